Context: an optimization exercise on an open-source flow, tuned for small area and a short achievable clock period. The choices shown serve that exercise and are no tape-out recipe.
Function was checked by simulation only, so behaviour that the tests miss may differ from the original.
The runs stand in the order in which they began. Some may have run side by side, so a run need not build on the results above it, and the first need not be the original design.
Not every run is shown, and edits may drop behaviour that the tests do not exercise.
Power and IR drop assume default switching activity.

==> flow/design.v <==
module dram_addr_map (
    input  wire        clk,
    input  wire        rst,             
    input  wire [1:0]  cfg_bays,        
    input  wire [1:0]  cfg_first_quad,  
    input  wire [15:0] cfg_chan_mask,   
    input  wire [9:0]  cfg_cap_gib,     
    input  wire [2:0]  cfg_log2_nr,     
    input  wire        in_valid,
    input  wire [42:0] in_pa,
    output reg         out_valid,
    output reg  [3:0]  out_bay,
    output reg  [15:0] out_set,
    output reg  [20:0] out_tag,
    output reg         out_edge,
    output reg  [1:0]  out_slot,
    output reg  [3:0]  out_chan,
    output reg  [32:0] out_line,
    output reg         out_sub,
    output reg  [10:0] out_col,
    output reg  [2:0]  out_bg,
    output reg  [1:0]  out_bank,
    output reg  [3:0]  out_rank,
    output reg  [19:0] out_row
);
    localparam [37:0] HOLE_BASE = 38'd4194303;   
    localparam [42:0] FOUR_GIB  = 43'h001_0000_0000;
    reg        s0_valid;
    reg [42:0] s0_pa;
    always @(posedge clk) begin
        if (rst) s0_valid <= 1'b0;
        else     s0_valid <= in_valid;
        s0_pa <= in_pa;
    end
    wire [34:0] u = s0_pa[42:8];
    wire [1:0]  q = s0_pa[7:6] ^ s0_pa[15:14] ^ s0_pa[23:22]
                  ^ s0_pa[31:30] ^ s0_pa[39:38];
    wire [1:0]  t = u % 3;
    wire [34:0] d = u / 3;
    reg  [3:0]  idx;       
    reg  [2:0]  m;         
    reg  [1:0]  r;         
    reg  [15:0] set_idx;
    reg  [20:0] tag;
    always @(*) begin
        case (cfg_bays)
            2'd0: begin    
                idx     = {t, 2'b00} + {2'b00, q};
                m       = 3'd1;
                r       = 2'd0;
                set_idx = d[15:0];
                tag     = {2'b00, d[34:16]};
            end
            2'd1: begin    
                idx     = {1'b0, t, 1'b0} + {3'b000, q[0]};
                m       = 3'd2;
                r       = {1'b0, s0_pa[7]};
                set_idx = {d[14:0], s0_pa[7]};
                tag     = {1'b0, d[34:15]};
            end
            default: begin  
                idx     = {2'b00, t};
                m       = 3'd4;
                r       = s0_pa[7:6];
                set_idx = {d[13:0], s0_pa[7:6]};
                tag     = d[34:14];
            end
        endcase
    end
    wire [1:0] qpos = idx / 3;             
    wire [1:0] j    = idx % 3;             
    wire [3:0] bay  = 4'd3 * {2'b00, cfg_first_quad} + idx;
    wire [1:0] quad = cfg_first_quad + qpos;
    reg [1:0] a_k;
    always @(*) begin
        case (cfg_bays)
            2'd0:    a_k = (qpos == 2'd0) ? 2'd3 : (qpos == 2'd1) ? 2'd1 : 2'd0;
            2'd1:    a_k = (qpos == 2'd0) ? 2'd2 : 2'd0;
            default: a_k = 2'd1;
        endcase
    end
    wire [37:0] z_raw  = m * (3 * {3'b000, d} + {36'd0, j}) + {36'd0, r};
    wire [37:0] z_hole = m * (HOLE_BASE + {36'd0, a_k});
    wire [37:0] z      = (s0_pa >= FOUR_GIB) ? z_raw - z_hole : z_raw;
    reg        s1_valid;
    reg [3:0]  s1_bay;
    reg [15:0] s1_set;
    reg [20:0] s1_tag;
    reg [1:0]  s1_quad;
    reg [37:0] s1_z;
    always @(posedge clk) begin
        if (rst) s1_valid <= 1'b0;
        else     s1_valid <= s0_valid;
        s1_bay  <= bay;
        s1_set  <= set_idx;
        s1_tag  <= tag;
        s1_quad <= quad;
        s1_z    <= z;
    end
    wire [3:0] mask = cfg_chan_mask[4*s1_quad +: 4];
    wire [2:0] n    = mask[0] + mask[1] + mask[2] + mask[3];
    wire [37:0] n_lines = ({28'd0, cfg_cap_gib} * n) << 24;
    wire        in_edge = s1_z >= n_lines;
    wire [37:0] slot    = s1_z - n_lines;
    reg [37:0] x_full;
    reg [1:0]  zmod;
    always @(*) begin
        case (n)
            3'd1:    begin x_full = s1_z;      zmod = 2'd0;          end
            3'd2:    begin x_full = s1_z >> 1; zmod = {1'b0, s1_z[0]}; end
            3'd3:    begin x_full = s1_z / 3;  zmod = s1_z % 3;      end
            default: begin x_full = s1_z >> 2; zmod = s1_z[1:0];     end
        endcase
    end
    wire [1:0] entry = in_edge ? 2'd0 : zmod;
    reg  [1:0] cpos;
    reg  [2:0] seen;
    integer    b;
    always @(*) begin
        cpos = 2'd0;
        seen = 3'd0;
        for (b = 0; b < 4; b = b + 1) begin
            if (mask[b]) begin
                if (seen == {1'b0, entry}) cpos = b[1:0];
                seen = seen + 3'd1;
            end
        end
    end
    wire [32:0] x    = x_full[32:0];
    wire [19:0] xh   = x[32:13];
    wire [19:0] row  = xh >> cfg_log2_nr;
    wire [19:0] rank = xh & ~(20'hFFFFF << cfg_log2_nr);
    wire [6:0]  cb   = {x[10:6], x[2:1]};
    always @(posedge clk) begin
        if (rst) out_valid <= 1'b0;
        else     out_valid <= s1_valid;
        out_bay  <= s1_bay;
        out_set  <= s1_set;
        out_tag  <= s1_tag;
        out_edge <= in_edge;
        out_slot <= slot[1:0];
        out_chan <= {s1_quad, cpos};
        out_line <= x;
        out_sub  <= x[0];
        out_col  <= {cb, 4'b0000};
        out_bg   <= x[5:3] ^ row[2:0];
        out_bank <= x[12:11] ^ row[4:3];
        out_rank <= rank[3:0];
        out_row  <= row;
    end
endmodule
==> flow/run.sh <==
#!/bin/bash
# synth_recipe.tcl (not shown) runs the flow's synth.tcl, then flattens the netlist and writes it again
# the make line also repeats each setting of config.mk as NAME=value (left out here)
make -C /OpenROAD-flow-scripts/flow DESIGN_CONFIG=/design/flow/config.mk WORK_HOME=/design/flow/orfs CLKGATE_MAP_FILE= SYNTH_SCRIPT=/design/flow/synth_recipe.tcl finish
==> flow/config.mk <==
export PLATFORM = sky130hd
export DESIGN_NAME = dram_addr_map
export DESIGN_NICKNAME = dram_addr_map
export VERILOG_FILES = /design/flow/design.v
export SDC_FILE = /design/flow/constraint.sdc
export NUM_CORES = 4
export LEC_CHECK = 0
export CAP_MARGIN = 20
export CORE_MARGIN = 2
export CORE_UTILIZATION = 40
export SLEW_MARGIN = 20
==> flow/constraint.sdc <==
create_clock -name core_clock -period 22.0 [get_ports {clk}]
set_input_delay 4.4000 -clock core_clock [delete_from_list [all_inputs] [get_ports {clk}]]
set_output_delay 4.4000 -clock core_clock [all_outputs]
set_load 0.01 [all_outputs]
==> results of run 1 <==
[layer usage]
layer  vias up  wire length (um)  global-route usage (%)
li1      12436                 -                       -
met1     10958             31270                   27.33
met2       600             28890                   31.02
met3        44              3249                   2.010
met4         0               836                   3.151
met5         -                 0                       0
[through the flow]
| stage | worst slack [ps] | cells | TNS, ps | area, um2 |
|---|---|---|---|---|
| floorplan | 2997 | 3424 | 0 | 25430 |
| global placement | 1097 | 4373 | 0 | 28510 |
| detailed placement | 1027 | 4373 | 0 | 28510 |
| CTS | 974.1 | 4423 | 0 | 29490 |
| global route | -10.72 | 4434 | -10.72 | 29650 |
| finish | 2007 | 4434 | 0 | 29650 |
[layout make-up]
cell class                 count  share of cell area, %
sequential                   229                  15.50
tap                          846                  3.570
clock inverter                16                 0.8271
inverter                     254                  3.215
multi-input combinational   2699                  63.82
clock buffer                  34                  2.469
timing repair buffer         356                  10.60
[critical path: cells and delay by family (launching register included)]
kind / cells / cell delay (ps)
compound gates: 45 / 8840
simple gates: 31 / 5130
mux: 2 / 490
fa+ha+maj: 9 / 3000
buf+inv: 8 / 1210
xor+xnor: 4 / 730
flops: 1 / 490
[registers in the layout, summed over array words and instances, names as in the netlist, 2 cells and up]
signal    count
s1_z         38
s0_pa        37
out_line     33
out_row      20
out_tag      20
s1_tag       20
out_set      16
s1_set       16
out_bay       4
out_chan      4
out_rank      4
s1_bay        4
out_bg        3
out_bank      2
out_slot      2
s1_quad       2
[cells in the final DEF (no fill, tap or decap), types with 27 or more instances in the layout]
| master | count |
|---|---|
| dfxtp_1 | 224 |
| nor2b_1 | 40 |
| a21oi_1 | 296 |
| ha_1 | 211 |
| nor2_1 | 316 |
| clkdlybuf4s50_1 | 188 |
| clkbuf_16 | 27 |
| and2_1 | 45 |
| or3_1 | 27 |
| mux2i_1 | 57 |
| xnor2_1 | 128 |
| buf_4 | 165 |
| fa_1 | 75 |
| xor2_1 | 41 |
| nand2b_1 | 37 |
| nand3_1 | 74 |
| o21bai_1 | 65 |
| nand2_1 | 350 |
| inv_1 | 242 |
| a211oi_1 | 34 |
| a31oi_1 | 48 |
| o21ai_0 | 203 |
| mux2_2 | 27 |
| a21o_1 | 31 |
| o22ai_1 | 54 |
| nor3_1 | 67 |
[repair_timing]
item | 4_1_cts | 5_1_grt
hold buffers | 0 | 0
setup buffers | 0 | 11
endpoints found under the setup margin | 0 | 14
gates resized for setup | 0 | 25
[worst paths after layout]
check	startpoint	endpoint	slack (ps)	cells past startpoint
worst min-delay path	s1_tag[2]	out_tag[2]	320	0
worst max register to register	s0_pa[38]	s1_z[35]	2010	99
worst min register to register	s1_tag[2]	out_tag[2]	320	0
worst max-delay path	s0_pa[38]	s1_z[35]	2010	99
[logic make-up after synthesis]
kind of cell | after synthesis | share of synthesized area, %
XOR/XNOR | 169 | 5.825
multiplexers | 93 | 4.032
adder cells (fa/ha/maj) | 289 | 16.43
AND/OR/NAND/NOR | 1101 | 20.46
AO/OA/AOI/OAI | 1041 | 27.31
flip-flops | 229 | 18.04
other | 1 | 0.01476
buffers and inverters | 496 | 7.888
==> flow_summary.yaml, run 1 <==
worst_setup_path:
  cp_common_cell: "a21oi_1"
  crit_slowest_cell: "a2111oi_2"
  crit_path_max_fanout: 26
  cp-end-kind: "flop"
  arrival_ps: 20480
  worstPathRequired_ps: 22480
  crit_path_start_kind: "flop"
  cpPeakStageDelay_ps: 560
  crit_type: "reg2reg"
route:
  vias: 24038
  drc: 0
  wl_mm: 64.25
  drt-wirelength-per-cell_um: 14.49
  drtIter0Drc: 1712
  routed_via_density: 5.421
  ant_nets: 0
  first_pass_iters: 7
floorplanning:
  die_width_um: 256.1
  die_h_um: 256.1
  core_area_um2: 62970
  start_util_pct: 40.36
  std_cell_rows: 92
  dieArea_um2: 65560
  io_pins: 202
timing:
  fmax_mhz: 50.02
  period_minus_slack_ps: 19990
  skew_ps: 27.92
  drv_slew: 0
  final_hold_viol_count: 0
  setup_viol: 0
  max_slew_margin_pct: 30.60
  worst_pin_slew_ps: 1033
  hold_ws_ps: 324.0
  period_share_pct: 90.88
synthesis:
  ys_async_sr_fraction_pct: 0
  yosysMostFrequentCell: "nand2_1"
  post_synth_num_cell_types: 116
  synthesis.area_um2: 25410
  synthTopCellsByArea: "dfxtp_1, ha_1, fa_1, a21oi_1, nand2_1"
  synth-seq-area-share_pct: 18.04
  yosysWarnings: 1
  synthCells: 3419
  synthFlopType: "dfxtp_1"
  synth_seq_cells: 229
  synth_top_area_share_pct: 18.04
  synthTopCellsByCount: "nand2_1, nor2_1, a21oi_1"
  synth_edf_count: 0
  syn_avg_cell_area_um2: 7.433
  synth_area_leader_cell: "dfxtp_1"
layout:
  n_antenna_cell: 0
  final_net_count: 3933
  n_fill_cell: 6358
  regArea_um2: 4596
  multi_input_area_um2: 18920
  post-route-util_pct: 47.09
  syn_to_final_growth_pct: 16.68
  drive_gt1_share_pct: 9.783
cts:
  numCtsBuffers: 27
  cts.sinks: 229
  cts_htree_levels: 1
  cts_tree: "built"
  insertion_delay_ps: 570
  root_buffer: "clkbuf_16"
  clk_pin_slew_ps: 60
  cts.path.max_buffers: 3
placement:
  portBuffers: 190
  dpl.hpwl_mm: 48.10
  gp_congestion: 0.9051
global_routing:
  grt_overflow: 0
  grt_pass1_wl_mm: 108.5
  first_global_vias: 21716
  grt_max_degree: 74
  grt_usage_pct: 19.01
  antenna_found_initial: 0
flow_run:
  drv_cap: 0
hold_path:
  min_path_type: "reg2reg"
run_status:
  status: "timing/DRC/antenna clean"
Power of run 1 is left out: the tool's default activity adds up to more than one toggle a clock period on the data nets, which glitch-free logic cannot reach.
==> run 2: changes to the inputs <==
==> flow/design.v (replaced) <==
module dram_addr_map (
    input  wire        clk,
    input  wire        rst,             
    input  wire [1:0]  cfg_bays,        
    input  wire [1:0]  cfg_first_quad,  
    input  wire [15:0] cfg_chan_mask,   
    input  wire [9:0]  cfg_cap_gib,     
    input  wire [2:0]  cfg_log2_nr,     
    input  wire        in_valid,
    input  wire [42:0] in_pa,
    output reg         out_valid,
    output reg  [3:0]  out_bay,
    output reg  [15:0] out_set,
    output reg  [20:0] out_tag,
    output reg         out_edge,
    output reg  [1:0]  out_slot,
    output reg  [3:0]  out_chan,
    output reg  [32:0] out_line,
    output reg         out_sub,
    output reg  [10:0] out_col,
    output reg  [2:0]  out_bg,
    output reg  [1:0]  out_bank,
    output reg  [3:0]  out_rank,
    output reg  [19:0] out_row
);
    function [1:0] add3(input [1:0] a, input [1:0] b);
        begin
            add3[1] = (a[1] & ~b[1] & ~b[0]) | (a[0] & b[0]) | (~a[1] & ~a[0] & b[1]);
            add3[0] = (a[0] & ~b[1] & ~b[0]) | (a[1] & b[1]) | (~a[1] & ~a[0] & b[0]);
        end
    endfunction
    function ge10(input [9:0] a, input [9:0] b);
        reg [15:0] g, e;
        integer i, l;
        begin
            for (i = 0; i < 16; i = i + 1) begin
                g[i] = (i < 10) ? (a[i] & ~b[i]) : 1'b0;
                e[i] = (i < 10) ? ~(a[i] ^ b[i]) : 1'b1;
            end
            for (l = 1; l < 16; l = l * 2)
                for (i = 0; i < 16; i = i + 2 * l) begin
                    g[i] = g[i + l] | (e[i + l] & g[i]);
                    e[i] = e[i + l] & e[i];
                end
            ge10 = g[0] | e[0];
        end
    endfunction
    reg        v0;
    reg [42:6] pa0;
    reg [1:0]  c_bays;
    reg [1:0]  c_fq;
    reg [15:0] c_mask;
    reg [9:0]  c_cap;
    reg [2:0]  c_lg;
    always @(posedge clk) begin
        if (rst) v0 <= 1'b0;
        else     v0 <= in_valid;
        pa0    <= in_pa[42:6];
        c_bays <= cfg_bays;
        c_fq   <= cfg_first_quad;
        c_mask <= cfg_chan_mask;
        c_cap  <= cfg_cap_gib;
        c_lg   <= cfg_log2_nr;
    end
    wire lm1 = (c_bays == 2'd1);       
    wire lm2 = c_bays[1];              
    wire lm0 = ~lm1 & ~lm2;            
    wire [3:0] fmask = c_mask[4*c_fq +: 4];
    wire [2:0] c_n   = fmask[0] + fmask[1] + fmask[2] + fmask[3];
    wire [37:0] pp = lm2 ? {1'b0, pa0[42:6]} : lm1 ? {2'b00, pa0[42:7]} : {3'b000, pa0[42:8]};
    wire [1:0]  q  = pa0[7:6] ^ pa0[15:14] ^ pa0[23:22] ^ pa0[31:30] ^ pa0[39:38];
    wire        hi = |pa0[42:32];
    wire [1:0]  r  = lm2 ? pa0[7:6] : lm1 ? {1'b0, pa0[7]} : 2'b00;
    reg [1:0]  pf [0:18];    
    reg [1:0]  rem;
    reg [37:0] dq;           
    integer k, l;
    always @(*) begin
        for (k = 0; k < 19; k = k + 1)
            pf[k] = {pp[2*(18-k)+1] & ~pp[2*(18-k)], ~pp[2*(18-k)+1] & pp[2*(18-k)]};
        for (l = 0; l < 5; l = l + 1)
            for (k = 0; k < 19; k = k + 1)
                if ((k >> l) & 1)
                    pf[k] = add3(pf[k], pf[((k >> l) << l) - 1]);
        for (k = 0; k < 19; k = k + 1) begin
            rem = (k == 18) ? 2'd0 : pf[17-k];
            case ({rem, pp[2*k+1], pp[2*k]})
                4'b00_11: dq[2*k+1 -: 2] = 2'd1;
                4'b01_00, 4'b01_01: dq[2*k+1 -: 2] = 2'd1;
                4'b01_10, 4'b01_11: dq[2*k+1 -: 2] = 2'd2;
                4'b10_00: dq[2*k+1 -: 2] = 2'd2;
                4'b10_01, 4'b10_10, 4'b10_11: dq[2*k+1 -: 2] = 2'd3;
                default: dq[2*k+1 -: 2] = 2'd0;
            endcase
        end
    end
    wire [1:0] t = lm2 ? pf[17] :
                   lm1 ? add3({pf[17][0], pf[17][1]}, {1'b0, pp[1]}) : pf[18];
    wire [35:0] st = {dq[35:2], lm2 ? pp[1] : dq[1], (lm1 | lm2) ? pp[0] : dq[0]};
    reg [3:0] i_idx;
    reg [1:0] p, j, a;
    always @(*) begin
        case (c_bays)
            2'd0:    i_idx = {t, q};
            2'd1:    i_idx = {1'b0, t, q[0]};
            default: i_idx = {2'b00, t};
        endcase
        case (i_idx)
            4'd0, 4'd1, 4'd2:  p = 2'd0;
            4'd3, 4'd4, 4'd5:  p = 2'd1;
            4'd6, 4'd7, 4'd8:  p = 2'd2;
            default:           p = 2'd3;
        endcase
        case (i_idx)
            4'd0, 4'd3, 4'd6, 4'd9:  j = 2'd0;
            4'd1, 4'd4, 4'd7, 4'd10: j = 2'd1;
            default:                 j = 2'd2;
        endcase
        case (c_bays)
            2'd0:    a = (p == 2'd0) ? 2'd3 : (p == 2'd1) ? 2'd1 : 2'd0;
            2'd1:    a = (p == 2'd0) ? 2'd2 : 2'd0;
            default: a = 2'd1;
        endcase
    end
    wire [3:0] bay  = 4'd3 * {2'b00, c_fq} + i_idx;
    wire [1:0] quad = c_fq + p;
    wire [3:0] mask = c_mask[4*quad +: 4];
    wire [2:0] s  = {1'b0, j} - (hi ? {1'b0, a} : 3'd0);
    wire       sb = s[2];
    wire [1:0] f  = sb ? s[1:0] + 2'd3 : s[1:0];
    wire [3:0] h  = (lm2 ? {f, 2'b00} : lm1 ? {1'b0, f, 1'b0} : {2'b00, f}) | {2'b00, r};
    reg  [1:0] hd, hm;      
    always @(*) begin
        case (h)
            4'd0, 4'd1, 4'd2:   hd = 2'd0;
            4'd3, 4'd4, 4'd5:   hd = 2'd1;
            4'd6, 4'd7, 4'd8:   hd = 2'd2;
            default:            hd = 2'd3;
        endcase
        case (h)
            4'd0, 4'd3, 4'd6, 4'd9:  hm = 2'd0;
            4'd1, 4'd4, 4'd7, 4'd10: hm = 2'd1;
            default:                 hm = 2'd2;
        endcase
    end
    wire [3:0] s2 = {2'b00, j} - {2'b00, t} + (hi ? 4'd1 - {2'b00, a} : 4'd0);
    wire [6:0] ms2 = lm2 ? {s2[3], s2, 2'b00} : lm1 ? {{2{s2[3]}}, s2, 1'b0} : {{3{s2[3]}}, s2};
    wire [6:0] lo = {2'b00, pp[4:0]} + ms2;
    wire       cp = ~lo[6] & lo[5];    
    wire       cn = lo[6];             
    reg [36:0] v;
    reg [36:0] v_ones, v_zeros;        
    reg [36:0] z;
    reg        zc, act;
    integer    bi;
    always @(*) begin
        v = pp[36:0];
        zc = 1'b1;                     
        for (bi = 22; bi < 37; bi = bi + 1) begin
            act = (bi >= 24) | (bi == 23 & ~lm2) | (bi == 22 & lm0);
            v[bi] = pp[bi] ^ (hi & act & zc);
            zc = act ? zc & ~pp[bi] : 1'b1;
        end
        v_ones  = 37'd0;
        v_zeros = 37'd0;
        v_ones[5]  = 1'b1;
        v_zeros[5] = 1'b1;
        for (bi = 6; bi < 37; bi = bi + 1) begin
            v_ones[bi]  = v_ones[bi-1] & v[bi-1];
            v_zeros[bi] = v_zeros[bi-1] & ~v[bi-1];
        end
        z[4:0] = lo[4:0];
        for (bi = 5; bi < 37; bi = bi + 1)
            z[bi] = v[bi] ^ (cp & v_ones[bi]) ^ (cn & v_zeros[bi]);
    end
    reg        v1;
    reg [3:0]  b1_bay;
    reg [1:0]  b1_quad;
    reg [3:0]  b1_mask;
    reg        b1_hi;
    reg        b1_sb;
    reg [1:0]  b1_hd;
    reg [1:0]  b1_hm;
    reg [35:0] b1_st;
    reg [36:0] b1_z;
    reg [2:0]  k_n;
    always @(posedge clk) begin
        if (rst) v1 <= 1'b0;
        else     v1 <= v0;
        b1_bay  <= bay;
        b1_quad <= quad;
        b1_mask <= mask;
        b1_hi   <= hi;
        b1_sb   <= sb;
        b1_hd   <= hd;
        b1_hm   <= hm;
        b1_st   <= st;
        b1_z    <= z;
        k_n     <= c_n;
    end
    reg [33:0] es;
    reg [33:0] ga, pa_, aa, yy;
    integer    ei, el;
    always @(*) begin
        for (ei = 0; ei < 34; ei = ei + 1) begin
            if (ei == 0) begin
                aa[ei] = b1_st[0] | ~lm0;
                yy[ei] = lm0 & ~b1_hi;
            end else if (ei == 1) begin
                aa[ei] = b1_st[1] | lm2;
                yy[ei] = lm0 | (lm1 & ~b1_hi);
            end else begin
                aa[ei] = b1_st[ei];
                yy[ei] = ~(b1_hi & ((ei % 2 == 0) ? ((lm0 & ei <= 20) | (lm2 & ei <= 22))
                                                  : (lm1 & ei <= 21)));
            end
            ga[ei]  = aa[ei] & yy[ei];
            pa_[ei] = aa[ei] ^ yy[ei];
        end
        ga[0] = ga[0] | (pa_[0] & ~b1_sb);
        for (el = 1; el < 34; el = el * 2)
            for (ei = 33; ei >= 0; ei = ei - 1)
                if ((ei / el) % 2 == 1) begin
                    ga[ei]  = ga[ei] | (pa_[ei] & ga[(ei / el) * el - 1]);
                    pa_[ei] = pa_[ei] & pa_[(ei / el) * el - 1];
                end
        es[0] = lm0 ? (aa[0] ^ yy[0] ^ ~b1_sb) : b1_hd[0];
        es[1] = lm2 ? b1_hd[1] : (aa[1] ^ yy[1] ^ ga[0]);
        for (ei = 2; ei < 34; ei = ei + 1)
            es[ei] = aa[ei] ^ yy[ei] ^ ga[ei - 1];
    end
    wire        n3 = (k_n == 3'd3);
    wire        n2 = (k_n == 3'd2);
    wire        n4 = (k_n == 3'd4);
    wire [33:0] x34 = n3 ? es : n4 ? b1_z[35:2] : n2 ? b1_z[34:1] : b1_z[33:0];
    wire [32:0] x = x34[32:0];
    wire        in_edge = ge10(x34[33:24], c_cap);
    wire [1:0]  zmod = n3 ? b1_hm : n4 ? b1_z[1:0] : n2 ? {1'b0, b1_z[0]} : 2'd0;
    wire [1:0] entry = in_edge ? 2'd0 : zmod;
    reg  [1:0] cpos;
    reg  [2:0] seen;
    integer    bb;
    always @(*) begin
        cpos = 2'd0;
        seen = 3'd0;
        for (bb = 0; bb < 4; bb = bb + 1) begin
            if (b1_mask[bb]) begin
                if (seen == {1'b0, entry}) cpos = bb[1:0];
                seen = seen + 3'd1;
            end
        end
    end
    wire [19:0] xh   = x[32:13];
    wire [19:0] row  = xh >> c_lg;
    wire [19:0] rank = xh & ~(20'hFFFFF << c_lg);
    always @(posedge clk) begin
        if (rst) out_valid <= 1'b0;
        else     out_valid <= v1;
        out_bay  <= b1_bay;
        out_set  <= b1_st[15:0];
        out_tag  <= {1'b0, b1_st[35:16]};
        out_edge <= in_edge;
        out_slot <= b1_z[1:0];
        out_chan <= {b1_quad, cpos};
        out_line <= x;
        out_sub  <= x[0];
        out_col  <= {x[10:6], x[2:1], 4'b0000};
        out_bg   <= x[5:3] ^ row[2:0];
        out_bank <= x[12:11] ^ row[4:3];
        out_rank <= rank[3:0];
        out_row  <= row;
    end
endmodule
--- a/flow/config.mk
+++ b/flow/config.mk
@@ -7,2 +7,3 @@
 export LEC_CHECK = 0
+export ABC_AREA = 1
 export CAP_MARGIN = 20
==> flow_summary.yaml, run 2 <==
run_status:
  status: "timing/DRC/antenna clean"
timing:
  fmax_mhz: 77.63
  worst_pin_slew_ps: 1132
  drv_slew: 0
  skew_ps: 28.10
  period_minus_slack_ps: 12880
  max_slew_margin_pct: 24.26
  rsz0062_at_grt: "no"
  finalWorstSetupSlack_ps: 9118
  tns_ps: 0
  final_hold_viol_count: 0
  setup_viol: 0
  hold_ws_ps: 326.9
  period_share_pct: 58.55
floorplanning:
  die_width_um: 202.1
  io_pins: 202
  dieArea_um2: 40830
  start_util_pct: 40.60
  die_h_um: 202.1
  core_area_um2: 38650
  std_cell_rows: 72
synthesis:
  synth_seq_cells: 273
  synthesis.area_um2: 15690
  synth_top_area_share_pct: 34.83
  synth_edf_count: 0
  synth_area_leader_cell: "dfxtp_1"
  ys_async_sr_fraction_pct: 0
  post_synth_num_cell_types: 60
  yosysMostFrequentCell: "nand2_1"
  synthCells: 2210
  synthTopCellsByCount: "nand2_1, inv_1, dfxtp_1"
  synthTopCellsByArea: "dfxtp_1, nand2_1, ha_1, inv_1, nand3_1"
  synthFlopType: "dfxtp_1"
  syn_avg_cell_area_um2: 7.101
  yosysWarnings: 2
  synth-seq-area-share_pct: 34.83
layout:
  max_flop_register: "pa0"
  final_net_count: 2598
  regArea_um2: 5465
  n_antenna_cell: 0
  drive_gt1_share_pct: 5.634
  top_regs: "pa0 (37), b1_st (36), b1_z (36)"
  final_cell_mix: "nand2_1, inv_1, dfxtp_1"
  multi_input_area_um2: 8646
  syn_to_final_growth_pct: 21.26
  final_common_cell: "nand2_1"
  n_fill_cell: 3834
  largest_reg_flops: 37
  design_area_um2: 19030
placement:
  portBuffers: 190
  dpl.hpwl_mm: 34.22
  place_area_um2: 18070
  pre_cts_slack_ps: 9129
  gp_congestion: 0.9012
worst_setup_path:
  cpPeakStageDelay_ps: 940
  crit_slowest_cell: "nor2_1"
  crit_path_max_fanout: 42
  crit_path_start_kind: "flop"
  r2r_start: "c_bays[1]"
  worstPathRequired_ps: 22480
  cp_common_cell: "nand2_1"
  cp-end-kind: "flop"
  r2r_slack_ps: 9120
  worstRegToRegCells: 63
  arrival_ps: 13360
  crit_type: "reg2reg"
  critPathLaunch: "c_bays[1]"
  r2r-end: "b1_z[34]"
cts:
  cts_tree: "built"
  post_cts_buffers: 0
  cts.path.max_buffers: 3
  cts_resized: 0
  insertion_delay_ps: 600
  cts_hold_buf: 0
  numCtsBuffers: 31
  clk_pin_slew_ps: 60
  cts.sinks: 273
  root_buffer: "clkbuf_16"
  cts_htree_levels: 1
global_routing:
  grt_pass1_wl_mm: 69.71
  grt_max_degree: 48
  grt_usage_pct: 21.14
  grt_overflow: 0
  first_global_vias: 13787
  antenna_found_initial: 2
pwr:
  pwr-share-clk_pct: 17.9
  p_per_area_nw_per_um2: 141.1
  peakVddDrop_v: 0.00007025
  intPower_mw: 1.515
  power_mw: 2.686
  p_sw_mw: 1.171
  p_leak_nw: 9.384
  p_comb_share_pct: 54.1
  seq_power_share_pct: 28.0
  switching_share_pct: 43.58
flow_run:
  drv_cap: 0
route:
  routed_via_density: 4.899
  drc: 0
  drt-wirelength-per-cell_um: 14.86
  wl_mm: 43.58
  drtIter0Drc: 711
  vias: 14363
  ant_nets: 0
  first_pass_iters: 7
hold_path:
  hold_depth: 0
  hold_start: "b1_quad[1]"
  holdPathEnd: "out_chan[3]"
  min_path_type: "reg2reg"
## run 2: power groups by stage
| stage | logic (mW) | clock network, mW | registers (mW) |
|---|---|---|---|
| after floorplan | 0.922 | 0 | 0.775 |
| after global placement | 1.42 | 0 | 0.762 |
| after detailed placement | 1.45 | 0 | 0.761 |
| after CTS | 1.46 | 0.495 | 0.752 |
| after global routing | 1.64 | 0.514 | 0.767 |
| final | 1.45 | 0.481 | 0.751 |
## run 2: kinds of logic (layout without fill, tap and decap cells)
logic type | count (synthesis) | in the layout | synth area share (%)
simple gates | 999 | 999 | 27.56
mux | 1 | 1 | 0.06379
compound gates | 343 | 343 | 13.12
fa+ha+maj | 129 | 129 | 10.91
xor+xnor | 59 | 59 | 3.293
other cells | 1 | 5 | 0.02390
flops | 273 | 273 | 34.83
buf+inv | 405 | 605 | 10.21
## run 2: worst max-delay path, delay by kind of cell, from the launching register on
| kind | cells | cell delay (ps) |
|---|---|---|
| AO/OA/AOI/OAI | 6 | 1120 |
| XOR/XNOR | 2 | 450 |
| adder cells (fa/ha/maj) | 6 | 1920 |
| buffers and inverters | 11 | 1740 |
| flip-flops | 1 | 300 |
| AND/OR/NAND/NOR | 38 | 7160 |
## run 2: routing by layer
metal  vias up  track usage, %  share of wire [%]
met5         -               0                  0
met4         0           6.933                3.6
met2       366           35.26                 44
met3        82           3.064                5.4
met1      6450           28.07                 47
li1       7465               -                  -
## run 2: through the flow
stage	utilization, %	instances
5_1_grt	49.24	2932
4_1_cts	49.24	2932
6_report	49.24	2932
3_5_place_dp	46.75	2875
3_3_place_gp	46.75	2875
2_1_floorplan	-	2214
## run 2: area by class of cell
type                       count  share of cell area (%)
multi-input combinational   1536                   45.44
sequential                   273                   28.72
inverter                     341                   6.727
tap                          518                   3.406
clock buffer                  43                   4.471
clock inverter                14                  0.5721
timing repair buffer         207                   10.67
## run 2: worst max path at each step
stage / slack (ps) / cells past startpoint / to
3_5_place_dp: 9130 / 63 / b1_z[34]
4_1_cts: 9120 / 64 / b1_z[35]
2_1_floorplan: 12610 / 63 / b1_z[34]
3_3_place_gp: 9400 / 63 / b1_z[34]
6_report: 9120 / 63 / b1_z[34]
5_1_grt: 7920 / 63 / b1_z[35]
==> run 3: changes to the inputs <==
--- a/flow/design.v
+++ b/flow/design.v
@@ -25,9 +25,10 @@
 );
-    function [1:0] add3(input [1:0] a, input [1:0] b);
+    function [2:0] add3(input [2:0] a, input [2:0] b);
         begin
-            add3[1] = (a[1] & ~b[1] & ~b[0]) | (a[0] & b[0]) | (~a[1] & ~a[0] & b[1]);
-            add3[0] = (a[0] & ~b[1] & ~b[0]) | (a[1] & b[1]) | (~a[1] & ~a[0] & b[0]);
+            add3[0] = (a[0] & b[0]) | (a[1] & b[2]) | (a[2] & b[1]);
+            add3[1] = (a[0] & b[1]) | (a[1] & b[0]) | (a[2] & b[2]);
+            add3[2] = (a[0] & b[2]) | (a[1] & b[1]) | (a[2] & b[0]);
         end
     endfunction
-    function ge10(input [9:0] a, input [9:0] b);
+    function ge13(input [12:0] a, input [12:0] b);
         reg [15:0] g, e;
@@ -36,4 +37,4 @@
             for (i = 0; i < 16; i = i + 1) begin
-                g[i] = (i < 10) ? (a[i] & ~b[i]) : 1'b0;
-                e[i] = (i < 10) ? ~(a[i] ^ b[i]) : 1'b1;
+                g[i] = (i < 13) ? (a[i] & ~b[i]) : 1'b0;
+                e[i] = (i < 13) ? ~(a[i] ^ b[i]) : 1'b1;
             end
@@ -44,3 +45,38 @@
                 end
-            ge10 = g[0] | e[0];
+            ge13 = g[0] | e[0];
+        end
+    endfunction
+    function [6:0] zlow(input [1:0] t, input [1:0] q, input [1:0] bays,
+                        input hi, input [4:0] pl);
+        reg [3:0] i_idx;
+        reg [1:0] p, j, a;
+        reg [3:0] s2;
+        reg [6:0] ms2, lo;
+        begin
+            case (bays)
+                2'd0:    i_idx = {t, q};
+                2'd1:    i_idx = {1'b0, t, q[0]};
+                default: i_idx = {2'b00, t};
+            endcase
+            case (i_idx)
+                4'd0, 4'd1, 4'd2:  p = 2'd0;
+                4'd3, 4'd4, 4'd5:  p = 2'd1;
+                4'd6, 4'd7, 4'd8:  p = 2'd2;
+                default:           p = 2'd3;
+            endcase
+            case (i_idx)
+                4'd0, 4'd3, 4'd6, 4'd9:  j = 2'd0;
+                4'd1, 4'd4, 4'd7, 4'd10: j = 2'd1;
+                default:                 j = 2'd2;
+            endcase
+            case (bays)
+                2'd0:    a = (p == 2'd0) ? 2'd3 : (p == 2'd1) ? 2'd1 : 2'd0;
+                2'd1:    a = (p == 2'd0) ? 2'd2 : 2'd0;
+                default: a = 2'd1;
+            endcase
+            s2  = {2'b00, j} - {2'b00, t} + (hi ? 4'd1 - {2'b00, a} : 4'd0);
+            ms2 = (bays == 2'd0) ? {{3{s2[3]}}, s2} :
+                  (bays == 2'd1) ? {{2{s2[3]}}, s2, 1'b0} : {s2[3], s2, 2'b00};
+            lo  = {2'b00, pl} + ms2;
+            zlow = {~lo[6] & lo[5], lo[6], lo[4:0]};
         end
@@ -48,3 +84,5 @@
     reg        v0;
-    reg [42:6] pa0;
+    reg [36:0] pp0;
+    reg [1:0]  q0;
+    reg        hi0;
     reg [1:0]  c_bays;
@@ -57,3 +95,6 @@
         else     v0 <= in_valid;
-        pa0    <= in_pa[42:6];
+        pp0    <= cfg_bays[1] ? in_pa[42:6] :
+                  (cfg_bays[0] ? {1'b0, in_pa[42:7]} : {2'b00, in_pa[42:8]});
+        q0     <= in_pa[7:6] ^ in_pa[15:14] ^ in_pa[23:22] ^ in_pa[31:30] ^ in_pa[39:38];
+        hi0    <= |in_pa[42:32];
         c_bays <= cfg_bays;
@@ -69,8 +110,28 @@
     wire [2:0] c_n   = fmask[0] + fmask[1] + fmask[2] + fmask[3];
-    wire [37:0] pp = lm2 ? {1'b0, pa0[42:6]} : lm1 ? {2'b00, pa0[42:7]} : {3'b000, pa0[42:8]};
-    wire [1:0]  q  = pa0[7:6] ^ pa0[15:14] ^ pa0[23:22] ^ pa0[31:30] ^ pa0[39:38];
-    wire        hi = |pa0[42:32];
-    wire [1:0]  r  = lm2 ? pa0[7:6] : lm1 ? {1'b0, pa0[7]} : 2'b00;
-    reg [1:0]  pf [0:18];    
-    reg [1:0]  rem;
+    reg [11:0] cap3;
+    reg [11:0] cg, cpr, ca, cb;
+    integer    ci, cl;
+    always @(*) begin
+        ca = {2'b00, c_cap};
+        cb = {1'b0, c_cap, 1'b0};
+        cg  = ca & cb;
+        cpr = ca ^ cb;
+        for (cl = 1; cl < 12; cl = cl * 2)
+            for (ci = 11; ci >= 0; ci = ci - 1)
+                if ((ci / cl) % 2 == 1) begin
+                    cg[ci]  = cg[ci] | (cpr[ci] & cg[(ci / cl) * cl - 1]);
+                    cpr[ci] = cpr[ci] & cpr[(ci / cl) * cl - 1];
+                end
+        cap3 = (ca ^ cb) ^ {cg[10:0], 1'b0};
+    end
+    wire [11:0] c_ncap = (c_n == 3'd1) ? {2'b00, c_cap} :
+                         (c_n == 3'd2) ? {1'b0, c_cap, 1'b0} :
+                         (c_n == 3'd3) ? cap3 : {c_cap, 2'b00};
+    wire [37:0] pp = {1'b0, pp0};
+    wire [1:0]  q  = q0;
+    wire        hi = hi0;
+    wire [1:0]  r  = lm2 ? pp[1:0] : lm1 ? {1'b0, pp[0]} : 2'b00;
+    reg [2:0]  pf [0:18];    
+    reg [2:0]  rem;
+    reg [1:0]  dg;
     reg [37:0] dq;           
@@ -78,4 +139,6 @@
     always @(*) begin
-        for (k = 0; k < 19; k = k + 1)
-            pf[k] = {pp[2*(18-k)+1] & ~pp[2*(18-k)], ~pp[2*(18-k)+1] & pp[2*(18-k)]};
+        for (k = 0; k < 19; k = k + 1) begin
+            dg = pp[2*(18-k) +: 2];
+            pf[k] = {dg == 2'd2, dg == 2'd1, dg == 2'd0 || dg == 2'd3};
+        end
         for (l = 0; l < 5; l = l + 1)
@@ -85,15 +148,11 @@
         for (k = 0; k < 19; k = k + 1) begin
-            rem = (k == 18) ? 2'd0 : pf[17-k];
-            case ({rem, pp[2*k+1], pp[2*k]})
-                4'b00_11: dq[2*k+1 -: 2] = 2'd1;
-                4'b01_00, 4'b01_01: dq[2*k+1 -: 2] = 2'd1;
-                4'b01_10, 4'b01_11: dq[2*k+1 -: 2] = 2'd2;
-                4'b10_00: dq[2*k+1 -: 2] = 2'd2;
-                4'b10_01, 4'b10_10, 4'b10_11: dq[2*k+1 -: 2] = 2'd3;
-                default: dq[2*k+1 -: 2] = 2'd0;
-            endcase
+            rem = (k == 18) ? 3'b001 : pf[17-k];
+            dg  = pp[2*k +: 2];
+            dq[2*k+1] = rem[2] | (rem[1] & dg[1]);
+            dq[2*k]   = (rem[0] & dg[1] & dg[0]) | (rem[1] & ~dg[1]) | (rem[2] & (dg[1] | dg[0]));
         end
     end
-    wire [1:0] t = lm2 ? pf[17] :
-                   lm1 ? add3({pf[17][0], pf[17][1]}, {1'b0, pp[1]}) : pf[18];
+    wire [2:0] t_p1 = add3({pf[17][1], pf[17][2], pf[17][0]}, {1'b0, pp[1], ~pp[1]});
+    wire [2:0] th = lm2 ? pf[17] : lm1 ? t_p1 : pf[18];
+    wire [1:0] t  = {th[2], th[1]};
     wire [35:0] st = {dq[35:2], lm2 ? pp[1] : dq[1], (lm1 | lm2) ? pp[0] : dq[0]};
@@ -145,10 +204,9 @@
     end
-    wire [3:0] s2 = {2'b00, j} - {2'b00, t} + (hi ? 4'd1 - {2'b00, a} : 4'd0);
-    wire [6:0] ms2 = lm2 ? {s2[3], s2, 2'b00} : lm1 ? {{2{s2[3]}}, s2, 1'b0} : {{3{s2[3]}}, s2};
-    wire [6:0] lo = {2'b00, pp[4:0]} + ms2;
-    wire       cp = ~lo[6] & lo[5];    
-    wire       cn = lo[6];             
-    reg [36:0] v;
-    reg [36:0] v_ones, v_zeros;        
-    reg [36:0] z;
+    wire [6:0] zl0 = zlow(2'd0, q, c_bays, hi, pp[4:0]);
+    wire [6:0] zl1 = zlow(2'd1, q, c_bays, hi, pp[4:0]);
+    wire [6:0] zl2 = zlow(2'd2, q, c_bays, hi, pp[4:0]);
+    wire [6:0] zl  = ({7{th[0]}} & zl0) | ({7{th[1]}} & zl1) | ({7{th[2]}} & zl2);
+    wire       cp  = zl[6];
+    wire       cn  = zl[5];
+    reg [36:5] v;
     reg        zc, act;
@@ -156,3 +214,3 @@
     always @(*) begin
-        v = pp[36:0];
+        v = pp[36:5];
         zc = 1'b1;                     
@@ -163,13 +221,2 @@
         end
-        v_ones  = 37'd0;
-        v_zeros = 37'd0;
-        v_ones[5]  = 1'b1;
-        v_zeros[5] = 1'b1;
-        for (bi = 6; bi < 37; bi = bi + 1) begin
-            v_ones[bi]  = v_ones[bi-1] & v[bi-1];
-            v_zeros[bi] = v_zeros[bi-1] & ~v[bi-1];
-        end
-        z[4:0] = lo[4:0];
-        for (bi = 5; bi < 37; bi = bi + 1)
-            z[bi] = v[bi] ^ (cp & v_ones[bi]) ^ (cn & v_zeros[bi]);
     end
@@ -184,4 +231,6 @@
     reg [35:0] b1_st;
-    reg [36:0] b1_z;
+    reg [36:5] b1_v;
+    reg [6:0]  b1_zl;
     reg [2:0]  k_n;
+    reg [11:0] k_ncap;
     always @(posedge clk) begin
@@ -197,4 +246,6 @@
         b1_st   <= st;
-        b1_z    <= z;
+        b1_v    <= v;
+        b1_zl   <= zl;
         k_n     <= c_n;
+        k_ncap  <= c_ncap;
     end
@@ -231,2 +282,16 @@
     end
+    reg [36:0] z;
+    reg [36:5] v_ones, v_zeros;        
+    integer    zi;
+    always @(*) begin
+        v_ones[5]  = 1'b1;
+        v_zeros[5] = 1'b1;
+        for (zi = 6; zi < 37; zi = zi + 1) begin
+            v_ones[zi]  = v_ones[zi-1] & b1_v[zi-1];
+            v_zeros[zi] = v_zeros[zi-1] & ~b1_v[zi-1];
+        end
+        z[4:0] = b1_zl[4:0];
+        for (zi = 5; zi < 37; zi = zi + 1)
+            z[zi] = b1_v[zi] ^ (b1_zl[6] & v_ones[zi]) ^ (b1_zl[5] & v_zeros[zi]);
+    end
     wire        n3 = (k_n == 3'd3);
@@ -234,6 +299,18 @@
     wire        n4 = (k_n == 3'd4);
-    wire [33:0] x34 = n3 ? es : n4 ? b1_z[35:2] : n2 ? b1_z[34:1] : b1_z[33:0];
-    wire [32:0] x = x34[32:0];
-    wire        in_edge = ge10(x34[33:24], c_cap);
-    wire [1:0]  zmod = n3 ? b1_hm : n4 ? b1_z[1:0] : n2 ? {1'b0, b1_z[0]} : 2'd0;
+    wire        n1 = ~n2 & ~n3 & ~n4;
+    wire [32:0] x = n3 ? es[32:0] : n4 ? z[34:2] : n2 ? z[33:1] : z[32:0];
+    wire        in_edge = ge13(z[36:24], {1'b0, k_ncap});
+    wire [1:0]  zmod = n3 ? b1_hm : n4 ? z[1:0] : n2 ? {1'b0, z[0]} : 2'd0;
+    reg [19:0] row;
+    integer    ri, rs;
+    always @(*) begin
+        for (ri = 0; ri < 20; ri = ri + 1) begin
+            row[ri] = 1'b0;
+            for (rs = 0; rs < 8; rs = rs + 1)
+                if (ri + rs < 20)
+                    row[ri] = row[ri] | ((c_lg == rs) &
+                              ((n3 & es[13 + ri + rs]) | (n4 & z[15 + ri + rs]) |
+                               (n2 & z[14 + ri + rs]) | (n1 & z[13 + ri + rs])));
+        end
+    end
     wire [1:0] entry = in_edge ? 2'd0 : zmod;
@@ -253,3 +330,2 @@
     wire [19:0] xh   = x[32:13];
-    wire [19:0] row  = xh >> c_lg;
     wire [19:0] rank = xh & ~(20'hFFFFF << c_lg);
@@ -262,3 +338,3 @@
         out_edge <= in_edge;
-        out_slot <= b1_z[1:0];
+        out_slot <= z[1:0];
         out_chan <= {b1_quad, cpos};
==> flow_summary.yaml, run 3 <==
worst_setup_path:
  cp_top_family: "simple AND/OR/NAND/NOR gates"
  r2r_slack_ps: 15930
  worstRegToRegCells: 32
  r2r_start: "pp0[33]"
  critPathBufInv: 4
  critPathLaunch: "pp0[33]"
  crit_path_start_kind: "flop"
  crit_type: "reg2reg"
  r2r-end: "b1_hm[0]"
  crit_path_max_fanout: 25
  cp-end-kind: "flop"
  worstPathRequired_ps: 22430
  cpPeakStageDelay_ps: 440
  cp_common_cell: "nand2_1"
  arrival_ps: 6500
  crit_slowest_cell: "dfxtp_1"
route:
  drt-wirelength-per-cell_um: 15.24
  wl_mm: 52.49
  drtIter0Drc: 1015
  vias: 17484
  first_pass_iters: 7
  routed_via_density: 5.078
  drc: 0
  ant_nets: 0
pwr:
  power_mw: 2.527
  p_per_area_nw_per_um2: 114.5
  peakVddDrop_v: 0.00007203
  pwr-share-clk_pct: 24.5
  seq_power_share_pct: 31.5
  intPower_mw: 1.522
  switching_share_pct: 39.78
  p_comb_share_pct: 44.0
  p_sw_mw: 1.005
  p_leak_nw: 10.49
cts:
  post_cts_buffers: 0
  cts_hold_buf: 0
  cts.sinks: 291
  root_buffer: "clkbuf_16"
  cts_htree_levels: 2
  clk_pin_slew_ps: 60
  cts_tree: "built"
  numCtsBuffers: 34
  insertion_delay_ps: 550
  cts_resized: 0
  cts.path.max_buffers: 3
hold_path:
  hold_depth: 0
  min_path_type: "reg2reg"
  holdPathEnd: "out_bay[2]"
  hold_start: "b1_bay[2]"
synthesis:
  synth_top_area_share_pct: 31.67
  synthFlopType: "dfxtp_1"
  yosysWarnings: 2
  synthCells: 2647
  synth-seq-area-share_pct: 31.67
  synth_area_leader_cell: "dfxtp_1"
  synth_seq_cells: 291
  yosysMostFrequentCell: "nand2_1"
  post_synth_num_cell_types: 57
  syn_avg_cell_area_um2: 6.948
  synth_edf_count: 0
  ys_async_sr_fraction_pct: 0
  synthTopCellsByArea: "dfxtp_1, nand2_1, ha_1, inv_1, nand3_1"
  synthTopCellsByCount: "nand2_1, inv_1, dfxtp_1"
  synthesis.area_um2: 18390
layout:
  syn_to_final_growth_pct: 19.99
  max_flop_register: "pp0"
  n_antenna_cell: 0
  drive_gt1_share_pct: 6.331
  final_common_cell: "nand2_1"
  fin_cells: 3443
  largest_reg_flops: 37
  top_regs: "pp0 (37), b1_st (36), out_line (33)"
  n_fill_cell: 4542
  final_cell_mix: "nand2_1, inv_1, dfxtp_1"
  final_net_count: 3059
timing:
  hold_ws_ps: 326.7
  fmax_mhz: 164.8
  rsz0062_at_grt: "no"
  worst_pin_slew_ps: 992.7
  final_hold_viol_count: 0
  max_slew_margin_pct: 33.46
  drv_slew: 0
  tns_ps: 0
  period_minus_slack_ps: 6068
  setup_viol: 0
  period_share_pct: 27.58
  skew_ps: 25.57
  finalWorstSetupSlack_ps: 15930
floorplanning:
  io_pins: 202
  die_h_um: 218.4
  core_area_um2: 45380
  start_util_pct: 40.53
  std_cell_rows: 78
  die_width_um: 218.4
  dieArea_um2: 47710
global_routing:
  grt_pass1_wl_mm: 83.90
  grt_max_degree: 73
  first_global_vias: 16219
  grt_overflow: 0
  antenna_found_initial: 0
  grt_usage_pct: 21.91
flow_run:
  drv_cap: 0
placement:
  pre_cts_slack_ps: 15870
  portBuffers: 190
  place_inst: 3382
  gp_congestion: 0.9001
  dpl.hpwl_mm: 41.30
run_status:
  status: "timing/DRC/antenna clean"
[run 3: cell count changes after synthesis, sizes merged, moves of 13 or more]
cell / delta
a21oi: +14
a31oi: -13
clkbuf: +17
dfxtp: +18
ha: +26
inv: +15
nand2: +337
nand3: +64
nand4: +49
nor2: -71
o211ai: +26
o22ai: -20
[run 3: worst max path at each step]
stage / endpoint / slack (ps) / cells after the start
after floorplan: pp0[30] / 16760 / 5
after global placement: pp0[5] / 15890 / 5
after detailed placement: pp0[5] / 15870 / 5
after CTS: b1_hm[0] / 15990 / 32
after global routing: b1_hm[0] / 15350 / 32
final: b1_hm[0] / 15930 / 32
[run 3: routing by layer]
metal | track usage, % | part of all wire, %
met1 | 30.62 | 48
met2 | 33.92 | 42
met3 | 3.716 | 6.0
met4 | 7.551 | 3.2
met5 | 0 | 0
[run 3: per-stage QoR]
step	utilization, %	instance area, um2
2_1_floorplan	-	18410
3_3_place_gp	45.88	20820
3_5_place_dp	45.89	20830
4_1_cts	48.62	22070
5_1_grt	48.63	22070
6_report	48.63	22070
[run 3: worst register-to-register path: cells and delay by family (launching register included)]
| kind | cells | cell delay [ps] |
|---|---|---|
| and+or+nand+nor | 19 | 2960 |
| xor gates and xnor gates | 1 | 280 |
| AOI/OAI and AO/OA | 3 | 320 |
| DFF | 1 | 440 |
| buffers and inverters | 4 | 430 |
| adders and majority gates | 5 | 1480 |
[run 3: logic make-up after synthesis]
| family | share of synthesized area, % |
|---|---|
| and+or+nand+nor | 33.52 |
| buffers and inverters | 9.095 |
| AOI/OAI and AO/OA | 11.14 |
| DFF | 31.67 |
| adders and majority gates | 11.84 |
| xor gates and xnor gates | 2.524 |
| muxes | 0.1701 |
| other | 0.04083 |
[run 3: final cells by class]
cell class	count	area [um2]	area share, %
Tap cell	600	750.7	3.402
Timing Repair Buffer	200	1974	8.947
Inverter	360	1351	6.123
Sequential cell	291	5826	26.40
Clock inverter	21	306.5	1.389
Multi-Input combinational cell	1931	10930	49.51
Clock buffer	40	934.6	4.235
[run 3: power by group through the flow]
stage | clock (mW) | combinational (mW) | sequential [mW]
CTS | 0.636 | 1.11 | 0.796
global placement | 0 | 1.08 | 0.804
global route | 0.657 | 1.24 | 0.810
floorplan | 0 | 0.664 | 0.804
detailed placement | 0 | 1.10 | 0.807
finish | 0.620 | 1.11 | 0.795
==> run 4: changes to the inputs <==
--- a/flow/design.v
+++ b/flow/design.v
@@ -303,14 +303,2 @@
     wire [1:0]  zmod = n3 ? b1_hm : n4 ? z[1:0] : n2 ? {1'b0, z[0]} : 2'd0;
-    reg [19:0] row;
-    integer    ri, rs;
-    always @(*) begin
-        for (ri = 0; ri < 20; ri = ri + 1) begin
-            row[ri] = 1'b0;
-            for (rs = 0; rs < 8; rs = rs + 1)
-                if (ri + rs < 20)
-                    row[ri] = row[ri] | ((c_lg == rs) &
-                              ((n3 & es[13 + ri + rs]) | (n4 & z[15 + ri + rs]) |
-                               (n2 & z[14 + ri + rs]) | (n1 & z[13 + ri + rs])));
-        end
-    end
     wire [1:0] entry = in_edge ? 2'd0 : zmod;
@@ -330,2 +318,3 @@
     wire [19:0] xh   = x[32:13];
+    wire [19:0] row  = xh >> c_lg;
     wire [19:0] rank = xh & ~(20'hFFFFF << c_lg);
==> flow_summary.yaml, run 4 <==
run_status:
  status: "timing/DRC/antenna clean"
layout:
  final_common_cell: "nand2_1"
  max_flop_register: "pp0"
  n_antenna_cell: 0
  design_area_um2: 21160
  drive_gt1_share_pct: 5.078
  final_cell_mix: "nand2_1, inv_1, dfxtp_1"
  post-route-util_pct: 48.90
  syn_to_final_growth_pct: 20.18
  largest_reg_flops: 37
  top_regs: "pp0 (37), b1_st (36), out_line (33)"
  final_net_count: 2897
hold_path:
  hold_start: "b1_st[33]"
  holdPathEnd: "out_tag[17]"
  min_path_type: "reg2reg"
  hold_depth: 0
synthesis:
  synth_seq_cells: 291
  synthFlopType: "dfxtp_1"
  ys_async_sr_fraction_pct: 0
  synth_top_area_share_pct: 33.09
  yosysMostFrequentCell: "nand2_1"
  synthesis.area_um2: 17600
  synth_area_leader_cell: "dfxtp_1"
  synthTopCellsByCount: "nand2_1, inv_1, dfxtp_1"
  yosysWarnings: 2
  syn_avg_cell_area_um2: 7.056
  synthTopCellsByArea: "dfxtp_1, nand2_1, ha_1, inv_1, nand3_1"
  synth_edf_count: 0
  synth-seq-area-share_pct: 33.09
  synthCells: 2495
  post_synth_num_cell_types: 61
cts:
  insertion_delay_ps: 540
  cts_tree: "built"
  cts.sinks: 291
  cts_htree_levels: 2
  cts.path.max_buffers: 3
  post_cts_buffers: 0
  numCtsBuffers: 36
  root_buffer: "clkbuf_16"
  cts_hold_buf: 0
  clk_pin_slew_ps: 50
  cts_resized: 0
route:
  drt-wirelength-per-cell_um: 15.16
  vias: 16472
  wl_mm: 49.46
  first_pass_iters: 6
  drtIter0Drc: 1152
  drc: 0
  routed_via_density: 5.048
  ant_nets: 0
worst_setup_path:
  r2r_start: "pp0[33]"
  cp-end-kind: "flop"
  crit_path_start_kind: "flop"
  crit_slowest_cell: "fa_1"
  cpPeakStageDelay_ps: 470
  worstPathRequired_ps: 22410
  r2r-end: "b1_hm[1]"
  worstRegToRegCells: 32
  cp_common_cell: "nand2_1"
  r2r_slack_ps: 14840
  crit_path_max_fanout: 25
  arrival_ps: 7570
  crit_type: "reg2reg"
global_routing:
  antenna_found_initial: 0
  first_global_vias: 15498
  grt_pass1_wl_mm: 80.32
  grt_max_degree: 73
  grt_usage_pct: 21.95
  grt_overflow: 0
pwr:
  p_leak_nw: 10.02
  peakVddDrop_v: 0.00005659
  p_per_area_nw_per_um2: 116.1
  power_mw: 2.457
placement:
  gp_congestion: 0.8818
  place_area_um2: 19950
  portBuffers: 190
  dpl.hpwl_mm: 38.35
timing:
  setup_viol: 0
  max_slew_margin_pct: 38.34
  period_minus_slack_ps: 7163
  rsz0062_at_grt: "no"
  hold_ws_ps: 324.7
  tns_ps: 0
  drv_slew: 0
  worst_pin_slew_ps: 923.8
  fmax_mhz: 139.6
  final_hold_viol_count: 0
  skew_ps: 14.50
  period_share_pct: 32.56
floorplanning:
  core_area_um2: 43270
  std_cell_rows: 76
  start_util_pct: 40.69
  die_h_um: 213.8
  die_width_um: 213.8
  dieArea_um2: 45700
  io_pins: 202
flow_run:
  drv_cap: 0
-- run 4: cell types whose count changed after synthesis, sizes merged, moves of 13 or more --
cell    before  now
nand4       56   18
nand3      248  230
nand2      857  701
nor2       156  143
o211ai      54   87
o21ai      140  178
-- run 4: area by class of cell --
type,instances,area (um2)
well taps,585,732.0
multi-input cells,1777,10120
clock buffers,45,985.9
repair buffers,198,1959
fillers,4256,22110
inverters,352,1324
flip-flops and latches,291,5826
clock inverters,15,215.2
-- run 4: how the worst max path moves through the flow --
stage                     start        to  slack [ps]  cells past startpoint
global route            pp0[33]  b1_hd[0]       14210                     34
CTS                     pp0[33]  b1_hm[0]       14900                     32
detailed placement      pp0[33]  b1_hm[0]       14920                     32
global placement        pp0[31]  b1_hm[1]       15100                     32
floorplan           cfg_bays[0]   pp0[30]       16760                      5
finish                  pp0[33]  b1_hm[1]       14840                     32
-- run 4: cells by family after synthesis --
family                   count (synthesis)  synth area share (%)
AND/OR/NAND/NOR                       1135                 27.54
buffers and inverters                  432                 9.595
AO/OA/AOI/OAI                          412                 14.20
flip-flops                             291                 33.09
adder cells (fa/ha/maj)                162                 12.37
XOR/XNOR                                58                 2.992
multiplexers                             3                0.1706
other                                    2               0.04266
-- run 4: metrics by stage --
stage               std cells  setup slack [ps]
floorplan                2500             16760
global placement         3203             15100
detailed placement       3203             14920
CTS                      3263             14900
global route             3263             14210
finish                   3263             14840
-- run 4: power breakdown --
group          leakage, nW  total [mW]  switching, mW  internal, mW
combinational         7.00        1.07          0.631         0.434
clock                0.583       0.605          0.230         0.376
sequential            2.44       0.786         0.0985         0.687
-- run 4: per-layer routing --
metal | share of wire (%) | GRT usage [%] | up-vias
met4 | 2.5 | 6.992 | 0
met5 | 0 | 0 | -
met2 | 42 | 33.63 | 541
met1 | 49 | 31.62 | 7453
li1 | - | - | 8405
met3 | 6.7 | 3.237 | 73
-- run 4: worst max-delay path: cells and delay by family, from the launching register on --
| kind | cells | cell delay (ps) |
|---|---|---|
| DFF | 1 | 460 |
| buffers and inverters | 3 | 390 |
| and+or+nand+nor | 17 | 3460 |
| AOI/OAI and AO/OA | 6 | 680 |
| adders and majority gates | 5 | 1700 |
| xor gates and xnor gates | 1 | 330 |
==> run 5: changes to the inputs <==
--- a/flow/design.v
+++ b/flow/design.v
@@ -48,35 +48,25 @@
     endfunction
-    function [6:0] zlow(input [1:0] t, input [1:0] q, input [1:0] bays,
-                        input hi, input [4:0] pl);
-        reg [3:0] i_idx;
-        reg [1:0] p, j, a;
-        reg [3:0] s2;
-        reg [6:0] ms2, lo;
+    function [15:0] t_logic(input [6:0] x);
+        reg [3:0] i;
+        reg [1:0] p, f;
+        reg       sb;
+        reg [6:0] ms2;
         begin
-            case (bays)
-                2'd0:    i_idx = {t, q};
-                2'd1:    i_idx = {1'b0, t, q[0]};
-                default: i_idx = {2'b00, t};
-            endcase
-            case (i_idx)
-                4'd0, 4'd1, 4'd2:  p = 2'd0;
-                4'd3, 4'd4, 4'd5:  p = 2'd1;
-                4'd6, 4'd7, 4'd8:  p = 2'd2;
-                default:           p = 2'd3;
-            endcase
-            case (i_idx)
-                4'd0, 4'd3, 4'd6, 4'd9:  j = 2'd0;
-                4'd1, 4'd4, 4'd7, 4'd10: j = 2'd1;
-                default:                 j = 2'd2;
-            endcase
-            case (bays)
-                2'd0:    a = (p == 2'd0) ? 2'd3 : (p == 2'd1) ? 2'd1 : 2'd0;
-                2'd1:    a = (p == 2'd0) ? 2'd2 : 2'd0;
-                default: a = 2'd1;
-            endcase
-            s2  = {2'b00, j} - {2'b00, t} + (hi ? 4'd1 - {2'b00, a} : 4'd0);
-            ms2 = (bays == 2'd0) ? {{3{s2[3]}}, s2} :
-                  (bays == 2'd1) ? {{2{s2[3]}}, s2, 1'b0} : {s2[3], s2, 2'b00};
-            lo  = {2'b00, pl} + ms2;
-            zlow = {~lo[6] & lo[5], lo[6], lo[4:0]};
+            i[0] = (x == 7'd2) | (x == 7'd3) | (x == 7'd6) | (x == 7'd7) | (x == 7'd10) | (x == 7'd11) | (x == 7'd14) | (x == 7'd15) | (x == 7'd18) | (x == 7'd19) | (x == 7'd22) | (x == 7'd23) | (x == 7'd34) | (x == 7'd35) | (x == 7'd38) | (x == 7'd39) | (x == 7'd42) | (x == 7'd43) | (x == 7'd46) | (x == 7'd47) | (x == 7'd50) | (x == 7'd51) | (x == 7'd54) | (x == 7'd55) | (x == 7'd72) | (x == 7'd73) | (x == 7'd74) | (x == 7'd75) | (x == 7'd76) | (x == 7'd77) | (x == 7'd78) | (x == 7'd79) | (x == 7'd104) | (x == 7'd105) | (x == 7'd106) | (x == 7'd107) | (x == 7'd108) | (x == 7'd109) | (x == 7'd110) | (x == 7'd111);
+            i[1] = (x == 7'd4) | (x == 7'd5) | (x == 7'd6) | (x == 7'd7) | (x == 7'd12) | (x == 7'd13) | (x == 7'd14) | (x == 7'd15) | (x == 7'd20) | (x == 7'd21) | (x == 7'd22) | (x == 7'd23) | (x == 7'd40) | (x == 7'd41) | (x == 7'd42) | (x == 7'd43) | (x == 7'd44) | (x == 7'd45) | (x == 7'd46) | (x == 7'd47) | (x == 7'd80) | (x == 7'd81) | (x == 7'd82) | (x == 7'd83) | (x == 7'd84) | (x == 7'd85) | (x == 7'd86) | (x == 7'd87) | (x == 7'd112) | (x == 7'd113) | (x == 7'd114) | (x == 7'd115) | (x == 7'd116) | (x == 7'd117) | (x == 7'd118) | (x == 7'd119);
+            i[2] = (x == 7'd8) | (x == 7'd9) | (x == 7'd10) | (x == 7'd11) | (x == 7'd12) | (x == 7'd13) | (x == 7'd14) | (x == 7'd15) | (x == 7'd48) | (x == 7'd49) | (x == 7'd50) | (x == 7'd51) | (x == 7'd52) | (x == 7'd53) | (x == 7'd54) | (x == 7'd55);
+            i[3] = (x == 7'd16) | (x == 7'd17) | (x == 7'd18) | (x == 7'd19) | (x == 7'd20) | (x == 7'd21) | (x == 7'd22) | (x == 7'd23);
+            p[0] = (x == 7'd6) | (x == 7'd7) | (x == 7'd8) | (x == 7'd9) | (x == 7'd10) | (x == 7'd11) | (x == 7'd18) | (x == 7'd19) | (x == 7'd20) | (x == 7'd21) | (x == 7'd22) | (x == 7'd23) | (x == 7'd42) | (x == 7'd43) | (x == 7'd46) | (x == 7'd47) | (x == 7'd48) | (x == 7'd49) | (x == 7'd50) | (x == 7'd51) | (x == 7'd52) | (x == 7'd53) | (x == 7'd54) | (x == 7'd55);
+            p[1] = (x == 7'd12) | (x == 7'd13) | (x == 7'd14) | (x == 7'd15) | (x == 7'd16) | (x == 7'd17) | (x == 7'd18) | (x == 7'd19) | (x == 7'd20) | (x == 7'd21) | (x == 7'd22) | (x == 7'd23);
+            sb = (x == 7'd1) | (x == 7'd3) | (x == 7'd5) | (x == 7'd7) | (x == 7'd33) | (x == 7'd35) | (x == 7'd37) | (x == 7'd39) | (x == 7'd65) | (x == 7'd67) | (x == 7'd69) | (x == 7'd71) | (x == 7'd97) | (x == 7'd99) | (x == 7'd101) | (x == 7'd103);
+            f[0] = (x == 7'd2) | (x == 7'd3) | (x == 7'd8) | (x == 7'd11) | (x == 7'd14) | (x == 7'd15) | (x == 7'd20) | (x == 7'd21) | (x == 7'd33) | (x == 7'd34) | (x == 7'd37) | (x == 7'd38) | (x == 7'd48) | (x == 7'd49) | (x == 7'd52) | (x == 7'd53) | (x == 7'd72) | (x == 7'd74) | (x == 7'd76) | (x == 7'd78) | (x == 7'd81) | (x == 7'd83) | (x == 7'd85) | (x == 7'd87) | (x == 7'd104) | (x == 7'd106) | (x == 7'd108) | (x == 7'd110) | (x == 7'd113) | (x == 7'd115) | (x == 7'd117) | (x == 7'd119);
+            f[1] = (x == 7'd4) | (x == 7'd5) | (x == 7'd7) | (x == 7'd10) | (x == 7'd16) | (x == 7'd17) | (x == 7'd22) | (x == 7'd23) | (x == 7'd35) | (x == 7'd39) | (x == 7'd40) | (x == 7'd44) | (x == 7'd50) | (x == 7'd51) | (x == 7'd54) | (x == 7'd55) | (x == 7'd65) | (x == 7'd67) | (x == 7'd69) | (x == 7'd71) | (x == 7'd80) | (x == 7'd82) | (x == 7'd84) | (x == 7'd86) | (x == 7'd97) | (x == 7'd99) | (x == 7'd101) | (x == 7'd103) | (x == 7'd112) | (x == 7'd114) | (x == 7'd116) | (x == 7'd118);
+            ms2[0] = (x == 7'd2) | (x == 7'd3) | (x == 7'd10) | (x == 7'd11) | (x == 7'd12) | (x == 7'd15) | (x == 7'd17) | (x == 7'd19) | (x == 7'd20) | (x == 7'd23);
+            ms2[1] = (x == 7'd1) | (x == 7'd3) | (x == 7'd4) | (x == 7'd12) | (x == 7'd18) | (x == 7'd19) | (x == 7'd20) | (x == 7'd33) | (x == 7'd34) | (x == 7'd37) | (x == 7'd38) | (x == 7'd40) | (x == 7'd42) | (x == 7'd44) | (x == 7'd46) | (x == 7'd48) | (x == 7'd51) | (x == 7'd52) | (x == 7'd55);
+            ms2[2] = (x == 7'd1) | (x == 7'd3) | (x == 7'd12) | (x == 7'd18) | (x == 7'd19) | (x == 7'd20) | (x == 7'd33) | (x == 7'd37) | (x == 7'd42) | (x == 7'd46) | (x == 7'd48) | (x == 7'd52);
+            ms2[3] = (x == 7'd1) | (x == 7'd3) | (x == 7'd12) | (x == 7'd18) | (x == 7'd19) | (x == 7'd20) | (x == 7'd33) | (x == 7'd37) | (x == 7'd42) | (x == 7'd46) | (x == 7'd48) | (x == 7'd52);
+            ms2[4] = (x == 7'd1) | (x == 7'd3) | (x == 7'd12) | (x == 7'd18) | (x == 7'd19) | (x == 7'd20) | (x == 7'd33) | (x == 7'd37) | (x == 7'd42) | (x == 7'd46) | (x == 7'd48) | (x == 7'd52);
+            ms2[5] = (x == 7'd1) | (x == 7'd3) | (x == 7'd12) | (x == 7'd18) | (x == 7'd19) | (x == 7'd20) | (x == 7'd33) | (x == 7'd37) | (x == 7'd42) | (x == 7'd46) | (x == 7'd48) | (x == 7'd52);
+            ms2[6] = (x == 7'd1) | (x == 7'd3) | (x == 7'd12) | (x == 7'd18) | (x == 7'd19) | (x == 7'd20) | (x == 7'd33) | (x == 7'd37) | (x == 7'd42) | (x == 7'd46) | (x == 7'd48) | (x == 7'd52);
+            t_logic = {i, p, sb, f, ms2};
         end
@@ -158,54 +148,26 @@
     wire [35:0] st = {dq[35:2], lm2 ? pp[1] : dq[1], (lm1 | lm2) ? pp[0] : dq[0]};
-    reg [3:0] i_idx;
-    reg [1:0] p, j, a;
-    always @(*) begin
-        case (c_bays)
-            2'd0:    i_idx = {t, q};
-            2'd1:    i_idx = {1'b0, t, q[0]};
-            default: i_idx = {2'b00, t};
-        endcase
-        case (i_idx)
-            4'd0, 4'd1, 4'd2:  p = 2'd0;
-            4'd3, 4'd4, 4'd5:  p = 2'd1;
-            4'd6, 4'd7, 4'd8:  p = 2'd2;
-            default:           p = 2'd3;
-        endcase
-        case (i_idx)
-            4'd0, 4'd3, 4'd6, 4'd9:  j = 2'd0;
-            4'd1, 4'd4, 4'd7, 4'd10: j = 2'd1;
-            default:                 j = 2'd2;
-        endcase
-        case (c_bays)
-            2'd0:    a = (p == 2'd0) ? 2'd3 : (p == 2'd1) ? 2'd1 : 2'd0;
-            2'd1:    a = (p == 2'd0) ? 2'd2 : 2'd0;
-            default: a = 2'd1;
-        endcase
-    end
-    wire [3:0] bay  = 4'd3 * {2'b00, c_fq} + i_idx;
-    wire [1:0] quad = c_fq + p;
-    wire [3:0] mask = c_mask[4*quad +: 4];
-    wire [2:0] s  = {1'b0, j} - (hi ? {1'b0, a} : 3'd0);
-    wire       sb = s[2];
-    wire [1:0] f  = sb ? s[1:0] + 2'd3 : s[1:0];
-    wire [3:0] h  = (lm2 ? {f, 2'b00} : lm1 ? {1'b0, f, 1'b0} : {2'b00, f}) | {2'b00, r};
-    reg  [1:0] hd, hm;      
-    always @(*) begin
-        case (h)
-            4'd0, 4'd1, 4'd2:   hd = 2'd0;
-            4'd3, 4'd4, 4'd5:   hd = 2'd1;
-            4'd6, 4'd7, 4'd8:   hd = 2'd2;
-            default:            hd = 2'd3;
-        endcase
-        case (h)
-            4'd0, 4'd3, 4'd6, 4'd9:  hm = 2'd0;
-            4'd1, 4'd4, 4'd7, 4'd10: hm = 2'd1;
-            default:                 hm = 2'd2;
-        endcase
+    wire [15:0] tl = t_logic({c_bays, t, q, hi});
+    wire [3:0]  i_idx = tl[15:12];
+    wire [1:0]  p     = tl[11:10];
+    wire        sb    = tl[9];
+    wire [1:0]  f     = tl[8:7];
+    wire [6:0]  ms2   = tl[6:0];
+    wire [4:0] lo = pp[4:0] + ms2[4:0];
+    reg [7:0]  cg5, ce5;
+    reg        c5;
+    integer    li, ll;
+    always @(*) begin
+        for (li = 0; li < 8; li = li + 1) begin
+            cg5[li] = (li < 5) ? (pp[li] & ms2[li]) : 1'b0;
+            ce5[li] = (li < 5) ? (pp[li] ^ ms2[li]) : 1'b1;
+        end
+        for (ll = 1; ll < 8; ll = ll * 2)
+            for (li = 0; li < 8; li = li + 2 * ll) begin
+                cg5[li] = cg5[li + ll] | (ce5[li + ll] & cg5[li]);
+                ce5[li] = ce5[li + ll] & ce5[li];
+            end
+        c5 = cg5[0];
     end
-    wire [6:0] zl0 = zlow(2'd0, q, c_bays, hi, pp[4:0]);
-    wire [6:0] zl1 = zlow(2'd1, q, c_bays, hi, pp[4:0]);
-    wire [6:0] zl2 = zlow(2'd2, q, c_bays, hi, pp[4:0]);
-    wire [6:0] zl  = ({7{th[0]}} & zl0) | ({7{th[1]}} & zl1) | ({7{th[2]}} & zl2);
-    wire       cp  = zl[6];
-    wire       cn  = zl[5];
+    wire cp = c5 & ~ms2[6];
+    wire cn = ~c5 & ms2[6];
     reg [36:5] v;
@@ -223,12 +185,12 @@
     reg        v1;
-    reg [3:0]  b1_bay;
-    reg [1:0]  b1_quad;
-    reg [3:0]  b1_mask;
+    reg [3:0]  b1_i;
+    reg [1:0]  b1_p;
     reg        b1_hi;
     reg        b1_sb;
-    reg [1:0]  b1_hd;
-    reg [1:0]  b1_hm;
+    reg [1:0]  b1_f;
+    reg [4:0]  b1_lo;
+    reg        b1_cp, b1_cn;
+    reg [1:0]  b1_r;
     reg [35:0] b1_st;
     reg [36:5] b1_v;
-    reg [6:0]  b1_zl;
     reg [2:0]  k_n;
@@ -238,12 +200,13 @@
         else     v1 <= v0;
-        b1_bay  <= bay;
-        b1_quad <= quad;
-        b1_mask <= mask;
+        b1_i    <= i_idx;
+        b1_p    <= p;
         b1_hi   <= hi;
         b1_sb   <= sb;
-        b1_hd   <= hd;
-        b1_hm   <= hm;
+        b1_f    <= f;
+        b1_lo   <= lo;
+        b1_cp   <= cp;
+        b1_cn   <= cn;
+        b1_r    <= r;
         b1_st   <= st;
         b1_v    <= v;
-        b1_zl   <= zl;
         k_n     <= c_n;
@@ -251,2 +214,11 @@
     end
+    wire [3:0] bay  = 4'd3 * {2'b00, c_fq} + b1_i;
+    wire [1:0] quad = c_fq + b1_p;
+    wire [3:0] mask = c_mask[4*quad +: 4];
+    wire [3:0] h  = (lm2 ? {b1_f, 2'b00} : lm1 ? {1'b0, b1_f, 1'b0} : {2'b00, b1_f}) | {2'b00, b1_r};
+    reg  [1:0] hd, hm;
+    always @(*) begin
+        hd = (h >= 4'd9) ? 2'd3 : (h >= 4'd6) ? 2'd2 : (h >= 4'd3) ? 2'd1 : 2'd0;
+        hm = h - 4'd3 * {2'b00, hd};
+    end
     reg [33:0] es;
@@ -277,4 +249,4 @@
                 end
-        es[0] = lm0 ? (aa[0] ^ yy[0] ^ ~b1_sb) : b1_hd[0];
-        es[1] = lm2 ? b1_hd[1] : (aa[1] ^ yy[1] ^ ga[0]);
+        es[0] = lm0 ? (aa[0] ^ yy[0] ^ ~b1_sb) : hd[0];
+        es[1] = lm2 ? hd[1] : (aa[1] ^ yy[1] ^ ga[0]);
         for (ei = 2; ei < 34; ei = ei + 1)
@@ -292,5 +264,5 @@
         end
-        z[4:0] = b1_zl[4:0];
+        z[4:0] = b1_lo;
         for (zi = 5; zi < 37; zi = zi + 1)
-            z[zi] = b1_v[zi] ^ (b1_zl[6] & v_ones[zi]) ^ (b1_zl[5] & v_zeros[zi]);
+            z[zi] = b1_v[zi] ^ (b1_cp & v_ones[zi]) ^ (b1_cn & v_zeros[zi]);
     end
@@ -302,3 +274,3 @@
     wire        in_edge = ge13(z[36:24], {1'b0, k_ncap});
-    wire [1:0]  zmod = n3 ? b1_hm : n4 ? z[1:0] : n2 ? {1'b0, z[0]} : 2'd0;
+    wire [1:0]  zmod = n3 ? hm : n4 ? z[1:0] : n2 ? {1'b0, z[0]} : 2'd0;
     wire [1:0] entry = in_edge ? 2'd0 : zmod;
@@ -311,3 +283,3 @@
         for (bb = 0; bb < 4; bb = bb + 1) begin
-            if (b1_mask[bb]) begin
+            if (mask[bb]) begin
                 if (seen == {1'b0, entry}) cpos = bb[1:0];
@@ -323,3 +295,3 @@
         else     out_valid <= v1;
-        out_bay  <= b1_bay;
+        out_bay  <= bay;
         out_set  <= b1_st[15:0];
@@ -328,3 +300,3 @@
         out_slot <= z[1:0];
-        out_chan <= {b1_quad, cpos};
+        out_chan <= {quad, cpos};
         out_line <= x;
==> flow_summary.yaml, run 5 <==
hold_path:
  hold_depth: 0
  min_path_type: "reg2reg"
  hold_start: "b1_st[33]"
  holdPathEnd: "out_tag[17]"
timing:
  max_slew_margin_pct: 43.04
  fmax_mhz: 166.6
  rsz0062_at_grt: "no"
  setup_viol: 0
  finalWorstSetupSlack_ps: 16000
  worst_pin_slew_ps: 853.2
  drv_slew: 0
  period_minus_slack_ps: 6003
  tns_ps: 0
  final_hold_viol_count: 0
  period_share_pct: 27.29
  skew_ps: 14.68
cts:
  cts_htree_levels: 2
  clk_pin_slew_ps: 60
  cts.path.max_buffers: 3
  cts_tree: "built"
  insertion_delay_ps: 540
  cts_resized: 0
  post_cts_buffers: 0
  cts_hold_buf: 0
  cts.sinks: 287
  numCtsBuffers: 34
  root_buffer: "clkbuf_16"
worst_setup_path:
  crit_type: "reg2out"
  critPathBufInv: 1
  arrival_ps: 1600
  r2r-end: "b1_lo[4]"
  crit_slowest_cell: "clkdlybuf4s50_1"
  crit_path_max_fanout: 2
  r2r_start: "pp0[32]"
  r2r_slack_ps: 16030
  cp-end-kind: "primary output"
  cpPeakStageDelay_ps: 610
  cp_top_family: "buffers and inverters"
  crit_chain: "clkdlybuf4s50_1"
  worstRegToRegCells: 30
  worstPathRequired_ps: 17600
  crit_path_start_kind: "flop"
placement:
  dpl.hpwl_mm: 40.00
  place_area_um2: 19740
  place_inst: 3199
  portBuffers: 190
  gp_congestion: 0.8884
  pre_cts_slack_ps: 15930
floorplanning:
  die_h_um: 212.5
  core_area_um2: 42980
  io_pins: 202
  dieArea_um2: 45170
  start_util_pct: 40.47
  die_width_um: 212.5
  std_cell_rows: 76
synthesis:
  synthFlopType: "dfxtp_1"
  yosysWarnings: 2
  synthCells: 2488
  post_synth_num_cell_types: 67
  synth_edf_count: 0
  synthesis.area_um2: 17390
  synthTopCellsByArea: "dfxtp_1, nand2_1, ha_1, inv_1, nand3_1"
  synthTopCellsByCount: "nand2_1, inv_1, dfxtp_1"
  syn_avg_cell_area_um2: 6.991
  synth_top_area_share_pct: 33.03
  synth_seq_cells: 287
  yosysMostFrequentCell: "nand2_1"
  synth_area_leader_cell: "dfxtp_1"
  ys_async_sr_fraction_pct: 0
  synth-seq-area-share_pct: 33.03
layout:
  design_area_um2: 21010
  fin_cells: 3259
  largest_reg_flops: 37
  final_cell_mix: "nand2_1, inv_1, dfxtp_1"
  syn_to_final_growth_pct: 20.80
  drive_gt1_share_pct: 6.694
  n_antenna_cell: 0
  top_regs: "pp0 (37), b1_st (36), out_line (33)"
  final_net_count: 2859
  max_flop_register: "pp0"
  final_common_cell: "nand2_1"
global_routing:
  grt_overflow: 0
  first_global_vias: 15168
  antenna_found_initial: 0
  grt_usage_pct: 21.99
  grt_max_degree: 73
  grt_pass1_wl_mm: 79.12
pwr:
  p_per_area_nw_per_um2: 114.6
  peakVddDrop_v: 0.00005649
  p_leak_nw: 9.979
route:
  drc: 0
  drtIter0Drc: 1333
  vias: 16453
  ant_nets: 0
  routed_via_density: 5.048
  first_pass_iters: 8
  wl_mm: 50.35
  drt-wirelength-per-cell_um: 15.45
flow_run:
  drv_cap: 0
run_status:
  status: "timing/DRC/antenna clean"
==> run 5: cell types whose count changed after synthesis, moves of 7 or more <==
| cell | before | now |
|---|---|---|
| a21oi_1 | 86 | 76 |
| a31oi_1 | 11 | 3 |
| buf_2 | 1 | 8 |
| clkbuf_1 | 56 | 43 |
| ha_1 | 142 | 116 |
| inv_1 | 336 | 317 |
| nand2_1 | 692 | 731 |
| nand2_2 | 8 | 15 |
| nand3_1 | 217 | 236 |
| nand4_1 | 13 | 32 |
| nor2_1 | 132 | 124 |
| o21ai_0 | 164 | 131 |
==> run 5: kinds of logic (layout without fill, tap and decap cells) <==
family | count (synthesis) | after routing | synth area share (%)
buffers and inverters | 416 | 598 | 9.459
DFF | 287 | 287 | 33.03
and+or+nand+nor | 1247 | 1247 | 32.23
xor gates and xnor gates | 52 | 52 | 2.705
adders and majority gates | 130 | 130 | 9.955
AOI/OAI and AO/OA | 355 | 355 | 12.60
other | 1 | 5 | 0.02156
==> run 5: area by class of cell <==
class                      count  area (um2)
clock buffer                  45        1016
clock inverter                15       252.7
fill                        4247       21970
inverter                     340        1286
multi-input combinational   1789       10020
sequential                   287        5746
tap                          585       732.0
timing repair buffer         198        1959
==> run 5: worst register-to-register path, delay by kind of cell (launching register included) <==
| family | cells | cell delay [ps] |
|---|---|---|
| simple gates | 17 | 3010 |
| fa+ha+maj | 4 | 1480 |
| buf+inv | 6 | 500 |
| flops | 1 | 480 |
| compound gates | 3 | 440 |
==> run 5: layer usage <==
metal,global-route usage (%),wire [um]
met1,30.69,24150
met2,35.03,22170
met3,3.471,2913
met4,6.221,1113
met5,0,0
==> run 5: per-stage QoR <==
step	hold WS [ps]	utilization, %	power (mW)
floorplan	309.6	-	1.378
global placement	316.8	45.93	1.767
detailed placement	315.7	45.93	1.784
CTS	329.2	48.88	2.420
global route	331.3	48.89	2.569
finish	326.6	48.89	2.407
==> run 5: power by group <==
group | leakage (nW) | switching (mW) | internal [mW]
Sequential | 2.41 | 0.109 | 0.672
Clock | 0.628 | 0.220 | 0.406
Combinational | 6.94 | 0.590 | 0.411
Total | 9.98 | 0.919 | 1.49
==> run 5: how the worst max path moves through the flow <==
stage | startpoint | endpoint | depth (start not counted)
4_1_cts | out_line[10] | out_line[10] | 1
3_5_place_dp | cfg_bays[1] | pp0[31] | 5
3_3_place_gp | cfg_bays[1] | pp0[29] | 5
6_report | out_line[9] | out_line[9] | 1
5_1_grt | pp0[32] | b1_lo[4] | 30
2_1_floorplan | cfg_bays[0] | pp0[30] | 5
==> run 6: changes to the inputs <==
==> flow/flow/run.sh (new file) <==
#!/bin/bash
# Standard layout, with plain buf_2 cells as the port buffers (the default
# choice is a slow delay buffer).
set -euo pipefail
export BUFFER_PORTS_ARGS="-buffer_cell sky130_fd_sc_hd__buf_2"
bash standard.sh > standard.log 2>&1
==> flow/standard.sh (new file) <==
#!/bin/bash
# synth_recipe.tcl (not shown) runs the flow's synth.tcl, then flattens the netlist and writes it again
# the make line also repeats each setting of config.mk as NAME=value (left out here)
make -C /OpenROAD-flow-scripts/flow DESIGN_CONFIG=/design/flow/config.mk WORK_HOME=/design/flow/orfs CLKGATE_MAP_FILE= SYNTH_SCRIPT=/design/flow/synth_recipe.tcl "${@:-finish}"
--- a/flow/config.mk
+++ b/flow/config.mk
@@ -11,2 +11,4 @@
 export CORE_UTILIZATION = 40
+export CTS_CLUSTER_DIAMETER = 100
+export CTS_CLUSTER_SIZE = 30
 export SLEW_MARGIN = 20
removed: flow/run.sh
==> flow_summary.yaml, run 6 <==
synthesis:
  synthCells: 2488
  synthTopCellsByCount: "nand2_1, inv_1, dfxtp_1"
  yosysWarnings: 2
  syn_avg_cell_area_um2: 6.991
  yosysMostFrequentCell: "nand2_1"
  synth_top_area_share_pct: 33.03
  synth_seq_cells: 287
  synthTopCellsByArea: "dfxtp_1, nand2_1, ha_1, inv_1, nand3_1"
  post_synth_num_cell_types: 67
  synthFlopType: "dfxtp_1"
  synthesis.area_um2: 17390
  synth-seq-area-share_pct: 33.03
  ys_async_sr_fraction_pct: 0
  synth_area_leader_cell: "dfxtp_1"
  synth_edf_count: 0
worst_setup_path:
  cp-end-kind: "flop"
  crit_slowest_cell: "dfxtp_1"
  crit_path_max_fanout: 25
  cp_common_cell: "nand2_1"
  crit_path_start_kind: "flop"
  worstRegToRegCells: 30
  arrival_ps: 6570
  cpPeakStageDelay_ps: 510
  r2r_start: "pp0[33]"
  worstPathRequired_ps: 22490
  r2r-end: "b1_lo[4]"
  crit_type: "reg2reg"
  r2r_slack_ps: 15920
global_routing:
  grt_usage_pct: 21.80
  first_global_vias: 15141
  grt_overflow: 0
  grt_pass1_wl_mm: 79.07
  antenna_found_initial: 1
  grt_max_degree: 73
layout:
  final_cell_mix: "nand2_1, inv_1, dfxtp_1"
  max_flop_register: "pp0"
  multi_input_area_um2: 10020
  final_net_count: 2840
  fin_cells: 3221
  largest_reg_flops: 37
  final_common_cell: "nand2_1"
  n_antenna_cell: 0
  design_area_um2: 19280
  drive_gt1_share_pct: 12.56
  regArea_um2: 5746
  n_fill_cell: 4367
  syn_to_final_growth_pct: 10.85
  top_regs: "pp0 (37), b1_st (36), out_line (33)"
route:
  vias: 16384
  routed_via_density: 5.087
  drc: 0
  drt-wirelength-per-cell_um: 15.55
  wl_mm: 50.10
  first_pass_iters: 6
  drtIter0Drc: 1288
  ant_nets: 0
cts:
  cts_hold_buf: 0
  clk_pin_slew_ps: 120
  cts_resized: 0
  root_buffer: "clkbuf_16"
  cts_htree_levels: 1
  cts_tree: "built"
  post_cts_buffers: 0
  cts.sinks: 287
  insertion_delay_ps: 530
  cts.path.max_buffers: 3
  numCtsBuffers: 15
timing:
  setup_viol: 0
  final_hold_viol_count: 0
  period_minus_slack_ps: 6079
  skew_ps: 27.47
  period_share_pct: 27.63
  max_slew_margin_pct: 33.36
  drv_slew: 0
  rsz0062_at_grt: "no"
  tns_ps: 0
  worst_pin_slew_ps: 974.5
  fmax_mhz: 164.5
floorplanning:
  die_width_um: 212.5
  io_pins: 202
  dieArea_um2: 45170
  die_h_um: 212.5
  std_cell_rows: 76
  start_util_pct: 40.47
  core_area_um2: 42980
placement:
  dpl.hpwl_mm: 40.13
  portBuffers: 190
  place_area_um2: 18800
  place_inst: 3199
  gp_congestion: 0.8714
pwr:
  p_leak_nw: 9.654
  p_per_area_nw_per_um2: 104.5
  peakVddDrop_v: 0.00005461
hold_path:
  hold_start: "b1_st[33]"
  hold_depth: 0
  min_path_type: "reg2reg"
  holdPathEnd: "out_tag[17]"
flow_run:
  drv_cap: 0
run_status:
  status: "timing/DRC/antenna clean"
## run 6: changes by cell type in the layout (fill, tap and decap cells not counted), moves of 3 or more
cell / before / now
clkbuf_8: 6 / 2
clkbuf_16: 37 / 15
buf_2: 0 / 189
clkdlybuf4s50_1: 189 / 0
clkinv_2: 7 / 0
bufinv_16: 7 / 0
inv_16: 0 / 3
## run 6: final cells by class
| cell class | count | share of cell area [%] |
|---|---|---|
| Multi-Input combinational cell | 1789 | 51.97 |
| Sequential cell | 287 | 29.80 |
| Inverter | 340 | 6.671 |
| Timing Repair Buffer | 198 | 5.256 |
| Tap cell | 585 | 3.796 |
| Clock buffer | 18 | 2.109 |
| Clock inverter | 4 | 0.3958 |
## run 6: critical path, delay by kind of cell (launching register included)
family,cells,cell delay (ps)
AOI/OAI and AO/OA,3,480
buffers and inverters,6,530
DFF,1,510
and+or+nand+nor,17,3030
adders and majority gates,4,1480
## run 6: cell families after synthesis
logic type / count (synthesis) / share of synthesized area, %
adder cells (fa/ha/maj): 130 / 9.955
AND/OR/NAND/NOR: 1247 / 32.23
buffers and inverters: 416 / 9.459
flip-flops: 287 / 33.03
XOR/XNOR: 52 / 2.705
other: 1 / 0.02156
AO/OA/AOI/OAI: 355 / 12.60
## run 6: how the worst max path moves through the flow
| stage | startpoint | endpoint | slack (ps) | cells after the start |
|---|---|---|---|---|
| after global placement | pp0[33] | b1_lo[4] | 16090 | 30 |
| after CTS | pp0[33] | b1_lo[4] | 16030 | 30 |
| after detailed placement | pp0[33] | b1_lo[4] | 16070 | 30 |
| final | pp0[33] | b1_lo[4] | 15920 | 30 |
| after floorplan | cfg_bays[0] | pp0[30] | 16760 | 5 |
| after global routing | pp0[33] | b1_lo[4] | 15390 | 30 |
## run 6: per-layer routing
layer,track usage (%),vias up,share of wire [%]
li1,-,8340,-
met1,30.93,7495,49
met2,34.83,474,44
met3,2.157,75,5.3
met4,6.728,0,2.7
met5,0,-,0
## run 6: power by group
part           internal [mW]  switching (mW)  leakage (nW)  total [mW]
Sequential             0.670           0.108          2.41       0.778
Clock                  0.141           0.187         0.237       0.328
Combinational          0.318           0.590          7.01       0.909
## run 6: metrics by stage
| step | hold WS [ps] | power, mW | utilization (%) | setup slack, ps |
|---|---|---|---|---|
| finish | 334.7 | 2.014 | 44.86 | 15920 |
| global route | 342.9 | 2.174 | 44.86 | 15390 |
| CTS | 337.8 | 2.025 | 44.85 | 16030 |
| detailed placement | 315.7 | 1.691 | 43.73 | 16070 |
| global placement | 314.6 | 1.673 | 43.73 | 16090 |
| floorplan | 309.6 | 1.378 | - | 16760 |
==> run 7: changes to the inputs <==
--- a/flow/design.v
+++ b/flow/design.v
@@ -32,4 +32,6 @@
     endfunction
-    function ge13(input [12:0] a, input [12:0] b);
+    function [2:0] cmp13(input [12:0] a, input [12:0] b);
         reg [15:0] g, e;
+        reg [12:0] ones;
+        reg        eqm;
         integer i, l;
@@ -45,3 +47,8 @@
                 end
-            ge13 = g[0] | e[0];
+            ones = a ^ b;
+            eqm = ones[0];
+            for (i = 0; i < 13; i = i + 1)
+                eqm = eqm & (i == 12 ? ~ones[i] | ~a[i]
+                                     : (~ones[i+1] | ones[i]) & (~ones[i] | (a[i] == ones[i+1])));
+            cmp13 = {g[0] | e[0], e[0], eqm};
         end
@@ -73,2 +80,18 @@
     endfunction
+    function [1:0] carry5(input [4:0] pl, input [15:0] tl);
+        reg [7:0] g, e;
+        integer   i, l;
+        begin
+            for (i = 0; i < 8; i = i + 1) begin
+                g[i] = (i < 5) ? (pl[i] & tl[i]) : 1'b0;
+                e[i] = (i < 5) ? (pl[i] ^ tl[i]) : 1'b1;
+            end
+            for (l = 1; l < 8; l = l * 2)
+                for (i = 0; i < 8; i = i + 2 * l) begin
+                    g[i] = g[i + l] | (e[i + l] & g[i]);
+                    e[i] = e[i + l] & e[i];
+                end
+            carry5 = {g[0] & ~tl[6], ~g[0] & tl[6]};
+        end
+    endfunction
     reg        v0;
@@ -82,2 +105,4 @@
     reg [2:0]  c_lg;
+    reg [4:1]  c_nh;     
+    wire [3:0] fmask = cfg_chan_mask[4*cfg_first_quad +: 4];
     always @(posedge clk) begin
@@ -94,2 +119,7 @@
         c_lg   <= cfg_log2_nr;
+        c_nh[1] <= (fmask == 4'd1) | (fmask == 4'd2) | (fmask == 4'd4) | (fmask == 4'd8);
+        c_nh[2] <= (fmask == 4'd3) | (fmask == 4'd5) | (fmask == 4'd6) | (fmask == 4'd9) |
+                   (fmask == 4'd10) | (fmask == 4'd12);
+        c_nh[3] <= (fmask == 4'd7) | (fmask == 4'd11) | (fmask == 4'd13) | (fmask == 4'd14);
+        c_nh[4] <= (fmask == 4'd15);
     end
@@ -98,4 +128,2 @@
     wire lm0 = ~lm1 & ~lm2;            
-    wire [3:0] fmask = c_mask[4*c_fq +: 4];
-    wire [2:0] c_n   = fmask[0] + fmask[1] + fmask[2] + fmask[3];
     reg [11:0] cap3;
@@ -116,5 +144,4 @@
     end
-    wire [11:0] c_ncap = (c_n == 3'd1) ? {2'b00, c_cap} :
-                         (c_n == 3'd2) ? {1'b0, c_cap, 1'b0} :
-                         (c_n == 3'd3) ? cap3 : {c_cap, 2'b00};
+    wire [11:0] c_ncap = ({12{c_nh[1]}} & {2'b00, c_cap}) | ({12{c_nh[2]}} & {1'b0, c_cap, 1'b0}) |
+                         ({12{c_nh[3]}} & cap3) | ({12{c_nh[4]}} & {c_cap, 2'b00});
     wire [37:0] pp = {1'b0, pp0};
@@ -154,22 +181,10 @@
     wire [6:0]  ms2   = tl[6:0];
-    wire [4:0] lo = pp[4:0] + ms2[4:0];
-    reg [7:0]  cg5, ce5;
-    reg        c5;
-    integer    li, ll;
-    always @(*) begin
-        for (li = 0; li < 8; li = li + 1) begin
-            cg5[li] = (li < 5) ? (pp[li] & ms2[li]) : 1'b0;
-            ce5[li] = (li < 5) ? (pp[li] ^ ms2[li]) : 1'b1;
-        end
-        for (ll = 1; ll < 8; ll = ll * 2)
-            for (li = 0; li < 8; li = li + 2 * ll) begin
-                cg5[li] = cg5[li + ll] | (ce5[li + ll] & cg5[li]);
-                ce5[li] = ce5[li + ll] & ce5[li];
-            end
-        c5 = cg5[0];
-    end
-    wire cp = c5 & ~ms2[6];
-    wire cn = ~c5 & ms2[6];
+    wire [1:0] cc0 = carry5(pp[4:0], t_logic({c_bays, 2'd0, q, hi}));
+    wire [1:0] cc1 = carry5(pp[4:0], t_logic({c_bays, 2'd1, q, hi}));
+    wire [1:0] cc2 = carry5(pp[4:0], t_logic({c_bays, 2'd2, q, hi}));
+    wire [1:0] cc  = ({2{th[0]}} & cc0) | ({2{th[1]}} & cc1) | ({2{th[2]}} & cc2);
+    wire       cp  = cc[1];
+    wire       cn  = cc[0];
     reg [36:5] v;
-    reg        zc, act;
+    reg [36:22] vz;                    
     integer    bi;
@@ -177,9 +192,14 @@
         v = pp[36:5];
-        zc = 1'b1;                     
         for (bi = 22; bi < 37; bi = bi + 1) begin
-            act = (bi >= 24) | (bi == 23 & ~lm2) | (bi == 22 & lm0);
-            v[bi] = pp[bi] ^ (hi & act & zc);
-            zc = act ? zc & ~pp[bi] : 1'b1;
+            vz[bi] = ~|(pp[36:22] & ~({15{1'b1}} << (bi - 22)) &
+                        ({15{1'b1}} << (lm2 ? 2 : lm1 ? 1 : 0)));
+            if (bi >= 24 || (bi == 23 && ~lm2) || (bi == 22 && lm0))
+                v[bi] = pp[bi] ^ (hi & vz[bi]);
         end
     end
+    wire [2:0] vc    = cmp13(v[36:24], {1'b0, c_ncap});
+    wire       ones24  = &v[23:5];
+    wire       zeros24 = ~|v[23:5];
+    wire       in_edge = (cp & ones24) ? (vc[2] | vc[0]) :
+                         (cn & zeros24) ? (vc[2] & ~vc[1]) : vc[2];
     reg        v1;
@@ -190,3 +210,4 @@
     reg [1:0]  b1_f;
-    reg [4:0]  b1_lo;
+    reg [4:0]  b1_pl;
+    reg [4:0]  b1_ms2;
     reg        b1_cp, b1_cn;
@@ -195,4 +216,3 @@
     reg [36:5] b1_v;
-    reg [2:0]  k_n;
-    reg [11:0] k_ncap;
+    reg        b1_edge;
     always @(posedge clk) begin
@@ -205,3 +225,4 @@
         b1_f    <= f;
-        b1_lo   <= lo;
+        b1_pl   <= pp[4:0];
+        b1_ms2  <= ms2[4:0];
         b1_cp   <= cp;
@@ -211,4 +232,3 @@
         b1_v    <= v;
-        k_n     <= c_n;
-        k_ncap  <= c_ncap;
+        b1_edge <= in_edge;
     end
@@ -264,3 +284,3 @@
         end
-        z[4:0] = b1_lo;
+        z[4:0] = b1_pl + b1_ms2;
         for (zi = 5; zi < 37; zi = zi + 1)
@@ -268,10 +288,8 @@
     end
-    wire        n3 = (k_n == 3'd3);
-    wire        n2 = (k_n == 3'd2);
-    wire        n4 = (k_n == 3'd4);
-    wire        n1 = ~n2 & ~n3 & ~n4;
+    wire        n2 = c_nh[2];
+    wire        n3 = c_nh[3];
+    wire        n4 = c_nh[4];
     wire [32:0] x = n3 ? es[32:0] : n4 ? z[34:2] : n2 ? z[33:1] : z[32:0];
-    wire        in_edge = ge13(z[36:24], {1'b0, k_ncap});
     wire [1:0]  zmod = n3 ? hm : n4 ? z[1:0] : n2 ? {1'b0, z[0]} : 2'd0;
-    wire [1:0] entry = in_edge ? 2'd0 : zmod;
+    wire [1:0] entry = b1_edge ? 2'd0 : zmod;
     reg  [1:0] cpos;
@@ -298,3 +316,3 @@
         out_tag  <= {1'b0, b1_st[35:16]};
-        out_edge <= in_edge;
+        out_edge <= b1_edge;
         out_slot <= z[1:0];
--- a/flow/config.mk
+++ b/flow/config.mk
@@ -11,4 +11,2 @@
 export CORE_UTILIZATION = 40
-export CTS_CLUSTER_DIAMETER = 100
-export CTS_CLUSTER_SIZE = 30
 export SLEW_MARGIN = 20
==> flow_summary.yaml, run 7 <==
run_status:
  status: "timing/DRC/antenna clean"
placement:
  place_area_um2: 18720
  portBuffers: 190
  pre_cts_slack_ps: 16160
  gp_congestion: 0.8788
  dpl.hpwl_mm: 39.37
floorplanning:
  start_util_pct: 40.42
  dieArea_um2: 45020
  die_h_um: 212.2
  io_pins: 202
  die_width_um: 212.2
  core_area_um2: 42890
  std_cell_rows: 76
layout:
  multi_input_area_um2: 10280
  final_net_count: 2863
  top_regs: "pp0 (37), b1_st (36), out_line (33)"
  max_flop_register: "pp0"
  final_cell_mix: "nand2_1, inv_1, dfxtp_1"
  regArea_um2: 5567
  n_antenna_cell: 0
  n_fill_cell: 4370
  design_area_um2: 19770
  final_common_cell: "nand2_1"
  syn_to_final_growth_pct: 14.03
  drive_gt1_share_pct: 12.59
  largest_reg_flops: 37
synthesis:
  syn_avg_cell_area_um2: 6.959
  yosysWarnings: 2
  synth_top_area_share_pct: 32.11
  synthFlopType: "dfxtp_1"
  synth_seq_cells: 278
  synthCells: 2491
  ys_async_sr_fraction_pct: 0
  yosysMostFrequentCell: "nand2_1"
  post_synth_num_cell_types: 61
  synthTopCellsByCount: "nand2_1, inv_1, dfxtp_1"
  synth_area_leader_cell: "dfxtp_1"
  synth-seq-area-share_pct: 32.11
  synthesis.area_um2: 17330
  synthTopCellsByArea: "dfxtp_1, nand2_1, ha_1, nand3_1, inv_1"
  synth_edf_count: 0
timing:
  period_minus_slack_ps: 5818
  drv_slew: 0
  skew_ps: 19.42
  worst_pin_slew_ps: 1103
  period_share_pct: 26.45
  setup_viol: 0
  tns_ps: 0
  rsz0062_at_grt: "no"
  final_hold_viol_count: 0
  fmax_mhz: 171.9
  max_slew_margin_pct: 25.66
  finalWorstSetupSlack_ps: 16180
worst_setup_path:
  crit_chain: "nor2_2, nor2_1, inv_1, ha_1, nand2_1, nor2_1, a211oi_1, o21ai_1, nand2_1, nand2_1, a21oi_2, o21ai_2, inv_1, fa_1, or2_2, nand3_1, nand3_1, nand3_1, nand2_1, nand2_1, nand2_1"
  crit_path_max_fanout: 14
  cpPeakStageDelay_ps: 880
  crit_path_start_kind: "flop"
  crit_slowest_cell: "nor2_1"
  worstRegToRegCells: 21
  cp_common_cell: "nand2_1"
  cp-end-kind: "flop"
  worstPathRequired_ps: 22470
  arrival_ps: 6290
  crit_type: "reg2reg"
global_routing:
  antenna_found_initial: 0
  first_global_vias: 15439
  grt_overflow: 0
  grt_max_degree: 73
  grt_usage_pct: 21.96
  grt_pass1_wl_mm: 79.80
cts:
  insertion_delay_ps: 580
  cts.path.max_buffers: 3
  cts_hold_buf: 0
  cts_resized: 0
  cts_tree: "built"
  clk_pin_slew_ps: 60
  cts_htree_levels: 1
  cts.sinks: 278
  numCtsBuffers: 30
  root_buffer: "clkbuf_16"
  post_cts_buffers: 0
route:
  routed_via_density: 5.103
  vias: 16601
  wl_mm: 50.03
  ant_nets: 0
  drtIter0Drc: 1173
  drc: 0
  first_pass_iters: 5
  drt-wirelength-per-cell_um: 15.38
hold_path:
  hold_depth: 0
  min_path_type: "reg2reg"
flow_run:
  drv_cap: 0
pwr:
  p_leak_nw: 9.953
  peakVddDrop_v: 0.00005934
  p_per_area_nw_per_um2: 105.2
[run 7: path summary, 6_finish.rpt]
| kind | start | slack (ps) | to |
|---|---|---|---|
| setup / recovery | c_bays[1] | 16180 | out_bg[1] |
| hold / removal | b1_st[34] | 330 | out_tag[18] |
| setup reg to reg | c_bays[1] | 16180 | out_bg[1] |
| hold reg to reg | b1_st[34] | 330 | out_tag[18] |
[run 7: worst max-delay path: cells and delay by family, from the launching register on]
family | cells | cell delay (ps)
and+or+nand+nor | 13 | 2330
adders and majority gates | 2 | 850
DFF | 1 | 700
AOI/OAI and AO/OA | 4 | 1120
buffers and inverters | 2 | 740
[run 7: layout make-up]
class	instances	area share (%)
inverter	304	5.773
tap	585	3.703
sequential	278	28.16
multi-input combinational	1835	52.01
clock buffer	45	4.596
clock inverter	10	0.7216
timing repair buffer	196	5.039
[run 7: report_power, final]
group	switching [mW]	leakage [nW]	internal [mW]
Sequential	0.0854	2.33	0.631
Combinational	0.544	7.11	0.294
Clock	0.205	0.515	0.320
Total	0.834	9.95	1.25
[run 7: cell families after synthesis]
| kind of cell | after synthesis | share of synthesized area [%] |
|---|---|---|
| and+or+nand+nor | 1279 | 32.66 |
| buffers and inverters | 382 | 8.676 |
| AOI/OAI and AO/OA | 342 | 12.36 |
| DFF | 278 | 32.11 |
| adders and majority gates | 139 | 10.55 |
| xor gates and xnor gates | 63 | 3.183 |
| muxes | 7 | 0.4331 |
| other | 1 | 0.02163 |
[run 7: routing by layer]
| layer | GRT usage (%) | share of wire [%] | vias up |
|---|---|---|---|
| met2 | 35.92 | 45 | 455 |
| met1 | 30.73 | 47 | 7640 |
| li1 | - | - | 8450 |
| met4 | 5.828 | 2.1 | 0 |
| met3 | 2.304 | 5.3 | 56 |
| met5 | 0 | 0 | - |
[run 7: through the flow]
step | util (%) | power [mW] | cells | hold slack, ps
floorplan | - | 1.290 | 2495 | 309.6
global placement | 43.64 | 1.547 | 3198 | 313.6
detailed placement | 43.64 | 1.561 | 3198 | 315.4
CTS | 46.09 | 2.092 | 3253 | 328.0
global route | 46.09 | 2.237 | 3253 | 336.3
finish | 46.09 | 2.079 | 3253 | 327.2
==> run 8: changes to the inputs <==
--- a/flow/design.v
+++ b/flow/design.v
@@ -100,5 +100,4 @@
     reg        hi0;
-    reg [1:0]  c_bays;
+    reg        c_lm0, c_lm1, c_lm2;    
     reg [1:0]  c_fq;
-    reg [15:0] c_mask;
     reg [9:0]  c_cap;
@@ -114,5 +113,6 @@
         hi0    <= |in_pa[42:32];
-        c_bays <= cfg_bays;
+        c_lm0  <= (cfg_bays == 2'd0);
+        c_lm1  <= (cfg_bays == 2'd1);
+        c_lm2  <= cfg_bays[1];           
         c_fq   <= cfg_first_quad;
-        c_mask <= cfg_chan_mask;
         c_cap  <= cfg_cap_gib;
@@ -125,5 +125,6 @@
     end
-    wire lm1 = (c_bays == 2'd1);       
-    wire lm2 = c_bays[1];              
-    wire lm0 = ~lm1 & ~lm2;            
+    wire lm0 = c_lm0;                  
+    wire lm1 = c_lm1;                  
+    wire lm2 = c_lm2;                  
+    wire [1:0] c_bays = {lm2, lm1};    
     reg [11:0] cap3;
@@ -160,6 +161,8 @@
         end
-        for (l = 0; l < 5; l = l + 1)
-            for (k = 0; k < 19; k = k + 1)
-                if ((k >> l) & 1)
-                    pf[k] = add3(pf[k], pf[((k >> l) << l) - 1]);
+        for (l = 1; l < 32; l = l * 2)
+            for (k = 2*l - 1; k < 19; k = k + 2*l)
+                pf[k] = add3(pf[k], pf[k - l]);
+        for (l = 8; l >= 1; l = l / 2)
+            for (k = 3*l - 1; k < 19; k = k + 2*l)
+                pf[k] = add3(pf[k], pf[k - l]);
         for (k = 0; k < 19; k = k + 1) begin
@@ -199,7 +202,18 @@
     end
+    reg [36:5] z_hi;
+    reg [36:5] v_ones, v_zeros;        
+    integer    zi;
+    always @(*) begin
+        v_ones[5]  = 1'b1;
+        v_zeros[5] = 1'b1;
+        for (zi = 6; zi < 37; zi = zi + 1) begin
+            v_ones[zi]  = v_ones[zi-1] & v[zi-1];
+            v_zeros[zi] = v_zeros[zi-1] & ~v[zi-1];
+        end
+        for (zi = 5; zi < 37; zi = zi + 1)
+            z_hi[zi] = v[zi] ^ (cp & v_ones[zi]) ^ (cn & v_zeros[zi]);
+    end
     wire [2:0] vc    = cmp13(v[36:24], {1'b0, c_ncap});
-    wire       ones24  = &v[23:5];
-    wire       zeros24 = ~|v[23:5];
-    wire       in_edge = (cp & ones24) ? (vc[2] | vc[0]) :
-                         (cn & zeros24) ? (vc[2] & ~vc[1]) : vc[2];
+    wire       in_edge = (cp & v_ones[24]) ? (vc[2] | vc[0]) :
+                         (cn & v_zeros[24]) ? (vc[2] & ~vc[1]) : vc[2];
     reg        v1;
@@ -207,3 +221,5 @@
     reg [1:0]  b1_p;
-    reg        b1_hi;
+    reg [3:0]  b1_mask;
+    reg        b1_hk0, b1_hk1, b1_hk2;    
+    reg        b1_a0, b1_a1;
     reg        b1_sb;
@@ -212,6 +228,5 @@
     reg [4:0]  b1_ms2;
-    reg        b1_cp, b1_cn;
     reg [1:0]  b1_r;
     reg [35:0] b1_st;
-    reg [36:5] b1_v;
+    reg [36:5] b1_zh;
     reg        b1_edge;
@@ -222,3 +237,8 @@
         b1_p    <= p;
-        b1_hi   <= hi;
+        b1_mask <= cfg_chan_mask[4*(c_fq + p) +: 4];    
+        b1_hk0  <= hi & lm0;
+        b1_hk1  <= hi & lm1;
+        b1_hk2  <= hi & lm2;
+        b1_a0   <= st[0] | ~lm0;
+        b1_a1   <= st[1] | lm2;
         b1_sb   <= sb;
@@ -227,7 +247,5 @@
         b1_ms2  <= ms2[4:0];
-        b1_cp   <= cp;
-        b1_cn   <= cn;
         b1_r    <= r;
         b1_st   <= st;
-        b1_v    <= v;
+        b1_zh   <= z_hi;
         b1_edge <= in_edge;
@@ -236,3 +254,2 @@
     wire [1:0] quad = c_fq + b1_p;
-    wire [3:0] mask = c_mask[4*quad +: 4];
     wire [3:0] h  = (lm2 ? {b1_f, 2'b00} : lm1 ? {1'b0, b1_f, 1'b0} : {2'b00, b1_f}) | {2'b00, b1_r};
@@ -249,11 +266,11 @@
             if (ei == 0) begin
-                aa[ei] = b1_st[0] | ~lm0;
-                yy[ei] = lm0 & ~b1_hi;
+                aa[ei] = b1_a0;
+                yy[ei] = lm0 & ~b1_hk0;
             end else if (ei == 1) begin
-                aa[ei] = b1_st[1] | lm2;
-                yy[ei] = lm0 | (lm1 & ~b1_hi);
+                aa[ei] = b1_a1;
+                yy[ei] = lm0 | (lm1 & ~b1_hk1);
             end else begin
                 aa[ei] = b1_st[ei];
-                yy[ei] = ~(b1_hi & ((ei % 2 == 0) ? ((lm0 & ei <= 20) | (lm2 & ei <= 22))
-                                                  : (lm1 & ei <= 21)));
+                yy[ei] = ~((ei % 2 == 0) ? ((b1_hk0 & ei <= 20) | (b1_hk2 & ei <= 22))
+                                         : (b1_hk1 & ei <= 21));
             end
@@ -274,16 +291,3 @@
     end
-    reg [36:0] z;
-    reg [36:5] v_ones, v_zeros;        
-    integer    zi;
-    always @(*) begin
-        v_ones[5]  = 1'b1;
-        v_zeros[5] = 1'b1;
-        for (zi = 6; zi < 37; zi = zi + 1) begin
-            v_ones[zi]  = v_ones[zi-1] & b1_v[zi-1];
-            v_zeros[zi] = v_zeros[zi-1] & ~b1_v[zi-1];
-        end
-        z[4:0] = b1_pl + b1_ms2;
-        for (zi = 5; zi < 37; zi = zi + 1)
-            z[zi] = b1_v[zi] ^ (b1_cp & v_ones[zi]) ^ (b1_cn & v_zeros[zi]);
-    end
+    wire [36:0] z = {b1_zh, b1_pl + b1_ms2};
     wire        n2 = c_nh[2];
@@ -301,3 +305,3 @@
         for (bb = 0; bb < 4; bb = bb + 1) begin
-            if (mask[bb]) begin
+            if (b1_mask[bb]) begin
                 if (seen == {1'b0, entry}) cpos = bb[1:0];
==> flow_summary.yaml, run 8 <==
run_status:
  status: "timing/DRC/antenna clean"
timing:
  skew_ps: 15.49
  period_share_pct: 26.58
  tns_ps: 0
  setup_viol: 0
  max_slew_margin_pct: 35.87
  drv_slew: 0
  finalWorstSetupSlack_ps: 16150
  period_minus_slack_ps: 5849
  final_hold_viol_count: 0
  fmax_mhz: 171.0
  worst_pin_slew_ps: 961.0
  rsz0062_at_grt: "no"
worst_setup_path:
  crit_path_max_fanout: 11
  arrival_ps: 6300
  cp_top_family: "simple AND/OR/NAND/NOR gates"
  crit_path_start_kind: "flop"
  crit_type: "reg2reg"
  cpPeakStageDelay_ps: 590
  cp_common_cell: "nand2_1"
  cp-end-kind: "flop"
  worstPathRequired_ps: 22450
  crit_slowest_cell: "fa_1"
  critPathBufInv: 5
floorplanning:
  die_width_um: 210.0
  core_area_um2: 41950
  io_pins: 202
  start_util_pct: 40.46
  std_cell_rows: 75
  dieArea_um2: 44090
  die_h_um: 210.0
route:
  wl_mm: 49.92
  vias: 16661
  drt-wirelength-per-cell_um: 15.47
  routed_via_density: 5.163
  ant_nets: 0
  first_pass_iters: 7
  drc: 0
  drtIter0Drc: 1069
layout:
  final_cell_mix: "nand2_1, inv_1, dfxtp_1"
  regArea_um2: 5388
  post-route-util_pct: 46.20
  n_fill_cell: 4312
  multi_input_area_um2: 9901
  design_area_um2: 19380
  max_flop_register: "pp0"
  drive_gt1_share_pct: 11.31
  syn_to_final_growth_pct: 14.18
  top_regs: "pp0 (37), b1_st (36), out_line (33)"
  largest_reg_flops: 37
  final_net_count: 2882
  final_common_cell: "nand2_1"
cts:
  numCtsBuffers: 34
  cts_resized: 0
  cts_htree_levels: 2
  cts_hold_buf: 0
  cts.path.max_buffers: 3
  cts_tree: "built"
  insertion_delay_ps: 530
  cts.sinks: 269
  root_buffer: "clkbuf_16"
  post_cts_buffers: 0
  clk_pin_slew_ps: 60
synthesis:
  post_synth_num_cell_types: 52
  synthTopCellsByCount: "nand2_1, inv_1, dfxtp_1"
  synth_seq_cells: 269
  synthTopCellsByArea: "dfxtp_1, nand2_1, ha_1, inv_1, nand3_1"
  synth_edf_count: 0
  synth-seq-area-share_pct: 31.73
  synth_top_area_share_pct: 31.73
  ys_async_sr_fraction_pct: 0
  synthCells: 2498
  synth_area_leader_cell: "dfxtp_1"
  synthesis.area_um2: 16970
  yosysWarnings: 2
  syn_avg_cell_area_um2: 6.794
  yosysMostFrequentCell: "nand2_1"
  synthFlopType: "dfxtp_1"
pwr:
  peakVddDrop_v: 0.00004953
  p_leak_nw: 10.11
  p_per_area_nw_per_um2: 105.5
placement:
  pre_cts_slack_ps: 15770
  portBuffers: 190
  place_area_um2: 18330
  dpl.hpwl_mm: 38.88
  gp_congestion: 0.9104
global_routing:
  antenna_found_initial: 2
  grt_usage_pct: 22.34
  grt_overflow: 0
  first_global_vias: 15663
  grt_max_degree: 59
  grt_pass1_wl_mm: 79.52
flow_run:
  drv_cap: 0
hold_path:
  min_path_type: "reg2reg"
run 8: worst paths after layout:
kind	start	endpoint	slack, ps	cells after the start
min reg2reg	b1_st[34]	out_tag[18]	330	0
min	b1_st[34]	out_tag[18]	330	0
max	pp0[21]	b1_mask[3]	16150	29
max reg2reg	pp0[21]	b1_mask[3]	16150	29
run 8: per-layer routing:
| layer | routed length, um | global-route usage [%] | share of wire, % | vias up |
|---|---|---|---|---|
| met3 | 2815 | 2.577 | 5.6 | 81 |
| met4 | 1195 | 7.214 | 2.4 | 0 |
| met5 | 0 | 0 | 0 | - |
| li1 | - | - | - | 8471 |
| met1 | 23350 | 30.11 | 47 | 7561 |
| met2 | 22550 | 37.38 | 45 | 548 |
run 8: power breakdown:
part           total, mW  switching [mW]  leakage, nW  internal (mW)
sequential         0.692          0.0721         2.25          0.620
clock              0.523           0.213        0.521          0.311
combinational      0.829           0.543         7.34          0.286
total               2.05           0.828         10.1           1.22
run 8: per-stage QoR:
| step | hold WS, ps | total power, mW | cells |
|---|---|---|---|
| global placement | 314.8 | 1.509 | 3168 |
| floorplan | 309.6 | 1.260 | 2502 |
| CTS | 329.0 | 2.058 | 3226 |
| global route | 331.2 | 2.202 | 3226 |
| detailed placement | 312.1 | 1.525 | 3168 |
| finish | 326.0 | 2.045 | 3227 |
run 8: final cells by class:
cell class              count  area share (%)
diodes                      1         0.01291
clock buffers              46           5.043
clock inverters            12          0.3745
inverters                 348           6.741
multi-input cells        1808           51.09
flip-flops and latches    269           27.80
well taps                 539           3.480
repair buffers            204           5.450
run 8: cells by family (layout without fill, tap and decap cells):
kind of cell	Yosys count	count (layout)	share of synthesized area (%)
AND/OR/NAND/NOR	1270	1270	32.35
buffers and inverters	425	610	10.03
AO/OA/AOI/OAI	346	346	12.58
flip-flops	269	269	31.73
adder cells (fa/ha/maj)	138	138	10.75
XOR/XNOR	48	48	2.477
other	1	6	0.02210
multiplexers	1	1	0.05898
==> run 9: changes to the inputs <==
--- a/flow/config.mk
+++ b/flow/config.mk
@@ -11,2 +11,4 @@
 export CORE_UTILIZATION = 40
+export CTS_CLUSTER_DIAMETER = 80
+export CTS_CLUSTER_SIZE = 24
 export SLEW_MARGIN = 20
==> flow_summary.yaml, run 9 <==
run_status:
  status: "timing/DRC/antenna clean"
worst_setup_path:
  worstPathRequired_ps: 22450
  arrival_ps: 6300
  crit_path_start_kind: "flop"
  crit_path_max_fanout: 11
  crit_slowest_cell: "fa_1"
  critPathCapture: "b1_mask[2]"
  r2r_start: "pp0[21]"
  critPathLaunch: "pp0[21]"
  r2r-end: "b1_mask[2]"
  r2r_slack_ps: 16140
  worstRegToRegCells: 29
  crit_type: "reg2reg"
  cp_common_cell: "nand2_1"
  cp-end-kind: "flop"
  cpPeakStageDelay_ps: 590
cts:
  cts_hold_buf: 0
  cts.sinks: 269
  clk_pin_slew_ps: 80
  cts_resized: 0
  insertion_delay_ps: 550
  cts_tree: "built"
  post_cts_buffers: 0
  numCtsBuffers: 22
  cts.path.max_buffers: 3
  root_buffer: "clkbuf_16"
  cts_htree_levels: 1
layout:
  syn_to_final_growth_pct: 12.47
  largest_reg_flops: 37
  regArea_um2: 5388
  drive_gt1_share_pct: 10.80
  final_cell_mix: "nand2_1, inv_1, dfxtp_1"
  max_flop_register: "pp0"
  n_fill_cell: 4306
  final_common_cell: "nand2_1"
  top_regs: "pp0 (37), b1_st (36), out_line (33)"
  multi_input_area_um2: 9901
  final_net_count: 2870
floorplanning:
  start_util_pct: 40.46
  io_pins: 202
  die_width_um: 210.0
  core_area_um2: 41950
  dieArea_um2: 44090
  std_cell_rows: 75
  die_h_um: 210.0
placement:
  gp_congestion: 0.9104
  portBuffers: 190
  dpl.hpwl_mm: 38.88
timing:
  tns_ps: 0
  period_share_pct: 26.63
  drv_slew: 0
  final_hold_viol_count: 0
  rsz0062_at_grt: "no"
  fmax_mhz: 170.7
  skew_ps: 29.86
  worst_pin_slew_ps: 969.1
  setup_viol: 0
  period_minus_slack_ps: 5858
  max_slew_margin_pct: 35.31
global_routing:
  grt_pass1_wl_mm: 79.34
  first_global_vias: 15509
  grt_usage_pct: 22.16
  antenna_found_initial: 1
  grt_max_degree: 59
  grt_overflow: 0
synthesis:
  post_synth_num_cell_types: 52
  ys_async_sr_fraction_pct: 0
  synth_area_leader_cell: "dfxtp_1"
  synthTopCellsByArea: "dfxtp_1, nand2_1, ha_1, inv_1, nand3_1"
  synth_edf_count: 0
  synth-seq-area-share_pct: 31.73
  synthCells: 2498
  synthesis.area_um2: 16970
  synthTopCellsByCount: "nand2_1, inv_1, dfxtp_1"
  syn_avg_cell_area_um2: 6.794
  synth_seq_cells: 269
  synthFlopType: "dfxtp_1"
  synth_top_area_share_pct: 31.73
  yosysMostFrequentCell: "nand2_1"
  yosysWarnings: 2
route:
  drc: 0
  ant_nets: 0
  wl_mm: 49.73
  first_pass_iters: 5
  routed_via_density: 5.141
  drt-wirelength-per-cell_um: 15.51
  drtIter0Drc: 1207
  vias: 16483
pwr:
  p_leak_nw: 9.957
  peakVddDrop_v: 0.00005826
  p_per_area_nw_per_um2: 101.7
  power_mw: 1.942
hold_path:
  min_path_type: "reg2reg"
flow_run:
  drv_cap: 0
run 9: changes by cell type in the layout (fill, tap and decap cells not counted), sizes merged:
cell | previous run | this run
inv | 342 | 346
bufinv | 0 | 1
clkbuf | 46 | 24
clkinv | 16 | 12
run 9: final cells by class:
class | count | share of cell area [%]
clock buffers | 24 | 3.087
repair buffers | 204 | 5.532
diodes | 1 | 0.01311
well taps | 539 | 3.533
clock inverters | 13 | 0.8980
multi-input cells | 1808 | 51.87
flip-flops and latches | 269 | 28.22
inverters | 348 | 6.843
run 9: worst max-delay path: cells and delay by family, from the launching register on:
kind	cells	cell delay [ps]
buf+inv	5	820
fa+ha+maj	3	1150
simple gates	18	2930
compound gates	3	370
flops	1	490
run 9: routing by layer:
metal,GRT usage [%],part of all wire [%],vias up
met5,0,0,-
met4,5.478,2.3,0
met3,2.414,4.6,66
met2,37.44,45,470
met1,30.29,48,7508
li1,-,-,8439
run 9: worst min-delay path by stage:
stage                     startpoint    endpoint  cells after the start
after floorplan             b1_st[0]  out_set[0]                      0
after global placement      b1_st[1]  out_set[1]                      0
after detailed placement    b1_st[1]  out_set[1]                      0
after CTS                   b1_st[0]  out_set[0]                      0
after global routing        b1_st[0]  out_set[0]                      0
final                       b1_st[0]  out_set[0]                      0
run 9: kinds of logic after synthesis:
group           count (synthesis)  share of synthesized area, %
simple gates                 1270                         32.35
flops                         269                         31.73
compound gates                346                         12.58
mux                             1                       0.05898
fa+ha+maj                     138                         10.75
buf+inv                       425                         10.03
xor+xnor                       48                         2.477
other cells                     1                       0.02210
run 9: power by group:
group | leakage (nW) | internal [mW] | total [mW] | switching, mW
clock network | 0.365 | 0.215 | 0.422 | 0.207
registers | 2.25 | 0.619 | 0.690 | 0.0717
logic | 7.34 | 0.286 | 0.830 | 0.543
total | 9.96 | 1.12 | 1.94 | 0.822
run 9: stage by stage:
stage	util (%)	cells	setup WS (ps)	hold WS [ps]	area, um2
after global placement	43.69	3168	15830	314.8	18330
after CTS	45.50	3205	16280	325.6	19090
after floorplan	-	2502	16530	309.6	16990
after global routing	45.50	3205	15620	328.5	19090
final	45.51	3206	16140	323.2	19090
after detailed placement	43.69	3168	15770	312.1	18330
==> run 10: changes to the inputs <==
==> flow/flow/run.sh (replaced) <==
#!/bin/bash
# Standard layout, with plain buf_2 cells as the port buffers (the default
# choice is a slow delay buffer), and timing repair aimed at a 16.0 ns setup
# margin on the design's clock (the SDC is unchanged).
set -euo pipefail
export BUFFER_PORTS_ARGS="-buffer_cell sky130_fd_sc_hd__buf_2"
export SETUP_SLACK_MARGIN=16.0
bash standard.sh > standard.log 2>&1
--- a/flow/config.mk
+++ b/flow/config.mk
@@ -11,4 +11,2 @@
 export CORE_UTILIZATION = 40
-export CTS_CLUSTER_DIAMETER = 80
-export CTS_CLUSTER_SIZE = 24
 export SLEW_MARGIN = 20
==> flow_summary.yaml, run 10 <==
placement:
  place_inst: 3168
  dpl.hpwl_mm: 38.88
  gp_congestion: 0.9104
  portBuffers: 190
flow_run:
  drv_cap: 0
route:
  vias: 16657
  dr_wl_met3_mm: 2.709
  ant_nets: 0
  wirelength_met1_mm: 23.47
  drtIter0Drc: 1071
  top_layer: "met4"
  first_pass_iters: 5
  drc: 0
  routed_via_density: 5.160
  wl_met2_mm: 22.57
  wl_mm: 49.99
  drt-wirelength-per-cell_um: 15.49
synthesis:
  synth_edf_count: 0
  synth-adder-area-share_pct: 10.75
  muxShareOfSynthArea_pct: 0.05898
  yosysMostFrequentCell: "nand2_1"
  syn_avg_cell_area_um2: 6.794
  synthFlopType: "dfxtp_1"
  synthTopCellsByArea: "dfxtp_1, nand2_1, ha_1, inv_1, nand3_1"
  synth_seq_cells: 269
  synthTopCellsByCount: "nand2_1, inv_1, dfxtp_1"
  ys_async_sr_fraction_pct: 0
  post_synth_num_cell_types: 52
  synth_top_area_share_pct: 31.73
  synth_area_leader_cell: "dfxtp_1"
  synth-compound-area-share_pct: 12.58
  synthXorXnorAreaFrac_pct: 2.477
  synth_comb_area_leader: "simple AND/OR/NAND/NOR gates"
  synth-simple-area-share_pct: 32.35
  yosysWarnings: 2
  synthCells: 2498
  synth-seq-area-share_pct: 31.73
  synthesis.area_um2: 16970
cts:
  cts_tree: "built"
  cts_htree_levels: 2
  cts.sinks: 269
  numCtsBuffers: 34
  insertion_delay_ps: 530
  cts_hold_buf: 0
  cts.path.max_buffers: 3
  root_buffer: "clkbuf_16"
  clk_pin_slew_ps: 50
timing:
  fmax_mhz: 176.2
  period_share_pct: 25.80
  skew_ps: 15.85
  tns_ps: 0
  drv_slew: 0
  final_hold_viol_count: 0
  max_slew_margin_pct: 34.45
  worst_pin_slew_ps: 982.2
  period_minus_slack_ps: 5676
  setup_viol: 0
  rsz0062_at_grt: "no"
floorplanning:
  die_h_um: 210.0
  io_pins: 202
  die_width_um: 210.0
  std_cell_rows: 75
  core_area_um2: 41950
  start_util_pct: 40.46
  dieArea_um2: 44090
worst_setup_path:
  cp-end-kind: "flop"
  crit_path_start_kind: "primary input"
  crit_path_max_fanout: 32
  arrival_ps: 6050
  crit_slowest_cell: "inv_1"
  cpPeakStageDelay_ps: 590
  worstPathRequired_ps: 22370
  crit_chain: "buf_2, nor2_1, buf_4, inv_1, o21ai_0"
  crit_type: "in2reg"
layout:
  n_fill_cell: 4305
  regArea_um2: 5388
  max_flop_register: "pp0"
  largest_reg_flops: 37
  final_cell_mix: "nand2_1, inv_1, dfxtp_1"
  multi_input_area_um2: 9913
  fin_cells: 3228
  final_common_cell: "nand2_1"
  drive_gt1_share_pct: 11.53
  final_net_count: 2883
  top_regs: "pp0 (37), b1_st (36), out_line (33)"
  syn_to_final_growth_pct: 14.34
pwr:
  p_leak_nw: 10.13
  peakVddDrop_v: 0.00004954
  p_per_area_nw_per_um2: 105.6
  power_mw: 2.049
global_routing:
  antenna_found_initial: 2
  grt_overflow: 0
  grt_pass1_wl_mm: 79.52
  grt_usage_pct: 22.34
  first_global_vias: 15663
  grt_max_degree: 59
hold_path:
  min_path_type: "reg2reg"
run_status:
  status: "timing/DRC/antenna clean"
run 10: cell counts after synthesis:
No cell type changed its count.
run 10: worst max-delay path, delay by kind of cell:
kind | cells | cell delay [ps]
AO/OA/AOI/OAI | 1 | 220
buffers and inverters | 3 | 1290
AND/OR/NAND/NOR | 1 | 110
run 10: final timing paths:
path         cells past startpoint         from  slack [ps]           to
max                              5  cfg_bays[1]       16320       pp0[9]
min                              0    b1_st[34]         330  out_tag[18]
max reg2reg                     28      pp0[20]       16470   b1_mask[3]
min reg2reg                      0    b1_st[34]         330  out_tag[18]
run 10: repair_timing:
| item | CTS | global route |
|---|---|---|
| setup endpoints to repair | 0 | 4 |
| setup buffers | 0 | 1 |
| resized for setup | 0 | 5 |
| endpoints found under the hold margin | 0 | 0 |
run 10: layout make-up:
cell class | count | share of cell area [%]
tap | 539 | 3.475
inverter | 348 | 6.770
clock inverter | 12 | 0.3740
sequential | 269 | 27.76
antenna | 1 | 0.01290
multi-input combinational | 1808 | 51.09
clock buffer | 46 | 5.036
timing repair buffer | 205 | 5.481
run 10: cells by family after synthesis:
logic type      count (synthesis)
mux                             1
compound gates                346
xor+xnor                       48
buf+inv                       425
flops                         269
simple gates                 1270
other cells                     1
fa+ha+maj                     138
run 10: where the power goes:
group	internal, mW	leakage (nW)	switching [mW]
registers	0.620	2.25	0.0725
logic	0.287	7.35	0.545
clock network	0.311	0.521	0.214
total	1.22	10.1	0.831
run 10: stage by stage:
step	worst slack (ps)	util (%)	hold WS (ps)	instance area (um2)
after global routing	16010	46.26	331.2	19400
final	16320	46.26	326.0	19400
after detailed placement	15770	43.69	312.1	18330
after global placement	15830	43.69	314.8	18330
after floorplan	16530	-	309.6	16990
after CTS	16250	46.19	329.0	19370
run 10: layer usage:
metal  GRT usage [%]  up-vias
met5               0        -
met4           7.214        0
met3           2.577       81
met2           37.38      536
met1           30.11     7560
li1                -     8480
==> run 11: changes to the inputs <==
==> flow/flow/run.sh (replaced) <==
#!/bin/bash
# Standard layout, with plain buf_2 cells as the port buffers (the default
# choice is a slow delay buffer), and timing repair aimed at a 16.6 ns setup
# margin on the design's clock (the SDC is unchanged).
set -euo pipefail
export BUFFER_PORTS_ARGS="-buffer_cell sky130_fd_sc_hd__buf_2"
export SETUP_SLACK_MARGIN=16.6
bash standard.sh > standard.log 2>&1
==> flow_summary.yaml, run 11 <==
pwr:
  p_sw_mw: 0.8399
  peakVddDrop_v: 0.00006026
  switching_share_pct: 39.32
  p_per_area_nw_per_um2: 107.6
  seq_power_share_pct: 32.9
  p_leak_nw: 10.25
  p_comb_share_pct: 40.5
  pwr-share-clk_pct: 26.6
  intPower_mw: 1.296
  power_mw: 2.136
synthesis:
  synth-compound-area-share_pct: 12.58
  synth-seq-area-share_pct: 31.73
  post_synth_num_cell_types: 52
  ys_async_sr_fraction_pct: 0
  synthTopCellsByArea: "dfxtp_1, nand2_1, ha_1, inv_1, nand3_1"
  syn_avg_cell_area_um2: 6.794
  yosysWarnings: 2
  synth_seq_cells: 269
  synth_comb_area_leader: "simple AND/OR/NAND/NOR gates"
  yosysMostFrequentCell: "nand2_1"
  synth_edf_count: 0
  synthesis.area_um2: 16970
  synth-adder-area-share_pct: 10.75
  synthFlopType: "dfxtp_1"
  synthTopCellsByCount: "nand2_1, inv_1, dfxtp_1"
  synth_top_area_share_pct: 31.73
  muxShareOfSynthArea_pct: 0.05898
  synth_area_leader_cell: "dfxtp_1"
  synthCells: 2498
  synth-simple-area-share_pct: 32.35
  synthXorXnorAreaFrac_pct: 2.477
route:
  wl_met2_mm: 22.86
  top_layer: "met5"
  routed_via_density: 5.144
  wirelength_met1_mm: 23.38
  vias: 16624
  drt-wirelength-per-cell_um: 15.54
  drc: 0
  first_pass_iters: 6
  dr_wl_met3_mm: 2.713
  ant_nets: 0
  wl_mm: 50.24
  drtIter0Drc: 1061
timing:
  period_share_pct: 24.49
  drv_slew: 0
  setup_viol: 0
  skew_ps: 15.43
  final_hold_viol_count: 0
  fmax_mhz: 185.6
  tns_ps: 0
  rsz0062_at_grt: "yes"
  max_slew_margin_pct: 35.01
  hold_ws_ps: 321.8
  period_minus_slack_ps: 5389
  worst_pin_slew_ps: 973.5
worst_setup_path:
  r2r_slack_ps: 16950
  cpPeakStageDelay_ps: 350
  worstRegToRegCells: 29
  crit_path_start_kind: "flop"
  crit_chain: "buf_6"
  crit_type: "reg2out"
  cp_top_family: "flip-flops"
  r2r-end: "b1_mask[3]"
  crit_path_max_fanout: 1
  critPathBufInv: 1
  cp-end-kind: "primary output"
  worstPathRequired_ps: 17600
  critPathCapture: "out_tag[6]"
  crit_slowest_cell: "dfxtp_2"
  r2r_start: "pp0[20]"
  arrival_ps: 990
  path_depth: 1
  critPathLaunch: "out_tag[6]"
floorplanning:
  die_h_um: 210.0
  start_util_pct: 40.46
  std_cell_rows: 75
  dieArea_um2: 44090
  io_pins: 202
  die_width_um: 210.0
  core_area_um2: 41950
cts:
  numCtsBuffers: 34
  cts.sinks: 269
  cts_htree_levels: 2
  insertion_delay_ps: 540
  cts_tree: "built"
  clk_pin_slew_ps: 60
  cts.path.max_buffers: 3
  cts_hold_buf: 0
  root_buffer: "clkbuf_16"
layout:
  final_cell_mix: "nand2_1, inv_1, nand3_1"
  syn_to_final_growth_pct: 16.96
  max_flop_register: "pp0"
  drive_gt1_share_pct: 13.59
  post-route-util_pct: 47.32
  top_regs: "pp0 (37), b1_st (36), out_line (33)"
  final_common_cell: "nand2_1"
  fin_cells: 3232
  n_antenna_cell: 0
  final_net_count: 2884
  largest_reg_flops: 37
placement:
  place_inst: 3168
  portBuffers: 190
  gp_congestion: 0.8661
  dpl.hpwl_mm: 38.66
hold_path:
  min_path_type: "reg2reg"
global_routing:
  first_global_vias: 15623
  grt_max_degree: 59
  grt_usage_pct: 22.50
  grt_overflow: 0
  antenna_found_initial: 1
  grt_pass1_wl_mm: 79.90
run_status:
  status: "timing/DRC/antenna clean"
flow_run:
  drv_cap: 0
[run 11: cell counts after synthesis]
No cell type changed its count.
[run 11: worst reg2reg max path: cells and delay by family (launching register included)]
family	cells	cell delay, ps
simple gates	18	2620
buf+inv	4	380
flops	1	470
compound gates	4	480
fa+ha+maj	3	1040
[run 11: metal layers]
| layer | GRT usage, % | vias to the layer above |
|---|---|---|
| li1 | - | 8484 |
| met1 | 30.23 | 7572 |
| met2 | 37.79 | 484 |
| met3 | 2.667 | 82 |
| met4 | 7.043 | 2 |
| met5 | 0 | - |
[run 11: power by group through the flow]
| stage | combinational (mW) | clock (mW) | sequential, mW |
|---|---|---|---|
| 3_3_place_gp | 0.811 | 0 | 0.699 |
| 4_1_cts | 0.849 | 0.584 | 0.699 |
| 3_5_place_dp | 0.827 | 0 | 0.700 |
| 2_1_floorplan | 0.542 | 0 | 0.718 |
| 6_report | 0.865 | 0.569 | 0.702 |
| 5_1_grt | 0.972 | 0.602 | 0.717 |
[run 11: area by class of cell]
cell class	instances	area, um2
fill	4224	22100
multi-input combinational	1808	9958
sequential	269	5451
inverter	348	1318
timing repair buffer	205	1289
clock buffer	50	1005
tap	539	674.4
clock inverter	12	146.4
timing repair inverter	1	7.507
[run 11: worst min path at each step]
stage | start | endpoint | cells past startpoint
5_1_grt | b1_st[1] | out_set[1] | 0
6_report | b1_st[35] | out_tag[19] | 0
3_5_place_dp | b1_st[35] | out_tag[19] | 0
2_1_floorplan | b1_st[0] | out_set[0] | 0
3_3_place_gp | b1_st[33] | out_tag[17] | 0
4_1_cts | b1_st[1] | out_set[1] | 0
[run 11: kinds of logic after synthesis]
logic type | Yosys count
XOR/XNOR | 48
adder cells (fa/ha/maj) | 138
other | 1
buffers and inverters | 425
multiplexers | 1
AO/OA/AOI/OAI | 346
AND/OR/NAND/NOR | 1270
flip-flops | 269
[run 11: through the flow]
step,cell area (um2),setup WS [ps]
floorplan,16990,16630
global placement,18320,15830
detailed placement,18320,15880
CTS,19680,16570
global route,19850,16580
finish,19850,16610
[run 11: timing repair]
item,in CTS,in global routing
setup endpoints to repair,79,65
resized for setup,59,46
pin swaps,0,0
gates cloned,0,1
setup buffers,0,1
==> run 12: changes to the inputs <==
--- a/flow/design.v
+++ b/flow/design.v
@@ -32,6 +32,4 @@
     endfunction
-    function [2:0] cmp13(input [12:0] a, input [12:0] b);
+    function ge10(input [9:0] a, input [9:0] b);
         reg [15:0] g, e;
-        reg [12:0] ones;
-        reg        eqm;
         integer i, l;
@@ -39,4 +37,4 @@
             for (i = 0; i < 16; i = i + 1) begin
-                g[i] = (i < 13) ? (a[i] & ~b[i]) : 1'b0;
-                e[i] = (i < 13) ? ~(a[i] ^ b[i]) : 1'b1;
+                g[i] = (i < 10) ? (a[i] & ~b[i]) : 1'b0;
+                e[i] = (i < 10) ? ~(a[i] ^ b[i]) : 1'b1;
             end
@@ -47,8 +45,3 @@
                 end
-            ones = a ^ b;
-            eqm = ones[0];
-            for (i = 0; i < 13; i = i + 1)
-                eqm = eqm & (i == 12 ? ~ones[i] | ~a[i]
-                                     : (~ones[i+1] | ones[i]) & (~ones[i] | (a[i] == ones[i+1])));
-            cmp13 = {g[0] | e[0], e[0], eqm};
+            ge10 = g[0] | e[0];
         end
@@ -129,20 +122,2 @@
     wire [1:0] c_bays = {lm2, lm1};    
-    reg [11:0] cap3;
-    reg [11:0] cg, cpr, ca, cb;
-    integer    ci, cl;
-    always @(*) begin
-        ca = {2'b00, c_cap};
-        cb = {1'b0, c_cap, 1'b0};
-        cg  = ca & cb;
-        cpr = ca ^ cb;
-        for (cl = 1; cl < 12; cl = cl * 2)
-            for (ci = 11; ci >= 0; ci = ci - 1)
-                if ((ci / cl) % 2 == 1) begin
-                    cg[ci]  = cg[ci] | (cpr[ci] & cg[(ci / cl) * cl - 1]);
-                    cpr[ci] = cpr[ci] & cpr[(ci / cl) * cl - 1];
-                end
-        cap3 = (ca ^ cb) ^ {cg[10:0], 1'b0};
-    end
-    wire [11:0] c_ncap = ({12{c_nh[1]}} & {2'b00, c_cap}) | ({12{c_nh[2]}} & {1'b0, c_cap, 1'b0}) |
-                         ({12{c_nh[3]}} & cap3) | ({12{c_nh[4]}} & {c_cap, 2'b00});
     wire [37:0] pp = {1'b0, pp0};
@@ -215,5 +190,2 @@
     end
-    wire [2:0] vc    = cmp13(v[36:24], {1'b0, c_ncap});
-    wire       in_edge = (cp & v_ones[24]) ? (vc[2] | vc[0]) :
-                         (cn & v_zeros[24]) ? (vc[2] & ~vc[1]) : vc[2];
     reg        v1;
@@ -221,5 +193,3 @@
     reg [1:0]  b1_p;
-    reg [3:0]  b1_mask;
     reg        b1_hk0, b1_hk1, b1_hk2;    
-    reg        b1_a0, b1_a1;
     reg        b1_sb;
@@ -228,6 +198,4 @@
     reg [4:0]  b1_ms2;
-    reg [1:0]  b1_r;
     reg [35:0] b1_st;
     reg [36:5] b1_zh;
-    reg        b1_edge;
     always @(posedge clk) begin
@@ -237,3 +205,2 @@
         b1_p    <= p;
-        b1_mask <= cfg_chan_mask[4*(c_fq + p) +: 4];    
         b1_hk0  <= hi & lm0;
@@ -241,4 +208,2 @@
         b1_hk2  <= hi & lm2;
-        b1_a0   <= st[0] | ~lm0;
-        b1_a1   <= st[1] | lm2;
         b1_sb   <= sb;
@@ -247,6 +212,4 @@
         b1_ms2  <= ms2[4:0];
-        b1_r    <= r;
         b1_st   <= st;
         b1_zh   <= z_hi;
-        b1_edge <= in_edge;
     end
@@ -254,2 +217,4 @@
     wire [1:0] quad = c_fq + b1_p;
+    wire [3:0] mask = cfg_chan_mask[4*quad +: 4];    
+    wire [1:0] b1_r = lm2 ? b1_st[1:0] : lm1 ? {1'b0, b1_st[0]} : 2'b00;
     wire [3:0] h  = (lm2 ? {b1_f, 2'b00} : lm1 ? {1'b0, b1_f, 1'b0} : {2'b00, b1_f}) | {2'b00, b1_r};
@@ -266,6 +231,6 @@
             if (ei == 0) begin
-                aa[ei] = b1_a0;
+                aa[ei] = b1_st[0] | ~lm0;
                 yy[ei] = lm0 & ~b1_hk0;
             end else if (ei == 1) begin
-                aa[ei] = b1_a1;
+                aa[ei] = b1_st[1] | lm2;
                 yy[ei] = lm0 | (lm1 & ~b1_hk1);
@@ -295,18 +260,13 @@
     wire        n4 = c_nh[4];
-    wire [32:0] x = n3 ? es[32:0] : n4 ? z[34:2] : n2 ? z[33:1] : z[32:0];
+    wire [33:0] x34 = n3 ? es[33:0] : n4 ? z[35:2] : n2 ? z[34:1] : z[33:0];
+    wire [32:0] x = x34[32:0];
+    wire        in_edge = ge10(x34[33:24], c_cap);
     wire [1:0]  zmod = n3 ? hm : n4 ? z[1:0] : n2 ? {1'b0, z[0]} : 2'd0;
-    wire [1:0] entry = b1_edge ? 2'd0 : zmod;
-    reg  [1:0] cpos;
-    reg  [2:0] seen;
-    integer    bb;
-    always @(*) begin
-        cpos = 2'd0;
-        seen = 3'd0;
-        for (bb = 0; bb < 4; bb = bb + 1) begin
-            if (b1_mask[bb]) begin
-                if (seen == {1'b0, entry}) cpos = bb[1:0];
-                seen = seen + 3'd1;
-            end
-        end
-    end
+    wire [5:0] em = {zmod, mask};
+    wire [1:0] cpos_z, cpos_0;
+    assign cpos_z[0] = (em == 6'd2) | (em == 6'd6) | (em == 6'd8) | (em == 6'd10) | (em == 6'd14) | (em == 6'd19) | (em == 6'd23) | (em == 6'd25) | (em == 6'd26) | (em == 6'd27) | (em == 6'd28) | (em == 6'd31) | (em == 6'd43) | (em == 6'd45) | (em == 6'd46) | (em == 6'd63);
+    assign cpos_z[1] = (em == 6'd4) | (em == 6'd8) | (em == 6'd12) | (em == 6'd21) | (em == 6'd22) | (em == 6'd25) | (em == 6'd26) | (em == 6'd28) | (em == 6'd29) | (em == 6'd30) | (em == 6'd39) | (em == 6'd43) | (em == 6'd45) | (em == 6'd46) | (em == 6'd47) | (em == 6'd63);
+    assign cpos_0[0] = (mask == 4'd2) | (mask == 4'd6) | (mask == 4'd8) | (mask == 4'd10) | (mask == 4'd14);
+    assign cpos_0[1] = (mask == 4'd4) | (mask == 4'd8) | (mask == 4'd12);
+    wire [1:0] cpos = in_edge ? cpos_0 : cpos_z;
     wire [19:0] xh   = x[32:13];
@@ -320,3 +280,3 @@
         out_tag  <= {1'b0, b1_st[35:16]};
-        out_edge <= b1_edge;
+        out_edge <= in_edge;
         out_slot <= z[1:0];
==> flow_summary.yaml, run 12 <==
floorplanning:
  die_h_um: 203.0
  dieArea_um2: 41190
  core_area_um2: 38830
  std_cell_rows: 72
  io_pins: 202
  start_util_pct: 40.78
  die_width_um: 203.0
worst_setup_path:
  r2r_slack_ps: 17020
  crit_path_max_fanout: 1
  cp-end-kind: "primary output"
  crit_chain: "buf_6"
  r2r-end: "out_chan[0]"
  worstRegToRegCells: 33
  path_depth: 1
  cp_top_family: "flip-flops"
  critPathLaunch: "out_set[14]"
  r2r_start: "c_lm0"
  crit_path_start_kind: "flop"
  worstPathRequired_ps: 17600
  cpPeakStageDelay_ps: 360
  critPathBufInv: 1
  arrival_ps: 1040
  critPathCapture: "out_set[14]"
  crit_slowest_cell: "dfxtp_4"
  crit_type: "reg2out"
timing:
  tns_ps: 0
  period_share_pct: 24.73
  hold_ws_ps: 336.4
  rsz0062_at_grt: "yes"
  setup_viol: 0
  drv_slew: 0
  max_slew_margin_pct: 45.32
  skew_ps: 13.50
  final_hold_viol_count: 0
  period_minus_slack_ps: 5440
  worst_pin_slew_ps: 819.0
  fmax_mhz: 183.8
hold_path:
  hold_start: "b1_st[35]"
  min_path_type: "reg2reg"
synthesis:
  synthFlopType: "dfxtp_1"
  ys_async_sr_fraction_pct: 0
  synthTopCellsByArea: "dfxtp_1, nand2_1, ha_1, inv_1, nand3_1"
  post_synth_num_cell_types: 58
  synth_top_area_share_pct: 32.87
  synth-seq-area-share_pct: 32.87
  synth_edf_count: 0
  yosysMostFrequentCell: "nand2_1"
  yosysWarnings: 2
  synthesis.area_um2: 15840
  synthTopCellsByCount: "nand2_1, inv_1, dfxtp_1"
  synth_area_leader_cell: "dfxtp_1"
  synthCells: 2226
  synth_seq_cells: 260
  syn_avg_cell_area_um2: 7.114
placement:
  portBuffers: 190
  gp_congestion: 0.8680
  place_area_um2: 17280
  dpl.hpwl_mm: 34.73
  place_inst: 2880
global_routing:
  grt_max_degree: 44
  antenna_found_initial: 1
  first_global_vias: 13608
  grt_overflow: 0
  grt_pass1_wl_mm: 70.35
  grt_usage_pct: 20.88
layout:
  max_flop_register: "pp0"
  final_net_count: 2599
  drive_gt1_share_pct: 18.25
  fin_cells: 2940
  n_fill_cell: 3785
  final_cell_mix: "nand2_1, inv_1, nand3_1"
  largest_reg_flops: 37
  syn_to_final_growth_pct: 19.26
  regArea_um2: 5288
  multi_input_area_um2: 9284
  design_area_um2: 18880
  post-route-util_pct: 48.64
  n_antenna_cell: 0
  final_common_cell: "nand2_1"
  top_regs: "pp0 (37), b1_st (36), out_line (33)"
pwr:
  p_leak_nw: 9.640
  peakVddDrop_v: 0.00005686
  p_per_area_nw_per_um2: 108.0
cts:
  cts.path.max_buffers: 3
  clk_pin_slew_ps: 60
  cts_hold_buf: 0
  numCtsBuffers: 28
  root_buffer: "clkbuf_16"
  cts_tree: "built"
  insertion_delay_ps: 560
  cts_htree_levels: 1
  cts.sinks: 260
run_status:
  status: "timing/DRC/antenna clean"
route:
  wl_mm: 44.47
  drt-wirelength-per-cell_um: 15.12
  drtIter0Drc: 1210
  first_pass_iters: 6
  vias: 14804
  drc: 0
  wl_met2_mm: 18.92
  routed_via_density: 5.035
  dr_wl_met3_mm: 2.826
  top_layer: "met4"
  ant_nets: 0
  wirelength_met1_mm: 21.73
flow_run:
  drv_cap: 0
-- run 12: changes by cell type after synthesis, sizes merged, moves of 9 or more --
| cell | delta |
|---|---|
| a21oi | -26 |
| buf | -12 |
| nor2 | -18 |
| o221ai | -10 |
| nand2 | -127 |
| nand3 | -44 |
| dfxtp | -9 |
| ha | -14 |
| o21ai | -11 |
| inv | -35 |
| xor2 | +24 |
-- run 12: how the worst min path moves through the flow --
stage | end | slack, ps | cells past startpoint
2_1_floorplan | out_tag[18] | 310 | 0
3_3_place_gp | out_tag[19] | 310 | 0
3_5_place_dp | out_tag[18] | 320 | 0
4_1_cts | out_tag[19] | 340 | 0
5_1_grt | out_tag[19] | 340 | 0
6_report | out_tag[19] | 340 | 0
-- run 12: layout make-up --
cell class	instances	share of cell area, %
Clock buffer	33	4.028
Sequential cell	260	28.00
Inverter	310	6.182
Clock inverter	19	1.106
Multi-Input combinational cell	1592	49.16
Tap cell	518	3.432
Timing Repair Buffer	207	8.050
Timing Repair inverter	1	0.03975
-- run 12: report_power, final --
group          switching [mW]  total, mW  internal (mW)
Clock                   0.203      0.488          0.285
Combinational           0.512      0.855          0.343
Sequential             0.0923      0.697          0.605
-- run 12: routing by layer --
| metal | track usage (%) | vias up |
|---|---|---|
| li1 | - | 7610 |
| met5 | 0 | - |
| met2 | 32.23 | 468 |
| met4 | 5.370 | 0 |
| met1 | 30.23 | 6660 |
| met3 | 3.274 | 66 |
-- run 12: cell families after synthesis --
family / count (synthesis) / share of synthesized area, %
AOI/OAI and AO/OA: 306 / 12.19
xor gates and xnor gates: 74 / 4.614
adders and majority gates: 120 / 9.908
buffers and inverters: 378 / 9.450
DFF: 260 / 32.87
muxes: 4 / 0.2844
other: 1 / 0.02368
and+or+nand+nor: 1083 / 30.66
-- run 12: metrics by stage --
stage	total power [mW]	worst slack, ps
floorplan	1.209	16360
global placement	1.444	15880
detailed placement	1.459	15830
CTS	1.998	16530
global route	2.189	16500
finish	2.040	16560
-- run 12: repair_timing --
item	CTS	global route
cloned	0	1
endpoints found under the setup margin	152	138
pin swaps	0	12
setup buffers	0	7
gates resized for setup	69	84
==> run 13: changes to the inputs <==
==> flow/flow/run.sh (replaced) <==
#!/bin/bash
# Standard layout, with plain buf_2 cells as the port buffers (the default
# choice is a slow delay buffer), and timing repair aimed at a 17.0 ns setup
# margin on the design's clock (the SDC is unchanged).
set -euo pipefail
export BUFFER_PORTS_ARGS="-buffer_cell sky130_fd_sc_hd__buf_2"
export SETUP_SLACK_MARGIN=17.0
bash standard.sh > standard.log 2>&1
==> flow_summary.yaml, run 13 <==
cts:
  cts_htree_levels: 1
  cts_tree: "built"
  cts_hold_buf: 0
  root_buffer: "clkbuf_16"
  clk_pin_slew_ps: 70
  insertion_delay_ps: 570
  numCtsBuffers: 30
  cts.path.max_buffers: 3
  cts.sinks: 260
floorplanning:
  core_area_um2: 38830
  io_pins: 202
  dieArea_um2: 41190
  die_h_um: 203.0
  std_cell_rows: 72
  die_width_um: 203.0
  start_util_pct: 40.78
timing:
  hold_ws_ps: 333.2
  period_share_pct: 24.73
  drv_slew: 0
  max_slew_margin_pct: 47.96
  setup_viol: 0
  rsz0062_at_grt: "yes"
  period_minus_slack_ps: 5440
  fmax_mhz: 183.8
  skew_ps: 13.09
  final_hold_viol_count: 0
  tns_ps: 0
  worst_pin_slew_ps: 779.6
  finalWorstSetupSlack_ps: 16560
flow_run:
  drv_cap: 0
synthesis:
  post_synth_num_cell_types: 58
  synthCells: 2226
  synthTopCellsByCount: "nand2_1, inv_1, dfxtp_1"
  synthFlopType: "dfxtp_1"
  ys_async_sr_fraction_pct: 0
  synth-seq-area-share_pct: 32.87
  yosysWarnings: 2
  synth_area_leader_cell: "dfxtp_1"
  syn_avg_cell_area_um2: 7.114
  synthTopCellsByArea: "dfxtp_1, nand2_1, ha_1, inv_1, nand3_1"
  synth_top_area_share_pct: 32.87
  yosysMostFrequentCell: "nand2_1"
  synthesis.area_um2: 15840
  synth_edf_count: 0
  synth_seq_cells: 260
route:
  routed_via_density: 5.033
  drc: 0
  drtIter0Drc: 1158
  vias: 14868
  ant_nets: 0
  drt-wirelength-per-cell_um: 15.24
  first_pass_iters: 8
  wl_mm: 45.03
run_status:
  status: "timing/DRC/antenna clean"
worst_setup_path:
  cp_top_family: "flip-flops"
  worstPathRequired_ps: 17600
  arrival_ps: 1040
  crit_path_max_fanout: 1
  crit_slowest_cell: "dfxtp_4"
  crit_path_start_kind: "flop"
  cpPeakStageDelay_ps: 350
  crit_chain: "buf_6"
  critPathBufInv: 1
  crit_type: "reg2out"
  cp-end-kind: "primary output"
placement:
  pre_cts_slack_ps: 16040
  gp_congestion: 0.8847
  dpl.hpwl_mm: 35.02
  place_inst: 2880
  portBuffers: 190
layout:
  fin_cells: 2954
  syn_to_final_growth_pct: 20.78
  largest_reg_flops: 37
  n_fill_cell: 3831
  max_flop_register: "pp0"
  final_net_count: 2611
  drive_gt1_share_pct: 18.64
  final_common_cell: "nand2_1"
  n_antenna_cell: 0
  top_regs: "pp0 (37), b1_st (36), out_line (33)"
  final_cell_mix: "nand2_1, inv_1, nand3_1"
hold_path:
  min_path_type: "reg2reg"
global_routing:
  grt_pass1_wl_mm: 71.42
  antenna_found_initial: 0
  grt_usage_pct: 21.27
  first_global_vias: 13845
  grt_overflow: 0
  grt_max_degree: 44
pwr:
  p_per_area_nw_per_um2: 110.1
  p_leak_nw: 9.790
  power_mw: 2.105
  peakVddDrop_v: 0.00006212
## run 13: cell counts after synthesis
Identical to the previous run, type by type.
## run 13: logic make-up (layout without fill, tap and decap cells)
| family | count (synthesis) | after routing | share of synthesized area, % |
|---|---|---|---|
| AOI/OAI and AO/OA | 306 | 306 | 12.19 |
| xor gates and xnor gates | 74 | 74 | 4.614 |
| muxes | 4 | 4 | 0.2844 |
| buffers and inverters | 378 | 582 | 9.450 |
| other | 1 | 5 | 0.02368 |
| and+or+nand+nor | 1083 | 1085 | 30.66 |
| DFF | 260 | 260 | 32.87 |
| adders and majority gates | 120 | 120 | 9.908 |
## run 13: cell type report
type                    count  area, um2  share of cell area (%)
clock inverters            20      287.8                   1.505
flip-flops and latches    260       5273                   27.57
repair buffers            216       1560                   8.158
well taps                 518      648.1                   3.389
multi-input cells        1594       9366                   48.97
inverters                 310       1176                   6.149
clock buffers              36      814.5                   4.259
## run 13: worst reg2reg max path, delay by kind of cell (launching register included)
family / cells / cell delay [ps]
flops: 1 / 400
buf+inv: 4 / 410
compound gates: 7 / 1170
simple gates: 19 / 2100
fa+ha+maj: 3 / 860
## run 13: per-stage QoR
step	instance area (um2)	util, %
2_1_floorplan	16100	-
3_3_place_gp	17300	44.57
3_5_place_dp	17300	44.57
4_1_cts	18790	48.40
5_1_grt	19130	49.26
6_report	19130	49.26
## run 13: final timing paths
check / start / endpoint / slack, ps / cells past startpoint
worst max-delay path: out_tag[0] / out_tag[0] / 16560 / 1
worst min-delay path: b1_st[35] / out_tag[19] / 330 / 0
worst max register to register: c_lm0 / out_chan[0] / 16970 / 33
worst min register to register: b1_st[35] / out_tag[19] / 330 / 0
## run 13: where the power goes
| group | internal, mW | switching [mW] |
|---|---|---|
| Sequential | 0.604 | 0.0935 |
| Clock | 0.337 | 0.205 |
| Combinational | 0.348 | 0.519 |
## run 13: repair_timing
item | 4_1_cts | 5_1_grt
setup buffers | 7 | 9
pin swaps | 8 | 17
resized for setup | 80 | 72
gates cloned | 1 | 1
endpoints found under the setup margin | 157 | 132
## run 13: per-layer routing
layer	global-route usage (%)	up-vias	wire (um)
met2	32.99	477	19520
met1	31.15	6696	21810
met4	5.657	0	1013
met5	0	-	0
li1	-	7633	-
met3	2.456	62	2680
==> run 14: changes to the inputs <==
--- a/flow/design.v
+++ b/flow/design.v
@@ -193,2 +193,3 @@
     reg [1:0]  b1_p;
+    reg [3:0]  b1_mask;
     reg        b1_hk0, b1_hk1, b1_hk2;    
@@ -205,2 +206,3 @@
         b1_p    <= p;
+        b1_mask <= cfg_chan_mask[4*(c_fq + p) +: 4];    
         b1_hk0  <= hi & lm0;
@@ -217,3 +219,3 @@
     wire [1:0] quad = c_fq + b1_p;
-    wire [3:0] mask = cfg_chan_mask[4*quad +: 4];    
+    wire [3:0] mask = b1_mask;
     wire [1:0] b1_r = lm2 ? b1_st[1:0] : lm1 ? {1'b0, b1_st[0]} : 2'b00;
==> flow/flow/run.sh (replaced) <==
#!/bin/bash
# Standard layout, with plain buf_2 cells as the port buffers (the default
# choice is a slow delay buffer), and timing repair aimed at a 16.6 ns setup
# margin on the design's clock (the SDC is unchanged).
set -euo pipefail
export BUFFER_PORTS_ARGS="-buffer_cell sky130_fd_sc_hd__buf_2"
export SETUP_SLACK_MARGIN=16.6
bash standard.sh > standard.log 2>&1
==> flow_summary.yaml, run 14 <==
run_status:
  status: "timing/DRC/antenna clean"
timing:
  period_minus_slack_ps: 5409
  max_slew_margin_pct: 40.39
  setup_viol: 0
  worst_pin_slew_ps: 894.1
  hold_ws_ps: 336.9
  final_hold_viol_count: 0
  period_share_pct: 24.58
  drv_slew: 0
  tns_ps: 0
  rsz0062_at_grt: "yes"
  fmax_mhz: 184.9
  skew_ps: 26.86
worst_setup_path:
  cpPeakStageDelay_ps: 360
  critPathCapture: "out_line[0]"
  crit_type: "reg2out"
  path_depth: 1
  cp-end-kind: "primary output"
  cp_top_family: "flip-flops"
  worstRegToRegCells: 26
  r2r_start: "c_lm0"
  crit_path_max_fanout: 2
  crit_chain: "buf_6"
  crit_path_start_kind: "flop"
  r2r-end: "out_chan[0]"
  crit_slowest_cell: "dfxtp_2"
  worstPathRequired_ps: 17600
  critPathLaunch: "out_line[0]"
  critPathBufInv: 1
  r2r_slack_ps: 16990
  arrival_ps: 1010
cts:
  clk_pin_slew_ps: 60
  insertion_delay_ps: 560
  cts_tree: "built"
  cts_htree_levels: 1
  cts.path.max_buffers: 3
  cts_hold_buf: 0
  numCtsBuffers: 29
  cts.sinks: 264
  root_buffer: "clkbuf_16"
global_routing:
  grt_max_degree: 42
  grt_pass1_wl_mm: 73.66
  grt_usage_pct: 21.93
  antenna_found_initial: 1
  first_global_vias: 14233
  grt_overflow: 0
placement:
  dpl.hpwl_mm: 36.29
  place_inst: 2895
  portBuffers: 190
  gp_congestion: 0.9109
floorplanning:
  io_pins: 202
  die_h_um: 202.7
  std_cell_rows: 72
  dieArea_um2: 41070
  start_util_pct: 40.66
  core_area_um2: 38830
  die_width_um: 202.7
layout:
  syn_to_final_growth_pct: 18.32
  final_net_count: 2614
  largest_reg_flops: 37
  final_common_cell: "nand2_1"
  final_cell_mix: "nand2_1, inv_1, nand3_1"
  post-route-util_pct: 48.11
  fin_cells: 2949
  drive_gt1_share_pct: 16.29
  top_regs: "pp0 (37), b1_st (36), out_line (33)"
  max_flop_register: "pp0"
  n_antenna_cell: 0
pwr:
  p_leak_nw: 9.306
  p_per_area_nw_per_um2: 108.0
  peakVddDrop_v: 0.00005475
synthesis:
  synthTopCellsByCount: "nand2_1, inv_1, dfxtp_1"
  post_synth_num_cell_types: 59
  synth_area_leader_cell: "dfxtp_1"
  synth-seq-area-share_pct: 33.48
  synth_top_area_share_pct: 33.48
  yosysMostFrequentCell: "nand2_1"
  synthTopCellsByArea: "dfxtp_1, nand2_1, ha_1, inv_1, nand3_1"
  synthCells: 2246
  synthFlopType: "dfxtp_1"
  ys_async_sr_fraction_pct: 0
  synth_edf_count: 0
  synthesis.area_um2: 15790
  synth_seq_cells: 264
  syn_avg_cell_area_um2: 7.029
  yosysWarnings: 2
flow_run:
  drv_cap: 0
route:
  vias: 15234
  first_pass_iters: 5
  wl_mm: 45.99
  drc: 0
  drtIter0Drc: 1266
  ant_nets: 0
  drt-wirelength-per-cell_um: 15.60
  routed_via_density: 5.166
hold_path:
  min_path_type: "reg2reg"
run 14: stage by stage:
step                      total power, mW  worst slack [ps]  instance area [um2]
after floorplan                     1.210             16650                15800
after global placement              1.452             15780                17100
after detailed placement            1.466             15760                17100
after CTS                           1.973             16570                18280
after global routing                2.161             16550                18680
final                               2.017             16590                18680
run 14: area by class of cell:
| class | instances | area [um2] |
|---|---|---|
| Inverter | 307 | 1156 |
| Clock inverter | 14 | 116.4 |
| Timing Repair inverter | 1 | 7.507 |
| Fill cell | 3917 | 20150 |
| Sequential cell | 264 | 5381 |
| Multi-Input combinational cell | 1609 | 9119 |
| Tap cell | 518 | 648.1 |
| Clock buffer | 35 | 798.3 |
| Timing Repair Buffer | 201 | 1453 |
run 14: cell families (layout without fill, tap and decap cells):
| logic type | Yosys count | after routing | share of synthesized area (%) |
|---|---|---|---|
| simple gates | 1092 | 1092 | 30.21 |
| xor+xnor | 66 | 66 | 3.757 |
| other cells | 1 | 5 | 0.02375 |
| compound gates | 324 | 324 | 12.82 |
| fa+ha+maj | 122 | 122 | 10.15 |
| buf+inv | 377 | 558 | 9.566 |
| flops | 264 | 264 | 33.48 |
run 14: routing by layer:
| layer | up-vias | track usage (%) | wire length [um] |
|---|---|---|---|
| met5 | - | 0 | 0 |
| met4 | 0 | 6.048 | 1037 |
| met3 | 63 | 2.648 | 2811 |
| met2 | 508 | 34.64 | 19810 |
| met1 | 7002 | 31.47 | 22330 |
| li1 | 7661 | - | - |
run 14: worst min path at each step:
stage / to / depth (start not counted) / slack (ps) / start
floorplan: out_tag[18] / 0 / 310 / b1_st[34]
global placement: out_tag[19] / 0 / 320 / b1_st[35]
detailed placement: out_tag[18] / 0 / 320 / b1_st[34]
CTS: out_tag[18] / 0 / 340 / b1_st[34]
global route: out_tag[18] / 0 / 350 / b1_st[34]
finish: out_tag[19] / 0 / 340 / b1_st[35]
run 14: power breakdown:
part | switching [mW] | total, mW | internal, mW
Sequential | 0.0973 | 0.715 | 0.618
Combinational | 0.506 | 0.837 | 0.330
Clock | 0.196 | 0.465 | 0.269
run 14: timing repair:
item | 4_1_cts | 5_1_grt
gates resized for setup | 72 | 97
pin swaps | 0 | 2
gates cloned | 1 | 0
setup buffers | 0 | 4
setup endpoints to repair | 112 | 137
endpoints found under the hold margin | 0 | 0
==> run 15: changes to the inputs <==
==> flow/flow/run.sh (replaced) <==
#!/bin/bash
# Standard layout, with plain buf_1 cells as the port buffers (the default
# choice is a slow delay buffer), and timing repair aimed at a 16.6 ns setup
# margin on the design's clock (the SDC is unchanged).
set -euo pipefail
export BUFFER_PORTS_ARGS="-buffer_cell sky130_fd_sc_hd__buf_1"
export SETUP_SLACK_MARGIN=16.6
bash standard.sh > standard.log 2>&1
==> flow_summary.yaml, run 15 <==
run_status:
  status: "timing/DRC/antenna clean"
cts:
  root_buffer: "clkbuf_16"
  cts_tree: "built"
  cts_hold_buf: 0
  cts.path.max_buffers: 3
  clk_pin_slew_ps: 60
  cts.sinks: 264
  insertion_delay_ps: 560
  numCtsBuffers: 29
  cts_htree_levels: 1
layout:
  final_common_cell: "nand2_1"
  largest_reg_flops: 37
  post-route-util_pct: 48.10
  final_net_count: 2616
  drive_gt1_share_pct: 13.30
  top_regs: "pp0 (37), b1_st (36), out_line (33)"
  final_cell_mix: "nand2_1, inv_1, nand3_1"
  fin_cells: 2956
  syn_to_final_growth_pct: 18.31
  max_flop_register: "pp0"
  design_area_um2: 18680
timing:
  fmax_mhz: 184.7
  period_minus_slack_ps: 5415
  skew_ps: 19.46
  drv_slew: 0
  tns_ps: 0
  worst_pin_slew_ps: 842.1
  finalWorstSetupSlack_ps: 16590
  rsz0062_at_grt: "yes"
  period_share_pct: 24.61
  setup_viol: 0
  max_slew_margin_pct: 43.79
  final_hold_viol_count: 0
  hold_ws_ps: 331.7
synthesis:
  synthesis.area_um2: 15790
  synth_area_leader_cell: "dfxtp_1"
  yosysWarnings: 2
  synth_edf_count: 0
  post_synth_num_cell_types: 59
  synthTopCellsByArea: "dfxtp_1, nand2_1, ha_1, inv_1, nand3_1"
  synthCells: 2246
  yosysMostFrequentCell: "nand2_1"
  synth_seq_cells: 264
  synthTopCellsByCount: "nand2_1, inv_1, dfxtp_1"
  synth_top_area_share_pct: 33.48
  synth-seq-area-share_pct: 33.48
  synthFlopType: "dfxtp_1"
  ys_async_sr_fraction_pct: 0
  syn_avg_cell_area_um2: 7.029
placement:
  pre_cts_slack_ps: 15740
  portBuffers: 190
  place_area_um2: 16870
  gp_congestion: 0.8992
  place_inst: 2896
  dpl.hpwl_mm: 35.90
floorplanning:
  start_util_pct: 40.66
  die_width_um: 202.7
  die_h_um: 202.7
  core_area_um2: 38830
  std_cell_rows: 72
  dieArea_um2: 41070
  io_pins: 202
route:
  ant_nets: 0
  drtIter0Drc: 1308
  vias: 15234
  routed_via_density: 5.154
  first_pass_iters: 5
  wl_mm: 46.06
  drc: 0
  drt-wirelength-per-cell_um: 15.58
worst_setup_path:
  crit_type: "reg2out"
  critPathLaunch: "out_line[9]"
  arrival_ps: 1010
  crit_path_start_kind: "flop"
  path_depth: 1
  crit_path_max_fanout: 2
  r2r_start: "c_lm0"
  cp-end-kind: "primary output"
  worstRegToRegCells: 31
  cpPeakStageDelay_ps: 350
  critPathBufInv: 1
  r2r-end: "out_chan[0]"
  r2r_slack_ps: 17020
  critPathCapture: "out_col[9]"
  crit_chain: "buf_6"
  cp_top_family: "flip-flops"
  worstPathRequired_ps: 17600
  crit_slowest_cell: "dfxtp_2"
global_routing:
  grt_pass1_wl_mm: 73.66
  grt_max_degree: 42
  antenna_found_initial: 1
  grt_usage_pct: 21.91
  grt_overflow: 0
  first_global_vias: 14091
hold_path:
  min_path_type: "reg2reg"
pwr:
  p_leak_nw: 9.159
  p_per_area_nw_per_um2: 110.1
  peakVddDrop_v: 0.00006092
  power_mw: 2.056
flow_run:
  drv_cap: 0
run 15: cell counts after synthesis:
Identical to the previous run, type by type.
run 15: what timing repair did:
item                       CTS  global route
gates resized for setup    186            95
pin swaps                    0             2
gates cloned                 1             0
setup endpoints to repair  149           110
setup buffers                0             5
run 15: logic make-up (layout without fill, tap and decap cells):
group | count (synthesis) | count (layout) | synth area share (%)
and+or+nand+nor | 1092 | 1092 | 30.21
buffers and inverters | 377 | 564 | 9.566
AOI/OAI and AO/OA | 324 | 324 | 12.82
DFF | 264 | 264 | 33.48
adders and majority gates | 122 | 122 | 10.15
xor gates and xnor gates | 66 | 66 | 3.757
other | 1 | 6 | 0.02375
run 15: routing by layer:
metal  wire [um]  share of wire [%]  GRT usage (%)  vias up
li1            -                  -              -     7673
met1       22330                 48          31.72     6984
met2       19830                 43          34.45      516
met3        2839                6.2          2.520       61
met4        1057                2.3          5.839        0
met5           0                  0              0        -
run 15: layout make-up:
class                   count  area, um2
fillers                  3845      20150
multi-input cells        1609       9094
flip-flops and latches    264       5381
repair buffers            203       1384
inverters                 307       1156
clock buffers              33      770.7
well taps                 518      648.1
clock inverters            20      232.7
repair inverters            1      7.507
diodes                      1      2.502
run 15: where the power goes:
| group | total (mW) | internal [mW] | leakage, nW | switching [mW] |
|---|---|---|---|---|
| clock | 0.504 | 0.300 | 0.486 | 0.204 |
| combinational | 0.839 | 0.329 | 6.45 | 0.509 |
| sequential | 0.713 | 0.617 | 2.22 | 0.0964 |
| total | 2.06 | 1.25 | 9.16 | 0.810 |
run 15: how the worst min path moves through the flow:
stage               depth (start not counted)           to       from
floorplan                                   0  out_tag[18]  b1_st[34]
global placement                            0  out_tag[19]  b1_st[35]
detailed placement                          0  out_tag[18]  b1_st[34]
CTS                                         0  out_tag[18]  b1_st[34]
global route                                0  out_tag[18]  b1_st[34]
finish                                      0  out_tag[18]  b1_st[34]
==> run 16: changes to the inputs <==
--- a/flow/design.v
+++ b/flow/design.v
@@ -159,6 +159,3 @@
     wire [6:0]  ms2   = tl[6:0];
-    wire [1:0] cc0 = carry5(pp[4:0], t_logic({c_bays, 2'd0, q, hi}));
-    wire [1:0] cc1 = carry5(pp[4:0], t_logic({c_bays, 2'd1, q, hi}));
-    wire [1:0] cc2 = carry5(pp[4:0], t_logic({c_bays, 2'd2, q, hi}));
-    wire [1:0] cc  = ({2{th[0]}} & cc0) | ({2{th[1]}} & cc1) | ({2{th[2]}} & cc2);
+    wire [1:0] cc  = carry5(pp[4:0], tl);
     wire       cp  = cc[1];
==> flow/flow/run.sh (replaced) <==
#!/bin/bash
# Standard layout, with plain buf_2 cells as the port buffers (the default
# choice is a slow delay buffer), and timing repair aimed at a 16.6 ns setup
# margin on the design's clock (the SDC is unchanged).
set -euo pipefail
export BUFFER_PORTS_ARGS="-buffer_cell sky130_fd_sc_hd__buf_2"
export SETUP_SLACK_MARGIN=16.6
bash standard.sh > standard.log 2>&1
==> flow_summary.yaml, run 16 <==
run_status:
  status: "timing/DRC/antenna clean"
cts:
  cts_htree_levels: 1
  cts_tree: "built"
  cts.sinks: 264
  numCtsBuffers: 31
  cts_hold_buf: 0
  insertion_delay_ps: 580
  cts.path.max_buffers: 3
  clk_pin_slew_ps: 60
  root_buffer: "clkbuf_16"
worst_setup_path:
  cp-end-kind: "primary output"
  critPathBufInv: 1
  crit_path_start_kind: "flop"
  crit_slowest_cell: "dfxtp_2"
  crit_type: "reg2out"
  cpPeakStageDelay_ps: 360
  crit_chain: "buf_6"
  worstPathRequired_ps: 17600
  crit_path_max_fanout: 2
  arrival_ps: 1050
  cp_top_family: "flip-flops"
synthesis:
  synth-seq-area-share_pct: 34.01
  yosysMostFrequentCell: "nand2_1"
  synth_seq_cells: 264
  post_synth_num_cell_types: 57
  ys_async_sr_fraction_pct: 0
  synthFlopType: "dfxtp_1"
  synth_top_area_share_pct: 34.01
  yosysWarnings: 2
  synth_area_leader_cell: "dfxtp_1"
  synthTopCellsByArea: "dfxtp_1, nand2_1, ha_1, inv_1, nand3_1"
  synthCells: 2227
  synth_edf_count: 0
  synthesis.area_um2: 15540
  syn_avg_cell_area_um2: 6.977
  synthTopCellsByCount: "nand2_1, inv_1, dfxtp_1"
timing:
  finalWorstSetupSlack_ps: 16550
  drv_slew: 0
  period_minus_slack_ps: 5448
  fmax_mhz: 183.6
  rsz0062_at_grt: "yes"
  worst_pin_slew_ps: 899.7
  setup_viol: 0
  period_share_pct: 24.76
  tns_ps: 0
  max_slew_margin_pct: 39.96
  final_hold_viol_count: 0
  skew_ps: 18.51
route:
  ant_nets: 0
  first_pass_iters: 6
  vias: 15185
  routed_via_density: 5.096
  drtIter0Drc: 1044
  drc: 0
  wl_mm: 46.21
  drt-wirelength-per-cell_um: 15.51
floorplanning:
  io_pins: 202
  die_h_um: 201.1
  die_width_um: 201.1
  start_util_pct: 40.39
  core_area_um2: 38470
  std_cell_rows: 72
  dieArea_um2: 40440
layout:
  largest_reg_flops: 37
  n_antenna_cell: 0
  max_flop_register: "pp0"
  design_area_um2: 19620
  n_fill_cell: 3678
  regArea_um2: 5448
  drive_gt1_share_pct: 23.76
  top_regs: "pp0 (37), b1_st (36), out_line (33)"
  syn_to_final_growth_pct: 26.27
  final_common_cell: "nand2_1"
  multi_input_area_um2: 9273
  final_cell_mix: "nand2_1, inv_1, dfxtp_1"
  final_net_count: 2630
global_routing:
  grt_overflow: 0
  grt-busiest-layer: "met2"
  grt_pass1_wl_mm: 72.94
  grt_max_degree: 40
  grt_usage_pct: 21.97
  use_met3_pct: 2.932
  met2_usage_pct: 34.79
  antenna_found_initial: 1
  first_global_vias: 14149
  grtUsageMet1_pct: 30.67
pwr:
  peakVddDrop_v: 0.00006789
  p_per_area_nw_per_um2: 109.3
  p_leak_nw: 9.888
placement:
  pre_cts_slack_ps: 15280
  place_area_um2: 16860
  dpl.hpwl_mm: 34.64
  portBuffers: 190
  gp_congestion: 0.8705
flow_run:
  drv_cap: 0
hold_path:
  min_path_type: "reg2reg"
run 16: cell count changes in the layout (fill, tap and decap cells not counted), sizes merged, moves of 10 or more:
cell | before | now
buf | 203 | 237
inv | 303 | 339
nand2 | 647 | 627
nand3 | 224 | 213
o21ai | 110 | 130
xnor2 | 27 | 15
xor2 | 39 | 29
run 16: power by group:
group          internal, mW  switching, mW
clock                 0.339          0.206
combinational         0.364          0.528
sequential            0.619         0.0889
total                  1.32          0.823
run 16: logic make-up (layout without fill, tap and decap cells):
kind of cell | Yosys count | after routing | share of synthesized area, %
AND/OR/NAND/NOR | 1054 | 1056 | 29.64
other | 1 | 5 | 0.02413
buffers and inverters | 409 | 638 | 10.69
AO/OA/AOI/OAI | 338 | 338 | 13.30
adder cells (fa/ha/maj) | 114 | 114 | 9.663
XOR/XNOR | 44 | 44 | 2.480
multiplexers | 3 | 3 | 0.1933
flip-flops | 264 | 264 | 34.01
run 16: path summary, 6_finish.rpt:
check,start,endpoint,slack [ps],cells after the start
worst max-delay path,out_line[0],out_line[0],16550,1
worst max register to register,pp0[31],b1_zh[1],16820,39
worst min register to register,b1_st[35],out_tag[19],330,0
worst min-delay path,b1_st[35],out_tag[19],330,0
run 16: final cells by class:
| type | count | share of cell area (%) |
|---|---|---|
| Clock inverter | 16 | 1.154 |
| Multi-Input combinational cell | 1560 | 47.26 |
| Inverter | 341 | 6.607 |
| Tap cell | 518 | 3.303 |
| Timing Repair inverter | 1 | 0.03826 |
| Clock buffer | 42 | 4.470 |
| Sequential cell | 264 | 27.77 |
| Timing Repair Buffer | 238 | 9.400 |
run 16: what timing repair did:
action,in CTS,in global routing
resized for setup,143,221
setup buffers,9,29
setup endpoints to repair,189,172
pin swaps,8,25
gates cloned,3,1
run 16: stage by stage:
| stage | power [mW] | hold slack, ps | instances | util (%) |
|---|---|---|---|---|
| global route | 2.284 | 332.5 | 2980 | 51.01 |
| finish | 2.144 | 329.2 | 2980 | 51.01 |
| detailed placement | 1.437 | 316.4 | 2880 | 43.82 |
| floorplan | 1.191 | 309.6 | 2231 | - |
| CTS | 2.071 | 332.2 | 2950 | 48.38 |
| global placement | 1.420 | 317.9 | 2879 | 43.78 |
run 16: layer usage:
metal  vias to the layer above  wire (um)
li1                       7665          -
met1                      6923      21180
met2                       514      20570
met3                        83       3058
met4                         0       1399
met5                         -          0
==> run 17: changes to the inputs <==
--- a/flow/design.v
+++ b/flow/design.v
@@ -244,8 +244,12 @@
         ga[0] = ga[0] | (pa_[0] & ~b1_sb);
-        for (el = 1; el < 34; el = el * 2)
-            for (ei = 33; ei >= 0; ei = ei - 1)
-                if ((ei / el) % 2 == 1) begin
-                    ga[ei]  = ga[ei] | (pa_[ei] & ga[(ei / el) * el - 1]);
-                    pa_[ei] = pa_[ei] & pa_[(ei / el) * el - 1];
-                end
+        for (el = 1; el < 64; el = el * 2)
+            for (ei = 2*el - 1; ei < 34; ei = ei + 2*el) begin
+                ga[ei]  = ga[ei] | (pa_[ei] & ga[ei - el]);
+                pa_[ei] = pa_[ei] & pa_[ei - el];
+            end
+        for (el = 16; el >= 1; el = el / 2)
+            for (ei = 3*el - 1; ei < 34; ei = ei + 2*el) begin
+                ga[ei]  = ga[ei] | (pa_[ei] & ga[ei - el]);
+                pa_[ei] = pa_[ei] & pa_[ei - el];
+            end
         es[0] = lm0 ? (aa[0] ^ yy[0] ^ ~b1_sb) : hd[0];
==> flow_summary.yaml, run 17 <==
global_routing:
  grt_pass1_wl_mm: 76.28
  grt_max_degree: 46
  grt_usage_pct: 22.79
  antenna_found_initial: 2
  first_global_vias: 14452
  grt_overflow: 0
timing:
  period_share_pct: 24.63
  finalWorstSetupSlack_ps: 16580
  period_minus_slack_ps: 5418
  worst_pin_slew_ps: 821.0
  final_hold_viol_count: 0
  skew_ps: 12.67
  fmax_mhz: 184.6
  tns_ps: 0
  setup_viol: 0
  rsz0062_at_grt: "yes"
  drv_slew: 0
  hold_ws_ps: 325.4
  max_slew_margin_pct: 45.19
placement:
  pre_cts_slack_ps: 15430
  gp_congestion: 0.8956
  place_inst: 2889
  portBuffers: 190
  dpl.hpwl_mm: 36.39
synthesis:
  post_synth_num_cell_types: 61
  synth_area_leader_cell: "dfxtp_1"
  synth-adder-area-share_pct: 10.62
  synthCells: 2226
  synthTopCellsByCount: "nand2_1, inv_1, dfxtp_1"
  synthXorXnorAreaFrac_pct: 2.748
  synthTopCellsByArea: "dfxtp_1, nand2_1, ha_1, inv_1, nand3_1"
  muxShareOfSynthArea_pct: 0.1884
  synth-simple-area-share_pct: 29.42
  ys_async_sr_fraction_pct: 0
  yosysWarnings: 2
  yosysMostFrequentCell: "nand2_1"
  synth_edf_count: 0
  syn_avg_cell_area_um2: 7.159
  synthesis.area_um2: 15940
  synth_seq_cells: 264
  synth-compound-area-share_pct: 13.17
  synth-seq-area-share_pct: 33.17
  synthFlopType: "dfxtp_1"
  synth_top_area_share_pct: 33.17
  synth_comb_area_leader: "simple AND/OR/NAND/NOR gates"
route:
  drc: 0
  drtIter0Drc: 1258
  first_pass_iters: 8
  wl_mm: 48.96
  routed_via_density: 5.127
  ant_nets: 0
  drt-wirelength-per-cell_um: 16.21
  vias: 15485
cts:
  numCtsBuffers: 30
  root_buffer: "clkbuf_16"
  cts.path.max_buffers: 3
  clk_pin_slew_ps: 60
  cts_htree_levels: 1
  cts.sinks: 264
  cts_tree: "built"
  insertion_delay_ps: 560
floorplanning:
  dieArea_um2: 41450
  start_util_pct: 40.29
  core_area_um2: 39550
  die_width_um: 203.6
  std_cell_rows: 73
  io_pins: 202
  die_h_um: 203.6
worst_setup_path:
  critPathBufInv: 1
  crit_path_start_kind: "flop"
  cp-end-kind: "primary output"
  crit_type: "reg2out"
  critPathLaunch: "out_line[6]"
  crit_slowest_cell: "dfxtp_2"
  r2r-end: "out_chan[0]"
  worstRegToRegCells: 37
  arrival_ps: 1020
  r2r_start: "c_lm0"
  path_depth: 1
  crit_path_max_fanout: 2
  r2r_slack_ps: 16790
  cpPeakStageDelay_ps: 350
  crit_chain: "buf_6"
  cp_top_family: "flip-flops"
  critPathCapture: "out_col[6]"
  worstPathRequired_ps: 17600
layout:
  fin_cells: 3020
  regArea_um2: 5438
  drive_gt1_share_pct: 26.01
  n_antenna_cell: 0
  final_net_count: 2677
  multi_input_area_um2: 9635
  top_regs: "pp0 (37), b1_st (36), out_line (33)"
  largest_reg_flops: 37
  final_cell_mix: "nand2_1, inv_1, dfxtp_1"
  max_flop_register: "pp0"
  n_fill_cell: 3824
  final_common_cell: "nand2_1"
  syn_to_final_growth_pct: 26.45
pwr:
  p_leak_nw: 9.987
  peakVddDrop_v: 0.00006489
  p_per_area_nw_per_um2: 108.7
hold_path:
  min_path_type: "reg2reg"
run_status:
  status: "timing/DRC/antenna clean"
flow_run:
  drv_cap: 0
run 17: cell count changes in the layout (fill, tap and decap cells not counted), sizes merged, moves of 6 or more:
cell / previous run / this run
nand3: 213 / 181
o211ai: 25 / 16
a22oi: 37 / 31
clkinv: 11 / 17
buf: 237 / 269
o221ai: 25 / 32
fa: 10 / 17
xnor2: 15 / 22
clkinvlp: 3 / 9
a21oi: 74 / 63
nor2: 142 / 152
a211oi: 0 / 6
run 17: stage by stage:
| stage | cell area [um2] | util, % | power, mW |
|---|---|---|---|
| after global routing | 20150 | 50.95 | 2.333 |
| after floorplan | 15950 | - | 1.222 |
| after detailed placement | 17240 | 43.59 | 1.478 |
| after CTS | 19230 | 48.62 | 2.114 |
| final | 20150 | 50.95 | 2.190 |
| after global placement | 17240 | 43.59 | 1.466 |
run 17: repair_timing:
action,4_1_cts,5_1_grt
hold buffers,0,0
gates resized for setup,181,162
pin swaps,29,40
setup buffers,31,40
endpoints found under the setup margin,202,166
cloned,5,1
run 17: logic make-up after synthesis:
family / after synthesis
XOR/XNOR: 50
flip-flops: 264
AND/OR/NAND/NOR: 1033
other: 1
multiplexers: 3
buffers and inverters: 414
AO/OA/AOI/OAI: 336
adder cells (fa/ha/maj): 125
run 17: cell type report:
cell class	instances	area share, %
Timing Repair inverter	2	0.09314
Clock inverter	14	0.6892
Clock buffer	40	4.216
Tap cell	525	3.260
Sequential cell	264	26.99
Multi-Input combinational cell	1554	47.82
Inverter	350	6.687
Timing Repair Buffer	271	10.25
run 17: metal layers:
layer	vias up	share of wire [%]	track usage, %
met4	0	2.3	5.579
li1	7716	-	-
met3	74	5.8	2.860
met2	506	45	37.03
met5	-	0	0
met1	7189	47	32.04
run 17: how the worst min path moves through the flow:
stage          slack, ps       from  depth (start not counted)           to
6_report             330  b1_st[34]                          0  out_tag[18]
4_1_cts              330  b1_st[34]                          0  out_tag[18]
3_3_place_gp         310  b1_st[35]                          0  out_tag[19]
3_5_place_dp         320  b1_st[34]                          0  out_tag[18]
2_1_floorplan        310  b1_st[34]                          0  out_tag[18]
5_1_grt              330  b1_st[34]                          0  out_tag[18]
run 17: power by group:
part           internal [mW]  total [mW]  leakage [nW]  switching (mW)
clock network          0.294       0.491         0.482           0.197
logic                  0.415       0.982          7.28           0.567
registers              0.620       0.717          2.23          0.0967
total                   1.33        2.19          9.99           0.861
==> run 18: changes to the inputs <==
--- a/flow/design.v
+++ b/flow/design.v
@@ -159,3 +159,6 @@
     wire [6:0]  ms2   = tl[6:0];
-    wire [1:0] cc  = carry5(pp[4:0], tl);
+    wire [1:0] cc0 = carry5(pp[4:0], t_logic({c_bays, 2'd0, q, hi}));
+    wire [1:0] cc1 = carry5(pp[4:0], t_logic({c_bays, 2'd1, q, hi}));
+    wire [1:0] cc2 = carry5(pp[4:0], t_logic({c_bays, 2'd2, q, hi}));
+    wire [1:0] cc  = ({2{th[0]}} & cc0) | ({2{th[1]}} & cc1) | ({2{th[2]}} & cc2);
     wire       cp  = cc[1];
@@ -244,12 +247,8 @@
         ga[0] = ga[0] | (pa_[0] & ~b1_sb);
-        for (el = 1; el < 64; el = el * 2)
-            for (ei = 2*el - 1; ei < 34; ei = ei + 2*el) begin
-                ga[ei]  = ga[ei] | (pa_[ei] & ga[ei - el]);
-                pa_[ei] = pa_[ei] & pa_[ei - el];
-            end
-        for (el = 16; el >= 1; el = el / 2)
-            for (ei = 3*el - 1; ei < 34; ei = ei + 2*el) begin
-                ga[ei]  = ga[ei] | (pa_[ei] & ga[ei - el]);
-                pa_[ei] = pa_[ei] & pa_[ei - el];
-            end
+        for (el = 1; el < 34; el = el * 2)
+            for (ei = 33; ei >= 0; ei = ei - 1)
+                if ((ei / el) % 2 == 1) begin
+                    ga[ei]  = ga[ei] | (pa_[ei] & ga[(ei / el) * el - 1]);
+                    pa_[ei] = pa_[ei] & pa_[(ei / el) * el - 1];
+                end
         es[0] = lm0 ? (aa[0] ^ yy[0] ^ ~b1_sb) : hd[0];
--- a/flow/config.mk
+++ b/flow/config.mk
@@ -11,2 +11,4 @@
 export CORE_UTILIZATION = 40
+export CTS_CLUSTER_DIAMETER = 100
+export CTS_CLUSTER_SIZE = 27
 export SLEW_MARGIN = 20
==> flow_summary.yaml, run 18 <==
run_status:
  status: "timing/DRC/antenna clean"
worst_setup_path:
  crit_path_start_kind: "flop"
  arrival_ps: 1010
  r2r_start: "c_lm0"
  crit_type: "reg2out"
  crit_chain: "buf_6"
  worstPathRequired_ps: 17600
  crit_slowest_cell: "dfxtp_2"
  r2r_slack_ps: 16950
  r2r-end: "out_chan[0]"
  cp-end-kind: "primary output"
  crit_path_max_fanout: 2
  cpPeakStageDelay_ps: 370
  worstRegToRegCells: 26
  critPathBufInv: 1
  cp_top_family: "flip-flops"
synthesis:
  synthesis.area_um2: 15790
  synthTopCellsByCount: "nand2_1, inv_1, dfxtp_1"
  ys_async_sr_fraction_pct: 0
  synthCells: 2246
  synth_area_leader_cell: "dfxtp_1"
  synthTopCellsByArea: "dfxtp_1, nand2_1, ha_1, inv_1, nand3_1"
  synth_edf_count: 0
  synth_seq_cells: 264
  post_synth_num_cell_types: 59
  synth_top_area_share_pct: 33.48
  synth-seq-area-share_pct: 33.48
  syn_avg_cell_area_um2: 7.029
  yosysWarnings: 2
  synthFlopType: "dfxtp_1"
  yosysMostFrequentCell: "nand2_1"
timing:
  drv_slew: 0
  worst_pin_slew_ps: 879.9
  tns_ps: 0
  setup_viol: 0
  rsz0062_at_grt: "yes"
  period_share_pct: 24.59
  skew_ps: 35.20
  period_minus_slack_ps: 5410
  fmax_mhz: 184.9
  max_slew_margin_pct: 41.34
  final_hold_viol_count: 0
  hold_ws_ps: 341.6
layout:
  final_cell_mix: "nand2_1, inv_1, dfxtp_1"
  fin_cells: 2921
  largest_reg_flops: 37
  final_net_count: 2600
  n_antenna_cell: 0
  multi_input_area_um2: 9114
  syn_to_final_growth_pct: 14.68
  top_regs: "pp0 (37), b1_st (36), out_line (33)"
  post-route-util_pct: 46.63
  drive_gt1_share_pct: 14.65
  regArea_um2: 5359
  max_flop_register: "pp0"
  final_common_cell: "nand2_1"
  n_fill_cell: 3980
pwr:
  p_sw_mw: 0.7721
  power_mw: 1.839
  p_per_area_nw_per_um2: 101.6
  p_comb_share_pct: 44.9
  intPower_mw: 1.067
  peakVddDrop_v: 0.00004816
  p_leak_nw: 9.059
  pwr-share-clk_pct: 16.5
  switching_share_pct: 41.99
  seq_power_share_pct: 38.6
cts:
  cts_tree: "built"
  cts_htree_levels: 1
  numCtsBuffers: 15
  insertion_delay_ps: 530
  cts.path.max_buffers: 3
  root_buffer: "clkbuf_16"
  cts.sinks: 264
  cts_hold_buf: 0
  clk_pin_slew_ps: 100
floorplanning:
  std_cell_rows: 72
  io_pins: 202
  die_h_um: 202.7
  die_width_um: 202.7
  start_util_pct: 40.66
  core_area_um2: 38830
  dieArea_um2: 41070
global_routing:
  grt_max_degree: 42
  grt_overflow: 0
  grtUsageMet1_pct: 31.43
  grt_pass1_wl_mm: 73.08
  antenna_found_initial: 1
  grt_usage_pct: 21.70
  use_met3_pct: 2.263
  first_global_vias: 14062
  met2_usage_pct: 34.61
  grt-busiest-layer: "met2"
hold_path:
  min_path_type: "reg2reg"
  hold_start: "b1_st[34]"
  holdPathEnd: "out_tag[18]"
  hold_depth: 0
placement:
  portBuffers: 190
  place_inst: 2895
  dpl.hpwl_mm: 36.29
  gp_congestion: 0.9109
route:
  routed_via_density: 5.187
  wl_mm: 45.65
  first_pass_iters: 5
  vias: 15151
  ant_nets: 0
  drc: 0
  drtIter0Drc: 1150
  drt-wirelength-per-cell_um: 15.63
flow_run:
  drv_cap: 0
## run 18: cell types whose count changed after synthesis, moves of 6 or more
| cell | delta |
|---|---|
| nand3_1 | +40 |
| xor2_1 | +9 |
| nand2_2 | -29 |
| nor2_4 | -10 |
| nor3_1 | -6 |
| inv_2 | -16 |
| o21ai_0 | -21 |
| nor2_1 | +13 |
| o211ai_1 | +13 |
| fa_1 | -7 |
| a211oi_1 | -6 |
| inv_1 | -23 |
| nand2_1 | +54 |
| clkbuf_1 | +6 |
## run 18: per-layer routing
| metal | vias to the layer above | share of wire, % | wire length [um] |
|---|---|---|---|
| met3 | 53 | 5.4 | 2450 |
| li1 | 7621 | - | - |
| met5 | - | 0 | 0 |
| met1 | 6989 | 49 | 22410 |
| met2 | 488 | 43 | 19770 |
| met4 | 0 | 2.2 | 1013 |
## run 18: per-stage QoR
stage	worst slack [ps]	area (um2)
floorplan	16650	15800
global placement	15780	17100
detailed placement	15760	17100
CTS	16570	17730
global route	16550	18100
finish	16590	18100
## run 18: final cells by class
| type | count | area share (%) |
|---|---|---|
| clock buffer | 15 | 2.073 |
| clock inverter | 6 | 0.4354 |
| inverter | 307 | 6.386 |
| multi-input combinational | 1609 | 50.34 |
| sequential | 264 | 29.60 |
| tap | 518 | 3.580 |
| timing repair buffer | 201 | 7.540 |
| timing repair inverter | 1 | 0.04147 |
## run 18: power by group through the flow
stage / combinational (mW) / sequential [mW] / clock [mW]
global route: 0.926 / 0.723 / 0.329
CTS: 0.784 / 0.701 / 0.313
floorplan: 0.506 / 0.704 / 0
finish: 0.826 / 0.709 / 0.304
detailed placement: 0.762 / 0.704 / 0
global placement: 0.749 / 0.703 / 0
## run 18: worst max-delay path by stage
| stage | startpoint | end | slack (ps) | cells past startpoint |
|---|---|---|---|---|
| 4_1_cts | out_line[0] | out_line[0] | 16570 | 1 |
| 2_1_floorplan | cfg_first_quad[0] | c_nh[3] | 16650 | 9 |
| 3_3_place_gp | cfg_bays[1] | pp0[22] | 15780 | 4 |
| 3_5_place_dp | cfg_bays[1] | pp0[23] | 15760 | 4 |
| 5_1_grt | out_line[0] | out_line[0] | 16550 | 1 |
| 6_report | out_line[0] | out_line[0] | 16590 | 1 |
## run 18: cell families (layout without fill, tap and decap cells)
group | count (synthesis) | count (layout) | synth area share (%)
buf+inv | 377 | 530 | 9.566
fa+ha+maj | 122 | 122 | 10.15
xor+xnor | 66 | 66 | 3.757
compound gates | 324 | 324 | 12.82
other cells | 1 | 5 | 0.02375
simple gates | 1092 | 1092 | 30.21
flops | 264 | 264 | 33.48
## run 18: timing repair
| item | CTS | global route |
|---|---|---|
| pin swaps | 0 | 2 |
| setup endpoints to repair | 67 | 78 |
| hold endpoints to repair | 0 | 0 |
| cloned | 1 | 0 |
| setup buffers | 0 | 4 |
| gates resized for setup | 51 | 86 |
==> run 19: changes to the inputs <==
==> flow/flow/run.sh (replaced) <==
#!/bin/bash
# Standard layout, with plain buf_2 cells as the port buffers (the default
# choice is a slow delay buffer), and timing repair aimed at a 16.5 ns setup
# margin on the design's clock (the SDC is unchanged).
set -euo pipefail
export BUFFER_PORTS_ARGS="-buffer_cell sky130_fd_sc_hd__buf_2"
export SETUP_SLACK_MARGIN=16.5
bash standard.sh > standard.log 2>&1
==> flow_summary.yaml, run 19 <==
pwr:
  p_per_area_nw_per_um2: 100.1
  peakVddDrop_v: 0.00004465
  p_leak_nw: 8.942
  power_mw: 1.767
cts:
  cts_hold_buf: 0
  cts.path.max_buffers: 3
  cts_htree_levels: 1
  root_buffer: "clkbuf_16"
  cts_tree: "built"
  cts.sinks: 264
  numCtsBuffers: 15
  clk_pin_slew_ps: 100
  insertion_delay_ps: 510
worst_setup_path:
  crit_path_max_fanout: 1
  crit_chain: "buf_2"
  r2r_start: "c_lm0"
  cp_top_family: "flip-flops"
  cpPeakStageDelay_ps: 370
  arrival_ps: 1020
  crit_path_start_kind: "flop"
  cp-end-kind: "primary output"
  crit_slowest_cell: "dfxtp_1"
  crit_type: "reg2out"
  critPathLaunch: "out_line[22]"
  critPathBufInv: 1
  worstPathRequired_ps: 17600
placement:
  gp_congestion: 0.8989
  portBuffers: 190
  dpl.hpwl_mm: 35.92
  place_inst: 2895
synthesis:
  synthCells: 2246
  synthTopCellsByCount: "nand2_1, inv_1, dfxtp_1"
  synth-compound-area-share_pct: 12.82
  synth_top_area_share_pct: 33.48
  synth-simple-area-share_pct: 30.21
  synth-adder-area-share_pct: 10.15
  syn_avg_cell_area_um2: 7.029
  synth_area_leader_cell: "dfxtp_1"
  synth-seq-area-share_pct: 33.48
  ys_async_sr_fraction_pct: 0
  synth_seq_cells: 264
  synthXorXnorAreaFrac_pct: 3.757
  post_synth_num_cell_types: 59
  synthFlopType: "dfxtp_1"
  synthTopCellsByArea: "dfxtp_1, nand2_1, ha_1, inv_1, nand3_1"
  yosysWarnings: 2
  muxShareOfSynthArea_pct: 0
  synthesis.area_um2: 15790
  yosysMostFrequentCell: "nand2_1"
  synth_comb_area_leader: "simple AND/OR/NAND/NOR gates"
  synth_edf_count: 0
global_routing:
  grt_pass1_wl_mm: 71.67
  antenna_found_initial: 0
  grt_usage_pct: 21.43
  grt_max_degree: 42
  first_global_vias: 13668
  grt_overflow: 0
timing:
  period_minus_slack_ps: 5422
  setup_viol: 0
  rsz0062_at_grt: "no"
  max_slew_margin_pct: 41.66
  final_hold_viol_count: 0
  fmax_mhz: 184.4
  tns_ps: 0
  worst_pin_slew_ps: 874.0
  drv_slew: 0
  period_share_pct: 24.65
  skew_ps: 32.34
layout:
  final_net_count: 2597
  syn_to_final_growth_pct: 11.89
  n_antenna_cell: 0
  drive_gt1_share_pct: 12.33
  largest_reg_flops: 37
  max_flop_register: "pp0"
  final_common_cell: "nand2_1"
  fin_cells: 2918
  final_cell_mix: "nand2_1, inv_1, dfxtp_1"
  top_regs: "pp0 (37), b1_st (36), out_line (33)"
route:
  first_pass_iters: 6
  drtIter0Drc: 1394
  drt-wirelength-per-cell_um: 15.46
  routed_via_density: 5.146
  ant_nets: 0
  vias: 15017
  wl_mm: 45.11
  drc: 0
floorplanning:
  die_h_um: 202.7
  std_cell_rows: 72
  dieArea_um2: 41070
  start_util_pct: 40.66
  core_area_um2: 38830
  die_width_um: 202.7
  io_pins: 202
hold_path:
  hold_start: "b1_st[35]"
  min_path_type: "reg2reg"
run_status:
  status: "timing/DRC/antenna clean"
flow_run:
  drv_cap: 0
run 19: cell counts after synthesis:
No cell type changed its count.
run 19: layer usage:
| layer | vias to the layer above | global-route usage, % | wire [um] |
|---|---|---|---|
| met3 | 46 | 2.697 | 3086 |
| met2 | 518 | 33.83 | 19230 |
| met4 | 0 | 4.901 | 798 |
| li1 | 7608 | - | - |
| met1 | 6845 | 31.10 | 22000 |
| met5 | - | 0 | 0 |
run 19: cell type report:
cell class / count / area (um2)
Timing Repair Buffer: 198 / 1011
Clock buffer: 15 / 375.4
Fill cell: 3916 / 21160
Inverter: 307 / 1156
Multi-Input combinational cell: 1609 / 9084
Sequential cell: 264 / 5309
Timing Repair inverter: 1 / 7.507
Clock inverter: 6 / 72.57
Tap cell: 518 / 648.1
run 19: worst paths after layout:
check	end	slack [ps]	cells past startpoint
worst min-delay path	out_tag[19]	340	0
worst min register to register	out_tag[19]	340	0
worst max register to register	out_chan[0]	16960	29
worst max-delay path	out_line[22]	16580	1
run 19: what timing repair did:
action | in CTS | in global routing
resized for setup | 1 | 32
gates cloned | 0 | 1
pin swaps | 0 | 1
setup buffers | 0 | 1
endpoints found under the setup margin | 29 | 38
run 19: logic make-up (layout without fill, tap and decap cells):
logic type | after synthesis | count (layout)
other | 1 | 5
XOR/XNOR | 66 | 66
buffers and inverters | 377 | 527
AND/OR/NAND/NOR | 1092 | 1092
flip-flops | 264 | 264
AO/OA/AOI/OAI | 324 | 324
adder cells (fa/ha/maj) | 122 | 122
run 19: report_power, final:
group	leakage, nW	switching (mW)	internal, mW
clock	0.220	0.167	0.131
combinational	6.51	0.503	0.274
sequential	2.21	0.0848	0.607
run 19: per-stage QoR:
stage / hold slack, ps / worst slack [ps] / util (%) / cell area [um2]
floorplan: 309.6 / 16550 / - / 15800
global placement: 315.7 / 15750 / 44.04 / 17100
detailed placement: 320.1 / 15710 / 44.04 / 17100
CTS: 346.2 / 16490 / 45.20 / 17550
global route: 361.5 / 16500 / 45.49 / 17660
finish: 343.4 / 16580 / 45.49 / 17660
==> run 20: changes to the inputs <==
--- a/flow/design.v
+++ b/flow/design.v
@@ -73,18 +73,2 @@
     endfunction
-    function [1:0] carry5(input [4:0] pl, input [15:0] tl);
-        reg [7:0] g, e;
-        integer   i, l;
-        begin
-            for (i = 0; i < 8; i = i + 1) begin
-                g[i] = (i < 5) ? (pl[i] & tl[i]) : 1'b0;
-                e[i] = (i < 5) ? (pl[i] ^ tl[i]) : 1'b1;
-            end
-            for (l = 1; l < 8; l = l * 2)
-                for (i = 0; i < 8; i = i + 2 * l) begin
-                    g[i] = g[i + l] | (e[i + l] & g[i]);
-                    e[i] = e[i + l] & e[i];
-                end
-            carry5 = {g[0] & ~tl[6], ~g[0] & tl[6]};
-        end
-    endfunction
     reg        v0;
@@ -159,32 +143,40 @@
     wire [6:0]  ms2   = tl[6:0];
-    wire [1:0] cc0 = carry5(pp[4:0], t_logic({c_bays, 2'd0, q, hi}));
-    wire [1:0] cc1 = carry5(pp[4:0], t_logic({c_bays, 2'd1, q, hi}));
-    wire [1:0] cc2 = carry5(pp[4:0], t_logic({c_bays, 2'd2, q, hi}));
-    wire [1:0] cc  = ({2{th[0]}} & cc0) | ({2{th[1]}} & cc1) | ({2{th[2]}} & cc2);
-    wire       cp  = cc[1];
-    wire       cn  = cc[0];
-    reg [36:5] v;
-    reg [36:22] vz;                    
-    integer    bi;
-    always @(*) begin
-        v = pp[36:5];
-        for (bi = 22; bi < 37; bi = bi + 1) begin
-            vz[bi] = ~|(pp[36:22] & ~({15{1'b1}} << (bi - 22)) &
-                        ({15{1'b1}} << (lm2 ? 2 : lm1 ? 1 : 0)));
-            if (bi >= 24 || (bi == 23 && ~lm2) || (bi == 22 && lm0))
-                v[bi] = pp[bi] ^ (hi & vz[bi]);
-        end
-    end
-    reg [36:5] z_hi;
-    reg [36:5] v_ones, v_zeros;        
-    integer    zi;
-    always @(*) begin
-        v_ones[5]  = 1'b1;
-        v_zeros[5] = 1'b1;
-        for (zi = 6; zi < 37; zi = zi + 1) begin
-            v_ones[zi]  = v_ones[zi-1] & v[zi-1];
-            v_zeros[zi] = v_zeros[zi-1] & ~v[zi-1];
-        end
-        for (zi = 5; zi < 37; zi = zi + 1)
-            z_hi[zi] = v[zi] ^ (cp & v_ones[zi]) ^ (cn & v_zeros[zi]);
+    wire [3:0] h  = (lm2 ? {f, 2'b00} : lm1 ? {1'b0, f, 1'b0} : {2'b00, f}) | {2'b00, r};
+    reg  [1:0] hd, hm;
+    always @(*) begin
+        hd = (h >= 4'd9) ? 2'd3 : (h >= 4'd6) ? 2'd2 : (h >= 4'd3) ? 2'd1 : 2'd0;
+        hm = h - 4'd3 * {2'b00, hd};
+    end
+    reg [33:0] es;
+    reg [33:0] ga, pa_, aa, yy, cy;
+    integer    ei, el;
+    always @(*) begin
+        for (ei = 0; ei < 34; ei = ei + 1) begin
+            if (ei == 0) begin
+                aa[ei] = st[0] | ~lm0;
+                yy[ei] = lm0 & ~hi;
+            end else if (ei == 1) begin
+                aa[ei] = st[1] | lm2;
+                yy[ei] = lm0 | (lm1 & ~hi);
+            end else begin
+                aa[ei] = st[ei];
+                yy[ei] = ~(hi & ((ei % 2 == 0) ? ((lm0 & ei <= 20) | (lm2 & ei <= 22))
+                                               : (lm1 & ei <= 21)));
+            end
+            ga[ei]  = aa[ei] & yy[ei];
+            pa_[ei] = aa[ei] ^ yy[ei];
+        end
+        for (el = 1; el < 34; el = el * 2)
+            for (ei = 33; ei >= 0; ei = ei - 1)
+                if ((ei / el) % 2 == 1) begin
+                    ga[ei]  = ga[ei] | (pa_[ei] & ga[(ei / el) * el - 1]);
+                    pa_[ei] = pa_[ei] & pa_[(ei / el) * el - 1];
+                end
+        cy[0] = ~sb;
+        for (ei = 1; ei < 34; ei = ei + 1)
+            cy[ei] = ga[ei - 1] | (pa_[ei - 1] & ~sb);
+        for (ei = 0; ei < 34; ei = ei + 1)
+            es[ei] = aa[ei] ^ yy[ei] ^ cy[ei];
+        if (~lm0) es[0] = hd[0];
+        if (lm2)  es[1] = hd[1];
     end
@@ -194,9 +186,5 @@
     reg [3:0]  b1_mask;
-    reg        b1_hk0, b1_hk1, b1_hk2;    
-    reg        b1_sb;
-    reg [1:0]  b1_f;
-    reg [4:0]  b1_pl;
-    reg [4:0]  b1_ms2;
+    reg [1:0]  b1_hm;
     reg [35:0] b1_st;
-    reg [36:5] b1_zh;
+    reg [33:0] b1_es;
     always @(posedge clk) begin
@@ -207,11 +195,5 @@
         b1_mask <= cfg_chan_mask[4*(c_fq + p) +: 4];    
-        b1_hk0  <= hi & lm0;
-        b1_hk1  <= hi & lm1;
-        b1_hk2  <= hi & lm2;
-        b1_sb   <= sb;
-        b1_f    <= f;
-        b1_pl   <= pp[4:0];
-        b1_ms2  <= ms2[4:0];
+        b1_hm   <= hm;
         b1_st   <= st;
-        b1_zh   <= z_hi;
+        b1_es   <= es;
     end
@@ -220,41 +202,19 @@
     wire [3:0] mask = b1_mask;
-    wire [1:0] b1_r = lm2 ? b1_st[1:0] : lm1 ? {1'b0, b1_st[0]} : 2'b00;
-    wire [3:0] h  = (lm2 ? {b1_f, 2'b00} : lm1 ? {1'b0, b1_f, 1'b0} : {2'b00, b1_f}) | {2'b00, b1_r};
-    reg  [1:0] hd, hm;
-    always @(*) begin
-        hd = (h >= 4'd9) ? 2'd3 : (h >= 4'd6) ? 2'd2 : (h >= 4'd3) ? 2'd1 : 2'd0;
-        hm = h - 4'd3 * {2'b00, hd};
-    end
-    reg [33:0] es;
-    reg [33:0] ga, pa_, aa, yy;
-    integer    ei, el;
-    always @(*) begin
-        for (ei = 0; ei < 34; ei = ei + 1) begin
-            if (ei == 0) begin
-                aa[ei] = b1_st[0] | ~lm0;
-                yy[ei] = lm0 & ~b1_hk0;
-            end else if (ei == 1) begin
-                aa[ei] = b1_st[1] | lm2;
-                yy[ei] = lm0 | (lm1 & ~b1_hk1);
-            end else begin
-                aa[ei] = b1_st[ei];
-                yy[ei] = ~((ei % 2 == 0) ? ((b1_hk0 & ei <= 20) | (b1_hk2 & ei <= 22))
-                                         : (b1_hk1 & ei <= 21));
-            end
-            ga[ei]  = aa[ei] & yy[ei];
-            pa_[ei] = aa[ei] ^ yy[ei];
-        end
-        ga[0] = ga[0] | (pa_[0] & ~b1_sb);
-        for (el = 1; el < 34; el = el * 2)
-            for (ei = 33; ei >= 0; ei = ei - 1)
-                if ((ei / el) % 2 == 1) begin
-                    ga[ei]  = ga[ei] | (pa_[ei] & ga[(ei / el) * el - 1]);
-                    pa_[ei] = pa_[ei] & pa_[(ei / el) * el - 1];
+    reg [35:0] z;
+    reg [35:0] za, zb, zg, zp;
+    integer    zi, zl;
+    always @(*) begin
+        za = {2'b00, b1_es};
+        zb = {1'b0, b1_es, b1_hm[0] | b1_hm[1]};
+        zg = za & zb;
+        zp = za ^ zb;
+        zg[0] = zg[0] | (zp[0] & b1_hm[1]);
+        for (zl = 1; zl < 36; zl = zl * 2)
+            for (zi = 35; zi >= 0; zi = zi - 1)
+                if ((zi / zl) % 2 == 1) begin
+                    zg[zi] = zg[zi] | (zp[zi] & zg[(zi / zl) * zl - 1]);
+                    zp[zi] = zp[zi] & zp[(zi / zl) * zl - 1];
                 end
-        es[0] = lm0 ? (aa[0] ^ yy[0] ^ ~b1_sb) : hd[0];
-        es[1] = lm2 ? hd[1] : (aa[1] ^ yy[1] ^ ga[0]);
-        for (ei = 2; ei < 34; ei = ei + 1)
-            es[ei] = aa[ei] ^ yy[ei] ^ ga[ei - 1];
-    end
-    wire [36:0] z = {b1_zh, b1_pl + b1_ms2};
+        z = za ^ zb ^ {zg[34:0], b1_hm[1]};
+    end
     wire        n2 = c_nh[2];
@@ -262,6 +222,6 @@
     wire        n4 = c_nh[4];
-    wire [33:0] x34 = n3 ? es[33:0] : n4 ? z[35:2] : n2 ? z[34:1] : z[33:0];
+    wire [33:0] x34 = n3 ? b1_es : n4 ? z[35:2] : n2 ? z[34:1] : z[33:0];
     wire [32:0] x = x34[32:0];
     wire        in_edge = ge10(x34[33:24], c_cap);
-    wire [1:0]  zmod = n3 ? hm : n4 ? z[1:0] : n2 ? {1'b0, z[0]} : 2'd0;
+    wire [1:0]  zmod = n3 ? b1_hm : n4 ? z[1:0] : n2 ? {1'b0, z[0]} : 2'd0;
     wire [5:0] em = {zmod, mask};
==> flow_summary.yaml, run 20 <==
synthesis:
  synthCells: 2174
  synthXorXnorAreaFrac_pct: 3.442
  synth_area_leader_cell: "dfxtp_1"
  synthesis.area_um2: 15480
  muxShareOfSynthArea_pct: 0
  synth_comb_area_leader: "simple AND/OR/NAND/NOR gates"
  synth-compound-area-share_pct: 13.38
  yosysMostFrequentCell: "nand2_1"
  synth-simple-area-share_pct: 28.91
  synth_top_area_share_pct: 32.97
  synth-adder-area-share_pct: 11.76
  synthFlopType: "dfxtp_1"
  synthTopCellsByCount: "nand2_1, inv_1, dfxtp_1"
  ys_async_sr_fraction_pct: 0
  synth-seq-area-share_pct: 32.97
  synthTopCellsByArea: "dfxtp_1, nand2_1, ha_1, inv_1, nand3_1"
  post_synth_num_cell_types: 63
  synth_edf_count: 0
  syn_avg_cell_area_um2: 7.123
  synth_seq_cells: 255
  yosysWarnings: 2
timing:
  worst_pin_slew_ps: 856.8
  rsz0062_at_grt: "yes"
  period_minus_slack_ps: 5427
  fmax_mhz: 184.3
  drv_slew: 0
  max_slew_margin_pct: 42.80
  period_share_pct: 24.67
  skew_ps: 25.67
  final_hold_viol_count: 0
  setup_viol: 0
  tns_ps: 0
  hold_ws_ps: 331.5
hold_path:
  min_path_type: "reg2reg"
global_routing:
  grt_max_degree: 38
  grt_usage_pct: 19.50
  grt_overflow: 0
  grt_pass1_wl_mm: 65.65
  antenna_found_initial: 0
  first_global_vias: 13162
pwr:
  p_per_area_nw_per_um2: 147.8
  peakVddDrop_v: 0.00005864
  power_mw: 2.682
  p_leak_nw: 9.284
worst_setup_path:
  cpPeakStageDelay_ps: 360
  crit_slowest_cell: "dfxtp_1"
  arrival_ps: 1030
  crit_path_max_fanout: 1
  worstPathRequired_ps: 17600
  crit_chain: "buf_2"
  r2r_slack_ps: 16740
  cp_top_family: "flip-flops"
  crit_type: "reg2out"
  crit_path_start_kind: "flop"
  critPathBufInv: 1
  cp-end-kind: "primary output"
route:
  first_pass_iters: 5
  ant_nets: 0
  drc: 0
  wl_mm: 41.25
  drtIter0Drc: 983
  drt-wirelength-per-cell_um: 14.31
  routed_via_density: 4.971
  vias: 14330
cts:
  root_buffer: "clkbuf_16"
  cts_htree_levels: 1
  insertion_delay_ps: 530
  numCtsBuffers: 15
  cts.sinks: 255
  cts.path.max_buffers: 3
  cts_tree: "built"
  clk_pin_slew_ps: 100
floorplanning:
  core_area_um2: 38470
  dieArea_um2: 40300
  start_util_pct: 40.26
  die_width_um: 200.8
  die_h_um: 200.8
  std_cell_rows: 72
  io_pins: 202
run_status:
  status: "timing/DRC/antenna clean"
placement:
  portBuffers: 190
  gp_congestion: 0.8670
  dpl.hpwl_mm: 31.89
  place_area_um2: 16840
layout:
  final_common_cell: "nand2_1"
  design_area_um2: 18140
  top_regs: "pp0 (37), b1_st (36), b1_es (34)"
  largest_reg_flops: 37
  n_fill_cell: 3874
  drive_gt1_share_pct: 18.69
  final_net_count: 2576
  n_antenna_cell: 0
  final_cell_mix: "nand2_1, inv_1, dfxtp_1"
  syn_to_final_growth_pct: 17.18
  max_flop_register: "pp0"
flow_run:
  drv_cap: 0
[run 20: cell types whose count changed after synthesis, sizes merged, moves of 6 or more]
cell	delta
a21oi	+19
dfxtp	-9
ha	+16
nand2	-26
nand3	-20
nand4	-6
nor2	-12
o221ai	-12
xnor2	-12
xor2	+6
[run 20: layout make-up]
type	count	area [um2]	share of cell area [%]
Multi-Input combinational cell	1557	9528	52.51
Inverter	306	1155	6.365
Timing Repair inverter	1	7.507	0.04137
Timing Repair Buffer	222	1191	6.565
Clock inverter	8	101.3	0.5585
Sequential cell	255	5135	28.30
Tap cell	518	648.1	3.572
Clock buffer	16	379.1	2.089
[run 20: layer usage]
| metal | track usage [%] | part of all wire (%) | vias to the layer above |
|---|---|---|---|
| met1 | 27.40 | 48 | 6448 |
| met3 | 2.175 | 4.9 | 55 |
| met5 | 0 | 0 | - |
| met2 | 31.66 | 44 | 396 |
| li1 | - | - | 7431 |
| met4 | 5.503 | 2.6 | 0 |
[run 20: logic make-up after synthesis]
| logic type | count (synthesis) |
|---|---|
| compound gates | 333 |
| simple gates | 1019 |
| xor+xnor | 60 |
| buf+inv | 367 |
| other cells | 1 |
| fa+ha+maj | 139 |
| flops | 255 |
[run 20: path summary, 6_finish.rpt]
check	end	start	depth (start not counted)
min reg2reg	out_tag[14]	b1_st[30]	0
min	out_tag[14]	b1_st[30]	0
max	out_line[23]	out_line[23]	1
max reg2reg	b1_es[33]	pp0[32]	32
[run 20: power breakdown]
part	switching, mW	internal (mW)
registers	0.0872	0.637
clock network	0.169	0.133
logic	1.04	0.619
total	1.29	1.39
[run 20: through the flow]
stage	std cells	setup slack [ps]	utilization (%)
6_report	2883	16570	47.17
5_1_grt	2883	16390	47.17
4_1_cts	2864	16490	45.60
3_5_place_dp	2833	15600	43.77
3_3_place_gp	2833	15610	43.77
2_1_floorplan	2178	16550	-
[run 20: repair_timing]
action,4_1_cts,5_1_grt
hold buffers,0,0
pin swaps,5,17
gates cloned,1,1
endpoints found under the setup margin,55,25
setup buffers,6,18
resized for setup,35,133
==> run 21: changes to the inputs <==
==> flow/design.v: back to that of run 14 <==
==> flow/flow/run.sh (replaced) <==
#!/bin/bash
# Standard layout, with plain buf_2 cells as the port buffers (the default
# choice is a slow delay buffer), and timing repair aimed at a 16.3 ns setup
# margin on the design's clock (the SDC is unchanged).
set -euo pipefail
export BUFFER_PORTS_ARGS="-buffer_cell sky130_fd_sc_hd__buf_2"
export SETUP_SLACK_MARGIN=16.3
bash standard.sh > standard.log 2>&1
==> flow_summary.yaml, run 21 <==
run_status:
  status: "timing/DRC/antenna clean"
synthesis:
  post_synth_num_cell_types: 59
  syn_avg_cell_area_um2: 7.029
  yosysMostFrequentCell: "nand2_1"
  synthesis.area_um2: 15790
  ys_async_sr_fraction_pct: 0
  synth-simple-area-share_pct: 30.21
  synthCells: 2246
  synth_seq_cells: 264
  synth-compound-area-share_pct: 12.82
  yosysWarnings: 2
  synth-seq-area-share_pct: 33.48
  synthXorXnorAreaFrac_pct: 3.757
  synthTopCellsByArea: "dfxtp_1, nand2_1, ha_1, inv_1, nand3_1"
  synthFlopType: "dfxtp_1"
  synth_edf_count: 0
  muxShareOfSynthArea_pct: 0
  synth_area_leader_cell: "dfxtp_1"
  synth_top_area_share_pct: 33.48
  synthTopCellsByCount: "nand2_1, inv_1, dfxtp_1"
  synth_comb_area_leader: "simple AND/OR/NAND/NOR gates"
  synth-adder-area-share_pct: 10.15
worst_setup_path:
  crit_type: "in2reg"
  crit_path_start_kind: "primary input"
  critPathBufInv: 2
  crit_slowest_cell: "inv_1"
  crit_chain: "buf_2, nor2_2, inv_1, o21ai_0"
  worstPathRequired_ps: 22350
  cp_top_family: "buffers and inverters"
  crit_path_max_fanout: 32
  cp-end-kind: "flop"
  r2r-end: "out_chan[0]"
  r2r_start: "c_lm0"
  arrival_ps: 5890
  worstRegToRegCells: 27
  cpPeakStageDelay_ps: 570
  critPathCapture: "pp0[16]"
  r2r_slack_ps: 16730
  path_depth: 4
  critPathLaunch: "cfg_bays[1]"
cts:
  numCtsBuffers: 15
  cts_htree_levels: 1
  cts.path.max_buffers: 3
  cts_tree: "built"
  clk_pin_slew_ps: 90
  root_buffer: "clkbuf_16"
  cts.sinks: 264
  insertion_delay_ps: 510
layout:
  drive_gt1_share_pct: 11.92
  final_cell_mix: "nand2_1, inv_1, dfxtp_1"
  final_common_cell: "nand2_1"
  regArea_um2: 5293
  largest_reg_flops: 37
  multi_input_area_um2: 9037
  n_fill_cell: 3922
  max_flop_register: "pp0"
  final_net_count: 2596
  top_regs: "pp0 (37), b1_st (36), out_line (33)"
  n_antenna_cell: 0
  syn_to_final_growth_pct: 11.42
global_routing:
  grt_usage_pct: 21.43
  grt_overflow: 0
  grt_pass1_wl_mm: 71.68
  antenna_found_initial: 0
  grt_max_degree: 42
  first_global_vias: 13669
pwr:
  p_leak_nw: 8.930
  power_mw: 1.762
  p_per_area_nw_per_um2: 100.2
  peakVddDrop_v: 0.00004466
floorplanning:
  dieArea_um2: 41070
  core_area_um2: 38830
  die_width_um: 202.7
  std_cell_rows: 72
  die_h_um: 202.7
  start_util_pct: 40.66
  io_pins: 202
route:
  drtIter0Drc: 1327
  dr_wl_met3_mm: 2.977
  routed_via_density: 5.157
  drc: 0
  vias: 15044
  wirelength_met1_mm: 21.95
  wl_mm: 44.96
  wl_met2_mm: 19.24
  top_layer: "met4"
  drt-wirelength-per-cell_um: 15.41
  first_pass_iters: 6
  ant_nets: 0
timing:
  max_slew_margin_pct: 33.12
  hold_ws_ps: 343.1
  setup_viol: 0
  worst_pin_slew_ps: 1000
  skew_ps: 29.55
  period_share_pct: 25.18
  rsz0062_at_grt: "no"
  drv_slew: 0
  final_hold_viol_count: 0
  period_minus_slack_ps: 5541
  tns_ps: 0
  fmax_mhz: 180.5
flow_run:
  drv_cap: 0
placement:
  dpl.hpwl_mm: 35.92
  portBuffers: 190
  gp_congestion: 0.8989
hold_path:
  min_path_type: "reg2reg"
==> run 21: changes by cell type after synthesis, moves of 8 or more <==
| cell | change |
|---|---|
| ha_1 | -16 |
| dfxtp_1 | +9 |
| nand2_1 | +35 |
| nor2_2 | +8 |
| nand3_1 | +19 |
| o221ai_1 | +12 |
| xnor2_1 | +12 |
| a21oi_1 | -19 |
==> run 21: layout make-up <==
type                    count  area share (%)
multi-input cells        1609           51.38
flip-flops and latches    264           30.09
inverters                 307           6.551
repair buffers            198           5.748
well taps                 518           3.685
clock buffers              15           2.134
clock inverters             6          0.4126
==> run 21: cells by family after synthesis <==
logic type	count (synthesis)
buf+inv	377
fa+ha+maj	122
simple gates	1092
compound gates	324
other cells	1
xor+xnor	66
flops	264
==> run 21: how the worst min path moves through the flow <==
| stage | from | to | slack [ps] | depth (start not counted) |
|---|---|---|---|---|
| floorplan | b1_st[34] | out_tag[18] | 310 | 0 |
| global placement | b1_st[35] | out_tag[19] | 320 | 0 |
| detailed placement | b1_st[35] | out_tag[19] | 320 | 0 |
| CTS | b1_st[35] | out_tag[19] | 350 | 0 |
| global route | b1_st[35] | out_tag[19] | 360 | 0 |
| finish | b1_st[35] | out_tag[19] | 340 | 0 |
==> run 21: metrics by stage <==
step	utilization [%]	instances	instance area (um2)	worst slack, ps
CTS	45.20	2916	17550	16490
floorplan	-	2250	15800	16550
detailed placement	44.04	2895	17100	15710
global placement	44.04	2895	17100	15750
finish	45.30	2917	17590	16460
global route	45.30	2917	17590	16300
==> run 21: where the power goes <==
group	internal [mW]	switching, mW
clock network	0.131	0.167
registers	0.607	0.0846
logic	0.272	0.501
total	1.01	0.753
==> run 21: layer usage <==
layer  vias to the layer above  global-route usage, %
li1                       7606                      -
met1                      6851                  31.18
met2                       534                  33.90
met3                        53                  2.536
met4                         0                  4.797
met5                         -                      0
==> run 21: timing repair <==
item                                    CTS  global route
resized for setup                         1            12
endpoints found under the hold margin     0             0
setup buffers                             0             1
endpoints found under the setup margin    2             7
hold buffers                              0             0
pin swaps                                 0             1
==> run 21: worst register-to-register path, stage by stage, from the launching register on <==
cell and delay [ps]:
dfxtp_2 390, inv_1 100, or2_2 290, fa_1 360
inv_1 70, fa_1 220, nand3_1 90, nand2_1 130
nand3_1 90, nand2_1 120, nand2_1 90, nand3b_1 80
o21ai_0 220, o21ai_2 310, nand3_1 150, nand2_1 150
nor2_1 120, xor2_1 160, o32ai_1 510, ha_1 400
a21oi_1 150, o31ai_1 80, nand2_1 60, o211ai_1 80
a221o_1 300, a31oi_1 190, nand2_1 100, a21o_1 190
==> run 22: changes to the inputs <==
==> flow/flow/run.sh (replaced) <==
#!/bin/bash
# Standard layout, with plain buf_2 cells as the port buffers (the default
# choice is a slow delay buffer), and timing repair aimed at a 16.5 ns setup
# margin on the design's clock (the SDC is unchanged).
set -euo pipefail
export BUFFER_PORTS_ARGS="-buffer_cell sky130_fd_sc_hd__buf_2"
export SETUP_SLACK_MARGIN=16.5
bash standard.sh > standard.log 2>&1
--- a/flow/config.mk
+++ b/flow/config.mk
@@ -10,3 +10,3 @@
 export CORE_MARGIN = 2
-export CORE_UTILIZATION = 40
+export CORE_UTILIZATION = 60
 export CTS_CLUSTER_DIAMETER = 100
==> flow_summary.yaml, run 22 <==
run_status:
  status: "timing/DRC/antenna clean"
timing:
  period_share_pct: 24.90
  drv_slew: 0
  worst_pin_slew_ps: 815.1
  final_hold_viol_count: 0
  finalWorstSetupSlack_ps: 16520
  tns_ps: 0
  period_minus_slack_ps: 5478
  rsz0062_at_grt: "yes"
  fmax_mhz: 182.5
  skew_ps: 13.44
  setup_viol: 0
  max_slew_margin_pct: 45.66
global_routing:
  grt_pass1_wl_mm: 69.93
  met2_usage_pct: 49.50
  antenna_found_initial: 0
  grt-busiest-layer: "met2"
  grt_usage_pct: 30.19
  grt_max_degree: 42
  grtUsageMet1_pct: 42.11
  first_global_vias: 14047
  grt_overflow: 0
  use_met3_pct: 4.218
floorplanning:
  die_h_um: 166.2
  dieArea_um2: 27620
  io_pins: 202
  std_cell_rows: 59
  start_util_pct: 60.93
  die_width_um: 166.2
  core_area_um2: 25910
worst_setup_path:
  crit_chain: "buf_2"
  r2r_slack_ps: 16860
  crit_type: "reg2out"
  path_depth: 1
  cp-end-kind: "primary output"
  cpPeakStageDelay_ps: 420
  crit_path_max_fanout: 1
  critPathCapture: "out_tag[6]"
  r2r-end: "out_chan[0]"
  arrival_ps: 1080
  crit_path_start_kind: "flop"
  critPathBufInv: 1
  worstPathRequired_ps: 17600
  r2r_start: "c_lm0"
  crit_slowest_cell: "dfxtp_1"
  cp_top_family: "flip-flops"
  worstRegToRegCells: 27
  critPathLaunch: "out_tag[6]"
layout:
  post-route-util_pct: 67.25
  largest_reg_flops: 37
  design_area_um2: 17430
  final_common_cell: "nand2_1"
  syn_to_final_growth_pct: 10.38
  final_cell_mix: "nand2_1, inv_1, dfxtp_1"
  final_net_count: 2598
  drive_gt1_share_pct: 12.00
  top_regs: "pp0 (37), b1_st (36), out_line (33)"
  n_antenna_cell: 0
  max_flop_register: "pp0"
  fin_cells: 2735
synthesis:
  synth_edf_count: 0
  synthXorXnorAreaFrac_pct: 3.757
  synthTopCellsByCount: "nand2_1, inv_1, dfxtp_1"
  synthCells: 2246
  ys_async_sr_fraction_pct: 0
  synth_comb_area_leader: "simple AND/OR/NAND/NOR gates"
  synth-simple-area-share_pct: 30.21
  synth-compound-area-share_pct: 12.82
  synth_seq_cells: 264
  synthTopCellsByArea: "dfxtp_1, nand2_1, ha_1, inv_1, nand3_1"
  synthesis.area_um2: 15790
  synth_area_leader_cell: "dfxtp_1"
  yosysWarnings: 2
  synth-seq-area-share_pct: 33.48
  post_synth_num_cell_types: 59
  syn_avg_cell_area_um2: 7.029
  muxShareOfSynthArea_pct: 0
  synth-adder-area-share_pct: 10.15
  synthFlopType: "dfxtp_1"
  yosysMostFrequentCell: "nand2_1"
  synth_top_area_share_pct: 33.48
placement:
  place_area_um2: 16870
  place_inst: 2712
  portBuffers: 190
  pre_cts_slack_ps: 15760
  dpl.hpwl_mm: 33.21
  gp_congestion: 0.9346
cts:
  cts_tree: "built"
  clk_pin_slew_ps: 100
  cts_htree_levels: 1
  cts.sinks: 264
  root_buffer: "clkbuf_16"
  numCtsBuffers: 14
  insertion_delay_ps: 490
  cts.path.max_buffers: 3
pwr:
  p_sw_mw: 0.7402
  p_leak_nw: 8.948
  intPower_mw: 1.032
  p_per_area_nw_per_um2: 101.7
  switching_share_pct: 41.77
  peakVddDrop_v: 0.00009967
  pwr-share-clk_pct: 17.4
  p_comb_share_pct: 43.8
  seq_power_share_pct: 38.8
route:
  drtIter0Drc: 1506
  drc: 0
  drt-wirelength-per-cell_um: 15.61
  ant_nets: 0
  vias: 15297
  routed_via_density: 5.593
  first_pass_iters: 6
  wl_mm: 42.70
flow_run:
  drv_cap: 0
hold_path:
  min_path_type: "reg2reg"
==> run 22: cell counts after synthesis <==
Identical to the previous run, type by type.
==> run 22: through the flow <==
step	total power, mW	hold WS, ps
6_report	1.772	341.3
2_1_floorplan	1.210	309.6
4_1_cts	1.757	343.4
5_1_grt	1.898	351.3
3_3_place_gp	1.433	312.1
3_5_place_dp	1.452	316.4
==> run 22: cell type report <==
type | instances | area, um2
Clock inverter | 4 | 88.84
Clock buffer | 15 | 375.4
Fill cell | 2289 | 8486
Inverter | 307 | 1156
Sequential cell | 264 | 5293
Multi-Input combinational cell | 1609 | 9060
Timing Repair Buffer | 200 | 1026
Timing Repair inverter | 1 | 7.507
Tap cell | 335 | 419.2
==> run 22: what timing repair did <==
action,4_1_cts,5_1_grt
setup endpoints to repair,29,36
cloned,0,1
hold buffers,0,0
endpoints found under the hold margin,0,0
setup buffers,0,3
gates resized for setup,1,19
pin swaps,0,1
==> run 22: worst min path at each step <==
| stage | start | endpoint | depth (start not counted) |
|---|---|---|---|
| 2_1_floorplan | b1_st[34] | out_tag[18] | 0 |
| 3_3_place_gp | b1_st[34] | out_tag[18] | 0 |
| 3_5_place_dp | b1_st[35] | out_tag[19] | 0 |
| 4_1_cts | b1_st[35] | out_tag[19] | 0 |
| 5_1_grt | b1_st[34] | out_tag[18] | 0 |
| 6_report | b1_st[35] | out_tag[19] | 0 |
==> run 22: per-layer routing <==
layer / routed length (um) / up-vias
li1: - / 7616
met1: 19160 / 6942
met2: 18930 / 665
met3: 3505 / 74
met4: 1105 / 0
met5: 0 / -
==> run 22: power by group through the flow <==
stage	Combinational [mW]	Clock [mW]	Sequential [mW]
floorplan	0.506	0	0.704
global placement	0.737	0	0.697
detailed placement	0.753	0	0.698
CTS	0.759	0.312	0.687
global route	0.869	0.329	0.700
finish	0.776	0.308	0.688
==> run 22: cell families (layout without fill, tap and decap cells) <==
family | Yosys count | count (layout)
DFF | 264 | 264
buffers and inverters | 377 | 527
AOI/OAI and AO/OA | 324 | 324
xor gates and xnor gates | 66 | 66
and+or+nand+nor | 1092 | 1092
other | 1 | 5
adders and majority gates | 122 | 122
==> run 22: worst register-to-register path, stage by stage, from the launching register on <==
cell,delay (ps)
dfxtp_1,420
inv_1,120
or2_2,300
fa_1,360
inv_1,70
fa_1,230
nand3_1,100
nand2_1,120
nand3_1,80
nand2_1,110
nand2_1,90
nand3b_1,90
o21ai_1,160
o21ai_2,270
nand3_1,170
nand2_1,140
nor2_1,110
xor2_1,160
o32ai_1,390
ha_1,390
a21oi_1,170
o31ai_1,90
nand2_1,60
o211ai_1,80
a221o_1,300
a31oi_1,190
nand2_1,100
a21o_1,190
==> run 23: changes to the inputs <==
==> flow/flow/run.sh (replaced) <==
#!/bin/bash
# Standard layout, with plain buf_1 cells as the port buffers (the default
# choice is a slow delay buffer), and timing repair aimed at a 16.5 ns setup
# margin on the design's clock (the SDC is unchanged).
set -euo pipefail
export BUFFER_PORTS_ARGS="-buffer_cell sky130_fd_sc_hd__buf_1"
export SETUP_SLACK_MARGIN=16.5
bash standard.sh > standard.log 2>&1
--- a/flow/config.mk
+++ b/flow/config.mk
@@ -10,3 +10,3 @@
 export CORE_MARGIN = 2
-export CORE_UTILIZATION = 60
+export CORE_UTILIZATION = 40
 export CTS_CLUSTER_DIAMETER = 100
==> flow_summary.yaml, run 23 <==
run_status:
  status: "timing/DRC/antenna clean"
synthesis:
  synthTopCellsByArea: "dfxtp_1, nand2_1, ha_1, inv_1, nand3_1"
  synth_edf_count: 0
  synthTopCellsByCount: "nand2_1, inv_1, dfxtp_1"
  synth_area_leader_cell: "dfxtp_1"
  synth_top_area_share_pct: 33.48
  synth-seq-area-share_pct: 33.48
  post_synth_num_cell_types: 59
  syn_avg_cell_area_um2: 7.029
  yosysWarnings: 2
  synthCells: 2246
  yosysMostFrequentCell: "nand2_1"
  synthFlopType: "dfxtp_1"
  ys_async_sr_fraction_pct: 0
  synthesis.area_um2: 15790
  synth_seq_cells: 264
layout:
  n_antenna_cell: 0
  design_area_um2: 17490
  post-route-util_pct: 45.05
  final_common_cell: "nand2_1"
  max_flop_register: "pp0"
  syn_to_final_growth_pct: 10.81
  top_regs: "pp0 (37), b1_st (36), out_line (33)"
  largest_reg_flops: 37
  n_fill_cell: 4014
  final_cell_mix: "nand2_1, inv_1, dfxtp_1"
  final_net_count: 2604
  fin_cells: 2926
  drive_gt1_share_pct: 4.610
worst_setup_path:
  cp-end-kind: "primary output"
  critPathBufInv: 1
  crit_type: "reg2out"
  crit_slowest_cell: "dfxtp_1"
  crit_path_max_fanout: 2
  arrival_ps: 1050
  crit_chain: "buf_1"
  cp_top_family: "flip-flops"
  crit_path_start_kind: "flop"
  worstPathRequired_ps: 17600
  cpPeakStageDelay_ps: 380
pwr:
  power_mw: 1.766
  seq_power_share_pct: 39.1
  intPower_mw: 1.007
  p_comb_share_pct: 43.3
  p_leak_nw: 8.413
  switching_share_pct: 42.99
  peakVddDrop_v: 0.00005870
  pwr-share-clk_pct: 17.6
  p_sw_mw: 0.7591
  p_per_area_nw_per_um2: 100.9
route:
  wl_mm: 44.70
  drtIter0Drc: 1414
  routed_via_density: 5.133
  drt-wirelength-per-cell_um: 15.28
  first_pass_iters: 6
  vias: 15018
  ant_nets: 0
  drc: 0
cts:
  root_buffer: "clkbuf_16"
  numCtsBuffers: 15
  clk_pin_slew_ps: 100
  cts_hold_buf: 0
  cts.path.max_buffers: 3
  cts_tree: "built"
  cts.sinks: 264
  cts_htree_levels: 1
  insertion_delay_ps: 510
timing:
  period_minus_slack_ps: 5453
  worst_pin_slew_ps: 844.3
  period_share_pct: 24.79
  setup_viol: 0
  max_slew_margin_pct: 43.71
  fmax_mhz: 183.4
  final_hold_viol_count: 0
  rsz0062_at_grt: "yes"
  tns_ps: 0
  hold_ws_ps: 343.4
  finalWorstSetupSlack_ps: 16550
  skew_ps: 15.46
  drv_slew: 0
placement:
  place_inst: 2897
  pre_cts_slack_ps: 15790
  place_area_um2: 16870
  portBuffers: 190
  gp_congestion: 0.9118
  dpl.hpwl_mm: 35.74
global_routing:
  grt_overflow: 0
  grt_max_degree: 42
  grt_usage_pct: 21.38
  first_global_vias: 13678
  grt_pass1_wl_mm: 71.90
  antenna_found_initial: 1
floorplanning:
  dieArea_um2: 41070
  io_pins: 202
  die_width_um: 202.7
  die_h_um: 202.7
  core_area_um2: 38830
  std_cell_rows: 72
  start_util_pct: 40.66
hold_path:
  min_path_type: "reg2reg"
flow_run:
  drv_cap: 0
==> run 23: layout make-up <==
type	instances	area, um2	share of cell area, %
clock buffer	15	375.4	2.146
clock inverter	7	105.1	0.6008
inverter	307	1156	6.609
multi-input combinational	1609	9075	51.88
sequential	264	5299	30.29
tap	518	648.1	3.705
timing repair buffer	205	827.0	4.728
timing repair inverter	1	7.507	0.04292
==> run 23: power by group through the flow <==
stage                     Sequential (mW)  Combinational (mW)  Clock [mW]
after CTS                           0.692               0.749       0.321
after detailed placement            0.703               0.745           0
after floorplan                     0.704               0.506           0
final                               0.690               0.765       0.310
after global placement              0.702               0.733           0
after global routing                0.705               0.866       0.339
==> run 23: routing by layer <==
layer  routed length [um]  vias to the layer above  GRT usage (%)
met5                    0                        -              0
met4                  884                        0          5.162
met3                 2631                       57          2.279
met2                18780                      506          32.95
met1                22410                     6839          31.82
li1                     -                     7616              -
==> run 23: cell families after synthesis <==
logic type / count (synthesis) / share of synthesized area [%]
fa+ha+maj: 122 / 10.15
other cells: 1 / 0.02375
buf+inv: 377 / 9.566
flops: 264 / 33.48
simple gates: 1092 / 30.21
xor+xnor: 66 / 3.757
compound gates: 324 / 12.82
==> run 23: repair_timing <==
action | 4_1_cts | 5_1_grt
endpoints found under the setup margin | 29 | 43
setup buffers | 0 | 6
gates resized for setup | 2 | 24
pin swaps | 0 | 2
gates cloned | 0 | 1
==> run 23: path summary, 6_finish.rpt <==
kind,start,to,slack (ps),cells past startpoint
setup / recovery,out_line[1],out_col[4],16550,1
hold / removal,b1_st[35],out_tag[19],340,0
setup reg to reg,c_lm0,out_chan[0],16960,31
hold reg to reg,b1_st[35],out_tag[19],340,0
==> run 23: worst reg2reg max path: cells and delay by family, from the launching register on <==
| kind | cells | cell delay (ps) |
|---|---|---|
| AO/OA/AOI/OAI | 7 | 1430 |
| buffers and inverters | 4 | 300 |
| AND/OR/NAND/NOR | 17 | 1960 |
| flip-flops | 1 | 370 |
| adder cells (fa/ha/maj) | 3 | 910 |
==> run 24: changes to the inputs <==
--- a/flow/design.v
+++ b/flow/design.v
@@ -95,3 +95,2 @@
     reg [1:0]  c_fq;
-    reg [9:0]  c_cap;
     reg [2:0]  c_lg;
@@ -110,3 +109,2 @@
         c_fq   <= cfg_first_quad;
-        c_cap  <= cfg_cap_gib;
         c_lg   <= cfg_log2_nr;
@@ -264,3 +262,3 @@
     wire [32:0] x = x34[32:0];
-    wire        in_edge = ge10(x34[33:24], c_cap);
+    wire        in_edge = ge10(x34[33:24], cfg_cap_gib);
     wire [1:0]  zmod = n3 ? hm : n4 ? z[1:0] : n2 ? {1'b0, z[0]} : 2'd0;
==> flow_summary.yaml, run 24 <==
cts:
  root_buffer: "clkbuf_16"
  clk_pin_slew_ps: 90
  cts_tree: "built"
  insertion_delay_ps: 540
  cts_hold_buf: 0
  cts.path.max_buffers: 3
  cts.sinks: 254
  cts_htree_levels: 1
  numCtsBuffers: 16
synthesis:
  synth_area_leader_cell: "dfxtp_1"
  ys_async_sr_fraction_pct: 0
  post_synth_num_cell_types: 53
  synthCells: 2311
  synth_seq_cells: 254
  synthFlopType: "dfxtp_1"
  synth_edf_count: 0
  synth_top_area_share_pct: 32.15
  synthTopCellsByCount: "nand2_1, inv_1, dfxtp_1"
  syn_avg_cell_area_um2: 6.843
  synthesis.area_um2: 15820
  yosysMostFrequentCell: "nand2_1"
  synth-seq-area-share_pct: 32.15
  yosysWarnings: 2
  synthTopCellsByArea: "dfxtp_1, nand2_1, ha_1, inv_1, nand3_1"
layout:
  n_fill_cell: 3939
  largest_reg_flops: 37
  final_common_cell: "nand2_1"
  drive_gt1_share_pct: 6.081
  n_antenna_cell: 0
  final_cell_mix: "nand2_1, inv_1, dfxtp_1"
  post-route-util_pct: 45.81
  syn_to_final_growth_pct: 12.46
  top_regs: "pp0 (37), b1_st (36), out_line (33)"
  max_flop_register: "pp0"
  multi_input_area_um2: 9313
  regArea_um2: 5106
  final_net_count: 2678
worst_setup_path:
  cp_top_family: "flip-flops"
  worstPathRequired_ps: 17600
  crit_type: "reg2out"
  critPathBufInv: 1
  worstRegToRegCells: 30
  cp-end-kind: "primary output"
  arrival_ps: 1070
  r2r_start: "pp0[27]"
  path_depth: 1
  crit_chain: "buf_1"
  crit_slowest_cell: "dfxtp_2"
  cpPeakStageDelay_ps: 380
  critPathLaunch: "out_set[4]"
  crit_path_max_fanout: 1
  crit_path_start_kind: "flop"
hold_path:
  hold_start: "b1_st[35]"
  hold_depth: 0
  min_path_type: "reg2reg"
global_routing:
  antenna_found_initial: 1
  grt_max_degree: 39
  grt_overflow: 0
  first_global_vias: 13824
  grt_pass1_wl_mm: 73.40
  grt_usage_pct: 21.84
pwr:
  p_per_area_nw_per_um2: 102.1
  peakVddDrop_v: 0.00004244
  p_leak_nw: 8.675
floorplanning:
  die_h_um: 202.8
  dieArea_um2: 41140
  io_pins: 202
  core_area_um2: 38830
  std_cell_rows: 72
  start_util_pct: 40.73
  die_width_um: 202.8
route:
  drt-wirelength-per-cell_um: 15.29
  vias: 15349
  drtIter0Drc: 1157
  first_pass_iters: 8
  ant_nets: 0
  drc: 0
  routed_via_density: 5.115
  wl_mm: 45.88
timing:
  max_slew_margin_pct: 33.40
  rsz0062_at_grt: "yes"
  worst_pin_slew_ps: 986.5
  setup_viol: 0
  final_hold_viol_count: 0
  drv_slew: 0
  tns_ps: 0
  period_share_pct: 24.87
  fmax_mhz: 182.8
  period_minus_slack_ps: 5471
  skew_ps: 39.57
placement:
  dpl.hpwl_mm: 36.10
  gp_congestion: 0.9012
  portBuffers: 190
flow_run:
  drv_cap: 0
run_status:
  status: "timing/DRC/antenna clean"
## run 24: kinds of logic after synthesis
group,Yosys count,share of synthesized area (%)
DFF,254,32.15
other,1,0.02371
buffers and inverters,404,10.29
xor gates and xnor gates,69,3.821
and+or+nand+nor,1127,30.36
AOI/OAI and AO/OA,334,13.22
adders and majority gates,122,10.13
## run 24: layer usage
metal / up-vias / track usage, % / routed length [um]
met3: 56 / 2.729 / 3020
met1: 6950 / 33.00 / 22860
met4: 0 / 5.266 / 966
li1: 7803 / - / -
met2: 540 / 32.74 / 19040
met5: - / 0 / 0
## run 24: timing repair
item / CTS / global route
gates cloned: 1 / 0
pin swaps: 0 / 3
setup endpoints to repair: 42 / 44
resized for setup: 13 / 48
setup buffers: 0 / 9
## run 24: worst paths after layout
check | end | slack (ps)
max | out_set[4] | 16530
min | out_tag[19] | 340
max reg2reg | b1_mask[2] | 16870
min reg2reg | out_tag[19] | 340
## run 24: power breakdown
| part | internal [mW] | total (mW) | switching (mW) |
|---|---|---|---|
| registers | 0.591 | 0.674 | 0.0831 |
| logic | 0.277 | 0.811 | 0.534 |
| clock network | 0.152 | 0.331 | 0.179 |
| total | 1.02 | 1.82 | 0.797 |
## run 24: layout make-up
| type | instances | share of cell area, % |
|---|---|---|
| Multi-Input combinational cell | 1657 | 52.36 |
| Sequential cell | 254 | 28.71 |
| Inverter | 337 | 7.211 |
| Timing Repair Buffer | 210 | 4.960 |
| Tap cell | 518 | 3.644 |
| Clock buffer | 18 | 2.413 |
| Clock inverter | 6 | 0.6613 |
| Timing Repair inverter | 1 | 0.04221 |
## run 24: per-stage QoR
| step | instances | setup WS, ps | hold WS (ps) | total power [mW] | cell area (um2) |
|---|---|---|---|---|---|
| 6_report | 3001 | 16530 | 343.5 | 1.817 | 17790 |
| 4_1_cts | 2992 | 16400 | 347.6 | 1.803 | 17560 |
| 3_5_place_dp | 2967 | 15640 | 319.0 | 1.464 | 16980 |
| 5_1_grt | 3001 | 16470 | 357.7 | 1.964 | 17790 |
| 3_3_place_gp | 2967 | 15770 | 320.1 | 1.450 | 16980 |
| 2_1_floorplan | 2315 | 16480 | 309.6 | 1.219 | 15900 |
==> run 25: changes to the inputs <==
--- a/flow/design.v
+++ b/flow/design.v
@@ -95,2 +95,3 @@
     reg [1:0]  c_fq;
+    reg [9:0]  c_cap;
     reg [2:0]  c_lg;
@@ -109,2 +110,3 @@
         c_fq   <= cfg_first_quad;
+        c_cap  <= cfg_cap_gib;
         c_lg   <= cfg_log2_nr;
@@ -262,3 +264,3 @@
     wire [32:0] x = x34[32:0];
-    wire        in_edge = ge10(x34[33:24], cfg_cap_gib);
+    wire        in_edge = ge10(x34[33:24], c_cap);
     wire [1:0]  zmod = n3 ? hm : n4 ? z[1:0] : n2 ? {1'b0, z[0]} : 2'd0;
--- a/flow/config.mk
+++ b/flow/config.mk
@@ -7,3 +7,3 @@
 export LEC_CHECK = 0
-export ABC_AREA = 1
+export ABC_AREA = 0
 export CAP_MARGIN = 20
==> flow_summary.yaml, run 25 <==
synthesis:
  synthCells: 1810
  synth-seq-area-share_pct: 33.90
  post_synth_num_cell_types: 79
  synth_edf_count: 0
  synthFlopType: "dfxtp_1"
  synthTopCellsByArea: "dfxtp_1, ha_1, mux2i_1, nand2_1, o21ai_0"
  yosysMostFrequentCell: "dfxtp_1"
  synth_seq_cells: 264
  synth_area_leader_cell: "dfxtp_1"
  ys_async_sr_fraction_pct: 0
  synth_top_area_share_pct: 33.90
  syn_avg_cell_area_um2: 8.614
  synthTopCellsByCount: "dfxtp_1, nand2_1, nor2_1"
  yosysWarnings: 2
  synthesis.area_um2: 15590
layout:
  top_regs: "pp0 (37), b1_st (36), out_line (33)"
  final_common_cell: "dfxtp_1"
  design_area_um2: 18340
  regArea_um2: 5371
  fin_cells: 2536
  final_cell_mix: "dfxtp_1, buf_1, nand2_1"
  max_flop_register: "pp0"
  n_fill_cell: 3799
  final_net_count: 2213
  multi_input_area_um2: 10080
  drive_gt1_share_pct: 13.58
  post-route-util_pct: 47.56
  syn_to_final_growth_pct: 17.62
  n_antenna_cell: 0
  largest_reg_flops: 37
timing:
  setup_viol: 0
  skew_ps: 17.94
  period_share_pct: 24.75
  rsz0062_at_grt: "yes"
  fmax_mhz: 183.6
  period_minus_slack_ps: 5445
  tns_ps: 0
  final_hold_viol_count: 0
  max_slew_margin_pct: 30.94
  finalWorstSetupSlack_ps: 16550
  worst_pin_slew_ps: 1036
  drv_slew: 0
placement:
  portBuffers: 190
  place_area_um2: 16720
  gp_congestion: 0.8716
  dpl.hpwl_mm: 32.37
  place_inst: 2447
  pre_cts_slack_ps: 15300
cts:
  cts.sinks: 264
  cts.path.max_buffers: 3
  cts_tree: "built"
  insertion_delay_ps: 500
  cts_hold_buf: 0
  clk_pin_slew_ps: 100
  cts_htree_levels: 1
  root_buffer: "clkbuf_16"
  numCtsBuffers: 14
route:
  routed_via_density: 5.374
  drtIter0Drc: 999
  vias: 13628
  wl_mm: 42.27
  first_pass_iters: 8
  ant_nets: 0
  drc: 0
  drt-wirelength-per-cell_um: 16.67
worst_setup_path:
  worstPathRequired_ps: 22410
  cp-end-kind: "flop"
  arrival_ps: 5850
  crit_path_max_fanout: 5
  cpPeakStageDelay_ps: 400
  cp_common_cell: "a21oi_2"
  critPathBufInv: 3
  cp_top_family: "compound AO/OA/AOI/OAI gates"
  crit_type: "reg2reg"
  crit_path_start_kind: "flop"
  crit_slowest_cell: "dfxtp_4"
floorplanning:
  dieArea_um2: 40570
  std_cell_rows: 72
  start_util_pct: 40.44
  core_area_um2: 38560
  die_h_um: 201.4
  io_pins: 202
  die_width_um: 201.4
global_routing:
  grt_overflow: 0
  first_global_vias: 12329
  antenna_found_initial: 0
  grt_usage_pct: 19.73
  grt_pass1_wl_mm: 65.98
  grt_max_degree: 77
flow_run:
  drv_cap: 0
pwr:
  peakVddDrop_v: 0.00004553
  p_leak_nw: 7.579
  p_per_area_nw_per_um2: 104.1
hold_path:
  min_path_type: "reg2reg"
run_status:
  status: "timing/DRC/antenna clean"
run 25: timing repair:
| item | CTS | global route |
|---|---|---|
| gates cloned | 1 | 2 |
| setup buffers | 28 | 36 |
| endpoints found under the setup margin | 38 | 35 |
| resized for setup | 64 | 94 |
| pin swaps | 34 | 29 |
run 25: per-stage QoR:
step / total power [mW] / hold WS (ps)
finish: 1.910 / 338.6
floorplan: 1.275 / 309.6
CTS: 1.857 / 342.2
global route: 2.044 / 346.0
global placement: 1.489 / 312.6
detailed placement: 1.508 / 322.2
run 25: kinds of logic after synthesis:
| logic type | Yosys count | share of synthesized area, % |
|---|---|---|
| buffers and inverters | 203 | 5.296 |
| muxes | 131 | 9.437 |
| AOI/OAI and AO/OA | 474 | 20.32 |
| DFF | 264 | 33.90 |
| xor gates and xnor gates | 87 | 4.887 |
| adders and majority gates | 123 | 10.34 |
| other | 1 | 0.02405 |
| and+or+nand+nor | 527 | 15.80 |
run 25: where the power goes:
part	internal (mW)	total (mW)	switching (mW)
Sequential	0.615	0.717	0.102
Combinational	0.381	0.898	0.517
Clock	0.140	0.295	0.155
Total	1.14	1.91	0.774
run 25: final timing paths:
path / startpoint / to / slack, ps / cells past startpoint
worst min register to register: b1_st[34] / out_tag[18] / 340 / 0
worst max register to register: c_lm0 / out_chan[1] / 16550 / 33
worst min-delay path: b1_st[34] / out_tag[18] / 340 / 0
worst max-delay path: c_lm0 / out_chan[1] / 16550 / 33
run 25: layout make-up:
class | instances | share of cell area [%]
clock buffers | 18 | 2.108
multi-input cells | 1348 | 54.98
well taps | 518 | 3.534
inverters | 114 | 2.463
clock inverters | 4 | 0.3275
repair buffers | 270 | 7.294
flip-flops and latches | 264 | 29.29
run 25: worst reg2reg max path, delay by kind of cell (launching register included):
kind	cells	cell delay, ps
buf+inv	3	350
flops	1	400
compound gates	19	2910
fa+ha+maj	3	810
simple gates	8	900
run 25: routing by layer:
layer	GRT usage [%]	routed length, um
met1	30.00	21290
met2	29.96	17900
met3	2.268	2296
met4	3.913	784
met5	0	0
==> run 26: changes to the inputs <==
--- a/flow/design.v
+++ b/flow/design.v
@@ -159,8 +159,2 @@
     wire [6:0]  ms2   = tl[6:0];
-    wire [1:0] cc0 = carry5(pp[4:0], t_logic({c_bays, 2'd0, q, hi}));
-    wire [1:0] cc1 = carry5(pp[4:0], t_logic({c_bays, 2'd1, q, hi}));
-    wire [1:0] cc2 = carry5(pp[4:0], t_logic({c_bays, 2'd2, q, hi}));
-    wire [1:0] cc  = ({2{th[0]}} & cc0) | ({2{th[1]}} & cc1) | ({2{th[2]}} & cc2);
-    wire       cp  = cc[1];
-    wire       cn  = cc[0];
     reg [36:5] v;
@@ -176,15 +170,2 @@
         end
-    end
-    reg [36:5] z_hi;
-    reg [36:5] v_ones, v_zeros;        
-    integer    zi;
-    always @(*) begin
-        v_ones[5]  = 1'b1;
-        v_zeros[5] = 1'b1;
-        for (zi = 6; zi < 37; zi = zi + 1) begin
-            v_ones[zi]  = v_ones[zi-1] & v[zi-1];
-            v_zeros[zi] = v_zeros[zi-1] & ~v[zi-1];
-        end
-        for (zi = 5; zi < 37; zi = zi + 1)
-            z_hi[zi] = v[zi] ^ (cp & v_ones[zi]) ^ (cn & v_zeros[zi]);
     end
@@ -198,5 +179,5 @@
     reg [4:0]  b1_pl;
-    reg [4:0]  b1_ms2;
+    reg [6:0]  b1_ms2;
     reg [35:0] b1_st;
-    reg [36:5] b1_zh;
+    reg [36:5] b1_v;
     always @(posedge clk) begin
@@ -213,5 +194,5 @@
         b1_pl   <= pp[4:0];
-        b1_ms2  <= ms2[4:0];
+        b1_ms2  <= ms2;
         b1_st   <= st;
-        b1_zh   <= z_hi;
+        b1_v    <= v;
     end
@@ -258,3 +239,19 @@
     end
-    wire [36:0] z = {b1_zh, b1_pl + b1_ms2};
+    wire [1:0]  cc = carry5(b1_pl, {9'd0, b1_ms2});
+    wire        cp = cc[1];
+    wire        cn = cc[0];
+    reg  [36:5] z_hi;
+    reg  [36:5] v_ones, v_zeros;       
+    integer     zi;
+    always @(*) begin
+        v_ones[5]  = 1'b1;
+        v_zeros[5] = 1'b1;
+        for (zi = 6; zi < 37; zi = zi + 1) begin
+            v_ones[zi]  = v_ones[zi-1] & b1_v[zi-1];
+            v_zeros[zi] = v_zeros[zi-1] & ~b1_v[zi-1];
+        end
+        for (zi = 5; zi < 37; zi = zi + 1)
+            z_hi[zi] = b1_v[zi] ^ (cp & v_ones[zi]) ^ (cn & v_zeros[zi]);
+    end
+    wire [36:0] z = {z_hi, b1_pl + b1_ms2[4:0]};
     wire        n2 = c_nh[2];
--- a/flow/config.mk
+++ b/flow/config.mk
@@ -7,3 +7,3 @@
 export LEC_CHECK = 0
-export ABC_AREA = 0
+export ABC_AREA = 1
 export CAP_MARGIN = 20
==> flow_summary.yaml, run 26 <==
run_status:
  status: "timing/DRC/antenna clean"
pwr:
  p_leak_nw: 8.300
  pwr-share-clk_pct: 16.5
  p_sw_mw: 0.7469
  peakVddDrop_v: 0.00004725
  intPower_mw: 0.9868
  p_per_area_nw_per_um2: 100.7
  seq_power_share_pct: 40.3
  switching_share_pct: 43.08
  p_comb_share_pct: 43.2
cts:
  numCtsBuffers: 14
  cts.sinks: 264
  root_buffer: "clkbuf_16"
  cts.path.max_buffers: 3
  cts_tree: "built"
  insertion_delay_ps: 520
  cts_htree_levels: 1
  clk_pin_slew_ps: 100
route:
  routed_via_density: 5.028
  wl_mm: 42.39
  ant_nets: 0
  drtIter0Drc: 1064
  first_pass_iters: 5
  drc: 0
  drt-wirelength-per-cell_um: 14.59
  vias: 14606
worst_setup_path:
  worstRegToRegCells: 32
  cpPeakStageDelay_ps: 380
  crit_path_start_kind: "flop"
  critPathBufInv: 1
  arrival_ps: 1060
  crit_type: "reg2out"
  cp_top_family: "flip-flops"
  crit_chain: "buf_1"
  crit_path_max_fanout: 2
  path_depth: 1
  crit_slowest_cell: "dfxtp_1"
  worstPathRequired_ps: 17600
  cp-end-kind: "primary output"
synthesis:
  syn_avg_cell_area_um2: 7.018
  synth_area_leader_cell: "dfxtp_1"
  synth_top_area_share_pct: 33.89
  synth_edf_count: 0
  synth_seq_cells: 264
  post_synth_num_cell_types: 58
  synthFlopType: "dfxtp_1"
  synthTopCellsByArea: "dfxtp_1, nand2_1, nand3_1, ha_1, inv_1"
  yosysWarnings: 2
  synthesis.area_um2: 15590
  synthTopCellsByCount: "nand2_1, inv_1, nand3_1"
  synth-seq-area-share_pct: 33.89
  synthCells: 2222
  ys_async_sr_fraction_pct: 0
  yosysMostFrequentCell: "nand2_1"
flow_run:
  drv_cap: 0
timing:
  hold_ws_ps: 334.9
  skew_ps: 39.11
  tns_ps: 0
  max_slew_margin_pct: 48.50
  drv_slew: 0
  period_share_pct: 24.82
  setup_viol: 0
  period_minus_slack_ps: 5461
  worst_pin_slew_ps: 771.4
  fmax_mhz: 183.1
  final_hold_viol_count: 0
  rsz0062_at_grt: "yes"
hold_path:
  hold_depth: 0
  min_path_type: "reg2reg"
placement:
  dpl.hpwl_mm: 34.48
  gp_congestion: 0.9490
  portBuffers: 190
floorplanning:
  die_h_um: 201.4
  core_area_um2: 38560
  std_cell_rows: 72
  die_width_um: 201.4
  dieArea_um2: 40580
  start_util_pct: 40.44
  io_pins: 202
layout:
  top_regs: "pp0 (37), b1_st (36), out_line (33)"
  final_net_count: 2573
  syn_to_final_growth_pct: 10.41
  final_cell_mix: "nand2_1, inv_1, nand3_1"
  drive_gt1_share_pct: 5.404
  post-route-util_pct: 44.65
  max_flop_register: "pp0"
  final_common_cell: "nand2_1"
  n_antenna_cell: 0
  largest_reg_flops: 37
global_routing:
  grt_pass1_wl_mm: 68.97
  antenna_found_initial: 0
  first_global_vias: 13486
  grt_overflow: 0
  grt_max_degree: 40
  grt_usage_pct: 20.59
==> run 26: cell types whose count changed after synthesis, sizes merged, moves of 19 or more <==
cell    delta
inv      +181
a31oi     -24
a221o     -20
xnor2     -54
nand3    +256
o211ai    +19
and2      -19
o21ai     -30
nor2b     -30
a21oi     -34
nand2b    -27
mux2i    -104
nand2    +477
clkbuf    -24
==> run 26: worst reg2reg max path: cells and delay by family, from the launching register on <==
family                     cells  cell delay, ps
AOI/OAI and AO/OA              8            1120
and+or+nand+nor               19            2110
buffers and inverters          2             210
DFF                            1             390
adders and majority gates      3            1110
==> run 26: stage by stage <==
stage | worst slack [ps] | instances | instance area, um2 | power [mW]
finish | 16540 | 2905 | 17220 | 1.734
global placement | 15750 | 2880 | 16710 | 1.435
floorplan | 16550 | 2226 | 15610 | 1.224
CTS | 16510 | 2901 | 17150 | 1.741
global route | 16440 | 2905 | 17220 | 1.878
detailed placement | 15660 | 2880 | 16710 | 1.450
==> run 26: worst paths after layout <==
check	startpoint	to	slack [ps]
worst max-delay path	out_line[8]	out_col[8]	16540
worst min register to register	b1_st[35]	out_tag[19]	330
worst min-delay path	b1_st[35]	out_tag[19]	330
worst max register to register	b1_ms2[2]	out_chan[0]	16900
==> run 26: repair_timing <==
item,4_1_cts,5_1_grt
setup endpoints to repair,33,26
setup buffers,0,4
resized for setup,5,11
hold buffers,0,0
cloned,1,0
pin swaps,0,3
==> run 26: kinds of logic (layout without fill, tap and decap cells) <==
group	count (synthesis)	count (layout)	synth area share, %
AO/OA/AOI/OAI	277	277	11.06
XOR/XNOR	41	41	2.303
adder cells (fa/ha/maj)	111	111	9.436
buffers and inverters	357	518	9.195
flip-flops	264	264	33.89
multiplexers	1	1	0.06419
other	1	5	0.02405
AND/OR/NAND/NOR	1170	1170	34.02
==> run 26: final cells by class <==
class	count	area (um2)
Clock buffer	17	382.9
Clock inverter	3	41.29
Fill cell	3982	21340
Inverter	294	1107
Multi-Input combinational cell	1605	8930
Sequential cell	264	5285
Tap cell	518	648.1
Timing Repair Buffer	203	814.5
Timing Repair inverter	1	7.507
==> run 26: power groups by stage <==
stage	registers [mW]	logic, mW	clock network (mW)
after detailed placement	0.709	0.741	0
final	0.698	0.750	0.286
after CTS	0.698	0.745	0.298
after floorplan	0.704	0.520	0
after global routing	0.710	0.855	0.313
after global placement	0.708	0.727	0
==> run 26: metal layers <==
metal / global-route usage (%) / vias up / wire [um]
li1: - / 7547 / -
met1: 30.17 / 6565 / 21020
met2: 31.66 / 430 / 17780
met3: 2.543 / 64 / 2456
met4: 5.830 / 0 / 1130
met5: 0 / - / 0
==> run 27: changes to the inputs <==
==> flow/flow/run.sh (replaced) <==
#!/bin/bash
# Standard layout (standard.sh), with two changes made through the
# environment ORFS reads:
#  - plain buf_1 cells as the port buffers (buffer_ports otherwise picks a slow
#    delay buffer); every input and output port still gets one;
#  - timing repair aimed at a 16.5 ns setup margin on the design's clock,
#    i.e. the resizer works until paths fit in 22 - 16.5 ns. The SDC, the
#    clock period and all constraints are unchanged.
# All tool output goes to standard.log here and to ORFS's own logs under orfs/.
set -euo pipefail
export BUFFER_PORTS_ARGS="-buffer_cell sky130_fd_sc_hd__buf_1"
export SETUP_SLACK_MARGIN=16.5
bash standard.sh > standard.log 2>&1
==> flow_summary.yaml, run 27 <==
layout:
  drive_gt1_share_pct: 5.404
  design_area_um2: 17220
  final_common_cell: "nand2_1"
  top_regs: "pp0 (37), b1_st (36), out_line (33)"
  largest_reg_flops: 37
  syn_to_final_growth_pct: 10.41
  max_flop_register: "pp0"
  final_net_count: 2573
  final_cell_mix: "nand2_1, inv_1, nand3_1"
  n_antenna_cell: 0
hold_path:
  hold_start: "b1_st[35]"
  holdPathEnd: "out_tag[19]"
  hold_depth: 0
  min_path_type: "reg2reg"
route:
  vias: 14606
  drc: 0
  first_pass_iters: 5
  wl_mm: 42.39
  drt-wirelength-per-cell_um: 14.59
  ant_nets: 0
  drtIter0Drc: 1064
  routed_via_density: 5.028
worst_setup_path:
  arrival_ps: 1060
  r2r-end: "out_chan[0]"
  critPathBufInv: 1
  crit_path_max_fanout: 2
  r2r_slack_ps: 16900
  crit_path_start_kind: "flop"
  r2r_start: "b1_ms2[2]"
  path_depth: 1
  cpPeakStageDelay_ps: 380
  worstRegToRegCells: 32
  crit_slowest_cell: "dfxtp_1"
  cp-end-kind: "primary output"
  cp_top_family: "flip-flops"
  crit_type: "reg2out"
  worstPathRequired_ps: 17600
  crit_chain: "buf_1"
pwr:
  pwr-share-clk_pct: 16.5
  p_leak_nw: 8.300
  power_mw: 1.734
  p_comb_share_pct: 43.2
  seq_power_share_pct: 40.3
  intPower_mw: 0.9868
  switching_share_pct: 43.08
  peakVddDrop_v: 0.00004725
  p_per_area_nw_per_um2: 100.7
  p_sw_mw: 0.7469
timing:
  rsz0062_at_grt: "yes"
  period_share_pct: 24.82
  worst_pin_slew_ps: 771.4
  period_minus_slack_ps: 5461
  skew_ps: 39.11
  tns_ps: 0
  setup_viol: 0
  max_slew_margin_pct: 48.50
  fmax_mhz: 183.1
  drv_slew: 0
  final_hold_viol_count: 0
cts:
  cts.path.max_buffers: 3
  clk_pin_slew_ps: 100
  cts_tree: "built"
  insertion_delay_ps: 520
  cts_hold_buf: 0
  cts.sinks: 264
  numCtsBuffers: 14
  cts_htree_levels: 1
  root_buffer: "clkbuf_16"
synthesis:
  synth_edf_count: 0
  synth_area_leader_cell: "dfxtp_1"
  synth-seq-area-share_pct: 33.89
  post_synth_num_cell_types: 58
  synthFlopType: "dfxtp_1"
  synthTopCellsByCount: "nand2_1, inv_1, nand3_1"
  synthCells: 2222
  synthTopCellsByArea: "dfxtp_1, nand2_1, nand3_1, ha_1, inv_1"
  synth_seq_cells: 264
  syn_avg_cell_area_um2: 7.018
  yosysMostFrequentCell: "nand2_1"
  synthesis.area_um2: 15590
  yosysWarnings: 2
  synth_top_area_share_pct: 33.89
  ys_async_sr_fraction_pct: 0
placement:
  portBuffers: 190
  gp_congestion: 0.9490
  dpl.hpwl_mm: 34.48
  place_area_um2: 16710
floorplanning:
  start_util_pct: 40.44
  io_pins: 202
  die_width_um: 201.4
  die_h_um: 201.4
  dieArea_um2: 40580
  std_cell_rows: 72
  core_area_um2: 38560
global_routing:
  grt_max_degree: 40
  grt_usage_pct: 20.59
  first_global_vias: 13486
  grt_pass1_wl_mm: 68.97
  grt_overflow: 0
  antenna_found_initial: 0
run_status:
  status: "timing/DRC/antenna clean"
flow_run:
  drv_cap: 0
-- run 27: per-stage QoR --
stage                     util, %  instances  setup WS (ps)  hold WS [ps]
after detailed placement    43.34       2880          15660         315.7
final                       44.65       2905          16540         334.9
after floorplan                 -       2226          16550         309.6
after CTS                   44.49       2901          16510         338.8
after global routing        44.65       2905          16440         344.8
after global placement      43.34       2880          15750         315.2
-- run 27: final cells by class --
| cell class | count | area [um2] |
|---|---|---|
| Multi-Input combinational cell | 1605 | 8930 |
| Clock buffer | 17 | 382.9 |
| Inverter | 294 | 1107 |
| Clock inverter | 3 | 41.29 |
| Sequential cell | 264 | 5285 |
| Tap cell | 518 | 648.1 |
| Timing Repair Buffer | 203 | 814.5 |
| Fill cell | 3982 | 21340 |
| Timing Repair inverter | 1 | 7.507 |
-- run 27: worst max path at each step --
stage | startpoint | endpoint | slack [ps]
floorplan | cfg_first_quad[0] | c_nh[3] | 16550
global placement | cfg_bays[1] | pp0[0] | 15750
detailed placement | cfg_bays[1] | pp0[0] | 15660
CTS | cfg_bays[1] | pp0[1] | 16510
global route | b1_ms2[2] | out_chan[0] | 16440
finish | out_line[8] | out_col[8] | 16540
-- run 27: cell families after synthesis --
| family | count (synthesis) | synth area share, % |
|---|---|---|
| flip-flops | 264 | 33.89 |
| other | 1 | 0.02405 |
| adder cells (fa/ha/maj) | 111 | 9.436 |
| AND/OR/NAND/NOR | 1170 | 34.02 |
| XOR/XNOR | 41 | 2.303 |
| multiplexers | 1 | 0.06419 |
| buffers and inverters | 357 | 9.195 |
| AO/OA/AOI/OAI | 277 | 11.06 |
-- run 27: power by group through the flow --
stage / registers (mW) / clock network, mW / logic (mW)
2_1_floorplan: 0.704 / 0 / 0.520
3_3_place_gp: 0.708 / 0 / 0.727
3_5_place_dp: 0.709 / 0 / 0.741
4_1_cts: 0.698 / 0.298 / 0.745
5_1_grt: 0.710 / 0.313 / 0.855
6_report: 0.698 / 0.286 / 0.750
-- run 27: routing by layer --
metal	track usage (%)	vias to the layer above	part of all wire [%]
li1	-	7547	-
met1	30.17	6565	50
met2	31.66	430	42
met3	2.543	64	5.8
met4	5.830	0	2.7
met5	0	-	0
-- run 27: what timing repair did --
item                       CTS  global route
pin swaps                    0             3
setup buffers                0             4
gates resized for setup      5            11
cloned                       1             0
setup endpoints to repair   33            26
==> run 28: changes to the inputs <==
--- a/flow/design.v
+++ b/flow/design.v
@@ -243,13 +243,10 @@
     reg  [36:5] z_hi;
-    reg  [36:5] v_ones, v_zeros;       
+    reg  [37:5] zc;                    
     integer     zi;
     always @(*) begin
-        v_ones[5]  = 1'b1;
-        v_zeros[5] = 1'b1;
-        for (zi = 6; zi < 37; zi = zi + 1) begin
-            v_ones[zi]  = v_ones[zi-1] & b1_v[zi-1];
-            v_zeros[zi] = v_zeros[zi-1] & ~b1_v[zi-1];
-        end
-        for (zi = 5; zi < 37; zi = zi + 1)
-            z_hi[zi] = b1_v[zi] ^ (cp & v_ones[zi]) ^ (cn & v_zeros[zi]);
+        zc[5] = cp | cn;
+        for (zi = 5; zi < 37; zi = zi + 1) begin
+            zc[zi+1] = zc[zi] & (b1_v[zi] ^ cn);
+            z_hi[zi] = b1_v[zi] ^ zc[zi];
+        end
     end
==> flow_summary.yaml, run 28 <==
floorplanning:
  die_h_um: 200.5
  die_width_um: 200.5
  core_area_um2: 37840
  io_pins: 202
  start_util_pct: 40.80
  dieArea_um2: 40190
  std_cell_rows: 71
cts:
  cts.path.max_buffers: 3
  cts_htree_levels: 1
  root_buffer: "clkbuf_16"
  insertion_delay_ps: 510
  cts_tree: "built"
  numCtsBuffers: 15
  clk_pin_slew_ps: 100
  cts.sinks: 264
global_routing:
  grt_usage_pct: 21.01
  grt_max_degree: 38
  first_global_vias: 13875
  antenna_found_initial: 0
  grt_pass1_wl_mm: 69.79
  grt_overflow: 0
hold_path:
  min_path_type: "reg2reg"
route:
  drt-wirelength-per-cell_um: 15.25
  ant_nets: 0
  first_pass_iters: 6
  routed_via_density: 5.116
  drtIter0Drc: 1192
  wl_mm: 44.30
  drc: 0
  vias: 14861
layout:
  final_net_count: 2577
  syn_to_final_growth_pct: 12.76
  final_cell_mix: "nand2_1, inv_1, nand3_1"
  final_common_cell: "nand2_1"
  post-route-util_pct: 46.01
  regArea_um2: 5289
  drive_gt1_share_pct: 6.101
  n_fill_cell: 3880
  max_flop_register: "pp0"
  largest_reg_flops: 37
  multi_input_area_um2: 8909
  top_regs: "pp0 (37), b1_st (36), out_line (33)"
worst_setup_path:
  crit_path_max_fanout: 1
  cp_top_family: "flip-flops"
  crit_slowest_cell: "dfxtp_1"
  cpPeakStageDelay_ps: 350
  crit_path_start_kind: "flop"
  critPathBufInv: 1
  cp-end-kind: "primary output"
  arrival_ps: 1010
  r2r_slack_ps: 16840
  crit_chain: "buf_1"
  worstPathRequired_ps: 17600
  crit_type: "reg2out"
synthesis:
  synth_seq_cells: 264
  synthTopCellsByCount: "nand2_1, inv_1, nand3_1"
  synthTopCellsByArea: "dfxtp_1, nand2_1, nand3_1, ha_1, inv_1"
  yosysMostFrequentCell: "nand2_1"
  post_synth_num_cell_types: 54
  yosysWarnings: 2
  synthesis.area_um2: 15440
  synth-seq-area-share_pct: 34.23
  synth_area_leader_cell: "dfxtp_1"
  ys_async_sr_fraction_pct: 0
  synthCells: 2210
  synthFlopType: "dfxtp_1"
  syn_avg_cell_area_um2: 6.986
  synth_top_area_share_pct: 34.23
  synth_edf_count: 0
timing:
  skew_ps: 23.74
  final_hold_viol_count: 0
  fmax_mhz: 184.7
  setup_viol: 0
  period_minus_slack_ps: 5413
  drv_slew: 0
  max_slew_margin_pct: 36.18
  worst_pin_slew_ps: 956.2
  period_share_pct: 24.60
  tns_ps: 0
  rsz0062_at_grt: "no"
placement:
  portBuffers: 190
  gp_congestion: 0.8610
  dpl.hpwl_mm: 33.44
pwr:
  p_per_area_nw_per_um2: 103.2
  peakVddDrop_v: 0.00005524
  power_mw: 1.797
  p_leak_nw: 8.303
run_status:
  status: "timing/DRC/antenna clean"
flow_run:
  drv_cap: 0
==> run 28: cell count changes in the layout (fill, tap and decap cells not counted), sizes merged, moves of 7 or more <==
cell and change:
nor2 -21, buf +19, inv +11, o21ai +10
nand4 -9, nand3 -8, nor3 -7
==> run 28: worst paths after layout <==
path	depth (start not counted)	end	from
worst max-delay path	1	out_line[4]	out_line[4]
worst min-delay path	0	out_tag[18]	b1_st[34]
worst max register to register	34	out_chan[1]	b1_ms2[0]
worst min register to register	0	out_tag[18]	b1_st[34]
==> run 28: what timing repair did <==
action / 4_1_cts / 5_1_grt
setup buffers: 0 / 22
cloned: 1 / 3
resized for setup: 7 / 48
hold buffers: 0 / 0
pin swaps: 0 / 20
setup endpoints to repair: 34 / 12
==> run 28: cells by family after synthesis <==
logic type / share of synthesized area [%]
AO/OA/AOI/OAI: 11.39
XOR/XNOR: 3.006
adder cells (fa/ha/maj): 9.530
buffers and inverters: 9.514
flip-flops: 34.23
other: 0.02429
AND/OR/NAND/NOR: 32.31
==> run 28: worst reg2reg max path: cells and delay by family, from the launching register on <==
family | cells | cell delay, ps
fa+ha+maj | 5 | 1270
xor+xnor | 1 | 200
flops | 1 | 340
simple gates | 20 | 2330
buf+inv | 1 | 50
compound gates | 7 | 830
==> run 28: layout make-up <==
cell class	instances	share of cell area (%)
Timing Repair Buffer	220	5.390
Tap cell	511	3.672
Clock inverter	6	0.3809
Sequential cell	264	30.38
Timing Repair inverter	4	0.1940
Clock buffer	17	2.257
Antenna cell	1	0.01437
Multi-Input combinational cell	1583	51.17
Inverter	299	6.547
==> run 28: through the flow <==
step | instances | setup slack (ps) | cell area (um2) | hold slack, ps
floorplan | 2214 | 16550 | 15450 | 309.6
finish | 2905 | 16590 | 17410 | 338.2
global route | 2904 | 16490 | 17410 | 348.5
global placement | 2855 | 15480 | 16530 | 322.7
detailed placement | 2855 | 15430 | 16530 | 315.3
CTS | 2879 | 16480 | 17020 | 339.3
==> run 28: metal layers <==
| layer | vias to the layer above | GRT usage, % | routed length (um) |
|---|---|---|---|
| li1 | 7511 | - | - |
| met1 | 6813 | 28.92 | 20680 |
| met2 | 465 | 34.95 | 20090 |
| met3 | 72 | 2.289 | 2497 |
| met4 | 0 | 5.741 | 1034 |
| met5 | - | 0 | 0 |
==> run 28: power breakdown <==
| group | switching [mW] | internal, mW | total, mW |
|---|---|---|---|
| logic | 0.536 | 0.269 | 0.805 |
| clock network | 0.172 | 0.135 | 0.307 |
| registers | 0.0777 | 0.607 | 0.685 |
| total | 0.786 | 1.01 | 1.80 |
==> run 29: changes to the inputs <==
--- a/flow/design.v
+++ b/flow/design.v
@@ -243,10 +243,13 @@
     reg  [36:5] z_hi;
-    reg  [37:5] zc;                    
+    reg  [36:5] v_ones, v_zeros;       
     integer     zi;
     always @(*) begin
-        zc[5] = cp | cn;
-        for (zi = 5; zi < 37; zi = zi + 1) begin
-            zc[zi+1] = zc[zi] & (b1_v[zi] ^ cn);
-            z_hi[zi] = b1_v[zi] ^ zc[zi];
-        end
+        v_ones[5]  = 1'b1;
+        v_zeros[5] = 1'b1;
+        for (zi = 6; zi < 37; zi = zi + 1) begin
+            v_ones[zi]  = v_ones[zi-1] & b1_v[zi-1];
+            v_zeros[zi] = v_zeros[zi-1] & ~b1_v[zi-1];
+        end
+        for (zi = 5; zi < 37; zi = zi + 1)
+            z_hi[zi] = b1_v[zi] ^ (cp & v_ones[zi]) ^ (cn & v_zeros[zi]);
     end
==> flow/run.sh (new file) <==
#!/bin/bash
# synth_recipe.tcl (not shown) runs the flow's synth.tcl, then flattens the netlist and writes it again
# the make line also repeats each setting of config.mk as NAME=value (left out here)
make -C /OpenROAD-flow-scripts/flow DESIGN_CONFIG=/design/flow/config.mk WORK_HOME=/design/flow/orfs CLKGATE_MAP_FILE= SYNTH_SCRIPT=/design/flow/synth_recipe.tcl finish
removed: flow/flow/run.sh
removed: flow/standard.sh
==> flow_summary.yaml, run 29 <==
run_status:
  status: "timing/DRC/antenna clean"
synthesis:
  synth_top_area_share_pct: 33.89
  synth_area_leader_cell: "dfxtp_1"
  yosysMostFrequentCell: "nand2_1"
  syn_avg_cell_area_um2: 7.018
  synthesis.area_um2: 15590
  yosysWarnings: 2
  post_synth_num_cell_types: 58
  synth_edf_count: 0
  synth_seq_cells: 264
  synthTopCellsByArea: "dfxtp_1, nand2_1, nand3_1, ha_1, inv_1"
  synthCells: 2222
  synthTopCellsByCount: "nand2_1, inv_1, nand3_1"
  ys_async_sr_fraction_pct: 0
  synthFlopType: "dfxtp_1"
  synth-seq-area-share_pct: 33.89
worst_setup_path:
  cp-end-kind: "flop"
  worstPathRequired_ps: 22400
  crit_type: "in2reg"
  critPathBufInv: 3
  crit_slowest_cell: "inv_1"
  cpPeakStageDelay_ps: 460
  cp_top_family: "buffers and inverters"
  crit_path_start_kind: "primary input"
  arrival_ps: 6280
  critPathLaunch: "cfg_bays[1]"
  crit_path_max_fanout: 35
  r2r_start: "b1_ms2[2]"
  crit_chain: "clkdlybuf4s50_1, buf_4, nor2_1, inv_1, o21ai_0"
global_routing:
  grt_max_degree: 40
  grt_overflow: 0
  grt_pass1_wl_mm: 67.70
  grt_usage_pct: 20.27
  antenna_found_initial: 0
  first_global_vias: 13235
route:
  top_layer: "met4"
  drc: 0
  drtIter0Drc: 1148
  dr_wl_met3_mm: 2.602
  vias: 14649
  drt-wirelength-per-cell_um: 14.67
  routed_via_density: 5.048
  first_pass_iters: 5
  ant_nets: 0
  wl_met2_mm: 17.92
  wirelength_met1_mm: 20.99
  wl_mm: 42.58
layout:
  post-route-util_pct: 47.60
  final_common_cell: "nand2_1"
  n_fill_cell: 3852
  top_regs: "pp0 (37), b1_st (36), out_line (33)"
  final_cell_mix: "nand2_1, inv_1, nand3_1"
  regArea_um2: 5285
  max_flop_register: "pp0"
  n_antenna_cell: 0
  final_net_count: 2569
  multi_input_area_um2: 8897
  fin_cells: 2902
  largest_reg_flops: 37
  syn_to_final_growth_pct: 17.69
  drive_gt1_share_pct: 4.950
floorplanning:
  start_util_pct: 40.44
  std_cell_rows: 72
  io_pins: 202
  die_h_um: 201.4
  core_area_um2: 38560
  dieArea_um2: 40580
  die_width_um: 201.4
timing:
  period_share_pct: 26.73
  worst_pin_slew_ps: 887.4
  fmax_mhz: 170.0
  max_slew_margin_pct: 40.22
  hold_ws_ps: 334.0
  period_minus_slack_ps: 5881
  setup_viol: 0
  skew_ps: 24.02
  drv_slew: 0
  rsz0062_at_grt: "no"
  tns_ps: 0
  final_hold_viol_count: 0
cts:
  cts.path.max_buffers: 3
  insertion_delay_ps: 510
  clk_pin_slew_ps: 90
  post_cts_buffers: 0
  root_buffer: "clkbuf_16"
  cts_resized: 0
  cts_tree: "built"
  cts_hold_buf: 0
  cts.sinks: 264
  cts_htree_levels: 1
  numCtsBuffers: 15
pwr:
  p_per_area_nw_per_um2: 101.1
  power_mw: 1.855
  p_leak_nw: 8.790
  peakVddDrop_v: 0.00004644
placement:
  portBuffers: 190
  gp_congestion: 0.8955
  place_inst: 2880
  dpl.hpwl_mm: 34.54
hold_path:
  hold_start: "b1_st[35]"
  min_path_type: "reg2reg"
flow_run:
  drv_cap: 0
[run 29: changes by cell type after synthesis, sizes merged, moves of 6 or more]
cell	change
nor3	+7
xnor2	-6
nand4	+9
o21ai	-10
xor2	-6
nor2	+21
nand3	+8
nand2	+6
[run 29: power by group]
group / switching (mW) / internal [mW] / total [mW]
sequential: 0.0912 / 0.605 / 0.697
combinational: 0.499 / 0.360 / 0.858
clock: 0.168 / 0.132 / 0.300
total: 0.758 / 1.10 / 1.86
[run 29: final timing paths]
check	to	slack, ps	cells past startpoint
setup / recovery	pp0[5]	16120	5
hold reg to reg	out_tag[19]	330	0
setup reg to reg	out_chan[1]	16450	33
hold / removal	out_tag[19]	330	0
[run 29: final cells by class]
class	count	share of cell area, %
Clock buffer	16	2.066
Tap cell	518	3.531
Clock inverter	6	0.3818
Multi-Input combinational cell	1605	48.48
Timing Repair Buffer	199	10.73
Sequential cell	264	28.80
Inverter	294	6.013
[run 29: metal layers]
layer  global-route usage [%]  vias up
li1                         -     7555
met2                    31.24      465
met3                    2.268       56
met4                    5.567        0
met1                    29.86     6573
met5                        0        -
[run 29: stage by stage]
| step | worst slack (ps) | area (um2) |
|---|---|---|
| floorplan | 16550 | 15610 |
| global placement | 15330 | 17900 |
| detailed placement | 15260 | 17900 |
| CTS | 15780 | 18350 |
| global route | 15820 | 18350 |
| finish | 16120 | 18350 |
[run 29: kinds of logic after synthesis]
logic type,after synthesis,share of synthesized area (%)
AND/OR/NAND/NOR,1170,34.02
buffers and inverters,357,9.195
AO/OA/AOI/OAI,277,11.06
flip-flops,264,33.89
adder cells (fa/ha/maj),111,9.436
XOR/XNOR,41,2.303
other,1,0.02405
multiplexers,1,0.06419
==> run 30: changes to the inputs <==
==> flow/flow/run.sh (new file) <==
#!/bin/bash
# Standard layout (standard.sh), with two changes made through the
# environment ORFS reads:
#  - plain buf_1 cells as the port buffers (buffer_ports otherwise picks a slow
#    delay buffer); every input and output port still gets one;
#  - timing repair aimed at a 16.5 ns setup margin on the design's clock,
#    i.e. the resizer works until paths fit in 22 - 16.5 ns. The SDC, the
#    clock period and all constraints are unchanged.
# All tool output goes to standard.log here and to ORFS's own logs under orfs/.
set -euo pipefail
export BUFFER_PORTS_ARGS="-buffer_cell sky130_fd_sc_hd__buf_1"
export SETUP_SLACK_MARGIN=16.5
bash standard.sh > standard.log 2>&1
==> flow/standard.sh (new file) <==
#!/bin/bash
# synth_recipe.tcl (not shown) runs the flow's synth.tcl, then flattens the netlist and writes it again
# the make line also repeats each setting of config.mk as NAME=value (left out here)
make -C /OpenROAD-flow-scripts/flow DESIGN_CONFIG=/design/flow/config.mk WORK_HOME=/design/flow/orfs CLKGATE_MAP_FILE= SYNTH_SCRIPT=/design/flow/synth_recipe.tcl "${@:-finish}"
--- a/flow/config.mk
+++ b/flow/config.mk
@@ -8,3 +8,3 @@
 export ABC_AREA = 1
-export CAP_MARGIN = 20
+export CAP_MARGIN = 10
 export CORE_MARGIN = 2
@@ -13,2 +13,2 @@
 export CTS_CLUSTER_SIZE = 27
-export SLEW_MARGIN = 20
+export SLEW_MARGIN = 10
removed: flow/run.sh
==> flow_summary.yaml, run 30 <==
run_status:
  status: "timing/DRC/antenna clean"
timing:
  worst_pin_slew_ps: 771.4
  hold_ws_ps: 334.9
  drv_slew: 0
  max_slew_margin_pct: 48.50
  tns_ps: 0
  fmax_mhz: 183.1
  final_hold_viol_count: 0
  finalWorstSetupSlack_ps: 16540
  rsz0062_at_grt: "yes"
  skew_ps: 39.11
  period_share_pct: 24.82
  setup_viol: 0
  period_minus_slack_ps: 5461
worst_setup_path:
  r2r_slack_ps: 16900
  critPathBufInv: 1
  crit_slowest_cell: "dfxtp_1"
  r2r-end: "out_chan[0]"
  critPathLaunch: "out_line[8]"
  worstPathRequired_ps: 17600
  worstRegToRegCells: 32
  arrival_ps: 1060
  path_depth: 1
  crit_path_max_fanout: 2
  crit_path_start_kind: "flop"
  crit_chain: "buf_1"
  crit_type: "reg2out"
  r2r_start: "b1_ms2[2]"
  cp-end-kind: "primary output"
  cpPeakStageDelay_ps: 380
  cp_top_family: "flip-flops"
synthesis:
  synthTopCellsByArea: "dfxtp_1, nand2_1, nand3_1, ha_1, inv_1"
  post_synth_num_cell_types: 58
  ys_async_sr_fraction_pct: 0
  yosysWarnings: 2
  synth_seq_cells: 264
  synthCells: 2222
  synth_top_area_share_pct: 33.89
  syn_avg_cell_area_um2: 7.018
  synthesis.area_um2: 15590
  yosysMostFrequentCell: "nand2_1"
  synth_edf_count: 0
  synth_area_leader_cell: "dfxtp_1"
  synth-seq-area-share_pct: 33.89
  synthTopCellsByCount: "nand2_1, inv_1, nand3_1"
  synthFlopType: "dfxtp_1"
cts:
  cts.path.max_buffers: 3
  cts_htree_levels: 1
  cts_tree: "built"
  root_buffer: "clkbuf_16"
  clk_pin_slew_ps: 100
  numCtsBuffers: 14
  cts.sinks: 264
  insertion_delay_ps: 520
placement:
  dpl.hpwl_mm: 34.48
  portBuffers: 190
  pre_cts_slack_ps: 15660
  place_inst: 2880
  gp_congestion: 0.9490
floorplanning:
  die_width_um: 201.4
  die_h_um: 201.4
  core_area_um2: 38560
  io_pins: 202
  dieArea_um2: 40580
  start_util_pct: 40.44
  std_cell_rows: 72
global_routing:
  grt_pass1_wl_mm: 68.97
  first_global_vias: 13486
  grt_usage_pct: 20.59
  grt_overflow: 0
  antenna_found_initial: 0
  grt_max_degree: 40
layout:
  final_cell_mix: "nand2_1, inv_1, nand3_1"
  final_common_cell: "nand2_1"
  max_flop_register: "pp0"
  fin_cells: 2905
  n_antenna_cell: 0
  syn_to_final_growth_pct: 10.41
  n_fill_cell: 3982
  drive_gt1_share_pct: 5.404
  largest_reg_flops: 37
  top_regs: "pp0 (37), b1_st (36), out_line (33)"
  final_net_count: 2573
pwr:
  p_per_area_nw_per_um2: 100.7
  peakVddDrop_v: 0.00004725
  p_leak_nw: 8.300
hold_path:
  holdPathEnd: "out_tag[19]"
  min_path_type: "reg2reg"
  hold_depth: 0
  hold_start: "b1_st[35]"
route:
  wl_mm: 42.39
  first_pass_iters: 5
  top_layer: "met4"
  dr_wl_met3_mm: 2.456
  vias: 14606
  drc: 0
  ant_nets: 0
  drtIter0Drc: 1064
  routed_via_density: 5.028
  drt-wirelength-per-cell_um: 14.59
  wl_met2_mm: 17.78
  wirelength_met1_mm: 21.02
flow_run:
  drv_cap: 0
## run 30: cell count changes in the layout (fill, tap and decap cells not counted), moves of 2 or more
cell,before,now
clkinvlp_4,0,2
clkbuf_2,0,2
inv_6,2,0
buf_4,9,13
clkinv_8,0,2
nor2_1,122,120
buf_1,0,187
clkdlybuf4s50_1,190,0
## run 30: cells by family after synthesis
family | after synthesis | share of synthesized area, %
compound gates | 277 | 11.06
xor+xnor | 41 | 2.303
fa+ha+maj | 111 | 9.436
buf+inv | 357 | 9.195
flops | 264 | 33.89
mux | 1 | 0.06419
other cells | 1 | 0.02405
simple gates | 1170 | 34.02
## run 30: repair_timing
item | CTS | global route
setup buffers | 0 | 4
setup endpoints to repair | 33 | 26
pin swaps | 0 | 3
hold buffers | 0 | 0
resized for setup | 5 | 11
cloned | 1 | 0
## run 30: area by class of cell
cell class                      count  area (um2)  area share (%)
Timing Repair inverter              1       7.507         0.04360
Multi-Input combinational cell   1605        8930           51.87
Timing Repair Buffer              203       814.5           4.731
Sequential cell                   264        5285           30.70
Tap cell                          518       648.1           3.765
Clock buffer                       17       382.9           2.224
Clock inverter                      3       41.29          0.2398
Inverter                          294        1107           6.432
## run 30: where the power goes
part | internal (mW) | switching [mW] | total (mW)
combinational | 0.254 | 0.496 | 0.750
sequential | 0.605 | 0.0926 | 0.698
clock | 0.128 | 0.159 | 0.286
total | 0.987 | 0.747 | 1.73
## run 30: how the worst max path moves through the flow
stage / end
5_1_grt: out_chan[0]
4_1_cts: pp0[1]
2_1_floorplan: c_nh[3]
3_5_place_dp: pp0[0]
6_report: out_col[8]
3_3_place_gp: pp0[0]
## run 30: stage by stage
stage               power, mW  area [um2]  utilization (%)
floorplan               1.224       15610                -
global placement        1.435       16710            43.34
detailed placement      1.450       16710            43.34
CTS                     1.741       17150            44.49
global route            1.878       17220            44.65
finish                  1.734       17220            44.65
## run 30: layer usage
| layer | up-vias | track usage [%] |
|---|---|---|
| met5 | - | 0 |
| met4 | 0 | 5.830 |
| met3 | 64 | 2.543 |
| met2 | 430 | 31.66 |
| met1 | 6565 | 30.17 |
| li1 | 7547 | - |
==> run 31: changes to the inputs <==
--- a/flow/design.v
+++ b/flow/design.v
@@ -259,3 +259,5 @@
     wire        n4 = c_nh[4];
-    wire [33:0] x34 = n3 ? es[33:0] : n4 ? z[35:2] : n2 ? z[34:1] : z[33:0];
+    wire        n1 = ~n2 & ~n3 & ~n4;
+    wire [33:0] x34 = ({34{n3}} & es[33:0]) | ({34{n4}} & z[35:2]) |
+                      ({34{n2}} & z[34:1]) | ({34{n1}} & z[33:0]);
     wire [32:0] x = x34[32:0];
--- a/flow/config.mk
+++ b/flow/config.mk
@@ -8,3 +8,3 @@
 export ABC_AREA = 1
-export CAP_MARGIN = 10
+export CAP_MARGIN = 20
 export CORE_MARGIN = 2
@@ -13,2 +13,2 @@
 export CTS_CLUSTER_SIZE = 27
-export SLEW_MARGIN = 10
+export SLEW_MARGIN = 20
==> flow_summary.yaml, run 31 <==
layout:
  drive_gt1_share_pct: 3.869
  max_flop_register: "pp0"
  design_area_um2: 16850
  fin_cells: 2863
  final_cell_mix: "nand2_1, inv_1, dfxtp_1"
  largest_reg_flops: 37
  syn_to_final_growth_pct: 11.07
  n_fill_cell: 3809
  final_common_cell: "nand2_1"
  n_antenna_cell: 0
  top_regs: "pp0 (37), b1_st (36), out_line (33)"
  final_net_count: 2537
hold_path:
  hold_start: "b1_st[35]"
  min_path_type: "reg2reg"
cts:
  cts_htree_levels: 1
  root_buffer: "clkbuf_16"
  cts_tree: "built"
  insertion_delay_ps: 510
  cts.sinks: 264
  cts.path.max_buffers: 3
  cts_hold_buf: 0
  numCtsBuffers: 15
  clk_pin_slew_ps: 100
placement:
  gp_congestion: 0.8819
  place_inst: 2840
  place_area_um2: 16300
  dpl.hpwl_mm: 33.27
  portBuffers: 190
synthesis:
  synth_area_leader_cell: "dfxtp_1"
  synthTopCellsByCount: "nand2_1, inv_1, dfxtp_1"
  synthesis.area_um2: 15170
  ys_async_sr_fraction_pct: 0
  synthCells: 2187
  synth-seq-area-share_pct: 34.83
  synthTopCellsByArea: "dfxtp_1, nand2_1, ha_1, nand3_1, inv_1"
  post_synth_num_cell_types: 54
  synth_seq_cells: 264
  syn_avg_cell_area_um2: 6.938
  synth_edf_count: 0
  synthFlopType: "dfxtp_1"
  yosysWarnings: 2
  synth_top_area_share_pct: 34.83
  yosysMostFrequentCell: "nand2_1"
timing:
  setup_viol: 0
  worst_pin_slew_ps: 817.2
  skew_ps: 20.33
  rsz0062_at_grt: "yes"
  period_share_pct: 24.69
  fmax_mhz: 184.1
  max_slew_margin_pct: 45.45
  tns_ps: 0
  drv_slew: 0
  final_hold_viol_count: 0
  period_minus_slack_ps: 5432
route:
  drt-wirelength-per-cell_um: 14.54
  ant_nets: 0
  first_pass_iters: 6
  drc: 0
  routed_via_density: 5.044
  wl_mm: 41.64
  vias: 14441
  drtIter0Drc: 1051
pwr:
  p_leak_nw: 8.106
  peakVddDrop_v: 0.00004283
  power_mw: 1.697
  p_per_area_nw_per_um2: 100.7
worst_setup_path:
  critPathBufInv: 1
  cp_top_family: "flip-flops"
  cp-end-kind: "primary output"
  arrival_ps: 1030
  crit_path_start_kind: "flop"
  crit_slowest_cell: "dfxtp_1"
  r2r_start: "c_lm0"
  worstPathRequired_ps: 17600
  critPathLaunch: "out_line[0]"
  cpPeakStageDelay_ps: 370
  crit_type: "reg2out"
  crit_path_max_fanout: 2
  crit_chain: "buf_1"
floorplanning:
  io_pins: 202
  start_util_pct: 40.47
  dieArea_um2: 39510
  die_h_um: 198.8
  die_width_um: 198.8
  core_area_um2: 37490
  std_cell_rows: 71
run_status:
  status: "timing/DRC/antenna clean"
flow_run:
  drv_cap: 0
global_routing:
  first_global_vias: 12810
  grt_overflow: 0
  grt_usage_pct: 20.47
  grt_max_degree: 34
  antenna_found_initial: 0
  grt_pass1_wl_mm: 65.43
run 31: through the flow:
stage | utilization [%] | hold slack [ps] | worst slack, ps
2_1_floorplan | - | 309.6 | 16550
3_3_place_gp | 43.48 | 321.4 | 15850
3_5_place_dp | 43.48 | 325.1 | 15750
4_1_cts | 44.77 | 355.2 | 16420
5_1_grt | 44.95 | 355.3 | 16480
6_report | 44.95 | 349.1 | 16570
run 31: area by class of cell:
type / count / area [um2] / area share (%)
timing repair inverter: 1 / 7.507 / 0.04455
inverter: 305 / 1149 / 6.816
multi-input combinational: 1563 / 8528 / 50.61
sequential: 264 / 5285 / 31.36
clock buffer: 17 / 382.9 / 2.272
timing repair buffer: 197 / 767.0 / 4.551
tap: 511 / 639.4 / 3.794
clock inverter: 5 / 93.84 / 0.5568
run 31: logic make-up after synthesis:
kind of cell    Yosys count  synth area share, %
simple gates           1131                32.51
buf+inv                 364                9.532
compound gates          276                11.09
flops                   264                34.83
fa+ha+maj               111                9.697
xor+xnor                 40                2.309
other cells               1              0.02471
run 31: worst reg2reg max path, delay by kind of cell, from the launching register on:
| kind | cells | cell delay (ps) |
|---|---|---|
| flops | 1 | 450 |
| compound gates | 8 | 1470 |
| buf+inv | 5 | 400 |
| simple gates | 16 | 1560 |
| fa+ha+maj | 3 | 990 |
run 31: routing by layer:
layer  track usage, %  wire length [um]  vias to the layer above  part of all wire [%]
li1                 -                 -                     7404                     -
met1            30.18             20430                     6544                    49
met2            31.93             17970                      442                    43
met3            2.052              2377                       51                   5.7
met4            4.947               854                        0                   2.1
met5                0                 0                        -                     0
run 31: worst paths after layout:
path | slack, ps | endpoint | depth (start not counted)
worst max-delay path | 16570 | out_line[0] | 1
worst min-delay path | 350 | out_tag[19] | 0
worst max register to register | 17020 | out_chan[0] | 32
worst min register to register | 350 | out_tag[19] | 0
run 31: report_power, final:
| group | internal [mW] | switching (mW) |
|---|---|---|
| clock | 0.144 | 0.169 |
| combinational | 0.231 | 0.465 |
| sequential | 0.603 | 0.0854 |
| total | 0.978 | 0.720 |
run 31: repair_timing:
item,4_1_cts,5_1_grt
pin swaps,0,2
setup endpoints to repair,30,38
setup buffers,0,0
cloned,0,1
gates resized for setup,2,16
==> run 32: changes to the inputs <==
--- a/flow/design.v
+++ b/flow/design.v
@@ -264,3 +264,3 @@
     wire        in_edge = ge10(x34[33:24], c_cap);
-    wire [1:0]  zmod = n3 ? hm : n4 ? z[1:0] : n2 ? {1'b0, z[0]} : 2'd0;
+    wire [1:0]  zmod = ({2{n3}} & hm) | ({2{n4}} & z[1:0]) | {1'b0, n2 & z[0]};
     wire [5:0] em = {zmod, mask};
==> flow_summary.yaml, run 32 <==
worst_setup_path:
  crit_path_start_kind: "flop"
  cpPeakStageDelay_ps: 320
  crit_type: "reg2out"
  worstPathRequired_ps: 17600
  arrival_ps: 1020
  cp_top_family: "flip-flops"
  r2r-end: "out_chan[1]"
  cp-end-kind: "primary output"
  path_depth: 1
  crit_slowest_cell: "dfxtp_1"
  crit_chain: "buf_1"
  r2r_start: "c_lm0"
  critPathBufInv: 1
  worstRegToRegCells: 32
  crit_path_max_fanout: 1
  r2r_slack_ps: 16960
cts:
  cts.path.max_buffers: 3
  numCtsBuffers: 14
  cts_htree_levels: 1
  clk_pin_slew_ps: 100
  cts.sinks: 264
  cts_tree: "built"
  root_buffer: "clkbuf_16"
  insertion_delay_ps: 510
layout:
  n_fill_cell: 3856
  final_cell_mix: "nand2_1, inv_1, dfxtp_1"
  max_flop_register: "pp0"
  syn_to_final_growth_pct: 10.81
  drive_gt1_share_pct: 5.837
  final_net_count: 2499
  post-route-util_pct: 45.11
  largest_reg_flops: 37
  final_common_cell: "nand2_1"
  top_regs: "pp0 (37), b1_st (36), out_line (33)"
  n_antenna_cell: 0
route:
  wl_met2_mm: 18.38
  vias: 14324
  ant_nets: 0
  wl_mm: 42.16
  wirelength_met1_mm: 20.37
  top_layer: "met4"
  drc: 0
  first_pass_iters: 6
  drtIter0Drc: 1021
  dr_wl_met3_mm: 2.345
  drt-wirelength-per-cell_um: 14.93
  routed_via_density: 5.072
placement:
  gp_congestion: 0.8797
  dpl.hpwl_mm: 33.21
  pre_cts_slack_ps: 15600
  portBuffers: 190
timing:
  skew_ps: 15.46
  period_share_pct: 24.64
  period_minus_slack_ps: 5421
  fmax_mhz: 184.5
  drv_slew: 0
  setup_viol: 0
  worst_pin_slew_ps: 982.1
  finalWorstSetupSlack_ps: 16580
  rsz0062_at_grt: "yes"
  final_hold_viol_count: 0
  max_slew_margin_pct: 34.44
  tns_ps: 0
synthesis:
  ys_async_sr_fraction_pct: 0
  post_synth_num_cell_types: 61
  syn_avg_cell_area_um2: 7.149
  yosysMostFrequentCell: "nand2_1"
  synth_top_area_share_pct: 34.46
  yosysWarnings: 2
  synth_seq_cells: 264
  synthesis.area_um2: 15330
  synth_edf_count: 0
  synthTopCellsByArea: "dfxtp_1, nand2_1, ha_1, nand3_1, inv_1"
  synthTopCellsByCount: "nand2_1, inv_1, dfxtp_1"
  synth_area_leader_cell: "dfxtp_1"
  synth-seq-area-share_pct: 34.46
  synthCells: 2145
  synthFlopType: "dfxtp_1"
floorplanning:
  die_h_um: 199.8
  start_util_pct: 40.71
  io_pins: 202
  std_cell_rows: 71
  dieArea_um2: 39920
  core_area_um2: 37670
  die_width_um: 199.8
global_routing:
  grt_max_degree: 36
  grt_usage_pct: 21.09
  grt_pass1_wl_mm: 67.72
  grt_overflow: 0
  antenna_found_initial: 0
  first_global_vias: 13238
hold_path:
  holdPathEnd: "out_tag[19]"
  hold_depth: 0
  hold_start: "b1_st[35]"
  min_path_type: "reg2reg"
run_status:
  status: "timing/DRC/antenna clean"
flow_run:
  drv_cap: 0
pwr:
  p_per_area_nw_per_um2: 101.6
  peakVddDrop_v: 0.00004474
  p_leak_nw: 7.952
  power_mw: 1.726
[run 32: changes by cell type after synthesis, sizes merged, moves of 7 or more]
cell and change:
o21ai +12, nand3 -7, a21oi -8, nor2 +19, nand2 -66
[run 32: stage by stage]
stage	instance area, um2	instances	hold slack (ps)
final	16990	2824	337.5
after global routing	16990	2824	348.1
after CTS	16900	2821	341.8
after detailed placement	16460	2800	318.6
after global placement	16460	2800	326.9
after floorplan	15350	2149	309.6
[run 32: worst max-delay path by stage]
stage | from | endpoint | slack (ps)
after floorplan | cfg_first_quad[0] | c_nh[2] | 16560
after global placement | cfg_bays[1] | pp0[13] | 15580
after detailed placement | cfg_bays[1] | pp0[14] | 15600
after CTS | b1_hk1 | out_chan[1] | 16520
after global routing | c_lm0 | out_chan[1] | 16450
final | out_tag[6] | out_tag[6] | 16580
[run 32: timing repair]
item | CTS | global route
gates cloned | 1 | 0
gates resized for setup | 4 | 15
pin swaps | 0 | 3
setup buffers | 0 | 3
hold buffers | 0 | 0
hold endpoints to repair | 0 | 0
endpoints found under the setup margin | 31 | 8
[run 32: power by group]
part,leakage (nW),total [mW],internal (mW),switching [mW]
Sequential,2.21,0.684,0.608,0.0762
Clock,0.202,0.290,0.128,0.162
Combinational,5.54,0.752,0.247,0.505
[run 32: cell type report]
class	instances	area (um2)	area share, %
Timing Repair inverter	1	7.507	0.04418
Sequential cell	264	5285	31.10
Clock buffer	17	382.9	2.253
Clock inverter	3	36.28	0.2135
Tap cell	511	639.4	3.763
Multi-Input combinational cell	1522	8685	51.11
Inverter	304	1154	6.789
Timing Repair Buffer	202	803.3	4.727
[run 32: kinds of logic after synthesis]
kind of cell,count (synthesis),synth area share [%]
AOI/OAI and AO/OA,283,11.50
buffers and inverters,363,9.530
and+or+nand+nor,1078,32.29
DFF,264,34.46
other,1,0.02445
muxes,2,0.1306
adders and majority gates,111,9.595
xor gates and xnor gates,43,2.456
[run 32: metal layers]
| metal | up-vias | track usage, % |
|---|---|---|
| li1 | 7321 | - |
| met1 | 6539 | 29.82 |
| met4 | 0 | 5.514 |
| met3 | 61 | 2.436 |
| met2 | 403 | 34.12 |
| met5 | - | 0 |
==> run 33: changes to the inputs <==
--- a/flow/design.v
+++ b/flow/design.v
@@ -102,4 +102,5 @@
         else     v0 <= in_valid;
-        pp0    <= cfg_bays[1] ? in_pa[42:6] :
-                  (cfg_bays[0] ? {1'b0, in_pa[42:7]} : {2'b00, in_pa[42:8]});
+        pp0    <= ({37{cfg_bays[1]}} & in_pa[42:6]) |
+                  ({37{cfg_bays == 2'd1}} & {1'b0, in_pa[42:7]}) |
+                  ({37{cfg_bays == 2'd0}} & {2'b00, in_pa[42:8]});
         q0     <= in_pa[7:6] ^ in_pa[15:14] ^ in_pa[23:22] ^ in_pa[31:30] ^ in_pa[39:38];
==> flow_summary.yaml, run 33 <==
synthesis:
  synthesis.area_um2: 15270
  synth_top_area_share_pct: 34.62
  synthTopCellsByCount: "nand2_1, inv_1, nand3_1"
  synth_area_leader_cell: "dfxtp_1"
  synthCells: 2218
  post_synth_num_cell_types: 52
  synth_seq_cells: 264
  ys_async_sr_fraction_pct: 0
  synthTopCellsByArea: "dfxtp_1, nand2_1, nand3_1, ha_1, inv_1"
  yosysWarnings: 2
  synthFlopType: "dfxtp_1"
  yosysMostFrequentCell: "nand2_1"
  synth-seq-area-share_pct: 34.62
  synth_edf_count: 0
  syn_avg_cell_area_um2: 6.883
timing:
  tns_ps: 0
  period_minus_slack_ps: 5456
  rsz0062_at_grt: "yes"
  hold_ws_ps: 334.0
  worst_pin_slew_ps: 890.7
  setup_viol: 0
  max_slew_margin_pct: 39.87
  fmax_mhz: 183.3
  final_hold_viol_count: 0
  skew_ps: 33.74
  period_share_pct: 24.80
  drv_slew: 0
layout:
  syn_to_final_growth_pct: 11.35
  fin_cells: 2899
  final_net_count: 2571
  top_regs: "pp0 (37), b1_st (36), out_line (33)"
  drive_gt1_share_pct: 3.392
  final_common_cell: "nand2_1"
  final_cell_mix: "nand2_1, inv_1, nand3_1"
  post-route-util_pct: 45.13
  largest_reg_flops: 37
  n_fill_cell: 3925
  max_flop_register: "pp0"
  n_antenna_cell: 0
worst_setup_path:
  crit_path_start_kind: "flop"
  arrival_ps: 1060
  critPathLaunch: "out_tag[11]"
  r2r-end: "out_chan[1]"
  cpPeakStageDelay_ps: 320
  cp-end-kind: "primary output"
  r2r_start: "c_lm0"
  critPathBufInv: 1
  crit_slowest_cell: "dfxtp_1"
  crit_type: "reg2out"
  worstRegToRegCells: 31
  path_depth: 1
  crit_path_max_fanout: 1
  r2r_slack_ps: 16920
  crit_chain: "buf_1"
  critPathCapture: "out_tag[11]"
  worstPathRequired_ps: 17600
  cp_top_family: "flip-flops"
route:
  drc: 0
  drtIter0Drc: 1129
  drt-wirelength-per-cell_um: 14.88
  vias: 14823
  ant_nets: 0
  routed_via_density: 5.113
  wl_mm: 43.15
  first_pass_iters: 6
cts:
  cts_tree: "built"
  insertion_delay_ps: 540
  numCtsBuffers: 16
  cts.sinks: 264
  clk_pin_slew_ps: 100
  root_buffer: "clkbuf_16"
  cts_htree_levels: 1
  cts_hold_buf: 0
  cts.path.max_buffers: 3
floorplanning:
  die_h_um: 199.4
  std_cell_rows: 71
  dieArea_um2: 39740
  core_area_um2: 37670
  io_pins: 202
  start_util_pct: 40.53
  die_width_um: 199.4
run_status:
  status: "timing/DRC/antenna clean"
pwr:
  peakVddDrop_v: 0.00005668
  power_mw: 1.727
  p_per_area_nw_per_um2: 101.6
  p_leak_nw: 8.120
placement:
  portBuffers: 190
  place_inst: 2872
  gp_congestion: 0.9268
  dpl.hpwl_mm: 34.02
global_routing:
  antenna_found_initial: 0
  grt_overflow: 0
  grt_max_degree: 37
  grt_usage_pct: 21.49
  grt_pass1_wl_mm: 68.56
  first_global_vias: 13758
flow_run:
  drv_cap: 0
hold_path:
  min_path_type: "reg2reg"
## run 33: cell type report
class                           instances  area (um2)  area share (%)
Tap cell                              511       639.4           3.761
Timing Repair Buffer                  200       794.5           4.674
Clock buffer                           18       429.2           2.525
Multi-Input combinational cell       1603        8621           50.71
Inverter                              296        1117           6.573
Sequential cell                       264        5285           31.09
Clock inverter                          7       112.6          0.6624
## run 33: per-layer routing
layer  track usage, %  vias to the layer above  wire length [um]
met5                0                        -                 0
met4            5.377                        0              1105
met3            2.565                       66              2368
met2            35.44                      473             19030
met1            29.84                     6784             20650
li1                 -                     7500                 -
## run 33: worst min path at each step
stage                     startpoint     endpoint  slack (ps)  cells after the start
after detailed placement   b1_st[34]  out_tag[18]         320                      0
after floorplan            b1_st[34]  out_tag[18]         310                      0
final                      b1_st[35]  out_tag[19]         330                      0
after global routing       b1_st[35]  out_tag[19]         340                      0
after CTS                  b1_st[35]  out_tag[19]         340                      0
after global placement     b1_st[35]  out_tag[19]         320                      0
## run 33: cells by family (layout without fill, tap and decap cells)
group | after synthesis | after routing | synth area share [%]
other | 1 | 5 | 0.02456
AND/OR/NAND/NOR | 1215 | 1215 | 34.62
adder cells (fa/ha/maj) | 111 | 111 | 9.639
AO/OA/AOI/OAI | 225 | 225 | 9.196
buffers and inverters | 355 | 521 | 9.204
flip-flops | 264 | 264 | 34.62
XOR/XNOR | 47 | 47 | 2.697
## run 33: worst register-to-register path: cells and delay by family (launching register included)
kind | cells | cell delay [ps]
AOI/OAI and AO/OA | 7 | 1060
adders and majority gates | 3 | 1000
buffers and inverters | 3 | 250
DFF | 1 | 440
and+or+nand+nor | 18 | 2210
## run 33: stage by stage
step	cell area, um2	setup slack, ps
detailed placement	16400	15170
finish	17000	16540
global route	17000	16450
CTS	16960	16520
floorplan	15280	16550
global placement	16400	15230
## run 33: power by group
| group | total [mW] | switching (mW) | internal (mW) |
|---|---|---|---|
| combinational | 0.709 | 0.477 | 0.232 |
| sequential | 0.685 | 0.0814 | 0.603 |
| clock | 0.333 | 0.183 | 0.150 |
## run 33: repair_timing
| item | 4_1_cts | 5_1_grt |
|---|---|---|
| setup buffers | 0 | 2 |
| endpoints found under the setup margin | 26 | 11 |
| resized for setup | 4 | 9 |
| pin swaps | 0 | 1 |
==> run 34: changes to the inputs <==
--- a/flow/design.v
+++ b/flow/design.v
@@ -102,5 +102,4 @@
         else     v0 <= in_valid;
-        pp0    <= ({37{cfg_bays[1]}} & in_pa[42:6]) |
-                  ({37{cfg_bays == 2'd1}} & {1'b0, in_pa[42:7]}) |
-                  ({37{cfg_bays == 2'd0}} & {2'b00, in_pa[42:8]});
+        pp0    <= cfg_bays[1] ? in_pa[42:6] :
+                  (cfg_bays[0] ? {1'b0, in_pa[42:7]} : {2'b00, in_pa[42:8]});
         q0     <= in_pa[7:6] ^ in_pa[15:14] ^ in_pa[23:22] ^ in_pa[31:30] ^ in_pa[39:38];
@@ -263,5 +262,5 @@
                       ({34{n2}} & z[34:1]) | ({34{n1}} & z[33:0]);
-    wire [32:0] x = x34[32:0];
+    wire [32:0] x = {x34[32:2], in_edge ? z[1:0] : x34[1:0]};
     wire        in_edge = ge10(x34[33:24], c_cap);
-    wire [1:0]  zmod = ({2{n3}} & hm) | ({2{n4}} & z[1:0]) | {1'b0, n2 & z[0]};
+    wire [1:0]  zmod = n3 ? hm : n4 ? z[1:0] : n2 ? {1'b0, z[0]} : 2'd0;
     wire [5:0] em = {zmod, mask};
@@ -283,3 +282,3 @@
         out_edge <= in_edge;
-        out_slot <= z[1:0];
+        out_slot <= in_edge ? z[1:0] : x34[1:0];
         out_chan <= {quad, cpos};
==> flow_summary.yaml, run 34 <==
synthesis:
  syn_avg_cell_area_um2: 7.112
  synth-seq-area-share_pct: 35.12
  synth_comb_area_leader: "simple AND/OR/NAND/NOR gates"
  synth-compound-area-share_pct: 12.99
  synth_edf_count: 0
  synth-adder-area-share_pct: 9.852
  yosysWarnings: 2
  post_synth_num_cell_types: 62
  muxShareOfSynthArea_pct: 0.2681
  synthTopCellsByCount: "nand2_1, inv_1, dfxtp_1"
  synth_area_leader_cell: "dfxtp_1"
  ys_async_sr_fraction_pct: 0
  synthCells: 2100
  synth_seq_cells: 262
  synth-simple-area-share_pct: 28.54
  synthFlopType: "dfxtp_1"
  yosysMostFrequentCell: "nand2_1"
  synthesis.area_um2: 14940
  synthXorXnorAreaFrac_pct: 3.049
  synthTopCellsByArea: "dfxtp_1, nand2_1, ha_1, inv_1, nand3_1"
  synth_top_area_share_pct: 35.12
route:
  drt-wirelength-per-cell_um: 15.04
  first_pass_iters: 7
  drc: 0
  drtIter0Drc: 838
  vias: 13937
  routed_via_density: 5.070
  ant_nets: 0
  wl_mm: 41.33
global_routing:
  grt_max_degree: 35
  antenna_found_initial: 0
  grt_overflow: 0
  first_global_vias: 12825
  grt_usage_pct: 20.48
  grt_pass1_wl_mm: 64.79
timing:
  hold_ws_ps: 333.8
  skew_ps: 20.50
  final_hold_viol_count: 0
  tns_ps: 0
  rsz0062_at_grt: "yes"
  finalWorstSetupSlack_ps: 16540
  fmax_mhz: 183.1
  max_slew_margin_pct: 40.17
  setup_viol: 0
  period_minus_slack_ps: 5462
  period_share_pct: 24.83
  worst_pin_slew_ps: 896.2
  drv_slew: 0
hold_path:
  hold_start: "b1_st[35]"
  holdPathEnd: "out_tag[19]"
  hold_depth: 0
  min_path_type: "reg2reg"
layout:
  largest_reg_flops: 37
  n_fill_cell: 3714
  drive_gt1_share_pct: 7.058
  syn_to_final_growth_pct: 12.93
  fin_cells: 2749
  n_antenna_cell: 0
  final_cell_mix: "nand2_1, inv_1, dfxtp_1"
  top_regs: "pp0 (37), b1_st (36), out_line (33)"
  design_area_um2: 16870
  final_net_count: 2466
  final_common_cell: "nand2_1"
  post-route-util_pct: 45.96
  max_flop_register: "pp0"
run_status:
  status: "timing/DRC/antenna clean"
cts:
  insertion_delay_ps: 510
  cts_tree: "built"
  numCtsBuffers: 14
  clk_pin_slew_ps: 100
  cts.path.max_buffers: 3
  cts.sinks: 262
  root_buffer: "clkbuf_16"
  cts_htree_levels: 1
placement:
  pre_cts_slack_ps: 15600
  gp_congestion: 0.8969
  dpl.hpwl_mm: 32.59
  portBuffers: 190
  place_inst: 2710
  place_area_um2: 15990
pwr:
  p_leak_nw: 7.849
  p_per_area_nw_per_um2: 103.5
  power_mw: 1.746
  peakVddDrop_v: 0.00004789
worst_setup_path:
  arrival_ps: 1060
  worstRegToRegCells: 33
  cp_top_family: "flip-flops"
  r2r_slack_ps: 16880
  crit_path_start_kind: "flop"
  critPathBufInv: 1
  r2r_start: "b1_pl[0]"
  crit_type: "reg2out"
  cpPeakStageDelay_ps: 390
  crit_slowest_cell: "dfxtp_1"
  cp-end-kind: "primary output"
  worstPathRequired_ps: 17600
  crit_path_max_fanout: 3
  r2r-end: "out_chan[0]"
  critPathLaunch: "out_line[1]"
  crit_chain: "buf_1"
floorplanning:
  start_util_pct: 40.70
  io_pins: 202
  core_area_um2: 36700
  die_h_um: 197.2
  die_width_um: 197.2
  dieArea_um2: 38900
  std_cell_rows: 70
flow_run:
  drv_cap: 0
==> run 34: worst max path at each step <==
stage,slack [ps],depth (start not counted),to
4_1_cts,16490,32,out_chan[0]
5_1_grt,16390,32,out_chan[0]
3_5_place_dp,15600,5,pp0[0]
2_1_floorplan,16560,8,c_nh[2]
3_3_place_gp,15640,5,pp0[0]
6_report,16540,1,out_slot[1]
==> run 34: layout make-up <==
| class | instances | area (um2) | share of cell area, % |
|---|---|---|---|
| Timing Repair inverter | 1 | 7.507 | 0.04451 |
| Clock inverter | 4 | 66.31 | 0.3932 |
| Sequential cell | 262 | 5263 | 31.20 |
| Inverter | 323 | 1221 | 7.240 |
| Tap cell | 468 | 585.6 | 3.472 |
| Clock buffer | 17 | 402.9 | 2.389 |
| Timing Repair Buffer | 211 | 872.1 | 5.171 |
| Multi-Input combinational cell | 1463 | 8448 | 50.09 |
==> run 34: cell families (layout without fill, tap and decap cells) <==
group           Yosys count  count (layout)
simple gates            980             981
buf+inv                 380             556
compound gates          310             310
flops                   262             262
fa+ha+maj               111             111
xor+xnor                 52              52
mux                       4               4
other cells               1               5
==> run 34: where the power goes <==
group / internal, mW / switching, mW / leakage [nW] / total (mW)
registers: 0.603 / 0.0896 / 2.20 / 0.693
clock network: 0.146 / 0.162 / 0.231 / 0.308
logic: 0.261 / 0.485 / 5.42 / 0.746
==> run 34: what timing repair did <==
action	in CTS	in global routing
endpoints found under the setup margin	40	36
pin swaps	1	30
gates resized for setup	12	59
gates cloned	1	1
setup buffers	0	16
hold buffers	0	0
==> run 34: routing by layer <==
layer	vias to the layer above	track usage, %	part of all wire (%)
li1	7160	-	-
met1	6344	28.35	48
met2	381	33.82	45
met3	52	2.339	5.3
met4	0	5.486	2.3
met5	-	0	0
==> run 35: changes to the inputs <==
--- a/flow/design.v
+++ b/flow/design.v
@@ -243,13 +243,10 @@
     reg  [36:5] z_hi;
-    reg  [36:5] v_ones, v_zeros;       
+    reg  [37:5] zc;                    
     integer     zi;
     always @(*) begin
-        v_ones[5]  = 1'b1;
-        v_zeros[5] = 1'b1;
-        for (zi = 6; zi < 37; zi = zi + 1) begin
-            v_ones[zi]  = v_ones[zi-1] & b1_v[zi-1];
-            v_zeros[zi] = v_zeros[zi-1] & ~b1_v[zi-1];
-        end
-        for (zi = 5; zi < 37; zi = zi + 1)
-            z_hi[zi] = b1_v[zi] ^ (cp & v_ones[zi]) ^ (cn & v_zeros[zi]);
+        zc[5] = cp | cn;
+        for (zi = 5; zi < 37; zi = zi + 1) begin
+            zc[zi+1] = zc[zi] & (b1_v[zi] ^ cn);
+            z_hi[zi] = b1_v[zi] ^ zc[zi];
+        end
     end
@@ -262,3 +259,3 @@
                       ({34{n2}} & z[34:1]) | ({34{n1}} & z[33:0]);
-    wire [32:0] x = {x34[32:2], in_edge ? z[1:0] : x34[1:0]};
+    wire [32:0] x = x34[32:0];
     wire        in_edge = ge10(x34[33:24], c_cap);
@@ -282,3 +279,3 @@
         out_edge <= in_edge;
-        out_slot <= in_edge ? z[1:0] : x34[1:0];
+        out_slot <= z[1:0];
         out_chan <= {quad, cpos};
==> flow_summary.yaml, run 35 <==
hold_path:
  hold_depth: 0
  hold_start: "b1_st[35]"
  min_path_type: "reg2reg"
timing:
  rsz0062_at_grt: "yes"
  worst_pin_slew_ps: 921.6
  final_hold_viol_count: 0
  period_share_pct: 24.71
  tns_ps: 0
  fmax_mhz: 183.9
  skew_ps: 20.61
  max_slew_margin_pct: 38.00
  period_minus_slack_ps: 5437
  hold_ws_ps: 339.8
  drv_slew: 0
  setup_viol: 0
route:
  drtIter0Drc: 996
  drt-wirelength-per-cell_um: 15.52
  routed_via_density: 5.175
  ant_nets: 0
  wl_mm: 44.51
  first_pass_iters: 5
  vias: 14836
  drc: 0
global_routing:
  grt_usage_pct: 21.54
  antenna_found_initial: 3
  grtUsageMet1_pct: 28.56
  grt_pass1_wl_mm: 68.93
  grt_overflow: 0
  use_met3_pct: 2.655
  grt_max_degree: 38
  first_global_vias: 13789
  met2_usage_pct: 35.46
  grt-busiest-layer: "met2"
pwr:
  p_comb_share_pct: 44.1
  seq_power_share_pct: 37.7
  p_leak_nw: 8.165
  intPower_mw: 1.031
  p_per_area_nw_per_um2: 104.9
  p_sw_mw: 0.7885
  peakVddDrop_v: 0.00004603
  pwr-share-clk_pct: 18.2
  switching_share_pct: 43.35
placement:
  place_area_um2: 16440
  dpl.hpwl_mm: 33.81
  place_inst: 2818
  portBuffers: 190
  gp_congestion: 0.9304
synthesis:
  synth_top_area_share_pct: 34.38
  post_synth_num_cell_types: 59
  synthFlopType: "dfxtp_1"
  synthesis.area_um2: 15370
  synth-seq-area-share_pct: 34.38
  ys_async_sr_fraction_pct: 0
  synthTopCellsByCount: "nand2_1, inv_1, dfxtp_1"
  synth_seq_cells: 264
  synth_area_leader_cell: "dfxtp_1"
  syn_avg_cell_area_um2: 7.078
  yosysWarnings: 2
  synthTopCellsByArea: "dfxtp_1, nand2_1, nand3_1, ha_1, inv_1"
  synth_edf_count: 0
  synthCells: 2172
  yosysMostFrequentCell: "nand2_1"
cts:
  numCtsBuffers: 15
  insertion_delay_ps: 510
  cts.sinks: 264
  clk_pin_slew_ps: 100
  root_buffer: "clkbuf_16"
  cts_tree: "built"
  cts_htree_levels: 1
  cts.path.max_buffers: 3
worst_setup_path:
  critPathLaunch: "out_tag[14]"
  critPathCapture: "out_tag[14]"
  worstRegToRegCells: 30
  cpPeakStageDelay_ps: 360
  r2r_start: "b1_pl[0]"
  worstPathRequired_ps: 17600
  path_depth: 1
  crit_chain: "buf_1"
  r2r-end: "out_chan[0]"
  crit_slowest_cell: "dfxtp_1"
  crit_path_max_fanout: 1
  r2r_slack_ps: 16730
  crit_type: "reg2out"
  cp_top_family: "flip-flops"
  critPathBufInv: 1
  cp-end-kind: "primary output"
  arrival_ps: 1040
  crit_path_start_kind: "flop"
layout:
  fin_cells: 2867
  syn_to_final_growth_pct: 12.83
  final_net_count: 2537
  final_cell_mix: "nand2_1, inv_1, dfxtp_1"
  design_area_um2: 17350
  max_flop_register: "pp0"
  post-route-util_pct: 45.95
  top_regs: "pp0 (37), b1_st (36), out_line (33)"
  drive_gt1_share_pct: 6.709
  final_common_cell: "nand2_1"
  largest_reg_flops: 37
run_status:
  status: "timing/DRC/antenna clean"
floorplanning:
  std_cell_rows: 71
  die_width_um: 200.0
  dieArea_um2: 40020
  core_area_um2: 37760
  start_util_pct: 40.72
  die_h_um: 200.0
  io_pins: 202
flow_run:
  drv_cap: 0
[run 35: cell types whose count changed after synthesis, sizes merged, moves of 6 or more]
cell	before	now
nand2	553	663
nand3	180	279
inv	319	273
nor2	159	124
o21ai	122	105
nand4	43	30
nor3	27	15
a21oi	62	53
buf	25	34
o22ai	17	9
xor2	41	33
o221ai	20	14
xnor2	11	17
[run 35: layer usage]
| metal | share of wire [%] | vias up | routed length (um) |
|---|---|---|---|
| met5 | 0.058 | - | 26 |
| met4 | 3.8 | 4 | 1702 |
| met3 | 6.3 | 110 | 2783 |
| met2 | 45 | 532 | 19930 |
| met1 | 45 | 6794 | 20070 |
| li1 | - | 7396 | - |
[run 35: cell families after synthesis]
family	after synthesis	synth area share, %
and+or+nand+nor	1135	33.26
buffers and inverters	343	9.132
AOI/OAI and AO/OA	267	10.72
DFF	264	34.38
adders and majority gates	111	9.571
xor gates and xnor gates	50	2.849
other	1	0.02439
muxes	1	0.06511
[run 35: layout make-up]
type | instances | area [um2]
diodes | 1 | 2.502
clock buffers | 17 | 392.9
clock inverters | 8 | 118.9
fillers | 3870 | 20410
inverters | 276 | 1056
multi-input cells | 1569 | 8899
flip-flops and latches | 264 | 5286
well taps | 511 | 639.4
repair buffers | 219 | 935.9
repair inverters | 2 | 16.27
[run 35: worst min-delay path by stage]
stage and to:
4_1_cts out_tag[19], 3_5_place_dp out_tag[18], 3_3_place_gp out_tag[18], 6_report out_tag[19], 5_1_grt out_tag[19], 2_1_floorplan out_tag[18]
[run 35: stage by stage]
stage | setup slack [ps] | power (mW)
after CTS | 16450 | 1.800
after global routing | 16360 | 1.959
after global placement | 15550 | 1.437
after detailed placement | 15540 | 1.456
after floorplan | 16560 | 1.223
final | 16560 | 1.819
[run 35: power groups by stage]
stage	registers, mW	logic, mW	clock network (mW)
after floorplan	0.707	0.515	0
after global placement	0.695	0.742	0
after detailed placement	0.697	0.760	0
after CTS	0.686	0.775	0.340
after global routing	0.701	0.904	0.355
final	0.686	0.803	0.331
[run 35: repair_timing]
item / CTS / global route
hold buffers: 0 / 0
setup buffers: 5 / 16
setup endpoints to repair: 35 / 7
pin swaps: 3 / 19
gates resized for setup: 16 / 31
cloned: 1 / 1

## re-timing with driven ports
In the flow no input, the clock included, has a driving cell. The finished layouts below were timed again as built, in two steps. Step 1 assumes that a clkbuf_16 drives the clock port and a buf_2 every other input. Step 2 adds t to the input delays and takes it off the output delays; t is the mean of the earliest and latest rising clock arrival at the registers after step 1. Input paths then give back, and output paths get back, about the clock's delay inside the block. a / b / c = ideal ports / drivers / drivers and shift; a / b = the first two.
| run | t (ns) | slack for setup (ns) | worst setup path after step 2 | clock arrival spread, ns |
|---|---|---|---|---|
| run 1 | 0.621 | 2.007 / 2.007 / 2.007 | register to register | 0.030 / 0.029 |
| run 2 | 0.638 | 9.118 / 9.118 / 9.118 | register to register | 0.029 / 0.030 |
| run 3 | 0.587 | 15.932 / 15.932 / 15.904 | input to register | 0.026 / 0.026 |
| run 4 | 0.586 | 14.837 / 14.837 / 14.837 | register to register | 0.015 / 0.016 |
| run 5 | 0.590 | 15.997 / 15.937 / 15.993 | input to register | 0.016 / 0.016 |
| run 6 | 0.575 | 15.921 / 15.921 / 15.921 | register to register | 0.028 / 0.028 |
| run 7 | 0.620 | 16.182 / 16.182 / 16.182 | register to register | 0.020 / 0.020 |
| run 8 | 0.574 | 16.151 / 16.151 / 15.777 | input to register | 0.017 / 0.016 |
| run 9 | 0.583 | 16.142 / 16.142 / 15.761 | input to register | 0.030 / 0.029 |
| run 10 | 0.573 | 16.324 / 16.353 / 15.780 | input to register | 0.016 / 0.016 |
| run 11 | 0.583 | 16.611 / 16.558 / 16.114 | input to register | 0.016 / 0.017 |
| run 12 | 0.608 | 16.560 / 16.509 / 15.989 | input to register | 0.014 / 0.014 |
| run 13 | 0.615 | 16.560 / 16.506 / 16.067 | input to register | 0.017 / 0.017 |
| run 14 | 0.599 | 16.591 / 16.538 / 16.154 | input to register | 0.027 / 0.027 |
| run 15 | 0.601 | 16.585 / 16.532 / 16.228 | input to register | 0.020 / 0.019 |
| run 16 | 0.623 | 16.552 / 16.495 / 16.137 | input to register | 0.018 / 0.018 |
| run 17 | 0.605 | 16.582 / 16.530 / 16.180 | input to register | 0.014 / 0.014 |
| run 18 | 0.564 | 16.590 / 16.538 / 16.171 | input to register | 0.036 / 0.035 |
| run 19 | 0.550 | 16.578 / 16.524 / 16.113 | input to register | 0.034 / 0.033 |
| run 20 | 0.572 | 16.573 / 16.521 / 16.123 | input to register | 0.029 / 0.029 |
| run 21 | 0.550 | 16.459 / 16.490 / 15.940 | input to register | 0.031 / 0.031 |
| run 22 | 0.540 | 16.522 / 16.470 / 16.170 | input to register | 0.019 / 0.019 |
| run 23 | 0.554 | 16.547 / 16.493 / 16.187 | input to register | 0.016 / 0.016 |
| run 24 | 0.571 | 16.529 / 16.474 / 16.123 | input to register | 0.054 / 0.055 |
| run 25 | 0.549 | 16.555 / 16.504 / 16.209 | input to register | 0.022 / 0.022 |
| run 26 | 0.551 | 16.540 / 16.491 / 16.167 | input to register | 0.040 / 0.040 |
| run 27 | 0.551 | 16.540 / 16.491 / 16.167 | input to register | 0.040 / 0.040 |
| run 28 | 0.554 | 16.587 / 16.532 / 16.094 | input to register | 0.026 / 0.026 |
| run 29 | 0.547 | 16.119 / 16.119 / 15.593 | input to register | 0.024 / 0.024 |
| run 30 | 0.551 | 16.540 / 16.491 / 16.167 | input to register | 0.040 / 0.040 |
| run 31 | 0.547 | 16.568 / 16.519 / 16.213 | input to register | 0.023 / 0.024 |
| run 32 | 0.556 | 16.579 / 16.525 / 16.165 | input to register | 0.017 / 0.017 |
| run 33 | 0.572 | 16.544 / 16.496 / 16.056 | input to register | 0.034 / 0.034 |
| run 34 | 0.552 | 16.538 / 16.488 / 16.215 | input to register | 0.021 / 0.021 |
| run 35 | 0.550 | 16.563 / 16.515 / 16.091 | input to register | 0.021 / 0.021 |
After both steps setup and hold are still met in every run listed. For run 12, which loses most, drivers alone change the setup slack by -0.051 ns; drivers and shift together by -0.571 ns.
